Source: an optimization exercise on an open RTL-to-GDS flow (aim: small area, a short achievable clock period and few clock cycles per item). Production flows keep margins and buffers that such runs may drop.
At most, simulation tests tie the RTL to the original design; equivalence was not proved.
Order is by start time. A run may have started before the one above it ended, and the first run may already hold edits.
Not every run is shown, and edits may drop behaviour that the tests do not exercise.
No functional check of the RTL was part of runs 2, 3, 5 to 7, 10 to 14, 16, 22, 23, 35 and 36.
Power and IR drop assume default switching activity.

### flow/run.sh
#!/bin/bash
# synth_recipe.tcl (not shown) runs the flow's synth.tcl, then flattens the netlist and writes it again
# the make line also repeats each setting of config.mk as NAME=value (left out here)
make -C /OpenROAD-flow-scripts/flow DESIGN_CONFIG=/design/flow/config.mk WORK_HOME=/design/flow/orfs CLKGATE_MAP_FILE= SYNTH_SCRIPT=/design/flow/synth_recipe.tcl finish
### flow/config.mk
export PLATFORM = sky130hd
export DESIGN_NAME = bf_rescale
export DESIGN_NICKNAME = bf_rescale
export VERILOG_FILES = /design/flow/design.v
export SDC_FILE = /design/flow/constraint.sdc
export NUM_CORES = 4
export LEC_CHECK = 0
export CAP_MARGIN = 20
export CORE_MARGIN = 2
export CORE_UTILIZATION = 40
export PLACE_DENSITY = 0.6
export SLEW_MARGIN = 20
### flow/constraint.sdc
create_clock -name core_clock -period 12.0 [get_ports {clk}]
set_input_delay 2.4000 -clock core_clock [delete_from_list [all_inputs] [get_ports {clk}]]
set_output_delay 2.4000 -clock core_clock [all_outputs]
set_load 0.01 [all_outputs]
### flow/design.v
module bf_rescale (
    input  wire        clk,
    input  wire        rst,
    input  wire        start,
    input  wire [63:0] mask,
    input  wire [1:0]  rs_cap,
    output wire        ready,
    output reg         rd_en,
    output reg  [5:0]  rd_addr,
    input  wire [31:0] rd_data,
    output reg         out_valid,
    output reg  [5:0]  out_idx,
    output reg  [12:0] out_i,
    output reg  [12:0] out_q,
    output reg         done,
    output wire [15:0] s_out,
    output wire [4:0]  exp_out,
    output wire        null_out
);
    localparam [2:0] S_IDLE = 3'd0,
                     S_LOAD = 3'd1,
                     S_PREP = 3'd2,
                     S_DIV  = 3'd3,
                     S_SQRT = 3'd4,
                     S_CAP  = 3'd5,
                     S_OUT  = 3'd6;
    localparam [15:0] S_ONE = 16'd16384;
    reg [2:0]  state;
    reg [63:0] mask_r;
    reg [1:0]  cap_r;
    reg        rd_vld;
    reg [5:0]  rd_idx;
    reg [29:0] s_all;
    reg [29:0] s_rem;
    reg [57:0] dvd;
    reg [30:0] rem;
    reg [57:0] quo;
    reg [5:0]  cnt;
    reg [57:0] sq_op;
    reg [57:0] sq_res;
    reg [57:0] sq_one;
    reg [15:0] s_r;
    reg [4:0]  exp_r;
    reg        null_r;
    assign ready    = (state == S_IDLE);
    assign s_out    = s_r;
    assign exp_out  = exp_r;
    assign null_out = null_r;
    wire signed [11:0] w_i = rd_data[11:0];
    wire signed [11:0] w_q = rd_data[23:12];
    wire signed [23:0] w_i2 = w_i * w_i;
    wire signed [23:0] w_q2 = w_q * w_q;
    wire [23:0] w_pow = {1'b0, w_i2[22:0]} + {1'b0, w_q2[22:0]};
    wire masked_now = mask_r[rd_idx];
    wire signed [16:0] s_signed = {1'b0, s_r};
    wire signed [28:0] p_i = w_i * s_signed;
    wire signed [28:0] p_q = w_q * s_signed;
    wire [31:0] rem_sh  = {rem, dvd[57]};
    wire        div_ge  = (rem_sh >= {2'b00, s_rem});
    wire [31:0] rem_sub = rem_sh - {2'b00, s_rem};
    wire [57:0] sq_try = sq_res + sq_one;
    wire        sq_ge  = (sq_op >= sq_try);
    reg [15:0] cap_val;
    always @(*) begin
        case (cap_r)
            2'd0:    cap_val = 16'd32768;
            2'd1:    cap_val = 16'd23170;
            default: cap_val = 16'd16384;
        endcase
    end
    always @(posedge clk) begin
        if (rst) begin
            state     <= S_IDLE;
            rd_en     <= 1'b0;
            rd_vld    <= 1'b0;
            out_valid <= 1'b0;
            done      <= 1'b0;
        end else begin
            rd_vld    <= rd_en;
            rd_idx    <= rd_addr;
            out_valid <= 1'b0;
            done      <= 1'b0;
            if (rd_en) begin
                rd_addr <= rd_addr + 6'd1;
                if (rd_addr == 6'd63)
                    rd_en <= 1'b0;
            end
            case (state)
                S_IDLE: begin
                    if (start) begin
                        mask_r  <= mask;
                        cap_r   <= rs_cap;
                        s_all   <= 30'd0;
                        s_rem   <= 30'd0;
                        rd_en   <= 1'b1;
                        rd_addr <= 6'd0;
                        state   <= S_LOAD;
                    end
                end
                S_LOAD: begin
                    if (rd_vld) begin
                        s_all <= s_all + {6'd0, w_pow};
                        if (!masked_now)
                            s_rem <= s_rem + {6'd0, w_pow};
                        if (rd_idx == 6'd0)
                            exp_r <= rd_data[28:24];
                        if (rd_idx == 6'd63)
                            state <= S_PREP;
                    end
                end
                S_PREP: begin
                    if (mask_r == 64'd0) begin
                        s_r    <= S_ONE;
                        null_r <= 1'b0;
                        rd_en   <= 1'b1;
                        rd_addr <= 6'd0;
                        state  <= S_OUT;
                    end else if (s_rem == 30'd0) begin
                        s_r    <= 16'd0;
                        null_r <= 1'b1;
                        rd_en   <= 1'b1;
                        rd_addr <= 6'd0;
                        state  <= S_OUT;
                    end else begin
                        null_r <= 1'b0;
                        dvd    <= {s_all, 28'd0};
                        rem    <= 31'd0;
                        quo    <= 58'd0;
                        cnt    <= 6'd0;
                        state  <= S_DIV;
                    end
                end
                S_DIV: begin
                    rem <= div_ge ? rem_sub[30:0] : rem_sh[30:0];
                    quo <= {quo[56:0], div_ge};
                    dvd <= {dvd[56:0], 1'b0};
                    cnt <= cnt + 6'd1;
                    if (cnt == 6'd57) begin
                        cnt    <= 6'd0;
                        sq_op  <= {quo[56:0], div_ge};
                        sq_res <= 58'd0;
                        sq_one <= 58'd1 << 56;
                        state  <= S_SQRT;
                    end
                end
                S_SQRT: begin
                    if (sq_ge) begin
                        sq_op  <= sq_op - sq_try;
                        sq_res <= (sq_res >> 1) + sq_one;
                    end else begin
                        sq_res <= sq_res >> 1;
                    end
                    sq_one <= sq_one >> 2;
                    if (sq_one == 58'd1)
                        state <= S_CAP;
                end
                S_CAP: begin
                    if (sq_res > {42'd0, cap_val})
                        s_r <= cap_val;
                    else
                        s_r <= sq_res[15:0];
                    rd_en   <= 1'b1;
                    rd_addr <= 6'd0;
                    state   <= S_OUT;
                end
                S_OUT: begin
                    if (rd_vld) begin
                        out_valid <= 1'b1;
                        out_idx   <= rd_idx;
                        out_i     <= masked_now ? 13'd0 : p_i[26:14];
                        out_q     <= masked_now ? 13'd0 : p_q[26:14];
                        if (rd_idx == 6'd63) begin
                            done  <= 1'b1;
                            state <= S_IDLE;
                        end
                    end
                end
                default: state <= S_IDLE;
            endcase
        end
    end
endmodule
==> impl_results.md, run 1 <==
- Status: complete, no violations
- Seq. cell area: 0.0140 sq mm
- RSZ-0062 raised after global routing: false
- # rows: about 130
- Count leader, synth: inv_1
- Simple-Gate Fraction of Synth Area: 0.168
- Yosys top cell area share: 0.266
- Leading area contributor after synthesis: edfxtp_1
- WP data required: 12,360 ps
- Vias per cell: roughly 5.3
- Main synth FF type: edfxtp_1
- Critical path's slowest cell: clkdlybuf4s50_1
- Clock slew at reported path FFs: ~60 ps
- Adder-Cell Fraction of Synth Area: 0.316
- Initial antenna violation count: 5
- Fin crit share: 0.908
- Number of global-route vias before repair: between 30,000 and 40,000
- Min cycle time layout: 10,900 ps
- Peak Freq: just over 90 MHz
- Syn_area_per_cell: 9.37 sq um
- Placed cells: approximately 7,300
- Starting Density: 0.403
- Max Slew Vio Count: 0
- Ys async rst share: 0
- Sequential share of the synthesized area: 0.269
- Worst-Skew Late Latency: approximately 670 ps
- DRT antenna net count: 0
- Critical path capture point type: flop
- Setup Buffers After CTS: 0
- Hold WC Path Type: flop to flop
- Final HPWL DP: about 100,000 um
- Clock Skew: ~32 ps
- Synth top cells by count: 784 x inv_1, 689 x nand2_1, 520 x fa_1
- Layout Nets: 6,733
- Final setup fails: 0
- Max-cap viol count: 0
- Clk sink count: roughly 470
- Placed Area: 0.0557 sq mm
- Crit path launch type: primary input
- Die W: between 300 and 400 um
- Sum Neg Setup Slack: 0 ps
- Ys Warns: 1
- Netlist cell types: 93
- Critical path arrival: ~11,000 ps
- Slew headroom: 0.251
- XOR/XNOR Fraction of Synth Area: 0.0478
- Top cells by area, synth: edfxtp_1 27%, fa_1 20%, ha_1 12%
- Grt ovf: 0
- Hold WS: around 510 ps
- Max Root-Sink Buffers: 3
- TritonCTS clock tree: done
- Fin. Hold Viols: 0
- CP max FO: 17
- CTS resizes: 0
- Die ar.: 0.133 sq mm
- Compound-cell area share of the yosys netlist: 0.116
- Boundary Pins: 165
- Footprint of the multi-input gates: 0.0343 sq mm
- P&R area growth vs syn: 10.3%
- Largest net degree at the start of global routing: around 90
- Drt first pass iters: 5
- Final std cells w/o fill: roughly 7,400
- Post-Syn Area: 0.0521 sq mm
- DRC: 0
- Die H: about 360 um
- Share of cells above drive strength 1: 0.0428
- Slew at the pin closest to its max-slew limit: 1120 ps
- Hold Buf Count CTS: 0
- WS Path Type: primary input to flop
- Post-synth EDFFs: between 400 and 500
- Post-route cell area: approximately 0.057 sq mm
- Syn Nets: between 6,000 and 7,000
- Core region area: between 0.1 and 0.15 sq mm
- Gr usage total: 0.200
- DR iter-0 viols: 2,499
- H-tree Lvls: 2
- Via count: around 39,000
- CTS root buf: clkbuf_16
- Wire per inst: ~18 um
- First-pass GRT wire length: roughly 210,000 um
- Number of synthesized register bits: 468
- Post-synthesis cell count: 5,556
- Largest family of logic cells by synthesized area: adder cells
- CP max stage delay: approximately 870 ps
- Multiplexer share of the synthesized area: 0.0106
- Port bufs: between 150 and 200
- FILL cells: 12,600
- CTS Buf Count: 55
- RePlAce Congestion: between 0.8 and 0.9
- Routed WL: 131,000 um
[area by class of cell]
type,count,share of cell area
clock inverters,32,0.00590
diodes,1,0.0000436
repair buffers,240,0.0387
flip-flops and latches,468,0.243
well taps,1742,0.0379
inverters,785,0.0513
multi-input cells,4079,0.598
clock buffers,69,0.0249
[metal layers]
metal  routed length (um)  global-route usage  vias to the layer above
li1                     -                   -                    18900
met1                59400               0.272                    19500
met2                62200               0.336                      816
met3                 5830              0.0216                      171
met4                 3560              0.0567                        8
met5                   42                   0                        -
[registers in the layout, indices dropped and copies added, names as in the netlist, 2 cells and up]
register	cells
cap_r	2
cnt	6
dvd	30
exp_r	5
mask_r	64
out_i	13
out_idx	6
out_q	13
quo	57
rd_addr	6
rd_idx	6
rem	31
s_all	30
s_r	16
s_rem	30
sq_one	29
sq_op	58
sq_res	58
state	3
[worst max-delay path, delay by kind of cell]
| kind | cells | cell delay [ps] |
|---|---|---|
| adder cells (fa/ha/maj) | 8 | 3420 |
| AO/OA/AOI/OAI | 9 | 2500 |
| buffers and inverters | 7 | 1580 |
| AND/OR/NAND/NOR | 8 | 1060 |
| XOR/XNOR | 1 | 270 |
[cell families (layout without fill, tap and decap cells)]
| family | after synthesis | in the layout |
|---|---|---|
| simple gates | 1819 | 1819 |
| buf+inv | 1009 | 1126 |
| fa+ha+maj | 1003 | 1003 |
| compound gates | 942 | 942 |
| flops | 468 | 468 |
| xor+xnor | 284 | 284 |
| mux | 31 | 31 |
| other cells | 0 | 1 |
[metrics by stage]
stage / util / setup WS [ps]
global placement: 0.430 / 358
detailed placement: 0.430 / 335
finish: 0.444 / 1100
floorplan: - / 226
CTS: 0.444 / 1010
global route: 0.444 / 364
[worst paths after layout]
path / slack, ps / depth (start not counted) / start / end
setup reg to reg: 4770 / 23 / sq_res[2] / sq_op[14]
hold reg to reg: 510 / 2 / dvd[37] / dvd[38]
setup / recovery: 1100 / 33 / rd_data[12] / s_rem[27]
hold / removal: 510 / 2 / dvd[37] / dvd[38]
[placed cells by master (no fill, tap or decap), types with 54 or more instances in the layout]
cell type        synthesis  final
inv_1                  784    783
nand2_1                689    688
fa_1                   520    520
ha_1                   483    483
edfxtp_1               461    461
nor2_1                 328    326
a21oi_1                262    261
and2_1                 240    239
o21ai_0                201    201
xnor2_1                167    167
clkdlybuf4s50_1          0    161
xor2_1                 117    117
a21o_1                  89     89
nor3_1                  89     87
nand3_1                 80     80
buf_4                    2     78
a31oi_1                 69     69
and3_1                  67     64
a211oi_1                60     60
nand2b_1                57     57
nor4_1                  57     56
clkbuf_16                0     55
nand4_1                 54     54
Testbench counts, summed over its fixed seeds: cycles 81,136, items 384.
Power of run 1 is not shown: default switching activity piles up to over one toggle a cycle in this logic, so the estimate is an artifact.
==> run 2, diff against run 1 <==
==> flow/design.v (replaced) <==
module bf_rescale (
    input  wire        clk,
    input  wire        rst,
    input  wire        start,
    input  wire [63:0] mask,
    input  wire [1:0]  rs_cap,
    output wire        ready,
    output reg         rd_en,
    output wire [5:0]  rd_addr,
    input  wire [31:0] rd_data,
    output reg         out_valid,
    output reg  [5:0]  out_idx,
    output reg  [12:0] out_i,
    output reg  [12:0] out_q,
    output reg         done,
    output wire [15:0] s_out,
    output wire [4:0]  exp_out,
    output wire        null_out
);
    localparam [1:0] S_IDLE = 2'd0,
                     S_P1   = 2'd1,
                     S_DIV  = 2'd2,
                     S_P2   = 2'd3;
    localparam [5:0] P2_FIRST = 6'd34;
    localparam [5:0] P2_LAST  = 6'd33;
    localparam [1:0] M_SQ  = 2'd0,     
                     M_ONE = 2'd1,     
                     M_S   = 2'd2;     
    reg [1:0]  state;
    reg        ready_r;
    reg [5:0]  cnt;
    reg [63:0] mask_r;
    reg        cap_hi, cap_lo;
    reg        two;                     
    reg [15:0] s_r;
    reg [4:0]  exp_r;
    reg        null_r;
    assign ready    = ready_r;
    assign rd_addr  = cnt;
    assign s_out    = s_r;
    assign exp_out  = exp_r;
    assign null_out = null_r;
    wire accept = start & ready_r;
    wire last_rd = (state == S_P1 && cnt == 6'd63) || (state == S_P2 && cnt == P2_LAST);
    always @(posedge clk) begin
        cnt    <= accept ? 6'd0 : cnt + 6'd1;
        mask_r <= accept ? mask : {mask_r[0], mask_r[63:1]};
        if (accept) begin
            cap_hi <= rs_cap[1];
            cap_lo <= rs_cap[0];
        end
        if (state == S_P1 && cnt == 6'd0)
            two <= ~cap_hi & (|mask_r);
    end
    always @(posedge clk) begin
        if (rst) begin
            state   <= S_IDLE;
            rd_en   <= 1'b0;
            ready_r <= 1'b1;
        end else begin
            case (state)
                S_IDLE: begin
                    if (accept) begin
                        state   <= S_P1;
                        rd_en   <= 1'b1;
                        ready_r <= 1'b0;
                    end
                end
                S_P1: begin
                    if (cnt == 6'd62 && !two)
                        ready_r <= 1'b1;
                    if (cnt == 6'd63) begin
                        if (two) begin
                            state <= S_DIV;
                            rd_en <= 1'b0;
                        end else if (accept) begin
                            ready_r <= 1'b0;
                        end else begin
                            state <= S_IDLE;
                            rd_en <= 1'b0;
                        end
                    end
                end
                S_DIV: begin
                    if (cnt == P2_FIRST - 6'd1) begin
                        state <= S_P2;
                        rd_en <= 1'b1;
                    end
                end
                S_P2: begin
                    if (cnt == P2_LAST - 6'd1)
                        ready_r <= 1'b1;
                    if (cnt == P2_LAST) begin
                        if (accept) begin
                            state   <= S_P1;
                            ready_r <= 1'b0;
                        end else begin
                            state <= S_IDLE;
                            rd_en <= 1'b0;
                        end
                    end
                end
            endcase
        end
    end
    reg        v1, pa1, m1, last1;
    reg [5:0]  idx1;
    reg        v2, m2, last2;
    reg [1:0]  md2;
    reg [5:0]  idx2;
    reg [11:0] d_i, d_q;
    reg [4:0]  d_e;
    always @(posedge clk) begin
        if (rst) begin
            v1 <= 1'b0;
            v2 <= 1'b0;
        end else begin
            v1 <= rd_en;
            v2 <= v1;
        end
        pa1   <= (state == S_P1);
        m1    <= mask_r[0];
        last1 <= last_rd;
        idx1  <= cnt;
        m2    <= m1;
        last2 <= last1;
        idx2  <= idx1;
        md2   <= !pa1 ? M_S : (two ? M_SQ : M_ONE);
        d_i   <= rd_data[11:0];
        d_q   <= rd_data[23:12];
        d_e   <= rd_data[28:24];
    end
    wire        sq    = (md2 == M_SQ);
    wire [15:0] s_mul = (md2 == M_ONE) ? 16'd16384 : s_r;
    wire signed [16:0] x_i = sq ? {{5{d_i[11]}}, d_i} : {1'b0, s_mul};
    wire signed [16:0] x_q = sq ? {{5{d_q[11]}}, d_q} : {1'b0, s_mul};
    wire signed [28:0] p_i = $signed(d_i) * x_i;
    wire signed [28:0] p_q = $signed(d_q) * x_q;
    wire first2 = (md2 != M_S) && (idx2 == 6'd0);
    wire nz_cur = ~m2 & (|{d_i, d_q});
    reg        nz, anym;
    wire       nz_t   = (nz & ~first2) | nz_cur;
    wire       anym_t = (anym & ~first2) | m2;
    wire       null_1 = anym_t & ~nz_t;
    reg        v3, m3, first3;
    reg [23:0] pw;
    always @(posedge clk) begin
        if (rst) begin
            out_valid <= 1'b0;
            done      <= 1'b0;
            v3        <= 1'b0;
        end else begin
            out_valid <= v2 & ~sq;
            done      <= v2 & ~sq & last2;
            v3        <= v2 & sq;
        end
        out_idx <= idx2;
        out_i   <= m2 ? 13'd0 : p_i[26:14];
        out_q   <= m2 ? 13'd0 : p_q[26:14];
        if (v2 && !sq && idx2 == 6'd0)
            exp_r <= d_e;
        if (v2 && md2 != M_S) begin
            nz   <= nz_t;
            anym <= anym_t;
        end
        if (v2 && md2 == M_ONE && last2) begin
            s_r    <= null_1 ? 16'd0 : 16'd16384;
            null_r <= null_1;
        end
        m3     <= m2;
        first3 <= first2;
        pw     <= {1'b0, p_i[22:0]} + {1'b0, p_q[22:0]};
    end
    reg [32:0] z;
    reg [29:0] s_rem;
    reg [1:0]  qb;
    reg        ovf;
    reg [14:0] root;
    reg [16:0] srem;
    wire        in_div  = (state == S_DIV) && (cnt >= 6'd3);
    wire [31:0] dsub    = {1'b0, z[32:2]} - {2'b00, s_rem};
    wire        q_bit   = ~dsub[31];
    wire [18:0] ssh     = {srem, qb};
    wire [18:0] strial  = {2'b00, root, 2'b01};
    wire [19:0] ssub    = {1'b0, ssh} - {1'b0, strial};
    wire        s_bit   = ~ssub[19];
    wire        sq_step = ((state == S_DIV) && !cnt[0] && cnt >= 6'd6) ||
                          ((state == S_P2) && cnt == P2_FIRST);
    wire [15:0] cap_v   = cap_lo ? 16'd23170 : 16'd32768;
    wire        big     = ovf | (cap_lo & (root >= 15'd23170));
    always @(posedge clk) begin
        if (v3) begin
            z     <= (first3 ? 33'd0 : z) + {9'd0, pw};
            s_rem <= (first3 ? 30'd0 : s_rem) + (m3 ? 30'd0 : {6'd0, pw});
        end else if (in_div) begin
            z <= {(q_bit ? dsub[29:0] : z[31:2]), z[1:0], 1'b0};
        end
        if (in_div) begin
            qb <= {qb[0], q_bit};
            if (cnt == 6'd3)
                ovf <= q_bit;
        end
        if (state == S_DIV && cnt == 6'd3) begin
            root <= 15'd0;
            srem <= 17'd0;
        end else if (sq_step) begin
            root <= {root[13:0], s_bit};
            srem <= s_bit ? ssub[16:0] : ssh[16:0];
        end
        if (state == S_P2 && cnt == P2_FIRST + 6'd1) begin
            s_r    <= !nz ? 16'd0 : big ? cap_v : {1'b0, root};
            null_r <= !nz;
        end
    end
endmodule
==> impl_results.md, run 2 <==
- Status: did not finish
- Failed at: 1_2_yosys
- Ys Warns: 1
- Error: ERROR: Assert `count_id(cell->name) == 0' failed in kernel/rtlil.cc:2970.
==> run 3, diff against run 2 <==
--- a/flow/design.v
+++ b/flow/design.v
@@ -164,8 +164,4 @@
             anym <= anym_t;
         end
-        if (v2 && md2 == M_ONE && last2) begin
-            s_r    <= null_1 ? 16'd0 : 16'd16384;
-            null_r <= null_1;
-        end
         m3     <= m2;
         first3 <= first2;
@@ -212,4 +208,8 @@
             null_r <= !nz;
         end
+        if (v2 && md2 == M_ONE && last2) begin
+            s_r    <= null_1 ? 16'd0 : 16'd16384;
+            null_r <= null_1;
+        end
     end
 endmodule
==> impl_results.md, run 3 <==
- CTS resizes: 0
- Ys Warns: 1
- Clk sink count: between 300 and 400
- WS Path Type: flop to flop
- First-pass GRT wire length: roughly 130,000 um
- Largest regs: mask_r x64, z x33, s_rem x30
- Netlist cell types: between 90 and 100
- RSZ-0062 raised after global routing: false
- CTS Buf Count: 37
- CP max stage delay: ~530 ps
- CP max FO: 37
- Critical path's slowest cell: fa_1
- Layout Nets: 4,312
- Final setup fails: 0
- Yosys top cell area share: 0.233
- Syn_area_per_cell: 8.72 sq um
- Top cells by area, synth: fa_1 23%, dfxtp_1 14%, ha_1 9.8%
- Routed WL: between 70,000 and 80,000 um
- Die H: around 280 um
- Max Root-Sink Buffers: 3
- TritonCTS clock tree: done
- Crit Reg-Reg Startpoint: md2[1]
- Starting Density: 0.405
- Synth top cells by count: 554 x inv_1, 536 x nand2_1, 360 x fa_1
- Vias per cell: between 5 and 6
- Worst Reg-to-Reg Cells: 29
- Most used cell, CP: inv_1
- Die ar.: between 0.07 and 0.08 sq mm
- Max-cap viol count: 0
- Slew headroom: 0.322
- DRT antenna net count: 0
- Grt ovf: 0
- Top reg by flops: mask_r
- Peak Freq: approximately 130 MHz
- FILL cells: around 7,500
- Commonest non-fill, non-tap cell in the layout: inv_1
- Fin. Hold Viols: 0
- Syn Nets: 4,241
- Main synth FF type: dfxtp_1
- Leading area contributor after synthesis: fa_1
- # rows: 101
- Post-Syn Area: ~0.03 sq mm
- CTS root buf: clkbuf_16
- Post-synth EDFFs: 93
- Critical path arrival: roughly 8400 ps
- Worst-Skew Late Latency: between 500 and 600 ps
- Ys async rst share: 0
- Min cycle time layout: ~8000 ps
- Core region area: around 0.076 sq mm
- Largest register FFs: 64
- Critical path capture point type: flop
- HP Start: idx1[0]
- Ant diodes: 0
- Leading cell types in the layout, fill and taps excluded: 554 x inv_1, 535 x nand2_1, 360 x fa_1
- Boundary Pins: ~170
- Setup Buffers After CTS: 0
- H-tree Lvls: 2
- Largest net degree at the start of global routing: 71
- Die W: between 200 and 300 um
- Count leader, synth: inv_1
- WP data required: 12,450 ps
- Post-synthesis cell count: 3,539
- Min-Delay Path Depth: 0
- Final HPWL DP: between 50,000 and 60,000 um
- Crit path launch type: flop
- Wire per inst: between 15 and 20 um
- Hold Buf Count CTS: 0
- DRC: 0
- Drt first pass iters: 5
- Sum Neg Setup Slack: 0 ps
- Share of cells above drive strength 1: 0.0376
- Max Slew Vio Count: 0
- Hold WC Path Type: flop to flop
- Status: complete, no violations
- Initial antenna violation count: 0
- R2R Path End: pw[22]
- Gr usage total: 0.196
- Worst reg2reg setup slack: about 4000 ps
- RePlAce Congestion: ~0.85
- Clock Skew: approximately 25 ps
- P&R area growth vs syn: 12.1%
- WHS Endpoint: idx2[0]
- Number of global-route vias before repair: ~24,000
- Port bufs: around 160
- Number of synthesized register bits: slightly above 300
- Slew at the pin closest to its max-slew limit: between 1000 and 1500 ps
- Sequential share of the synthesized area: 0.231
- DR iter-0 viols: 1,052
- Via count: around 24,000
- Clock slew at reported path FFs: about 60 ps
- Fin crit share: 0.663
==> run 3: cell families after synthesis <==
group	count (synthesis)	synth area share
and+or+nand+nor	1218	0.187
DFF	310	0.231
muxes	11	0.00365
xor gates and xnor gates	158	0.0448
AOI/OAI and AO/OA	537	0.115
adders and majority gates	601	0.331
buffers and inverters	704	0.0867
==> run 3: per-layer routing <==
metal / vias to the layer above / routed length, um / track usage
met5: - / 0 / 0
met4: 0 / 2980 / 0.0732
met3: 124 / 2720 / 0.0202
met2: 439 / 37000 / 0.344
met1: 11400 / 32900 / 0.250
li1: 11500 / - / -
==> run 3: final cells by class <==
cell class	count	area (sq um)	area share
clock buffers	46	1050	0.0305
clock inverters	22	214	0.00618
inverters	558	2100	0.0606
multi-input cells	2525	21100	0.609
flip-flops and latches	310	7140	0.206
well taps	1030	1290	0.0372
repair buffers	178	1740	0.0503
==> run 3: through the flow <==
stage	hold WS, ps	setup WS, ps	instances	utilization	instance area (sq um)
CTS	325	3970	4669	0.454	34600
global placement	310	4030	4601	0.437	33300
global route	335	3540	4669	0.454	34600
detailed placement	312	4020	4601	0.437	33300
finish	325	4050	4669	0.454	34600
floorplan	310	4950	3539	-	30900
==> run 3: how the worst max path moves through the flow <==
stage,from,end,slack [ps],depth (start not counted)
CTS,md2[1],pw[22],3970,29
finish,md2[1],pw[22],4050,29
detailed placement,md2[1],pw[22],4020,29
global placement,md2[1],pw[23],4030,26
floorplan,md2[1],pw[23],4950,32
global route,md2[1],pw[22],3540,29
==> run 3: worst max-delay path: cells and delay by family (launching register included) <==
kind | cells | cell delay [ps]
xor gates and xnor gates | 2 | 650
AOI/OAI and AO/OA | 5 | 1270
buffers and inverters | 8 | 930
adders and majority gates | 7 | 3150
DFF | 1 | 310
and+or+nand+nor | 7 | 1480
Power of run 3 is left out for the same reason.
==> run 4, diff against run 3 <==
--- a/flow/design.v
+++ b/flow/design.v
@@ -135,6 +135,8 @@
     wire signed [16:0] x_i = sq ? {{5{d_i[11]}}, d_i} : {1'b0, s_mul};
     wire signed [16:0] x_q = sq ? {{5{d_q[11]}}, d_q} : {1'b0, s_mul};
-    wire signed [28:0] p_i = $signed(d_i) * x_i;
-    wire signed [28:0] p_q = $signed(d_q) * x_q;
+    wire signed [11:0] d_is = d_i;
+    wire signed [11:0] d_qs = d_q;
+    wire signed [28:0] p_i = d_is * x_i;
+    wire signed [28:0] p_q = d_qs * x_q;
     wire first2 = (md2 != M_S) && (idx2 == 6'd0);
     wire nz_cur = ~m2 & (|{d_i, d_q});
==> impl_results.md, run 4 <==
- CTS resizes: 0
- Clock Skew: approximately 25 ps
- Post-Syn Area: 0.0309 sq mm
- Crit path launch type: flop
- Hold Buf Count CTS: 0
- Ys Warns: 1
- Die ar.: between 0.07 and 0.08 sq mm
- Yosys top cell area share: 0.233
- DR iter-0 viols: ~1,100
- Layout Nets: 4,312
- First-pass GRT wire length: around 130,000 um
- Number of global-route vias before repair: 24,500
- WS Path Type: flop to flop
- CP max FO: 37
- Max-cap viol count: 0
- Die H: roughly 280 um
- # rows: about 100
- Wire per inst: 16.2 um
- Crit path depth: 29
- Peak Freq: about 130 MHz
- Leading area contributor after synthesis: fa_1
- H-tree Lvls: 2
- Vias per cell: between 5 and 6
- Critical path arrival: ~8400 ps
- Routed WL: around 76,000 um
- Count leader, synth: inv_1
- Slew headroom: 0.322
- Ant diodes: 0
- Starting Density: 0.405
- CTS Buf Count: 37
- Max Slew Vio Count: 0
- RSZ-0062 raised after global routing: false
- Synth top cells by count: 554 x inv_1, 536 x nand2_1, 360 x fa_1
- Buf+Inv Stages, Crit Path: 8
- Highest metal used: met4
- Largest net degree at the start of global routing: a little over 70
- Top cells by area, synth: fa_1 23%, dfxtp_1 14%, ha_1 9.8%
- Largest register FFs: 64
- Fin crit share: 0.663
- Setup Buffers After CTS: 0
- M1 WL: between 30,000 and 40,000 um
- Metal2 WL: between 30,000 and 40,000 um
- RePlAce Congestion: around 0.85
- P&R area growth vs syn: 12.1%
- CTS root buf: clkbuf_16
- Leading cell types in the layout, fill and taps excluded: 554 x inv_1, 535 x nand2_1, 360 x fa_1
- Final setup fails: 0
- WP data required: 12,450 ps
- Min-Delay Path Depth: 0
- Critical path capture point type: flop
- Max Root-Sink Buffers: 3
- Main synth FF type: dfxtp_1
- Commonest non-fill, non-tap cell in the layout: inv_1
- Netlist cell types: 92
- Largest regs: mask_r x64, z x33, s_rem x30
- Core region area: between 0.07 and 0.08 sq mm
- Hold WC Path Type: flop to flop
- Via count: roughly 24,000
- Slew at the pin closest to its max-slew limit: 1010 ps
- Initial antenna violation count: 0
- Ys async rst share: 0
- Clock slew at reported path FFs: approximately 60 ps
- Boundary Pins: approximately 170
- Status: complete, no violations
- Most used cell, CP: inv_1
- FILL cells: roughly 7,500
- CP delay by family, top: adder cells
- Top reg by flops: mask_r
- Sequential share of the synthesized area: 0.231
- Share of cells above drive strength 1: 0.0376
- Critical path's slowest cell: fa_1
- Met3 WL: ~2700 um
- Clk sink count: 310
- Grt ovf: 0
- Number of synthesized register bits: 310
- Drt first pass iters: 5
- TritonCTS clock tree: done
- Syn Nets: 4,241
- Fin. Hold Viols: 0
- Gr usage total: 0.196
- DRT antenna net count: 0
- Die W: around 280 um
- Sum Neg Setup Slack: 0 ps
- Syn_area_per_cell: 8.72 sq um
- Port bufs: ~160
- Post-synthesis cell count: between 3,000 and 4,000
- Worst-Skew Late Latency: roughly 570 ps
- Min cycle time layout: just under 8000 ps
- Final HPWL DP: 59,500 um
- CP max stage delay: about 530 ps
- Worst Reg-to-Reg Cells: 29
- DRC: 0
- Post-synth EDFFs: 93
run 4: cell counts after synthesis:
No cell type changed its count.
run 4: kinds of logic (layout without fill, tap and decap cells):
| group | after synthesis | count (layout) | share of synthesized area |
|---|---|---|---|
| flip-flops | 310 | 310 | 0.231 |
| multiplexers | 11 | 11 | 0.00365 |
| adder cells (fa/ha/maj) | 601 | 601 | 0.331 |
| AND/OR/NAND/NOR | 1218 | 1218 | 0.187 |
| AO/OA/AOI/OAI | 537 | 537 | 0.115 |
| XOR/XNOR | 158 | 158 | 0.0448 |
| buffers and inverters | 704 | 804 | 0.0867 |
run 4: layout make-up:
class                   instances  area [sq um]  share of cell area
multi-input cells            2525         21100               0.609
clock inverters                22           214             0.00618
repair buffers                178          1740              0.0503
flip-flops and latches        310          7140               0.206
inverters                     558          2100              0.0606
well taps                    1030          1290              0.0372
clock buffers                  46          1050              0.0305
run 4: worst paths after layout:
kind / from / endpoint / slack, ps
setup / recovery: md2[1] / pw[22] / 4050
hold / removal: idx1[0] / idx2[0] / 330
setup reg to reg: md2[1] / pw[22] / 4050
hold reg to reg: idx1[0] / idx2[0] / 330
run 4: per-stage QoR:
step	hold WS (ps)	worst slack (ps)	utilization	instance area, sq um	cells
floorplan	310	4950	-	30900	3539
CTS	325	3970	0.454	34600	4669
detailed placement	312	4020	0.437	33300	4601
finish	325	4050	0.454	34600	4669
global route	335	3540	0.454	34600	4669
global placement	310	4030	0.437	33300	4601
run 4: worst reg2reg max path: cells and delay by family, from the launching register on:
kind                     cells  cell delay (ps)
flip-flops                   1              310
XOR/XNOR                     2              660
adder cells (fa/ha/maj)      7             3150
AND/OR/NAND/NOR              7             1520
buffers and inverters        8              930
AO/OA/AOI/OAI                5             1270
run 4: metal layers:
layer	GRT usage	up-vias
li1	-	11500
met1	0.250	11400
met2	0.344	439
met3	0.0202	124
met4	0.0732	0
met5	0	-
Testbench counts for the RTL of run 4, summed over its fixed seeds: cycles 42,926, items 384.
Power of run 4 is left out for the same reason.
==> run 5, diff against run 4 <==
--- a/flow/design.v
+++ b/flow/design.v
@@ -22,6 +22,6 @@
                      S_DIV  = 2'd2,
                      S_P2   = 2'd3;
-    localparam [5:0] P2_FIRST = 6'd34;
-    localparam [5:0] P2_LAST  = 6'd33;
+    localparam [5:0] P2_FIRST = 6'd35;
+    localparam [5:0] P2_LAST  = 6'd34;
     localparam [1:0] M_SQ  = 2'd0,     
                      M_ONE = 2'd1,     
@@ -109,6 +109,15 @@
     reg [1:0]  md2;
     reg [5:0]  idx2;
-    reg [11:0] d_i, d_q;
+    reg [5:0]  ng_i, on_i, tw_i, ng_q, on_q, tw_q;
+    reg [16:0] x_i, x_q;
+    reg        nzd2;
     reg [4:0]  d_e;
+    wire [11:0] r_i = rd_data[11:0];
+    wire [11:0] r_q = rd_data[23:12];
+    wire [12:0] e_i = {r_i, 1'b0};
+    wire [12:0] e_q = {r_q, 1'b0};
+    wire        sq1 = pa1 & two;
+    wire [15:0] s_op = pa1 ? 16'd16384 : s_r;
+    integer k;
     always @(posedge clk) begin
         if (rst) begin
@@ -127,18 +136,23 @@
         idx2  <= idx1;
         md2   <= !pa1 ? M_S : (two ? M_SQ : M_ONE);
-        d_i   <= rd_data[11:0];
-        d_q   <= rd_data[23:12];
+        for (k = 0; k < 6; k = k + 1) begin
+            ng_i[k] <= e_i[2*k+2];
+            on_i[k] <= e_i[2*k+1] ^ e_i[2*k];
+            tw_i[k] <= (e_i[2*k+2] & ~e_i[2*k+1] & ~e_i[2*k]) | (~e_i[2*k+2] & e_i[2*k+1] & e_i[2*k]);
+            ng_q[k] <= e_q[2*k+2];
+            on_q[k] <= e_q[2*k+1] ^ e_q[2*k];
+            tw_q[k] <= (e_q[2*k+2] & ~e_q[2*k+1] & ~e_q[2*k]) | (~e_q[2*k+2] & e_q[2*k+1] & e_q[2*k]);
+        end
+        x_i   <= sq1 ? {{5{r_i[11]}}, r_i} : {1'b0, s_op};
+        x_q   <= sq1 ? {{5{r_q[11]}}, r_q} : {1'b0, s_op};
+        nzd2  <= |rd_data[23:0];
         d_e   <= rd_data[28:24];
     end
-    wire        sq    = (md2 == M_SQ);
-    wire [15:0] s_mul = (md2 == M_ONE) ? 16'd16384 : s_r;
-    wire signed [16:0] x_i = sq ? {{5{d_i[11]}}, d_i} : {1'b0, s_mul};
-    wire signed [16:0] x_q = sq ? {{5{d_q[11]}}, d_q} : {1'b0, s_mul};
-    wire signed [11:0] d_is = d_i;
-    wire signed [11:0] d_qs = d_q;
-    wire signed [28:0] p_i = d_is * x_i;
-    wire signed [28:0] p_q = d_qs * x_q;
+    wire        sq = (md2 == M_SQ);
+    wire [26:0] p_i, p_q;
+    bf_bmul mul_i (.ng(ng_i), .on(on_i), .tw(tw_i), .x(x_i), .p(p_i));
+    bf_bmul mul_q (.ng(ng_q), .on(on_q), .tw(tw_q), .x(x_q), .p(p_q));
     wire first2 = (md2 != M_S) && (idx2 == 6'd0);
-    wire nz_cur = ~m2 & (|{d_i, d_q});
+    wire nz_cur = ~m2 & nzd2;
     reg        nz, anym;
     wire       nz_t   = (nz & ~first2) | nz_cur;
@@ -146,5 +160,5 @@
     wire       null_1 = anym_t & ~nz_t;
     reg        v3, m3, first3;
-    reg [23:0] pw;
+    reg [9:0]  hi_i, hi_q;
     always @(posedge clk) begin
         if (rst) begin
@@ -158,6 +172,8 @@
         end
         out_idx <= idx2;
-        out_i   <= m2 ? 13'd0 : p_i[26:14];
-        out_q   <= m2 ? 13'd0 : p_q[26:14];
+        out_i   <= sq ? p_i[12:0] : m2 ? 13'd0 : p_i[26:14];
+        out_q   <= sq ? p_q[12:0] : m2 ? 13'd0 : p_q[26:14];
+        hi_i    <= p_i[22:13];
+        hi_q    <= p_q[22:13];
         if (v2 && !sq && idx2 == 6'd0)
             exp_r <= d_e;
@@ -168,6 +184,6 @@
         m3     <= m2;
         first3 <= first2;
-        pw     <= {1'b0, p_i[22:0]} + {1'b0, p_q[22:0]};
     end
+    wire [23:0] pw = {1'b0, hi_i, out_i} + {1'b0, hi_q, out_q};
     reg [32:0] z;
     reg [29:0] s_rem;
@@ -183,6 +199,5 @@
     wire [19:0] ssub    = {1'b0, ssh} - {1'b0, strial};
     wire        s_bit   = ~ssub[19];
-    wire        sq_step = ((state == S_DIV) && !cnt[0] && cnt >= 6'd6) ||
-                          ((state == S_P2) && cnt == P2_FIRST);
+    wire        sq_step = (state == S_DIV) && !cnt[0] && cnt >= 6'd6;
     wire [15:0] cap_v   = cap_lo ? 16'd23170 : 16'd32768;
     wire        big     = ovf | (cap_lo & (root >= 15'd23170));
@@ -206,5 +221,5 @@
             srem <= s_bit ? ssub[16:0] : ssh[16:0];
         end
-        if (state == S_P2 && cnt == P2_FIRST + 6'd1) begin
+        if (state == S_P2 && cnt == P2_FIRST) begin
             s_r    <= !nz ? 16'd0 : big ? cap_v : {1'b0, root};
             null_r <= !nz;
@@ -216,2 +231,193 @@
     end
 endmodule
+module bf_bmul (
+    input  wire [5:0]  ng,
+    input  wire [5:0]  on,
+    input  wire [5:0]  tw,
+    input  wire [16:0] x,
+    output wire [26:0] p
+);
+    wire [17:0] x1 = {x[16], x};
+    wire [17:0] x2 = {x, 1'b0};
+    wire [17:0] pp0 = (({18{on[0]}} & x1) | ({18{tw[0]}} & x2)) ^ {18{ng[0]}};
+    wire [17:0] pp1 = (({18{on[1]}} & x1) | ({18{tw[1]}} & x2)) ^ {18{ng[1]}};
+    wire [17:0] pp2 = (({18{on[2]}} & x1) | ({18{tw[2]}} & x2)) ^ {18{ng[2]}};
+    wire [17:0] pp3 = (({18{on[3]}} & x1) | ({18{tw[3]}} & x2)) ^ {18{ng[3]}};
+    wire [17:0] pp4 = (({18{on[4]}} & x1) | ({18{tw[4]}} & x2)) ^ {18{ng[4]}};
+    wire [17:0] pp5 = (({18{on[5]}} & x1) | ({18{tw[5]}} & x2)) ^ {18{ng[5]}};
+    wire t1 = pp0[10] ^ pp1[8];
+    wire t2 = pp0[10] & pp1[8];
+    wire t3 = pp0[11] ^ pp1[9];
+    wire t4 = pp0[11] & pp1[9];
+    wire t5 = pp0[12] ^ pp1[10];
+    wire t6 = pp0[12] & pp1[10];
+    wire t7 = pp0[13] ^ pp1[11];
+    wire t8 = pp0[13] & pp1[11];
+    wire t9 = pp0[14] ^ pp1[12];
+    wire t10 = pp0[14] & pp1[12];
+    wire t11 = pp0[15] ^ pp1[13];
+    wire t12 = pp0[15] & pp1[13];
+    wire t13 = pp0[16] ^ pp1[14];
+    wire t14 = pp0[16] & pp1[14];
+    wire t15 = pp0[17] ^ pp1[15];
+    wire t16 = pp0[17] & pp1[15];
+    wire t17 = pp0[17] ^ pp1[16];
+    wire t18 = pp0[17] & pp1[16];
+    wire t19 = ~pp0[17] ^ ~pp1[17];
+    wire t20 = ~pp0[17] & ~pp1[17];
+    wire t21 = pp0[6] ^ pp1[4];
+    wire t22 = pp0[6] & pp1[4];
+    wire t23 = pp0[7] ^ pp1[5];
+    wire t24 = pp0[7] & pp1[5];
+    wire t25 = pp0[8] ^ pp1[6] ^ pp2[4];
+    wire t26 = (pp0[8] & pp1[6]) | (pp0[8] & pp2[4]) | (pp1[6] & pp2[4]);
+    wire t27 = pp3[2] ^ pp4[0];
+    wire t28 = pp3[2] & pp4[0];
+    wire t29 = pp0[9] ^ pp1[7] ^ pp2[5];
+    wire t30 = (pp0[9] & pp1[7]) | (pp0[9] & pp2[5]) | (pp1[7] & pp2[5]);
+    wire t31 = pp3[3] ^ pp4[1];
+    wire t32 = pp3[3] & pp4[1];
+    wire t33 = t1 ^ pp2[6] ^ pp3[4];
+    wire t34 = (t1 & pp2[6]) | (t1 & pp3[4]) | (pp2[6] & pp3[4]);
+    wire t35 = pp4[2] ^ pp5[0] ^ ng[5];
+    wire t36 = (pp4[2] & pp5[0]) | (pp4[2] & ng[5]) | (pp5[0] & ng[5]);
+    wire t37 = t2 ^ t3 ^ pp2[7];
+    wire t38 = (t2 & t3) | (t2 & pp2[7]) | (t3 & pp2[7]);
+    wire t39 = pp3[5] ^ pp4[3] ^ pp5[1];
+    wire t40 = (pp3[5] & pp4[3]) | (pp3[5] & pp5[1]) | (pp4[3] & pp5[1]);
+    wire t41 = t4 ^ t5 ^ pp2[8];
+    wire t42 = (t4 & t5) | (t4 & pp2[8]) | (t5 & pp2[8]);
+    wire t43 = pp3[6] ^ pp4[4] ^ pp5[2];
+    wire t44 = (pp3[6] & pp4[4]) | (pp3[6] & pp5[2]) | (pp4[4] & pp5[2]);
+    wire t45 = t6 ^ t7 ^ pp2[9];
+    wire t46 = (t6 & t7) | (t6 & pp2[9]) | (t7 & pp2[9]);
+    wire t47 = pp3[7] ^ pp4[5] ^ pp5[3];
+    wire t48 = (pp3[7] & pp4[5]) | (pp3[7] & pp5[3]) | (pp4[5] & pp5[3]);
+    wire t49 = t8 ^ t9 ^ pp2[10];
+    wire t50 = (t8 & t9) | (t8 & pp2[10]) | (t9 & pp2[10]);
+    wire t51 = pp3[8] ^ pp4[6] ^ pp5[4];
+    wire t52 = (pp3[8] & pp4[6]) | (pp3[8] & pp5[4]) | (pp4[6] & pp5[4]);
+    wire t53 = t10 ^ t11 ^ pp2[11];
+    wire t54 = (t10 & t11) | (t10 & pp2[11]) | (t11 & pp2[11]);
+    wire t55 = pp3[9] ^ pp4[7] ^ pp5[5];
+    wire t56 = (pp3[9] & pp4[7]) | (pp3[9] & pp5[5]) | (pp4[7] & pp5[5]);
+    wire t57 = t12 ^ t13 ^ pp2[12];
+    wire t58 = (t12 & t13) | (t12 & pp2[12]) | (t13 & pp2[12]);
+    wire t59 = pp3[10] ^ pp4[8] ^ pp5[6];
+    wire t60 = (pp3[10] & pp4[8]) | (pp3[10] & pp5[6]) | (pp4[8] & pp5[6]);
+    wire t61 = t14 ^ t15 ^ pp2[13];
+    wire t62 = (t14 & t15) | (t14 & pp2[13]) | (t15 & pp2[13]);
+    wire t63 = pp3[11] ^ pp4[9] ^ pp5[7];
+    wire t64 = (pp3[11] & pp4[9]) | (pp3[11] & pp5[7]) | (pp4[9] & pp5[7]);
+    wire t65 = t16 ^ t17 ^ pp2[14];
+    wire t66 = (t16 & t17) | (t16 & pp2[14]) | (t17 & pp2[14]);
+    wire t67 = pp3[12] ^ pp4[10] ^ pp5[8];
+    wire t68 = (pp3[12] & pp4[10]) | (pp3[12] & pp5[8]) | (pp4[10] & pp5[8]);
+    wire t69 = t18 ^ t19 ^ pp2[15];
+    wire t70 = (t18 & t19) | (t18 & pp2[15]) | (t19 & pp2[15]);
+    wire t71 = pp3[13] ^ pp4[11] ^ pp5[9];
+    wire t72 = (pp3[13] & pp4[11]) | (pp3[13] & pp5[9]) | (pp4[11] & pp5[9]);
+    wire t73 = t20 ^ 1'b1 ^ pp2[16];
+    wire t74 = (t20 & 1'b1) | (t20 & pp2[16]) | (1'b1 & pp2[16]);
+    wire t75 = pp3[14] ^ pp4[12] ^ pp5[10];
+    wire t76 = (pp3[14] & pp4[12]) | (pp3[14] & pp5[10]) | (pp4[12] & pp5[10]);
+    wire t77 = ~pp2[17] ^ pp3[15] ^ pp4[13];
+    wire t78 = (~pp2[17] & pp3[15]) | (~pp2[17] & pp4[13]) | (pp3[15] & pp4[13]);
+    wire t79 = 1'b1 ^ pp3[16];
+    wire t80 = 1'b1 & pp3[16];
+    wire t81 = pp0[4] ^ pp1[2];
+    wire t82 = pp0[4] & pp1[2];
+    wire t83 = pp0[5] ^ pp1[3];
+    wire t84 = pp0[5] & pp1[3];
+    wire t85 = t21 ^ pp2[2] ^ pp3[0];
+    wire t86 = (t21 & pp2[2]) | (t21 & pp3[0]) | (pp2[2] & pp3[0]);
+    wire t87 = t22 ^ t23 ^ pp2[3];
+    wire t88 = (t22 & t23) | (t22 & pp2[3]) | (t23 & pp2[3]);
+    wire t89 = t24 ^ t25 ^ t27;
+    wire t90 = (t24 & t25) | (t24 & t27) | (t25 & t27);
+    wire t91 = t26 ^ t28 ^ t29;
+    wire t92 = (t26 & t28) | (t26 & t29) | (t28 & t29);
+    wire t93 = t30 ^ t32 ^ t33;
+    wire t94 = (t30 & t32) | (t30 & t33) | (t32 & t33);
+    wire t95 = t34 ^ t36 ^ t37;
+    wire t96 = (t34 & t36) | (t34 & t37) | (t36 & t37);
+    wire t97 = t38 ^ t40 ^ t41;
+    wire t98 = (t38 & t40) | (t38 & t41) | (t40 & t41);
+    wire t99 = t42 ^ t44 ^ t45;
+    wire t100 = (t42 & t44) | (t42 & t45) | (t44 & t45);
+    wire t101 = t46 ^ t48 ^ t49;
+    wire t102 = (t46 & t48) | (t46 & t49) | (t48 & t49);
+    wire t103 = t50 ^ t52 ^ t53;
+    wire t104 = (t50 & t52) | (t50 & t53) | (t52 & t53);
+    wire t105 = t54 ^ t56 ^ t57;
+    wire t106 = (t54 & t56) | (t54 & t57) | (t56 & t57);
+    wire t107 = t58 ^ t60 ^ t61;
+    wire t108 = (t58 & t60) | (t58 & t61) | (t60 & t61);
+    wire t109 = t62 ^ t64 ^ t65;
+    wire t110 = (t62 & t64) | (t62 & t65) | (t64 & t65);
+    wire t111 = t66 ^ t68 ^ t69;
+    wire t112 = (t66 & t68) | (t66 & t69) | (t68 & t69);
+    wire t113 = t70 ^ t72 ^ t73;
+    wire t114 = (t70 & t72) | (t70 & t73) | (t72 & t73);
+    wire t115 = t74 ^ t76 ^ t77;
+    wire t116 = (t74 & t76) | (t74 & t77) | (t76 & t77);
+    wire t117 = t78 ^ t79 ^ pp4[14];
+    wire t118 = (t78 & t79) | (t78 & pp4[14]) | (t79 & pp4[14]);
+    wire t119 = t80 ^ ~pp3[17] ^ pp4[15];
+    wire t120 = (t80 & ~pp3[17]) | (t80 & pp4[15]) | (~pp3[17] & pp4[15]);
+    wire t121 = 1'b1 ^ pp4[16];
+    wire t122 = 1'b1 & pp4[16];
+    wire t123 = pp0[2] ^ pp1[0];
+    wire t124 = pp0[2] & pp1[0];
+    wire t125 = pp0[3] ^ pp1[1];
+    wire t126 = pp0[3] & pp1[1];
+    wire t127 = t81 ^ pp2[0] ^ ng[2];
+    wire t128 = (t81 & pp2[0]) | (t81 & ng[2]) | (pp2[0] & ng[2]);
+    wire t129 = t82 ^ t83 ^ pp2[1];
+    wire t130 = (t82 & t83) | (t82 & pp2[1]) | (t83 & pp2[1]);
+    wire t131 = t84 ^ t85 ^ ng[3];
+    wire t132 = (t84 & t85) | (t84 & ng[3]) | (t85 & ng[3]);
+    wire t133 = t86 ^ t87 ^ pp3[1];
+    wire t134 = (t86 & t87) | (t86 & pp3[1]) | (t87 & pp3[1]);
+    wire t135 = t88 ^ t89 ^ ng[4];
+    wire t136 = (t88 & t89) | (t88 & ng[4]) | (t89 & ng[4]);
+    wire t137 = t90 ^ t91 ^ t31;
+    wire t138 = (t90 & t91) | (t90 & t31) | (t91 & t31);
+    wire t139 = t92 ^ t93 ^ t35;
+    wire t140 = (t92 & t93) | (t92 & t35) | (t93 & t35);
+    wire t141 = t94 ^ t95 ^ t39;
+    wire t142 = (t94 & t95) | (t94 & t39) | (t95 & t39);
+    wire t143 = t96 ^ t97 ^ t43;
+    wire t144 = (t96 & t97) | (t96 & t43) | (t97 & t43);
+    wire t145 = t98 ^ t99 ^ t47;
+    wire t146 = (t98 & t99) | (t98 & t47) | (t99 & t47);
+    wire t147 = t100 ^ t101 ^ t51;
+    wire t148 = (t100 & t101) | (t100 & t51) | (t101 & t51);
+    wire t149 = t102 ^ t103 ^ t55;
+    wire t150 = (t102 & t103) | (t102 & t55) | (t103 & t55);
+    wire t151 = t104 ^ t105 ^ t59;
+    wire t152 = (t104 & t105) | (t104 & t59) | (t105 & t59);
+    wire t153 = t106 ^ t107 ^ t63;
+    wire t154 = (t106 & t107) | (t106 & t63) | (t107 & t63);
+    wire t155 = t108 ^ t109 ^ t67;
+    wire t156 = (t108 & t109) | (t108 & t67) | (t109 & t67);
+    wire t157 = t110 ^ t111 ^ t71;
+    wire t158 = (t110 & t111) | (t110 & t71) | (t111 & t71);
+    wire t159 = t112 ^ t113 ^ t75;
+    wire t160 = (t112 & t113) | (t112 & t75) | (t113 & t75);
+    wire t161 = t114 ^ t115 ^ pp5[11];
+    wire t162 = (t114 & t115) | (t114 & pp5[11]) | (t115 & pp5[11]);
+    wire t163 = t116 ^ t117 ^ pp5[12];
+    wire t164 = (t116 & t117) | (t116 & pp5[12]) | (t117 & pp5[12]);
+    wire t165 = t118 ^ t119 ^ pp5[13];
+    wire t166 = (t118 & t119) | (t118 & pp5[13]) | (t119 & pp5[13]);
+    wire t167 = t120 ^ t121 ^ pp5[14];
+    wire t168 = (t120 & t121) | (t120 & pp5[14]) | (t121 & pp5[14]);
+    wire t169 = t122 ^ ~pp4[17] ^ pp5[15];
+    wire t170 = (t122 & ~pp4[17]) | (t122 & pp5[15]) | (~pp4[17] & pp5[15]);
+    wire t171 = 1'b1 ^ pp5[16];
+    wire t172 = 1'b1 & pp5[16];
+    wire [26:0] ra = {t170, t168, t166, t164, t162, t160, t158, t156, t154, t152, t150, t148, t146, t144, t142, t140, t138, t136, t134, t132, t130, t128, t126, t124, t123, pp0[1], pp0[0]};
+    wire [26:0] rb = {t171, t169, t167, t165, t163, t161, t159, t157, t155, t153, t151, t149, t147, t145, t143, t141, t139, t137, t135, t133, t131, t129, t127, t125, ng[1], 1'b0, ng[0]};
+    assign p = ra + rb;
+endmodule
==> impl_results.md, run 5 <==
- H-tree Lvls: 2
- Clk sink count: around 350
- Seq. cell area: between 0.008 and 0.009 sq mm
- Crit path depth: 22
- # rows: between 90 and 100
- Worst-Skew Late Latency: 590 ps
- R2R Path End: s_rem[26]
- Routed WL: around 76,000 um
- Netlist cell types: between 80 and 90
- Largest regs: mask_r x64, z x33, s_rem x30
- Hold Buf Count CTS: 0
- Drt first pass iters: 6
- Sum Neg Setup Slack: 0 ps
- Sequential share of the synthesized area: 0.285
- Hold WC Path Type: flop to flop
- DR iter-0 viols: ~1,600
- Setup Buffers After CTS: 0
- Buf+Inv Stages, Crit Path: 1
- Post-Syn Area: 0.0280 sq mm
- Leading cell types in the layout, fill and taps excluded: 387 x nand2_1, 338 x inv_1, 257 x dfxtp_1
- Min cycle time layout: approximately 5900 ps
- Largest net degree at the start of global routing: 73
- Status: complete, no violations
- Syn_area_per_cell: ~8.6 sq um
- Leading area contributor after synthesis: dfxtp_1
- Clock Skew: approximately 28 ps
- Max-cap viol count: 0
- Worst Reg-to-Reg Cells: 22
- Clock slew at reported path FFs: ~60 ps
- Starting Density: 0.402
- First-pass GRT wire length: roughly 120,000 um
- Port bufs: 161
- CTS root buf: clkbuf_16
- Critical path's slowest cell: o41ai_1
- Commonest non-fill, non-tap cell in the layout: nand2_1
- HP Start: idx1[3]
- Yosys top cell area share: 0.186
- Fin. Hold Viols: 0
- Ys Warns: 1
- CP delay by family, top: compound AO/OA/AOI/OAI gates
- Slew at the pin closest to its max-slew limit: approximately 1100 ps
- Top cells by area, synth: dfxtp_1 19%, edfxtp_1 10%, ha_1 9.6%
- WS Path Type: flop to flop
- Syn Nets: ~3,700
- Peak Freq: 170 MHz
- Die H: 269 um
- Footprint of the multi-input gates: between 0.015 and 0.02 sq mm
- Vias per cell: around 5.3
- Number of global-route vias before repair: 21,900
- CP max stage delay: around 840 ps
- Initial antenna violation count: 8
- CP max FO: 4
- Crit path launch type: flop
- Via count: ~23,000
- Number of synthesized register bits: 353
- Core region area: 0.0697 sq mm
- Synth top cells by count: 388 x nand2_1, 338 x inv_1, 260 x dfxtp_1
- RePlAce Congestion: between 0.8 and 0.9
- Die W: around 270 um
- Boundary Pins: 165
- Min-Delay Path Depth: 0
- Count leader, synth: nand2_1
- Grt ovf: 0
- Share of cells above drive strength 1: 0.0400
- DRC: 0
- Post-synthesis cell count: roughly 3,300
- Ys async rst share: 0
- CTS resizes: 0
- Top reg by flops: mask_r
- Fin crit share: 0.491
- P&R area growth vs syn: 13.2%
- Final setup fails: 0
- TritonCTS clock tree: done
- WP data required: 12,320 ps
- Gr usage total: 0.209
- Critical path capture point type: flop
- Die ar.: approximately 0.072 sq mm
- Post-synth EDFFs: 93
- WHS Endpoint: idx2[3]
- Wire per inst: 17.6 um
- Main synth FF type: dfxtp_1
- CTS Buf Count: 42
- DRT antenna net count: 0
- Layout Nets: 3,763
- Slew headroom: 0.290
- Worst reg2reg setup slack: between 6000 and 7000 ps
- Critical path arrival: ~6200 ps
- Max Slew Vio Count: 0
- Crit Reg-Reg Startpoint: out_q[0]
- Max Root-Sink Buffers: 3
- FILL cells: a little under 7,000
- Largest register FFs: 64
- CP cell instances: ha_1 -> inv_1 -> fa_1 -> nor2b_1 -> o21ai_0 -> a21boi_0 -> o21ai_0 -> a21oi_1 -> o2111ai_1 -> a21boi_0 -> o21ai_0 -> a21oi_1 -> a311oi_1 -> ha_1 -> a21oi_1 -> nor2b_1 -> o41ai_1 -> o311ai_0 -> o41ai_1 -> nor3_1 -> xnor2_1 -> nor2_1
- Final HPWL DP: about 57,000 um
- RSZ-0062 raised after global routing: false
run 5: cell count changes in the layout (fill, tap and decap cells not counted), moves of 129 or more:
cell | before | now
and2_1 | 150 | 8
nand2_1 | 535 | 387
fa_1 | 360 | 128
inv_1 | 554 | 338
xnor2_1 | 106 | 235
a22oi_1 | 1 | 198
run 5: cells by family (layout without fill, tap and decap cells):
kind of cell | after synthesis | count (layout) | share of synthesized area
AND/OR/NAND/NOR | 867 | 867 | 0.142
AO/OA/AOI/OAI | 802 | 802 | 0.193
buffers and inverters | 513 | 601 | 0.0699
XOR/XNOR | 375 | 375 | 0.117
flip-flops | 353 | 353 | 0.285
adder cells (fa/ha/maj) | 343 | 343 | 0.188
multiplexers | 12 | 12 | 0.00460
other | 0 | 2 | 0
run 5: final cells by class:
cell class / instances / area share
Antenna cell: 2 / 0.000158
Clock buffer: 58 / 0.0383
Clock inverter: 20 / 0.00620
Inverter: 343 / 0.0406
Multi-Input combinational cell: 2399 / 0.570
Sequential cell: 353 / 0.252
Tap cell: 940 / 0.0371
Timing Repair Buffer: 180 / 0.0553
run 5: per-stage QoR:
stage	std cells	hold WS [ps]	utilization	cell area, sq um	setup slack (ps)
after detailed placement	4215	312	0.435	30300	6160
final	4295	320	0.455	31700	6100
after CTS	4293	324	0.455	31700	6120
after global placement	4215	311	0.435	30300	6170
after global routing	4293	330	0.455	31700	5550
after floorplan	3265	310	-	28000	6600
run 5: worst max-delay path by stage:
| stage | slack, ps | from | endpoint |
|---|---|---|---|
| 2_1_floorplan | 6600 | ng_q[1] | out_q[5] |
| 3_3_place_gp | 6170 | ng_q[3] | out_q[9] |
| 3_5_place_dp | 6160 | ng_q[3] | out_q[9] |
| 4_1_cts | 6120 | ng_q[3] | out_q[9] |
| 5_1_grt | 5550 | out_i[0] | s_rem[26] |
| 6_report | 6100 | out_q[0] | s_rem[26] |
run 5: layer usage:
metal	up-vias	track usage	wire length, um
li1	11300	-	-
met1	10800	0.288	35200
met2	568	0.338	34400
met3	107	0.0396	4630
met4	16	0.0480	1350
met5	-	0	101
run 5: worst reg2reg max path: stages, from the launching register on:
cell	delay [ps]
dfxtp_1	450
ha_1	220
inv_1	50
fa_1	390
nor2b_1	120
o21ai_0	100
a21boi_0	240
o21ai_0	220
a21oi_1	320
o2111ai_1	210
a21boi_0	370
o21ai_0	200
a21oi_1	220
a311oi_1	80
ha_1	230
a21oi_1	160
nor2b_1	100
o41ai_1	520
o311ai_0	250
o41ai_1	840
nor3_1	120
xnor2_1	190
nor2_1	50
Power of run 5 is left out for the same reason.
==> run 6, diff against run 5 <==
==> flow/flow/run.sh (new file) <==
#!/bin/bash
# The standard layout, with the setup repair aiming for a margin below the clock period.
set -euo pipefail
bash standard.sh SETUP_SLACK_MARGIN=8 finish > standard_make.log 2>&1
==> flow/standard.sh (new file) <==
#!/bin/bash
# synth_recipe.tcl (not shown) runs the flow's synth.tcl, then flattens the netlist and writes it again
# the make line also repeats each setting of config.mk as NAME=value (left out here)
make -C /OpenROAD-flow-scripts/flow DESIGN_CONFIG=/design/flow/config.mk WORK_HOME=/design/flow/orfs CLKGATE_MAP_FILE= SYNTH_SCRIPT=/design/flow/synth_recipe.tcl "${@:-finish}"
removed: flow/run.sh
==> impl_results.md, run 6 <==
- Status: complete, no violations
- Clk sink count: 353
- H-tree Lvls: 2
- Number of global-route vias before repair: between 20,000 and 25,000
- Max Slew Vio Count: 0
- WP data required: between 10,000 and 15,000 ps
- Drt first pass iters: 5
- Min cycle time layout: a little under 5000 ps
- Leading cell types in the layout, fill and taps excluded: 377 x nand2_1, 307 x inv_1, 209 x xnor2_1
- Sum Neg Setup Slack: 0 ps
- Footprint of the multi-input gates: 0.0200 sq mm
- Multiplexer share of the synthesized area: 0.00460
- Slew headroom: 0.345
- Peak Freq: 204 MHz
- CTS root buf: clkbuf_16
- Commonest non-fill, non-tap cell in the layout: nand2_1
- RePlAce Congestion: approximately 0.86
- Vias per cell: 5.33
- Final HPWL DP: approximately 58,000 um
- Ys async rst share: 0
- Post-Syn Area: around 0.028 sq mm
- Fin. Hold Viols: 0
- Slew at the pin closest to its max-slew limit: 982 ps
- Placed cells: 4,215
- Syn Nets: around 3,700
- Final setup fails: 0
- Largest family of logic cells by synthesized area: compound AO/OA/AOI/OAI gates
- Core region area: 0.0697 sq mm
- Main synth FF type: dfxtp_1
- Post-synth EDFFs: a little over 90
- CTS Buf Count: slightly above 40
- Hold WC Path Type: flop to flop
- RSZ-0062 raised after global routing: true
- Initial antenna violation count: 8
- WS Path Type: flop to flop
- FILL cells: between 6,000 and 7,000
- Max-cap viol count: 0
- Via count: 23,800
- Ys Warns: 1
- Largest regs: mask_r x64, z x33, s_rem x30
- Die W: around 270 um
- Share of cells above drive strength 1: 0.195
- Routed WL: roughly 81,000 um
- Fin crit share: 0.408
- Sequential share of the synthesized area: 0.285
- CP max FO: 5
- Largest net degree at the start of global routing: 73
- TritonCTS clock tree: done
- # rows: 97
- Syn_area_per_cell: ~8.6 sq um
- Clock slew at reported path FFs: around 60 ps
- Max Root-Sink Buffers: 3
- Clock Skew: roughly 33 ps
- Number of synthesized register bits: ~350
- DR iter-0 viols: 1,697
- First-pass GRT wire length: 128,000 um
- Post-synthesis cell count: about 3,300
- XOR/XNOR Fraction of Synth Area: 0.117
- Die ar.: 0.0722 sq mm
- Compound-cell area share of the yosys netlist: 0.193
- Gr usage total: 0.222
- Simple-Gate Fraction of Synth Area: 0.142
- Starting Density: 0.402
- Wire per inst: 18.1 um
- Netlist cell types: 86
- Top reg by flops: mask_r
- Yosys top cell area share: 0.186
- DRC: 0
- Count leader, synth: nand2_1
- Top cells by area, synth: dfxtp_1 19%, edfxtp_1 10%, ha_1 9.6%
- Leading area contributor after synthesis: dfxtp_1
- Boundary Pins: around 170
- Critical path arrival: 5320 ps
- Layout Nets: approximately 4,000
- Worst-Skew Late Latency: 590 ps
- DRT antenna net count: 0
- Grt ovf: 0
- Synth top cells by count: 388 x nand2_1, 338 x inv_1, 260 x dfxtp_1
- Die H: 269 um
- Final std cells w/o fill: about 4,500
- Port bufs: 161
- Largest register FFs: between 60 and 70
- Adder-Cell Fraction of Synth Area: 0.188
- Critical path capture point type: flop
- P&R area growth vs syn: 26.9%
- Seq. cell area: approximately 0.0082 sq mm
- Crit path launch type: flop
==> run 6: metrics by stage <==
step | util | worst slack (ps) | area, sq um | hold WS, ps
floorplan | - | 7130 | 28700 | 310
global placement | 0.440 | 6330 | 30700 | 310
detailed placement | 0.440 | 6310 | 30700 | 312
CTS | 0.493 | 7130 | 34400 | 327
global route | 0.510 | 6940 | 35500 | 328
finish | 0.510 | 7100 | 35500 | 326
==> run 6: worst max-delay path, cell delays in order, from the launching register on <==
cell	delay, ps
dfxtp_4	380
a22oi_2	170
xnor2_1	80
ha_1	270
inv_1	50
fa_1	480
inv_1	60
fa_1	490
inv_2	40
fa_1	550
inv_2	50
ha_4	240
a21o_1	150
a21o_1	180
a221o_1	360
o41ai_4	240
buf_4	190
o2111ai_4	150
nor2_1	120
o21bai_1	80
xnor2_1	250
o22ai_1	130
==> run 6: final timing paths <==
check | startpoint | end | slack [ps] | depth (start not counted)
hold / removal | idx1[3] | idx2[3] | 330 | 0
setup reg to reg | on_q[0] | out_q[9] | 7100 | 21
hold reg to reg | idx1[3] | idx2[3] | 330 | 0
setup / recovery | on_q[0] | out_q[9] | 7100 | 21
==> run 6: logic make-up (layout without fill, tap and decap cells) <==
| family | after synthesis | after routing |
|---|---|---|
| compound gates | 802 | 802 |
| xor+xnor | 375 | 375 |
| fa+ha+maj | 343 | 343 |
| buf+inv | 513 | 780 |
| flops | 353 | 353 |
| mux | 12 | 12 |
| other cells | 0 | 1 |
| simple gates | 867 | 867 |
==> run 6: layer usage <==
layer / track usage / up-vias / wire, um
met5: 0 / - / 107
li1: - / 11600 / -
met2: 0.372 / 655 / 38400
met1: 0.297 / 11400 / 36200
met3: 0.0377 / 137 / 4450
met4: 0.0517 / 16 / 1950
==> run 6: cell type report <==
type | instances | share of cell area
sequential | 353 | 0.230
multi-input combinational | 2399 | 0.563
clock buffer | 56 | 0.0334
tap | 940 | 0.0331
timing repair buffer | 362 | 0.0959
antenna | 1 | 0.0000704
inverter | 343 | 0.0368
clock inverter | 19 | 0.00722
==> run 6: repair_timing <==
action,in CTS,in global routing
hold buffers,0,0
pin swaps,150,113
cloned,0,1
setup endpoints to repair,105,96
gates resized for setup,337,165
setup buffers,122,59
Power of run 6 is left out for the same reason.
==> run 7, diff against run 6 <==
--- a/flow/design.v
+++ b/flow/design.v
@@ -22,6 +22,6 @@
                      S_DIV  = 2'd2,
                      S_P2   = 2'd3;
-    localparam [5:0] P2_FIRST = 6'd35;
-    localparam [5:0] P2_LAST  = 6'd34;
+    localparam [5:0] P2_FIRST = 6'd36;
+    localparam [5:0] P2_LAST  = 6'd35;
     localparam [1:0] M_SQ  = 2'd0,     
                      M_ONE = 2'd1,     
@@ -185,5 +185,15 @@
         first3 <= first2;
     end
-    wire [23:0] pw = {1'b0, hi_i, out_i} + {1'b0, hi_q, out_q};
+    reg        v4, m4, first4;
+    reg [23:0] pw;
+    always @(posedge clk) begin
+        if (rst)
+            v4 <= 1'b0;
+        else
+            v4 <= v3;
+        m4     <= m3;
+        first4 <= first3;
+        pw     <= {1'b0, hi_i, out_i} + {1'b0, hi_q, out_q};
+    end
     reg [32:0] z;
     reg [29:0] s_rem;
@@ -192,5 +202,5 @@
     reg [14:0] root;
     reg [16:0] srem;
-    wire        in_div  = (state == S_DIV) && (cnt >= 6'd3);
+    wire        in_div  = (state == S_DIV) && (cnt >= 6'd4);
     wire [31:0] dsub    = {1'b0, z[32:2]} - {2'b00, s_rem};
     wire        q_bit   = ~dsub[31];
@@ -199,11 +209,11 @@
     wire [19:0] ssub    = {1'b0, ssh} - {1'b0, strial};
     wire        s_bit   = ~ssub[19];
-    wire        sq_step = (state == S_DIV) && !cnt[0] && cnt >= 6'd6;
+    wire        sq_step = (state == S_DIV) && cnt[0] && cnt >= 6'd7;
     wire [15:0] cap_v   = cap_lo ? 16'd23170 : 16'd32768;
     wire        big     = ovf | (cap_lo & (root >= 15'd23170));
     always @(posedge clk) begin
-        if (v3) begin
-            z     <= (first3 ? 33'd0 : z) + {9'd0, pw};
-            s_rem <= (first3 ? 30'd0 : s_rem) + (m3 ? 30'd0 : {6'd0, pw});
+        if (v4) begin
+            z     <= (first4 ? 33'd0 : z) + {9'd0, pw};
+            s_rem <= (first4 ? 30'd0 : s_rem) + (m4 ? 30'd0 : {6'd0, pw});
         end else if (in_div) begin
             z <= {(q_bit ? dsub[29:0] : z[31:2]), z[1:0], 1'b0};
@@ -211,8 +221,8 @@
         if (in_div) begin
             qb <= {qb[0], q_bit};
-            if (cnt == 6'd3)
+            if (cnt == 6'd4)
                 ovf <= q_bit;
         end
-        if (state == S_DIV && cnt == 6'd3) begin
+        if (state == S_DIV && cnt == 6'd4) begin
             root <= 15'd0;
             srem <= 17'd0;
==> impl_results.md, run 7 <==
- TritonCTS clock tree: done
- RSZ-0062 raised after global routing: true
- Post-route cell area: 0.0347 sq mm
- Post-synthesis cell count: ~3,300
- Syn_area_per_cell: just under 9 sq um
- Clock Skew: between 40 and 50 ps
- CP max stage delay: 530 ps
- Sequential share of the synthesized area: 0.297
- Commonest non-fill, non-tap cell in the layout: nand2_1
- Routed WL: approximately 78,000 um
- Ys async rst share: 0
- Crit path launch type: flop
- Die ar.: roughly 0.074 sq mm
- Die H: approximately 270 um
- Number of synthesized register bits: 380
- Hold Buf Count CTS: 0
- Slew at the pin closest to its max-slew limit: between 1000 and 1500 ps
- Worst reg2reg setup slack: ~7200 ps
- Number of global-route vias before repair: ~23,000
- WP data required: ~12,000 ps
- Wire per inst: between 15 and 20 um
- PnR worst setup slack: between 7000 and 8000 ps
- Leading area contributor after synthesis: dfxtp_1
- Post-synth EDFFs: 93
- Fin crit share: 0.403
- Port bufs: 161
- Largest regs: mask_r x64, z x33, s_rem x30
- Initial antenna violation count: 11
- Top cells by area, synth: dfxtp_1 20%, edfxtp_1 9.7%, ha_1 9.3%
- Final HPWL DP: about 57,000 um
- DR iter-0 viols: between 1,000 and 1,500
- Placed Area: 0.0312 sq mm
- Hold WC Path Type: flop to flop
- Top reg by flops: mask_r
- Yosys top cell area share: 0.200
- # rows: approximately 100
- H-tree Lvls: 2
- Via count: 23,500
- Die W: approximately 270 um
- Gr usage total: 0.207
- RePlAce Congestion: 0.841
- Dpl ws: around 6400 ps
- Critical path capture point type: flop
- Syn Nets: 3,730
- CTS root buf: clkbuf_16
- CP delay by family, top: adder cells
- Worst Reg-to-Reg Cells: 22
- Synth top cells by count: 369 x nand2_1, 340 x inv_1, 287 x dfxtp_1
- CTS Buf Count: 44
- CP max FO: 6
- Status: complete, no violations
- Boundary Pins: approximately 170
- Post-Syn Area: 0.0287 sq mm
- Crit Reg-Reg Startpoint: on_i[0]
- WS Path Type: flop to flop
- Buf+Inv Stages, Crit Path: 6
- Max-cap viol count: 0
- Largest net degree at the start of global routing: 86
- R2R Path End: out_i[12]
- Min cycle time layout: 4840 ps
- Fin. Hold Viols: 0
- Largest register FFs: 64
- Starting Density: 0.403
- Leading cell types in the layout, fill and taps excluded: 366 x nand2_1, 316 x inv_1, 211 x xnor2_1, 211 x dfxtp_1, 188 x ha_1
- Peak Freq: around 210 MHz
- Slew headroom: 0.271
- Grt ovf: 0
- Count leader, synth: nand2_1
- Critical path arrival: 5270 ps
- Sum Neg Setup Slack: 0 ps
- Clk sink count: 380
- Max Root-Sink Buffers: 3
- Worst-Skew Late Latency: 600 ps
- Layout Nets: slightly below 4,000
- Ys Warns: 1
- HP Start: idx1[1]
- Drt first pass iters: 5
- Vias per cell: roughly 5.3
- P&R area growth vs syn: 20.7%
- Netlist cell types: 84
- Core region area: 0.0714 sq mm
- Clock slew at reported path FFs: ~60 ps
- Main synth FF type: dfxtp_1
- Crit path depth: 22
- DRT antenna net count: 0
- Share of cells above drive strength 1: 0.132
- CP cell instances: buf_4 -> a22oi_2 -> xnor2_1 -> ha_2 -> inv_1 -> fa_1 -> inv_1 -> fa_1 -> inv_2 -> fa_1 -> inv_1 -> ha_4 -> or2_4 -> nand4_1 -> or2_1 -> o211ai_1 -> o41ai_4 -> buf_6 -> o31ai_4 -> a221oi_2 -> xnor2_1 -> o32ai_1
- Final setup fails: 0
- Min-Delay Path Depth: 0
- Setup crit end: out_i[12]
- First-pass GRT wire length: around 120,000 um
- DRC: 0
- Critical path's slowest cell: fa_1
- Worst setup path startpoint: on_i[0]
- Max Slew Vio Count: 0
run 7: cell count changes after synthesis, sizes merged, moves of 9 or more:
cell	change
dfxtp	+27
nand2	-19
o22ai	-9
a21o	+27
nor3	-18
a21oi	-24
o21bai	-14
nand3	+17
mux2i	+16
nor2	+9
xnor2	-10
o21a	+13
o21ai	-28
run 7: layout make-up:
cell class | count | area (sq um)
Timing Repair Buffer | 278 | 2660
Tap cell | 950 | 1190
Sequential cell | 380 | 8730
Clock inverter | 21 | 203
Fill cell | 6825 | 36700
Inverter | 344 | 1310
Multi-Input combinational cell | 2392 | 19300
Antenna cell | 4 | 10.0
Clock buffer | 59 | 1310
run 7: worst min path at each step:
stage	to	slack (ps)
6_report	idx2[1]	320
5_1_grt	idx2[1]	330
4_1_cts	idx2[1]	320
3_5_place_dp	idx2[2]	310
3_3_place_gp	idx2[1]	310
2_1_floorplan	first4	310
run 7: timing repair:
| action | 4_1_cts | 5_1_grt |
|---|---|---|
| gates resized for setup | 241 | 93 |
| pin swaps | 53 | 45 |
| setup buffers | 73 | 26 |
| setup endpoints to repair | 88 | 87 |
run 7: cell families (layout without fill, tap and decap cells):
logic type	Yosys count	in the layout	share of synthesized area
AND/OR/NAND/NOR	860	860	0.137
AO/OA/AOI/OAI	796	796	0.193
buffers and inverters	515	702	0.0692
flip-flops	380	380	0.297
XOR/XNOR	367	367	0.112
adder cells (fa/ha/maj)	342	342	0.182
multiplexers	27	27	0.00966
other	0	4	0
run 7: per-stage QoR:
stage / hold WS [ps] / instances / util
6_report: 322 / 4428 / 0.486
5_1_grt: 327 / 4426 / 0.486
4_1_cts: 323 / 4398 / 0.478
3_5_place_dp: 312 / 4245 / 0.437
3_3_place_gp: 311 / 4245 / 0.437
2_1_floorplan: 310 / 3287 / -
run 7: routing by layer:
metal | vias up | global-route usage | part of all wire
li1 | 11600 | - | -
met1 | 11200 | 0.275 | 0.45
met5 | - | 0 | 0.0013
met3 | 114 | 0.0390 | 0.060
met4 | 14 | 0.0495 | 0.021
met2 | 569 | 0.346 | 0.47
Power of run 7 is left out for the same reason.
==> run 8, diff against run 7 <==
--- a/flow/design.v
+++ b/flow/design.v
@@ -22,4 +22,5 @@
                      S_DIV  = 2'd2,
                      S_P2   = 2'd3;
+    localparam [5:0] D_FIRST  = 6'd4;
     localparam [5:0] P2_FIRST = 6'd36;
     localparam [5:0] P2_LAST  = 6'd35;
@@ -112,5 +113,5 @@
     reg [16:0] x_i, x_q;
     reg        nzd2;
-    reg [4:0]  d_e;
+    reg [4:0]  e2;
     wire [11:0] r_i = rd_data[11:0];
     wire [11:0] r_q = rd_data[23:12];
@@ -147,52 +148,67 @@
         x_q   <= sq1 ? {{5{r_q[11]}}, r_q} : {1'b0, s_op};
         nzd2  <= |rd_data[23:0];
-        d_e   <= rd_data[28:24];
+        e2    <= rd_data[28:24];
     end
-    wire        sq = (md2 == M_SQ);
-    wire [26:0] p_i, p_q;
-    bf_bmul mul_i (.ng(ng_i), .on(on_i), .tw(tw_i), .x(x_i), .p(p_i));
-    bf_bmul mul_q (.ng(ng_q), .on(on_q), .tw(tw_q), .x(x_q), .p(p_q));
-    wire first2 = (md2 != M_S) && (idx2 == 6'd0);
-    wire nz_cur = ~m2 & nzd2;
+    wire [26:0] ra_i, rb_i, ra_q, rb_q;
+    bf_bmul mul_i (.ng(ng_i), .on(on_i), .tw(tw_i), .x(x_i), .ra(ra_i), .rb(rb_i));
+    bf_bmul mul_q (.ng(ng_q), .on(on_q), .tw(tw_q), .x(x_q), .ra(ra_q), .rb(rb_q));
+    reg        v3, m3, last3, nzd3;
+    reg [1:0]  md3;
+    reg [5:0]  idx3;
+    reg [4:0]  e3;
+    reg [26:0] ya_i, yb_i, ya_q, yb_q;
+    always @(posedge clk) begin
+        if (rst)
+            v3 <= 1'b0;
+        else
+            v3 <= v2;
+        m3    <= m2;
+        last3 <= last2;
+        nzd3  <= nzd2;
+        md3   <= md2;
+        idx3  <= idx2;
+        e3    <= e2;
+        ya_i  <= ra_i;
+        yb_i  <= rb_i;
+        ya_q  <= ra_q;
+        yb_q  <= rb_q;
+    end
+    wire        sq  = (md3 == M_SQ);
+    wire [26:0] p_i = ya_i + yb_i;
+    wire [26:0] p_q = ya_q + yb_q;
+    wire [23:0] h_s = ya_i[23:0] ^ yb_i[23:0] ^ ya_q[23:0];
+    wire [23:0] h_c = ((ya_i[23:0] & yb_i[23:0]) | (ya_i[23:0] & ya_q[23:0]) | (yb_i[23:0] & ya_q[23:0])) << 1;
+    wire [23:0] g_s = h_s ^ h_c ^ yb_q[23:0];
+    wire [23:0] g_c = ((h_s & h_c) | (h_s & yb_q[23:0]) | (h_c & yb_q[23:0])) << 1;
+    wire first3 = (md3 != M_S) && (idx3 == 6'd0);
+    wire nz_cur = ~m3 & nzd3;
     reg        nz, anym;
-    wire       nz_t   = (nz & ~first2) | nz_cur;
-    wire       anym_t = (anym & ~first2) | m2;
+    wire       nz_t   = (nz & ~first3) | nz_cur;
+    wire       anym_t = (anym & ~first3) | m3;
     wire       null_1 = anym_t & ~nz_t;
-    reg        v3, m3, first3;
-    reg [9:0]  hi_i, hi_q;
+    reg        v4, m4, first4;
+    reg [23:0] pw;
     always @(posedge clk) begin
         if (rst) begin
             out_valid <= 1'b0;
             done      <= 1'b0;
-            v3        <= 1'b0;
+            v4        <= 1'b0;
         end else begin
-            out_valid <= v2 & ~sq;
-            done      <= v2 & ~sq & last2;
-            v3        <= v2 & sq;
-        end
-        out_idx <= idx2;
-        out_i   <= sq ? p_i[12:0] : m2 ? 13'd0 : p_i[26:14];
-        out_q   <= sq ? p_q[12:0] : m2 ? 13'd0 : p_q[26:14];
-        hi_i    <= p_i[22:13];
-        hi_q    <= p_q[22:13];
-        if (v2 && !sq && idx2 == 6'd0)
-            exp_r <= d_e;
-        if (v2 && md2 != M_S) begin
+            out_valid <= v3 & ~sq;
+            done      <= v3 & ~sq & last3;
+            v4        <= v3 & sq;
+        end
+        out_idx <= idx3;
+        out_i   <= m3 ? 13'd0 : p_i[26:14];
+        out_q   <= m3 ? 13'd0 : p_q[26:14];
+        if (v3 && !sq && idx3 == 6'd0)
+            exp_r <= e3;
+        if (v3 && md3 != M_S) begin
             nz   <= nz_t;
             anym <= anym_t;
         end
-        m3     <= m2;
-        first3 <= first2;
-    end
-    reg        v4, m4, first4;
-    reg [23:0] pw;
-    always @(posedge clk) begin
-        if (rst)
-            v4 <= 1'b0;
-        else
-            v4 <= v3;
         m4     <= m3;
         first4 <= first3;
-        pw     <= {1'b0, hi_i, out_i} + {1'b0, hi_q, out_q};
+        pw     <= g_s + g_c;
     end
     reg [32:0] z;
@@ -202,5 +218,5 @@
     reg [14:0] root;
     reg [16:0] srem;
-    wire        in_div  = (state == S_DIV) && (cnt >= 6'd4);
+    wire        in_div  = (state == S_DIV) && (cnt >= D_FIRST);
     wire [31:0] dsub    = {1'b0, z[32:2]} - {2'b00, s_rem};
     wire        q_bit   = ~dsub[31];
@@ -209,5 +225,5 @@
     wire [19:0] ssub    = {1'b0, ssh} - {1'b0, strial};
     wire        s_bit   = ~ssub[19];
-    wire        sq_step = (state == S_DIV) && cnt[0] && cnt >= 6'd7;
+    wire        sq_step = (state == S_DIV) && (cnt[0] == D_FIRST[0] + 1'b1) && (cnt >= D_FIRST + 6'd3);
     wire [15:0] cap_v   = cap_lo ? 16'd23170 : 16'd32768;
     wire        big     = ovf | (cap_lo & (root >= 15'd23170));
@@ -221,8 +237,8 @@
         if (in_div) begin
             qb <= {qb[0], q_bit};
-            if (cnt == 6'd4)
+            if (cnt == D_FIRST)
                 ovf <= q_bit;
         end
-        if (state == S_DIV && cnt == 6'd4) begin
+        if (state == S_DIV && cnt == D_FIRST) begin
             root <= 15'd0;
             srem <= 17'd0;
@@ -235,5 +251,5 @@
             null_r <= !nz;
         end
-        if (v2 && md2 == M_ONE && last2) begin
+        if (v3 && md3 == M_ONE && last3) begin
             s_r    <= null_1 ? 16'd0 : 16'd16384;
             null_r <= null_1;
@@ -246,5 +262,6 @@
     input  wire [5:0]  tw,
     input  wire [16:0] x,
-    output wire [26:0] p
+    output wire [26:0] ra,
+    output wire [26:0] rb
 );
     wire [17:0] x1 = {x[16], x};
@@ -428,6 +445,5 @@
     wire t171 = 1'b1 ^ pp5[16];
     wire t172 = 1'b1 & pp5[16];
-    wire [26:0] ra = {t170, t168, t166, t164, t162, t160, t158, t156, t154, t152, t150, t148, t146, t144, t142, t140, t138, t136, t134, t132, t130, t128, t126, t124, t123, pp0[1], pp0[0]};
-    wire [26:0] rb = {t171, t169, t167, t165, t163, t161, t159, t157, t155, t153, t151, t149, t147, t145, t143, t141, t139, t137, t135, t133, t131, t129, t127, t125, ng[1], 1'b0, ng[0]};
-    assign p = ra + rb;
+    assign ra = {t170, t168, t166, t164, t162, t160, t158, t156, t154, t152, t150, t148, t146, t144, t142, t140, t138, t136, t134, t132, t130, t128, t126, t124, t123, pp0[1], pp0[0]};
+    assign rb = {t171, t169, t167, t165, t163, t161, t159, t157, t155, t153, t151, t149, t147, t145, t143, t141, t139, t137, t135, t133, t131, t129, t127, t125, ng[1], 1'b0, ng[0]};
 endmodule
==> impl_results.md, run 8 <==
- Syn_area_per_cell: 9.20 sq um
- Initial antenna violation count: 3
- Main synth FF type: dfxtp_1
- PnR worst setup slack: about 8100 ps
- Clk sink count: 480
- Max Slew Vio Count: 0
- Starting Density: 0.402
- Netlist cell types: between 80 and 90
- RePlAce Congestion: about 0.9
- TritonCTS clock tree: done
- Gr usage total: 0.202
- Core region area: 0.0771 sq mm
- Largest regs: mask_r x64, z x33, s_rem x30
- Synth top cells by count: 387 x dfxtp_1, 370 x nand2_1, 337 x inv_1
- Final HPWL DP: around 61,000 um
- FILL cells: ~7,500
- Buf+Inv Stages, Crit Path: 2
- # rows: just over 100
- Top reg by flops: mask_r
- Wire per inst: about 18 um
- CTS Buf Count: 54
- Min cycle time layout: between 3000 and 4000 ps
- Critical path's slowest cell: fa_1
- Footprint of the multi-input gates: 0.0186 sq mm
- Clock slew at reported path FFs: ~60 ps
- Share of cells above drive strength 1: 0.0481
- Hold WC Path Type: flop to flop
- CTS root buf: clkbuf_16
- Dpl ws: 7350 ps
- Via count: approximately 23,000
- DRT antenna net count: 0
- Worst-Skew Late Latency: approximately 640 ps
- Drt first pass iters: 5
- R2R Path End: pw[23]
- Clock Skew: 42.2 ps
- Largest net degree at the start of global routing: 76
- P&R area growth vs syn: 14.3%
- Commonest non-fill, non-tap cell in the layout: dfxtp_1
- RSZ-0062 raised after global routing: true
- Crit Reg-Reg Startpoint: ya_i[8]
- Post-synthesis cell count: ~3,400
- First-pass GRT wire length: between 100,000 and 150,000 um
- Max-cap viol count: 0
- Die W: 282 um
- H-tree Lvls: 2
- Ys async rst share: 0
- CP max stage delay: ~500 ps
- Routed WL: 80,500 um
- HP Start: idx1[0]
- Yosys top cell area share: 0.250
- Count leader, synth: dfxtp_1
- Top cells by area, synth: dfxtp_1 25%, fa_1 11%, edfxtp_1 9.0%
- CP cell instances: inv_1 -> fa_1 -> fa_1 -> inv_1 -> ha_1 -> a2111oi_0 -> o21ai_1 -> a41oi_2 -> o21a_1 -> a31oi_1 -> a41o_1 -> a21o_1 -> a21oi_1 -> xnor2_1
- Vias per cell: a little over 5
- Largest register FFs: 64
- Critical path arrival: approximately 4500 ps
- Status: complete, no violations
- WS Path Type: flop to flop
- Slew at the pin closest to its max-slew limit: about 1100 ps
- Slew headroom: 0.256
- DR iter-0 viols: ~1,300
- Number of global-route vias before repair: around 23,000
- Final setup fails: 0
- Syn Nets: around 3,900
- Seq. cell area: about 0.011 sq mm
- Sum Neg Setup Slack: 0 ps
- Leading cell types in the layout, fill and taps excluded: 377 x dfxtp_1, 369 x nand2_1, 337 x inv_1
- Number of synthesized register bits: between 400 and 500
- Boundary Pins: 165
- Layout Nets: just under 4,000
- Fin crit share: 0.329
- Post-synth EDFFs: 93
- Min-Delay Path Depth: 0
- Grt ovf: 0
- CP max FO: 6
- Crit path launch type: flop
- Fin. Hold Viols: 0
- CP delay by family, top: compound AO/OA/AOI/OAI gates
- Port bufs: between 150 and 200
- Die ar.: approximately 0.08 sq mm
- DRC: 0
- Peak Freq: approximately 250 MHz
- Placed Area: between 0.03 and 0.04 sq mm
- Leading area contributor after synthesis: dfxtp_1
- Worst reg2reg setup slack: 8060 ps
- Sequential share of the synthesized area: 0.340
- Die H: roughly 280 um
- Worst Reg-to-Reg Cells: 14
- Ys Warns: 1
- Post-route cell area: between 0.03 and 0.04 sq mm
- Ant diodes: 0
- WP data required: about 13,000 ps
- WHS Endpoint: idx2[0]
- Post-Syn Area: around 0.031 sq mm
- Critical path capture point type: flop
- Max Root-Sink Buffers: 3
run 8: final cells by class:
class	count	share of cell area
multi-input combinational	2369	0.524
sequential	480	0.298
timing repair buffer	179	0.0492
clock buffer	63	0.0414
tap	1040	0.0367
inverter	342	0.0363
clock inverter	39	0.0138
run 8: metal layers:
layer | vias to the layer above | routed length, um | global-route usage
li1 | 11600 | - | -
met1 | 11200 | 36700 | 0.270
met2 | 486 | 38400 | 0.340
met3 | 103 | 3650 | 0.0309
met4 | 2 | 1730 | 0.0529
met5 | - | 13 | 0
run 8: worst max-delay path by stage:
stage	start	to	slack (ps)	depth (start not counted)
2_1_floorplan	first4	z[28]	8030	14
3_3_place_gp	start	state[0]	7380	8
3_5_place_dp	start	state[0]	7350	8
4_1_cts	first4	s_rem[28]	7990	14
5_1_grt	ya_i[3]	pw[22]	7760	14
6_report	ya_i[8]	pw[23]	8060	14
run 8: stage by stage:
stage	utilization	instances	hold WS (ps)
after floorplan	-	3367	310
after global placement	0.433	4407	310
after detailed placement	0.433	4407	312
after CTS	0.459	4509	326
after global routing	0.459	4512	329
final	0.459	4512	326
run 8: timing repair:
item,4_1_cts,5_1_grt
pin swaps,0,2
setup buffers,0,3
hold buffers,0,0
gates resized for setup,37,10
gates cloned,0,0
hold endpoints to repair,0,0
endpoints found under the setup margin,37,18
run 8: cell families after synthesis:
kind of cell / Yosys count / share of synthesized area
buffers and inverters: 518 / 0.0630
adder cells (fa/ha/maj): 384 / 0.197
AO/OA/AOI/OAI: 729 / 0.161
flip-flops: 480 / 0.340
multiplexers: 25 / 0.00820
XOR/XNOR: 348 / 0.0984
AND/OR/NAND/NOR: 883 / 0.132
Testbench counts for the RTL of run 8, summed over its fixed seeds: cycles 43,308, items 384.
Power of run 8 is not shown: the default activity estimate is doubtful for this run.
==> run 9, diff against run 8 <==
==> flow/flow/run.sh (replaced) <==
#!/bin/bash
# The standard layout, with the setup repair aiming for a margin below the clock period
# and plain buffers (not delay cells) on the ports.
set -euo pipefail
bash standard.sh SETUP_SLACK_MARGIN=8 "BUFFER_PORTS_ARGS=-buffer_cell sky130_fd_sc_hd__buf_2" finish > standard_make.log 2>&1
==> impl_results.md, run 9 <==
- Main synth FF type: dfxtp_1
- CP cell instances: buf_2
- Footprint of the multi-input gates: about 0.019 sq mm
- Critical path arrival: 1410 ps
- Critical path's slowest cell: dfxtp_1
- Gr usage total: 0.199
- DRC: 0
- Sequential share of the synthesized area: 0.340
- Final std cells w/o fill: 4,504
- Clk sink count: 480
- Largest register FFs: 64
- Starting Density: 0.402
- Max Slew Vio Count: 0
- WS Path Type: flop to output port
- Worst setup path startpoint: cnt[4]
- Largest net degree at the start of global routing: 76
- Placed cells: ~4,400
- Die W: roughly 280 um
- Grt ovf: 0
- Syn Nets: 3,852
- Post-synthesis cell count: 3,367
- Post-synth EDFFs: 93
- Share of cells above drive strength 1: 0.0910
- H-tree Lvls: 2
- Worst Reg-to-Reg Cells: 14
- Commonest non-fill, non-tap cell in the layout: dfxtp_1
- P&R area growth vs syn: 11.2%
- CP delay by family, top: flip-flops
- Max Root-Sink Buffers: 3
- Crit Reg-Reg Startpoint: first4
- DRT antenna net count: 0
- Die H: 282 um
- Min-Delay Path Depth: 0
- First-pass GRT wire length: roughly 130,000 um
- RSZ-0062 raised after global routing: true
- Buf+Inv Stages, Crit Path: 1
- Seq. cell area: between 0.01 and 0.015 sq mm
- Worst reg2reg setup slack: ~8200 ps
- Boundary Pins: between 150 and 200
- Ys async rst share: 0
- RePlAce Congestion: between 0.8 and 0.9
- WHS Endpoint: md3[0]
- Netlist cell types: just over 80
- Hold Buf Count CTS: 0
- Max-cap viol count: 0
- CTS root buf: clkbuf_16
- CP max FO: 9
- Fin crit share: 0.317
- Count leader, synth: dfxtp_1
- HP Start: md2[0]
- Final HPWL DP: 60,300 um
- Leading cell types in the layout, fill and taps excluded: 383 x dfxtp_1, 369 x nand2_1, 337 x inv_1
- Wire per inst: ~18 um
- Clock slew at reported path FFs: 60 ps
- Synth top cells by count: 387 x dfxtp_1, 370 x nand2_1, 337 x inv_1
- Hold WC Path Type: flop to flop
- CP max stage delay: 590 ps
- Top reg by flops: mask_r
- Slew at the pin closest to its max-slew limit: about 1100 ps
- Ys Warns: 1
- Peak Freq: between 200 and 300 MHz
- Worst-Skew Late Latency: ~620 ps
- Slew headroom: 0.285
- Core region area: slightly below 0.08 sq mm
- Critical path capture point type: output port
- TritonCTS clock tree: done
- FILL cells: 7,552
- WP data required: roughly 9600 ps
- Min cycle time layout: between 3000 and 4000 ps
- Drt first pass iters: 5
- CTS Buf Count: 53
- Leading area contributor after synthesis: dfxtp_1
- Sum Neg Setup Slack: 0 ps
- Clock Skew: 30.2 ps
- Fin. Hold Viols: 0
- R2R Path End: s_rem[25]
- Layout Nets: roughly 3,900
- Die ar.: roughly 0.08 sq mm
- Status: complete, no violations
- Via count: 23,400
- Number of global-route vias before repair: between 20,000 and 25,000
- Top cells by area, synth: dfxtp_1 25%, fa_1 11%, edfxtp_1 9.0%
- Port bufs: 161
- Crit path launch type: flop
- Largest regs: mask_r x64, z x33, s_rem x30
- Post-Syn Area: around 0.031 sq mm
- Final setup fails: 0
- Initial antenna violation count: 4
- Number of synthesized register bits: 480
- Routed WL: about 79,000 um
- Syn_area_per_cell: between 9 and 10 sq um
- Yosys top cell area share: 0.250
- DR iter-0 viols: 1,667
- # rows: 102
- Vias per cell: slightly above 5
## run 9: routing by layer
metal / track usage / part of all wire / vias up
li1: - / - / 11600
met1: 0.267 / 0.45 / 11200
met2: 0.337 / 0.48 / 530
met3: 0.0331 / 0.055 / 87
met4: 0.0407 / 0.017 / 2
met5: 0 / 0.00016 / -
## run 9: final cells by class
class,instances,share of cell area
timing repair buffer,178,0.0275
multi-input combinational,2369,0.540
antenna,1,0.0000727
clock buffer,76,0.0467
sequential,480,0.306
tap,1040,0.0378
inverter,342,0.0374
clock inverter,18,0.00447
## run 9: worst max-delay path by stage
stage	cells after the start	slack (ps)	end
2_1_floorplan	14	8030	z[28]
3_3_place_gp	13	7070	s_rem[29]
3_5_place_dp	13	7020	s_rem[25]
4_1_cts	14	8010	pw[22]
5_1_grt	12	7990	z[23]
6_report	1	8190	rd_addr[4]
## run 9: what timing repair did
item | 4_1_cts | 5_1_grt
endpoints found under the setup margin | 25 | 15
pin swaps | 0 | 5
setup buffers | 0 | 3
resized for setup | 10 | 12
hold endpoints to repair | 0 | 0
## run 9: kinds of logic (layout without fill, tap and decap cells)
logic type	after synthesis	after routing	share of synthesized area
AND/OR/NAND/NOR	883	883	0.132
flip-flops	480	480	0.340
multiplexers	25	25	0.00820
adder cells (fa/ha/maj)	384	384	0.197
buffers and inverters	518	614	0.0630
XOR/XNOR	348	348	0.0984
other	0	1	0
AO/OA/AOI/OAI	729	729	0.161
## run 9: metrics by stage
step	setup WS, ps	utilization	instance area, sq um	hold slack (ps)
2_1_floorplan	8030	-	31000	310
3_3_place_gp	7070	0.422	32600	310
3_5_place_dp	7020	0.422	32600	312
4_1_cts	8010	0.446	34400	311
5_1_grt	7990	0.447	34400	311
6_report	8190	0.447	34400	308
Power of run 9 is not shown: the default activity estimate is doubtful for this run.
==> run 10, diff against run 9 <==
--- a/flow/design.v
+++ b/flow/design.v
@@ -22,7 +22,7 @@
                      S_DIV  = 2'd2,
                      S_P2   = 2'd3;
-    localparam [5:0] D_FIRST  = 6'd4;
-    localparam [5:0] P2_FIRST = 6'd36;
-    localparam [5:0] P2_LAST  = 6'd35;
+    localparam [5:0] D_FIRST  = 6'd5;
+    localparam [5:0] P2_FIRST = 6'd37;
+    localparam [5:0] P2_LAST  = 6'd36;
     localparam [1:0] M_SQ  = 2'd0,     
                      M_ONE = 2'd1,     
@@ -43,13 +43,14 @@
     assign null_out = null_r;
     wire accept = start & ready_r;
-    wire last_rd = (state == S_P1 && cnt == 6'd63) || (state == S_P2 && cnt == P2_LAST);
+    wire last_rd  = (state == S_P1 && cnt == 6'd0) || (state == S_P2 && cnt == P2_LAST);
+    wire first_rd = (state == S_P1 && cnt == 6'd1) || (state == S_P2 && cnt == P2_FIRST);
     always @(posedge clk) begin
-        cnt    <= accept ? 6'd0 : cnt + 6'd1;
-        mask_r <= accept ? mask : {mask_r[0], mask_r[63:1]};
-        if (accept) begin
+        cnt    <= ready_r ? 6'd1 : cnt + 6'd1;
+        mask_r <= ready_r ? {mask[0], mask[63:1]} : {mask_r[0], mask_r[63:1]};
+        if (ready_r) begin
             cap_hi <= rs_cap[1];
             cap_lo <= rs_cap[0];
         end
-        if (state == S_P1 && cnt == 6'd0)
+        if (state == S_P1 && cnt == 6'd1)
             two <= ~cap_hi & (|mask_r);
     end
@@ -69,7 +70,7 @@
                 end
                 S_P1: begin
-                    if (cnt == 6'd62 && !two)
+                    if (cnt == 6'd63 && !two)
                         ready_r <= 1'b1;
-                    if (cnt == 6'd63) begin
+                    if (cnt == 6'd0) begin
                         if (two) begin
                             state <= S_DIV;
@@ -105,13 +106,10 @@
         end
     end
-    reg        v1, pa1, m1, last1;
-    reg [5:0]  idx1;
-    reg        v2, m2, last2;
+    reg        v1, pa1, m1, last1, fp1, w01;
+    reg        v2, m2, last2, fp2;
     reg [1:0]  md2;
-    reg [5:0]  idx2;
     reg [5:0]  ng_i, on_i, tw_i, ng_q, on_q, tw_q;
     reg [16:0] x_i, x_q;
     reg        nzd2;
-    reg [4:0]  e2;
     wire [11:0] r_i = rd_data[11:0];
     wire [11:0] r_q = rd_data[23:12];
@@ -132,8 +130,9 @@
         m1    <= mask_r[0];
         last1 <= last_rd;
-        idx1  <= cnt;
+        fp1   <= first_rd;
+        w01   <= (cnt == 6'd0);
         m2    <= m1;
         last2 <= last1;
-        idx2  <= idx1;
+        fp2   <= fp1;
         md2   <= !pa1 ? M_S : (two ? M_SQ : M_ONE);
         for (k = 0; k < 6; k = k + 1) begin
@@ -148,13 +147,12 @@
         x_q   <= sq1 ? {{5{r_q[11]}}, r_q} : {1'b0, s_op};
         nzd2  <= |rd_data[23:0];
-        e2    <= rd_data[28:24];
+        if (v1 && w01 && !(pa1 && two))
+            exp_r <= rd_data[28:24];
     end
     wire [26:0] ra_i, rb_i, ra_q, rb_q;
     bf_bmul mul_i (.ng(ng_i), .on(on_i), .tw(tw_i), .x(x_i), .ra(ra_i), .rb(rb_i));
     bf_bmul mul_q (.ng(ng_q), .on(on_q), .tw(tw_q), .x(x_q), .ra(ra_q), .rb(rb_q));
-    reg        v3, m3, last3, nzd3;
+    reg        v3, m3, last3, fp3, nzd3;
     reg [1:0]  md3;
-    reg [5:0]  idx3;
-    reg [4:0]  e3;
     reg [26:0] ya_i, yb_i, ya_q, yb_q;
     always @(posedge clk) begin
@@ -167,6 +165,5 @@
         nzd3  <= nzd2;
         md3   <= md2;
-        idx3  <= idx2;
-        e3    <= e2;
+        fp3   <= fp2;
         ya_i  <= ra_i;
         yb_i  <= rb_i;
@@ -181,5 +178,5 @@
     wire [23:0] g_s = h_s ^ h_c ^ yb_q[23:0];
     wire [23:0] g_c = ((h_s & h_c) | (h_s & yb_q[23:0]) | (h_c & yb_q[23:0])) << 1;
-    wire first3 = (md3 != M_S) && (idx3 == 6'd0);
+    wire first3 = (md3 != M_S) && fp3;
     wire nz_cur = ~m3 & nzd3;
     reg        nz, anym;
@@ -199,9 +196,7 @@
             v4        <= v3 & sq;
         end
-        out_idx <= idx3;
+        out_idx <= !fp3 ? out_idx + 6'd1 : (md3 == M_S) ? P2_FIRST : 6'd1;
         out_i   <= m3 ? 13'd0 : p_i[26:14];
         out_q   <= m3 ? 13'd0 : p_q[26:14];
-        if (v3 && !sq && idx3 == 6'd0)
-            exp_r <= e3;
         if (v3 && md3 != M_S) begin
             nz   <= nz_t;
@@ -229,10 +224,9 @@
     wire        big     = ovf | (cap_lo & (root >= 15'd23170));
     always @(posedge clk) begin
-        if (v4) begin
-            z     <= (first4 ? 33'd0 : z) + {9'd0, pw};
-            s_rem <= (first4 ? 30'd0 : s_rem) + (m4 ? 30'd0 : {6'd0, pw});
-        end else if (in_div) begin
+        if (in_div)
             z <= {(q_bit ? dsub[29:0] : z[31:2]), z[1:0], 1'b0};
-        end
+        else
+            z <= (first4 ? 33'd0 : z) + (v4 ? {9'd0, pw} : 33'd0);
+        s_rem <= (first4 ? 30'd0 : s_rem) + ((v4 & ~m4) ? {6'd0, pw} : 30'd0);
         if (in_div) begin
             qb <= {qb[0], q_bit};
==> impl_results.md, run 10 <==
- Starting Density: 0.406
- Share of cells above drive strength 1: 0.114
- Sequential share of the synthesized area: 0.318
- Port bufs: between 150 and 200
- Clock Skew: roughly 30 ps
- Clock slew at reported path FFs: 60 ps
- Sum Neg Setup Slack: 0 ps
- Fin. Hold Viols: 0
- FILL cells: between 7,000 and 8,000
- Boundary Pins: approximately 170
- Die H: ~280 um
- Ys async rst share: 0
- Syn Nets: 3,659
- Largest regs: mask_r x64, z x33, s_rem x30
- Worst-Skew Late Latency: 630 ps
- Top reg by flops: mask_r
- Peak Freq: roughly 260 MHz
- Critical path capture point type: flop
- Top cells by area, synth: dfxtp_1 29%, fa_1 12%, ha_1 9.1%
- Initial antenna violation count: 12
- Seq. cell area: approximately 0.0094 sq mm
- Leading area contributor after synthesis: dfxtp_1
- Synth top cells by count: 426 x dfxtp_1, 337 x inv_1, 232 x xnor2_1
- RePlAce Congestion: approximately 0.84
- Final HPWL DP: 57,500 um
- H-tree Lvls: 2
- CP cell instances: fa_1 -> fa_1 -> fa_1 -> a21o_1 -> a21oi_2 -> o21ai_0 -> a221oi_2 -> o21ai_1 -> o41ai_2 -> o21bai_1 -> a21oi_1 -> xnor2_1
- Post-synthesis cell count: around 3,200
- DRC: 0
- CP max stage delay: about 570 ps
- Critical path's slowest cell: fa_1
- Footprint of the multi-input gates: 0.0184 sq mm
- Slew headroom: 0.243
- Post-synth EDFFs: 30
- WP data required: ~13,000 ps
- DRT antenna net count: 0
- Clk sink count: between 400 and 500
- TritonCTS clock tree: done
- Max Root-Sink Buffers: 3
- Drt first pass iters: 6
- Slew at the pin closest to its max-slew limit: roughly 1100 ps
- Fin crit share: 0.323
- Main synth FF type: dfxtp_1
- Final setup fails: 0
- Max-cap viol count: 0
- CP max FO: 3
- Count leader, synth: dfxtp_1
- Status: complete, no violations
- Largest register FFs: 64
- Hold WC Path Type: flop to flop
- P&R area growth vs syn: 11.8%
- Commonest non-fill, non-tap cell in the layout: dfxtp_1
- Hold WS: approximately 330 ps
- Layout Nets: between 3,000 and 4,000
- Gr usage total: 0.196
- Leading cell types in the layout, fill and taps excluded: 421 x dfxtp_1, 337 x inv_1, 232 x xnor2_1
- Most used cell, CP: fa_1
- # rows: 99
- Wire per inst: around 18 um
- DR iter-0 viols: 1,372
- Core region area: around 0.073 sq mm
- Min cycle time layout: between 3000 and 4000 ps
- Routed WL: 75,700 um
- Syn_area_per_cell: about 9.4 sq um
- Grt ovf: 0
- First-pass GRT wire length: ~120,000 um
- WS Path Type: flop to flop
- Ys Warns: 1
- Netlist cell types: 76
- Max Slew Vio Count: 0
- Largest net degree at the start of global routing: 63
- Critical path arrival: 4410 ps
- Number of synthesized register bits: around 460
- Worst reg2reg setup slack: 8120 ps
- Die ar.: 0.0764 sq mm
- Via count: roughly 22,000
- Number of global-route vias before repair: between 20,000 and 25,000
- Die W: 276 um
- Vias per cell: between 5 and 6
- Crit path launch type: flop
- CTS Buf Count: 52
- Post-Syn Area: just under 0.03 sq mm
- Yosys top cell area share: 0.287
- RSZ-0062 raised after global routing: true
- CTS root buf: clkbuf_16
run 10: cell types whose count changed in the layout (fill, tap and decap cells not counted), sizes merged, moves of 12 or more:
cell	delta
nor2	-28
mux2	+65
edfxtp	-63
and2	+21
dfxtp	+39
mux2i	+12
nand2	-188
a211oi	-37
run 10: logic make-up (layout without fill, tap and decap cells):
family / after synthesis / count (layout) / share of synthesized area
flops: 456 / 456 / 0.318
mux: 102 / 102 / 0.0374
xor+xnor: 362 / 362 / 0.107
fa+ha+maj: 386 / 386 / 0.206
buf+inv: 501 / 613 / 0.0637
compound gates: 684 / 684 / 0.156
other cells: 0 / 4 / 0
simple gates: 681 / 681 / 0.113
run 10: worst paths after layout:
check | start | to | depth (start not counted)
setup / recovery | ya_i[2] | pw[23] | 12
hold / removal | md2[0] | md3[0] | 0
setup reg to reg | ya_i[2] | pw[23] | 12
hold reg to reg | md2[0] | md3[0] | 0
run 10: area by class of cell:
class                   count  share of cell area
repair buffers            175              0.0287
inverters                 341              0.0386
flip-flops and latches    456               0.284
clock inverters            29              0.0115
multi-input cells        2215               0.556
diodes                      4            0.000302
well taps                 959              0.0362
clock buffers              68              0.0447
run 10: repair_timing:
item / 4_1_cts / 5_1_grt
pin swaps: 0 / 0
endpoints found under the setup margin: 12 / 20
gates cloned: 0 / 0
setup buffers: 2 / 0
gates resized for setup: 6 / 12
hold buffers: 0 / 0
run 10: per-stage QoR:
stage	util	cell area [sq um]	instances	setup slack (ps)
2_1_floorplan	-	29700	3172	8380
3_3_place_gp	0.426	31200	4144	7690
3_5_place_dp	0.426	31200	4144	7630
4_1_cts	0.452	33100	4243	8000
5_1_grt	0.453	33200	4247	7930
6_report	0.453	33200	4247	8120
run 10: critical path: cells and delay by family, from the launching register on:
family                   cells  cell delay (ps)
flip-flops                   1              330
AO/OA/AOI/OAI                8             1800
adder cells (fa/ha/maj)      3             1510
XOR/XNOR                     1              150
run 10: routing by layer:
metal | GRT usage | vias to the layer above | wire length [um]
met5 | 0 | - | 83
met4 | 0.0576 | 14 | 2030
met3 | 0.0346 | 118 | 4510
met1 | 0.260 | 10500 | 33800
met2 | 0.326 | 558 | 35300
li1 | - | 10900 | -
Power of run 10 is not shown: the default activity estimate is doubtful for this run.
==> run 11, diff against run 10 <==
==> flow/flow/run.sh (replaced) <==
#!/bin/bash
# The standard layout, with the setup repair aiming for a margin below the clock period,
# plain buffers (not delay cells) on the ports and smaller clock buffers.
set -euo pipefail
bash standard.sh SETUP_SLACK_MARGIN=8 "BUFFER_PORTS_ARGS=-buffer_cell sky130_fd_sc_hd__buf_2" \
    "CTS_BUF_LIST=sky130_fd_sc_hd__clkbuf_4 sky130_fd_sc_hd__clkbuf_8" finish > standard_make.log 2>&1
==> impl_results.md, run 11 <==
- Count leader, synth: dfxtp_1
- Clock Skew: approximately 50 ps
- Setup crit end: pw[23]
- Fin. Hold Viols: 0
- Layout Nets: around 3,800
- Synth top cells by count: 426 x dfxtp_1, 337 x inv_1, 232 x xnor2_1
- CP max FO: 3
- DR iter-0 viols: around 1,300
- Min cycle time layout: a little under 4000 ps
- Post-route cell area: about 0.033 sq mm
- Drt first pass iters: 6
- Critical path arrival: around 4500 ps
- DRC: 0
- Top cells by area, synth: dfxtp_1 29%, fa_1 12%, ha_1 9.1%
- Sequential share of the synthesized area: 0.318
- Starting Density: 0.406
- RePlAce Congestion: between 0.8 and 0.9
- Worst reg2reg setup slack: between 8000 and 9000 ps
- Crit Reg-Reg Startpoint: ya_i[2]
- Port bufs: ~160
- Critical path's slowest cell: fa_1
- Most used cell, CP: fa_1
- Syn_area_per_cell: 9.36 sq um
- Netlist cell types: 76
- Final HPWL DP: 57,500 um
- Leading area contributor after synthesis: dfxtp_1
- Critical path capture point type: flop
- CP max stage delay: between 500 and 600 ps
- Clk sink count: about 460
- CP cell instances: fa_1 -> fa_1 -> fa_1 -> a21o_1 -> a21oi_2 -> o21ai_0 -> a221oi_2 -> o21ai_1 -> o41ai_2 -> o21bai_1 -> a21oi_1 -> xnor2_1
- Largest regs: mask_r x64, z x33, s_rem x30
- Compound-cell area share of the yosys netlist: 0.156
- Peak Freq: between 200 and 300 MHz
- CTS root buf: clkbuf_8
- Slew at the pin closest to its max-slew limit: ~1100 ps
- Final setup fails: 0
- First-pass GRT wire length: between 100,000 and 150,000 um
- Ys async rst share: 0
- Die W: about 280 um
- Status: complete, no violations
- Buf+Inv Stages, Crit Path: 0
- Grt ovf: 0
- Via count: around 22,000
- Syn Nets: approximately 3,700
- Simple-Gate Fraction of Synth Area: 0.113
- Worst Reg-to-Reg Cells: 12
- Ys Warns: 1
- Main synth FF type: dfxtp_1
- P&R area growth vs syn: 12.0%
- R2R Path End: pw[23]
- Commonest non-fill, non-tap cell in the layout: dfxtp_1
- Worst setup path startpoint: ya_i[2]
- WS Path Type: flop to flop
- RSZ-0062 raised after global routing: true
- Number of synthesized register bits: 456
- Die ar.: 0.0764 sq mm
- Boundary Pins: 165
- Vias per cell: around 5.2
- Yosys top cell area share: 0.287
- Gr usage total: 0.197
- Worst-Skew Late Latency: slightly below 700 ps
- Wire per inst: 17.7 um
- CP delay by family, top: compound AO/OA/AOI/OAI gates
- # rows: a little under 100
- Post-synth EDFFs: 30
- Slew headroom: 0.248
- Max-cap viol count: 0
- Post-synthesis cell count: roughly 3,200
- Post-Syn Area: roughly 0.03 sq mm
- Max Root-Sink Buffers: 3
- Hold WC Path Type: flop to flop
- Share of cells above drive strength 1: 0.130
- Clock slew at reported path FFs: about 70 ps
- WP data required: approximately 13,000 ps
- H-tree Lvls: 3
- Number of global-route vias before repair: 22,200
- Sum Neg Setup Slack: 0 ps
- DRT antenna net count: 0
- Initial antenna violation count: 13
- Max Slew Vio Count: 0
- Die H: between 200 and 300 um
- CTS Buf Count: roughly 80
- Crit path launch type: flop
- Core region area: between 0.07 and 0.08 sq mm
- TritonCTS clock tree: done
- Top reg by flops: mask_r
- Routed WL: between 70,000 and 80,000 um
- Fin util: 0.454
- Leading cell types in the layout, fill and taps excluded: 421 x dfxtp_1, 337 x inv_1, 232 x xnor2_1
- Fin crit share: 0.324
- Largest family of logic cells by synthesized area: adder cells
- Largest register FFs: 64
- Largest net degree at the start of global routing: between 60 and 70
- Multiplexer share of the synthesized area: 0.0374
- XOR/XNOR Fraction of Synth Area: 0.107
- Crit path depth: 12
- HP Start: m2
- Hold Buf Count CTS: 0
- Placed Area: between 0.03 and 0.04 sq mm
- Adder-Cell Fraction of Synth Area: 0.206
-- run 11: cell types whose count changed in the layout (fill, tap and decap cells not counted), moves of 2 or more --
cell	before	now
clkbuf_1	6	0
clkbuf_16	54	0
clkbuf_4	0	26
clkbuf_8	8	100
clkinv_16	3	0
clkinv_2	11	8
clkinv_4	2	0
clkinv_8	0	2
clkinvlp_4	2	4
inv_12	0	2
inv_16	0	3
inv_6	6	0
-- run 11: kinds of logic after synthesis --
| kind of cell | after synthesis |
|---|---|
| buffers and inverters | 501 |
| muxes | 102 |
| AOI/OAI and AO/OA | 684 |
| and+or+nand+nor | 681 |
| DFF | 456 |
| xor gates and xnor gates | 362 |
| adders and majority gates | 386 |
-- run 11: through the flow --
stage               hold slack (ps)  instances  setup WS (ps)
finish                          326       4302           8110
global route                    331       4302           7880
CTS                             326       4296           7910
detailed placement              312       4144           7630
global placement                311       4144           7690
floorplan                       310       3172           8380
-- run 11: cell type report --
type | instances | area, sq um
Tap cell | 959 | 1200
Fill cell | 7070 | 39900
Timing Repair Buffer | 175 | 951
Inverter | 341 | 1280
Antenna cell | 5 | 12.5
Clock buffer | 126 | 1570
Multi-Input combinational cell | 2215 | 18400
Sequential cell | 456 | 9440
Clock inverter | 25 | 375
-- run 11: how the worst min path moves through the flow --
| stage | slack, ps | endpoint | cells past startpoint |
|---|---|---|---|
| after floorplan | 310 | fp2 | 0 |
| after global placement | 310 | nzd3 | 0 |
| after detailed placement | 310 | last3 | 0 |
| after CTS | 330 | md3[0] | 0 |
| after global routing | 330 | m3 | 0 |
| final | 330 | m3 | 0 |
-- run 11: metal layers --
metal  track usage  vias to the layer above  routed length, um
li1              -                    11000                  -
met1         0.258                    10600              33800
met2         0.324                      608              35500
met3        0.0393                      142               4700
met4        0.0684                       14               2200
met5             0                        -                 84
-- run 11: worst reg2reg max path, stage by stage, from the launching register on --
cell      delay, ps
dfxtp_1         330
fa_1            570
fa_1            470
fa_1            470
a21o_1          200
a21oi_2         210
o21ai_0         210
a221oi_2        390
o21ai_1         160
o41ai_2         330
o21bai_1        130
a21oi_1         190
xnor2_1         160
-- run 11: timing repair --
action / 4_1_cts / 5_1_grt
resized for setup: 7 / 11
setup buffers: 1 / 1
setup endpoints to repair: 12 / 20
pin swaps: 0 / 2
Power of run 11 is not shown: the default activity estimate is doubtful for this run.
==> run 12, diff against run 11 <==
--- a/flow/design.v
+++ b/flow/design.v
@@ -174,8 +174,4 @@
     wire [26:0] p_i = ya_i + yb_i;
     wire [26:0] p_q = ya_q + yb_q;
-    wire [23:0] h_s = ya_i[23:0] ^ yb_i[23:0] ^ ya_q[23:0];
-    wire [23:0] h_c = ((ya_i[23:0] & yb_i[23:0]) | (ya_i[23:0] & ya_q[23:0]) | (yb_i[23:0] & ya_q[23:0])) << 1;
-    wire [23:0] g_s = h_s ^ h_c ^ yb_q[23:0];
-    wire [23:0] g_c = ((h_s & h_c) | (h_s & yb_q[23:0]) | (h_c & yb_q[23:0])) << 1;
     wire first3 = (md3 != M_S) && fp3;
     wire nz_cur = ~m3 & nzd3;
@@ -185,5 +181,5 @@
     wire       null_1 = anym_t & ~nz_t;
     reg        v4, m4, first4;
-    reg [23:0] pw;
+    reg [9:0]  hi_i, hi_q;
     always @(posedge clk) begin
         if (rst) begin
@@ -197,6 +193,8 @@
         end
         out_idx <= !fp3 ? out_idx + 6'd1 : (md3 == M_S) ? P2_FIRST : 6'd1;
-        out_i   <= m3 ? 13'd0 : p_i[26:14];
-        out_q   <= m3 ? 13'd0 : p_q[26:14];
+        out_i   <= sq ? p_i[12:0] : m3 ? 13'd0 : p_i[26:14];
+        out_q   <= sq ? p_q[12:0] : m3 ? 13'd0 : p_q[26:14];
+        hi_i    <= p_i[22:13];
+        hi_q    <= p_q[22:13];
         if (v3 && md3 != M_S) begin
             nz   <= nz_t;
@@ -205,5 +203,4 @@
         m4     <= m3;
         first4 <= first3;
-        pw     <= g_s + g_c;
     end
     reg [32:0] z;
@@ -222,4 +219,6 @@
     wire        sq_step = (state == S_DIV) && (cnt[0] == D_FIRST[0] + 1'b1) && (cnt >= D_FIRST + 6'd3);
     wire [15:0] cap_v   = cap_lo ? 16'd23170 : 16'd32768;
+    wire [29:0] sq_i    = {7'd0, hi_i, out_i};
+    wire [29:0] sq_q    = {7'd0, hi_q, out_q};
     wire        big     = ovf | (cap_lo & (root >= 15'd23170));
     always @(posedge clk) begin
@@ -227,6 +226,6 @@
             z <= {(q_bit ? dsub[29:0] : z[31:2]), z[1:0], 1'b0};
         else
-            z <= (first4 ? 33'd0 : z) + (v4 ? {9'd0, pw} : 33'd0);
-        s_rem <= (first4 ? 30'd0 : s_rem) + ((v4 & ~m4) ? {6'd0, pw} : 30'd0);
+            z <= {3'd0, (first4 ? 30'd0 : z[29:0]) + (v4 ? sq_i : 30'd0) + (v4 ? sq_q : 30'd0)};
+        s_rem <= (first4 ? 30'd0 : s_rem) + ((v4 & ~m4) ? sq_i : 30'd0) + ((v4 & ~m4) ? sq_q : 30'd0);
         if (in_div) begin
             qb <= {qb[0], q_bit};
==> flow/flow/run.sh (replaced) <==
#!/bin/bash
# The standard layout, with the setup repair aiming for a margin below the clock period
# and plain buffers (not delay cells) on the ports.
set -euo pipefail
bash standard.sh SETUP_SLACK_MARGIN=8 "BUFFER_PORTS_ARGS=-buffer_cell sky130_fd_sc_hd__buf_2" finish > standard_make.log 2>&1
==> impl_results.md, run 12 <==
- Status: complete, no violations
- Most used cell, CP: buf_4
- WP data required: between 10,000 and 15,000 ps
- CP max stage delay: ~520 ps
- Vias per cell: about 5.3
- M1 WL: approximately 35,000 um
- Clock slew at reported path FFs: roughly 60 ps
- Core region area: ~0.073 sq mm
- CP max FO: 11
- Die W: roughly 280 um
- Post-Syn Area: between 0.02 and 0.03 sq mm
- Die H: 276 um
- Slew headroom: 0.253
- RSZ-0062 raised after global routing: true
- Leading cell types in the layout, fill and taps excluded: 417 x dfxtp_1, 305 x inv_1, 247 x nand2_1
- Largest regs: mask_r x64, z x33, s_rem x30
- Sequential power share: 0.281
- Clk sink count: about 450
- Wire per inst: 17.9 um
- Share of cells above drive strength 1: 0.149
- Highest metal used: met5
- Crit path launch type: flop
- Hold WC Path Type: flop to flop
- CP cell instances: buf_4 -> buf_16 -> nand2_1 -> or2_2 -> fa_1 -> inv_1 -> ha_1 -> nand3_1 -> or3_1 -> nor3_4 -> o41ai_2 -> buf_4 -> o21ai_4 -> o21ai_0 -> nor2b_1 -> xnor2_1
- Gr usage total: 0.196
- Ys async rst share: 0
- Slew at the pin closest to its max-slew limit: 1120 ps
- Buf+Inv Stages, Crit Path: 4
- Top reg by flops: mask_r
- PD cells: around 260 mW/mm^2
- WS Path Type: flop to flop
- Routed WL: roughly 77,000 um
- DRT antenna net count: 0
- Via count: roughly 23,000
- CTS root buf: clkbuf_16
- Sequential share of the synthesized area: 0.315
- Count leader, synth: dfxtp_1
- VDD IR max: about 0.13 mV
- Max Root-Sink Buffers: 3
- Largest register FFs: 64
- Post-synth EDFFs: 30
- Final setup fails: 0
- Initial antenna violation count: 18
- Die ar.: approximately 0.076 sq mm
- Netlist cell types: just over 80
- Comb pwr share: 0.536
- Clock Power Share: 0.183
- Port bufs: around 160
- Max Slew Vio Count: 0
- Grt ovf: 0
- Sw power: about 3800 uW
- Ys Warns: 1
- First-pass GRT wire length: between 100,000 and 150,000 um
- Fin crit share: 0.327
- Fin util: 0.460
- Critical path capture point type: flop
- RePlAce Congestion: a little under 0.9
- Syn Nets: roughly 3,700
- Min cycle time layout: 3920 ps
- Fin. Hold Viols: 0
- Hold Buf Count CTS: 0
- LEAKAGE: around 0.015 uW
- Main synth FF type: dfxtp_1
- Layout Nets: 3,754
- Top cells by area, synth: dfxtp_1 29%, fa_1 12%, ha_1 8.1%
- # rows: 99
- Starting Density: 0.405
- H-tree Lvls: 2
- Sw Share: 0.432
- Final HPWL DP: 56,700 um
- Placed cells: 4,163
- Commonest non-fill, non-tap cell in the layout: dfxtp_1
- TritonCTS clock tree: done
- Sum Neg Setup Slack: 0 ps
- Cell Int Power: 5040 uW
- P&R area growth vs syn: 13.6%
- Pwr Total: 8870 uW
- Peak Freq: approximately 250 MHz
- Leading area contributor after synthesis: dfxtp_1
- DRC: 0
- Drt first pass iters: 5
- Metal2 WL: ~35,000 um
- Number of global-route vias before repair: 22,000
- Boundary Pins: between 150 and 200
- Synth top cells by count: 422 x dfxtp_1, 309 x inv_1, 254 x nand2_1
- Yosys top cell area share: 0.285
- CP delay by family, top: simple AND/OR/NAND/NOR gates
- Syn_area_per_cell: a little over 9 sq um
- CTS Buf Count: 51
- Clock Skew: about 34 ps
- Met3 WL: ~4700 um
- Final std cells w/o fill: about 4,300
- Worst-Skew Late Latency: slightly above 600 ps
- Critical path arrival: 4400 ps
- Critical path's slowest cell: fa_1
- Post-synthesis cell count: about 3,200
- Number of synthesized register bits: approximately 450
- DR iter-0 viols: 1,519
- Largest net degree at the start of global routing: 52
- Max-cap viol count: 0
[run 12: per-layer routing]
metal  vias to the layer above  track usage
met3                       139       0.0398
met4                        30       0.0539
met1                     10800        0.268
li1                      11100            -
met5                         -            0
met2                       633        0.315
[run 12: cell families (layout without fill, tap and decap cells)]
group	Yosys count	after routing	share of synthesized area
AO/OA/AOI/OAI	746	746	0.173
XOR/XNOR	353	353	0.104
adder cells (fa/ha/maj)	364	364	0.198
buffers and inverters	485	612	0.0620
flip-flops	452	452	0.315
multiplexers	89	89	0.0329
other	0	2	0
AND/OR/NAND/NOR	714	714	0.114
[run 12: per-stage QoR]
step | setup WS (ps) | cell area, sq um | hold WS [ps]
after floorplan | 8020 | 29600 | 310
after global placement | 6880 | 31100 | 310
after detailed placement | 6780 | 31100 | 312
after CTS | 7980 | 33200 | 327
after global routing | 7970 | 33700 | 330
final | 8080 | 33700 | 325
[run 12: power by group through the flow]
stage / combinational [uW] / clock (uW) / sequential [uW]
CTS: 4740 / 1660 / 2490
detailed placement: 4650 / 0 / 2540
floorplan: 3590 / 0 / 2250
global placement: 4610 / 0 / 2540
finish: 4750 / 1620 / 2490
global route: 5380 / 1720 / 2540
[run 12: path summary, 6_finish.rpt]
check,start,to,slack [ps],depth (start not counted)
worst min register to register,m2,m3,330,0
worst max-delay path,v4,s_rem[24],8080,16
worst min-delay path,m2,m3,330,0
worst max register to register,v4,s_rem[24],8080,16
[run 12: area by class of cell]
cell class                 instances  area, sq um
antenna                            2         5.00
clock buffer                      61         1400
clock inverter                    33          370
fill                            7052        39600
inverter                         312         1170
multi-input combinational       2266        18900
sequential                       452         9360
tap                              959         1200
timing repair buffer             205         1290
timing repair inverter             1         7.51
[run 12: worst reg2reg max path, delay by kind of cell (launching register included)]
family	cells	cell delay, ps
AND/OR/NAND/NOR	6	1500
adder cells (fa/ha/maj)	2	900
buffers and inverters	4	500
flip-flops	1	390
AO/OA/AOI/OAI	3	380
XOR/XNOR	1	130
[run 12: what timing repair did]
item / CTS / global route
endpoints found under the setup margin: 37 / 23
gates cloned: 3 / 2
hold endpoints to repair: 0 / 0
setup buffers: 18 / 9
resized for setup: 35 / 63
pin swaps: 14 / 37
==> run 13, diff against run 12 <==
--- a/flow/design.v
+++ b/flow/design.v
@@ -204,5 +204,5 @@
         first4 <= first3;
     end
-    reg [32:0] z;
+    reg [33:0] z;
     reg [29:0] s_rem;
     reg [1:0]  qb;
@@ -211,10 +211,12 @@
     reg [16:0] srem;
     wire        in_div  = (state == S_DIV) && (cnt >= D_FIRST);
-    wire [31:0] dsub    = {1'b0, z[32:2]} - {2'b00, s_rem};
-    wire        q_bit   = ~dsub[31];
+    wire        d_neg   = z[33];
+    wire [32:0] dsum    = {z[33:2], 1'b1} + {(d_neg ? {2'b00, s_rem} : ~{2'b00, s_rem}), ~d_neg};
+    wire [31:0] dnew    = dsum[32:1];
+    wire        q_bit   = ~dnew[31];
+    wire        s_neg   = srem[16];
     wire [18:0] ssh     = {srem, qb};
-    wire [18:0] strial  = {2'b00, root, 2'b01};
-    wire [19:0] ssub    = {1'b0, ssh} - {1'b0, strial};
-    wire        s_bit   = ~ssub[19];
+    wire [18:0] snew    = ssh + {(s_neg ? {2'b00, root} : ~{2'b00, root}), 2'b11};
+    wire        s_bit   = ~snew[18];
     wire        sq_step = (state == S_DIV) && (cnt[0] == D_FIRST[0] + 1'b1) && (cnt >= D_FIRST + 6'd3);
     wire [15:0] cap_v   = cap_lo ? 16'd23170 : 16'd32768;
@@ -224,7 +226,7 @@
     always @(posedge clk) begin
         if (in_div)
-            z <= {(q_bit ? dsub[29:0] : z[31:2]), z[1:0], 1'b0};
+            z <= {dnew[30:0], z[1:0], 1'b0};
         else
-            z <= {3'd0, (first4 ? 30'd0 : z[29:0]) + (v4 ? sq_i : 30'd0) + (v4 ? sq_q : 30'd0)};
+            z <= {4'd0, (first4 ? 30'd0 : z[29:0]) + (v4 ? sq_i : 30'd0) + (v4 ? sq_q : 30'd0)};
         s_rem <= (first4 ? 30'd0 : s_rem) + ((v4 & ~m4) ? sq_i : 30'd0) + ((v4 & ~m4) ? sq_q : 30'd0);
         if (in_div) begin
@@ -238,5 +240,5 @@
         end else if (sq_step) begin
             root <= {root[13:0], s_bit};
-            srem <= s_bit ? ssub[16:0] : ssh[16:0];
+            srem <= snew[16:0];
         end
         if (state == S_P2 && cnt == P2_FIRST) begin
==> impl_results.md, run 13 <==
- Count leader, synth: dfxtp_1
- Commonest non-fill, non-tap cell in the layout: dfxtp_1
- DRT antenna net count: 0
- DRC: 0
- Via count: around 22,000
- Initial antenna violation count: 22
- Critical path capture point type: flop
- Gr usage total: 0.197
- Seq. cell area: 0.00939 sq mm
- # rows: approximately 100
- Syn_area_per_cell: about 9.4 sq um
- Die ar.: approximately 0.075 sq mm
- Ys async rst share: 0
- Boundary Pins: approximately 170
- Clk sink count: 453
- Footprint of the multi-input gates: around 0.019 sq mm
- Largest net degree at the start of global routing: between 40 and 50
- Vias per cell: between 5 and 6
- Sequential share of the synthesized area: 0.321
- Yosys top cell area share: 0.290
- VDD IR max: ~0.26 mV
- Max Root-Sink Buffers: 3
- Final HPWL DP: about 55,000 um
- Die H: 274 um
- Leading area contributor after synthesis: dfxtp_1
- Share of cells above drive strength 1: 0.151
- Layout Nets: about 3,700
- Final setup fails: 0
- Largest family of logic cells by synthesized area: adder cells
- Main synth FF type: dfxtp_1
- CTS root buf: clkbuf_16
- XOR/XNOR Fraction of Synth Area: 0.121
- Starting Density: 0.402
- Top cells by area, synth: dfxtp_1 29%, fa_1 12%, ha_1 8.3%
- Status: complete, no violations
- Max Slew Vio Count: 0
- WP data required: 12,540 ps
- P&R area growth vs syn: 14.1%
- Synth top cells by count: 423 x dfxtp_1, 276 x nand2_1, 266 x xnor2_1
- Core region area: approximately 0.073 sq mm
- LEAKAGE: 0.0143 uW
- Max-cap viol count: 0
- CTS Buf Count: just over 50
- Ys Warns: 1
- Critical path arrival: 4630 ps
- Hold WS: approximately 330 ps
- DR iter-0 viols: roughly 1,400
- Clock slew at reported path FFs: about 60 ps
- H-tree Lvls: 2
- Peak Freq: between 200 and 250 MHz
- Largest regs: mask_r x64, z x34, s_rem x30
- Compound-cell area share of the yosys netlist: 0.162
- Fin util: 0.458
- Post-synth EDFFs: 30
- Leading cell types in the layout, fill and taps excluded: 417 x dfxtp_1, 266 x nand2_1, 266 x xnor2_1
- Worst-Skew Late Latency: roughly 630 ps
- Post-Syn Area: approximately 0.029 sq mm
- Netlist cell types: a little under 80
- Die W: 274 um
- Multiplexer share of the synthesized area: 0.0272
- Clock Skew: 25.6 ps
- Number of global-route vias before repair: ~22,000
- Crit path launch type: flop
- PD cells: around 270 mW/mm^2
- Slew at the pin closest to its max-slew limit: roughly 1100 ps
- Wire per inst: approximately 18 um
- Drt first pass iters: 5
- Routed WL: approximately 75,000 um
- Grt ovf: 0
- TritonCTS clock tree: done
- CP max FO: 5
- Post-synthesis cell count: 3,114
- Adder-Cell Fraction of Synth Area: 0.200
- First-pass GRT wire length: roughly 120,000 um
- Port bufs: roughly 160
- Hold WC Path Type: flop to flop
- Sum Neg Setup Slack: 0 ps
- Largest register FFs: 64
- Number of synthesized register bits: 453
- WS Path Type: flop to flop
- Dpl ws: approximately 6700 ps
- Syn Nets: 3,580
- Min cycle time layout: between 4000 and 5000 ps
- Fin crit share: 0.340
- RePlAce Congestion: approximately 0.92
- Slew headroom: 0.255
- RSZ-0062 raised after global routing: true
- PnR worst setup slack: 7920 ps
- Top reg by flops: mask_r
- Simple-Gate Fraction of Synth Area: 0.113
- Fin. Hold Viols: 0
- FILL cells: between 6,000 and 7,000
-- run 13: cell types whose count changed after synthesis, sizes merged, moves of 8 or more --
| cell | before | now |
|---|---|---|
| and2 | 13 | 27 |
| a31oi | 24 | 16 |
| mux2i | 22 | 4 |
| nor2 | 142 | 121 |
| a21o | 92 | 81 |
| a211oi | 24 | 16 |
| nand3 | 56 | 27 |
| nand4 | 13 | 22 |
| nor3 | 42 | 31 |
| inv | 310 | 263 |
| xnor2 | 233 | 266 |
| xor2 | 120 | 139 |
| nand2 | 254 | 276 |
-- run 13: worst paths after layout --
| check | from | end | slack, ps | cells past startpoint |
|---|---|---|---|---|
| setup / recovery | v4 | s_rem[23] | 7920 | 19 |
| hold / removal | fp1 | fp2 | 330 | 0 |
| setup reg to reg | v4 | s_rem[23] | 7920 | 19 |
| hold reg to reg | fp1 | fp2 | 330 | 0 |
-- run 13: area by class of cell --
class                      count  area share
inverter                     265      0.0300
clock inverter                19     0.00702
antenna                        5    0.000375
timing repair buffer         215      0.0403
tap                          959      0.0360
sequential                   453       0.282
multi-input combinational   2229       0.559
timing repair inverter         1    0.000225
clock buffer                  75      0.0452
-- run 13: through the flow --
step	cells	cell area [sq um]	total power (uW)
finish	4221	33300	8910
global route	4219	33300	9680
CTS	4206	33200	8970
detailed placement	4079	30700	7300
global placement	4079	30700	7260
floorplan	3114	29200	5920
-- run 13: what timing repair did --
action,in CTS,in global routing
setup endpoints to repair,38,18
resized for setup,75,18
hold buffers,0,0
gates cloned,3,0
setup buffers,30,10
pin swaps,39,24
-- run 13: kinds of logic (layout without fill, tap and decap cells) --
kind of cell,after synthesis,after routing
muxes,71,71
adders and majority gates,365,365
other,0,5
and+or+nand+nor,694,694
xor gates and xnor gates,405,405
AOI/OAI and AO/OA,694,694
DFF,453,453
buffers and inverters,432,575
-- run 13: power breakdown --
part | switching, uW | internal (uW)
Clock | 658 | 920
Sequential | 438 | 2050
Combinational | 2740 | 2110
Total | 3830 | 5070
-- run 13: layer usage --
layer | vias up | GRT usage | routed length (um)
met4 | 28 | 0.0546 | 1760
met3 | 131 | 0.0424 | 4610
li1 | 10800 | - | -
met5 | - | 0 | 168
met1 | 10400 | 0.264 | 34300
met2 | 557 | 0.319 | 34200
-- run 13: critical path, cell delays in order, from the launching register on --
cell,delay (ps)
dfxtp_4,390
buf_12,150
buf_6,110
nand2_4,50
or2_4,230
fa_1,510
inv_2,50
ha_4,170
fa_2,370
a211oi_4,320
o211a_4,230
o31ai_4,90
o311ai_2,260
buf_4,180
a31oi_4,110
nor4_4,250
buf_4,170
nor3_1,40
a21oi_1,180
xnor2_1,140
==> run 14, diff against run 13 <==
==> flow/flow/run.sh (replaced) <==
#!/bin/bash
# The standard layout, with the setup repair aiming for a margin below the clock period
# and plain buffers (not delay cells) on the ports.
set -euo pipefail
bash standard.sh SETUP_SLACK_MARGIN=8.6 "BUFFER_PORTS_ARGS=-buffer_cell sky130_fd_sc_hd__buf_2" finish > standard_make.log 2>&1
==> impl_results.md, run 14 <==
- CP max FO: 6
- Grt ovf: 0
- Gr usage total: 0.200
- PnR worst setup slack: slightly below 8000 ps
- Vias per cell: 5.21
- Final setup fails: 0
- PD cells: ~260 mW/mm^2
- Post-synthesis cell count: 3,114
- DRC: 0
- DRT antenna net count: 0
- Syn_area_per_cell: roughly 9.4 sq um
- DR iter-0 viols: around 1,500
- CTS Buf Count: 50
- CP cell instances: buf_12 -> buf_16 -> nand2_2 -> or2_4 -> fa_1 -> inv_1 -> ha_4 -> o211ai_1 -> o211a_1 -> o31ai_4 -> o311ai_4 -> a31oi_4 -> nor4_2 -> buf_4 -> o41ai_4 -> nand4_1 -> xor2_1 -> nor2_1
- # rows: 99
- Syn Nets: roughly 3,600
- Hold Buf Count CTS: 0
- Drt first pass iters: 8
- Max-cap viol count: 0
- Ys Warns: 1
- Final std cells w/o fill: roughly 4,300
- Crit path depth: 18
- Cell Int Power: roughly 5200 uW
- Largest register FFs: 64
- CP delay by family, top: compound AO/OA/AOI/OAI gates
- Clk sink count: 453
- Multiplexer share of the synthesized area: 0.0272
- Die ar.: about 0.075 sq mm
- WP data required: 12,500 ps
- Met3 WL: 4070 um
- Post-route cell area: around 0.035 sq mm
- Port bufs: between 150 and 200
- Placed cells: roughly 4,100
- Die W: between 200 and 300 um
- Leading cell types in the layout, fill and taps excluded: 372 x dfxtp_1, 263 x xnor2_1, 255 x nand2_1
- Comb pwr share: 0.554
- RSZ-0062 raised after global routing: true
- M1 WL: 35,600 um
- Critical path's slowest cell: fa_1
- Number of synthesized register bits: 453
- Critical path capture point type: flop
- Starting Density: 0.402
- Synth top cells by count: 423 x dfxtp_1, 276 x nand2_1, 266 x xnor2_1
- Placed Area: a little over 0.03 sq mm
- TritonCTS clock tree: done
- Post-synth EDFFs: 30
- Fin. Hold Viols: 0
- VDD IR max: 0.257 mV
- Die H: about 270 um
- Worst reg2reg setup slack: approximately 7700 ps
- Sequential share of the synthesized area: 0.321
- First-pass GRT wire length: 120,000 um
- Slew headroom: 0.289
- Sw power: ~3900 uW
- Count leader, synth: dfxtp_1
- Initial antenna violation count: 22
- Main synth FF type: dfxtp_1
- Metal2 WL: 35,000 um
- CP max stage delay: around 520 ps
- Clock slew at reported path FFs: 60 ps
- Max Slew Vio Count: 0
- Largest family of logic cells by synthesized area: adder cells
- XOR/XNOR Fraction of Synth Area: 0.121
- Ys async rst share: 0
- Dpl ws: around 6800 ps
- Via count: about 22,000
- Min cycle time layout: between 4000 and 5000 ps
- Top reg by flops: mask_r
- FILL cells: about 7,000
- P&R area growth vs syn: 18.6%
- Status: complete, no violations
- Clock Power Share: 0.172
- Share of cells above drive strength 1: 0.198
- Simple-Gate Fraction of Synth Area: 0.113
- Core region area: 0.0727 sq mm
- WS Path Type: flop to flop
- Largest net degree at the start of global routing: 47
- Worst-Skew Late Latency: approximately 620 ps
- Leading area contributor after synthesis: dfxtp_1
- RePlAce Congestion: 0.880
- Fin crit share: 0.358
- Hold WC Path Type: flop to flop
- Slew at the pin closest to its max-slew limit: between 1000 and 1500 ps
- Sequential power share: 0.274
- Clock Skew: approximately 33 ps
- Largest regs: mask_r x64, z x34, s_rem x30
- Min-Delay Path Depth: 0
- Peak Freq: ~230 MHz
- H-tree Lvls: 2
- Sum Neg Setup Slack: 0 ps
- Fin util: 0.477
- Highest metal used: met5
- Wire per inst: around 18 um
- Worst Reg-to-Reg Cells: 18
- LEAKAGE: 0.0148 uW
- Max Root-Sink Buffers: 3
- Buf+Inv Stages, Crit Path: 4
- Post-Syn Area: between 0.02 and 0.03 sq mm
- CTS root buf: clkbuf_16
- Boundary Pins: around 170
- Netlist cell types: a little under 80
- Critical path arrival: between 4000 and 5000 ps
- Number of global-route vias before repair: 21,600
- Yosys top cell area share: 0.290
- Sw Share: 0.427
- Commonest non-fill, non-tap cell in the layout: dfxtp_1
- Crit path launch type: flop
- Top cells by area, synth: dfxtp_1 29%, fa_1 12%, ha_1 8.3%
- Final HPWL DP: 55,500 um
- Routed WL: between 70,000 and 80,000 um
- Compound-cell area share of the yosys netlist: 0.162
- Layout Nets: 3,742
- Adder-Cell Fraction of Synth Area: 0.200
==> run 14: through the flow <==
step	total power [uW]	hold WS [ps]
6_report	9140	318
5_1_grt	9910	328
4_1_cts	9090	320
3_5_place_dp	7300	312
3_3_place_gp	7280	310
2_1_floorplan	5930	310
==> run 14: logic make-up after synthesis <==
family          count (synthesis)
compound gates                694
mux                            71
flops                         453
fa+ha+maj                     365
simple gates                  694
buf+inv                       432
xor+xnor                      405
==> run 14: power by group through the flow <==
stage / sequential, uW / combinational [uW] / clock (uW)
floorplan: 2260 / 3670 / 0
global placement: 2540 / 4740 / 0
detailed placement: 2540 / 4760 / 0
CTS: 2490 / 4990 / 1610
global route: 2560 / 5690 / 1660
finish: 2510 / 5070 / 1570
==> run 14: area by class of cell <==
type,count,area (sq um),area share
inverter,265,1000,0.0288
clock buffer,73,1460,0.0420
sequential,453,9500,0.274
clock inverter,17,235,0.00678
tap,959,1200,0.0346
antenna,4,10.0,0.000289
timing repair inverter,1,7.51,0.000216
multi-input combinational,2229,19100,0.550
timing repair buffer,276,2180,0.0628
==> run 14: layer usage <==
layer	vias to the layer above	GRT usage
li1	10900	-
met1	10700	0.274
met2	530	0.322
met3	141	0.0370
met4	32	0.0529
met5	-	0
==> run 14: path summary, 6_finish.rpt <==
kind	startpoint	to
worst max-delay path	v4	s_rem[29]
worst min-delay path	nzd2	nzd3
worst max register to register	v4	s_rem[29]
worst min register to register	nzd2	nzd3
==> run 14: what timing repair did <==
action	4_1_cts	5_1_grt
pin swaps	33	72
setup buffers	61	37
gates cloned	5	0
setup endpoints to repair	116	123
resized for setup	173	128
==> run 15, diff against run 14 <==
--- a/flow/design.v
+++ b/flow/design.v
@@ -46,7 +46,7 @@
     wire first_rd = (state == S_P1 && cnt == 6'd1) || (state == S_P2 && cnt == P2_FIRST);
     always @(posedge clk) begin
-        cnt    <= ready_r ? 6'd1 : cnt + 6'd1;
-        mask_r <= ready_r ? {mask[0], mask[63:1]} : {mask_r[0], mask_r[63:1]};
-        if (ready_r) begin
+        cnt    <= accept ? 6'd1 : cnt + 6'd1;
+        mask_r <= accept ? {mask[0], mask[63:1]} : {mask_r[0], mask_r[63:1]};
+        if (accept) begin
             cap_hi <= rs_cap[1];
             cap_lo <= rs_cap[0];
@@ -174,4 +174,8 @@
     wire [26:0] p_i = ya_i + yb_i;
     wire [26:0] p_q = ya_q + yb_q;
+    wire [23:0] h_s = ya_i[23:0] ^ yb_i[23:0] ^ ya_q[23:0];
+    wire [23:0] h_c = ((ya_i[23:0] & yb_i[23:0]) | (ya_i[23:0] & ya_q[23:0]) | (yb_i[23:0] & ya_q[23:0])) << 1;
+    wire [23:0] g_s = h_s ^ h_c ^ yb_q[23:0];
+    wire [23:0] g_c = ((h_s & h_c) | (h_s & yb_q[23:0]) | (h_c & yb_q[23:0])) << 1;
     wire first3 = (md3 != M_S) && fp3;
     wire nz_cur = ~m3 & nzd3;
@@ -181,5 +185,5 @@
     wire       null_1 = anym_t & ~nz_t;
     reg        v4, m4, first4;
-    reg [9:0]  hi_i, hi_q;
+    reg [23:0] pw;
     always @(posedge clk) begin
         if (rst) begin
@@ -193,8 +197,6 @@
         end
         out_idx <= !fp3 ? out_idx + 6'd1 : (md3 == M_S) ? P2_FIRST : 6'd1;
-        out_i   <= sq ? p_i[12:0] : m3 ? 13'd0 : p_i[26:14];
-        out_q   <= sq ? p_q[12:0] : m3 ? 13'd0 : p_q[26:14];
-        hi_i    <= p_i[22:13];
-        hi_q    <= p_q[22:13];
+        out_i   <= m3 ? 13'd0 : p_i[26:14];
+        out_q   <= m3 ? 13'd0 : p_q[26:14];
         if (v3 && md3 != M_S) begin
             nz   <= nz_t;
@@ -203,6 +205,7 @@
         m4     <= m3;
         first4 <= first3;
+        pw     <= g_s + g_c;
     end
-    reg [33:0] z;
+    reg [32:0] z;
     reg [29:0] s_rem;
     reg [1:0]  qb;
@@ -211,23 +214,20 @@
     reg [16:0] srem;
     wire        in_div  = (state == S_DIV) && (cnt >= D_FIRST);
-    wire        d_neg   = z[33];
-    wire [32:0] dsum    = {z[33:2], 1'b1} + {(d_neg ? {2'b00, s_rem} : ~{2'b00, s_rem}), ~d_neg};
-    wire [31:0] dnew    = dsum[32:1];
-    wire        q_bit   = ~dnew[31];
-    wire        s_neg   = srem[16];
+    wire [31:0] dsub    = {1'b0, z[32:2]} - {2'b00, s_rem};
+    wire        q_bit   = ~dsub[31];
     wire [18:0] ssh     = {srem, qb};
-    wire [18:0] snew    = ssh + {(s_neg ? {2'b00, root} : ~{2'b00, root}), 2'b11};
-    wire        s_bit   = ~snew[18];
+    wire [18:0] strial  = {2'b00, root, 2'b01};
+    wire [19:0] ssub    = {1'b0, ssh} - {1'b0, strial};
+    wire        s_bit   = ~ssub[19];
     wire        sq_step = (state == S_DIV) && (cnt[0] == D_FIRST[0] + 1'b1) && (cnt >= D_FIRST + 6'd3);
     wire [15:0] cap_v   = cap_lo ? 16'd23170 : 16'd32768;
-    wire [29:0] sq_i    = {7'd0, hi_i, out_i};
-    wire [29:0] sq_q    = {7'd0, hi_q, out_q};
     wire        big     = ovf | (cap_lo & (root >= 15'd23170));
     always @(posedge clk) begin
-        if (in_div)
-            z <= {dnew[30:0], z[1:0], 1'b0};
-        else
-            z <= {4'd0, (first4 ? 30'd0 : z[29:0]) + (v4 ? sq_i : 30'd0) + (v4 ? sq_q : 30'd0)};
-        s_rem <= (first4 ? 30'd0 : s_rem) + ((v4 & ~m4) ? sq_i : 30'd0) + ((v4 & ~m4) ? sq_q : 30'd0);
+        if (v4) begin
+            z     <= (first4 ? 33'd0 : z) + {9'd0, pw};
+            s_rem <= (first4 ? 30'd0 : s_rem) + (m4 ? 30'd0 : {6'd0, pw});
+        end else if (in_div) begin
+            z <= {(q_bit ? dsub[29:0] : z[31:2]), z[1:0], 1'b0};
+        end
         if (in_div) begin
             qb <= {qb[0], q_bit};
@@ -240,5 +240,5 @@
         end else if (sq_step) begin
             root <= {root[13:0], s_bit};
-            srem <= snew[16:0];
+            srem <= s_bit ? ssub[16:0] : ssh[16:0];
         end
         if (state == S_P2 && cnt == P2_FIRST) begin
==> flow/flow/run.sh (replaced) <==
#!/bin/bash
# The standard layout, with the setup repair aiming for a margin below the clock period
# and plain buffers (not delay cells) on the ports.
set -euo pipefail
bash standard.sh SETUP_SLACK_MARGIN=8 "BUFFER_PORTS_ARGS=-buffer_cell sky130_fd_sc_hd__buf_2" finish > standard_make.log 2>&1
==> impl_results.md, run 15 <==
- Top reg by flops: mask_r
- Fin crit share: 0.318
- Layout Nets: ~3,800
- TritonCTS clock tree: done
- DRT antenna net count: 0
- Status: complete, no violations
- CP max FO: 3
- Ys Warns: 1
- Number of synthesized register bits: ~460
- Footprint of the multi-input gates: 0.0183 sq mm
- Fin. Hold Viols: 0
- Seq. cell area: slightly above 0.01 sq mm
- Hold Buf Count CTS: 0
- CTS Buf Count: 54
- Critical path arrival: between 4000 and 5000 ps
- Post-synth EDFFs: 93
- Largest regs: mask_r x64, z x33, s_rem x30
- Sum Neg Setup Slack: 0 ps
- Die W: between 200 and 300 um
- Yosys top cell area share: 0.241
- Hold WS: roughly 330 ps
- Slew at the pin closest to its max-slew limit: ~1100 ps
- Clock slew at reported path FFs: about 60 ps
- Critical path capture point type: flop
- Leading area contributor after synthesis: dfxtp_1
- Gr usage total: 0.197
- Vias per cell: about 5.2
- Netlist cell types: 73
- # rows: 100
- Synth top cells by count: 363 x dfxtp_1, 345 x nand2_1, 310 x inv_1
- Sequential share of the synthesized area: 0.334
- Wire per inst: 17.7 um
- Crit path launch type: flop
- Critical path's slowest cell: fa_1
- Largest register FFs: 64
- Most used cell, CP: fa_1
- Clock Skew: 56.7 ps
- WS Path Type: flop to flop
- Core region area: ~0.074 sq mm
- Hold WC Path Type: flop to flop
- Max-cap viol count: 0
- CP max stage delay: between 500 and 600 ps
- Post-synthesis cell count: 3,245
- Min cycle time layout: 3820 ps
- Via count: about 22,000
- Leading cell types in the layout, fill and taps excluded: 360 x dfxtp_1, 344 x nand2_1, 310 x inv_1
- CP cell instances: fa_1 -> fa_1 -> fa_1 -> a21oi_2 -> o21bai_1 -> a21oi_2 -> o21a_1 -> o211ai_1 -> a311o_1 -> a221o_1 -> a21oi_1 -> xnor2_1
- Final setup fails: 0
- Final HPWL DP: approximately 58,000 um
- Clk sink count: about 460
- Worst-Skew Late Latency: approximately 640 ps
- Ys async rst share: 0
- Port bufs: 161
- Top cells by area, synth: dfxtp_1 24%, fa_1 11%, edfxtp_1 9.3%
- Share of cells above drive strength 1: 0.0908
- P&R area growth vs syn: 11.2%
- Peak Freq: approximately 260 MHz
- Count leader, synth: dfxtp_1
- Syn Nets: 3,732
- WP data required: 12,580 ps
- Commonest non-fill, non-tap cell in the layout: dfxtp_1
- Routed WL: 76,600 um
- Starting Density: 0.405
- DR iter-0 viols: 1,437
- Slew headroom: 0.269
- Grt ovf: 0
- FILL cells: between 7,000 and 8,000
- H-tree Lvls: 2
- First-pass GRT wire length: between 100,000 and 150,000 um
- RePlAce Congestion: around 0.9
- Boundary Pins: roughly 170
- CTS root buf: clkbuf_16
- DRC: 0
- RSZ-0062 raised after global routing: false
- Drt first pass iters: 5
- Main synth FF type: dfxtp_1
- Die ar.: 0.0775 sq mm
- Max Root-Sink Buffers: 3
- Syn_area_per_cell: slightly above 9 sq um
- Initial antenna violation count: 8
- Max Slew Vio Count: 0
- Number of global-route vias before repair: 22,100
- Largest net degree at the start of global routing: between 70 and 80
- Die H: 278 um
- Post-Syn Area: 0.0301 sq mm
## run 15: cell types whose count changed after synthesis, sizes merged, moves of 42 or more
cell and change:
dfxtp -60, edfxtp +63, inv +49, mux2 -60, mux2i +42, nand2 +69, or2 -42
## run 15: worst max-delay path, delay by kind of cell (launching register included)
family	cells	cell delay (ps)
AO/OA/AOI/OAI	8	1810
adder cells (fa/ha/maj)	3	1490
flip-flops	1	340
XOR/XNOR	1	130
## run 15: kinds of logic (layout without fill, tap and decap cells)
logic type      count (synthesis)  after routing  synth area share
simple gates                  787            787             0.120
compound gates                710            710             0.157
buf+inv                       489            593            0.0615
flops                         456            456             0.334
fa+ha+maj                     386            386             0.203
xor+xnor                      364            364             0.106
mux                            53             53            0.0179
other cells                     0              1                 0
## run 15: final cells by class
type / instances / share of cell area
Inverter: 315 / 0.0353
Antenna cell: 1 / 0.0000747
Clock inverter: 26 / 0.00740
Clock buffer: 75 / 0.0460
Timing Repair Buffer: 177 / 0.0281
Multi-Input combinational cell: 2300 / 0.546
Tap cell: 969 / 0.0362
Sequential cell: 456 / 0.300
## run 15: per-stage QoR
| stage | instance area, sq um | utilization | worst slack, ps | std cells |
|---|---|---|---|---|
| floorplan | 30100 | - | 8310 | 3245 |
| global placement | 31600 | 0.424 | 7700 | 4215 |
| detailed placement | 31600 | 0.424 | 7680 | 4215 |
| CTS | 33400 | 0.449 | 8030 | 4316 |
| global route | 33500 | 0.450 | 7950 | 4319 |
| finish | 33500 | 0.450 | 8180 | 4319 |
## run 15: worst paths after layout
check             cells past startpoint    start  endpoint  slack [ps]
setup / recovery                     12  ya_i[2]    pw[23]        8180
hold / removal                        0     nzd2      nzd3         330
setup reg to reg                     12  ya_i[2]    pw[23]        8180
hold reg to reg                       0     nzd2      nzd3         330
## run 15: per-layer routing
layer  wire, um  up-vias  share of wire  GRT usage
met3       5160      108          0.067     0.0481
met1      35600    10700           0.46      0.268
met2      33900      528           0.44      0.308
li1           -    11200              -          -
met5         78        -         0.0010          0
met4       1920       12          0.025     0.0582
## run 15: what timing repair did
action	4_1_cts	5_1_grt
setup endpoints to repair	17	25
resized for setup	6	13
pin swaps	0	2
setup buffers	0	2
Testbench counts for the RTL of run 15, summed over its fixed seeds: cycles 43,308, items 384.
Power of run 15 is not shown: the default activity estimate is doubtful for this run.
==> run 16, diff against run 15 <==
--- a/flow/design.v
+++ b/flow/design.v
@@ -46,7 +46,7 @@
     wire first_rd = (state == S_P1 && cnt == 6'd1) || (state == S_P2 && cnt == P2_FIRST);
     always @(posedge clk) begin
-        cnt    <= accept ? 6'd1 : cnt + 6'd1;
-        mask_r <= accept ? {mask[0], mask[63:1]} : {mask_r[0], mask_r[63:1]};
-        if (accept) begin
+        cnt    <= ready_r ? 6'd1 : cnt + 6'd1;
+        mask_r <= ready_r ? {mask[0], mask[63:1]} : {mask_r[0], mask_r[63:1]};
+        if (ready_r) begin
             cap_hi <= rs_cap[1];
             cap_lo <= rs_cap[0];
@@ -174,8 +174,4 @@
     wire [26:0] p_i = ya_i + yb_i;
     wire [26:0] p_q = ya_q + yb_q;
-    wire [23:0] h_s = ya_i[23:0] ^ yb_i[23:0] ^ ya_q[23:0];
-    wire [23:0] h_c = ((ya_i[23:0] & yb_i[23:0]) | (ya_i[23:0] & ya_q[23:0]) | (yb_i[23:0] & ya_q[23:0])) << 1;
-    wire [23:0] g_s = h_s ^ h_c ^ yb_q[23:0];
-    wire [23:0] g_c = ((h_s & h_c) | (h_s & yb_q[23:0]) | (h_c & yb_q[23:0])) << 1;
     wire first3 = (md3 != M_S) && fp3;
     wire nz_cur = ~m3 & nzd3;
@@ -185,5 +181,5 @@
     wire       null_1 = anym_t & ~nz_t;
     reg        v4, m4, first4;
-    reg [23:0] pw;
+    reg [9:0]  hi_i, hi_q;
     always @(posedge clk) begin
         if (rst) begin
@@ -197,6 +193,8 @@
         end
         out_idx <= !fp3 ? out_idx + 6'd1 : (md3 == M_S) ? P2_FIRST : 6'd1;
-        out_i   <= m3 ? 13'd0 : p_i[26:14];
-        out_q   <= m3 ? 13'd0 : p_q[26:14];
+        out_i   <= sq ? p_i[12:0] : m3 ? 13'd0 : p_i[26:14];
+        out_q   <= sq ? p_q[12:0] : m3 ? 13'd0 : p_q[26:14];
+        hi_i    <= p_i[22:13];
+        hi_q    <= p_q[22:13];
         if (v3 && md3 != M_S) begin
             nz   <= nz_t;
@@ -205,29 +203,31 @@
         m4     <= m3;
         first4 <= first3;
-        pw     <= g_s + g_c;
     end
-    reg [32:0] z;
+    reg [33:0] z;
     reg [29:0] s_rem;
     reg [1:0]  qb;
     reg        ovf;
-    reg [14:0] root;
     reg [16:0] srem;
     wire        in_div  = (state == S_DIV) && (cnt >= D_FIRST);
-    wire [31:0] dsub    = {1'b0, z[32:2]} - {2'b00, s_rem};
-    wire        q_bit   = ~dsub[31];
+    wire        d_neg   = z[33];
+    wire [32:0] dsum    = {z[33:2], 1'b1} + {(d_neg ? {2'b00, s_rem} : ~{2'b00, s_rem}), ~d_neg};
+    wire [31:0] dnew    = dsum[32:1];
+    wire        q_bit   = ~dnew[31];
+    wire        s_neg   = srem[16];
+    wire [14:0] root    = s_r[14:0];
     wire [18:0] ssh     = {srem, qb};
-    wire [18:0] strial  = {2'b00, root, 2'b01};
-    wire [19:0] ssub    = {1'b0, ssh} - {1'b0, strial};
-    wire        s_bit   = ~ssub[19];
+    wire [18:0] snew    = ssh + {(s_neg ? {2'b00, root} : ~{2'b00, root}), 2'b11};
+    wire        s_bit   = ~snew[18];
     wire        sq_step = (state == S_DIV) && (cnt[0] == D_FIRST[0] + 1'b1) && (cnt >= D_FIRST + 6'd3);
     wire [15:0] cap_v   = cap_lo ? 16'd23170 : 16'd32768;
+    wire [29:0] sq_i    = {7'd0, hi_i, out_i};
+    wire [29:0] sq_q    = {7'd0, hi_q, out_q};
     wire        big     = ovf | (cap_lo & (root >= 15'd23170));
     always @(posedge clk) begin
-        if (v4) begin
-            z     <= (first4 ? 33'd0 : z) + {9'd0, pw};
-            s_rem <= (first4 ? 30'd0 : s_rem) + (m4 ? 30'd0 : {6'd0, pw});
-        end else if (in_div) begin
-            z <= {(q_bit ? dsub[29:0] : z[31:2]), z[1:0], 1'b0};
-        end
+        if (in_div)
+            z <= {dnew[30:0], z[1:0], 1'b0};
+        else
+            z <= {4'd0, (first4 ? 30'd0 : z[29:0]) + (v4 ? sq_i : 30'd0) + (v4 ? sq_q : 30'd0)};
+        s_rem <= (first4 ? 30'd0 : s_rem) + ((v4 & ~m4) ? sq_i : 30'd0) + ((v4 & ~m4) ? sq_q : 30'd0);
         if (in_div) begin
             qb <= {qb[0], q_bit};
@@ -236,9 +236,9 @@
         end
         if (state == S_DIV && cnt == D_FIRST) begin
-            root <= 15'd0;
+            s_r  <= 16'd0;
             srem <= 17'd0;
         end else if (sq_step) begin
-            root <= {root[13:0], s_bit};
-            srem <= s_bit ? ssub[16:0] : ssh[16:0];
+            s_r  <= {1'b0, root[13:0], s_bit};
+            srem <= snew[16:0];
         end
         if (state == S_P2 && cnt == P2_FIRST) begin
==> impl_results.md, run 16 <==
- Peak Freq: 261 MHz
- Worst setup path startpoint: v4
- Fin. Hold Viols: 0
- CP cell instances: bufbuf_16 -> and2_1 -> nor2b_1 -> fa_1 -> ha_2 -> fa_2 -> a211oi_4 -> o21ai_2 -> a31oi_4 -> o21ai_4 -> o21ai_4 -> o21ai_4 -> o211ai_1 -> xor2_1 -> nor2_1
- CP max FO: 23
- Syn Nets: 3,528
- Count leader, synth: dfxtp_1
- Worst Reg-to-Reg Cells: 15
- P&R area growth vs syn: 12.6%
- Leading area contributor after synthesis: dfxtp_1
- Clock Power Share: 0.179
- Vias per cell: approximately 5.2
- Final HPWL DP: between 50,000 and 60,000 um
- Synth top cells by count: 408 x dfxtp_1, 279 x xnor2_1, 266 x inv_1
- Netlist cell types: 76
- Hold WC Path Type: flop to flop
- Main synth FF type: dfxtp_1
- CTS root buf: clkbuf_16
- Comb pwr share: 0.544
- Initial antenna violation count: 14
- Min cycle time layout: ~3800 ps
- Ys Warns: 1
- Critical path capture point type: flop
- Final setup fails: 0
- Starting Density: 0.404
- Setup crit end: s_rem[27]
- Sw Share: 0.435
- # rows: 98
- PnR worst setup slack: 8170 ps
- DRC: 0
- H-tree Lvls: 2
- Via count: about 22,000
- WP data required: ~12,000 ps
- Die H: about 270 um
- DR iter-0 viols: ~1,400
- Slew headroom: 0.241
- WS Path Type: flop to flop
- Die ar.: 0.0744 sq mm
- Syn_area_per_cell: about 9.4 sq um
- Max-cap viol count: 0
- Number of synthesized register bits: around 440
- Post-synthesis cell count: between 3,000 and 4,000
- Gr usage total: 0.199
- Grt ovf: 0
- Sw power: 3910 uW
- PD cells: ~280 mW/mm^2
- Largest net degree at the start of global routing: 47
- Slew at the pin closest to its max-slew limit: around 1100 ps
- Min-Delay Path Depth: 0
- Number of global-route vias before repair: roughly 22,000
- Most used cell, CP: o21ai_4
- Critical path's slowest cell: fa_1
- RePlAce Congestion: 0.886
- Port bufs: 161
- Max Root-Sink Buffers: 3
- DRT antenna net count: 0
- Commonest non-fill, non-tap cell in the layout: dfxtp_1
- Clock slew at reported path FFs: ~60 ps
- Sequential power share: 0.277
- Crit Reg-Reg Startpoint: v4
- Critical path arrival: about 4300 ps
- Clock Skew: 24.7 ps
- RSZ-0062 raised after global routing: true
- CP delay by family, top: compound AO/OA/AOI/OAI gates
- Max Slew Vio Count: 0
- Largest regs: mask_r x64, z x34, s_rem x30
- Top cells by area, synth: dfxtp_1 28%, fa_1 12%, xnor2_1 8.5%
- LEAKAGE: approximately 0.014 uW
- Routed WL: around 75,000 um
- Die W: ~270 um
- Post-synth EDFFs: 30
- Share of cells above drive strength 1: 0.137
- Core region area: about 0.071 sq mm
- Crit path launch type: flop
- Boundary Pins: 165
- Drt first pass iters: 6
- First-pass GRT wire length: approximately 120,000 um
- Worst reg2reg setup slack: 8170 ps
- Cell Int Power: about 5100 uW
- R2R Path End: s_rem[27]
- Wire per inst: 18.1 um
- Dpl ws: slightly below 7000 ps
- Buf+Inv Stages, Crit Path: 1
- Leading cell types in the layout, fill and taps excluded: 402 x dfxtp_1, 279 x xnor2_1, 266 x inv_1
- Sequential share of the synthesized area: 0.314
- TritonCTS clock tree: done
- Largest register FFs: 64
- Layout Nets: around 3,600
- Sum Neg Setup Slack: 0 ps
- Post-Syn Area: 0.0289 sq mm
- Crit path depth: 15
- Status: complete, no violations
- Fin crit share: 0.319
- VDD IR max: approximately 0.17 mV
- Top reg by flops: mask_r
- Clk sink count: roughly 440
- Worst-Skew Late Latency: roughly 610 ps
- Ys async rst share: 0
- CP max stage delay: between 400 and 500 ps
- CTS Buf Count: 51
- Yosys top cell area share: 0.283
run 16: logic make-up (layout without fill, tap and decap cells):
family                   after synthesis  count (layout)  share of synthesized area
XOR/XNOR                             410             410                      0.124
flip-flops                           438             438                      0.314
buffers and inverters                436             548                     0.0567
AO/OA/AOI/OAI                        680             680                      0.160
multiplexers                          73              73                     0.0282
AND/OR/NAND/NOR                      660             660                      0.114
other                                  0               7                          0
adder cells (fa/ha/maj)              365             365                      0.203
run 16: power by group through the flow:
stage	Clock [uW]	Combinational, uW	Sequential (uW)
after global placement	0	4800	2530
after floorplan	0	3650	2230
after CTS	1650	4910	2490
after global routing	1710	5520	2550
after detailed placement	0	4840	2530
final	1610	4890	2490
run 16: worst min-delay path by stage:
| stage | startpoint | slack, ps | end |
|---|---|---|---|
| after CTS | md2[1] | 330 | md3[1] |
| final | m1 | 330 | m2 |
| after global placement | md2[0] | 310 | md3[0] |
| after global routing | md2[1] | 330 | md3[1] |
| after floorplan | fp1 | 310 | fp2 |
| after detailed placement | last1 | 310 | last2 |
run 16: final cells by class:
type                    instances  area [sq um]
well taps                     950          1190
fillers                      6946         39000
diodes                          7          17.5
clock buffers                  69          1440
inverters                     269          1010
repair buffers                184          1080
clock inverters                26           329
multi-input cells            2188         18400
flip-flops and latches        438          9090
run 16: routing by layer:
metal	track usage	wire [um]	share of wire	up-vias
li1	-	-	-	10600
met1	0.261	33900	0.45	10400
met2	0.333	34700	0.46	522
met3	0.0344	3820	0.051	125
met4	0.0651	2240	0.030	14
met5	0	74	0.00099	-
run 16: repair_timing:
action                                  in CTS  in global routing
setup buffers                                5                  5
endpoints found under the setup margin      29                 19
resized for setup                           26                 25
gates cloned                                 1                  1
hold buffers                                 0                  0
pin swaps                                    7                 15
run 16: through the flow:
stage                     instance area, sq um  cells  hold slack (ps)  power (uW)   util
after floorplan                          28900   3062              310        5880      -
after global placement                   30400   4017              311        7340  0.425
after detailed placement                 30400   4017              315        7380  0.425
after CTS                                32300   4118              328        9040  0.452
after global routing                     32500   4127              333        9780  0.455
final                                    32500   4131              325        8990  0.455
run 16: worst register-to-register path: cells and delay by family, from the launching register on:
| family | cells | cell delay (ps) |
|---|---|---|
| compound gates | 7 | 1430 |
| xor+xnor | 1 | 160 |
| simple gates | 3 | 400 |
| buf+inv | 1 | 310 |
| fa+ha+maj | 3 | 1050 |
| flops | 1 | 370 |
==> run 17, diff against run 16 <==
--- a/flow/design.v
+++ b/flow/design.v
@@ -22,7 +22,7 @@
                      S_DIV  = 2'd2,
                      S_P2   = 2'd3;
-    localparam [5:0] D_FIRST  = 6'd5;
-    localparam [5:0] P2_FIRST = 6'd37;
-    localparam [5:0] P2_LAST  = 6'd36;
+    localparam [5:0] D_FIRST  = 6'd6;
+    localparam [5:0] P2_FIRST = 6'd38;
+    localparam [5:0] P2_LAST  = 6'd37;
     localparam [1:0] M_SQ  = 2'd0,     
                      M_ONE = 2'd1,     
@@ -204,4 +204,10 @@
         first4 <= first3;
     end
+    reg        m5;
+    reg [23:0] pw;
+    always @(posedge clk) begin
+        m5 <= m4;
+        pw <= v4 ? {1'b0, hi_i, out_i} + {1'b0, hi_q, out_q} : 24'd0;
+    end
     reg [33:0] z;
     reg [29:0] s_rem;
@@ -221,13 +227,16 @@
     wire        sq_step = (state == S_DIV) && (cnt[0] == D_FIRST[0] + 1'b1) && (cnt >= D_FIRST + 6'd3);
     wire [15:0] cap_v   = cap_lo ? 16'd23170 : 16'd32768;
-    wire [29:0] sq_i    = {7'd0, hi_i, out_i};
-    wire [29:0] sq_q    = {7'd0, hi_q, out_q};
     wire        big     = ovf | (cap_lo & (root >= 15'd23170));
     always @(posedge clk) begin
         if (in_div)
             z <= {dnew[30:0], z[1:0], 1'b0};
+        else if (first4)
+            z <= 34'd0;
+        else
+            z <= {4'd0, z[29:0] + {6'd0, pw}};
+        if (first4)
+            s_rem <= 30'd0;
         else
-            z <= {4'd0, (first4 ? 30'd0 : z[29:0]) + (v4 ? sq_i : 30'd0) + (v4 ? sq_q : 30'd0)};
-        s_rem <= (first4 ? 30'd0 : s_rem) + ((v4 & ~m4) ? sq_i : 30'd0) + ((v4 & ~m4) ? sq_q : 30'd0);
+            s_rem <= s_rem + (m5 ? 30'd0 : {6'd0, pw});
         if (in_div) begin
             qb <= {qb[0], q_bit};
==> impl_results.md, run 17 <==
- Peak Freq: ~260 MHz
- Boundary Pins: 165
- Footprint of the multi-input gates: around 0.018 sq mm
- Port bufs: approximately 160
- Hold WS: roughly 310 ps
- Worst-Skew Late Latency: about 600 ps
- RePlAce Congestion: roughly 0.87
- P&R area growth vs syn: 11.1%
- Crit path launch type: flop
- Hold Buf Count CTS: 0
- CP cell instances: buf_12 -> buf_2
- Share of cells above drive strength 1: 0.113
- # rows: 98
- Status: complete, no violations
- Largest register FFs: 64
- Min-Delay Path Depth: 0
- CTS root buf: clkbuf_16
- CP max stage delay: 340 ps
- Leading area contributor after synthesis: dfxtp_1
- H-tree Lvls: 2
- VDD IR max: ~0.13 mV
- Critical path arrival: 1470 ps
- Yosys top cell area share: 0.299
- Post-Syn Area: a little under 0.03 sq mm
- Worst Reg-to-Reg Cells: 14
- Clock Skew: between 30 and 40 ps
- Commonest non-fill, non-tap cell in the layout: dfxtp_1
- Max Root-Sink Buffers: 3
- WS Path Type: flop to output port
- Clk sink count: 463
- CTS Buf Count: 50
- Via count: 21,800
- Drt first pass iters: 5
- Largest regs: mask_r x64, z x34, s_rem x30
- Gr usage total: 0.189
- Seq. cell area: between 0.009 and 0.01 sq mm
- Syn Nets: between 3,000 and 4,000
- Fin. Hold Viols: 0
- Sum Neg Setup Slack: 0 ps
- Die ar.: 0.0748 sq mm
- CP max FO: slightly below 80
- DRT antenna net count: 0
- Ys Warns: 1
- Netlist cell types: a little under 80
- Post-synthesis cell count: approximately 3,000
- TritonCTS clock tree: done
- Count leader, synth: dfxtp_1
- DRC: 0
- First-pass GRT wire length: 115,000 um
- Initial antenna violation count: 6
- Ys async rst share: 0
- Clock slew at reported path FFs: 60 ps
- Slew at the pin closest to its max-slew limit: approximately 1000 ps
- Number of global-route vias before repair: between 20,000 and 25,000
- PD cells: just under 300 mW/mm^2
- Slew headroom: 0.317
- Hold WC Path Type: flop to flop
- Grt ovf: 0
- Main synth FF type: dfxtp_1
- LEAKAGE: between 0.01 and 0.015 uW
- Wire per inst: approximately 17 um
- Leading cell types in the layout, fill and taps excluded: 428 x dfxtp_1, 307 x xnor2_1, 213 x ha_1
- Routed WL: approximately 70,000 um
- Post-synth EDFFs: 30
- Die W: 273 um
- Top cells by area, synth: dfxtp_1 30%, xnor2_1 9.3%, ha_1 9.2%
- Critical path capture point type: output port
- Max Slew Vio Count: 0
- DR iter-0 viols: around 1,200
- Max-cap viol count: 0
- Number of synthesized register bits: around 460
- Top reg by flops: mask_r
- Core region area: around 0.072 sq mm
- Synth top cells by count: 433 x dfxtp_1, 307 x xnor2_1, 213 x ha_1
- Die H: 273 um
- Sequential share of the synthesized area: 0.330
- Critical path's slowest cell: dfxtp_2
- Final setup fails: 0
- Layout Nets: around 3,600
- RSZ-0062 raised after global routing: false
- Vias per cell: about 5.3
- FILL cells: roughly 7,000
- Min cycle time layout: a little under 4000 ps
- Final HPWL DP: ~55,000 um
- Syn_area_per_cell: roughly 9.4 sq um
- Starting Density: 0.405
- Largest net degree at the start of global routing: 80
- WP data required: approximately 9600 ps
- Fin crit share: 0.322
-- run 17: cell families (layout without fill, tap and decap cells) --
kind of cell | after synthesis | in the layout | synth area share
compound gates | 761 | 761 | 0.179
xor+xnor | 414 | 414 | 0.125
fa+ha+maj | 340 | 340 | 0.179
buf+inv | 358 | 463 | 0.0463
flops | 463 | 463 | 0.330
mux | 79 | 79 | 0.0303
other cells | 0 | 1 | 0
simple gates | 660 | 660 | 0.111
-- run 17: metrics by stage --
step / total power, uW / setup slack, ps / std cells / instance area [sq um] / utilization
after floorplan: 6200 / 8600 / 3075 / 29000 / -
after global placement: 7710 / 7730 / 4038 / 30500 / 0.426
after detailed placement: 7740 / 7650 / 4038 / 30500 / 0.426
after CTS: 9340 / 8070 / 4130 / 32200 / 0.449
after global routing: 10100 / 8030 / 4131 / 32200 / 0.450
final: 9300 / 8130 / 4131 / 32200 / 0.450
-- run 17: timing repair --
item	CTS	global route
setup buffers	0	0
gates resized for setup	5	3
endpoints found under the setup margin	3	5
-- run 17: power by group --
group	internal [uW]	switching [uW]	total (uW)	leakage, uW
clock	889	664	1550	0.000821
combinational	2250	2930	5190	0.00912
sequential	2110	454	2560	0.00388
total	5250	4050	9300	0.0138
-- run 17: final timing paths --
kind	from	end	slack, ps
max	ready_r	ready	8130
min	last2	last3	310
max reg2reg	m5	s_rem[26]	8300
min reg2reg	last2	last3	310
-- run 17: area by class of cell --
| class | count | area share |
|---|---|---|
| diodes | 1 | 0.0000776 |
| clock buffers | 67 | 0.0442 |
| clock inverters | 25 | 0.00772 |
| inverters | 196 | 0.0228 |
| multi-input cells | 2254 | 0.563 |
| flip-flops and latches | 463 | 0.297 |
| well taps | 950 | 0.0369 |
| repair buffers | 175 | 0.0288 |
-- run 17: layer usage --
metal,part of all wire,global-route usage,up-vias
li1,-,-,10900
met1,0.47,0.255,10300
met2,0.46,0.311,483
met3,0.050,0.0321,121
met4,0.027,0.0557,8
met5,0.00078,0,-
-- run 17: worst max-delay path: cells and delay by family (launching register included) --
kind	cells	cell delay (ps)
buf+inv	2	510
flops	1	340
Testbench counts for the RTL of run 17, summed over its fixed seeds: cycles 43,495, items 384.
==> run 18, diff against run 17 <==
==> flow/flow/run.sh (replaced) <==
#!/bin/bash
# The standard layout, with the setup repair aiming for a margin below the clock period
# and plain buffers (not delay cells) on the ports.
set -euo pipefail
bash standard.sh SETUP_SLACK_MARGIN=8.6 "BUFFER_PORTS_ARGS=-buffer_cell sky130_fd_sc_hd__buf_2" finish > standard_make.log 2>&1
==> impl_results.md, run 18 <==
- WP data required: approximately 9600 ps
- CTS root buf: clkbuf_16
- Leading cell types in the layout, fill and taps excluded: 379 x dfxtp_1, 307 x xnor2_1, 211 x ha_1
- Fin. Hold Viols: 0
- VDD IR max: about 0.13 mV
- Count leader, synth: dfxtp_1
- Clk sink count: 463
- Critical path arrival: around 1200 ps
- Max Slew Vio Count: 0
- Die ar.: roughly 0.075 sq mm
- Sequential share of the synthesized area: 0.330
- Largest net degree at the start of global routing: 44
- Pwr Total: 9580 uW
- Max-cap viol count: 0
- Final setup fails: 0
- PD cells: about 290 mW/mm^2
- Clock slew at reported path FFs: about 60 ps
- # rows: 98
- Synth top cells by count: 433 x dfxtp_1, 307 x xnor2_1, 213 x ha_1
- Max Root-Sink Buffers: 3
- DR iter-0 viols: between 1,000 and 1,500
- Grt ovf: 0
- Main synth FF type: dfxtp_1
- Post-synth EDFFs: 30
- H-tree Lvls: 2
- Critical path capture point type: output port
- Drt first pass iters: 5
- DRC: 0
- RSZ-0062 raised after global routing: true
- Post-synthesis cell count: slightly above 3,000
- Port bufs: ~160
- Hold WS: 312 ps
- Buf+Inv Stages, Crit Path: 1
- Syn Nets: 3,516
- Top reg by flops: mask_r
- Largest register FFs: 64
- Syn_area_per_cell: approximately 9.4 sq um
- Boundary Pins: approximately 170
- Initial antenna violation count: 6
- Sum Neg Setup Slack: 0 ps
- Netlist cell types: a little under 80
- P&R area growth vs syn: 15.2%
- Die W: between 200 and 300 um
- Number of global-route vias before repair: about 22,000
- Wire per inst: approximately 18 um
- Worst-Skew Late Latency: about 600 ps
- Min cycle time layout: roughly 3600 ps
- Die H: approximately 270 um
- Ys Warns: 1
- Placed cells: 4,038
- CP max FO: 2
- Gr usage total: 0.194
- Slew at the pin closest to its max-slew limit: a little over 1000 ps
- First-pass GRT wire length: 117,000 um
- Post-Syn Area: roughly 0.029 sq mm
- RePlAce Congestion: a little under 0.9
- Clock Skew: approximately 32 ps
- Final HPWL DP: approximately 55,000 um
- Status: complete, no violations
- Routed WL: approximately 74,000 um
- Ys async rst share: 0
- CP max stage delay: roughly 450 ps
- Number of synthesized register bits: 463
- Hold WC Path Type: flop to flop
- Commonest non-fill, non-tap cell in the layout: dfxtp_1
- TritonCTS clock tree: done
- CP cell instances: buf_2
- DRT antenna net count: 0
- CTS Buf Count: 50
- WS Path Type: flop to output port
- CP delay by family, top: flip-flops
- Layout Nets: ~3,600
- Share of cells above drive strength 1: 0.151
- Starting Density: 0.405
- Yosys top cell area share: 0.299
- Via count: approximately 22,000
- Critical path's slowest cell: edfxtp_1
- Peak Freq: 276 MHz
- Slew headroom: 0.319
- Vias per cell: roughly 5.3
- Crit path launch type: flop
- Top cells by area, synth: dfxtp_1 30%, xnor2_1 9.3%, ha_1 9.2%
- LEAKAGE: 0.0143 uW
- Final std cells w/o fill: between 4,000 and 5,000
- Largest regs: mask_r x64, z x34, s_rem x30
- Fin crit share: 0.302
- Core region area: just over 0.07 sq mm
- Leading area contributor after synthesis: dfxtp_1
==> run 18: cell types whose count changed in the layout (fill, tap and decap cells not counted), sizes merged, moves of 2 or more <==
cell      before  now
bufbuf         0    3
buf          175  231
clkinvlp       3    5
clkbuf        67   69
==> run 18: worst paths after layout <==
check / start / endpoint / slack [ps] / cells after the start
max: s_r[1] / s_out[1] / 8370 / 1
min: last2 / last3 / 310 / 0
max reg2reg: m5 / s_rem[27] / 8690 / 12
min reg2reg: last2 / last3 / 310 / 0
==> run 18: final cells by class <==
cell class / count / area, sq um
Antenna cell: 2 / 5.00
Clock buffer: 67 / 1430
Clock inverter: 25 / 249
Fill cell: 6881 / 38300
Inverter: 196 / 744
Multi-Input combinational cell: 2254 / 18300
Sequential cell: 463 / 9670
Tap cell: 950 / 1190
Timing Repair Buffer: 236 / 1860
==> run 18: per-stage QoR <==
stage | util | setup slack, ps | area (sq um)
floorplan | - | 8600 | 29000
global placement | 0.426 | 7730 | 30500
detailed placement | 0.426 | 7650 | 30500
CTS | 0.461 | 8350 | 33100
global route | 0.466 | 8330 | 33400
finish | 0.466 | 8370 | 33400
==> run 18: what timing repair did <==
action | 4_1_cts | 5_1_grt
resized for setup | 127 | 42
hold buffers | 0 | 0
pin swaps | 4 | 13
cloned | 3 | 2
endpoints found under the setup margin | 92 | 108
setup buffers | 40 | 16
==> run 18: logic make-up (layout without fill, tap and decap cells) <==
logic type,Yosys count,after routing,share of synthesized area
AO/OA/AOI/OAI,761,761,0.179
adder cells (fa/ha/maj),340,340,0.179
other,0,2,0
flip-flops,463,463,0.330
XOR/XNOR,414,414,0.125
multiplexers,79,79,0.0303
buffers and inverters,358,524,0.0463
AND/OR/NAND/NOR,660,660,0.111
==> run 18: worst register-to-register path, cell delays in order, from the launching register on <==
cell and delay [ps]:
dfxtp_4 400, clkbuf_16 160, buf_4 110, nor2b_1 40, ha_1 360, nand4_1 150, or4_4 550, a211o_1 360
a31oi_4 230, o22ai_2 110, nor2_2 160, o2111a_1 220, mux2_1 310
==> run 18: report_power, final <==
part	leakage (uW)	internal, uW	switching, uW
registers	0.00390	2120	458
clock network	0.000821	890	668
logic	0.00960	2440	3000
==> run 18: routing by layer <==
layer	wire length [um]	GRT usage
met2	34200	0.320
met3	3860	0.0325
met4	1870	0.0546
met1	33700	0.260
met5	54	0
==> run 19, diff against run 18 <==
==> flow/flow/run.sh (replaced) <==
#!/bin/bash
# The standard layout, with the setup repair aiming for a margin below the clock period
# and plain buffers (not delay cells) on the ports.
set -euo pipefail
bash standard.sh SETUP_SLACK_MARGIN=8.3 "BUFFER_PORTS_ARGS=-buffer_cell sky130_fd_sc_hd__buf_2" finish > standard_make.log 2>&1
==> impl_results.md, run 19 <==
- Largest regs: mask_r x64, z x34, s_rem x30
- TritonCTS clock tree: done
- Clk sink count: roughly 460
- FILL cells: ~7,000
- Fin crit share: 0.304
- Sum Neg Setup Slack: 0 ps
- LEAKAGE: about 0.014 uW
- Worst-Skew Late Latency: 600 ps
- Boundary Pins: between 150 and 200
- Max Slew Vio Count: 0
- H-tree Lvls: 2
- Initial antenna violation count: 6
- Largest register FFs: 64
- VDD IR max: 0.129 mV
- Syn_area_per_cell: between 9 and 10 sq um
- RePlAce Congestion: between 0.8 and 0.9
- Post-synth EDFFs: 30
- Sequential share of the synthesized area: 0.330
- Yosys top cell area share: 0.299
- P&R area growth vs syn: 12.0%
- Die ar.: between 0.07 and 0.08 sq mm
- Post-synthesis cell count: roughly 3,100
- CP cell instances: buf_16 -> buf_2
- DRC: 0
- Max-cap viol count: 0
- Via count: about 22,000
- Die W: approximately 270 um
- Die H: around 270 um
- Hold Buf Count CTS: 0
- Final setup fails: 0
- Number of global-route vias before repair: about 21,000
- Vias per cell: between 5 and 6
- Ys Warns: 1
- Final std cells w/o fill: 4,151
- Crit path launch type: flop
- Leading area contributor after synthesis: dfxtp_1
- CP delay by family, top: flip-flops
- Clock slew at reported path FFs: 60 ps
- Status: complete, no violations
- WS Path Type: flop to output port
- DRT antenna net count: 0
- Placed cells: between 4,000 and 5,000
- Seq. cell area: around 0.0096 sq mm
- Comb pwr share: 0.560
- Wire per inst: between 15 and 20 um
- Top reg by flops: mask_r
- CTS root buf: clkbuf_16
- DR iter-0 viols: roughly 1,200
- Sw Share: 0.435
- Drt first pass iters: 5
- Layout Nets: 3,600
- Core region area: between 0.07 and 0.08 sq mm
- RSZ-0062 raised after global routing: false
- CTS Buf Count: 50
- Netlist cell types: just under 80
- Ys async rst share: 0
- Placed Area: 0.0305 sq mm
- Grt ovf: 0
- Count leader, synth: dfxtp_1
- PD cells: between 200 and 300 mW/mm^2
- Max Root-Sink Buffers: 3
- Post-route cell area: roughly 0.033 sq mm
- Min cycle time layout: 3640 ps
- Post-Syn Area: a little under 0.03 sq mm
- Buf+Inv Stages, Crit Path: 2
- Critical path arrival: 1240 ps
- Critical path's slowest cell: dfxtp_4
- Cell Int Power: 5300 uW
- Starting Density: 0.405
- CP max stage delay: ~360 ps
- Sequential power share: 0.274
- CP max FO: 10
- Clock Skew: slightly above 30 ps
- Clock Power Share: 0.166
- Synth top cells by count: 433 x dfxtp_1, 307 x xnor2_1, 213 x ha_1
- Main synth FF type: dfxtp_1
- Commonest non-fill, non-tap cell in the layout: dfxtp_1
- Slew headroom: 0.329
- Largest net degree at the start of global routing: 44
- Syn Nets: 3,516
- Port bufs: roughly 160
- Slew at the pin closest to its max-slew limit: between 1000 and 1500 ps
- Number of synthesized register bits: approximately 460
- Critical path capture point type: output port
- Top cells by area, synth: dfxtp_1 30%, xnor2_1 9.3%, ha_1 9.2%
- WP data required: roughly 9600 ps
- # rows: 98
- First-pass GRT wire length: ~120,000 um
- Leading cell types in the layout, fill and taps excluded: 421 x dfxtp_1, 307 x xnor2_1, 213 x ha_1
- Peak Freq: about 270 MHz
- Hold WC Path Type: flop to flop
- Footprint of the multi-input gates: between 0.015 and 0.02 sq mm
- Share of cells above drive strength 1: 0.122
- Gr usage total: 0.192
- Sw power: between 4000 and 5000 uW
- Final HPWL DP: 54,600 um
- Routed WL: between 70,000 and 80,000 um
- Fin. Hold Viols: 0
## run 19: cell counts after synthesis
Identical to the previous run, type by type.
## run 19: metrics by stage
stage | setup slack, ps | hold slack [ps] | utilization | power (uW)
floorplan | 8600 | 310 | - | 6200
global placement | 7730 | 311 | 0.426 | 7710
detailed placement | 7650 | 312 | 0.426 | 7740
CTS | 8320 | 317 | 0.453 | 9400
global route | 8290 | 323 | 0.453 | 10200
finish | 8360 | 313 | 0.453 | 9380
## run 19: worst paths after layout
check / start / to / slack [ps] / depth (start not counted)
hold / removal: last2 / last3 / 310 / 0
hold reg to reg: last2 / last3 / 310 / 0
setup / recovery: ready_r / ready / 8360 / 2
setup reg to reg: m5 / s_rem[26] / 8430 / 14
## run 19: power by group through the flow
stage                     registers [uW]  logic, uW  clock network (uW)
after floorplan                     2340       3860                   0
after global placement              2580       5120                   0
after detailed placement            2590       5160                   0
after CTS                           2560       5250                1590
after global routing                2620       5930                1650
final                               2570       5260                1560
## run 19: kinds of logic (layout without fill, tap and decap cells)
family,count (synthesis),count (layout),synth area share
simple gates,660,660,0.111
buf+inv,358,482,0.0463
mux,79,79,0.0303
xor+xnor,414,414,0.125
flops,463,463,0.330
fa+ha+maj,340,340,0.179
other cells,0,2,0
compound gates,761,761,0.179
## run 19: worst reg2reg max path, cell delays in order, from the launching register on
cell and delay, ps:
dfxtp_1 320, buf_8 160, nor2b_1 140, ha_1 210, inv_1 70, fa_1 410
nor2b_1 200, o2111ai_1 160, nand3_1 120, o21ai_0 260, o31ai_2 410, a221oi_1 190
o31ai_2 390, nand3_1 140, mux2_2 280
## run 19: metal layers
metal / share of wire / up-vias / GRT usage
met5: 0.00077 / - / 0
li1: - / 10900 / -
met3: 0.052 / 124 / 0.0325
met4: 0.029 / 8 / 0.0592
met1: 0.46 / 10400 / 0.258
met2: 0.46 / 496 / 0.315
## run 19: layout make-up
class                           count  area share
Clock buffer                       67      0.0438
Antenna cell                        2    0.000154
Inverter                          196      0.0226
Multi-Input combinational cell   2254       0.559
Tap cell                          950      0.0365
Clock inverter                     25     0.00765
Timing Repair Buffer              194      0.0357
Sequential cell                   463       0.295
## run 19: repair_timing
| item | 4_1_cts | 5_1_grt |
|---|---|---|
| gates resized for setup | 18 | 7 |
| cloned | 3 | 0 |
| setup endpoints to repair | 29 | 10 |
| endpoints found under the hold margin | 0 | 0 |
| setup buffers | 16 | 0 |
==> run 20, diff against run 19 <==
==> flow/flow/run.sh (replaced) <==
#!/bin/bash
# The standard layout, with the setup repair aiming for a margin below the clock period
# and plain buffers (not delay cells) on the ports.
set -euo pipefail
bash standard.sh SETUP_SLACK_MARGIN=8.3 CTS_CLUSTER_SIZE=30 CTS_CLUSTER_DIAMETER=100 "BUFFER_PORTS_ARGS=-buffer_cell sky130_fd_sc_hd__buf_2" finish > standard_make.log 2>&1
==> impl_results.md, run 20 <==
- Yosys top cell area share: 0.299
- VDD IR max: 0.155 mV
- DR iter-0 viols: about 1,300
- Max Root-Sink Buffers: 3
- Post-Syn Area: about 0.029 sq mm
- Ys Warns: 1
- Worst-Skew Late Latency: between 500 and 600 ps
- Post-synthesis cell count: roughly 3,100
- Number of global-route vias before repair: ~21,000
- Critical path's slowest cell: dfxtp_4
- Fin. Hold Viols: 0
- # rows: 98
- Initial antenna violation count: 7
- Slew at the pin closest to its max-slew limit: just over 1000 ps
- WHS Endpoint: md3[1]
- Largest register FFs: 64
- TritonCTS clock tree: done
- Sequential share of the synthesized area: 0.330
- WP data required: ~9600 ps
- Hold WS: between 300 and 400 ps
- Clk sink count: 463
- Final setup fails: 0
- Clock slew at reported path FFs: 120 ps
- Routed WL: roughly 72,000 um
- Die H: approximately 270 um
- Die W: around 270 um
- Worst reg2reg setup slack: between 8000 and 9000 ps
- DRT antenna net count: 0
- Top reg by flops: mask_r
- CP delay by family, top: flip-flops
- Largest regs: mask_r x64, z x34, s_rem x30
- Dpl ws: ~7700 ps
- P&R area growth vs syn: 8.48%
- CP cell instances: buf_16 -> buf_2
- Sum Neg Setup Slack: 0 ps
- Max Slew Vio Count: 0
- RePlAce Congestion: about 0.87
- First-pass GRT wire length: ~110,000 um
- Number of synthesized register bits: roughly 460
- Min cycle time layout: roughly 3600 ps
- Multiplexer share of the synthesized area: 0.0303
- Compound-cell area share of the yosys netlist: 0.179
- Seq. cell area: between 0.009 and 0.01 sq mm
- Main synth FF type: dfxtp_1
- HP Start: md2[1]
- Boundary Pins: 165
- Sequential power share: 0.295
- Min-Delay Path Depth: 0
- Max-cap viol count: 0
- Sw power: roughly 3900 uW
- Crit Reg-Reg Startpoint: m5
- Layout Nets: ~3,600
- CTS root buf: clkbuf_16
- CP max FO: 10
- Count leader, synth: dfxtp_1
- Buf+Inv Stages, Crit Path: 2
- WS Path Type: flop to output port
- DRC: 0
- Crit path launch type: flop
- XOR/XNOR Fraction of Synth Area: 0.125
- Comb pwr share: 0.606
- Top cells by area, synth: dfxtp_1 30%, xnor2_1 9.3%, ha_1 9.2%
- Via count: 21,700
- Die ar.: between 0.07 and 0.08 sq mm
- Final HPWL DP: 54,600 um
- Share of cells above drive strength 1: 0.107
- Hold Buf Count CTS: 0
- PD cells: roughly 280 mW/mm^2
- Netlist cell types: 78
- Clock Power Share: 0.099
- Worst Reg-to-Reg Cells: 13
- Fin util: 0.439
- Largest net degree at the start of global routing: 44
- PnR worst setup slack: 8350 ps
- Critical path arrival: ~1300 ps
- Core region area: around 0.072 sq mm
- Slew headroom: 0.320
- Ys async rst share: 0
- LEAKAGE: about 0.013 uW
- Clock Skew: just under 40 ps
- Peak Freq: between 200 and 300 MHz
- Drt first pass iters: 5
- Largest family of logic cells by synthesized area: adder cells
- Simple-Gate Fraction of Synth Area: 0.111
- Port bufs: 161
- Pwr Total: approximately 8700 uW
- Syn_area_per_cell: between 9 and 10 sq um
- Wire per inst: around 18 um
- Cell Int Power: roughly 4700 uW
- Leading cell types in the layout, fill and taps excluded: 421 x dfxtp_1, 307 x xnor2_1, 213 x ha_1
- Status: complete, no violations
- Footprint of the multi-input gates: around 0.018 sq mm
- R2R Path End: s_rem[27]
- Starting Density: 0.405
- Adder-Cell Fraction of Synth Area: 0.179
- FILL cells: roughly 7,100
- Commonest non-fill, non-tap cell in the layout: dfxtp_1
- Gr usage total: 0.188
- Post-synth EDFFs: 30
- H-tree Lvls: 1
- Vias per cell: around 5.3
- Synth top cells by count: 433 x dfxtp_1, 307 x xnor2_1, 213 x ha_1
- CTS Buf Count: 21
- Syn Nets: between 3,000 and 4,000
- Grt ovf: 0
- Sw Share: 0.453
- Hold WC Path Type: flop to flop
- RSZ-0062 raised after global routing: false
- Leading area contributor after synthesis: dfxtp_1
- CP max stage delay: 380 ps
- Critical path capture point type: output port
- Fin crit share: 0.304
run 20: cell counts after synthesis:
No cell type changed its count.
run 20: what timing repair did:
| action | 4_1_cts | 5_1_grt |
|---|---|---|
| setup buffers | 17 | 1 |
| pin swaps | 0 | 1 |
| gates cloned | 3 | 0 |
| setup endpoints to repair | 28 | 12 |
| gates resized for setup | 17 | 8 |
run 20: final cells by class:
| cell class | instances | area share |
|---|---|---|
| diodes | 3 | 0.000238 |
| clock buffers | 24 | 0.0170 |
| clock inverters | 7 | 0.00282 |
| well taps | 950 | 0.0377 |
| repair buffers | 196 | 0.0372 |
| multi-input cells | 2254 | 0.577 |
| flip-flops and latches | 463 | 0.304 |
| inverters | 196 | 0.0234 |
run 20: worst max-delay path by stage:
stage	from	to	slack, ps	cells past startpoint
6_report	ready_r	ready	8350	2
5_1_grt	ready_r	ready	8310	2
4_1_cts	z[33]	qb[0]	8310	11
3_5_place_dp	z[33]	ovf	7650	11
3_3_place_gp	z[33]	ovf	7730	11
2_1_floorplan	start	state[0]	8600	5
run 20: logic make-up (layout without fill, tap and decap cells):
| kind of cell | count (synthesis) | in the layout |
|---|---|---|
| multiplexers | 79 | 79 |
| flip-flops | 463 | 463 |
| adder cells (fa/ha/maj) | 340 | 340 |
| buffers and inverters | 358 | 423 |
| AND/OR/NAND/NOR | 660 | 660 |
| other | 0 | 3 |
| AO/OA/AOI/OAI | 761 | 761 |
| XOR/XNOR | 414 | 414 |
run 20: metrics by stage:
stage | std cells | cell area [sq um]
floorplan | 3075 | 29000
global placement | 4038 | 30500
detailed placement | 4038 | 30500
CTS | 4089 | 31400
global route | 4091 | 31500
finish | 4093 | 31500
run 20: layer usage:
layer	up-vias	track usage	routed length, um
li1	10800	-	-
met2	452	0.312	32900
met5	-	0	58
met1	10300	0.258	34000
met3	98	0.0242	3070
met4	8	0.0500	1780
run 20: power by group through the flow:
stage / clock network, uW / logic (uW) / registers (uW)
floorplan: 0 / 3860 / 2340
global placement: 0 / 5120 / 2580
detailed placement: 0 / 5160 / 2590
CTS: 890 / 5240 / 2550
global route: 935 / 5930 / 2610
finish: 857 / 5260 / 2560
==> run 21, diff against run 20 <==
==> flow/flow/run.sh (replaced) <==
#!/bin/bash
# The standard layout, with the setup repair aiming for a margin below the clock period
# and plain buffers (not delay cells) on the ports.
set -euo pipefail
bash standard.sh SETUP_SLACK_MARGIN=8.3 CTS_CLUSTER_SIZE=20 CTS_CLUSTER_DIAMETER=100 "BUFFER_PORTS_ARGS=-buffer_cell sky130_fd_sc_hd__buf_2" finish > standard_make.log 2>&1
==> impl_results.md, run 21 <==
- Sum Neg Setup Slack: 0 ps
- Grt ovf: 0
- PD cells: about 280 mW/mm^2
- Layout Nets: roughly 3,600
- Routed WL: 72,200 um
- Largest regs: mask_r x64, z x34, s_rem x30
- Sequential share of the synthesized area: 0.330
- Post-Syn Area: 0.0290 sq mm
- Boundary Pins: about 170
- Min-Delay Path Depth: 0
- Final HPWL DP: roughly 55,000 um
- Post-synth EDFFs: 30
- H-tree Lvls: 1
- WP data required: approximately 9600 ps
- RSZ-0062 raised after global routing: false
- Gr usage total: 0.189
- Clk sink count: 463
- Status: complete, no violations
- Clock slew at reported path FFs: approximately 90 ps
- First-pass GRT wire length: approximately 110,000 um
- Clock Skew: ~18 ps
- # rows: 98
- Wire per inst: roughly 18 um
- Min cycle time layout: approximately 3700 ps
- Synth top cells by count: 433 x dfxtp_1, 307 x xnor2_1, 213 x ha_1
- Critical path's slowest cell: dfxtp_4
- P&R area growth vs syn: 9.13%
- Die W: 273 um
- DRC: 0
- WS Path Type: flop to output port
- CP cell instances: buf_16 -> buf_2
- Top cells by area, synth: dfxtp_1 30%, xnor2_1 9.3%, ha_1 9.2%
- Number of global-route vias before repair: between 20,000 and 25,000
- Largest register FFs: between 60 and 70
- CP max stage delay: 370 ps
- Count leader, synth: dfxtp_1
- Yosys top cell area share: 0.299
- Critical path arrival: roughly 1300 ps
- Post-synthesis cell count: 3,075
- Commonest non-fill, non-tap cell in the layout: dfxtp_1
- Slew at the pin closest to its max-slew limit: around 1000 ps
- Crit path launch type: flop
- DRT antenna net count: 0
- Leading area contributor after synthesis: dfxtp_1
- Port bufs: 161
- Max Slew Vio Count: 0
- TritonCTS clock tree: done
- Die H: 273 um
- Vias per cell: around 5.3
- Largest net degree at the start of global routing: 44
- Syn Nets: 3,516
- Share of cells above drive strength 1: 0.109
- Die ar.: about 0.075 sq mm
- Drt first pass iters: 5
- DR iter-0 viols: roughly 1,300
- Leading cell types in the layout, fill and taps excluded: 421 x dfxtp_1, 307 x xnor2_1, 213 x ha_1
- Netlist cell types: 78
- Final setup fails: 0
- Worst Reg-to-Reg Cells: 8
- Main synth FF type: dfxtp_1
- CP max FO: 10
- Pwr Total: about 9000 uW
- LEAKAGE: ~0.014 uW
- Starting Density: 0.405
- RePlAce Congestion: slightly below 0.9
- Slew headroom: 0.321
- CTS Buf Count: 28
- Max Root-Sink Buffers: 3
- Via count: approximately 22,000
- Initial antenna violation count: 7
- Ys Warns: 1
- CTS root buf: clkbuf_16
- Number of synthesized register bits: about 460
- Hold Buf Count CTS: 0
- Worst-Skew Late Latency: ~600 ps
- VDD IR max: 0.144 mV
- Hold WC Path Type: flop to flop
- Top reg by flops: mask_r
- Fin. Hold Viols: 0
- Syn_area_per_cell: around 9.4 sq um
- Peak Freq: 273 MHz
- Critical path capture point type: output port
- Ys async rst share: 0
- Core region area: a little over 0.07 sq mm
- Max-cap viol count: 0
- Fin crit share: 0.305
run 21: cell count changes in the layout (fill, tap and decap cells not counted), sizes merged:
cell      previous run  this run
clkbuf              24        36
clkinvlp             1         0
diode                3         1
inv                199       197
run 21: critical path: cells and delay by family (launching register included):
family / cells / cell delay [ps]
buffers and inverters: 2 / 290
flip-flops: 1 / 370
run 21: area by class of cell:
cell class                      instances  area, sq um
Clock buffer                           36          782
Inverter                              196          736
Timing Repair Buffer                  196         1170
Clock inverter                          4         37.5
Multi-Input combinational cell       2254        18200
Antenna cell                            1         2.50
Tap cell                              950         1190
Sequential cell                       463         9590
Fill cell                            7053        40000
run 21: final timing paths:
kind	from	endpoint	slack (ps)
setup / recovery	ready_r	ready	8340
setup reg to reg	on_i[0]	yb_i[17]	8540
hold / removal	md2[0]	md3[0]	330
hold reg to reg	md2[0]	md3[0]	330
run 21: timing repair:
action	in CTS	in global routing
gates resized for setup	18	7
cloned	3	0
pin swaps	0	1
setup endpoints to repair	28	10
setup buffers	17	1
run 21: through the flow:
| step | hold WS (ps) | util | std cells | area (sq um) | worst slack [ps] |
|---|---|---|---|---|---|
| floorplan | 310 | - | 3075 | 29000 | 8600 |
| global placement | 311 | 0.426 | 4038 | 30500 | 7730 |
| detailed placement | 312 | 0.426 | 4038 | 30500 | 7650 |
| CTS | 331 | 0.441 | 4098 | 31600 | 8320 |
| global route | 339 | 0.442 | 4100 | 31700 | 8300 |
| finish | 331 | 0.442 | 4100 | 31700 | 8340 |
run 21: report_power, final:
part	internal [uW]	switching [uW]	leakage, uW
Clock	459	525	0.000403
Sequential	2110	457	0.00388
Combinational	2300	2940	0.00928
run 21: logic make-up after synthesis:
group / after synthesis / share of synthesized area
AO/OA/AOI/OAI: 761 / 0.179
XOR/XNOR: 414 / 0.125
adder cells (fa/ha/maj): 340 / 0.179
buffers and inverters: 358 / 0.0463
flip-flops: 463 / 0.330
multiplexers: 79 / 0.0303
AND/OR/NAND/NOR: 660 / 0.111
run 21: per-layer routing:
metal	global-route usage	routed length [um]	part of all wire
met5	0	70	0.00097
met4	0.0532	1870	0.026
met2	0.314	33300	0.46
met1	0.258	33500	0.46
met3	0.0247	3410	0.047
==> run 22, diff against run 21 <==
--- a/flow/design.v
+++ b/flow/design.v
@@ -31,13 +31,16 @@
     reg        ready_r;
     reg [5:0]  cnt;
+    reg        ready_o;
+    reg [5:0]  ra_r;
     reg [63:0] mask_r;
     reg        cap_hi, cap_lo;
     reg        two;                     
-    reg [15:0] s_r;
+    reg [15:0] s_r;                     
+    reg [15:0] s_o;                     
     reg [4:0]  exp_r;
     reg        null_r;
-    assign ready    = ready_r;
-    assign rd_addr  = cnt;
-    assign s_out    = s_r;
+    assign ready    = ready_o;
+    assign rd_addr  = ra_r;
+    assign s_out    = s_o;
     assign exp_out  = exp_r;
     assign null_out = null_r;
@@ -47,4 +50,5 @@
     always @(posedge clk) begin
         cnt    <= ready_r ? 6'd1 : cnt + 6'd1;
+        ra_r   <= ready_r ? 6'd1 : ra_r + 6'd1;
         mask_r <= ready_r ? {mask[0], mask[63:1]} : {mask_r[0], mask_r[63:1]};
         if (ready_r) begin
@@ -56,4 +60,13 @@
     end
     always @(posedge clk) begin
+        if (rst)
+            ready_o <= 1'b1;
+        else if (ready_r)
+            ready_o <= ~start;
+        else
+            ready_o <= (state == S_P1 && cnt == 6'd63 && !two) ||
+                       (state == S_P2 && cnt == P2_LAST - 6'd1);
+    end
+    always @(posedge clk) begin
         if (rst) begin
             state   <= S_IDLE;
@@ -253,8 +266,9 @@
         if (state == S_P2 && cnt == P2_FIRST) begin
             s_r    <= !nz ? 16'd0 : big ? cap_v : {1'b0, root};
+            s_o    <= !nz ? 16'd0 : big ? cap_v : {1'b0, root};
             null_r <= !nz;
         end
         if (v3 && md3 == M_ONE && last3) begin
-            s_r    <= null_1 ? 16'd0 : 16'd16384;
+            s_o    <= null_1 ? 16'd0 : 16'd16384;
             null_r <= null_1;
         end
==> flow/flow/run.sh (replaced) <==
#!/bin/bash
# The standard layout, with the setup repair aiming for a margin below the clock period
# and plain buffers (not delay cells) on the ports.
set -euo pipefail
bash standard.sh SETUP_SLACK_MARGIN=8.6 CTS_CLUSTER_SIZE=20 CTS_CLUSTER_DIAMETER=100 "BUFFER_PORTS_ARGS=-buffer_cell sky130_fd_sc_hd__buf_2" finish > standard_make.log 2>&1
==> impl_results.md, run 22 <==
- Status: complete, no violations
- Main synth FF type: dfxtp_1
- CP max FO: 1
- CP cell instances: buf_6
- DRC: 0
- TritonCTS clock tree: done
- Gr usage total: 0.198
- Core region area: ~0.074 sq mm
- Critical path's slowest cell: edfxtp_1
- XOR/XNOR Fraction of Synth Area: 0.123
- Sum Neg Setup Slack: 0 ps
- Synth top cells by count: 440 x dfxtp_1, 310 x xnor2_1, 214 x ha_1
- Slew at the pin closest to its max-slew limit: between 1000 and 1500 ps
- Pwr Total: roughly 8600 uW
- Starting Density: 0.403
- Crit Reg-Reg Startpoint: z[33]
- Die H: 277 um
- Max Slew Vio Count: 0
- Via count: between 20,000 and 25,000
- Largest family of logic cells by synthesized area: compound AO/OA/AOI/OAI gates
- Number of global-route vias before repair: 22,300
- Placed cells: between 4,000 and 5,000
- Max-cap viol count: 0
- RSZ-0062 raised after global routing: true
- Peak Freq: between 200 and 300 MHz
- Number of synthesized register bits: between 400 and 500
- Sequential share of the synthesized area: 0.341
- H-tree Lvls: 1
- Post-route cell area: between 0.03 and 0.04 sq mm
- WHS Endpoint: m5
- Share of cells above drive strength 1: 0.134
- First-pass GRT wire length: 124,000 um
- DR iter-0 viols: 1,480
- Clock slew at reported path FFs: around 80 ps
- Commonest non-fill, non-tap cell in the layout: dfxtp_1
- Worst reg2reg setup slack: between 8000 and 9000 ps
- Routed WL: 77,700 um
- CP max stage delay: 410 ps
- Seq. cell area: between 0.01 and 0.015 sq mm
- Port bufs: about 160
- Final std cells w/o fill: 4,187
- Post-synthesis cell count: about 3,100
- Clk sink count: about 490
- Largest net degree at the start of global routing: 84
- RePlAce Congestion: about 0.90
- Syn Nets: roughly 3,600
- Yosys top cell area share: 0.295
- Final HPWL DP: between 50,000 and 60,000 um
- Max Root-Sink Buffers: 3
- Hold WC Path Type: flop to flop
- Post-Syn Area: around 0.03 sq mm
- P&R area growth vs syn: 11.4%
- WP data required: 9600 ps
- Largest regs: mask_r x64, z x34, s_rem x30
- CTS Buf Count: 31
- Multiplexer share of the synthesized area: 0.0295
- Worst Reg-to-Reg Cells: 14
- Ys async rst share: 0
- Top reg by flops: mask_r
- Crit path depth: 1
- Die W: ~280 um
- VDD IR max: between 0.15 and 0.2 mV
- Fin. Hold Viols: 0
- Wire per inst: 18.6 um
- Hold Buf Count CTS: 0
- Critical path capture point type: output port
- Compound-cell area share of the yosys netlist: 0.177
- Leading area contributor after synthesis: dfxtp_1
- HP Start: m4
- Fin crit share: 0.300
- Post-synth EDFFs: 46
- Slew headroom: 0.286
- DRT antenna net count: 0
- LEAKAGE: 0.0142 uW
- Worst-Skew Late Latency: ~650 ps
- Grt ovf: 0
- Clock Skew: around 43 ps
- Vias per cell: 5.37
- Buf+Inv Stages, Crit Path: 1
- Boundary Pins: 165
- Count leader, synth: dfxtp_1
- Placed Area: between 0.03 and 0.04 sq mm
- Final setup fails: 0
- Footprint of the multi-input gates: between 0.015 and 0.02 sq mm
- Leading cell types in the layout, fill and taps excluded: 386 x dfxtp_1, 310 x xnor2_1, 213 x ha_1
- Netlist cell types: 80
- Syn_area_per_cell: around 9.6 sq um
- Initial antenna violation count: 10
- Drt first pass iters: 7
- R2R Path End: z[31]
- Min cycle time layout: about 3600 ps
- Critical path arrival: between 1000 and 1500 ps
- Ys Warns: 1
- Largest register FFs: 64
- Adder-Cell Fraction of Synth Area: 0.175
- Die ar.: around 0.077 sq mm
- CP delay by family, top: flip-flops
- PD cells: around 260 mW/mm^2
- Simple-Gate Fraction of Synth Area: 0.110
- Layout Nets: 3,638
- CTS root buf: clkbuf_16
- WS Path Type: flop to output port
- Top cells by area, synth: dfxtp_1 29%, xnor2_1 9.1%, ha_1 9.0%
- Min-Delay Path Depth: 0
- FILL cells: about 7,000
- Crit path launch type: flop
- # rows: 100
## run 22: changes by cell type after synthesis, sizes merged, moves of 8 or more
cell    change
clkbuf     -16
buf         +8
edfxtp     +16
a21o       +12
a22o       +15
and2       +12
nor3       -10
nand2      -30
o211ai     +10
a211oi     -10
## run 22: metrics by stage
| step | hold slack (ps) | utilization | setup WS, ps |
|---|---|---|---|
| 3_5_place_dp | 312 | 0.423 | 7620 |
| 5_1_grt | 324 | 0.449 | 8350 |
| 6_report | 325 | 0.449 | 8410 |
| 3_3_place_gp | 310 | 0.423 | 7690 |
| 4_1_cts | 328 | 0.445 | 8360 |
| 2_1_floorplan | 310 | - | 8620 |
## run 22: repair_timing
item	CTS	global route
cloned	0	1
setup buffers	27	10
setup endpoints to repair	107	99
resized for setup	122	46
pin swaps	3	19
## run 22: routing by layer
metal / vias to the layer above / global-route usage / wire, um
met5: - / 0 / 69
li1: 11100 / - / -
met1: 10700 / 0.262 / 34900
met4: 10 / 0.0543 / 2600
met3: 125 / 0.0299 / 3980
met2: 584 / 0.335 / 36200
## run 22: layout make-up
class,count,area share
antenna,6,0.000451
clock buffer,39,0.0245
clock inverter,10,0.00331
inverter,196,0.0222
multi-input combinational,2273,0.558
sequential,486,0.310
tap,969,0.0364
timing repair buffer,208,0.0446
## run 22: cell families (layout without fill, tap and decap cells)
family / after synthesis / count (layout)
compound gates: 775 / 775
simple gates: 657 / 657
flops: 486 / 486
xor+xnor: 421 / 421
buf+inv: 350 / 453
fa+ha+maj: 341 / 341
mux: 79 / 79
other cells: 0 / 6
## run 22: power by group
part	internal, uW	leakage [uW]	switching (uW)
sequential	2170	0.00411	477
clock	492	0.000450	596
combinational	2190	0.00969	2720
## run 22: worst max path at each step
| stage | slack [ps] | from | end |
|---|---|---|---|
| after global routing | 8350 | null_r | null_out |
| final | 8410 | s_o[14] | s_out[14] |
| after global placement | 7690 | z[33] | qb[0] |
| after detailed placement | 7620 | z[33] | qb[0] |
| after floorplan | 8620 | start | state[0] |
| after CTS | 8360 | null_r | null_out |
==> run 23, diff against run 22 <==
--- a/flow/design.v
+++ b/flow/design.v
@@ -36,11 +36,10 @@
     reg        cap_hi, cap_lo;
     reg        two;                     
-    reg [15:0] s_r;                     
-    reg [15:0] s_o;                     
+    reg [15:0] s_r;
     reg [4:0]  exp_r;
     reg        null_r;
     assign ready    = ready_o;
     assign rd_addr  = ra_r;
-    assign s_out    = s_o;
+    assign s_out    = s_r;
     assign exp_out  = exp_r;
     assign null_out = null_r;
@@ -266,9 +265,8 @@
         if (state == S_P2 && cnt == P2_FIRST) begin
             s_r    <= !nz ? 16'd0 : big ? cap_v : {1'b0, root};
-            s_o    <= !nz ? 16'd0 : big ? cap_v : {1'b0, root};
             null_r <= !nz;
         end
         if (v3 && md3 == M_ONE && last3) begin
-            s_o    <= null_1 ? 16'd0 : 16'd16384;
+            s_r    <= null_1 ? 16'd0 : 16'd16384;
             null_r <= null_1;
         end
==> impl_results.md, run 23 <==
- Metal2 WL: roughly 35,000 um
- Boundary Pins: ~170
- CTS Buf Count: 31
- Critical path's slowest cell: edfxtp_1
- Slew headroom: 0.279
- Wire per inst: 17.6 um
- Clock slew at reported path FFs: 90 ps
- FILL cells: 6,991
- Pwr Total: between 8000 and 9000 uW
- Ys Warns: 1
- Syn Nets: between 3,000 and 4,000
- Synth top cells by count: 440 x dfxtp_1, 312 x xnor2_1, 214 x ha_1
- HP Start: m2
- Worst Reg-to-Reg Cells: 12
- Placed Area: slightly above 0.03 sq mm
- H-tree Lvls: 1
- Top cells by area, synth: dfxtp_1 30%, xnor2_1 9.3%, ha_1 9.1%
- Grt ovf: 0
- Die W: 275 um
- Main synth FF type: dfxtp_1
- Hold WS: 330 ps
- Fin. Hold Viols: 0
- Die ar.: approximately 0.075 sq mm
- VDD IR max: roughly 0.14 mV
- Max Root-Sink Buffers: 3
- CTS root buf: clkbuf_16
- DR iter-0 viols: 1,740
- Leading cell types in the layout, fill and taps excluded: 392 x dfxtp_1, 312 x xnor2_1, 213 x ha_1
- Gr usage total: 0.192
- Min-Delay Path Depth: 0
- Min cycle time layout: around 3700 ps
- Critical path capture point type: output port
- CP max FO: 2
- Clock Skew: between 20 and 30 ps
- Leading area contributor after synthesis: dfxtp_1
- Final setup fails: 0
- Post-route cell area: 0.0328 sq mm
- Buf+Inv Stages, Crit Path: 1
- Post-synth EDFFs: 30
- Netlist cell types: 82
- Largest regs: mask_r x64, z x34, s_rem x30
- Count leader, synth: dfxtp_1
- Sw power: around 3700 uW
- Highest metal used: met5
- Sequential power share: 0.298
- Worst-Skew Late Latency: between 600 and 700 ps
- WS Path Type: flop to output port
- Clock Power Share: 0.128
- Sum Neg Setup Slack: 0 ps
- Comb pwr share: 0.575
- Syn_area_per_cell: 9.48 sq um
- CP cell instances: buf_2
- Via count: 22,100
- Number of synthesized register bits: 470
- RePlAce Congestion: about 0.90
- DRT antenna net count: 0
- Largest net degree at the start of global routing: 85
- Max Slew Vio Count: 0
- Commonest non-fill, non-tap cell in the layout: dfxtp_1
- Core region area: between 0.07 and 0.08 sq mm
- Crit path launch type: flop
- Drt first pass iters: 7
- Hold Buf Count CTS: 0
- Ys async rst share: 0
- Post-Syn Area: 0.0293 sq mm
- Port bufs: roughly 160
- Status: complete, no violations
- Number of global-route vias before repair: approximately 22,000
- RSZ-0062 raised after global routing: true
- PnR worst setup slack: ~8300 ps
- PD cells: 261 mW/mm^2
- Share of cells above drive strength 1: 0.139
- Sw Share: 0.435
- Slew at the pin closest to its max-slew limit: around 1100 ps
- Final HPWL DP: approximately 56,000 um
- Post-synthesis cell count: a little over 3,000
- Routed WL: between 70,000 and 80,000 um
- Clk sink count: 470
- # rows: a little under 100
- Critical path arrival: between 1000 and 1500 ps
- Dpl ws: between 7000 and 8000 ps
- DRC: 0
- Peak Freq: ~270 MHz
- Crit Reg-Reg Startpoint: z[33]
- Layout Nets: about 3,600
- Max-cap viol count: 0
- Die H: 275 um
- Vias per cell: 5.30
- Sequential share of the synthesized area: 0.331
- Cell Int Power: approximately 4800 uW
- LEAKAGE: between 0.01 and 0.015 uW
- WHS Endpoint: m3
- CP delay by family, top: flip-flops
- Worst reg2reg setup slack: 8690 ps
- P&R area growth vs syn: 11.8%
- Yosys top cell area share: 0.300
- Hold WC Path Type: flop to flop
- TritonCTS clock tree: done
- Met3 WL: about 4000 um
- Initial antenna violation count: 19
- Starting Density: 0.403
- Largest register FFs: 64
- R2R Path End: z[27]
- Fin crit share: 0.306
- WP data required: ~9600 ps
- M1 WL: 33,100 um
- First-pass GRT wire length: approximately 120,000 um
- Top reg by flops: mask_r
- CP max stage delay: 460 ps
[run 23: final cells by class]
type,instances,area (sq um),area share
timing repair buffer,231,1610,0.0491
multi-input combinational,2258,18400,0.561
antenna,5,12.5,0.000382
clock inverter,11,164,0.00500
sequential,470,9830,0.300
tap,959,1200,0.0366
clock buffer,38,802,0.0245
inverter,206,779,0.0238
[run 23: power groups by stage]
stage | Clock, uW | Combinational [uW] | Sequential (uW)
after floorplan | 0 | 3670 | 2300
after global placement | 0 | 4650 | 2570
after detailed placement | 0 | 4690 | 2570
after CTS | 1130 | 4870 | 2550
after global routing | 1180 | 5560 | 2600
final | 1090 | 4920 | 2550
[run 23: timing repair]
| item | in CTS | in global routing |
|---|---|---|
| gates cloned | 0 | 0 |
| setup buffers | 44 | 14 |
| pin swaps | 0 | 4 |
| resized for setup | 125 | 29 |
| setup endpoints to repair | 115 | 108 |
| endpoints found under the hold margin | 0 | 0 |
[run 23: logic make-up (layout without fill, tap and decap cells)]
family	count (synthesis)	after routing	synth area share
AND/OR/NAND/NOR	653	653	0.110
buffers and inverters	364	486	0.0466
other	0	5	0
flip-flops	470	470	0.331
AO/OA/AOI/OAI	773	773	0.182
XOR/XNOR	418	418	0.125
multiplexers	73	73	0.0277
adder cells (fa/ha/maj)	341	341	0.178
[run 23: worst max-delay path by stage]
stage | startpoint | cells past startpoint | slack (ps) | end
final | s_r[4] | 1 | 8330 | s_out[4]
after global routing | s_r[4] | 1 | 8280 | s_out[4]
after CTS | s_r[4] | 1 | 8300 | s_out[4]
after detailed placement | z[33] | 12 | 7860 | ovf
after global placement | z[33] | 12 | 7860 | ovf
after floorplan | start | 5 | 8570 | state[0]
[run 23: metal layers]
layer  GRT usage  up-vias
met1       0.258    10500
met4      0.0441       28
met5           0        -
met2       0.323      518
met3      0.0306      103
li1            -    11000
[run 23: per-stage QoR]
step,utilization,std cells
after detailed placement,0.424,4066
after global routing,0.451,4177
after floorplan,-,3092
after global placement,0.424,4066
final,0.451,4178
after CTS,0.447,4159
==> run 24, diff against run 23 <==
--- a/flow/design.v
+++ b/flow/design.v
@@ -31,6 +31,4 @@
     reg        ready_r;
     reg [5:0]  cnt;
-    reg        ready_o;
-    reg [5:0]  ra_r;
     reg [63:0] mask_r;
     reg        cap_hi, cap_lo;
@@ -39,6 +37,6 @@
     reg [4:0]  exp_r;
     reg        null_r;
-    assign ready    = ready_o;
-    assign rd_addr  = ra_r;
+    assign ready    = ready_r;
+    assign rd_addr  = cnt;
     assign s_out    = s_r;
     assign exp_out  = exp_r;
@@ -49,5 +47,4 @@
     always @(posedge clk) begin
         cnt    <= ready_r ? 6'd1 : cnt + 6'd1;
-        ra_r   <= ready_r ? 6'd1 : ra_r + 6'd1;
         mask_r <= ready_r ? {mask[0], mask[63:1]} : {mask_r[0], mask_r[63:1]};
         if (ready_r) begin
@@ -59,13 +56,4 @@
     end
     always @(posedge clk) begin
-        if (rst)
-            ready_o <= 1'b1;
-        else if (ready_r)
-            ready_o <= ~start;
-        else
-            ready_o <= (state == S_P1 && cnt == 6'd63 && !two) ||
-                       (state == S_P2 && cnt == P2_LAST - 6'd1);
-    end
-    always @(posedge clk) begin
         if (rst) begin
             state   <= S_IDLE;
==> flow/flow/run.sh (replaced) <==
#!/bin/bash
# The standard layout (standard.sh, unchanged synthesis and steps) with three settings:
#  - the setup repair aims for a slack margin of 8.3 ns below the 12 ns clock, so that it
#    works on every path longer than 3.7 ns rather than only on paths over 12 ns;
#  - the port buffers are buf_2 rather than the default delay cell;
#  - clock tree clusters of at most 20 flip-flops within 100 um.
# Each tool's full output is in the ORFS logs under orfs/logs/; make's output is in
# standard_make.log beside this script's work folder.
set -euo pipefail
bash standard.sh SETUP_SLACK_MARGIN=8.3 CTS_CLUSTER_SIZE=20 CTS_CLUSTER_DIAMETER=100 \
    "BUFFER_PORTS_ARGS=-buffer_cell sky130_fd_sc_hd__buf_2" finish > standard_make.log 2>&1
==> impl_results.md, run 24 <==
- PD cells: between 200 and 300 mW/mm^2
- Share of cells above drive strength 1: 0.109
- HP Start: md2[0]
- VDD IR max: around 0.14 mV
- DR iter-0 viols: ~1,300
- Initial antenna violation count: 7
- Hold WC Path Type: flop to flop
- # rows: 98
- Drt first pass iters: 5
- Most Used Layer, Global Route: met2
- Yosys top cell area share: 0.299
- Min-Delay Path Depth: 0
- LEAKAGE: between 0.01 and 0.015 uW
- Ys async rst share: 0
- Worst reg2reg setup slack: approximately 8500 ps
- Core region area: approximately 0.072 sq mm
- RSZ-0062 raised after global routing: false
- Via count: approximately 22,000
- Grt met1 use: 0.258
- Boundary Pins: approximately 170
- Gr usage total: 0.189
- Post-synth EDFFs: 30
- Worst-Skew Late Latency: about 600 ps
- CTS root buf: clkbuf_16
- Status: complete, no violations
- Final HPWL DP: approximately 55,000 um
- Largest net degree at the start of global routing: 44
- Number of synthesized register bits: around 460
- Critical path capture point type: output port
- Starting Density: 0.405
- Netlist cell types: 78
- Critical path arrival: between 1000 and 1500 ps
- CTS Buf Count: 28
- Max Root-Sink Buffers: 3
- Met3 Usage GRT: 0.0247
- Slew headroom: 0.321
- WS Path Type: flop to output port
- Layout Nets: around 3,600
- CP max FO: 10
- Leading area contributor after synthesis: dfxtp_1
- R2R Path End: yb_i[17]
- Top reg by flops: mask_r
- Routed WL: between 70,000 and 80,000 um
- Die H: ~270 um
- Die ar.: 0.0748 sq mm
- Crit Reg-Reg Startpoint: on_i[0]
- P&R area growth vs syn: 9.13%
- Met2 usage: 0.314
- Largest regs: mask_r x64, z x34, s_rem x30
- Peak Freq: 273 MHz
- Leading cell types in the layout, fill and taps excluded: 421 x dfxtp_1, 307 x xnor2_1, 213 x ha_1
- Worst Reg-to-Reg Cells: 8
- Post-Syn Area: slightly below 0.03 sq mm
- DRT antenna net count: 0
- Main synth FF type: dfxtp_1
- Dpl ws: 7650 ps
- Syn Nets: approximately 3,500
- Sum Neg Setup Slack: 0 ps
- Wire per inst: 17.6 um
- RePlAce Congestion: 0.872
- Hold Buf Count CTS: 0
- Slew at the pin closest to its max-slew limit: about 1000 ps
- Port bufs: roughly 160
- Final setup fails: 0
- WP data required: between 9000 and 10,000 ps
- PnR worst setup slack: 8340 ps
- Number of global-route vias before repair: between 20,000 and 25,000
- Post-synthesis cell count: ~3,000
- Top cells by area, synth: dfxtp_1 30%, xnor2_1 9.3%, ha_1 9.2%
- Ys Warns: 1
- Sequential share of the synthesized area: 0.330
- H-tree Lvls: 1
- Vias per cell: between 5 and 6
- Clock slew at reported path FFs: 90 ps
- Clk sink count: between 400 and 500
- Placed cells: 4,038
- Die W: roughly 270 um
- TritonCTS clock tree: done
- Grt ovf: 0
- Fin crit share: 0.305
- Synth top cells by count: 433 x dfxtp_1, 307 x xnor2_1, 213 x ha_1
- Largest register FFs: 64
- Commonest non-fill, non-tap cell in the layout: dfxtp_1
- Fin. Hold Viols: 0
- Max Slew Vio Count: 0
- Crit path launch type: flop
- Clock Skew: 17.9 ps
- DRC: 0
- WHS Endpoint: md3[0]
- Final std cells w/o fill: about 4,100
- Count leader, synth: dfxtp_1
- First-pass GRT wire length: between 100,000 and 150,000 um
- Syn_area_per_cell: between 9 and 10 sq um
- Max-cap viol count: 0
- Min cycle time layout: approximately 3700 ps
-- run 24: changes by cell type in the layout (fill, tap and decap cells not counted), sizes merged, moves of 9 or more --
| cell | before | now |
|---|---|---|
| buf | 231 | 193 |
| a21o | 93 | 73 |
| a21oi | 137 | 146 |
| nand2 | 151 | 192 |
| nor2 | 170 | 148 |
| or2 | 16 | 7 |
| inv | 206 | 197 |
-- run 24: cells by family after synthesis --
family                   share of synthesized area
flip-flops                                   0.330
AND/OR/NAND/NOR                              0.111
buffers and inverters                       0.0463
adder cells (fa/ha/maj)                      0.179
XOR/XNOR                                     0.125
AO/OA/AOI/OAI                                0.179
multiplexers                                0.0303
-- run 24: timing repair --
action | CTS | global route
hold endpoints to repair | 0 | 0
setup buffers | 17 | 1
gates resized for setup | 18 | 7
pin swaps | 0 | 1
cloned | 3 | 0
setup endpoints to repair | 28 | 10
-- run 24: worst max-delay path by stage --
stage / slack (ps) / to / startpoint
after global routing: 8300 / ready / ready_r
after detailed placement: 7650 / ovf / z[33]
after CTS: 8320 / ready / ready_r
final: 8340 / ready / ready_r
after global placement: 7730 / ovf / z[33]
after floorplan: 8600 / state[0] / start
-- run 24: report_power, final --
part,internal (uW),switching [uW],total [uW]
Clock,459,525,984
Combinational,2300,2940,5240
Sequential,2110,457,2560
-- run 24: routing by layer --
| metal | wire length, um | vias up |
|---|---|---|
| li1 | - | 10800 |
| met1 | 33500 | 10300 |
| met2 | 33300 | 519 |
| met3 | 3410 | 104 |
| met4 | 1870 | 10 |
| met5 | 70 | - |
-- run 24: per-stage QoR --
stage	hold WS (ps)	util	power, uW	area (sq um)
after detailed placement	312	0.426	7740	30500
after global placement	311	0.426	7710	30500
after CTS	331	0.441	8820	31600
final	331	0.442	8790	31700
after global routing	339	0.442	9610	31700
after floorplan	310	-	6200	29000
-- run 24: area by class of cell --
cell class,instances,area (sq um)
clock buffers,36,782
repair buffers,196,1170
fillers,7053,40000
diodes,1,2.50
clock inverters,4,37.5
well taps,950,1190
multi-input cells,2254,18200
inverters,196,736
flip-flops and latches,463,9590
-- run 24: worst max-delay path, stage by stage, from the launching register on --
cell and delay [ps]:
dfxtp_4 370, buf_16 150, buf_2 140
Testbench counts for the RTL of run 24, summed over its fixed seeds: cycles 43,495, items 384.
==> run 25, diff against run 24 <==
--- a/flow/flow/run.sh
+++ b/flow/flow/run.sh
@@ -8,4 +8,4 @@
 # standard_make.log beside this script's work folder.
 set -euo pipefail
-bash standard.sh SETUP_SLACK_MARGIN=8.3 CTS_CLUSTER_SIZE=20 CTS_CLUSTER_DIAMETER=100 \
+bash standard.sh SETUP_SLACK_MARGIN=8.3 CTS_CLUSTER_SIZE=20 CTS_CLUSTER_DIAMETER=100 CORE_UTILIZATION=55 PLACE_DENSITY=0.75 \
     "BUFFER_PORTS_ARGS=-buffer_cell sky130_fd_sc_hd__buf_2" finish > standard_make.log 2>&1
==> impl_results.md, run 25 <==
- Fin util: 0.597
- Critical path's slowest cell: edfxtp_1
- LEAKAGE: approximately 0.014 uW
- Boundary Pins: 165
- Core region area: about 0.052 sq mm
- Max Root-Sink Buffers: 3
- DRC: 0
- Vias per cell: around 6
- Largest net degree at the start of global routing: 44
- WS Path Type: flop to output port
- Buf+Inv Stages, Crit Path: 1
- CP max stage delay: ~470 ps
- Max-cap viol count: 0
- PD cells: approximately 280 mW/mm^2
- Fin. Hold Viols: 0
- Grt ovf: 0
- Crit Reg-Reg Startpoint: z[33]
- Initial antenna violation count: 7
- Clk sink count: about 460
- Share of cells above drive strength 1: 0.106
- Count leader, synth: dfxtp_1
- Final HPWL DP: about 54,000 um
- Status: complete, no violations
- Leading area contributor after synthesis: dfxtp_1
- Top reg by flops: mask_r
- Yosys top cell area share: 0.299
- Synth top cells by count: 433 x dfxtp_1, 307 x xnor2_1, 213 x ha_1
- Starting Density: 0.555
- Syn Nets: between 3,000 and 4,000
- # rows: 84
- Port bufs: roughly 160
- Drt first pass iters: 6
- Largest regs: mask_r x64, z x34, s_rem x30
- CTS Buf Count: 27
- Post-synth EDFFs: 30
- Main synth FF type: dfxtp_1
- WP data required: ~9600 ps
- RePlAce Congestion: roughly 0.91
- Syn_area_per_cell: around 9.4 sq um
- Clock Skew: ~34 ps
- Leading cell types in the layout, fill and taps excluded: 423 x dfxtp_1, 307 x xnor2_1, 213 x ha_1
- PnR worst setup slack: about 8300 ps
- R2R Path End: z[33]
- Via count: between 20,000 and 25,000
- Wire per inst: approximately 19 um
- Die W: about 230 um
- Sum Neg Setup Slack: 0 ps
- Worst-Skew Late Latency: around 600 ps
- Die H: approximately 230 um
- Dpl ws: about 7800 ps
- Gr usage total: 0.259
- Top cells by area, synth: dfxtp_1 30%, xnor2_1 9.3%, ha_1 9.2%
- Post-synthesis cell count: 3,075
- Routed WL: 71,900 um
- Slew headroom: 0.228
- CP delay by family, top: flip-flops
- Largest register FFs: 64
- Final setup fails: 0
- Ys async rst share: 0
- Number of synthesized register bits: between 400 and 500
- P&R area growth vs syn: 7.70%
- Peak Freq: about 270 MHz
- First-pass GRT wire length: between 100,000 and 150,000 um
- VDD IR max: about 0.14 mV
- DRT antenna net count: 0
- Max Slew Vio Count: 0
- Die ar.: between 0.05 and 0.06 sq mm
- Critical path arrival: ~1300 ps
- Worst Reg-to-Reg Cells: 12
- Hold WC Path Type: flop to flop
- CTS root buf: clkbuf_16
- DR iter-0 viols: 1,947
- Layout Nets: approximately 3,600
- RSZ-0062 raised after global routing: true
- CP max FO: 2
- Worst reg2reg setup slack: about 8500 ps
- Post-Syn Area: 0.0290 sq mm
- Crit path launch type: flop
- Min cycle time layout: approximately 3700 ps
- Min-Delay Path Depth: 0
- Ys Warns: 1
- Clock slew at reported path FFs: about 90 ps
- HP Start: m4
- Sequential share of the synthesized area: 0.330
- H-tree Lvls: 1
- Hold Buf Count CTS: 0
- Slew at the pin closest to its max-slew limit: ~1200 ps
- CP cell instances: buf_2
- Critical path capture point type: output port
- TritonCTS clock tree: done
- Fin crit share: 0.305
- Netlist cell types: ~80
- WHS Endpoint: m5
- FILL cells: about 4,400
- Commonest non-fill, non-tap cell in the layout: dfxtp_1
- Number of global-route vias before repair: approximately 22,000
run 25: cell counts after synthesis:
No cell type changed its count.
run 25: cells by family (layout without fill, tap and decap cells):
kind of cell / Yosys count / in the layout / synth area share
simple gates: 660 / 660 / 0.111
fa+ha+maj: 340 / 340 / 0.179
compound gates: 761 / 761 / 0.179
other cells: 0 / 5 / 0
xor+xnor: 414 / 414 / 0.125
mux: 79 / 79 / 0.0303
buf+inv: 358 / 428 / 0.0463
flops: 463 / 463 / 0.330
run 25: final cells by class:
type	instances	area [sq um]	area share
well taps	688	861	0.0275
clock inverters	3	33.8	0.00108
flip-flops and latches	463	9590	0.307
clock buffers	36	731	0.0234
multi-input cells	2254	18200	0.581
diodes	5	12.5	0.000400
repair buffers	193	1140	0.0364
inverters	196	736	0.0235
run 25: per-layer routing:
metal | vias up | wire length (um) | GRT usage
met5 | - | 34 | 0
li1 | 10800 | - | -
met4 | 6 | 2760 | 0.104
met2 | 893 | 34400 | 0.446
met1 | 10700 | 30000 | 0.325
met3 | 190 | 4690 | 0.0428
run 25: repair_timing:
action                                  4_1_cts  5_1_grt
pin swaps                                     0        1
gates resized for setup                      18        8
gates cloned                                  2        1
setup buffers                                15        3
endpoints found under the setup margin       35       18
run 25: worst max-delay path by stage:
stage / from / to / cells after the start
finish: s_r[15] / s_out[15] / 1
global route: z[33] / z[33] / 12
detailed placement: z[33] / ovf / 11
floorplan: start / state[0] / 5
CTS: ready_r / ready / 2
global placement: z[33] / ovf / 11
run 25: power by group:
| part | switching (uW) | internal [uW] |
|---|---|---|
| Combinational | 2910 | 2250 |
| Clock | 513 | 429 |
| Sequential | 473 | 2110 |
| Total | 3900 | 4790 |
run 25: through the flow:
| stage | std cells | instance area, sq um | total power (uW) | hold WS [ps] |
|---|---|---|---|---|
| global placement | 3773 | 30200 | 7480 | 311 |
| finish | 3838 | 31300 | 8690 | 298 |
| detailed placement | 3773 | 30200 | 7640 | 315 |
| CTS | 3829 | 31200 | 8640 | 296 |
| global route | 3835 | 31300 | 9430 | 319 |
| floorplan | 3075 | 29000 | 6200 | 310 |
==> run 26, diff against run 25 <==
--- a/flow/flow/run.sh
+++ b/flow/flow/run.sh
@@ -8,4 +8,4 @@
 # standard_make.log beside this script's work folder.
 set -euo pipefail
-bash standard.sh SETUP_SLACK_MARGIN=8.3 CTS_CLUSTER_SIZE=20 CTS_CLUSTER_DIAMETER=100 CORE_UTILIZATION=55 PLACE_DENSITY=0.75 \
+bash standard.sh SETUP_SLACK_MARGIN=8.3 CTS_CLUSTER_SIZE=20 CTS_CLUSTER_DIAMETER=100 SLEW_MARGIN=5 CAP_MARGIN=5 \
     "BUFFER_PORTS_ARGS=-buffer_cell sky130_fd_sc_hd__buf_2" finish > standard_make.log 2>&1
==> impl_results.md, run 26 <==
- Simple-Gate Fraction of Synth Area: 0.111
- Top reg by flops: mask_r
- Crit path launch type: flop
- Adder-Cell Fraction of Synth Area: 0.179
- XOR/XNOR Fraction of Synth Area: 0.125
- Critical path arrival: about 1300 ps
- Peak Freq: 273 MHz
- Post-route cell area: roughly 0.032 sq mm
- Commonest non-fill, non-tap cell in the layout: dfxtp_1
- Clock Skew: around 18 ps
- PnR worst setup slack: ~8300 ps
- Clock slew at reported path FFs: 90 ps
- Largest family of logic cells by synthesized area: adder cells
- Largest net degree at the start of global routing: 44
- RePlAce Congestion: 0.872
- DRT antenna net count: 0
- H-tree Lvls: 1
- Leading cell types in the layout, fill and taps excluded: 424 x dfxtp_1, 307 x xnor2_1, 213 x ha_1
- Fin. Hold Viols: 0
- Post-Syn Area: 0.0290 sq mm
- Slew headroom: 0.194
- Crit Reg-Reg Startpoint: ng_q[3]
- Yosys top cell area share: 0.299
- Ys async rst share: 0
- Number of synthesized register bits: around 460
- Status: complete, no violations
- WP data required: between 9000 and 10,000 ps
- Worst-Skew Late Latency: ~600 ps
- DRC: 0
- Post-synth EDFFs: 30
- Leading area contributor after synthesis: dfxtp_1
- Max Slew Vio Count: 0
- FILL cells: between 7,000 and 8,000
- Final setup fails: 0
- Compound-cell area share of the yosys netlist: 0.179
- Synth top cells by count: 433 x dfxtp_1, 307 x xnor2_1, 213 x ha_1
- Port bufs: around 160
- Share of cells above drive strength 1: 0.108
- Syn_area_per_cell: ~9.4 sq um
- Drt first pass iters: 5
- P&R area growth vs syn: 9.13%
- Final HPWL DP: approximately 55,000 um
- Hold WC Path Type: flop to flop
- CTS Buf Count: 28
- VDD IR max: 0.144 mV
- Count leader, synth: dfxtp_1
- Die H: around 270 um
- Die ar.: about 0.075 sq mm
- Syn Nets: 3,516
- Routed WL: 72,300 um
- Post-synthesis cell count: 3,075
- Initial antenna violation count: 7
- First-pass GRT wire length: around 110,000 um
- LEAKAGE: 0.0136 uW
- Largest regs: mask_r x64, z x34, s_rem x30
- Max Root-Sink Buffers: 3
- PD cells: about 280 mW/mm^2
- Multiplexer share of the synthesized area: 0.0303
- DR iter-0 viols: between 1,000 and 1,500
- Number of global-route vias before repair: around 21,000
- Gr usage total: 0.189
- Sequential share of the synthesized area: 0.330
- Ys Warns: 1
- CTS root buf: clkbuf_16
- WS Path Type: flop to output port
- Via count: ~22,000
- Placed Area: slightly above 0.03 sq mm
- CP max FO: 10
- Grt ovf: 0
- Boundary Pins: between 150 and 200
- Core region area: between 0.07 and 0.08 sq mm
- Critical path capture point type: output port
- Largest register FFs: 64
- TritonCTS clock tree: done
- Slew at the pin closest to its max-slew limit: ~1200 ps
- Starting Density: 0.405
- Fin crit share: 0.305
- Top cells by area, synth: dfxtp_1 30%, xnor2_1 9.3%, ha_1 9.2%
- Netlist cell types: 78
- HP Start: fp2
- Layout Nets: ~3,600
- Dpl ws: between 7000 and 8000 ps
- Vias per cell: approximately 5.3
- Clk sink count: between 400 and 500
- Sum Neg Setup Slack: 0 ps
- Wire per inst: around 18 um
- Max-cap viol count: 0
- RSZ-0062 raised after global routing: false
- Main synth FF type: dfxtp_1
- Min cycle time layout: between 3000 and 4000 ps
- Die W: about 270 um
- # rows: between 90 and 100
- Worst setup path startpoint: ready_r
[run 26: per-stage QoR]
stage                     hold slack, ps  utilization  power, uW  std cells
final                                332        0.442       8800       4102
after global routing                 339        0.442       9610       4100
after CTS                            331        0.441       8820       4098
after detailed placement             312        0.426       7740       4038
after global placement               311        0.426       7710       4038
after floorplan                      310            -       6200       3075
[run 26: layout make-up]
type,instances,area [sq um],share of cell area
multi-input cells,2254,18200,0.574
repair buffers,196,1170,0.0370
inverters,196,736,0.0232
clock inverters,4,37.5,0.00118
clock buffers,36,782,0.0247
diodes,3,7.51,0.000237
flip-flops and latches,463,9580,0.302
well taps,950,1190,0.0375
[run 26: final timing paths]
path	endpoint	slack (ps)	depth (start not counted)
worst max-delay path	ready	8340	2
worst min-delay path	fp3	330	0
worst max register to register	yb_q[13]	8520	6
worst min register to register	fp3	330	0
[run 26: per-layer routing]
metal / wire length, um / share of wire / GRT usage
met5: 72 / 0.0010 / 0
met1: 33700 / 0.47 / 0.258
met2: 33100 / 0.46 / 0.314
met3: 3480 / 0.048 / 0.0247
met4: 1950 / 0.027 / 0.0532
[run 26: power breakdown]
group | internal [uW] | switching, uW | leakage [uW]
registers | 2110 | 458 | 0.00388
clock network | 459 | 526 | 0.000403
logic | 2300 | 2950 | 0.00928
[run 26: cell families (layout without fill, tap and decap cells)]
logic type / count (synthesis) / after routing
buffers and inverters: 358 / 432
and+or+nand+nor: 660 / 660
adders and majority gates: 340 / 340
DFF: 463 / 463
other: 0 / 3
muxes: 79 / 79
xor gates and xnor gates: 414 / 414
AOI/OAI and AO/OA: 761 / 761
[run 26: repair_timing]
action / 4_1_cts / 5_1_grt
resized for setup: 18 / 7
endpoints found under the setup margin: 28 / 10
gates cloned: 3 / 0
endpoints found under the hold margin: 0 / 0
pin swaps: 0 / 1
hold buffers: 0 / 0
setup buffers: 17 / 1
[run 26: worst max-delay path: stages, from the launching register on]
cell and delay (ps):
dfxtp_4 370, buf_16 150, buf_2 140
==> run 27, diff against run 26 <==
--- a/flow/flow/run.sh
+++ b/flow/flow/run.sh
@@ -8,4 +8,4 @@
 # standard_make.log beside this script's work folder.
 set -euo pipefail
-bash standard.sh SETUP_SLACK_MARGIN=8.3 CTS_CLUSTER_SIZE=20 CTS_CLUSTER_DIAMETER=100 SLEW_MARGIN=5 CAP_MARGIN=5 \
+bash standard.sh SETUP_SLACK_MARGIN=8.3 CTS_CLUSTER_SIZE=25 CTS_CLUSTER_DIAMETER=100 \
     "BUFFER_PORTS_ARGS=-buffer_cell sky130_fd_sc_hd__buf_2" finish > standard_make.log 2>&1
==> impl_results.md, run 27 <==
- TritonCTS clock tree: done
- Via count: about 22,000
- Netlist cell types: roughly 80
- CTS root buf: clkbuf_16
- Min-Delay Path Depth: 0
- Layout Nets: approximately 3,600
- CP cell instances: buf_2
- Sequential share of the synthesized area: 0.330
- Crit path launch type: flop
- Critical path capture point type: output port
- Largest net degree at the start of global routing: between 40 and 50
- Largest register FFs: 64
- Fin crit share: 0.304
- Final std cells w/o fill: 4,093
- Number of global-route vias before repair: ~21,000
- WP data required: between 9000 and 10,000 ps
- CP max FO: 2
- Commonest non-fill, non-tap cell in the layout: dfxtp_1
- Top reg by flops: mask_r
- Max Slew Vio Count: 0
- Clock Skew: just over 20 ps
- PD cells: 277 mW/mm^2
- Count leader, synth: dfxtp_1
- Max Root-Sink Buffers: 3
- CTS Buf Count: 24
- Port bufs: approximately 160
- Core region area: 0.0717 sq mm
- Die H: 273 um
- WHS Endpoint: last3
- Synth top cells by count: 433 x dfxtp_1, 307 x xnor2_1, 213 x ha_1
- Boundary Pins: approximately 170
- Final setup fails: 0
- Max-cap viol count: 0
- Status: complete, no violations
- Number of synthesized register bits: 463
- Hold WS: 328 ps
- Initial antenna violation count: 7
- Post-synth EDFFs: 30
- Hold WC Path Type: flop to flop
- Ys async rst share: 0
- CP max stage delay: between 400 and 500 ps
- PnR worst setup slack: about 8300 ps
- Slew headroom: 0.328
- Min cycle time layout: about 3700 ps
- Critical path's slowest cell: edfxtp_1
- Clk sink count: ~460
- Slew at the pin closest to its max-slew limit: between 1000 and 1500 ps
- Fin. Hold Viols: 0
- RePlAce Congestion: just under 0.9
- Main synth FF type: dfxtp_1
- Gr usage total: 0.189
- Die W: about 270 um
- DR iter-0 viols: 1,259
- Crit Reg-Reg Startpoint: ng_q[3]
- # rows: 98
- Peak Freq: around 270 MHz
- Leading area contributor after synthesis: dfxtp_1
- Yosys top cell area share: 0.299
- HP Start: last2
- Clock slew at reported path FFs: around 100 ps
- Sum Neg Setup Slack: 0 ps
- Die ar.: around 0.075 sq mm
- Syn Nets: about 3,500
- Worst-Skew Late Latency: 600 ps
- R2R Path End: yb_q[13]
- Worst Reg-to-Reg Cells: 6
- Dpl ws: between 7000 and 8000 ps
- DRT antenna net count: 0
- Wire per inst: 17.6 um
- Placed cells: slightly above 4,000
- Largest regs: mask_r x64, z x34, s_rem x30
- Starting Density: 0.405
- RSZ-0062 raised after global routing: false
- Share of cells above drive strength 1: 0.107
- WS Path Type: flop to output port
- Buf+Inv Stages, Crit Path: 1
- Vias per cell: 5.30
- DRC: 0
- CP delay by family, top: flip-flops
- Post-synthesis cell count: between 3,000 and 4,000
- VDD IR max: between 0.1 and 0.15 mV
- P&R area growth vs syn: 8.75%
- Top cells by area, synth: dfxtp_1 30%, xnor2_1 9.3%, ha_1 9.2%
- LEAKAGE: roughly 0.014 uW
- Final HPWL DP: between 50,000 and 60,000 um
- H-tree Lvls: 1
- Critical path arrival: between 1000 and 1500 ps
- Leading cell types in the layout, fill and taps excluded: 421 x dfxtp_1, 307 x xnor2_1, 213 x ha_1
- Drt first pass iters: 5
- First-pass GRT wire length: between 100,000 and 150,000 um
- Post-Syn Area: a little under 0.03 sq mm
- Routed WL: ~72,000 um
- Syn_area_per_cell: ~9.4 sq um
- Worst reg2reg setup slack: approximately 8500 ps
- Ys Warns: 1
- Grt ovf: 0
[run 27: layout make-up]
| type | count | area, sq um |
|---|---|---|
| Tap cell | 950 | 1190 |
| Fill cell | 7062 | 40200 |
| Antenna cell | 3 | 7.51 |
| Inverter | 196 | 736 |
| Multi-Input combinational cell | 2254 | 18200 |
| Sequential cell | 463 | 9590 |
| Clock inverter | 4 | 72.6 |
| Clock buffer | 27 | 633 |
| Timing Repair Buffer | 196 | 1170 |
[run 27: through the flow]
| step | total power, uW | utilization | cell area, sq um |
|---|---|---|---|
| detailed placement | 7740 | 0.426 | 30500 |
| global placement | 7710 | 0.426 | 30500 |
| CTS | 8740 | 0.439 | 31500 |
| floorplan | 6200 | - | 29000 |
| finish | 8730 | 0.440 | 31600 |
| global route | 9540 | 0.440 | 31600 |
[run 27: how the worst max path moves through the flow]
stage,slack (ps),start,to,depth (start not counted)
final,8350,s_r[1],s_out[1],1
after global placement,7730,z[33],ovf,11
after CTS,8310,z[33],qb[0],11
after floorplan,8600,start,state[0],5
after global routing,8310,ready_r,ready,2
after detailed placement,7650,z[33],ovf,11
[run 27: kinds of logic (layout without fill, tap and decap cells)]
kind of cell | Yosys count | in the layout | share of synthesized area
xor gates and xnor gates | 414 | 414 | 0.125
AOI/OAI and AO/OA | 761 | 761 | 0.179
and+or+nand+nor | 660 | 660 | 0.111
other | 0 | 3 | 0
buffers and inverters | 358 | 423 | 0.0463
muxes | 79 | 79 | 0.0303
adders and majority gates | 340 | 340 | 0.179
DFF | 463 | 463 | 0.330
[run 27: metal layers]
layer | routed length, um | global-route usage | vias to the layer above | share of wire
li1 | - | - | 10800 | -
met1 | 33700 | 0.256 | 10300 | 0.47
met2 | 32900 | 0.311 | 471 | 0.46
met3 | 3440 | 0.0280 | 101 | 0.048
met4 | 2040 | 0.0582 | 6 | 0.028
met5 | 45 | 0 | - | 0.00062
[run 27: power breakdown]
| part | switching (uW) | internal, uW | total (uW) |
|---|---|---|---|
| Clock | 528 | 390 | 917 |
| Combinational | 2950 | 2300 | 5250 |
| Sequential | 456 | 2100 | 2560 |
| Total | 3940 | 4790 | 8730 |
[run 27: what timing repair did]
| action | CTS | global route |
|---|---|---|
| gates cloned | 3 | 0 |
| hold buffers | 0 | 0 |
| gates resized for setup | 17 | 8 |
| pin swaps | 0 | 1 |
| setup buffers | 17 | 1 |
| setup endpoints to repair | 29 | 12 |
==> run 28, diff against run 27 <==
==> flow/flow/run.sh (replaced) <==
#!/bin/bash
# The standard layout (standard.sh) with the standard flow's synthesis script, except that ABC maps
# with flow/abc_nf.script (area-oriented &nf mapping) instead of ORFS's speed script, and:
#  - the setup repair aims for a slack margin of 8.3 ns below the 12 ns clock;
#  - the port buffers are buf_2 rather than the default delay cell;
#  - clock tree clusters of at most 20 flip-flops within 100 um.
# Each tool's full output is in the ORFS logs under orfs/logs/; make's output is in
# standard_make.log.
set -euo pipefail
here=$(pwd)
{
  echo "proc abc {args} { set i [lsearch \$args -script]; if {\$i >= 0} { lset args [expr {\$i + 1}] $here/flow/abc_nf.script }; yosys abc {*}\$args }"
  cat synth_recipe.tcl
} > my_synth.tcl
bash standard.sh SYNTH_SCRIPT=$here/my_synth.tcl SETUP_SLACK_MARGIN=8.3 CTS_CLUSTER_SIZE=20 CTS_CLUSTER_DIAMETER=100 \
    "BUFFER_PORTS_ARGS=-buffer_cell sky130_fd_sc_hd__buf_2" finish > standard_make.log 2>&1
==> flow/flow/abc_nf.script (new file) <==
strash
&get -n
&fraig -x
&put
dc2
strash
&get -n
&dch -f
&nf
&put
buffer -c
upsize
dnsize
==> impl_results.md, run 28 <==
- Sum Neg Setup Slack: 0 ps
- Clock slew at reported path FFs: around 100 ps
- Crit path launch type: flop
- CP max stage delay: roughly 400 ps
- Commonest non-fill, non-tap cell in the layout: dfxtp_1
- Sequential share of the synthesized area: 0.353
- Starting Density: 0.404
- Max-cap viol count: 0
- Critical path's slowest cell: dfxtp_4
- Vias per cell: approximately 5.4
- Hold WC Path Type: flop to flop
- Max Root-Sink Buffers: 3
- Post-synth EDFFs: 30
- Main synth FF type: dfxtp_1
- Die ar.: 0.0699 sq mm
- Post-Syn Area: ~0.027 sq mm
- WP data required: between 10,000 and 15,000 ps
- Top cells by area, synth: dfxtp_1 32%, ha_1 9.8%, fa_1 9.4%
- Layout Nets: 3,585
- Die W: between 200 and 300 um
- WS Path Type: flop to flop
- Critical path capture point type: flop
- DR iter-0 viols: ~1,200
- Top reg by flops: mask_r
- Wire per inst: between 15 and 20 um
- R2R Path End: z[6]
- H-tree Lvls: 1
- Worst reg2reg setup slack: ~7000 ps
- Syn_area_per_cell: around 9.7 sq um
- Final setup fails: 0
- Grt ovf: 0
- Fin util: 0.497
- Status: complete, no violations
- Boundary Pins: about 170
- Number of global-route vias before repair: around 22,000
- Via count: 21,600
- Buf+Inv Stages, Crit Path: 29
- Ys async rst share: 0
- Worst Reg-to-Reg Cells: 35
- Slew at the pin closest to its max-slew limit: 1110 ps
- First-pass GRT wire length: about 120,000 um
- CTS root buf: clkbuf_16
- Ys Warns: 1
- Clk sink count: ~460
- Die H: between 200 and 300 um
- Slew headroom: 0.256
- Max Slew Vio Count: 0
- RePlAce Congestion: approximately 0.85
- HP Start: m4
- PD cells: 290 mW/mm^2
- CP max FO: 4
- Critical path arrival: 5450 ps
- Syn Nets: ~3,200
- Yosys top cell area share: 0.320
- Number of synthesized register bits: ~460
- Fin. Hold Viols: 0
- P&R area growth vs syn: 23.1%
- # rows: between 90 and 100
- Core region area: between 0.06 and 0.07 sq mm
- DRT antenna net count: 0
- Min-Delay Path Depth: 0
- Initial antenna violation count: 14
- Worst-Skew Late Latency: between 600 and 700 ps
- Most used cell, CP: buf_4
- Netlist cell types: 62
- Largest net degree at the start of global routing: approximately 80
- LEAKAGE: 0.0148 uW
- Clock Skew: between 20 and 30 ps
- Post-synthesis cell count: 2,803
- Share of cells above drive strength 1: 0.268
- Port bufs: between 150 and 200
- Peak Freq: 202 MHz
- Leading cell types in the layout, fill and taps excluded: 402 x dfxtp_1, 242 x xnor2_1, 221 x buf_4
- Hold Buf Count CTS: 0
- VDD IR max: between 0.1 and 0.15 mV
- TritonCTS clock tree: done
- Min cycle time layout: around 5000 ps
- Synth top cells by count: 433 x dfxtp_1, 262 x xnor2_1, 213 x ha_1
- CTS Buf Count: 28
- Fin crit share: 0.413
- Largest regs: mask_r x64, z x34, s_rem x30
- Drt first pass iters: 5
- Gr usage total: 0.208
- Routed WL: 76,400 um
- Final HPWL DP: slightly above 50,000 um
- RSZ-0062 raised after global routing: true
- Count leader, synth: dfxtp_1
- CP delay by family, top: buffers and inverters
- WHS Endpoint: m5
- Largest register FFs: between 60 and 70
- Leading area contributor after synthesis: dfxtp_1
- DRC: 0
- Crit Reg-Reg Startpoint: z[33]
run 28: changes by cell type after synthesis, moves of 29 or more:
cell,previous run,this run
a21o_1,73,102
nand2_1,192,159
nor2_1,147,91
o21ai_0,117,162
xnor2_1,307,262
xor2_1,107,77
run 28: kinds of logic after synthesis:
family,synth area share
mux,0.0281
xor+xnor,0.109
flops,0.353
fa+ha+maj,0.192
compound gates,0.178
simple gates,0.0927
buf+inv,0.0475
run 28: how the worst max path moves through the flow:
stage          startpoint    end  cells after the start
2_1_floorplan       z[33]    ovf                     26
3_3_place_gp        z[33]    ovf                     24
3_5_place_dp        z[33]    ovf                     24
4_1_cts             z[33]   z[6]                     35
5_1_grt             z[33]  qb[0]                     24
6_report            z[33]   z[6]                     35
run 28: per-layer routing:
metal | GRT usage | wire, um
met1 | 0.253 | 31700
met2 | 0.365 | 37400
met3 | 0.0479 | 4740
met4 | 0.0608 | 2460
met5 | 0 | 114
run 28: layout make-up:
class,instances,area [sq um]
Fill cell,5989,33800
Multi-Input combinational cell,1997,17800
Sequential cell,463,9630
Timing Repair Buffer,461,3380
Tap cell,873,1090
Clock buffer,37,766
Inverter,193,724
Clock inverter,5,46.3
Antenna cell,5,12.5
run 28: timing repair:
item | CTS | global route
setup buffers | 220 | 74
resized for setup | 189 | 213
pin swaps | 169 | 177
endpoints found under the setup margin | 89 | 79
run 28: worst register-to-register path, delay by kind of cell, from the launching register on:
kind | cells | cell delay [ps]
compound gates | 3 | 380
xor+xnor | 2 | 310
flops | 1 | 400
buf+inv | 29 | 3440
fa+ha+maj | 1 | 310
run 28: power by group:
| group | internal [uW] | switching [uW] | leakage [uW] | total (uW) |
|---|---|---|---|---|
| sequential | 2110 | 465 | 0.00389 | 2570 |
| combinational | 3080 | 3040 | 0.0106 | 6120 |
| clock | 452 | 547 | 0.000396 | 998 |
run 28: through the flow:
stage | instance area [sq um] | setup WS [ps] | power [uW] | hold slack (ps) | std cells
2_1_floorplan | 27300 | 7430 | 5490 | 310 | 2803
5_1_grt | 33400 | 6920 | 10400 | 333 | 4032
3_5_place_dp | 28700 | 6360 | 6720 | 312 | 3693
4_1_cts | 31900 | 7240 | 8860 | 328 | 3955
6_report | 33400 | 7040 | 9690 | 328 | 4034
3_3_place_gp | 28700 | 6380 | 6620 | 310 | 3693
==> run 29, diff against run 28 <==
==> flow/flow/run.sh (replaced) <==
#!/bin/bash
# The standard layout (standard.sh, unchanged synthesis and steps) with three settings:
#  - the setup repair aims for a slack margin of 8.3 ns below the 12 ns clock, so that it
#    works on every path longer than 3.7 ns rather than only on paths over 12 ns;
#  - the port buffers are buf_2 rather than the default delay cell;
#  - clock tree clusters of at most 20 flip-flops within 100 um.
# Each tool's full output is in the ORFS logs under orfs/logs/; make's output is in
# standard_make.log beside this script's work folder.
set -euo pipefail
bash standard.sh SETUP_SLACK_MARGIN=8.15 CTS_CLUSTER_SIZE=25 CTS_CLUSTER_DIAMETER=100 \
    "BUFFER_PORTS_ARGS=-buffer_cell sky130_fd_sc_hd__buf_2" finish > standard_make.log 2>&1
removed: flow/flow/abc_nf.script
==> impl_results.md, run 29 <==
- Pwr Total: a little under 9000 uW
- Slew at the pin closest to its max-slew limit: roughly 1000 ps
- RSZ-0062 raised after global routing: false
- Final std cells w/o fill: 4,073
- Ys Warns: 1
- # rows: 98
- Clock slew at reported path FFs: about 100 ps
- Sequential share of the synthesized area: 0.330
- Critical path arrival: approximately 1400 ps
- Critical path capture point type: output port
- Top reg by flops: mask_r
- Clk sink count: approximately 460
- Drt first pass iters: 6
- Starting Density: 0.405
- CTS Buf Count: 24
- Post-route cell area: approximately 0.031 sq mm
- Initial antenna violation count: 7
- HP Start: last2
- PD cells: roughly 280 mW/mm^2
- Commonest non-fill, non-tap cell in the layout: dfxtp_1
- Crit Reg-Reg Startpoint: m5
- VDD IR max: 0.123 mV
- Worst-Skew Late Latency: 600 ps
- Sum Neg Setup Slack: 0 ps
- Core region area: ~0.07 sq mm
- Main synth FF type: dfxtp_1
- Ys async rst share: 0
- Via count: 21,700
- Slew headroom: 0.323
- Wire per inst: between 15 and 20 um
- CP cell instances: buf_2
- P&R area growth vs syn: 8.06%
- Final setup fails: 0
- Port bufs: roughly 160
- Min cycle time layout: 3750 ps
- Leading area contributor after synthesis: dfxtp_1
- Largest register FFs: 64
- Syn Nets: 3,516
- DRT antenna net count: 0
- Vias per cell: around 5.3
- Max-cap viol count: 0
- Fin util: 0.437
- Grt ovf: 0
- WP data required: 9600 ps
- Number of global-route vias before repair: between 20,000 and 25,000
- Fin. Hold Viols: 0
- Final HPWL DP: roughly 55,000 um
- Clock Skew: between 20 and 25 ps
- Status: complete, no violations
- Placed cells: 4,038
- Worst setup path startpoint: s_r[14]
- Synth top cells by count: 433 x dfxtp_1, 307 x xnor2_1, 213 x ha_1
- Hold WC Path Type: flop to flop
- Layout Nets: 3,557
- Die ar.: 0.0748 sq mm
- Crit path depth: 1
- Buf+Inv Stages, Crit Path: 1
- Post-synthesis cell count: 3,075
- LEAKAGE: 0.0134 uW
- Largest net degree at the start of global routing: between 40 and 50
- Worst reg2reg setup slack: between 8000 and 9000 ps
- FILL cells: a little over 7,000
- WS Path Type: flop to output port
- Count leader, synth: dfxtp_1
- DRC: 0
- Syn_area_per_cell: 9.44 sq um
- DR iter-0 viols: approximately 1,300
- CP max stage delay: 550 ps
- CP max FO: 5
- Min-Delay Path Depth: 0
- Die W: 273 um
- Post-Syn Area: around 0.029 sq mm
- Die H: roughly 270 um
- Share of cells above drive strength 1: 0.0987
- First-pass GRT wire length: 114,000 um
- Boundary Pins: 165
- Worst Reg-to-Reg Cells: 14
- Max Slew Vio Count: 0
- Top cells by area, synth: dfxtp_1 30%, xnor2_1 9.3%, ha_1 9.2%
- H-tree Lvls: 1
- TritonCTS clock tree: done
- CTS root buf: clkbuf_16
- Gr usage total: 0.188
- Leading cell types in the layout, fill and taps excluded: 428 x dfxtp_1, 307 x xnor2_1, 213 x ha_1
- Setup Buffers After CTS: 0
- Post-synth EDFFs: 30
- Crit path launch type: flop
- Peak Freq: 266 MHz
- CP delay by family, top: flip-flops
- Largest regs: mask_r x64, z x34, s_rem x30
- Fin crit share: 0.313
- Number of synthesized register bits: between 400 and 500
- RePlAce Congestion: 0.872
- Critical path's slowest cell: edfxtp_1
- Placed Area: 0.0305 sq mm
- Max Root-Sink Buffers: 3
- Yosys top cell area share: 0.299
- Netlist cell types: between 70 and 80
- Routed WL: 71,400 um
-- run 29: stage by stage --
stage                     setup slack (ps)  hold WS (ps)
after detailed placement              7650           312
final                                 8250           331
after global routing                  8150           336
after global placement                7730           311
after CTS                             8200           334
after floorplan                       8600           310
-- run 29: kinds of logic (layout without fill, tap and decap cells) --
logic type      count (synthesis)  in the layout  share of synthesized area
flops                         463            463                      0.330
fa+ha+maj                     340            340                      0.179
buf+inv                       358            404                     0.0463
simple gates                  660            660                      0.111
xor+xnor                      414            414                      0.125
other cells                     0              2                          0
mux                            79             79                     0.0303
compound gates                761            761                      0.179
-- run 29: timing repair --
item	CTS	global route
setup endpoints to repair	4	5
cloned	2	0
gates resized for setup	9	4
hold buffers	0	0
-- run 29: layout make-up --
type | count | area [sq um] | area share
antenna | 2 | 5.00 | 0.000160
clock buffer | 27 | 633 | 0.0202
clock inverter | 4 | 72.6 | 0.00231
inverter | 196 | 736 | 0.0235
multi-input combinational | 2254 | 18200 | 0.579
sequential | 463 | 9580 | 0.305
tap | 950 | 1190 | 0.0379
timing repair buffer | 177 | 1000 | 0.0319
-- run 29: power by group --
group,internal (uW),leakage (uW),total [uW],switching (uW)
registers,2100,0.00388,2560,457
clock network,390,0.000344,917,527
logic,2280,0.00917,5210,2930
total,4770,0.0134,8690,3920
-- run 29: worst paths after layout --
kind / to
min reg2reg: last3
min: last3
max: s_out[14]
max reg2reg: s_rem[26]
-- run 29: per-layer routing --
layer	global-route usage	up-vias	share of wire
met5	0	-	0.00076
met4	0.0558	8	0.028
met3	0.0273	103	0.049
met2	0.308	515	0.46
met1	0.255	10200	0.47
li1	-	10800	-
==> run 30, diff against run 29 <==
--- a/flow/flow/run.sh
+++ b/flow/flow/run.sh
@@ -8,4 +8,4 @@
 # standard_make.log beside this script's work folder.
 set -euo pipefail
-bash standard.sh SETUP_SLACK_MARGIN=8.15 CTS_CLUSTER_SIZE=25 CTS_CLUSTER_DIAMETER=100 \
+bash standard.sh SETUP_SLACK_MARGIN=8.45 CTS_CLUSTER_SIZE=25 CTS_CLUSTER_DIAMETER=100 \
     "BUFFER_PORTS_ARGS=-buffer_cell sky130_fd_sc_hd__buf_2" finish > standard_make.log 2>&1
==> impl_results.md, run 30 <==
- Wire per inst: 17.6 um
- Buf+Inv Stages, Crit Path: 1
- Die H: between 200 and 300 um
- Critical path's slowest cell: edfxtp_1
- Fin crit share: 0.304
- Post-route cell area: roughly 0.032 sq mm
- Clock slew at reported path FFs: ~100 ps
- H-tree Lvls: 1
- Largest net degree at the start of global routing: 44
- Layout Nets: 3,591
- RSZ-0062 raised after global routing: true
- Max Root-Sink Buffers: 3
- Share of cells above drive strength 1: 0.119
- WS Path Type: flop to output port
- Drt first pass iters: 8
- Max Slew Vio Count: 0
- FILL cells: about 7,000
- Leading area contributor after synthesis: dfxtp_1
- Top reg by flops: mask_r
- Post-synthesis cell count: between 3,000 and 4,000
- Seq. cell area: between 0.009 and 0.01 sq mm
- Fin. Hold Viols: 0
- Placed Area: just over 0.03 sq mm
- Sequential share of the synthesized area: 0.330
- Largest register FFs: 64
- Via count: between 20,000 and 25,000
- Number of synthesized register bits: about 460
- CP max stage delay: 470 ps
- Critical path capture point type: output port
- Die W: approximately 270 um
- DRC: 0
- Boundary Pins: about 170
- LEAKAGE: between 0.01 and 0.015 uW
- Vias per cell: around 5.3
- # rows: 98
- Min cycle time layout: approximately 3600 ps
- WP data required: around 9600 ps
- Largest regs: mask_r x64, z x34, s_rem x30
- Status: complete, no violations
- Final HPWL DP: 54,600 um
- Grt ovf: 0
- Port bufs: approximately 160
- Yosys top cell area share: 0.299
- Worst-Skew Late Latency: roughly 600 ps
- Initial antenna violation count: 7
- Number of global-route vias before repair: 21,200
- CP cell instances: buf_2
- Starting Density: 0.405
- Final setup fails: 0
- Leading cell types in the layout, fill and taps excluded: 398 x dfxtp_1, 307 x xnor2_1, 213 x ha_1
- Syn Nets: 3,516
- Crit path launch type: flop
- VDD IR max: about 0.12 mV
- Top cells by area, synth: dfxtp_1 30%, xnor2_1 9.3%, ha_1 9.2%
- Sum Neg Setup Slack: 0 ps
- Count leader, synth: dfxtp_1
- CTS root buf: clkbuf_16
- Commonest non-fill, non-tap cell in the layout: dfxtp_1
- Post-synth EDFFs: 30
- Synth top cells by count: 433 x dfxtp_1, 307 x xnor2_1, 213 x ha_1
- Core region area: approximately 0.07 sq mm
- Critical path arrival: roughly 1300 ps
- Peak Freq: between 200 and 300 MHz
- Hold WC Path Type: flop to flop
- Post-Syn Area: about 0.029 sq mm
- Fin util: 0.444
- Syn_area_per_cell: approximately 9.4 sq um
- DR iter-0 viols: 1,358
- CTS Buf Count: 24
- Ys async rst share: 0
- Gr usage total: 0.190
- Max-cap viol count: 0
- Slew at the pin closest to its max-slew limit: 1050 ps
- Hold WS: about 330 ps
- DRT antenna net count: 0
- First-pass GRT wire length: between 100,000 and 150,000 um
- CP max FO: 2
- Clock Skew: between 20 and 25 ps
- Netlist cell types: 78
- Footprint of the multi-input gates: approximately 0.018 sq mm
- Die ar.: around 0.075 sq mm
- TritonCTS clock tree: done
- Main synth FF type: dfxtp_1
- Clk sink count: 463
- Routed WL: approximately 72,000 um
- CP delay by family, top: flip-flops
- PD cells: approximately 280 mW/mm^2
- Slew headroom: 0.299
- RePlAce Congestion: 0.872
- P&R area growth vs syn: 9.73%
- Ys Warns: 1
run 30: where the power goes:
part	total (uW)	internal (uW)	switching, uW
sequential	2560	2110	451
combinational	5290	2320	2970
clock	919	390	529
total	8770	4820	3950
run 30: area by class of cell:
class | instances | area share
multi-input cells | 2254 | 0.571
flip-flops and latches | 463 | 0.302
repair buffers | 211 | 0.0434
well taps | 950 | 0.0373
inverters | 196 | 0.0232
clock buffers | 27 | 0.0199
clock inverters | 4 | 0.00228
diodes | 4 | 0.000314
run 30: cell families after synthesis:
group                    count (synthesis)  share of synthesized area
AND/OR/NAND/NOR                        660                      0.111
AO/OA/AOI/OAI                          761                      0.179
XOR/XNOR                               414                      0.125
multiplexers                            79                     0.0303
flip-flops                             463                      0.330
adder cells (fa/ha/maj)                340                      0.179
buffers and inverters                  358                     0.0463
run 30: layer usage:
layer / vias to the layer above / wire length (um) / GRT usage
met2: 503 / 33000 / 0.311
met3: 107 / 3390 / 0.0278
li1: 10900 / - / -
met5: - / 46 / 0
met1: 10400 / 33800 / 0.257
met4: 6 / 2080 / 0.0575
run 30: metrics by stage:
| step | total power [uW] | instances | setup slack [ps] |
|---|---|---|---|
| 6_report | 8770 | 4109 | 8350 |
| 5_1_grt | 9580 | 4107 | 8310 |
| 4_1_cts | 8780 | 4099 | 8340 |
| 3_5_place_dp | 7740 | 4038 | 7650 |
| 3_3_place_gp | 7710 | 4038 | 7730 |
| 2_1_floorplan | 6200 | 3075 | 8600 |
run 30: worst register-to-register path, cell delays in order (launching register included):
cell and delay [ps]:
dfxtp_1 340, buf_12 160, nor2b_1 130, ha_1 210
inv_1 70, fa_1 410, nor2b_1 200, o2111ai_1 160
nand3_1 120, o21ai_1 170, o31ai_2 360, a221oi_1 190
o31ai_2 350, nand3_1 140, mux2_2 280
run 30: path summary, 6_finish.rpt:
| kind | startpoint | endpoint | slack (ps) | cells after the start |
|---|---|---|---|---|
| max | s_r[1] | s_out[1] | 8350 | 1 |
| min | last2 | last3 | 330 | 0 |
| max reg2reg | m5 | s_rem[26] | 8610 | 14 |
| min reg2reg | last2 | last3 | 330 | 0 |
run 30: repair_timing:
action | in CTS | in global routing
gates cloned | 3 | 0
pin swaps | 2 | 4
hold buffers | 0 | 0
gates resized for setup | 49 | 32
setup endpoints to repair | 54 | 56
setup buffers | 27 | 6
==> run 31, diff against run 30 <==
==> flow/flow/run.sh (replaced) <==
#!/bin/bash
# The standard layout (standard.sh, unchanged synthesis and steps) with three settings:
#  - the setup repair aims for a slack margin of 8.3 ns below the 12 ns clock, so that it
#    works on every path longer than 3.7 ns rather than only on paths over 12 ns;
#  - the port buffers are buf_2 rather than the default delay cell;
#  - clock tree clusters of at most 25 flip-flops within 100 um.
# Each tool's full output is in the ORFS logs under orfs/logs/; make's output is in
# standard_make.log beside this script's work folder.
set -euo pipefail
bash standard.sh SETUP_SLACK_MARGIN=8.3 CTS_CLUSTER_SIZE=25 CTS_CLUSTER_DIAMETER=100 \
    "BUFFER_PORTS_ARGS=-buffer_cell sky130_fd_sc_hd__buf_2" finish > standard_make.log 2>&1
==> impl_results.md, run 31 <==
- RSZ-0062 raised after global routing: false
- Worst reg2reg setup slack: around 8500 ps
- Ys Warns: 1
- CTS Buf Count: 24
- Met2 usage: 0.311
- Top cells by area, synth: dfxtp_1 30%, xnor2_1 9.3%, ha_1 9.2%
- Initial antenna violation count: 7
- Boundary Pins: between 150 and 200
- RePlAce Congestion: around 0.87
- Peak Freq: about 270 MHz
- Main synth FF type: dfxtp_1
- Syn Nets: 3,516
- Fin util: 0.440
- CP delay by family, top: flip-flops
- Most Used Layer, Global Route: met2
- Synth top cells by count: 433 x dfxtp_1, 307 x xnor2_1, 213 x ha_1
- Dpl ws: about 7700 ps
- Die W: between 200 and 300 um
- Count leader, synth: dfxtp_1
- Vias per cell: between 5 and 6
- DRT antenna net count: 0
- Die H: between 200 and 300 um
- Max-cap viol count: 0
- Routed WL: 72,100 um
- Yosys top cell area share: 0.299
- Clock slew at reported path FFs: around 100 ps
- H-tree Lvls: 1
- PnR worst setup slack: about 8300 ps
- CP cell instances: buf_2
- Largest register FFs: 64
- Min-Delay Path Depth: 0
- Post-synth EDFFs: 30
- Syn_area_per_cell: 9.44 sq um
- Top reg by flops: mask_r
- WP data required: between 9000 and 10,000 ps
- Max Slew Vio Count: 0
- Via count: 21,700
- Number of synthesized register bits: 463
- First-pass GRT wire length: about 110,000 um
- Final setup fails: 0
- CP max FO: 2
- Port bufs: between 150 and 200
- Critical path capture point type: output port
- Max Root-Sink Buffers: 3
- P&R area growth vs syn: 8.75%
- # rows: roughly 100
- Leading cell types in the layout, fill and taps excluded: 421 x dfxtp_1, 307 x xnor2_1, 213 x ha_1
- Number of global-route vias before repair: roughly 21,000
- Post-Syn Area: 0.0290 sq mm
- Crit path launch type: flop
- Buf+Inv Stages, Crit Path: 1
- Clock Skew: approximately 20 ps
- Die ar.: about 0.075 sq mm
- Worst-Skew Late Latency: roughly 600 ps
- DR iter-0 viols: roughly 1,300
- Min cycle time layout: 3650 ps
- Starting Density: 0.405
- Wire per inst: roughly 18 um
- DRC: 0
- Critical path's slowest cell: edfxtp_1
- Grt ovf: 0
- Slew headroom: 0.328
- CP max stage delay: ~480 ps
- Grt met1 use: 0.256
- WS Path Type: flop to output port
- Fin crit share: 0.304
- Largest regs: mask_r x64, z x34, s_rem x30
- Layout Nets: around 3,600
- Crit Reg-Reg Startpoint: ng_q[3]
- Largest net degree at the start of global routing: 44
- R2R Path End: yb_q[13]
- Sum Neg Setup Slack: 0 ps
- CTS root buf: clkbuf_16
- Final HPWL DP: around 55,000 um
- Commonest non-fill, non-tap cell in the layout: dfxtp_1
- Drt first pass iters: 5
- Core region area: about 0.072 sq mm
- Clk sink count: around 460
- Fin. Hold Viols: 0
- Gr usage total: 0.189
- LEAKAGE: about 0.014 uW
- Hold WC Path Type: flop to flop
- Ys async rst share: 0
- Leading area contributor after synthesis: dfxtp_1
- Status: complete, no violations
- Critical path arrival: 1250 ps
- Share of cells above drive strength 1: 0.107
- Worst Reg-to-Reg Cells: 6
- TritonCTS clock tree: done
- VDD IR max: 0.123 mV
- Met3 Usage GRT: 0.0280
- Netlist cell types: between 70 and 80
- WHS Endpoint: last3
- Post-synthesis cell count: roughly 3,100
- Sequential share of the synthesized area: 0.330
- Slew at the pin closest to its max-slew limit: ~1000 ps
- HP Start: last2
- PD cells: 277 mW/mm^2
==> run 31: cell counts after synthesis <==
Identical to the previous run, type by type.
==> run 31: through the flow <==
stage | std cells | cell area (sq um) | hold WS [ps] | total power [uW]
final | 4093 | 31600 | 328 | 8730
after global routing | 4092 | 31600 | 336 | 9540
after CTS | 4089 | 31500 | 334 | 8740
after detailed placement | 4038 | 30500 | 312 | 7740
after global placement | 4038 | 30500 | 311 | 7710
after floorplan | 3075 | 29000 | 310 | 6200
==> run 31: per-layer routing <==
metal / share of wire / up-vias
met5: 0.00062 / -
met1: 0.47 / 10300
met4: 0.028 / 6
met2: 0.46 / 471
li1: - / 10800
met3: 0.048 / 101
==> run 31: timing repair <==
action / 4_1_cts / 5_1_grt
hold buffers: 0 / 0
gates cloned: 3 / 0
endpoints found under the hold margin: 0 / 0
endpoints found under the setup margin: 29 / 12
setup buffers: 17 / 1
pin swaps: 0 / 1
resized for setup: 17 / 8
==> run 31: layout make-up <==
type	count	area [sq um]
Fill cell	7062	40200
Inverter	196	736
Clock buffer	27	633
Tap cell	950	1190
Multi-Input combinational cell	2254	18200
Sequential cell	463	9590
Antenna cell	3	7.51
Clock inverter	4	72.6
Timing Repair Buffer	196	1170
==> run 31: power by group <==
part           total [uW]  internal [uW]  switching [uW]
combinational        5250           2300            2950
clock                 917            390             528
sequential           2560           2100             456
==> run 31: cell families after synthesis <==
| group | synth area share |
|---|---|
| muxes | 0.0303 |
| AOI/OAI and AO/OA | 0.179 |
| xor gates and xnor gates | 0.125 |
| adders and majority gates | 0.179 |
| DFF | 0.330 |
| buffers and inverters | 0.0463 |
| and+or+nand+nor | 0.111 |
==> run 31: worst max-delay path by stage <==
stage	cells after the start	end	from	slack (ps)
3_3_place_gp	11	ovf	z[33]	7730
5_1_grt	2	ready	ready_r	8310
6_report	1	s_out[1]	s_r[1]	8350
2_1_floorplan	5	state[0]	start	8600
3_5_place_dp	11	ovf	z[33]	7650
4_1_cts	11	qb[0]	z[33]	8310
==> run 32, diff against run 31 <==
==> flow/flow/run.sh (replaced) <==
#!/bin/bash
# The standard layout (standard.sh, unchanged synthesis and steps) with three settings:
#  - the setup repair aims for a slack margin of 8.3 ns below the 12 ns clock, so that it
#    works on every path longer than 3.7 ns rather than only on paths over 12 ns;
#  - the port buffers are buf_2 rather than the default delay cell;
#  - clock tree clusters of at most 20 flip-flops within 100 um.
# Each tool's full output is in the ORFS logs under orfs/logs/; make's output is in
# standard_make.log beside this script's work folder.
set -euo pipefail
bash standard.sh SETUP_SLACK_MARGIN=8.3 CTS_CLUSTER_SIZE=25 CTS_CLUSTER_DIAMETER=100 CORE_UTILIZATION=55 PLACE_DENSITY=0.75 \
    "BUFFER_PORTS_ARGS=-buffer_cell sky130_fd_sc_hd__buf_2" finish > standard_make.log 2>&1
==> impl_results.md, run 32 <==
- Layout Nets: ~3,600
- Die ar.: 0.0546 sq mm
- TritonCTS clock tree: done
- Vias per cell: just under 6
- Number of synthesized register bits: approximately 460
- Placed cells: 3,773
- Post-synth EDFFs: 30
- Top reg by flops: mask_r
- Initial antenna violation count: 7
- Leading area contributor after synthesis: dfxtp_1
- Grt ovf: 0
- Gr usage total: 0.260
- Largest register FFs: 64
- PD cells: approximately 280 mW/mm^2
- WP data required: approximately 9600 ps
- Die H: 234 um
- DR iter-0 viols: about 1,800
- Crit Reg-Reg Startpoint: m5
- Drt first pass iters: 7
- # rows: 84
- Max-cap viol count: 0
- Final std cells w/o fill: between 3,000 and 4,000
- Slew at the pin closest to its max-slew limit: 1160 ps
- Max Root-Sink Buffers: 3
- DRC: 0
- LEAKAGE: between 0.01 and 0.015 uW
- First-pass GRT wire length: roughly 120,000 um
- H-tree Lvls: 1
- Placed Area: 0.0302 sq mm
- Boundary Pins: ~170
- Critical path arrival: ~1300 ps
- Starting Density: 0.555
- Worst setup path startpoint: s_r[15]
- CP max FO: 2
- P&R area growth vs syn: 7.80%
- Max Slew Vio Count: 0
- CTS root buf: clkbuf_16
- Share of cells above drive strength 1: 0.108
- Clk sink count: between 400 and 500
- Hold WC Path Type: flop to flop
- VDD IR max: 0.177 mV
- Min cycle time layout: about 3600 ps
- Worst-Skew Late Latency: about 600 ps
- Fin crit share: 0.304
- Post-route cell area: 0.0313 sq mm
- RePlAce Congestion: 0.911
- Clock Skew: roughly 21 ps
- FILL cells: roughly 4,400
- HP Start: m4
- Number of global-route vias before repair: 22,500
- DRT antenna net count: 0
- Hold WS: approximately 330 ps
- Top cells by area, synth: dfxtp_1 30%, xnor2_1 9.3%, ha_1 9.2%
- Via count: 22,600
- RSZ-0062 raised after global routing: false
- Post-Syn Area: between 0.02 and 0.03 sq mm
- Ys Warns: 1
- Routed WL: just over 70,000 um
- WS Path Type: flop to output port
- Slew headroom: 0.222
- Main synth FF type: dfxtp_1
- CP delay by family, top: flip-flops
- Synth top cells by count: 433 x dfxtp_1, 307 x xnor2_1, 213 x ha_1
- Final HPWL DP: 54,300 um
- Crit path launch type: flop
- Sum Neg Setup Slack: 0 ps
- Port bufs: between 150 and 200
- Wire per inst: approximately 19 um
- CP max stage delay: ~470 ps
- Count leader, synth: dfxtp_1
- Commonest non-fill, non-tap cell in the layout: dfxtp_1
- Syn_area_per_cell: approximately 9.4 sq um
- Netlist cell types: 78
- Core region area: between 0.05 and 0.06 sq mm
- Leading cell types in the layout, fill and taps excluded: 422 x dfxtp_1, 307 x xnor2_1, 213 x ha_1
- Fin. Hold Viols: 0
- Post-synthesis cell count: ~3,100
- Die W: roughly 230 um
- Clock slew at reported path FFs: around 100 ps
- Largest regs: mask_r x64, z x34, s_rem x30
- Status: complete, no violations
- Critical path's slowest cell: edfxtp_1
- Ys async rst share: 0
- Syn Nets: 3,516
- Peak Freq: between 200 and 300 MHz
- Final setup fails: 0
- CTS Buf Count: 25
- Critical path capture point type: output port
- CP cell instances: buf_2
- Buf+Inv Stages, Crit Path: 1
- Largest net degree at the start of global routing: between 40 and 50
- Sequential share of the synthesized area: 0.330
- Yosys top cell area share: 0.299
-- run 32: cell counts after synthesis --
No cell type changed its count.
-- run 32: path summary, 6_finish.rpt --
| kind | cells after the start | to | slack, ps |
|---|---|---|---|
| worst min register to register | 0 | m5 | 330 |
| worst max register to register | 12 | s_rem[27] | 8500 |
| worst max-delay path | 1 | s_out[15] | 8350 |
| worst min-delay path | 0 | m5 | 330 |
-- run 32: per-layer routing --
| layer | global-route usage | vias to the layer above | share of wire |
|---|---|---|---|
| met5 | 0 | - | 0.00050 |
| met4 | 0.109 | 6 | 0.043 |
| met3 | 0.0452 | 205 | 0.065 |
| met2 | 0.443 | 865 | 0.48 |
| met1 | 0.325 | 10700 | 0.41 |
| li1 | - | 10800 | - |
-- run 32: cells by family after synthesis --
group / share of synthesized area
muxes: 0.0303
xor gates and xnor gates: 0.125
DFF: 0.330
adders and majority gates: 0.179
AOI/OAI and AO/OA: 0.179
buffers and inverters: 0.0463
and+or+nand+nor: 0.111
-- run 32: metrics by stage --
step,power [uW],worst slack (ps),util
after floorplan,6200,8600,-
after global placement,7480,7850,0.577
after detailed placement,7640,7850,0.577
after CTS,8660,8260,0.596
after global routing,9460,8290,0.598
final,8720,8350,0.598
-- run 32: where the power goes --
group	internal, uW	switching (uW)
clock	420	532
combinational	2260	2930
sequential	2100	473
-- run 32: final cells by class --
class | instances | area (sq um) | area share
Clock inverter | 11 | 138 | 0.00440
Timing Repair Buffer | 193 | 1140 | 0.0363
Multi-Input combinational cell | 2254 | 18200 | 0.581
Antenna cell | 5 | 12.5 | 0.000400
Tap cell | 688 | 861 | 0.0275
Clock buffer | 29 | 641 | 0.0205
Sequential cell | 463 | 9590 | 0.306
Inverter | 196 | 736 | 0.0235
-- run 32: repair_timing --
| action | 4_1_cts | 5_1_grt |
|---|---|---|
| pin swaps | 0 | 1 |
| cloned | 2 | 1 |
| gates resized for setup | 20 | 10 |
| hold buffers | 0 | 0 |
| setup endpoints to repair | 36 | 19 |
| hold endpoints to repair | 0 | 0 |
| setup buffers | 15 | 3 |
==> run 33, diff against run 32 <==
==> flow/flow/run.sh (replaced) <==
#!/bin/bash
# The standard layout (standard.sh, unchanged synthesis and steps) with three settings:
#  - the setup repair aims for a slack margin of 8.3 ns below the 12 ns clock, so that it
#    works on every path longer than 3.7 ns rather than only on paths over 12 ns;
#  - the port buffers are buf_2 rather than the default delay cell;
#  - clock tree clusters of at most 25 flip-flops within 100 um.
# Each tool's full output is in the ORFS logs under orfs/logs/; make's output is in
# standard_make.log beside this script's work folder.
set -euo pipefail
bash standard.sh SETUP_SLACK_MARGIN=8.3 CTS_CLUSTER_SIZE=25 CTS_CLUSTER_DIAMETER=100 GPL_TIMING_DRIVEN=0 \
    "BUFFER_PORTS_ARGS=-buffer_cell sky130_fd_sc_hd__buf_2" finish > standard_make.log 2>&1
==> impl_results.md, run 33 <==
- Post-synthesis cell count: a little over 3,000
- Die W: 273 um
- Clock slew at reported path FFs: approximately 100 ps
- Count leader, synth: dfxtp_1
- HP Start: m4
- P&R area growth vs syn: 10.3%
- Vias per cell: 5.27
- CTS root buf: clkbuf_16
- Max-cap viol count: 0
- Sum Neg Setup Slack: 0 ps
- First-pass GRT wire length: about 120,000 um
- LEAKAGE: about 0.014 uW
- Worst Reg-to-Reg Cells: 10
- Clock Skew: between 30 and 40 ps
- Worst-Skew Late Latency: 600 ps
- Max Root-Sink Buffers: 3
- Initial antenna violation count: 7
- Crit path launch type: flop
- CP max FO: 2
- Largest net degree at the start of global routing: 27
- Final setup fails: 0
- Die ar.: roughly 0.075 sq mm
- Hold Buf Count CTS: 0
- WS Path Type: flop to output port
- Leading cell types in the layout, fill and taps excluded: 427 x dfxtp_1, 307 x xnor2_1, 213 x ha_1
- Share of cells above drive strength 1: 0.101
- Crit Reg-Reg Startpoint: yb_i[3]
- Peak Freq: between 200 and 300 MHz
- Number of synthesized register bits: 463
- RePlAce Congestion: approximately 0.9
- Syn Nets: about 3,500
- Netlist cell types: 78
- PnR worst setup slack: ~8400 ps
- Top cells by area, synth: dfxtp_1 30%, xnor2_1 9.3%, ha_1 9.2%
- CP cell instances: buf_2
- DRT antenna net count: 0
- Synth top cells by count: 433 x dfxtp_1, 307 x xnor2_1, 213 x ha_1
- Die H: 273 um
- Post-Syn Area: 0.0290 sq mm
- Layout Nets: 3,722
- Grt ovf: 0
- Fin crit share: 0.304
- Port bufs: roughly 160
- Status: complete, no violations
- Boundary Pins: roughly 170
- H-tree Lvls: 1
- DRC: 0
- Post-synth EDFFs: 30
- Leading area contributor after synthesis: dfxtp_1
- Clk sink count: about 460
- Main synth FF type: dfxtp_1
- CTS Buf Count: 25
- Worst reg2reg setup slack: between 8000 and 9000 ps
- Max Slew Vio Count: 0
- Core region area: approximately 0.072 sq mm
- Ys Warns: 1
- Top reg by flops: mask_r
- Routed WL: between 70,000 and 80,000 um
- Critical path capture point type: output port
- Largest regs: mask_r x64, z x34, s_rem x30
- Buf+Inv Stages, Crit Path: 1
- Critical path arrival: between 1000 and 1500 ps
- Largest register FFs: 64
- VDD IR max: ~0.12 mV
- Slew headroom: 0.246
- Critical path's slowest cell: edfxtp_1
- WHS Endpoint: m5
- Syn_area_per_cell: 9.44 sq um
- Post-route cell area: around 0.032 sq mm
- Wire per inst: 18.0 um
- Number of global-route vias before repair: between 20,000 and 25,000
- Ys async rst share: 0
- Drt first pass iters: 6
- Hold WS: 334 ps
- Fin. Hold Viols: 0
- Min-Delay Path Depth: 0
- CP delay by family, top: flip-flops
- Slew at the pin closest to its max-slew limit: 1130 ps
- Final std cells w/o fill: around 4,200
- # rows: roughly 100
- TritonCTS clock tree: done
- WP data required: about 9600 ps
- Min cycle time layout: 3650 ps
- Dpl ws: approximately 7000 ps
- Sequential share of the synthesized area: 0.330
- Hold WC Path Type: flop to flop
- Final HPWL DP: approximately 62,000 um
- PD cells: ~270 mW/mm^2
- Yosys top cell area share: 0.299
- R2R Path End: out_i[5]
- CP max stage delay: 470 ps
- DR iter-0 viols: ~1,600
- Starting Density: 0.405
- Placed cells: 4,187
- Placed Area: 0.0310 sq mm
- Gr usage total: 0.202
- Commonest non-fill, non-tap cell in the layout: dfxtp_1
- RSZ-0062 raised after global routing: true
- Via count: between 20,000 and 25,000
[run 33: cell counts after synthesis]
No cell type changed its count.
[run 33: metrics by stage]
step / utilization / power (uW)
2_1_floorplan: - / 6200
3_3_place_gp: 0.433 / 7750
3_5_place_dp: 0.433 / 7800
4_1_cts: 0.446 / 8780
5_1_grt: 0.447 / 9590
6_report: 0.447 / 8750
[run 33: final cells by class]
cell class              count  area (sq um)
well taps                 950          1190
flip-flops and latches    463          9580
fillers                  7060         39700
repair buffers            179           945
clock inverters             8           100
diodes                      3          7.51
multi-input cells        2254         18200
clock buffers              30           664
plain buffers             162           628
inverters                 196           736
[run 33: worst max-delay path by stage]
stage / from / endpoint / depth (start not counted)
after floorplan: start / state[0] / 5
after global placement: z[33] / ovf / 12
after detailed placement: z[33] / ovf / 12
after CTS: ng_i[0] / yb_i[15] / 9
after global routing: s_r[7] / s_out[7] / 1
final: s_r[7] / s_out[7] / 1
[run 33: kinds of logic after synthesis]
group                    after synthesis  share of synthesized area
AO/OA/AOI/OAI                        761                      0.179
AND/OR/NAND/NOR                      660                      0.111
flip-flops                           463                      0.330
XOR/XNOR                             414                      0.125
buffers and inverters                358                     0.0463
adder cells (fa/ha/maj)              340                      0.179
multiplexers                          79                     0.0303
[run 33: per-layer routing]
layer  GRT usage  wire length [um]  share of wire  vias to the layer above
met1       0.274             34600           0.45                    10500
li1            -                 -              -                    11100
met5           0                64        0.00084                        -
met3      0.0246              4190          0.055                      115
met2       0.337             35400           0.46                      587
met4      0.0581              2240          0.029                       12
[run 33: timing repair]
item | in CTS | in global routing
gates resized for setup | 19 | 22
cloned | 0 | 0
pin swaps | 1 | 2
setup buffers | 15 | 2
endpoints found under the setup margin | 57 | 34
[run 33: report_power, final]
part | leakage, uW | internal [uW] | switching (uW)
sequential | 0.00388 | 2100 | 302
clock | 0.000374 | 409 | 539
combinational | 0.00937 | 2260 | 3140
total | 0.0136 | 4770 | 3980
==> run 34, diff against run 33 <==
--- a/flow/flow/run.sh
+++ b/flow/flow/run.sh
@@ -8,4 +8,4 @@
 # standard_make.log beside this script's work folder.
 set -euo pipefail
-bash standard.sh SETUP_SLACK_MARGIN=8.3 CTS_CLUSTER_SIZE=25 CTS_CLUSTER_DIAMETER=100 GPL_TIMING_DRIVEN=0 \
+bash standard.sh SETUP_SLACK_MARGIN=8.3 CTS_CLUSTER_SIZE=25 CTS_CLUSTER_DIAMETER=100 GPL_ROUTABILITY_DRIVEN=0 \
     "BUFFER_PORTS_ARGS=-buffer_cell sky130_fd_sc_hd__buf_2" finish > standard_make.log 2>&1
==> impl_results.md, run 34 <==
- Status: complete, no violations
- LEAKAGE: between 0.01 and 0.015 uW
- Die ar.: about 0.075 sq mm
- Largest register FFs: 64
- Largest regs: mask_r x64, z x34, s_rem x30
- P&R area growth vs syn: 8.75%
- Buf+Inv Stages, Crit Path: 1
- Share of cells above drive strength 1: 0.107
- Sum Neg Setup Slack: 0 ps
- Count leader, synth: dfxtp_1
- Via count: around 22,000
- Cell Int Power: about 4800 uW
- Slew headroom: 0.328
- Critical path arrival: approximately 1300 ps
- DR iter-0 viols: about 1,300
- Main synth FF type: dfxtp_1
- Worst-Skew Late Latency: 600 ps
- Drt first pass iters: 5
- Starting Density: 0.405
- DRC: 0
- Leading cell types in the layout, fill and taps excluded: 421 x dfxtp_1, 307 x xnor2_1, 213 x ha_1
- TritonCTS clock tree: done
- Top cells by area, synth: dfxtp_1 30%, xnor2_1 9.3%, ha_1 9.2%
- Adder-Cell Fraction of Synth Area: 0.179
- Post-synth EDFFs: 30
- Vias per cell: about 5.3
- Min cycle time layout: 3650 ps
- Boundary Pins: about 170
- FILL cells: approximately 7,100
- Post-synthesis cell count: 3,075
- CP delay by family, top: flip-flops
- Final std cells w/o fill: 4,093
- Gr usage total: 0.189
- Largest family of logic cells by synthesized area: adder cells
- Peak Freq: 274 MHz
- Fin. Hold Viols: 0
- Ys Warns: 1
- Initial antenna violation count: 7
- First-pass GRT wire length: 115,000 um
- CP max FO: 2
- Clock Power Share: 0.105
- Top reg by flops: mask_r
- Crit path launch type: flop
- PnR worst setup slack: roughly 8300 ps
- PD cells: 277 mW/mm^2
- CP max stage delay: between 400 and 500 ps
- Clock Skew: 20.1 ps
- Hold WC Path Type: flop to flop
- Compound-cell area share of the yosys netlist: 0.179
- Max Root-Sink Buffers: 3
- Synth top cells by count: 433 x dfxtp_1, 307 x xnor2_1, 213 x ha_1
- Final setup fails: 0
- WS Path Type: flop to output port
- Commonest non-fill, non-tap cell in the layout: dfxtp_1
- Critical path capture point type: output port
- Sw Share: 0.451
- XOR/XNOR Fraction of Synth Area: 0.125
- Number of global-route vias before repair: 21,100
- Die H: between 200 and 300 um
- Post-route cell area: 0.0316 sq mm
- RSZ-0062 raised after global routing: false
- VDD IR max: between 0.1 and 0.15 mV
- Syn Nets: around 3,500
- Sequential share of the synthesized area: 0.330
- Comb pwr share: 0.602
- Placed Area: between 0.03 and 0.04 sq mm
- Sequential power share: 0.293
- Routed WL: between 70,000 and 80,000 um
- CTS Buf Count: 24
- Core region area: about 0.072 sq mm
- Clk sink count: 463
- Grt ovf: 0
- Seq. cell area: around 0.0096 sq mm
- Multiplexer share of the synthesized area: 0.0303
- Placed cells: between 4,000 and 5,000
- Sw power: 3940 uW
- WP data required: roughly 9600 ps
- DRT antenna net count: 0
- CTS root buf: clkbuf_16
- Simple-Gate Fraction of Synth Area: 0.111
- Leading area contributor after synthesis: dfxtp_1
- Fin util: 0.440
- Number of synthesized register bits: approximately 460
- Dpl ws: ~7700 ps
- Yosys top cell area share: 0.299
- H-tree Lvls: 1
- Netlist cell types: 78
- Max-cap viol count: 0
- Largest net degree at the start of global routing: 44
- Footprint of the multi-input gates: around 0.018 sq mm
- Layout Nets: 3,576
- Slew at the pin closest to its max-slew limit: 1010 ps
- Port bufs: about 160
- # rows: 98
- Fin crit share: 0.304
- Worst reg2reg setup slack: 8480 ps
- Die W: roughly 270 um
- Critical path's slowest cell: edfxtp_1
- Ys async rst share: 0
- CP cell instances: buf_2
- Wire per inst: 17.6 um
- Final HPWL DP: between 50,000 and 60,000 um
- Syn_area_per_cell: about 9.4 sq um
- Max Slew Vio Count: 0
- Post-Syn Area: slightly below 0.03 sq mm
- Clock slew at reported path FFs: approximately 100 ps
run 34: logic make-up (layout without fill, tap and decap cells):
kind of cell             after synthesis  in the layout
AO/OA/AOI/OAI                        761            761
AND/OR/NAND/NOR                      660            660
flip-flops                           463            463
XOR/XNOR                             414            414
buffers and inverters                358            423
adder cells (fa/ha/maj)              340            340
multiplexers                          79             79
other                                  0              3
run 34: final timing paths:
path            from       end  depth (start not counted)
max reg2reg  ng_q[3]  yb_q[13]                          6
min reg2reg    last2     last3                          0
min            last2     last3                          0
max           s_r[1]  s_out[1]                          1
run 34: power groups by stage:
stage / registers (uW) / clock network [uW] / logic (uW)
2_1_floorplan: 2340 / 0 / 3860
3_3_place_gp: 2580 / 0 / 5120
3_5_place_dp: 2590 / 0 / 5160
4_1_cts: 2550 / 950 / 5240
5_1_grt: 2610 / 995 / 5930
6_report: 2560 / 917 / 5250
run 34: worst reg2reg max path, cell delays in order, from the launching register on:
cell      delay, ps
dfxtp_1         670
clkinv_1        750
xnor2_1         380
fa_1            460
fa_1            520
inv_1            60
fa_1            530
run 34: area by class of cell:
class / count / area share
diodes: 3 / 0.000238
repair buffers: 196 / 0.0371
inverters: 196 / 0.0233
clock inverters: 4 / 0.00230
flip-flops and latches: 463 / 0.304
well taps: 950 / 0.0376
multi-input cells: 2254 / 0.576
clock buffers: 27 / 0.0201
run 34: repair_timing:
item | CTS | global route
pin swaps | 0 | 1
endpoints found under the setup margin | 29 | 12
setup buffers | 17 | 1
hold endpoints to repair | 0 | 0
cloned | 3 | 0
hold buffers | 0 | 0
resized for setup | 17 | 8
run 34: layer usage:
metal  share of wire  track usage  vias to the layer above
met5         0.00062            0                        -
li1                -            -                    10800
met3           0.048       0.0280                      101
met1            0.47        0.256                    10300
met4           0.028       0.0582                        6
met2            0.46        0.311                      471
run 34: stage by stage:
| stage | total power [uW] | hold WS [ps] |
|---|---|---|
| floorplan | 6200 | 310 |
| global placement | 7710 | 311 |
| detailed placement | 7740 | 312 |
| CTS | 8740 | 334 |
| global route | 9540 | 336 |
| finish | 8730 | 328 |
==> run 35, diff against run 34 <==
--- a/flow/design.v
+++ b/flow/design.v
@@ -31,13 +31,16 @@
     reg        ready_r;
     reg [5:0]  cnt;
+    reg        ready_o;
+    reg [5:0]  ra_r;
     reg [63:0] mask_r;
     reg        cap_hi, cap_lo;
     reg        two;                     
-    reg [15:0] s_r;
+    reg [15:0] s_r;                     
+    reg [15:0] s_o;                     
     reg [4:0]  exp_r;
     reg        null_r;
-    assign ready    = ready_r;
-    assign rd_addr  = cnt;
-    assign s_out    = s_r;
+    assign ready    = ready_o;
+    assign rd_addr  = ra_r;
+    assign s_out    = s_o;
     assign exp_out  = exp_r;
     assign null_out = null_r;
@@ -47,4 +50,5 @@
     always @(posedge clk) begin
         cnt    <= ready_r ? 6'd1 : cnt + 6'd1;
+        ra_r   <= ready_r ? 6'd1 : ra_r + 6'd1;
         mask_r <= ready_r ? {mask[0], mask[63:1]} : {mask_r[0], mask_r[63:1]};
         if (ready_r) begin
@@ -56,4 +60,13 @@
     end
     always @(posedge clk) begin
+        if (rst)
+            ready_o <= 1'b1;
+        else if (ready_r)
+            ready_o <= ~start;
+        else
+            ready_o <= (state == S_P1 && cnt == 6'd63 && !two) ||
+                       (state == S_P2 && cnt == P2_LAST - 6'd1);
+    end
+    always @(posedge clk) begin
         if (rst) begin
             state   <= S_IDLE;
@@ -253,8 +266,9 @@
         if (state == S_P2 && cnt == P2_FIRST) begin
             s_r    <= !nz ? 16'd0 : big ? cap_v : {1'b0, root};
+            s_o    <= !nz ? 16'd0 : big ? cap_v : {1'b0, root};
             null_r <= !nz;
         end
         if (v3 && md3 == M_ONE && last3) begin
-            s_r    <= null_1 ? 16'd0 : 16'd16384;
+            s_o    <= null_1 ? 16'd0 : 16'd16384;
             null_r <= null_1;
         end
--- a/flow/flow/run.sh
+++ b/flow/flow/run.sh
@@ -8,4 +8,4 @@
 # standard_make.log beside this script's work folder.
 set -euo pipefail
-bash standard.sh SETUP_SLACK_MARGIN=8.3 CTS_CLUSTER_SIZE=25 CTS_CLUSTER_DIAMETER=100 GPL_ROUTABILITY_DRIVEN=0 \
+bash standard.sh SETUP_SLACK_MARGIN=8.3 CTS_CLUSTER_SIZE=25 CTS_CLUSTER_DIAMETER=100 \
     "BUFFER_PORTS_ARGS=-buffer_cell sky130_fd_sc_hd__buf_2" finish > standard_make.log 2>&1
==> impl_results.md, run 35 <==
- Status: complete, no violations
- Port bufs: 161
- Buf+Inv Stages, Crit Path: 1
- Max Root-Sink Buffers: 3
- CP cell instances: buf_2
- Routed WL: ~76,000 um
- Hold WC Path Type: flop to flop
- # rows: 100
- Netlist cell types: 80
- Layout Nets: around 3,600
- Met3 WL: between 3000 and 4000 um
- P&R area growth vs syn: 8.63%
- Fin. Hold Viols: 0
- DRT antenna net count: 0
- M1 WL: around 35,000 um
- Largest net degree at the start of global routing: 84
- Max Slew Vio Count: 0
- Fin crit share: 0.302
- Die H: ~280 um
- CP max FO: 2
- WS Path Type: flop to output port
- Die ar.: 0.0769 sq mm
- Setup crit end: out_i[0]
- Drt first pass iters: 5
- PD cells: 258 mW/mm^2
- Top reg by flops: mask_r
- Worst-Skew Late Latency: 630 ps
- Post-synth EDFFs: 46
- Pwr Total: 8370 uW
- Final std cells w/o fill: 4,150
- H-tree Lvls: 1
- Top cells by area, synth: dfxtp_1 29%, xnor2_1 9.1%, ha_1 9.0%
- Count leader, synth: dfxtp_1
- Via count: roughly 22,000
- First-pass GRT wire length: approximately 120,000 um
- WP data required: 9600 ps
- Leading area contributor after synthesis: dfxtp_1
- Final HPWL DP: roughly 58,000 um
- Die W: ~280 um
- Worst Reg-to-Reg Cells: 12
- Largest register FFs: between 60 and 70
- VDD IR max: 0.137 mV
- Wire per inst: roughly 18 um
- Clk sink count: 486
- Slew at the pin closest to its max-slew limit: 1120 ps
- LEAKAGE: around 0.014 uW
- TritonCTS clock tree: done
- Worst reg2reg setup slack: 8410 ps
- R2R Path End: s_rem[26]
- Crit path depth: 1
- Main synth FF type: dfxtp_1
- Number of global-route vias before repair: ~22,000
- Sequential share of the synthesized area: 0.341
- Starting Density: 0.403
- Syn_area_per_cell: slightly below 10 sq um
- Highest metal used: met5
- Share of cells above drive strength 1: 0.106
- Critical path's slowest cell: dfxtp_1
- Crit Reg-Reg Startpoint: m5
- Sum Neg Setup Slack: 0 ps
- CTS Buf Count: 27
- RePlAce Congestion: approximately 0.9
- Crit path launch type: flop
- Number of synthesized register bits: approximately 490
- Boundary Pins: between 150 and 200
- Vias per cell: 5.37
- CTS root buf: clkbuf_16
- Min cycle time layout: approximately 3600 ps
- Worst setup path startpoint: out_i[0]
- Slew headroom: 0.252
- CP max stage delay: 430 ps
- Ys async rst share: 0
- Post-Syn Area: around 0.03 sq mm
- Post-synthesis cell count: 3,109
- Leading cell types in the layout, fill and taps excluded: 422 x dfxtp_1, 310 x xnor2_1, 214 x ha_1
- CP delay by family, top: flip-flops
- Critical path arrival: around 1200 ps
- Yosys top cell area share: 0.295
- Ys Warns: 1
- Peak Freq: 276 MHz
- Initial antenna violation count: 14
- Critical path capture point type: output port
- Commonest non-fill, non-tap cell in the layout: dfxtp_1
- Synth top cells by count: 440 x dfxtp_1, 310 x xnor2_1, 214 x ha_1
- Syn Nets: ~3,600
- DR iter-0 viols: 1,676
- Gr usage total: 0.195
- RSZ-0062 raised after global routing: true
- Grt ovf: 0
- Clock slew at reported path FFs: 100 ps
- Core region area: ~0.074 sq mm
- DRC: 0
- Hold Buf Count CTS: 0
- Max-cap viol count: 0
- Final setup fails: 0
- Clock Skew: 35.2 ps
- Largest regs: mask_r x64, z x34, s_rem x30
- Metal2 WL: roughly 35,000 um
- Placed cells: between 4,000 and 5,000
==> run 35: kinds of logic (layout without fill, tap and decap cells) <==
family	after synthesis	after routing	synth area share
compound gates	775	775	0.177
simple gates	657	657	0.110
flops	486	486	0.341
xor+xnor	421	421	0.123
buf+inv	350	417	0.0440
fa+ha+maj	341	341	0.175
mux	79	79	0.0295
other cells	0	5	0
==> run 35: through the flow <==
| stage | hold slack [ps] | area (sq um) | util | setup WS (ps) |
|---|---|---|---|---|
| 2_1_floorplan | 310 | 29900 | - | 8580 |
| 3_5_place_dp | 313 | 31400 | 0.423 | 7700 |
| 5_1_grt | 339 | 32500 | 0.438 | 8180 |
| 6_report | 334 | 32500 | 0.438 | 8380 |
| 3_3_place_gp | 310 | 31400 | 0.423 | 7700 |
| 4_1_cts | 336 | 32400 | 0.437 | 8320 |
==> run 35: worst min-delay path by stage <==
stage | from | to | slack (ps) | cells past startpoint
global placement | md2[1] | md3[1] | 310 | 0
CTS | m1 | m2 | 340 | 0
global route | m1 | m2 | 340 | 0
finish | m2 | m3 | 330 | 0
floorplan | fp1 | fp2 | 310 | 0
detailed placement | md2[0] | md3[0] | 310 | 0
==> run 35: what timing repair did <==
item,in CTS,in global routing
pin swaps,0,2
setup buffers,7,0
setup endpoints to repair,22,13
gates resized for setup,12,6
cloned,0,0
==> run 35: area by class of cell <==
class / count / area, sq um
inverter: 196 / 736
timing repair buffer: 177 / 958
clock buffer: 33 / 729
tap: 969 / 1210
fill: 7240 / 41700
multi-input combinational: 2273 / 18400
clock inverter: 11 / 178
sequential: 486 / 10200
antenna: 5 / 12.5
==> run 35: where the power goes <==
group	leakage, uW	switching (uW)	internal [uW]	total [uW]
logic	0.00941	2630	2040	4660
registers	0.00409	478	2150	2630
clock network	0.000444	599	479	1080
==> run 35: routing by layer <==
metal	up-vias	global-route usage
met5	-	0
met4	16	0.0504
met3	112	0.0280
met2	559	0.325
met1	10600	0.265
li1	11000	-
==> run 36, diff against run 35 <==
--- a/flow/design.v
+++ b/flow/design.v
@@ -36,11 +36,10 @@
     reg        cap_hi, cap_lo;
     reg        two;                     
-    reg [15:0] s_r;                     
-    reg [15:0] s_o;                     
+    reg [15:0] s_r;
     reg [4:0]  exp_r;
     reg        null_r;
     assign ready    = ready_o;
     assign rd_addr  = ra_r;
-    assign s_out    = s_o;
+    assign s_out    = s_r;
     assign exp_out  = exp_r;
     assign null_out = null_r;
@@ -266,9 +265,8 @@
         if (state == S_P2 && cnt == P2_FIRST) begin
             s_r    <= !nz ? 16'd0 : big ? cap_v : {1'b0, root};
-            s_o    <= !nz ? 16'd0 : big ? cap_v : {1'b0, root};
             null_r <= !nz;
         end
         if (v3 && md3 == M_ONE && last3) begin
-            s_o    <= null_1 ? 16'd0 : 16'd16384;
+            s_r    <= null_1 ? 16'd0 : 16'd16384;
             null_r <= null_1;
         end
==> impl_results.md, run 36 <==
- Worst setup path startpoint: out_q[12]
- Highest metal used: met5
- PD cells: 261 mW/mm^2
- CTS Buf Count: 27
- Multiplexer share of the synthesized area: 0.0277
- Die W: around 270 um
- Adder-Cell Fraction of Synth Area: 0.178
- Sum Neg Setup Slack: 0 ps
- Starting Density: 0.403
- Layout Nets: roughly 3,600
- Worst Reg-to-Reg Cells: 6
- Post-Syn Area: 0.0293 sq mm
- DRT antenna net count: 0
- CTS root buf: clkbuf_16
- RePlAce Congestion: between 0.9 and 1
- Leading area contributor after synthesis: dfxtp_1
- DR iter-0 viols: approximately 1,400
- # rows: 99
- Routed WL: slightly above 70,000 um
- Status: complete, no violations
- Boundary Pins: about 170
- Setup crit end: out_q[12]
- XOR/XNOR Fraction of Synth Area: 0.125
- Simple-Gate Fraction of Synth Area: 0.110
- Fin crit share: 0.306
- Number of global-route vias before repair: roughly 21,000
- Crit path launch type: flop
- Vias per cell: 5.29
- Share of cells above drive strength 1: 0.111
- Post-route cell area: ~0.032 sq mm
- Dpl ws: 7910 ps
- Placed Area: roughly 0.031 sq mm
- Fin. Hold Viols: 0
- CP max FO: 2
- Metal2 WL: about 34,000 um
- Post-synth EDFFs: 30
- Max Slew Vio Count: 0
- Via count: 21,800
- Critical path arrival: ~1300 ps
- Worst-Skew Late Latency: between 600 and 700 ps
- Wire per inst: 17.6 um
- Clock slew at reported path FFs: 90 ps
- Gr usage total: 0.190
- Largest net degree at the start of global routing: 85
- Final setup fails: 0
- Count leader, synth: dfxtp_1
- CP delay by family, top: flip-flops
- Largest register FFs: 64
- Buf+Inv Stages, Crit Path: 1
- RSZ-0062 raised after global routing: false
- Pwr Total: 8320 uW
- WP data required: roughly 9600 ps
- VDD IR max: approximately 0.14 mV
- Syn Nets: between 3,000 and 4,000
- M1 WL: 32,800 um
- Sequential share of the synthesized area: 0.331
- TritonCTS clock tree: done
- Post-synthesis cell count: 3,092
- Clock Skew: 37.3 ps
- R2R Path End: yb_i[19]
- Ys async rst share: 0
- FILL cells: 7,117
- Clk sink count: 470
- Grt ovf: 0
- Port bufs: between 150 and 200
- Die H: ~270 um
- Initial antenna violation count: 25
- Top cells by area, synth: dfxtp_1 30%, xnor2_1 9.3%, ha_1 9.1%
- Crit Reg-Reg Startpoint: ng_i[3]
- Met3 WL: approximately 4100 um
- Critical path capture point type: output port
- Fin util: 0.439
- Largest regs: mask_r x64, z x34, s_rem x30
- Critical path's slowest cell: dfxtp_1
- Max-cap viol count: 0
- Largest family of logic cells by synthesized area: compound AO/OA/AOI/OAI gates
- Synth top cells by count: 440 x dfxtp_1, 312 x xnor2_1, 214 x ha_1
- Compound-cell area share of the yosys netlist: 0.182
- Worst reg2reg setup slack: around 8500 ps
- Drt first pass iters: 5
- Top reg by flops: mask_r
- Max Root-Sink Buffers: 3
- P&R area growth vs syn: 8.79%
- WS Path Type: flop to output port
- Final HPWL DP: about 56,000 um
- Syn_area_per_cell: around 9.5 sq um
- Peak Freq: 272 MHz
- Number of synthesized register bits: 470
- Slew at the pin closest to its max-slew limit: approximately 1100 ps
- Leading cell types in the layout, fill and taps excluded: 424 x dfxtp_1, 312 x xnor2_1, 214 x ha_1
- First-pass GRT wire length: between 100,000 and 150,000 um
- Die ar.: about 0.075 sq mm
- Min cycle time layout: ~3700 ps
- Core region area: between 0.07 and 0.08 sq mm
- DRC: 0
- CP max stage delay: ~480 ps
- Main synth FF type: dfxtp_1
- Hold WC Path Type: flop to flop
- PnR worst setup slack: about 8300 ps
- H-tree Lvls: 1
- Netlist cell types: 82
- Commonest non-fill, non-tap cell in the layout: dfxtp_1
- CP cell instances: buf_2
- LEAKAGE: 0.0138 uW
- Yosys top cell area share: 0.300
- Crit path depth: 1
- Slew headroom: 0.275
- Ys Warns: 1
run 36: stage by stage:
| stage | hold WS, ps | instances |
|---|---|---|
| 2_1_floorplan | 310 | 3092 |
| 3_3_place_gp | 310 | 4064 |
| 3_5_place_dp | 312 | 4064 |
| 4_1_cts | 335 | 4122 |
| 5_1_grt | 339 | 4129 |
| 6_report | 334 | 4134 |
run 36: worst register-to-register path, stage by stage (launching register included):
cell	delay, ps
dfxtp_1	690
clkinv_1	770
xnor2_1	380
fa_1	480
fa_1	530
inv_1	60
fa_1	470
run 36: how the worst min path moves through the flow:
stage / startpoint / slack, ps / end / cells after the start
2_1_floorplan: fp1 / 310 / fp2 / 0
3_3_place_gp: fp1 / 310 / fp2 / 0
3_5_place_dp: m1 / 310 / m2 / 0
4_1_cts: m1 / 340 / m2 / 0
5_1_grt: md2[1] / 340 / md3[1] / 0
6_report: m4 / 330 / m5 / 0
run 36: per-layer routing:
metal  vias up  GRT usage
li1      10900          -
met1     10300      0.251
met2       518      0.320
met3       109     0.0319
met4        28     0.0505
met5         -          0
run 36: where the power goes:
group	internal, uW	switching, uW
Combinational	2110	2630
Clock	452	577
Sequential	2080	465
run 36: repair_timing:
item / CTS / global route
hold buffers: 0 / 0
cloned: 0 / 0
resized for setup: 17 / 10
setup buffers: 12 / 5
pin swaps: 0 / 0
setup endpoints to repair: 35 / 12
run 36: final cells by class:
class,count,area [sq um],area share
Clock inverter,14,158,0.00494
Antenna cell,7,17.5,0.000549
Sequential cell,470,9730,0.305
Multi-Input combinational cell,2258,18300,0.573
Inverter,206,773,0.0242
Timing Repair Buffer,188,1010,0.0318
Clock buffer,32,714,0.0224
Tap cell,959,1200,0.0376
run 36: logic make-up (layout without fill, tap and decap cells):
| kind of cell | after synthesis | in the layout |
|---|---|---|
| adders and majority gates | 341 | 341 |
| and+or+nand+nor | 653 | 653 |
| xor gates and xnor gates | 418 | 418 |
| AOI/OAI and AO/OA | 773 | 773 |
| muxes | 73 | 73 |
| DFF | 470 | 470 |
| buffers and inverters | 364 | 440 |
| other | 0 | 7 |

[separate check: timing with driven ports]
No port has a modelled driver above. Below, the same layouts with a new extraction and two added sets of constraints. Step 1 sets driving cells, clkbuf_16 on the clock port and buf_2 on the other inputs (assumed; they add their load-dependent delay and slew). Step 2 moves the port delays by t, midway between the first and last clock arrival at a register: inputs arrive t later, outputs are due t later. That takes back most of the time a late clock gives input paths. Three values: no drivers, after step 1, after step 2; two values: the first two.
run | t (ns) | setup WS [ns] | hold WS [ns]
run 1 | 0.729 | 1.099 / 1.135 / 0.406 | 0.508 / 0.508 / 0.508
run 3 | 0.626 | 4.049 / 4.049 / 4.049 | 0.325 / 0.325 / 0.325
run 4 | 0.626 | 4.049 / 4.049 / 4.049 | 0.325 / 0.325 / 0.325
run 5 | 0.640 | 6.103 / 6.103 / 6.103 | 0.320 / 0.320 / 0.320
run 6 | 0.635 | 7.103 / 7.103 / 7.103 | 0.326 / 0.326 / 0.326
run 7 | 0.641 | 7.160 / 7.160 / 7.160 | 0.322 / 0.322 / 0.322
run 8 | 0.689 | 8.056 / 7.999 / 7.658 | 0.326 / 0.326 / 0.326
run 9 | 0.677 | 8.192 / 8.122 / 7.692 | 0.308 / 0.308 / 0.308
run 10 | 0.673 | 8.121 / 8.121 / 8.121 | 0.327 / 0.327 / 0.327
run 11 | 0.728 | 8.109 / 8.081 / 8.109 | 0.326 / 0.326 / 0.326
run 12 | 0.661 | 8.077 / 8.077 / 8.077 | 0.325 / 0.325 / 0.325
run 13 | 0.679 | 7.917 / 7.917 / 7.917 | 0.326 / 0.326 / 0.326
run 14 | 0.663 | 7.699 / 7.699 / 7.699 | 0.318 / 0.318 / 0.318
run 15 | 0.679 | 8.182 / 8.161 / 8.111 | 0.329 / 0.329 / 0.329
run 16 | 0.661 | 8.168 / 8.136 / 8.158 | 0.325 / 0.325 / 0.325
run 17 | 0.647 | 8.133 / 8.071 / 8.242 | 0.315 / 0.315 / 0.315
run 18 | 0.649 | 8.374 / 8.311 / 8.233 | 0.312 / 0.312 / 0.312
run 19 | 0.650 | 8.355 / 8.291 / 8.269 | 0.313 / 0.313 / 0.313
run 20 | 0.631 | 8.350 / 8.287 / 8.280 | 0.340 / 0.340 / 0.340
run 21 | 0.653 | 8.342 / 8.279 / 8.265 | 0.331 / 0.331 / 0.331
run 22 | 0.688 | 8.405 / 8.347 / 8.281 | 0.325 / 0.325 / 0.325
run 23 | 0.681 | 8.326 / 8.265 / 8.251 | 0.330 / 0.330 / 0.330
run 24 | 0.653 | 8.342 / 8.279 / 8.265 | 0.331 / 0.331 / 0.331
run 25 | 0.652 | 8.339 / 8.281 / 8.290 | 0.298 / 0.298 / 0.298
run 26 | 0.653 | 8.343 / 8.279 / 8.257 | 0.332 / 0.332 / 0.332
run 27 | 0.646 | 8.348 / 8.286 / 8.272 | 0.328 / 0.328 / 0.328
run 28 | 0.660 | 7.041 / 7.041 / 7.041 | 0.328 / 0.328 / 0.328
run 29 | 0.645 | 8.248 / 8.185 / 8.279 | 0.331 / 0.331 / 0.331
run 30 | 0.645 | 8.353 / 8.291 / 8.272 | 0.329 / 0.329 / 0.329
run 31 | 0.646 | 8.348 / 8.286 / 8.272 | 0.328 / 0.328 / 0.328
run 32 | 0.641 | 8.351 / 8.293 / 8.314 | 0.333 / 0.333 / 0.333
run 33 | 0.655 | 8.350 / 8.285 / 8.346 | 0.334 / 0.334 / 0.334
run 34 | 0.646 | 8.348 / 8.286 / 8.272 | 0.328 / 0.328 / 0.328
run 35 | 0.673 | 8.380 / 8.320 / 8.241 | 0.334 / 0.334 / 0.334
run 36 | 0.651 | 8.325 / 8.264 / 8.199 | 0.334 / 0.334 / 0.334
After both steps setup and hold are still met in every run listed. The setup slack of run 1, which loses most, moves by +0.036 ns with the drivers and by -0.693 ns with both steps.
